This design comes from an exercise in tuning for small area, a short achievable clock period and few clock cycles per item on the open sky130 flow, not from production work.
Function was checked by simulation only, so behaviour that the tests miss may differ from the original.
Order is by start time. A run may have started before the one above it ended, and the first run may already hold edits.
Not every run is shown, and edits may drop behaviour that the tests do not exercise.
Power figures rest on the tool's default switching activity, not on a simulated workload.

## flow/run.sh

```bash
#!/bin/bash
# synth_recipe.tcl (not shown) runs the flow's synth.tcl, then flattens the netlist and writes it again
# the make line also repeats each setting of config.mk as NAME=value (left out here)
make -C /OpenROAD-flow-scripts/flow DESIGN_CONFIG=/design/flow/config.mk WORK_HOME=/design/flow/orfs CLKGATE_MAP_FILE= SYNTH_SCRIPT=/design/flow/synth_recipe.tcl finish
```

## flow/constraint.sdc

```tcl
create_clock -name core_clock -period 25.0 [get_ports {clk}]
set_input_delay 5.0000 -clock core_clock [delete_from_list [all_inputs] [get_ports {clk}]]
set_output_delay 5.0000 -clock core_clock [all_outputs]
set_load 0.01 [all_outputs]
```

## flow/config.mk

```make
export PLATFORM = sky130hd
export DESIGN_NAME = srv_axis
export DESIGN_NICKNAME = srv_axis
export VERILOG_FILES = /design/flow/design.v
export SDC_FILE = /design/flow/constraint.sdc
export NUM_CORES = 8
export LEC_CHECK = 0
export CAP_MARGIN = 20
export CORE_MARGIN = 2
export CORE_UTILIZATION = 25
export SLEW_MARGIN = 20
```

## flow/design.v

```verilog
module srv_axis (
    input  wire        clk,
    input  wire        rst,
    input  wire        start,
    output wire        ready,
    output reg         done,
    input  wire        y_valid,
    input  wire        loop_start,
    input  wire [31:0] r,
    input  wire [31:0] y,
    input  wire [31:0] ul,
    input  wire        bq1_en,
    input  wire        bq2_en,
    input  wire        ff_en,
    input  wire [31:0] kp,
    input  wire [31:0] ki,
    input  wire [31:0] kd,
    input  wire [4:0]  sh_kp,
    input  wire [4:0]  sh_ki,
    input  wire [4:0]  sh_kd,
    input  wire [30:0] ilim,
    input  wire [22:0] out_lim,
    input  wire [31:0] kvf,
    input  wire [31:0] kaf,
    input  wire [4:0]  sh_kvf,
    input  wire [4:0]  sh_kaf,
    input  wire [159:0] bq1_coef,
    input  wire [24:0]  bq1_shift,
    input  wire [159:0] bq2_coef,
    input  wire [24:0]  bq2_shift,
    input  wire [191:0] pm_coef,
    input  wire [29:0]  pm_shift,
    input  wire [31:0]  pm_rest,
    input  wire [23:0]  pm_tol,
    input  wire [7:0]   pm_count,
    output reg  [23:0] u,
    output reg  [31:0] mon_e,
    output reg  [31:0] mon_i,
    output reg  [31:0] res,
    output reg         res_tested,
    output reg         arith_sat,
    output reg         i_sat,
    output reg         i_swap,
    output reg         out_sat,
    output wire        plaus
);
    localparam [4:0]
        S_IDLE  = 5'd0,
        S_COAST = 5'd1,
        S_MINIT = 5'd2,
        S_MRES  = 5'd3,
        S_ML    = 5'd4,
        S_MLV   = 5'd5,
        S_MDI   = 5'd6,
        S_MKC   = 5'd7,
        S_MKT   = 5'd8,
        S_MKB   = 5'd9,
        S_MDR   = 5'd10,
        S_MKS   = 5'd11,
        S_MP    = 5'd12,
        S_E     = 5'd13,
        S_SWAP  = 5'd14,
        S_V     = 5'd15,
        S_A     = 5'd16,
        S_P     = 5'd17,
        S_D     = 5'd18,
        S_I     = 5'd19,
        S_BINIT = 5'd20,
        S_BB0   = 5'd21,
        S_BB1   = 5'd22,
        S_BB2   = 5'd23,
        S_BA1   = 5'd24,
        S_BA2   = 5'd25,
        S_BEND  = 5'd26,
        S_FV    = 5'd27,
        S_FA    = 5'd28,
        S_W     = 5'd29,
        S_INT   = 5'd30,
        S_DONE  = 5'd31;
    localparam signed [39:0] MAX32 = 40'sd2147483647;
    localparam signed [39:0] MIN32 = -40'sd2147483648;
    function [31:0] sat32;
        input signed [39:0] x;
        begin
            if (x > MAX32)      sat32 = 32'h7fffffff;
            else if (x < MIN32) sat32 = 32'h80000000;
            else                sat32 = x[31:0];
        end
    endfunction
    function ovf32;
        input signed [39:0] x;
        begin
            ovf32 = (x > MAX32) || (x < MIN32);
        end
    endfunction
    function signed [39:0] sx;
        input [31:0] v;
        begin
            sx = {{8{v[31]}}, v};
        end
    endfunction
    reg [4:0]  state;
    reg [31:0] rp, vp, ep;
    reg signed [63:0] q;
    reg [4:0]  shki_prev;
    reg [30:0] ilim_prev;
    reg [1:0]  bqen_prev;
    reg [31:0] bx1 [0:1];
    reg [31:0] bx2 [0:1];
    reg [31:0] by1 [0:1];
    reg [31:0] by2 [0:1];
    reg [31:0] m, mp, wv, ic;
    reg [7:0]  pc;
    reg [31:0] e, v, a, tmp, c, f, w;
    reg signed [39:0] acc;
    reg        bsel;
    wire [31:0] b_b0 = bsel ? bq2_coef[31:0]    : bq1_coef[31:0];
    wire [31:0] b_b1 = bsel ? bq2_coef[63:32]   : bq1_coef[63:32];
    wire [31:0] b_b2 = bsel ? bq2_coef[95:64]   : bq1_coef[95:64];
    wire [31:0] b_a1 = bsel ? bq2_coef[127:96]  : bq1_coef[127:96];
    wire [31:0] b_a2 = bsel ? bq2_coef[159:128] : bq1_coef[159:128];
    wire [4:0]  s_b0 = bsel ? bq2_shift[4:0]   : bq1_shift[4:0];
    wire [4:0]  s_b1 = bsel ? bq2_shift[9:5]   : bq1_shift[9:5];
    wire [4:0]  s_b2 = bsel ? bq2_shift[14:10] : bq1_shift[14:10];
    wire [4:0]  s_a1 = bsel ? bq2_shift[19:15] : bq1_shift[19:15];
    wire [4:0]  s_a2 = bsel ? bq2_shift[24:20] : bq1_shift[24:20];
    wire [31:0] pm_kc = pm_coef[31:0];
    wire [31:0] pm_kt = pm_coef[63:32];
    wire [31:0] pm_kb = pm_coef[95:64];
    wire [31:0] pm_ks = pm_coef[127:96];
    wire [31:0] pm_l  = pm_coef[159:128];
    wire [31:0] pm_lv = pm_coef[191:160];
    wire [4:0]  s_kc  = pm_shift[4:0];
    wire [4:0]  s_kt  = pm_shift[9:5];
    wire [4:0]  s_kb  = pm_shift[14:10];
    wire [4:0]  s_ks  = pm_shift[19:15];
    wire [4:0]  s_l   = pm_shift[24:20];
    wire [4:0]  s_lv  = pm_shift[29:25];
    reg [31:0] mul_c, mul_x;
    reg [4:0]  mul_s;
    always @(*) begin
        mul_c = 32'd0;
        mul_x = 32'd0;
        mul_s = 5'd0;
        case (state)
            S_ML:   begin mul_c = pm_l;  mul_x = res; mul_s = s_l;  end
            S_MLV:  begin mul_c = pm_lv; mul_x = res; mul_s = s_lv; end
            S_MKC:  begin mul_c = pm_kc; mul_x = tmp; mul_s = s_kc; end
            S_MKT:  begin mul_c = pm_kt; mul_x = ic;  mul_s = s_kt; end
            S_MKB:  begin mul_c = pm_kb; mul_x = wv;  mul_s = s_kb; end
            S_MKS:  begin mul_c = pm_ks; mul_x = tmp; mul_s = s_ks; end
            S_P:    begin mul_c = kp;    mul_x = e;   mul_s = sh_kp; end
            S_D:    begin mul_c = kd;    mul_x = tmp; mul_s = sh_kd; end
            S_BB0:  begin mul_c = b_b0;  mul_x = c;            mul_s = s_b0; end
            S_BB1:  begin mul_c = b_b1;  mul_x = bx1[bsel];    mul_s = s_b1; end
            S_BB2:  begin mul_c = b_b2;  mul_x = bx2[bsel];    mul_s = s_b2; end
            S_BA1:  begin mul_c = b_a1;  mul_x = by1[bsel];    mul_s = s_a1; end
            S_BA2:  begin mul_c = b_a2;  mul_x = by2[bsel];    mul_s = s_a2; end
            S_FV:   begin mul_c = kvf;   mul_x = v;   mul_s = sh_kvf; end
            S_FA:   begin mul_c = kaf;   mul_x = a;   mul_s = sh_kaf; end
            S_INT:  begin mul_c = ki;    mul_x = e;   mul_s = 5'd0;   end
            default: ;
        endcase
    end
    wire signed [63:0] prod = $signed(mul_c) * $signed(mul_x);
    wire signed [63:0] prod_rnd = (mul_s == 5'd0) ? prod
                                : ((prod + (64'sd1 <<< (mul_s - 5'd1))) >>> mul_s);
    wire        ms_ovf = (prod_rnd > 64'sd2147483647) || (prod_rnd < -64'sd2147483648);
    wire [31:0] ms_val = (prod_rnd > 64'sd2147483647)  ? 32'h7fffffff :
                         (prod_rnd < -64'sd2147483648) ? 32'h80000000 :
                         prod_rnd[31:0];
    wire signed [39:0] ms = sx(ms_val);
    wire [4:0] q_s = (state == S_SWAP) ? shki_prev : sh_ki;
    wire signed [63:0] q_rnd = (q_s == 5'd0) ? q
                             : ((q + (64'sd1 <<< (q_s - 5'd1))) >>> q_s);
    wire        qi_ovf = (q_rnd > 64'sd2147483647) || (q_rnd < -64'sd2147483648);
    wire [31:0] qi_val = (q_rnd > 64'sd2147483647)  ? 32'h7fffffff :
                         (q_rnd < -64'sd2147483648) ? 32'h80000000 :
                         q_rnd[31:0];
    wire signed [63:0] q_bnd = $signed({33'd0, ilim}) <<< sh_ki;
    wire signed [63:0] q_resc  = (sh_ki != shki_prev) ? ($signed({{32{qi_val[31]}}, qi_val}) <<< sh_ki) : q;
    wire signed [63:0] q_swcl  = (q_resc > q_bnd) ? q_bnd : (q_resc < -q_bnd) ? -q_bnd : q_resc;
    wire               swap_go = !loop_start && ((sh_ki != shki_prev) || (ilim != ilim_prev));
    wire signed [64:0] q_sum = {q[63], q} + {prod[63], prod};
    wire signed [64:0] q_bnd65 = {q_bnd[63], q_bnd};
    wire signed [64:0] q_icl = (q_sum > q_bnd65) ? q_bnd65 : (q_sum < -q_bnd65) ? -q_bnd65 : q_sum;
    wire signed [39:0] w_s   = sx(w);
    wire signed [39:0] lim_s = {17'd0, out_lim};
    wire signed [39:0] u_s   = (w_s > lim_s) ? lim_s : (w_s < -lim_s) ? -lim_s : w_s;
    wire               osat  = (u_s != w_s);
    wire [1:0] sgn_e = (e == 32'd0) ? 2'b00 : e[31] ? 2'b11 : 2'b01;
    wire [1:0] sgn_w = (w == 32'd0) ? 2'b00 : w[31] ? 2'b11 : 2'b01;
    wire [32:0] res_abs = res[31] ? (33'd0 - {res[31], res}) : {1'b0, res};
    assign ready = (state == S_IDLE);
    assign plaus = (pc >= pm_count);
    wire signed [39:0] sum_bq  = acc - ms;
    wire signed [39:0] sum_i   = acc + sx(qi_val);
    wire signed [39:0] sum_w   = sx(c) + sx(f);
    integer k;
    always @(posedge clk) begin
        if (rst) begin
            state      <= S_IDLE;
            done       <= 1'b0;
            rp         <= 32'd0;
            vp         <= 32'd0;
            ep         <= 32'd0;
            q          <= 64'sd0;
            shki_prev  <= 5'd0;
            ilim_prev  <= 31'd0;
            bqen_prev  <= 2'b00;
            for (k = 0; k < 2; k = k + 1) begin
                bx1[k] <= 32'd0;
                bx2[k] <= 32'd0;
                by1[k] <= 32'd0;
                by2[k] <= 32'd0;
            end
            m          <= 32'd0;
            mp         <= 32'd0;
            wv         <= 32'd0;
            ic         <= 32'd0;
            pc         <= 8'd0;
            e          <= 32'd0;
            v          <= 32'd0;
            a          <= 32'd0;
            tmp        <= 32'd0;
            c          <= 32'd0;
            f          <= 32'd0;
            w          <= 32'd0;
            acc        <= 40'sd0;
            bsel       <= 1'b0;
            u          <= 24'd0;
            mon_e      <= 32'd0;
            mon_i      <= 32'd0;
            res        <= 32'd0;
            res_tested <= 1'b0;
            arith_sat  <= 1'b0;
            i_sat      <= 1'b0;
            i_swap     <= 1'b0;
            out_sat    <= 1'b0;
        end else begin
            done <= 1'b0;
            case (state)
                S_IDLE: begin
                    if (start) begin
                        arith_sat  <= 1'b0;
                        i_sat      <= 1'b0;
                        i_swap     <= 1'b0;
                        out_sat    <= 1'b0;
                        res_tested <= 1'b0;
                        if (!y_valid)       state <= S_COAST;
                        else if (loop_start) state <= S_MINIT;
                        else                state <= S_MRES;
                    end
                end
                S_COAST: begin
                    m <= mp;
                    mp <= sat32(sx(mp) + sx(wv));
                    if (ovf32(sx(mp) + sx(wv))) arith_sat <= 1'b1;
                    done  <= 1'b1;
                    state <= S_IDLE;
                end
                S_MINIT: begin
                    m  <= y;
                    mp <= y;
                    wv <= 32'd0;
                    ic <= 32'd0;
                    pc <= 8'd0;
                    state <= S_E;
                end
                S_MRES: begin
                    res <= sat32(sx(y) - sx(mp));
                    if (ovf32(sx(y) - sx(mp))) arith_sat <= 1'b1;
                    state <= S_ML;
                end
                S_ML: begin
                    m <= sat32(sx(mp) + ms);
                    if (ms_ovf || ovf32(sx(mp) + ms)) arith_sat <= 1'b1;
                    state <= S_MLV;
                end
                S_MLV: begin
                    wv <= sat32(sx(wv) + ms);
                    if (ms_ovf || ovf32(sx(wv) + ms)) arith_sat <= 1'b1;
                    state <= S_MDI;
                end
                S_MDI: begin
                    tmp <= sat32(sx(ul) - sx(ic));
                    if (ovf32(sx(ul) - sx(ic))) arith_sat <= 1'b1;
                    state <= S_MKC;
                end
                S_MKC: begin
                    ic <= sat32(sx(ic) + ms);
                    if (ms_ovf || ovf32(sx(ic) + ms)) arith_sat <= 1'b1;
                    state <= S_MKT;
                end
                S_MKT: begin
                    acc <= sx(wv) + ms;
                    if (ms_ovf) arith_sat <= 1'b1;
                    state <= S_MKB;
                end
                S_MKB: begin
                    acc <= acc - ms;
                    if (ms_ovf) arith_sat <= 1'b1;
                    state <= S_MDR;
                end
                S_MDR: begin
                    tmp <= sat32(sx(m) - sx(pm_rest));
                    if (ovf32(sx(m) - sx(pm_rest))) arith_sat <= 1'b1;
                    state <= S_MKS;
                end
                S_MKS: begin
                    wv <= sat32(acc - ms);
                    if (ms_ovf || ovf32(acc - ms)) arith_sat <= 1'b1;
                    state <= S_MP;
                end
                S_MP: begin
                    mp <= sat32(sx(m) + sx(wv));
                    if (ovf32(sx(m) + sx(wv))) arith_sat <= 1'b1;
                    if (res_abs > {9'd0, pm_tol})
                        pc <= (pc == 8'hff) ? pc : pc + 8'd1;
                    else
                        pc <= 8'd0;
                    res_tested <= 1'b1;
                    state <= S_E;
                end
                S_E: begin
                    e <= sat32(sx(r) - sx(y));
                    if (ovf32(sx(r) - sx(y))) arith_sat <= 1'b1;
                    if (loop_start) begin
                        q  <= 64'sd0;
                        rp <= r;
                        vp <= 32'd0;
                        ep <= sat32(sx(r) - sx(y));
                    end
                    state <= S_SWAP;
                end
                S_SWAP: begin
                    if (swap_go) begin
                        q <= q_swcl;
                        if (q_swcl != q_resc) begin
                            i_sat  <= 1'b1;
                            i_swap <= 1'b1;
                        end
                        if (qi_ovf) arith_sat <= 1'b1;
                    end
                    shki_prev <= sh_ki;
                    ilim_prev <= ilim;
                    state <= S_V;
                end
                S_V: begin
                    v <= sat32(sx(r) - sx(rp));
                    if (ovf32(sx(r) - sx(rp))) arith_sat <= 1'b1;
                    state <= S_A;
                end
                S_A: begin
                    a   <= sat32(sx(v) - sx(vp));
                    tmp <= sat32(sx(e) - sx(ep));
                    if (ovf32(sx(v) - sx(vp)) || ovf32(sx(e) - sx(ep))) arith_sat <= 1'b1;
                    state <= S_P;
                end
                S_P: begin
                    acc <= ms;
                    if (ms_ovf) arith_sat <= 1'b1;
                    state <= S_D;
                end
                S_D: begin
                    acc <= acc + ms;
                    if (ms_ovf) arith_sat <= 1'b1;
                    state <= S_I;
                end
                S_I: begin
                    mon_i <= qi_val;
                    c     <= sat32(sum_i);
                    f     <= 32'd0;
                    if (qi_ovf || ovf32(sum_i)) arith_sat <= 1'b1;
                    if (bq1_en) begin
                        bsel  <= 1'b0;
                        state <= (loop_start || !bqen_prev[0]) ? S_BINIT : S_BB0;
                    end else if (bq2_en) begin
                        bsel  <= 1'b1;
                        state <= (loop_start || !bqen_prev[1]) ? S_BINIT : S_BB0;
                    end else if (ff_en) begin
                        state <= S_FV;
                    end else begin
                        state <= S_W;
                    end
                end
                S_BINIT: begin
                    bx1[bsel] <= c;
                    bx2[bsel] <= c;
                    by1[bsel] <= c;
                    by2[bsel] <= c;
                    state <= S_BB0;
                end
                S_BB0: begin
                    acc <= ms;
                    if (ms_ovf) arith_sat <= 1'b1;
                    state <= S_BB1;
                end
                S_BB1: begin
                    acc <= acc + ms;
                    if (ms_ovf) arith_sat <= 1'b1;
                    state <= S_BB2;
                end
                S_BB2: begin
                    acc <= acc + ms;
                    if (ms_ovf) arith_sat <= 1'b1;
                    state <= S_BA1;
                end
                S_BA1: begin
                    acc <= sum_bq;
                    if (ms_ovf) arith_sat <= 1'b1;
                    state <= S_BA2;
                end
                S_BA2: begin
                    acc <= sum_bq;
                    if (ms_ovf) arith_sat <= 1'b1;
                    state <= S_BEND;
                end
                S_BEND: begin
                    bx2[bsel] <= bx1[bsel];
                    bx1[bsel] <= c;
                    by2[bsel] <= by1[bsel];
                    by1[bsel] <= sat32(acc);
                    c         <= sat32(acc);
                    if (ovf32(acc)) arith_sat <= 1'b1;
                    if (!bsel && bq2_en) begin
                        bsel  <= 1'b1;
                        state <= (loop_start || !bqen_prev[1]) ? S_BINIT : S_BB0;
                    end else if (ff_en) begin
                        state <= S_FV;
                    end else begin
                        state <= S_W;
                    end
                end
                S_FV: begin
                    acc <= ms;
                    if (ms_ovf) arith_sat <= 1'b1;
                    state <= S_FA;
                end
                S_FA: begin
                    f <= sat32(acc + ms);
                    if (ms_ovf || ovf32(acc + ms)) arith_sat <= 1'b1;
                    state <= S_W;
                end
                S_W: begin
                    w <= sat32(sum_w);
                    if (ovf32(sum_w)) arith_sat <= 1'b1;
                    state <= S_INT;
                end
                S_INT: begin
                    u       <= u_s[23:0];
                    mon_e   <= e;
                    out_sat <= osat;
                    if (!(osat && (sgn_e == sgn_w))) begin
                        q <= q_icl[63:0];
                        if (q_icl != q_sum) i_sat <= 1'b1;
                    end
                    state <= S_DONE;
                end
                S_DONE: begin
                    rp        <= r;
                    vp        <= v;
                    ep        <= e;
                    bqen_prev <= {bq2_en, bq1_en};
                    done      <= 1'b1;
                    state     <= S_IDLE;
                end
                default: state <= S_IDLE;
            endcase
        end
    end
endmodule
```

==> results of run 1 <==
==> layout make-up <==
cell class	instances	area [um^2]	share of cell area
diodes	379	948.4	0.004787
inverters	1575	5914	0.02985
clock buffers	155	3304	0.01668
flip-flops and latches	987	22350	0.1128
clock inverters	63	835.8	0.004219
well taps	8436	10560	0.05328
repair buffers	3001	26040	0.1314
multi-input cells	17277	128200	0.6469
==> cell families (layout without fill, tap and decap cells) <==
logic type      count (synthesis)  in the layout  share of synthesized area
mux                           584            584                    0.04222
buf+inv                      2926           4794                    0.07050
flops                         987            987                     0.1392
other cells                     0            379                          0
simple gates                 7287           7287                     0.2089
compound gates               6242           6242                     0.2604
fa+ha+maj                    2345           2345                     0.2340
xor+xnor                      819            819                    0.04484
==> power groups by stage <==
| stage | combinational (W) | sequential (W) | clock, W |
|---|---|---|---|
| after global placement | 0.0155 | 0.00209 | 0 |
| after CTS | 0.0156 | 0.00206 | 0.00195 |
| final | 0.0165 | 0.00210 | 0.00197 |
| after floorplan | 0.00804 | 0.00192 | 0 |
| after detailed placement | 0.0155 | 0.00210 | 0 |
| after global routing | 0.0169 | 0.00207 | 0.00201 |
==> per-stage QoR <==
step | area [um^2] | hold WS, ns | utilization
after floorplan | 160300 | 0.4319 | -
after global placement | 192600 | 0.4393 | 0.3009
after detailed placement | 192700 | 0.4447 | 0.3010
after CTS | 196800 | 0.4534 | 0.3075
after global routing | 197800 | 0.4677 | 0.3090
final | 198100 | 0.4535 | 0.3095
==> cells in the final DEF (no fill, tap or decap), types with 341 or more instances in the layout <==
master | netlist | final
dfxtp_1 | 731 | 713
buf_4 | 18 | 1815
a211oi_1 | 378 | 371
o21ai_0 | 1208 | 1177
mux2i_1 | 421 | 413
xnor2_1 | 620 | 616
nand2_1 | 2148 | 2136
nand3_1 | 515 | 505
ha_1 | 1206 | 1206
nor3_1 | 478 | 465
a21oi_1 | 1635 | 1609
fa_1 | 1101 | 1100
diode_2 | 0 | 379
nor2_1 | 2443 | 2397
clkdlybuf4s50_1 | 0 | 1120
inv_1 | 1542 | 1541
a21o_1 | 342 | 341
==> sequential cells by signal, indices dropped and copies added (netlist names), 40 cells and up, named ones only <==
| signal | count |
|---|---|
| q | 64 |
| bx1 | 64 |
| bx2 | 64 |
| acc | 40 |
| by2 | 64 |
| by1 | 64 |
==> path summary, 6_finish.rpt <==
kind | start | end | slack (ns)
worst max-delay path | bq2_coef[36] | wv[15]$_SDFFE_PP0P_ | 0.67
worst min-delay path | rp[14]$_SDFFE_PP0P_ | rp[14]$_SDFFE_PP0P_ | 0.45
worst min register to register | rp[14]$_SDFFE_PP0P_ | rp[14]$_SDFFE_PP0P_ | 0.45
worst max register to register | state[0]$_SDFFE_PP0P_ | wv[15]$_SDFFE_PP0P_ | 2.29
==> layer usage <==
layer / part of all wire / vias to the layer above
met3: 0.14 / 3778
met1: 0.35 / 94389
li1: - / 80127
met2: 0.39 / 15240
met4: 0.12 / 136
met5: 0.0012 / -
==> repair_timing <==
item                                    CTS  global route
hold buffers                              0             0
endpoints found under the setup margin    0           140
resized for setup                         0            29
setup buffers                             0             1
==> worst max-delay path: cells and delay by family <==
kind	cells	cell delay, ns
AOI/OAI and AO/OA	31	6.32
muxes	2	0.42
and+or+nand+nor	21	5.74
xor gates and xnor gates	2	0.28
adders and majority gates	11	4.66
buffers and inverters	18	2.58
==> out/qor.yml, run 1 <==
setup_path:
  crit_slowest_cell: "nand4_1"
  critPathCaptureType: "flop"
  cpPeakStageDelay_ns: 0.80
  crit_type: "input pin to flop"
  required_ns: 25.73
  arrival_ns: 25.06
  crit_fanout: 23
  reg2reg_depth: 87
  cp-start-kind: "input pin"
cts:
  clkTransAtPathRegs_ns: 0.07
  clock_latency_ns: 0.92
  cts_tree: "built"
  clk_path_buf_depth: 3
  cts-root-buf: "clkbuf_16"
  cts-htree-levels: 3
  clkSinkCount: 987
  cts_buffers: 114
floorplan:
  die_x_um: 804.8
  die_area_mm2: 0.6477
  rows: 294
  start_util: 0.2505
  boundaryPins: 1127
  core_mm2: 0.6401
  die_h_um: 804.8
logic_synthesis:
  synth_top_area_cell: "fa_1"
  synth_edf_count: 256
  synth_area_mm2: 0.1603
  synth_commonest_cells: "2443 x nor2_1, 2148 x nand2_1, 1635 x a21oi_1"
  synth_top_area_share: 0.1375
  postSynthAreaPerCell_um2: 7.566
  yosysSeqAreaShare: 0.1392
  synth_ff_type: "dfxtp_1"
  synth-seq-cells: 987
  synth_area_leaders: "fa_1 14%, ha_1 9.4%, dfxtp_1 9.1%, nor2_1 5.7%, a21oi_1 5.1%"
  synth_fp_nets: 24496
  yosysUniqueCellTypes: 140
  synthArstFlopShare: 0
  synth_most_common_cell: "nor2_1"
  syn_inst: 21190
  synth_warnings: 1
timing:
  slew_viol_final: 0
  relSlewSlack: 0.09886
  fmax_ghz: 0.04111
  layout_setup_ws_ns: 0.6723
  fin_crit_ns: 24.33
  hold_violations: 0
  setup_tns_ns: 0
  finClkSkew_ns: 0.1189
  worst_slew_pin_slew_ns: 1.342
  setup_viol: 0
  fin_crit_sh: 0.9731
global_routing:
  grt_pass1_vias: 177070
  antenna_found_initial: 327
  grtUsageMet2: 0.4706
  grt_pass1_wl_um: 1556000
  grt_max_degree: 198
  use_met1: 0.4012
  top_usage_layer: "met2"
  globalRouteTotalUtil: 0.3479
  gr-total-overflow: 0
  use_met3: 0.1485
min_path:
  holdPathStages: 2
  min_path_type: "flop to flop"
power:
  power_w: 0.02055
  combPwrFrac: 0.802
  p_leak_nw: 77.11
  p_int_w: 0.008563
  vdd_drop_max_mv: 0.2106
  seqPwrFrac: 0.102
  p_sw_frac: 0.5833
  cellPowerDensity_mw_per_mm2: 103.7
  clock_power_share: 0.096
  switchingPower_w: 0.01199
finish:
  fillers: 68948
  nets: 26262
  syn2layout_area_growth_pct: 23.57
  final_cells: 31873
  drive_above_1_share: 0.1197
drt:
  via_per_inst: 6.076
  finalWirelength_um: 1180000
  drtIter0Drc: 31635
  drc_errors: 0
  postRouteAntennaNets: 0
  drt-pass1-iter-count: 12
  vias: 193670
  wl_per_cell_um: 37.03
place:
  dp.final_hpwl_um: 960900
  dp.cells: 31265
  place.gp.congestion: 1.129
  portBuffers: 1126
  dp_slack_ns: -0.4072
run_status:
  status: "no timing/DRC/antenna violations"
job:
  drv_cap: 0
Testbench counts, summed over its fixed seeds: cycles 62,159, steps 1,920.
==> inputs of run 2 (changes only) <==
==> flow/design.v (replaced) <==
module srv_axis (
    input  wire        clk,
    input  wire        rst,
    input  wire        start,
    output wire        ready,
    output reg         done,
    input  wire        y_valid,
    input  wire        loop_start,
    input  wire [31:0] r,
    input  wire [31:0] y,
    input  wire [31:0] ul,
    input  wire        bq1_en,
    input  wire        bq2_en,
    input  wire        ff_en,
    input  wire [31:0] kp,
    input  wire [31:0] ki,
    input  wire [31:0] kd,
    input  wire [4:0]  sh_kp,
    input  wire [4:0]  sh_ki,
    input  wire [4:0]  sh_kd,
    input  wire [30:0] ilim,
    input  wire [22:0] out_lim,
    input  wire [31:0] kvf,
    input  wire [31:0] kaf,
    input  wire [4:0]  sh_kvf,
    input  wire [4:0]  sh_kaf,
    input  wire [159:0] bq1_coef,
    input  wire [24:0]  bq1_shift,
    input  wire [159:0] bq2_coef,
    input  wire [24:0]  bq2_shift,
    input  wire [191:0] pm_coef,
    input  wire [29:0]  pm_shift,
    input  wire [31:0]  pm_rest,
    input  wire [23:0]  pm_tol,
    input  wire [7:0]   pm_count,
    output reg  [23:0] u,
    output wire [31:0] mon_e,
    output reg  [31:0] mon_i,
    output reg  [31:0] res,
    output reg         res_tested,
    output reg         arith_sat,
    output reg         i_sat,
    output reg         i_swap,
    output reg         out_sat,
    output reg         plaus
);
    function [32:0] sat33;
        input [32:0] s;
        begin
            if (s[32] != s[31]) sat33 = {1'b1, s[32] ? 32'h80000000 : 32'h7fffffff};
            else                sat33 = {1'b0, s[31:0]};
        end
    endfunction
    function [32:0] ssub;
        input [31:0] a;
        input [31:0] b;
        begin
            ssub = sat33({a[31], a} - {b[31], b});
        end
    endfunction
    localparam [4:0]
        S_IDLE = 5'd0,
        S_L    = 5'd1,  S_LV  = 5'd2,  S_KC  = 5'd3,  S_KB  = 5'd4,
        S_KT   = 5'd5,  S_KS  = 5'd6,  S_P   = 5'd7,  S_D   = 5'd8,
        S_FV   = 5'd9,  S_FA  = 5'd10,
        S_1B1  = 5'd11, S_1B2 = 5'd12, S_1B0 = 5'd13, S_1A1 = 5'd14, S_1A2 = 5'd15,
        S_2B1  = 5'd16, S_2B2 = 5'd17, S_2B0 = 5'd18, S_2A1 = 5'd19, S_2A2 = 5'd20,
        S_KI   = 5'd21, S_FIN = 5'd22,
        S_W1   = 5'd23, S_W2  = 5'd24, S_W3  = 5'd25;
    localparam [3:0]
        PP_NOP = 4'd0,  PP_I   = 4'd1,  PP_M   = 4'd2,  PP_WV1 = 4'd3,
        PP_IC  = 4'd4,  PP_KB  = 4'd5,  PP_ADD = 4'd6,  PP_SUB = 4'd7,
        PP_KS  = 4'd8,  PP_P   = 4'd9,  PP_D   = 4'd10, PP_FST = 4'd11,
        PP_FA  = 4'd12, PP_LS1 = 4'd13, PP_LS2 = 4'd14, PP_Q   = 4'd15;
    reg [4:0]  st;
    reg [31:0] rp, vp, ep, mp, wv, ic;
    reg [31:0] qh;
    reg [30:0] ql;
    reg [4:0]  shki_prev;
    reg [30:0] ilim_prev;
    reg [1:0]  bqen_prev;
    reg [31:0] x1a, x2a, y1a, y2a, x1b, x2b, y1b, y2b;
    reg [7:0]  pc;
    reg [31:0] er, vr, tr, c;
    reg [35:0] acc;
    reg [63:0] pr;
    reg [31:0] cr;
    reg [4:0]  cs, ps;
    reg        ph, qc;
    reg [3:0]  pp_op;
    reg        first, second, chg, ffon, bq1on, bq2on, in1, in2, mdl;
    assign ready = (st == S_IDLE);
    assign mon_e = ep;
    wire go = (st == S_IDLE) && start;
    function [36:0] coef_of;
        input [4:0] s;
        begin
            case (s)
                S_L:   coef_of = {pm_shift[24:20], pm_coef[159:128]};
                S_LV:  coef_of = {pm_shift[29:25], pm_coef[191:160]};
                S_KC:  coef_of = {pm_shift[4:0],   pm_coef[31:0]};
                S_KB:  coef_of = {pm_shift[14:10], pm_coef[95:64]};
                S_KT:  coef_of = {pm_shift[9:5],   pm_coef[63:32]};
                S_KS:  coef_of = {pm_shift[19:15], pm_coef[127:96]};
                S_P:   coef_of = {sh_kp, kp};
                S_D:   coef_of = {sh_kd, kd};
                S_FV:  coef_of = {sh_kvf, kvf};
                S_FA:  coef_of = {sh_kaf, kaf};
                S_1B1: coef_of = {bq1_shift[9:5],   bq1_coef[63:32]};
                S_1B2: coef_of = {bq1_shift[14:10], bq1_coef[95:64]};
                S_1B0: coef_of = {bq1_shift[4:0],   bq1_coef[31:0]};
                S_1A1: coef_of = {bq1_shift[19:15], bq1_coef[127:96]};
                S_1A2: coef_of = {bq1_shift[24:20], bq1_coef[159:128]};
                S_2B1: coef_of = {bq2_shift[9:5],   bq2_coef[63:32]};
                S_2B2: coef_of = {bq2_shift[14:10], bq2_coef[95:64]};
                S_2B0: coef_of = {bq2_shift[4:0],   bq2_coef[31:0]};
                S_2A1: coef_of = {bq2_shift[19:15], bq2_coef[127:96]};
                S_2A2: coef_of = {bq2_shift[24:20], bq2_coef[159:128]};
                S_KI:  coef_of = {sh_ki, ki};
                default: coef_of = 37'd0;
            endcase
        end
    endfunction
    function [3:0] ppop_of;
        input [4:0] s;
        begin
            case (s)
                S_L:   ppop_of = PP_M;
                S_LV:  ppop_of = PP_WV1;
                S_KC:  ppop_of = PP_IC;
                S_KB:  ppop_of = PP_KB;
                S_KT:  ppop_of = PP_ADD;
                S_KS:  ppop_of = PP_KS;
                S_P:   ppop_of = PP_P;
                S_D:   ppop_of = PP_D;
                S_FV:  ppop_of = PP_FST;
                S_FA:  ppop_of = PP_FA;
                S_1B1, S_2B1: ppop_of = PP_FST;
                S_1B2, S_2B2, S_1B0, S_2B0: ppop_of = PP_ADD;
                S_1A1, S_2A1: ppop_of = PP_SUB;
                S_1A2: ppop_of = PP_LS1;
                S_2A2: ppop_of = PP_LS2;
                S_KI:  ppop_of = PP_Q;
                default: ppop_of = PP_NOP;
            endcase
        end
    endfunction
    reg [31:0] xop;
    reg        xc;
    always @(*) begin
        xc = 1'b0;
        case (st)
            S_L, S_LV:  xop = res;
            S_KC, S_KS: xop = tr;
            S_KB:       xop = wv;
            S_KT:       xop = ic;
            S_P, S_KI:  xop = ep;
            S_D:        xop = er;
            S_FV:       xop = vp;
            S_FA:       xop = vr;
            S_1B1:      begin xop = in1 ? c : x1a; xc = in1; end
            S_1B2:      begin xop = in1 ? c : x2a; xc = in1; end
            S_1A1:      begin xop = in1 ? c : y1a; xc = in1; end
            S_1A2:      begin xop = in1 ? c : y2a; xc = in1; end
            S_2B1:      begin xop = in2 ? c : x1b; xc = in2; end
            S_2B2:      begin xop = in2 ? c : x2b; xc = in2; end
            S_2A1:      begin xop = in2 ? c : y1b; xc = in2; end
            S_2A2:      begin xop = in2 ? c : y2b; xc = in2; end
            default:    begin xop = c; xc = 1'b1; end
        endcase
    end
    function [4:0] after_pid;
        input ff, b1, b2;
        begin
            if (ff)      after_pid = S_FV;
            else if (b1) after_pid = S_1B1;
            else if (b2) after_pid = S_2B1;
            else         after_pid = S_KI;
        end
    endfunction
    reg [4:0] nst;
    always @(*) begin
        case (st)
            S_D:   nst = after_pid(ffon, bq1on, bq2on);
            S_FA:  nst = after_pid(1'b0, bq1on, bq2on);
            S_1A2: nst = after_pid(1'b0, 1'b0, bq2on);
            default: nst = st + 5'd1;
        endcase
    end
    wire swap_in = !loop_start && ((sh_ki != shki_prev) || (ilim != ilim_prev));
    wire [4:0] st0 = !y_valid ? S_IDLE : loop_start ? S_P : swap_in ? S_W1 : S_L;
    wire        is_mul = (st >= S_L) && (st <= S_KI);
    wire        wide   = !((&cr[31:15]) || !(|cr[31:15]));
    wire        hazard = xc && ((pp_op == PP_D) || (pp_op == PP_LS1) || (pp_op == PP_LS2));
    wire [16:0] win    = ph ? cr[31:15] : {cr[15:0], 1'b0};
    wire [32:0] aop    = ph ? {pr[47], pr[47:16]} : (st == S_KI) ? {2'b00, ql} : 33'd0;
    wire [47:0] mu_p;
    srv_mu mu (.x(xop), .win(win), .A(aop), .P(mu_p));
    wire        useq = (pp_op == PP_I) || qc;
    wire        qop  = (pp_op == PP_Q) || qc;
    wire [63:0] pin  = useq ? {33'd0, ql} : pr;
    wire [63:0] shv  = $signed(pin) >>> ps;
    wire        rb   = (ps == 5'd0 || qop) ? 1'b0 : pin[ps - 5'd1];
    reg         fits;
    integer     k;
    always @(*) begin
        fits = 1'b1;
        for (k = 32; k < 64; k = k + 1)
            if ((k >= {27'd0, ps} + 32) && (pin[k] != pin[63])) fits = 1'b0;
    end
    wire [32:0] sh33 = shv[32:0];
    wire        l1   = &sh33[30:0];
    wire        ovh  = !qop && !pin[63] && (!fits || sh33[31] || (l1 && rb));
    wire        ovl  = !qop && pin[63] && (!fits || (!sh33[31] && !(l1 && rb)));
    wire        mso  = ovh || ovl;
    wire [32:0] msv  = ovh ? 33'h0_7fffffff : ovl ? 33'h1_80000000 : sh33;
    wire        mrb  = !mso && rb;
    reg  [35:0] pbase;
    reg         psub;
    always @(*) begin
        psub = 1'b0;
        if (qc) pbase = {{4{qh[31]}}, qh};
        else case (pp_op)
            PP_M:   pbase = {{4{mp[31]}}, mp};
            PP_WV1: pbase = {{4{wv[31]}}, wv};
            PP_IC:  pbase = {{4{ic[31]}}, ic};
            PP_KB:  begin pbase = {{4{wv[31]}}, wv}; psub = 1'b1; end
            PP_P:   pbase = {{4{mon_i[31]}}, mon_i};
            PP_I, PP_Q: pbase = {{4{qh[31]}}, qh};
            PP_FST: pbase = 36'd0;
            PP_SUB, PP_KS, PP_LS1, PP_LS2: begin pbase = acc; psub = 1'b1; end
            default: pbase = acc;
        endcase
    end
    wire [35:0] psum;
    wire        psum_co;
    srv_bk36 padd (.a(pbase), .b({{3{msv[32]}}, msv} ^ {36{psub}}), .ci(psub ^ mrb), .s(psum), .co(psum_co));
    wire        pso  = !((&psum[35:31]) || !(|psum[35:31]));
    wire [31:0] psat = pso ? (psum[35] ? 32'h80000000 : 32'h7fffffff) : psum[31:0];
    wire [30:0] qmask  = ~(31'h7fffffff << ps);
    wire [30:0] qfrac  = pin[30:0] & qmask;
    wire        fracnz = |qfrac;
    wire [35:0] q_hs   = {{4{qh[31]}}, qh} + {{3{sh33[32]}}, sh33} + {5'b11111, ~ilim_prev} + {35'd0, fracnz};
    wire [35:0] q_ls   = {{4{qh[31]}}, qh} + {{3{sh33[32]}}, sh33} + {5'd0, ilim_prev};
    wire        q_hi   = fits ? !q_hs[35] : !pin[63];
    wire        q_lo   = fits ? q_ls[35] : pin[63];
    wire [31:0] nilim  = 32'd0 - {1'b0, ilim_prev};
    wire [31:0] q_newh = q_hi ? {1'b0, ilim_prev} : q_lo ? nilim : psum[31:0];
    wire [30:0] q_newl = (q_hi || q_lo) ? 31'd0 : qfrac;
    wire        mdl_t2 = (st == S_KC);
    wire [32:0] a_res  = ssub(mdl_t2 ? mp : y, mdl_t2 ? pm_rest : mp);
    wire [32:0] a_t1   = ssub(ul, ic);
    wire [32:0] a_e    = ssub(r, y);
    wire [32:0] a_v    = ssub(r, rp);
    wire        fin    = (st == S_FIN);
    wire [31:0] b_a    = first ? er : second ? vr : fin ? c : mp;
    wire [31:0] b_b    = first ? ep : second ? vp : fin ? (ffon ? vr : 32'd0) : wv;
    wire        b_sub  = first || second;
    wire [32:0] b_s;
    wire        b_co;
    srv_bk33 badd (.a({b_a[31], b_a}), .b({b_b[31], b_b} ^ {33{b_sub}}), .ci(b_sub), .s(b_s), .co(b_co));
    wire [32:0] a_b1   = sat33(b_s);
    wire [32:0] res_x   = {res[31], res};
    wire [32:0] tol_x   = {9'd0, pm_tol};
    wire        res_big = ($signed(res_x) > $signed(tol_x)) || !($signed(res_x) > $signed(~tol_x));
    wire [31:0] wv_  = a_b1[31:0];
    wire [32:0] w_x  = {wv_[31], wv_};
    wire [32:0] lim  = {10'd0, out_lim};
    wire        w_hi = $signed(w_x) > $signed(lim);
    wire        w_lo = !($signed(w_x) > $signed(~lim));
    wire [23:0] u_v  = w_hi ? {1'b0, out_lim} : w_lo ? (24'd0 - {1'b0, out_lim}) : wv_[23:0];
    wire        osat = w_hi || w_lo;
    wire [1:0]  sg_e = (ep == 32'd0) ? 2'b00 : ep[31] ? 2'b11 : 2'b01;
    wire [1:0]  sg_w = (wv_ == 32'd0) ? 2'b00 : wv_[31] ? 2'b11 : 2'b01;
    wire        integ = !(osat && (sg_e == sg_w));
    always @(posedge clk) begin
        if (rst) begin
            st <= S_IDLE;
            done <= 1'b0;
            rp <= 32'd0; vp <= 32'd0; ep <= 32'd0;
            mp <= 32'd0; wv <= 32'd0; ic <= 32'd0;
            qh <= 32'd0; ql <= 31'd0;
            shki_prev <= 5'd0; ilim_prev <= 31'd0; bqen_prev <= 2'b00;
            x1a <= 32'd0; x2a <= 32'd0; y1a <= 32'd0; y2a <= 32'd0;
            x1b <= 32'd0; x2b <= 32'd0; y1b <= 32'd0; y2b <= 32'd0;
            pc <= 8'd0;
            pp_op <= PP_NOP;
            qc <= 1'b0;
            first <= 1'b0;
            second <= 1'b0;
        end else begin
            done   <= 1'b0;
            first  <= 1'b0;
            second <= first && mdl;
            qc     <= 1'b0;
            if (go) begin
                res_tested <= 1'b0;
                i_sat      <= 1'b0;
                i_swap     <= 1'b0;
                out_sat    <= 1'b0;
                st         <= st0;
                {cs, cr}   <= coef_of(st0);
                ph         <= 1'b0;
                pp_op      <= PP_NOP;
                if (!y_valid) begin
                    mp        <= a_b1[31:0];
                    arith_sat <= a_b1[32];
                    plaus     <= (pc >= pm_count);
                    done      <= 1'b1;
                end else begin
                    pp_op     <= PP_I;
                    ps        <= shki_prev;
                    first     <= !loop_start;
                    shki_prev <= sh_ki;
                    ilim_prev <= ilim;
                    bqen_prev <= {bq2_en, bq1_en};
                    in1       <= loop_start || !bqen_prev[0];
                    in2       <= loop_start || !bqen_prev[1];
                    bq1on     <= bq1_en;
                    bq2on     <= bq2_en;
                    ffon      <= ff_en && !loop_start;
                    mdl       <= !loop_start;
                    chg       <= (sh_ki != shki_prev);
                    rp        <= r;
                    if (loop_start) begin
                        mp <= y; wv <= 32'd0; ic <= 32'd0; pc <= 8'd0;
                        qh <= 32'd0; ql <= 31'd0;
                        ep <= a_e[31:0]; er <= 32'd0; vr <= 32'd0; vp <= 32'd0;
                        arith_sat <= a_e[32];
                    end else begin
                        res <= a_res[31:0];
                        tr  <= a_t1[31:0];
                        er  <= a_e[31:0];
                        vr  <= a_v[31:0];
                        res_tested <= 1'b1;
                        arith_sat <= a_res[32] | a_t1[32] | a_e[32] | a_v[32];
                    end
                end
            end
            if (first) begin
                er <= a_b1[31:0];
                ep <= er;
                if (a_b1[32]) arith_sat <= 1'b1;
                pc <= res_big ? ((pc == 8'hff) ? pc : pc + 8'd1) : 8'd0;
            end
            if (second) begin
                vr <= a_b1[31:0];
                vp <= vr;
                if (a_b1[32]) arith_sat <= 1'b1;
            end
            if (pp_op != PP_NOP && pp_op != PP_Q) begin
                if (mso) arith_sat <= 1'b1;
                case (pp_op)
                    PP_I:   mon_i <= psat;
                    PP_M:   mp <= psat;
                    PP_WV1, PP_KS: wv <= psat;
                    PP_IC:  ic <= psat;
                    PP_D:   c <= psat;
                    PP_FA:  vr <= psat;
                    PP_LS1: begin
                        c <= psat; y1a <= psat; y2a <= in1 ? c : y1a;
                        x1a <= c; x2a <= in1 ? c : x1a;
                    end
                    PP_LS2: begin
                        c <= psat; y1b <= psat; y2b <= in2 ? c : y1b;
                        x1b <= c; x2b <= in2 ? c : x1b;
                    end
                    default: acc <= psum;
                endcase
                case (pp_op)
                    PP_I, PP_M, PP_WV1, PP_KS, PP_IC, PP_D, PP_FA, PP_LS1, PP_LS2:
                        if (pso) arith_sat <= 1'b1;
                    default: ;
                endcase
            end
            if (is_mul) begin
                if (hazard) begin
                    pp_op <= PP_NOP;
                end else if (wide && !ph) begin
                    pp_op <= PP_NOP;
                    ph    <= 1'b1;
                    pr    <= {{16{mu_p[47]}}, mu_p};
                end else begin
                    pp_op <= ppop_of(st);
                    ps    <= cs;
                    ph    <= 1'b0;
                    pr    <= ph ? {mu_p, pr[15:0]} : {{16{mu_p[47]}}, mu_p};
                    st    <= nst;
                    {cs, cr} <= coef_of(nst);
                    if (st == S_KC) begin
                        tr <= a_res[31:0];
                        if (a_res[32]) arith_sat <= 1'b1;
                    end
                    if (st == S_D && mdl) begin
                        mp <= a_b1[31:0];
                        if (a_b1[32]) arith_sat <= 1'b1;
                    end
                end
            end
            if (st == S_W1) begin
                st    <= S_W2;
                pp_op <= PP_NOP;
            end
            if (st == S_W2) begin
                st <= S_W3;
                if (chg) begin
                    qh <= mon_i;
                    ql <= 31'd0;
                end
                qc <= 1'b1;
                ps <= shki_prev;
            end
            if (st == S_W3) begin
                st       <= S_L;
                {cs, cr} <= coef_of(S_L);
                qh       <= q_newh;
                ql       <= q_newl;
                if (q_hi || q_lo) begin
                    i_swap <= 1'b1;
                    i_sat  <= 1'b1;
                end
                pp_op <= PP_I;
                ps    <= shki_prev;
            end
            if (fin) begin
                st      <= S_IDLE;
                pp_op   <= PP_NOP;
                done    <= 1'b1;
                u       <= u_v;
                out_sat <= osat;
                if (a_b1[32]) arith_sat <= 1'b1;
                if (integ) begin
                    qh <= q_newh;
                    ql <= q_newl;
                    if (q_hi || q_lo) i_sat <= 1'b1;
                end
                plaus <= (pc >= pm_count);
            end
        end
    end
endmodule
module srv_mu (input [31:0] x, input [16:0] win, input [32:0] A, output [47:0] P);
  wire one0 = win[0] ^ win[1];
  wire two0 = (win[2] & ~win[1] & ~win[0]) | (~win[2] & win[1] & win[0]);
  wire [32:0] m0 = ({33{one0}} & {x[31], x}) | ({33{two0}} & {x, 1'b0});
  wire [32:0] r0 = m0 ^ {33{win[2]}};
  wire one1 = win[2] ^ win[3];
  wire two1 = (win[4] & ~win[3] & ~win[2]) | (~win[4] & win[3] & win[2]);
  wire [32:0] m1 = ({33{one1}} & {x[31], x}) | ({33{two1}} & {x, 1'b0});
  wire [32:0] r1 = m1 ^ {33{win[4]}};
  wire one2 = win[4] ^ win[5];
  wire two2 = (win[6] & ~win[5] & ~win[4]) | (~win[6] & win[5] & win[4]);
  wire [32:0] m2 = ({33{one2}} & {x[31], x}) | ({33{two2}} & {x, 1'b0});
  wire [32:0] r2 = m2 ^ {33{win[6]}};
  wire one3 = win[6] ^ win[7];
  wire two3 = (win[8] & ~win[7] & ~win[6]) | (~win[8] & win[7] & win[6]);
  wire [32:0] m3 = ({33{one3}} & {x[31], x}) | ({33{two3}} & {x, 1'b0});
  wire [32:0] r3 = m3 ^ {33{win[8]}};
  wire one4 = win[8] ^ win[9];
  wire two4 = (win[10] & ~win[9] & ~win[8]) | (~win[10] & win[9] & win[8]);
  wire [32:0] m4 = ({33{one4}} & {x[31], x}) | ({33{two4}} & {x, 1'b0});
  wire [32:0] r4 = m4 ^ {33{win[10]}};
  wire one5 = win[10] ^ win[11];
  wire two5 = (win[12] & ~win[11] & ~win[10]) | (~win[12] & win[11] & win[10]);
  wire [32:0] m5 = ({33{one5}} & {x[31], x}) | ({33{two5}} & {x, 1'b0});
  wire [32:0] r5 = m5 ^ {33{win[12]}};
  wire one6 = win[12] ^ win[13];
  wire two6 = (win[14] & ~win[13] & ~win[12]) | (~win[14] & win[13] & win[12]);
  wire [32:0] m6 = ({33{one6}} & {x[31], x}) | ({33{two6}} & {x, 1'b0});
  wire [32:0] r6 = m6 ^ {33{win[14]}};
  wire one7 = win[14] ^ win[15];
  wire two7 = (win[16] & ~win[15] & ~win[14]) | (~win[16] & win[15] & win[14]);
  wire [32:0] m7 = ({33{one7}} & {x[31], x}) | ({33{two7}} & {x, 1'b0});
  wire [32:0] r7 = m7 ^ {33{win[16]}};
  wire h_1 = r0[14] ^ r1[12];
  wire h_2 = r0[14] & r1[12];
  wire h_3 = r0[15] ^ r1[13];
  wire h_4 = r0[15] & r1[13];
  wire h_5 = r0[16] ^ r1[14];
  wire h_6 = r0[16] & r1[14];
  wire h_7 = r0[17] ^ r1[15];
  wire h_8 = r0[17] & r1[15];
  wire h_9 = r0[18] ^ r1[16];
  wire h_10 = r0[18] & r1[16];
  wire h_11 = r0[19] ^ r1[17];
  wire h_12 = r0[19] & r1[17];
  wire h_13 = r0[20] ^ r1[18];
  wire h_14 = r0[20] & r1[18];
  wire h_15 = r0[21] ^ r1[19];
  wire h_16 = r0[21] & r1[19];
  wire h_17 = r0[22] ^ r1[20];
  wire h_18 = r0[22] & r1[20];
  wire h_19 = r0[23] ^ r1[21];
  wire h_20 = r0[23] & r1[21];
  wire h_21 = r0[24] ^ r1[22];
  wire h_22 = r0[24] & r1[22];
  wire h_23 = r0[25] ^ r1[23];
  wire h_24 = r0[25] & r1[23];
  wire h_25 = r0[26] ^ r1[24];
  wire h_26 = r0[26] & r1[24];
  wire h_27 = r0[27] ^ r1[25];
  wire h_28 = r0[27] & r1[25];
  wire h_29 = r0[28] ^ r1[26];
  wire h_30 = r0[28] & r1[26];
  wire h_31 = r0[29] ^ r1[27];
  wire h_32 = r0[29] & r1[27];
  wire h_33 = r0[30] ^ r1[28];
  wire h_34 = r0[30] & r1[28];
  wire h_35 = r0[31] ^ r1[29];
  wire h_36 = r0[31] & r1[29];
  wire h_37 = ~r0[32] ^ r1[30];
  wire h_38 = ~r0[32] & r1[30];
  wire h_39 = r0[8] ^ r1[6];
  wire h_40 = r0[8] & r1[6];
  wire h_41 = r0[9] ^ r1[7];
  wire h_42 = r0[9] & r1[7];
  wire h_43 = r0[10] ^ r1[8] ^ r2[6];
  wire h_44 = (r0[10] & r1[8]) | (r2[6] & (r0[10] ^ r1[8]));
  wire h_45 = r3[4] ^ r4[2];
  wire h_46 = r3[4] & r4[2];
  wire h_47 = r0[11] ^ r1[9] ^ r2[7];
  wire h_48 = (r0[11] & r1[9]) | (r2[7] & (r0[11] ^ r1[9]));
  wire h_49 = r3[5] ^ r4[3];
  wire h_50 = r3[5] & r4[3];
  wire h_51 = r0[12] ^ r1[10] ^ r2[8];
  wire h_52 = (r0[12] & r1[10]) | (r2[8] & (r0[12] ^ r1[10]));
  wire h_53 = r3[6] ^ r4[4] ^ r5[2];
  wire h_54 = (r3[6] & r4[4]) | (r5[2] & (r3[6] ^ r4[4]));
  wire h_55 = r6[0] ^ win[14];
  wire h_56 = r6[0] & win[14];
  wire h_57 = r0[13] ^ r1[11] ^ r2[9];
  wire h_58 = (r0[13] & r1[11]) | (r2[9] & (r0[13] ^ r1[11]));
  wire h_59 = r3[7] ^ r4[5] ^ r5[3];
  wire h_60 = (r3[7] & r4[5]) | (r5[3] & (r3[7] ^ r4[5]));
  wire h_61 = r6[1] ^ A[13];
  wire h_62 = r6[1] & A[13];
  wire h_63 = h_1 ^ r2[10] ^ r3[8];
  wire h_64 = (h_1 & r2[10]) | (r3[8] & (h_1 ^ r2[10]));
  wire h_65 = r4[6] ^ r5[4] ^ r6[2];
  wire h_66 = (r4[6] & r5[4]) | (r6[2] & (r4[6] ^ r5[4]));
  wire h_67 = r7[0] ^ win[16] ^ A[14];
  wire h_68 = (r7[0] & win[16]) | (A[14] & (r7[0] ^ win[16]));
  wire h_69 = h_2 ^ h_3 ^ r2[11];
  wire h_70 = (h_2 & h_3) | (r2[11] & (h_2 ^ h_3));
  wire h_71 = r3[9] ^ r4[7] ^ r5[5];
  wire h_72 = (r3[9] & r4[7]) | (r5[5] & (r3[9] ^ r4[7]));
  wire h_73 = r6[3] ^ r7[1] ^ A[15];
  wire h_74 = (r6[3] & r7[1]) | (A[15] & (r6[3] ^ r7[1]));
  wire h_75 = h_4 ^ h_5 ^ r2[12];
  wire h_76 = (h_4 & h_5) | (r2[12] & (h_4 ^ h_5));
  wire h_77 = r3[10] ^ r4[8] ^ r5[6];
  wire h_78 = (r3[10] & r4[8]) | (r5[6] & (r3[10] ^ r4[8]));
  wire h_79 = r6[4] ^ r7[2] ^ A[16];
  wire h_80 = (r6[4] & r7[2]) | (A[16] & (r6[4] ^ r7[2]));
  wire h_81 = h_6 ^ h_7 ^ r2[13];
  wire h_82 = (h_6 & h_7) | (r2[13] & (h_6 ^ h_7));
  wire h_83 = r3[11] ^ r4[9] ^ r5[7];
  wire h_84 = (r3[11] & r4[9]) | (r5[7] & (r3[11] ^ r4[9]));
  wire h_85 = r6[5] ^ r7[3] ^ A[17];
  wire h_86 = (r6[5] & r7[3]) | (A[17] & (r6[5] ^ r7[3]));
  wire h_87 = h_8 ^ h_9 ^ r2[14];
  wire h_88 = (h_8 & h_9) | (r2[14] & (h_8 ^ h_9));
  wire h_89 = r3[12] ^ r4[10] ^ r5[8];
  wire h_90 = (r3[12] & r4[10]) | (r5[8] & (r3[12] ^ r4[10]));
  wire h_91 = r6[6] ^ r7[4] ^ A[18];
  wire h_92 = (r6[6] & r7[4]) | (A[18] & (r6[6] ^ r7[4]));
  wire h_93 = h_10 ^ h_11 ^ r2[15];
  wire h_94 = (h_10 & h_11) | (r2[15] & (h_10 ^ h_11));
  wire h_95 = r3[13] ^ r4[11] ^ r5[9];
  wire h_96 = (r3[13] & r4[11]) | (r5[9] & (r3[13] ^ r4[11]));
  wire h_97 = r6[7] ^ r7[5] ^ A[19];
  wire h_98 = (r6[7] & r7[5]) | (A[19] & (r6[7] ^ r7[5]));
  wire h_99 = h_12 ^ h_13 ^ r2[16];
  wire h_100 = (h_12 & h_13) | (r2[16] & (h_12 ^ h_13));
  wire h_101 = r3[14] ^ r4[12] ^ r5[10];
  wire h_102 = (r3[14] & r4[12]) | (r5[10] & (r3[14] ^ r4[12]));
  wire h_103 = r6[8] ^ r7[6] ^ A[20];
  wire h_104 = (r6[8] & r7[6]) | (A[20] & (r6[8] ^ r7[6]));
  wire h_105 = h_14 ^ h_15 ^ r2[17];
  wire h_106 = (h_14 & h_15) | (r2[17] & (h_14 ^ h_15));
  wire h_107 = r3[15] ^ r4[13] ^ r5[11];
  wire h_108 = (r3[15] & r4[13]) | (r5[11] & (r3[15] ^ r4[13]));
  wire h_109 = r6[9] ^ r7[7] ^ A[21];
  wire h_110 = (r6[9] & r7[7]) | (A[21] & (r6[9] ^ r7[7]));
  wire h_111 = h_16 ^ h_17 ^ r2[18];
  wire h_112 = (h_16 & h_17) | (r2[18] & (h_16 ^ h_17));
  wire h_113 = r3[16] ^ r4[14] ^ r5[12];
  wire h_114 = (r3[16] & r4[14]) | (r5[12] & (r3[16] ^ r4[14]));
  wire h_115 = r6[10] ^ r7[8] ^ A[22];
  wire h_116 = (r6[10] & r7[8]) | (A[22] & (r6[10] ^ r7[8]));
  wire h_117 = h_18 ^ h_19 ^ r2[19];
  wire h_118 = (h_18 & h_19) | (r2[19] & (h_18 ^ h_19));
  wire h_119 = r3[17] ^ r4[15] ^ r5[13];
  wire h_120 = (r3[17] & r4[15]) | (r5[13] & (r3[17] ^ r4[15]));
  wire h_121 = r6[11] ^ r7[9] ^ A[23];
  wire h_122 = (r6[11] & r7[9]) | (A[23] & (r6[11] ^ r7[9]));
  wire h_123 = h_20 ^ h_21 ^ r2[20];
  wire h_124 = (h_20 & h_21) | (r2[20] & (h_20 ^ h_21));
  wire h_125 = r3[18] ^ r4[16] ^ r5[14];
  wire h_126 = (r3[18] & r4[16]) | (r5[14] & (r3[18] ^ r4[16]));
  wire h_127 = r6[12] ^ r7[10] ^ A[24];
  wire h_128 = (r6[12] & r7[10]) | (A[24] & (r6[12] ^ r7[10]));
  wire h_129 = h_22 ^ h_23 ^ r2[21];
  wire h_130 = (h_22 & h_23) | (r2[21] & (h_22 ^ h_23));
  wire h_131 = r3[19] ^ r4[17] ^ r5[15];
  wire h_132 = (r3[19] & r4[17]) | (r5[15] & (r3[19] ^ r4[17]));
  wire h_133 = r6[13] ^ r7[11] ^ A[25];
  wire h_134 = (r6[13] & r7[11]) | (A[25] & (r6[13] ^ r7[11]));
  wire h_135 = h_24 ^ h_25 ^ r2[22];
  wire h_136 = (h_24 & h_25) | (r2[22] & (h_24 ^ h_25));
  wire h_137 = r3[20] ^ r4[18] ^ r5[16];
  wire h_138 = (r3[20] & r4[18]) | (r5[16] & (r3[20] ^ r4[18]));
  wire h_139 = r6[14] ^ r7[12] ^ A[26];
  wire h_140 = (r6[14] & r7[12]) | (A[26] & (r6[14] ^ r7[12]));
  wire h_141 = h_26 ^ h_27 ^ r2[23];
  wire h_142 = (h_26 & h_27) | (r2[23] & (h_26 ^ h_27));
  wire h_143 = r3[21] ^ r4[19] ^ r5[17];
  wire h_144 = (r3[21] & r4[19]) | (r5[17] & (r3[21] ^ r4[19]));
  wire h_145 = r6[15] ^ r7[13] ^ A[27];
  wire h_146 = (r6[15] & r7[13]) | (A[27] & (r6[15] ^ r7[13]));
  wire h_147 = h_28 ^ h_29 ^ r2[24];
  wire h_148 = (h_28 & h_29) | (r2[24] & (h_28 ^ h_29));
  wire h_149 = r3[22] ^ r4[20] ^ r5[18];
  wire h_150 = (r3[22] & r4[20]) | (r5[18] & (r3[22] ^ r4[20]));
  wire h_151 = r6[16] ^ r7[14] ^ A[28];
  wire h_152 = (r6[16] & r7[14]) | (A[28] & (r6[16] ^ r7[14]));
  wire h_153 = h_30 ^ h_31 ^ r2[25];
  wire h_154 = (h_30 & h_31) | (r2[25] & (h_30 ^ h_31));
  wire h_155 = r3[23] ^ r4[21] ^ r5[19];
  wire h_156 = (r3[23] & r4[21]) | (r5[19] & (r3[23] ^ r4[21]));
  wire h_157 = r6[17] ^ r7[15] ^ A[29];
  wire h_158 = (r6[17] & r7[15]) | (A[29] & (r6[17] ^ r7[15]));
  wire h_159 = h_32 ^ h_33 ^ r2[26];
  wire h_160 = (h_32 & h_33) | (r2[26] & (h_32 ^ h_33));
  wire h_161 = r3[24] ^ r4[22] ^ r5[20];
  wire h_162 = (r3[24] & r4[22]) | (r5[20] & (r3[24] ^ r4[22]));
  wire h_163 = r6[18] ^ r7[16] ^ A[30];
  wire h_164 = (r6[18] & r7[16]) | (A[30] & (r6[18] ^ r7[16]));
  wire h_165 = h_34 ^ h_35 ^ r2[27];
  wire h_166 = (h_34 & h_35) | (r2[27] & (h_34 ^ h_35));
  wire h_167 = r3[25] ^ r4[23] ^ r5[21];
  wire h_168 = (r3[25] & r4[23]) | (r5[21] & (r3[25] ^ r4[23]));
  wire h_169 = r6[19] ^ r7[17] ^ A[31];
  wire h_170 = (r6[19] & r7[17]) | (A[31] & (r6[19] ^ r7[17]));
  wire h_171 = h_36 ^ h_37 ^ r2[28];
  wire h_172 = (h_36 & h_37) | (r2[28] & (h_36 ^ h_37));
  wire h_173 = r3[26] ^ r4[24] ^ r5[22];
  wire h_174 = (r3[26] & r4[24]) | (r5[22] & (r3[26] ^ r4[24]));
  wire h_175 = r6[20] ^ r7[18] ^ ~A[32];
  wire h_176 = (r6[20] & r7[18]) | (~A[32] & (r6[20] ^ r7[18]));
  wire h_177 = h_38 ^ r1[31] ^ r2[29];
  wire h_178 = (h_38 & r1[31]) | (r2[29] & (h_38 ^ r1[31]));
  wire h_179 = r3[27] ^ r4[25] ^ r5[23];
  wire h_180 = (r3[27] & r4[25]) | (r5[23] & (r3[27] ^ r4[25]));
  wire h_181 = r6[21] ^ r7[19] ^ 1'b1;
  wire h_182 = (r6[21] & r7[19]) | (1'b1 & (r6[21] ^ r7[19]));
  wire h_183 = ~r1[32] ^ r2[30] ^ r3[28];
  wire h_184 = (~r1[32] & r2[30]) | (r3[28] & (~r1[32] ^ r2[30]));
  wire h_185 = r4[26] ^ r5[24] ^ r6[22];
  wire h_186 = (r4[26] & r5[24]) | (r6[22] & (r4[26] ^ r5[24]));
  wire h_187 = r2[31] ^ r3[29] ^ r4[27];
  wire h_188 = (r2[31] & r3[29]) | (r4[27] & (r2[31] ^ r3[29]));
  wire h_189 = r5[25] ^ r6[23];
  wire h_190 = r5[25] & r6[23];
  wire h_191 = ~r2[32] ^ r3[30] ^ r4[28];
  wire h_192 = (~r2[32] & r3[30]) | (r4[28] & (~r2[32] ^ r3[30]));
  wire h_193 = r3[31] ^ r4[29];
  wire h_194 = r3[31] & r4[29];
  wire h_195 = r0[4] ^ r1[2];
  wire h_196 = r0[4] & r1[2];
  wire h_197 = r0[5] ^ r1[3];
  wire h_198 = r0[5] & r1[3];
  wire h_199 = r0[6] ^ r1[4] ^ r2[2];
  wire h_200 = (r0[6] & r1[4]) | (r2[2] & (r0[6] ^ r1[4]));
  wire h_201 = r3[0] ^ win[8];
  wire h_202 = r3[0] & win[8];
  wire h_203 = r0[7] ^ r1[5] ^ r2[3];
  wire h_204 = (r0[7] & r1[5]) | (r2[3] & (r0[7] ^ r1[5]));
  wire h_205 = r3[1] ^ A[7];
  wire h_206 = r3[1] & A[7];
  wire h_207 = h_39 ^ r2[4] ^ r3[2];
  wire h_208 = (h_39 & r2[4]) | (r3[2] & (h_39 ^ r2[4]));
  wire h_209 = r4[0] ^ win[10] ^ A[8];
  wire h_210 = (r4[0] & win[10]) | (A[8] & (r4[0] ^ win[10]));
  wire h_211 = h_40 ^ h_41 ^ r2[5];
  wire h_212 = (h_40 & h_41) | (r2[5] & (h_40 ^ h_41));
  wire h_213 = r3[3] ^ r4[1] ^ A[9];
  wire h_214 = (r3[3] & r4[1]) | (A[9] & (r3[3] ^ r4[1]));
  wire h_215 = h_42 ^ h_43 ^ h_45;
  wire h_216 = (h_42 & h_43) | (h_45 & (h_42 ^ h_43));
  wire h_217 = r5[0] ^ win[12] ^ A[10];
  wire h_218 = (r5[0] & win[12]) | (A[10] & (r5[0] ^ win[12]));
  wire h_219 = h_44 ^ h_46 ^ h_47;
  wire h_220 = (h_44 & h_46) | (h_47 & (h_44 ^ h_46));
  wire h_221 = h_49 ^ r5[1] ^ A[11];
  wire h_222 = (h_49 & r5[1]) | (A[11] & (h_49 ^ r5[1]));
  wire h_223 = h_48 ^ h_50 ^ h_51;
  wire h_224 = (h_48 & h_50) | (h_51 & (h_48 ^ h_50));
  wire h_225 = h_53 ^ h_55 ^ A[12];
  wire h_226 = (h_53 & h_55) | (A[12] & (h_53 ^ h_55));
  wire h_227 = h_52 ^ h_54 ^ h_56;
  wire h_228 = (h_52 & h_54) | (h_56 & (h_52 ^ h_54));
  wire h_229 = h_57 ^ h_59 ^ h_61;
  wire h_230 = (h_57 & h_59) | (h_61 & (h_57 ^ h_59));
  wire h_231 = h_58 ^ h_60 ^ h_62;
  wire h_232 = (h_58 & h_60) | (h_62 & (h_58 ^ h_60));
  wire h_233 = h_63 ^ h_65 ^ h_67;
  wire h_234 = (h_63 & h_65) | (h_67 & (h_63 ^ h_65));
  wire h_235 = h_64 ^ h_66 ^ h_68;
  wire h_236 = (h_64 & h_66) | (h_68 & (h_64 ^ h_66));
  wire h_237 = h_69 ^ h_71 ^ h_73;
  wire h_238 = (h_69 & h_71) | (h_73 & (h_69 ^ h_71));
  wire h_239 = h_70 ^ h_72 ^ h_74;
  wire h_240 = (h_70 & h_72) | (h_74 & (h_70 ^ h_72));
  wire h_241 = h_75 ^ h_77 ^ h_79;
  wire h_242 = (h_75 & h_77) | (h_79 & (h_75 ^ h_77));
  wire h_243 = h_76 ^ h_78 ^ h_80;
  wire h_244 = (h_76 & h_78) | (h_80 & (h_76 ^ h_78));
  wire h_245 = h_81 ^ h_83 ^ h_85;
  wire h_246 = (h_81 & h_83) | (h_85 & (h_81 ^ h_83));
  wire h_247 = h_82 ^ h_84 ^ h_86;
  wire h_248 = (h_82 & h_84) | (h_86 & (h_82 ^ h_84));
  wire h_249 = h_87 ^ h_89 ^ h_91;
  wire h_250 = (h_87 & h_89) | (h_91 & (h_87 ^ h_89));
  wire h_251 = h_88 ^ h_90 ^ h_92;
  wire h_252 = (h_88 & h_90) | (h_92 & (h_88 ^ h_90));
  wire h_253 = h_93 ^ h_95 ^ h_97;
  wire h_254 = (h_93 & h_95) | (h_97 & (h_93 ^ h_95));
  wire h_255 = h_94 ^ h_96 ^ h_98;
  wire h_256 = (h_94 & h_96) | (h_98 & (h_94 ^ h_96));
  wire h_257 = h_99 ^ h_101 ^ h_103;
  wire h_258 = (h_99 & h_101) | (h_103 & (h_99 ^ h_101));
  wire h_259 = h_100 ^ h_102 ^ h_104;
  wire h_260 = (h_100 & h_102) | (h_104 & (h_100 ^ h_102));
  wire h_261 = h_105 ^ h_107 ^ h_109;
  wire h_262 = (h_105 & h_107) | (h_109 & (h_105 ^ h_107));
  wire h_263 = h_106 ^ h_108 ^ h_110;
  wire h_264 = (h_106 & h_108) | (h_110 & (h_106 ^ h_108));
  wire h_265 = h_111 ^ h_113 ^ h_115;
  wire h_266 = (h_111 & h_113) | (h_115 & (h_111 ^ h_113));
  wire h_267 = h_112 ^ h_114 ^ h_116;
  wire h_268 = (h_112 & h_114) | (h_116 & (h_112 ^ h_114));
  wire h_269 = h_117 ^ h_119 ^ h_121;
  wire h_270 = (h_117 & h_119) | (h_121 & (h_117 ^ h_119));
  wire h_271 = h_118 ^ h_120 ^ h_122;
  wire h_272 = (h_118 & h_120) | (h_122 & (h_118 ^ h_120));
  wire h_273 = h_123 ^ h_125 ^ h_127;
  wire h_274 = (h_123 & h_125) | (h_127 & (h_123 ^ h_125));
  wire h_275 = h_124 ^ h_126 ^ h_128;
  wire h_276 = (h_124 & h_126) | (h_128 & (h_124 ^ h_126));
  wire h_277 = h_129 ^ h_131 ^ h_133;
  wire h_278 = (h_129 & h_131) | (h_133 & (h_129 ^ h_131));
  wire h_279 = h_130 ^ h_132 ^ h_134;
  wire h_280 = (h_130 & h_132) | (h_134 & (h_130 ^ h_132));
  wire h_281 = h_135 ^ h_137 ^ h_139;
  wire h_282 = (h_135 & h_137) | (h_139 & (h_135 ^ h_137));
  wire h_283 = h_136 ^ h_138 ^ h_140;
  wire h_284 = (h_136 & h_138) | (h_140 & (h_136 ^ h_138));
  wire h_285 = h_141 ^ h_143 ^ h_145;
  wire h_286 = (h_141 & h_143) | (h_145 & (h_141 ^ h_143));
  wire h_287 = h_142 ^ h_144 ^ h_146;
  wire h_288 = (h_142 & h_144) | (h_146 & (h_142 ^ h_144));
  wire h_289 = h_147 ^ h_149 ^ h_151;
  wire h_290 = (h_147 & h_149) | (h_151 & (h_147 ^ h_149));
  wire h_291 = h_148 ^ h_150 ^ h_152;
  wire h_292 = (h_148 & h_150) | (h_152 & (h_148 ^ h_150));
  wire h_293 = h_153 ^ h_155 ^ h_157;
  wire h_294 = (h_153 & h_155) | (h_157 & (h_153 ^ h_155));
  wire h_295 = h_154 ^ h_156 ^ h_158;
  wire h_296 = (h_154 & h_156) | (h_158 & (h_154 ^ h_156));
  wire h_297 = h_159 ^ h_161 ^ h_163;
  wire h_298 = (h_159 & h_161) | (h_163 & (h_159 ^ h_161));
  wire h_299 = h_160 ^ h_162 ^ h_164;
  wire h_300 = (h_160 & h_162) | (h_164 & (h_160 ^ h_162));
  wire h_301 = h_165 ^ h_167 ^ h_169;
  wire h_302 = (h_165 & h_167) | (h_169 & (h_165 ^ h_167));
  wire h_303 = h_166 ^ h_168 ^ h_170;
  wire h_304 = (h_166 & h_168) | (h_170 & (h_166 ^ h_168));
  wire h_305 = h_171 ^ h_173 ^ h_175;
  wire h_306 = (h_171 & h_173) | (h_175 & (h_171 ^ h_173));
  wire h_307 = h_172 ^ h_174 ^ h_176;
  wire h_308 = (h_172 & h_174) | (h_176 & (h_172 ^ h_174));
  wire h_309 = h_177 ^ h_179 ^ h_181;
  wire h_310 = (h_177 & h_179) | (h_181 & (h_177 ^ h_179));
  wire h_311 = h_178 ^ h_180 ^ h_182;
  wire h_312 = (h_178 & h_180) | (h_182 & (h_178 ^ h_180));
  wire h_313 = h_183 ^ h_185 ^ r7[20];
  wire h_314 = (h_183 & h_185) | (r7[20] & (h_183 ^ h_185));
  wire h_315 = h_184 ^ h_186 ^ h_187;
  wire h_316 = (h_184 & h_186) | (h_187 & (h_184 ^ h_186));
  wire h_317 = h_189 ^ r7[21] ^ 1'b1;
  wire h_318 = (h_189 & r7[21]) | (1'b1 & (h_189 ^ r7[21]));
  wire h_319 = h_188 ^ h_190 ^ h_191;
  wire h_320 = (h_188 & h_190) | (h_191 & (h_188 ^ h_190));
  wire h_321 = r5[26] ^ r6[24] ^ r7[22];
  wire h_322 = (r5[26] & r6[24]) | (r7[22] & (r5[26] ^ r6[24]));
  wire h_323 = h_192 ^ h_193 ^ r5[27];
  wire h_324 = (h_192 & h_193) | (r5[27] & (h_192 ^ h_193));
  wire h_325 = r6[25] ^ r7[23] ^ 1'b1;
  wire h_326 = (r6[25] & r7[23]) | (1'b1 & (r6[25] ^ r7[23]));
  wire h_327 = h_194 ^ ~r3[32] ^ r4[30];
  wire h_328 = (h_194 & ~r3[32]) | (r4[30] & (h_194 ^ ~r3[32]));
  wire h_329 = r5[28] ^ r6[26] ^ r7[24];
  wire h_330 = (r5[28] & r6[26]) | (r7[24] & (r5[28] ^ r6[26]));
  wire h_331 = r4[31] ^ r5[29] ^ r6[27];
  wire h_332 = (r4[31] & r5[29]) | (r6[27] & (r4[31] ^ r5[29]));
  wire h_333 = r7[25] ^ 1'b1;
  wire h_334 = r7[25] & 1'b1;
  wire h_335 = ~r4[32] ^ r5[30] ^ r6[28];
  wire h_336 = (~r4[32] & r5[30]) | (r6[28] & (~r4[32] ^ r5[30]));
  wire h_337 = r5[31] ^ r6[29];
  wire h_338 = r5[31] & r6[29];
  wire h_339 = r0[2] ^ r1[0];
  wire h_340 = r0[2] & r1[0];
  wire h_341 = r0[3] ^ r1[1];
  wire h_342 = r0[3] & r1[1];
  wire h_343 = h_195 ^ r2[0] ^ win[6];
  wire h_344 = (h_195 & r2[0]) | (win[6] & (h_195 ^ r2[0]));
  wire h_345 = h_196 ^ h_197 ^ r2[1];
  wire h_346 = (h_196 & h_197) | (r2[1] & (h_196 ^ h_197));
  wire h_347 = h_198 ^ h_199 ^ h_201;
  wire h_348 = (h_198 & h_199) | (h_201 & (h_198 ^ h_199));
  wire h_349 = h_200 ^ h_202 ^ h_203;
  wire h_350 = (h_200 & h_202) | (h_203 & (h_200 ^ h_202));
  wire h_351 = h_204 ^ h_206 ^ h_207;
  wire h_352 = (h_204 & h_206) | (h_207 & (h_204 ^ h_206));
  wire h_353 = h_208 ^ h_210 ^ h_211;
  wire h_354 = (h_208 & h_210) | (h_211 & (h_208 ^ h_210));
  wire h_355 = h_212 ^ h_214 ^ h_215;
  wire h_356 = (h_212 & h_214) | (h_215 & (h_212 ^ h_214));
  wire h_357 = h_216 ^ h_218 ^ h_219;
  wire h_358 = (h_216 & h_218) | (h_219 & (h_216 ^ h_218));
  wire h_359 = h_220 ^ h_222 ^ h_223;
  wire h_360 = (h_220 & h_222) | (h_223 & (h_220 ^ h_222));
  wire h_361 = h_224 ^ h_226 ^ h_227;
  wire h_362 = (h_224 & h_226) | (h_227 & (h_224 ^ h_226));
  wire h_363 = h_228 ^ h_230 ^ h_231;
  wire h_364 = (h_228 & h_230) | (h_231 & (h_228 ^ h_230));
  wire h_365 = h_232 ^ h_234 ^ h_235;
  wire h_366 = (h_232 & h_234) | (h_235 & (h_232 ^ h_234));
  wire h_367 = h_236 ^ h_238 ^ h_239;
  wire h_368 = (h_236 & h_238) | (h_239 & (h_236 ^ h_238));
  wire h_369 = h_240 ^ h_242 ^ h_243;
  wire h_370 = (h_240 & h_242) | (h_243 & (h_240 ^ h_242));
  wire h_371 = h_244 ^ h_246 ^ h_247;
  wire h_372 = (h_244 & h_246) | (h_247 & (h_244 ^ h_246));
  wire h_373 = h_248 ^ h_250 ^ h_251;
  wire h_374 = (h_248 & h_250) | (h_251 & (h_248 ^ h_250));
  wire h_375 = h_252 ^ h_254 ^ h_255;
  wire h_376 = (h_252 & h_254) | (h_255 & (h_252 ^ h_254));
  wire h_377 = h_256 ^ h_258 ^ h_259;
  wire h_378 = (h_256 & h_258) | (h_259 & (h_256 ^ h_258));
  wire h_379 = h_260 ^ h_262 ^ h_263;
  wire h_380 = (h_260 & h_262) | (h_263 & (h_260 ^ h_262));
  wire h_381 = h_264 ^ h_266 ^ h_267;
  wire h_382 = (h_264 & h_266) | (h_267 & (h_264 ^ h_266));
  wire h_383 = h_268 ^ h_270 ^ h_271;
  wire h_384 = (h_268 & h_270) | (h_271 & (h_268 ^ h_270));
  wire h_385 = h_272 ^ h_274 ^ h_275;
  wire h_386 = (h_272 & h_274) | (h_275 & (h_272 ^ h_274));
  wire h_387 = h_276 ^ h_278 ^ h_279;
  wire h_388 = (h_276 & h_278) | (h_279 & (h_276 ^ h_278));
  wire h_389 = h_280 ^ h_282 ^ h_283;
  wire h_390 = (h_280 & h_282) | (h_283 & (h_280 ^ h_282));
  wire h_391 = h_284 ^ h_286 ^ h_287;
  wire h_392 = (h_284 & h_286) | (h_287 & (h_284 ^ h_286));
  wire h_393 = h_288 ^ h_290 ^ h_291;
  wire h_394 = (h_288 & h_290) | (h_291 & (h_288 ^ h_290));
  wire h_395 = h_292 ^ h_294 ^ h_295;
  wire h_396 = (h_292 & h_294) | (h_295 & (h_292 ^ h_294));
  wire h_397 = h_296 ^ h_298 ^ h_299;
  wire h_398 = (h_296 & h_298) | (h_299 & (h_296 ^ h_298));
  wire h_399 = h_300 ^ h_302 ^ h_303;
  wire h_400 = (h_300 & h_302) | (h_303 & (h_300 ^ h_302));
  wire h_401 = h_304 ^ h_306 ^ h_307;
  wire h_402 = (h_304 & h_306) | (h_307 & (h_304 ^ h_306));
  wire h_403 = h_308 ^ h_310 ^ h_311;
  wire h_404 = (h_308 & h_310) | (h_311 & (h_308 ^ h_310));
  wire h_405 = h_312 ^ h_314 ^ h_315;
  wire h_406 = (h_312 & h_314) | (h_315 & (h_312 ^ h_314));
  wire h_407 = h_316 ^ h_318 ^ h_319;
  wire h_408 = (h_316 & h_318) | (h_319 & (h_316 ^ h_318));
  wire h_409 = h_320 ^ h_322 ^ h_323;
  wire h_410 = (h_320 & h_322) | (h_323 & (h_320 ^ h_322));
  wire h_411 = h_324 ^ h_326 ^ h_327;
  wire h_412 = (h_324 & h_326) | (h_327 & (h_324 ^ h_326));
  wire h_413 = h_328 ^ h_330 ^ h_331;
  wire h_414 = (h_328 & h_330) | (h_331 & (h_328 ^ h_330));
  wire h_415 = h_332 ^ h_334 ^ h_335;
  wire h_416 = (h_332 & h_334) | (h_335 & (h_332 ^ h_334));
  wire h_417 = h_336 ^ h_337 ^ r7[27];
  wire h_418 = (h_336 & h_337) | (r7[27] & (h_336 ^ h_337));
  wire h_419 = h_338 ^ ~r5[32] ^ r6[30];
  wire h_420 = (h_338 & ~r5[32]) | (r6[30] & (h_338 ^ ~r5[32]));
  wire h_421 = r6[31] ^ r7[29];
  wire h_422 = r6[31] & r7[29];
  wire h_423 = r0[0] ^ win[2];
  wire h_424 = r0[0] & win[2];
  wire h_425 = r0[1] ^ A[1];
  wire h_426 = r0[1] & A[1];
  wire h_427 = h_339 ^ win[4] ^ A[2];
  wire h_428 = (h_339 & win[4]) | (A[2] & (h_339 ^ win[4]));
  wire h_429 = h_340 ^ h_341 ^ A[3];
  wire h_430 = (h_340 & h_341) | (A[3] & (h_340 ^ h_341));
  wire h_431 = h_342 ^ h_343 ^ A[4];
  wire h_432 = (h_342 & h_343) | (A[4] & (h_342 ^ h_343));
  wire h_433 = h_344 ^ h_345 ^ A[5];
  wire h_434 = (h_344 & h_345) | (A[5] & (h_344 ^ h_345));
  wire h_435 = h_346 ^ h_347 ^ A[6];
  wire h_436 = (h_346 & h_347) | (A[6] & (h_346 ^ h_347));
  wire h_437 = h_348 ^ h_349 ^ h_205;
  wire h_438 = (h_348 & h_349) | (h_205 & (h_348 ^ h_349));
  wire h_439 = h_350 ^ h_351 ^ h_209;
  wire h_440 = (h_350 & h_351) | (h_209 & (h_350 ^ h_351));
  wire h_441 = h_352 ^ h_353 ^ h_213;
  wire h_442 = (h_352 & h_353) | (h_213 & (h_352 ^ h_353));
  wire h_443 = h_354 ^ h_355 ^ h_217;
  wire h_444 = (h_354 & h_355) | (h_217 & (h_354 ^ h_355));
  wire h_445 = h_356 ^ h_357 ^ h_221;
  wire h_446 = (h_356 & h_357) | (h_221 & (h_356 ^ h_357));
  wire h_447 = h_358 ^ h_359 ^ h_225;
  wire h_448 = (h_358 & h_359) | (h_225 & (h_358 ^ h_359));
  wire h_449 = h_360 ^ h_361 ^ h_229;
  wire h_450 = (h_360 & h_361) | (h_229 & (h_360 ^ h_361));
  wire h_451 = h_362 ^ h_363 ^ h_233;
  wire h_452 = (h_362 & h_363) | (h_233 & (h_362 ^ h_363));
  wire h_453 = h_364 ^ h_365 ^ h_237;
  wire h_454 = (h_364 & h_365) | (h_237 & (h_364 ^ h_365));
  wire h_455 = h_366 ^ h_367 ^ h_241;
  wire h_456 = (h_366 & h_367) | (h_241 & (h_366 ^ h_367));
  wire h_457 = h_368 ^ h_369 ^ h_245;
  wire h_458 = (h_368 & h_369) | (h_245 & (h_368 ^ h_369));
  wire h_459 = h_370 ^ h_371 ^ h_249;
  wire h_460 = (h_370 & h_371) | (h_249 & (h_370 ^ h_371));
  wire h_461 = h_372 ^ h_373 ^ h_253;
  wire h_462 = (h_372 & h_373) | (h_253 & (h_372 ^ h_373));
  wire h_463 = h_374 ^ h_375 ^ h_257;
  wire h_464 = (h_374 & h_375) | (h_257 & (h_374 ^ h_375));
  wire h_465 = h_376 ^ h_377 ^ h_261;
  wire h_466 = (h_376 & h_377) | (h_261 & (h_376 ^ h_377));
  wire h_467 = h_378 ^ h_379 ^ h_265;
  wire h_468 = (h_378 & h_379) | (h_265 & (h_378 ^ h_379));
  wire h_469 = h_380 ^ h_381 ^ h_269;
  wire h_470 = (h_380 & h_381) | (h_269 & (h_380 ^ h_381));
  wire h_471 = h_382 ^ h_383 ^ h_273;
  wire h_472 = (h_382 & h_383) | (h_273 & (h_382 ^ h_383));
  wire h_473 = h_384 ^ h_385 ^ h_277;
  wire h_474 = (h_384 & h_385) | (h_277 & (h_384 ^ h_385));
  wire h_475 = h_386 ^ h_387 ^ h_281;
  wire h_476 = (h_386 & h_387) | (h_281 & (h_386 ^ h_387));
  wire h_477 = h_388 ^ h_389 ^ h_285;
  wire h_478 = (h_388 & h_389) | (h_285 & (h_388 ^ h_389));
  wire h_479 = h_390 ^ h_391 ^ h_289;
  wire h_480 = (h_390 & h_391) | (h_289 & (h_390 ^ h_391));
  wire h_481 = h_392 ^ h_393 ^ h_293;
  wire h_482 = (h_392 & h_393) | (h_293 & (h_392 ^ h_393));
  wire h_483 = h_394 ^ h_395 ^ h_297;
  wire h_484 = (h_394 & h_395) | (h_297 & (h_394 ^ h_395));
  wire h_485 = h_396 ^ h_397 ^ h_301;
  wire h_486 = (h_396 & h_397) | (h_301 & (h_396 ^ h_397));
  wire h_487 = h_398 ^ h_399 ^ h_305;
  wire h_488 = (h_398 & h_399) | (h_305 & (h_398 ^ h_399));
  wire h_489 = h_400 ^ h_401 ^ h_309;
  wire h_490 = (h_400 & h_401) | (h_309 & (h_400 ^ h_401));
  wire h_491 = h_402 ^ h_403 ^ h_313;
  wire h_492 = (h_402 & h_403) | (h_313 & (h_402 ^ h_403));
  wire h_493 = h_404 ^ h_405 ^ h_317;
  wire h_494 = (h_404 & h_405) | (h_317 & (h_404 ^ h_405));
  wire h_495 = h_406 ^ h_407 ^ h_321;
  wire h_496 = (h_406 & h_407) | (h_321 & (h_406 ^ h_407));
  wire h_497 = h_408 ^ h_409 ^ h_325;
  wire h_498 = (h_408 & h_409) | (h_325 & (h_408 ^ h_409));
  wire h_499 = h_410 ^ h_411 ^ h_329;
  wire h_500 = (h_410 & h_411) | (h_329 & (h_410 ^ h_411));
  wire h_501 = h_412 ^ h_413 ^ h_333;
  wire h_502 = (h_412 & h_413) | (h_333 & (h_412 ^ h_413));
  wire h_503 = h_414 ^ h_415 ^ r7[26];
  wire h_504 = (h_414 & h_415) | (r7[26] & (h_414 ^ h_415));
  wire h_505 = h_416 ^ h_417 ^ 1'b1;
  wire h_506 = (h_416 & h_417) | (1'b1 & (h_416 ^ h_417));
  wire h_507 = h_418 ^ h_419 ^ r7[28];
  wire h_508 = (h_418 & h_419) | (r7[28] & (h_418 ^ h_419));
  wire h_509 = h_420 ^ h_421 ^ 1'b1;
  wire h_510 = (h_420 & h_421) | (1'b1 & (h_420 ^ h_421));
  wire h_511 = h_422 ^ ~r6[32] ^ r7[30];
  wire h_512 = (h_422 & ~r6[32]) | (r7[30] & (h_422 ^ ~r6[32]));
  wire h_513 = r7[31] ^ 1'b1;
  wire h_514 = r7[31] & 1'b1;
  wire [47:0] sa = {1'b1, h_514, h_512, h_510, h_508, h_506, h_504, h_502, h_500, h_498, h_496, h_494, h_492, h_490, h_488, h_486, h_484, h_482, h_480, h_478, h_476, h_474, h_472, h_470, h_468, h_466, h_464, h_462, h_460, h_458, h_456, h_454, h_452, h_450, h_448, h_446, h_444, h_442, h_440, h_438, h_436, h_434, h_432, h_430, h_428, h_426, h_424, h_423};
  wire [47:0] sb = {1'b0, ~r7[32], h_513, h_511, h_509, h_507, h_505, h_503, h_501, h_499, h_497, h_495, h_493, h_491, h_489, h_487, h_485, h_483, h_481, h_479, h_477, h_475, h_473, h_471, h_469, h_467, h_465, h_463, h_461, h_459, h_457, h_455, h_453, h_451, h_449, h_447, h_445, h_443, h_441, h_439, h_437, h_435, h_433, h_431, h_429, h_427, h_425, A[0]};
  wire co_unused;
  srv_mu_add fadd (.a(sa), .b(sb), .ci(1'b0), .s(P), .co(co_unused));
endmodule
module srv_mu_add (input [47:0] a, input [47:0] b, input ci, output [47:0] s, output co);
  wire [47:0] p0 = a ^ b;
  wire [47:0] g0 = a & b;
  wire g_1 = g0[0] | (p0[0] & ci);
  wire g_2 = g0[2] | (p0[2] & g0[1]);
  wire p_2 = p0[2] & p0[1];
  wire g_3 = g0[4] | (p0[4] & g0[3]);
  wire p_3 = p0[4] & p0[3];
  wire g_4 = g0[6] | (p0[6] & g0[5]);
  wire p_4 = p0[6] & p0[5];
  wire g_5 = g0[8] | (p0[8] & g0[7]);
  wire p_5 = p0[8] & p0[7];
  wire g_6 = g0[10] | (p0[10] & g0[9]);
  wire p_6 = p0[10] & p0[9];
  wire g_7 = g0[12] | (p0[12] & g0[11]);
  wire p_7 = p0[12] & p0[11];
  wire g_8 = g0[14] | (p0[14] & g0[13]);
  wire p_8 = p0[14] & p0[13];
  wire g_9 = g0[16] | (p0[16] & g0[15]);
  wire p_9 = p0[16] & p0[15];
  wire g_10 = g0[18] | (p0[18] & g0[17]);
  wire p_10 = p0[18] & p0[17];
  wire g_11 = g0[20] | (p0[20] & g0[19]);
  wire p_11 = p0[20] & p0[19];
  wire g_12 = g0[22] | (p0[22] & g0[21]);
  wire p_12 = p0[22] & p0[21];
  wire g_13 = g0[24] | (p0[24] & g0[23]);
  wire p_13 = p0[24] & p0[23];
  wire g_14 = g0[26] | (p0[26] & g0[25]);
  wire p_14 = p0[26] & p0[25];
  wire g_15 = g0[28] | (p0[28] & g0[27]);
  wire p_15 = p0[28] & p0[27];
  wire g_16 = g0[30] | (p0[30] & g0[29]);
  wire p_16 = p0[30] & p0[29];
  wire g_17 = g0[32] | (p0[32] & g0[31]);
  wire p_17 = p0[32] & p0[31];
  wire g_18 = g0[34] | (p0[34] & g0[33]);
  wire p_18 = p0[34] & p0[33];
  wire g_19 = g0[36] | (p0[36] & g0[35]);
  wire p_19 = p0[36] & p0[35];
  wire g_20 = g0[38] | (p0[38] & g0[37]);
  wire p_20 = p0[38] & p0[37];
  wire g_21 = g0[40] | (p0[40] & g0[39]);
  wire p_21 = p0[40] & p0[39];
  wire g_22 = g0[42] | (p0[42] & g0[41]);
  wire p_22 = p0[42] & p0[41];
  wire g_23 = g0[44] | (p0[44] & g0[43]);
  wire p_23 = p0[44] & p0[43];
  wire g_24 = g0[46] | (p0[46] & g0[45]);
  wire p_24 = p0[46] & p0[45];
  wire g_25 = g_2 | (p_2 & g_1);
  wire g_26 = g_4 | (p_4 & g_3);
  wire p_26 = p_4 & p_3;
  wire g_27 = g_6 | (p_6 & g_5);
  wire p_27 = p_6 & p_5;
  wire g_28 = g_8 | (p_8 & g_7);
  wire p_28 = p_8 & p_7;
  wire g_29 = g_10 | (p_10 & g_9);
  wire p_29 = p_10 & p_9;
  wire g_30 = g_12 | (p_12 & g_11);
  wire p_30 = p_12 & p_11;
  wire g_31 = g_14 | (p_14 & g_13);
  wire p_31 = p_14 & p_13;
  wire g_32 = g_16 | (p_16 & g_15);
  wire p_32 = p_16 & p_15;
  wire g_33 = g_18 | (p_18 & g_17);
  wire p_33 = p_18 & p_17;
  wire g_34 = g_20 | (p_20 & g_19);
  wire p_34 = p_20 & p_19;
  wire g_35 = g_22 | (p_22 & g_21);
  wire p_35 = p_22 & p_21;
  wire g_36 = g_24 | (p_24 & g_23);
  wire p_36 = p_24 & p_23;
  wire g_37 = g_26 | (p_26 & g_25);
  wire g_38 = g_28 | (p_28 & g_27);
  wire p_38 = p_28 & p_27;
  wire g_39 = g_30 | (p_30 & g_29);
  wire p_39 = p_30 & p_29;
  wire g_40 = g_32 | (p_32 & g_31);
  wire p_40 = p_32 & p_31;
  wire g_41 = g_34 | (p_34 & g_33);
  wire p_41 = p_34 & p_33;
  wire g_42 = g_36 | (p_36 & g_35);
  wire p_42 = p_36 & p_35;
  wire g_43 = g_38 | (p_38 & g_37);
  wire g_44 = g_40 | (p_40 & g_39);
  wire p_44 = p_40 & p_39;
  wire g_45 = g_42 | (p_42 & g_41);
  wire p_45 = p_42 & p_41;
  wire g_46 = g_44 | (p_44 & g_43);
  wire g_47 = g_45 | (p_45 & g_46);
  wire g_48 = g_39 | (p_39 & g_43);
  wire g_49 = g_41 | (p_41 & g_46);
  wire g_50 = g_27 | (p_27 & g_37);
  wire g_51 = g_29 | (p_29 & g_43);
  wire g_52 = g_31 | (p_31 & g_48);
  wire g_53 = g_33 | (p_33 & g_46);
  wire g_54 = g_35 | (p_35 & g_49);
  wire g_55 = g_3 | (p_3 & g_25);
  wire g_56 = g_5 | (p_5 & g_37);
  wire g_57 = g_7 | (p_7 & g_50);
  wire g_58 = g_9 | (p_9 & g_43);
  wire g_59 = g_11 | (p_11 & g_51);
  wire g_60 = g_13 | (p_13 & g_48);
  wire g_61 = g_15 | (p_15 & g_52);
  wire g_62 = g_17 | (p_17 & g_46);
  wire g_63 = g_19 | (p_19 & g_53);
  wire g_64 = g_21 | (p_21 & g_49);
  wire g_65 = g_23 | (p_23 & g_54);
  wire g_66 = g0[1] | (p0[1] & g_1);
  wire g_67 = g0[3] | (p0[3] & g_25);
  wire g_68 = g0[5] | (p0[5] & g_55);
  wire g_69 = g0[7] | (p0[7] & g_37);
  wire g_70 = g0[9] | (p0[9] & g_56);
  wire g_71 = g0[11] | (p0[11] & g_50);
  wire g_72 = g0[13] | (p0[13] & g_57);
  wire g_73 = g0[15] | (p0[15] & g_43);
  wire g_74 = g0[17] | (p0[17] & g_58);
  wire g_75 = g0[19] | (p0[19] & g_51);
  wire g_76 = g0[21] | (p0[21] & g_59);
  wire g_77 = g0[23] | (p0[23] & g_48);
  wire g_78 = g0[25] | (p0[25] & g_60);
  wire g_79 = g0[27] | (p0[27] & g_52);
  wire g_80 = g0[29] | (p0[29] & g_61);
  wire g_81 = g0[31] | (p0[31] & g_46);
  wire g_82 = g0[33] | (p0[33] & g_62);
  wire g_83 = g0[35] | (p0[35] & g_53);
  wire g_84 = g0[37] | (p0[37] & g_63);
  wire g_85 = g0[39] | (p0[39] & g_49);
  wire g_86 = g0[41] | (p0[41] & g_64);
  wire g_87 = g0[43] | (p0[43] & g_54);
  wire g_88 = g0[45] | (p0[45] & g_65);
  wire g_89 = g0[47] | (p0[47] & g_47);
  wire [47:0] cc = {g_47, g_88, g_65, g_87, g_54, g_86, g_64, g_85, g_49, g_84, g_63, g_83, g_53, g_82, g_62, g_81, g_46, g_80, g_61, g_79, g_52, g_78, g_60, g_77, g_48, g_76, g_59, g_75, g_51, g_74, g_58, g_73, g_43, g_72, g_57, g_71, g_50, g_70, g_56, g_69, g_37, g_68, g_55, g_67, g_25, g_66, g_1, ci};
  assign s = p0 ^ cc;
  assign co = g_89;
endmodule
module srv_bk33 (input [32:0] a, input [32:0] b, input ci, output [32:0] s, output co);
  wire [32:0] p0 = a ^ b;
  wire [32:0] g0 = a & b;
  wire g_1 = g0[0] | (p0[0] & ci);
  wire g_2 = g0[2] | (p0[2] & g0[1]);
  wire p_2 = p0[2] & p0[1];
  wire g_3 = g0[4] | (p0[4] & g0[3]);
  wire p_3 = p0[4] & p0[3];
  wire g_4 = g0[6] | (p0[6] & g0[5]);
  wire p_4 = p0[6] & p0[5];
  wire g_5 = g0[8] | (p0[8] & g0[7]);
  wire p_5 = p0[8] & p0[7];
  wire g_6 = g0[10] | (p0[10] & g0[9]);
  wire p_6 = p0[10] & p0[9];
  wire g_7 = g0[12] | (p0[12] & g0[11]);
  wire p_7 = p0[12] & p0[11];
  wire g_8 = g0[14] | (p0[14] & g0[13]);
  wire p_8 = p0[14] & p0[13];
  wire g_9 = g0[16] | (p0[16] & g0[15]);
  wire p_9 = p0[16] & p0[15];
  wire g_10 = g0[18] | (p0[18] & g0[17]);
  wire p_10 = p0[18] & p0[17];
  wire g_11 = g0[20] | (p0[20] & g0[19]);
  wire p_11 = p0[20] & p0[19];
  wire g_12 = g0[22] | (p0[22] & g0[21]);
  wire p_12 = p0[22] & p0[21];
  wire g_13 = g0[24] | (p0[24] & g0[23]);
  wire p_13 = p0[24] & p0[23];
  wire g_14 = g0[26] | (p0[26] & g0[25]);
  wire p_14 = p0[26] & p0[25];
  wire g_15 = g0[28] | (p0[28] & g0[27]);
  wire p_15 = p0[28] & p0[27];
  wire g_16 = g0[30] | (p0[30] & g0[29]);
  wire p_16 = p0[30] & p0[29];
  wire g_17 = g0[32] | (p0[32] & g0[31]);
  wire p_17 = p0[32] & p0[31];
  wire g_18 = g_2 | (p_2 & g_1);
  wire g_19 = g_4 | (p_4 & g_3);
  wire p_19 = p_4 & p_3;
  wire g_20 = g_6 | (p_6 & g_5);
  wire p_20 = p_6 & p_5;
  wire g_21 = g_8 | (p_8 & g_7);
  wire p_21 = p_8 & p_7;
  wire g_22 = g_10 | (p_10 & g_9);
  wire p_22 = p_10 & p_9;
  wire g_23 = g_12 | (p_12 & g_11);
  wire p_23 = p_12 & p_11;
  wire g_24 = g_14 | (p_14 & g_13);
  wire p_24 = p_14 & p_13;
  wire g_25 = g_16 | (p_16 & g_15);
  wire p_25 = p_16 & p_15;
  wire g_26 = g_19 | (p_19 & g_18);
  wire g_27 = g_21 | (p_21 & g_20);
  wire p_27 = p_21 & p_20;
  wire g_28 = g_23 | (p_23 & g_22);
  wire p_28 = p_23 & p_22;
  wire g_29 = g_25 | (p_25 & g_24);
  wire p_29 = p_25 & p_24;
  wire g_30 = g_27 | (p_27 & g_26);
  wire g_31 = g_29 | (p_29 & g_28);
  wire p_31 = p_29 & p_28;
  wire g_32 = g_31 | (p_31 & g_30);
  wire g_33 = g_28 | (p_28 & g_30);
  wire g_34 = g_20 | (p_20 & g_26);
  wire g_35 = g_22 | (p_22 & g_30);
  wire g_36 = g_24 | (p_24 & g_33);
  wire g_37 = g_3 | (p_3 & g_18);
  wire g_38 = g_5 | (p_5 & g_26);
  wire g_39 = g_7 | (p_7 & g_34);
  wire g_40 = g_9 | (p_9 & g_30);
  wire g_41 = g_11 | (p_11 & g_35);
  wire g_42 = g_13 | (p_13 & g_33);
  wire g_43 = g_15 | (p_15 & g_36);
  wire g_44 = g_17 | (p_17 & g_32);
  wire g_45 = g0[1] | (p0[1] & g_1);
  wire g_46 = g0[3] | (p0[3] & g_18);
  wire g_47 = g0[5] | (p0[5] & g_37);
  wire g_48 = g0[7] | (p0[7] & g_26);
  wire g_49 = g0[9] | (p0[9] & g_38);
  wire g_50 = g0[11] | (p0[11] & g_34);
  wire g_51 = g0[13] | (p0[13] & g_39);
  wire g_52 = g0[15] | (p0[15] & g_30);
  wire g_53 = g0[17] | (p0[17] & g_40);
  wire g_54 = g0[19] | (p0[19] & g_35);
  wire g_55 = g0[21] | (p0[21] & g_41);
  wire g_56 = g0[23] | (p0[23] & g_33);
  wire g_57 = g0[25] | (p0[25] & g_42);
  wire g_58 = g0[27] | (p0[27] & g_36);
  wire g_59 = g0[29] | (p0[29] & g_43);
  wire g_60 = g0[31] | (p0[31] & g_32);
  wire [32:0] cc = {g_60, g_32, g_59, g_43, g_58, g_36, g_57, g_42, g_56, g_33, g_55, g_41, g_54, g_35, g_53, g_40, g_52, g_30, g_51, g_39, g_50, g_34, g_49, g_38, g_48, g_26, g_47, g_37, g_46, g_18, g_45, g_1, ci};
  assign s = p0 ^ cc;
  assign co = g_44;
endmodule
module srv_bk36 (input [35:0] a, input [35:0] b, input ci, output [35:0] s, output co);
  wire [35:0] p0 = a ^ b;
  wire [35:0] g0 = a & b;
  wire g_1 = g0[0] | (p0[0] & ci);
  wire g_2 = g0[2] | (p0[2] & g0[1]);
  wire p_2 = p0[2] & p0[1];
  wire g_3 = g0[4] | (p0[4] & g0[3]);
  wire p_3 = p0[4] & p0[3];
  wire g_4 = g0[6] | (p0[6] & g0[5]);
  wire p_4 = p0[6] & p0[5];
  wire g_5 = g0[8] | (p0[8] & g0[7]);
  wire p_5 = p0[8] & p0[7];
  wire g_6 = g0[10] | (p0[10] & g0[9]);
  wire p_6 = p0[10] & p0[9];
  wire g_7 = g0[12] | (p0[12] & g0[11]);
  wire p_7 = p0[12] & p0[11];
  wire g_8 = g0[14] | (p0[14] & g0[13]);
  wire p_8 = p0[14] & p0[13];
  wire g_9 = g0[16] | (p0[16] & g0[15]);
  wire p_9 = p0[16] & p0[15];
  wire g_10 = g0[18] | (p0[18] & g0[17]);
  wire p_10 = p0[18] & p0[17];
  wire g_11 = g0[20] | (p0[20] & g0[19]);
  wire p_11 = p0[20] & p0[19];
  wire g_12 = g0[22] | (p0[22] & g0[21]);
  wire p_12 = p0[22] & p0[21];
  wire g_13 = g0[24] | (p0[24] & g0[23]);
  wire p_13 = p0[24] & p0[23];
  wire g_14 = g0[26] | (p0[26] & g0[25]);
  wire p_14 = p0[26] & p0[25];
  wire g_15 = g0[28] | (p0[28] & g0[27]);
  wire p_15 = p0[28] & p0[27];
  wire g_16 = g0[30] | (p0[30] & g0[29]);
  wire p_16 = p0[30] & p0[29];
  wire g_17 = g0[32] | (p0[32] & g0[31]);
  wire p_17 = p0[32] & p0[31];
  wire g_18 = g0[34] | (p0[34] & g0[33]);
  wire p_18 = p0[34] & p0[33];
  wire g_19 = g_2 | (p_2 & g_1);
  wire g_20 = g_4 | (p_4 & g_3);
  wire p_20 = p_4 & p_3;
  wire g_21 = g_6 | (p_6 & g_5);
  wire p_21 = p_6 & p_5;
  wire g_22 = g_8 | (p_8 & g_7);
  wire p_22 = p_8 & p_7;
  wire g_23 = g_10 | (p_10 & g_9);
  wire p_23 = p_10 & p_9;
  wire g_24 = g_12 | (p_12 & g_11);
  wire p_24 = p_12 & p_11;
  wire g_25 = g_14 | (p_14 & g_13);
  wire p_25 = p_14 & p_13;
  wire g_26 = g_16 | (p_16 & g_15);
  wire p_26 = p_16 & p_15;
  wire g_27 = g_18 | (p_18 & g_17);
  wire p_27 = p_18 & p_17;
  wire g_28 = g_20 | (p_20 & g_19);
  wire g_29 = g_22 | (p_22 & g_21);
  wire p_29 = p_22 & p_21;
  wire g_30 = g_24 | (p_24 & g_23);
  wire p_30 = p_24 & p_23;
  wire g_31 = g_26 | (p_26 & g_25);
  wire p_31 = p_26 & p_25;
  wire g_32 = g_29 | (p_29 & g_28);
  wire g_33 = g_31 | (p_31 & g_30);
  wire p_33 = p_31 & p_30;
  wire g_34 = g_33 | (p_33 & g_32);
  wire g_35 = g_30 | (p_30 & g_32);
  wire g_36 = g_21 | (p_21 & g_28);
  wire g_37 = g_23 | (p_23 & g_32);
  wire g_38 = g_25 | (p_25 & g_35);
  wire g_39 = g_27 | (p_27 & g_34);
  wire g_40 = g_3 | (p_3 & g_19);
  wire g_41 = g_5 | (p_5 & g_28);
  wire g_42 = g_7 | (p_7 & g_36);
  wire g_43 = g_9 | (p_9 & g_32);
  wire g_44 = g_11 | (p_11 & g_37);
  wire g_45 = g_13 | (p_13 & g_35);
  wire g_46 = g_15 | (p_15 & g_38);
  wire g_47 = g_17 | (p_17 & g_34);
  wire g_48 = g0[1] | (p0[1] & g_1);
  wire g_49 = g0[3] | (p0[3] & g_19);
  wire g_50 = g0[5] | (p0[5] & g_40);
  wire g_51 = g0[7] | (p0[7] & g_28);
  wire g_52 = g0[9] | (p0[9] & g_41);
  wire g_53 = g0[11] | (p0[11] & g_36);
  wire g_54 = g0[13] | (p0[13] & g_42);
  wire g_55 = g0[15] | (p0[15] & g_32);
  wire g_56 = g0[17] | (p0[17] & g_43);
  wire g_57 = g0[19] | (p0[19] & g_37);
  wire g_58 = g0[21] | (p0[21] & g_44);
  wire g_59 = g0[23] | (p0[23] & g_35);
  wire g_60 = g0[25] | (p0[25] & g_45);
  wire g_61 = g0[27] | (p0[27] & g_38);
  wire g_62 = g0[29] | (p0[29] & g_46);
  wire g_63 = g0[31] | (p0[31] & g_34);
  wire g_64 = g0[33] | (p0[33] & g_47);
  wire g_65 = g0[35] | (p0[35] & g_39);
  wire [35:0] cc = {g_39, g_64, g_47, g_63, g_34, g_62, g_46, g_61, g_38, g_60, g_45, g_59, g_35, g_58, g_44, g_57, g_37, g_56, g_43, g_55, g_32, g_54, g_42, g_53, g_36, g_52, g_41, g_51, g_28, g_50, g_40, g_49, g_19, g_48, g_1, ci};
  assign s = p0 ^ cc;
  assign co = g_65;
endmodule
==> run 2 against run 1 <==
- still clean on timing, DRC and antenna
- first-iteration DRC count shrank 41%
- maximum frequency grew 72%
- synthesized cell count shrank 45%
- core utilization is essentially flat
- sequential share of layout area grew 8.7 points
- clock-buffer cell count grew 11
- setup slack gained 10 ns
- register-to-register slack gained 8.6 ns
- via count shrank 44%
- critical endpoint is now ql[7]$_SDFF_PP0_
==> out/qor.yml, run 2 <==
timing:
  finClkSkew_ns: 0.1011  # -0.01772 ns
  setup_viol: 0  # unchanged
  hold_violations: 0  # unchanged
  worst_slew_pin_slew_ns: 1.345  # +0.002986 ns
  rsz0062_at_grt: "no"
  fin_crit_sh: 0.5664  # -0.4067
  fmax_ghz: 0.07062  # +72%
  relSlewSlack: 0.09789  # -0.0009707
  setup_tns_ns: 0  # unchanged
  holdWs_ns: 0.4557  # +0.002180 ns
  fin_crit_ns: 14.16  # -10.17 ns
  slew_viol_final: 0  # unchanged
finish:
  drive_above_1_share: 0.07429  # -0.04541
  top_register: "pr"
  largest_reg_flops: 64
  layout.cells.most_common: "nand2_1"
  post-route-cell-area_mm2: 0.1131  # -43%
  reg_top3: "pr (64), acc (36)"
  syn2layout_area_growth_pct: 23.65  # about the same
  nets: 14034  # -47%
  layout_common_cells: "1355 x nand2_1, 1316 x a21oi_1, 1125 x clkdlybuf4s50_1, 854 x o21ai_0, 643 x inv_1"
setup_path:
  crit_fanout: 43  # +87%
  cp-start-kind: "flop"
  required_ns: 25.73  # about the same
  crit_slowest_cell: "dfxtp_1"
  cpPeakStageDelay_ns: 0.78  # -0.02 ns
  cpMostUsedCell: "o21ai_0"
  critPathCaptureType: "flop"
  arrival_ns: 14.89  # -10.17 ns
  crit_type: "flop to flop"
floorplan:
  die_x_um: 609.0  # -24%
  start_util: 0.2507  # about the same
  die_h_um: 609.0  # -24%
  rows: 222  # -24%
  core_mm2: 0.3650  # -43%
  boundaryPins: 1127  # unchanged
  die_area_mm2: 0.3708  # -43%
cts:
  clkTransAtPathRegs_ns: 0.06  # about the same
  cts_resized: 0  # unchanged
  clkSinkCount: 942  # -4.6%
  post_cts_buffers: 0  # unchanged
  cts-htree-levels: 3  # unchanged
  clock_latency_ns: 0.94  # +0.02 ns
  clk_path_buf_depth: 4  # +1
  hold_buffers: 0  # unchanged
  cts_buffers: 122  # +7.0%
  cts-root-buf: "clkbuf_16"
  cts_tree: "built"
logic_synthesis:
  syn_inst: 11640  # -45%
  synth_area_leaders: "dfxtp_1 12%, edfxtp_1 12%, a21oi_1 7.2%, ha_1 6.8%, fa_1 6.0%"
  synth-seq-cells: 942  # -4.6%
  synthArstFlopShare: 0  # unchanged
  synth_edf_count: 372  # +45%
  synth_commonest_cells: "1362 x nand2_1, 1324 x a21oi_1, 879 x clkbuf_1"
  synth_most_common_cell: "nand2_1"
  synth_area_mm2: 0.09149  # -43%
  synth_fp_nets: 13405  # -45%
  synth_top_area_share: 0.1247  # -0.01277
  yosysSeqAreaShare: 0.2468  # +0.1076
  postSynthAreaPerCell_um2: 7.860  # +3.9%
  synth_top_area_cell: "dfxtp_1"
  yosysUniqueCellTypes: 100  # -29%
  synth_warnings: 1  # unchanged
  synth_ff_type: "dfxtp_1"
drt:
  postRouteAntennaNets: 0  # unchanged
  drc_errors: 0  # unchanged
  finalWirelength_um: 706500  # -40%
  wl_per_cell_um: 40.79  # +10%
  drt-pass1-iter-count: 8  # -4
  vias: 108423  # -44%
  drtIter0Drc: 18636  # -41%
  via_per_inst: 6.260  # +3.0%
run_status:
  status: "no timing/DRC/antenna violations"
place:
  dp.final_hpwl_um: 562100  # -42%
  portBuffers: 1126  # unchanged
  place.gp.congestion: 1.089  # -3.5%
  dpl-instance-area_mm2: 0.1087  # -44%
global_routing:
  grt_max_degree: 108  # -45%
  antenna_found_initial: 222  # -32%
  gr-total-overflow: 0  # unchanged
  globalRouteTotalUtil: 0.3627  # +0.01478
  grt_pass1_wl_um: 922000  # -41%
  grt_pass1_vias: 98028  # -45%
min_path:
  min_path_type: "flop to flop"
job:
  drv_cap: 0  # unchanged
[run 2: cell types whose count changed in the layout (fill, tap and decap cells not counted), sizes merged, moves of 185 or more]
cell,delta
buf,-1496
inv,-900
nand2,-788
o211ai,-185
nand3,-250
xnor2,-411
a21oi,-317
ha,-712
o21ai,-371
fa,-829
a21o,-199
nor2,-1805
nor3,-338
diode,-246
[run 2: path summary, 6_finish.rpt]
| kind | from | end | slack [ns] | cells past startpoint |
|---|---|---|---|---|
| worst min register to register | rp[26]$_SDFFE_PP0P_ | rp[26]$_SDFFE_PP0P_ | 0.46 | 2 |
| worst max-delay path | st[2]$_SDFF_PP0_ | ql[7]$_SDFF_PP0_ | 10.84 | 43 |
| worst max register to register | st[2]$_SDFF_PP0_ | ql[7]$_SDFF_PP0_ | 10.84 | 43 |
| worst min-delay path | rp[26]$_SDFFE_PP0P_ | rp[26]$_SDFFE_PP0P_ | 0.46 | 2 |
[run 2: worst max-delay path: cells and delay by family, from the launching register on]
kind / cells / cell delay (ns)
simple gates: 9 / 3.55
fa+ha+maj: 4 / 2.00
buf+inv: 5 / 1.60
flops: 1 / 0.78
compound gates: 25 / 5.98
[run 2: kinds of logic after synthesis]
family,synth area share
muxes,0.05526
buffers and inverters,0.06912
xor gates and xnor gates,0.03130
and+or+nand+nor,0.1470
DFF,0.2468
AOI/OAI and AO/OA,0.3211
adders and majority gates,0.1294
[run 2: area by class of cell]
type	count	area, um^2
timing repair buffer	1509	14200
tap	4816	6026
clock inverter	60	646.9
multi-input combinational	9036	63470
inverter	658	2480
antenna	133	332.8
fill	39367	251900
clock buffer	166	3382
sequential	942	22590
[run 2: per-layer routing]
layer  GRT usage  vias to the layer above  share of wire
li1            -                    44809              -
met1      0.4430                    53511           0.38
met2      0.5272                     8223           0.41
met3      0.1377                     1820           0.13
met4      0.2418                       60          0.082
met5           0                        -        0.00058
[run 2: stage by stage]
| stage | util | cells | setup WS (ns) |
|---|---|---|---|
| final | 0.3100 | 17320 | 10.84 |
| after global routing | 0.3096 | 17263 | 10.14 |
| after CTS | 0.3088 | 17184 | 10.69 |
| after detailed placement | 0.2978 | 16958 | 10.80 |
| after global placement | 0.2978 | 16958 | 10.85 |
| after floorplan | - | 11640 | 14.63 |
Testbench counts for the RTL of run 2, summed over its fixed seeds: cycles 40,561, steps 1,920.
Power of run 2 is left out: the tool's default activity adds up to more than one toggle a clock period on the data nets, which glitch-free logic cannot reach.
==> run 3: too many edits to list; what changed since run 2 <==
flow/design.v: 1325 -> 1665 lines; modules unchanged: 0
  srv_axis: edited, 441 -> 1115 lines, shown in part
  srv_mucs: new, 550 lines, not shown
  removed: srv_mu, srv_mu_add, srv_bk33, srv_bk36
==> module srv_axis, changes in run 3, first 50 of 1414 lines <==
@@ -2,7 +2,7 @@
     input  wire        clk,
     input  wire        rst,
     input  wire        start,
-    output wire        ready,
+    output reg         ready,
     output reg         done,
     input  wire        y_valid,
     input  wire        loop_start,
@@ -51,391 +51,1065 @@
             else                sat33 = {1'b0, s[31:0]};
         end
     endfunction
-    function [32:0] ssub;
-        input [31:0] a;
-        input [31:0] b;
-        begin
-            ssub = sat33({a[31], a} - {b[31], b});
-        end
-    endfunction
-    localparam [4:0]
-        S_IDLE = 5'd0,
-        S_L    = 5'd1,  S_LV  = 5'd2,  S_KC  = 5'd3,  S_KB  = 5'd4,
-        S_KT   = 5'd5,  S_KS  = 5'd6,  S_P   = 5'd7,  S_D   = 5'd8,
-        S_FV   = 5'd9,  S_FA  = 5'd10,
-        S_1B1  = 5'd11, S_1B2 = 5'd12, S_1B0 = 5'd13, S_1A1 = 5'd14, S_1A2 = 5'd15,
-        S_2B1  = 5'd16, S_2B2 = 5'd17, S_2B0 = 5'd18, S_2A1 = 5'd19, S_2A2 = 5'd20,
-        S_KI   = 5'd21, S_FIN = 5'd22,
-        S_W1   = 5'd23, S_W2  = 5'd24, S_W3  = 5'd25;
-    localparam [3:0]
-        PP_NOP = 4'd0,  PP_I   = 4'd1,  PP_M   = 4'd2,  PP_WV1 = 4'd3,
-        PP_IC  = 4'd4,  PP_KB  = 4'd5,  PP_ADD = 4'd6,  PP_SUB = 4'd7,
-        PP_KS  = 4'd8,  PP_P   = 4'd9,  PP_D   = 4'd10, PP_FST = 4'd11,
-        PP_FA  = 4'd12, PP_LS1 = 4'd13, PP_LS2 = 4'd14, PP_Q   = 4'd15;
-    reg [4:0]  st;
-    reg [31:0] rp, vp, ep, mp, wv, ic;
+    reg [31:0] rp, vp, ep, mp, ic;
+    reg [33:0] wvw;      
+    wire [31:0] wv = wvw[31:0];
     reg [31:0] qh;
     reg [30:0] ql;
     reg [4:0]  shki_prev;
-    reg [30:0] ilim_prev;
     reg [1:0]  bqen_prev;
     reg [31:0] x1a, x2a, y1a, y2a, x1b, x2b, y1b, y2b;
     reg [7:0]  pc;
-    reg [31:0] er, vr, tr, c;
-    reg [35:0] acc;
-    reg [63:0] pr;
-    reg [31:0] cr;
--- a/flow/config.mk
+++ b/flow/config.mk
@@ -5,7 +5,7 @@
 export SDC_FILE = /design/flow/constraint.sdc
 export NUM_CORES = 8
 export LEC_CHECK = 0
-export CAP_MARGIN = 20
+export CAP_MARGIN = 35
 export CORE_MARGIN = 2
-export CORE_UTILIZATION = 25
+export CORE_UTILIZATION = 50
 export SLEW_MARGIN = 20
==> run 3 against run 2 <==
- now fails the layout checks on slew limit
- register-to-register slack improved by 6.6 ns
- via count up 51%
- flip-flop and latch count increased by 615
- setup slack better by 6.6 ns
- clock skew increased by 0.045 ns
- largest cell class unchanged
==> out/qor.yml, run 3 <==
finish:
  layout_common_cells: "1389 x nand2_1, 1354 x a21oi_1, 1330 x nor2_1, 1146 x o21ai_0, 1131 x dfxtp_1"
  reg_top3: "plo0 (48), plo1 (48)"
  syn2layout_area_growth_pct: 17.55
  fillers: 25231  # -36%
  drive_above_1_share: 0.07960  # +0.005311
  nets: 19718  # +41%
  layout.cells.most_common: "nand2_1"
  fin_util: 0.5915  # +0.2815
logic_synthesis:
  synth_area_mm2: 0.1378  # +51%
  synth_edf_count: 414  # +11%
  synth_area_leaders: "dfxtp_1 17%, edfxtp_1 9.0%, fa_1 7.7%, ha_1 4.9%, a21oi_1 4.9%"
  synthSimpleGateAreaFrac: 0.1407  # -0.006307
  yosysUniqueCellTypes: 106  # +6.0%
  yosysSeqAreaShare: 0.2563  # +0.009451
  synth-xor-area-share: 0.03825  # +0.006950
  synth_commonest_cells: "1401 x nand2_1, 1360 x nor2_1, 1358 x a21oi_1"
  syn_inst: 17163  # +47%
  synth_most_common_cell: "nand2_1"
  synth_top_area_share: 0.1660  # +0.04133
  synthArstFlopShare: 0  # unchanged
  synth-seq-cells: 1557  # +65%
  postSynthAreaPerCell_um2: 8.029  # +2.1%
  synth_fp_nets: 19239  # +44%
  synth_top_area_cell: "dfxtp_1"
  synth_ff_type: "dfxtp_1"
  synth_compound_area_frac: 0.3195  # -0.001607
  synth_comb_area_leader: "compound AO/OA/AOI/OAI gates"
  synth_mux_area_frac: 0.04547  # -0.009791
  synth_warnings: 1  # unchanged
  yosys.area_share.adder: 0.1285  # -0.0008555
setup_path:
  required_ns: 25.71  # -0.02 ns
  cp-start-kind: "flop"
  crit_slowest_cell: "nand2_2"
  crit_type: "flop to flop"
  arrival_ns: 8.31  # -6.58 ns
  critPathCaptureType: "flop"
  crit_fanout: 33  # -23%
  crit_family: "compound AO/OA/AOI/OAI gates"
  path_buf_inv: 2  # -3
  crit_chain: "buf_4 -> or2_2 -> a222oi_1 -> a21oi_1 -> fa_1 -> a21oi_1 -> o221a_2 -> o221a_2 -> o21ai_0 -> o211ai_1 -> a41oi_1 -> o21ai_0 -> o21ai_0 -> and2_1 -> nand2_1 -> a41oi_2 -> buf_4 -> or2_2 -> nand2_2 -> a21oi_1 -> a21o_1"
  cp_num_cells: 21  # -51%
  cpPeakStageDelay_ns: 0.82  # +0.04 ns
  reg2reg_depth: 21  # -51%
place:
  place.gp.congestion: 1.164  # +6.9%
  portBuffers: 1126  # unchanged
  dp.final_hpwl_um: 668000  # +19%
cts:
  hold_buffers: 0  # unchanged
  cts_buffers: 190  # +56%
  clk_path_buf_depth: 4  # unchanged
  cts_resized: 0  # unchanged
  cts_tree: "built"
  post_cts_buffers: 0  # unchanged
  cts-root-buf: "clkbuf_16"
  cts-htree-levels: 4  # +1
  clkSinkCount: 1557  # +65%
  clock_latency_ns: 1.00  # +0.06 ns
  clkTransAtPathRegs_ns: 0.06  # about the same
timing:
  finClkSkew_ns: 0.1463  # +0.04514 ns
  rsz0062_at_grt: "no"
  worst_slew_pin_slew_ns: 1.522  # +0.1774 ns
  holdWs_ns: 0.4376  # -0.01805 ns
  setup_viol: 0  # unchanged
  fin_crit_sh: 0.3040  # -0.2624
  fin_crit_ns: 7.600  # -6.560 ns
  relSlewSlack: -0.01494  # -0.1128
  slew_viol_final: 1  # +1
  setup_tns_ns: 0  # unchanged
  fmax_ghz: 0.1316  # +86%
  hold_violations: 0  # unchanged
power:
  vdd_drop_max_mv: 0.1020
  power_w: 0.02047
  p_leak_nw: 63.38
  cellPowerDensity_mw_per_mm2: 126.4
global_routing:
  grt_max_degree: 130  # +20%
  globalRouteTotalUtil: 0.6026  # +0.2400
  grt_pass1_vias: 144264  # +47%
  gr-total-overflow: 0  # unchanged
  grt_pass1_wl_um: 1189000  # +29%
  antenna_found_initial: 224  # +0.90%
drt:
  drc_errors: 0  # unchanged
  wl_per_cell_um: 40.51  # -0.68%
  drt-pass1-iter-count: 17  # +9
  via_per_inst: 7.552  # +21%
  finalWirelength_um: 878200  # +24%
  postRouteAntennaNets: 0  # unchanged
  drtIter0Drc: 35977  # +93%
  vias: 163708  # +51%
min_path:
  min_path_type: "flop to flop"
  holdPathStages: 0  # -2
floorplan:
  start_util: 0.5032  # +0.2525
  die_x_um: 529.0  # -13%
  rows: 192  # -14%
  boundaryPins: 1127  # unchanged
  core_mm2: 0.2739  # -25%
  die_h_um: 529.0  # -13%
  die_area_mm2: 0.2798  # -25%
run_status:
  violations: "slew limit"
  status: "finished with violations"
job:
  drv_cap: 0  # unchanged
run 3: cell count changes in the layout (fill, tap and decap cells not counted), moves of 185 or more:
cell     previous run  this run
mux2i_1           265       450
o21ai_0           854      1146
inv_1             643      1066
nor2_1            612      1330
dfxtp_1           567      1131
a22oi_1           331       818
xnor2_1           208       452
fa_1              272       532
run 3: area by class of cell:
cell class                 count  area, um^2  share of cell area
antenna                      287       718.2            0.004434
clock buffer                 268        5632             0.03477
clock inverter                84       819.5            0.005059
inverter                    1092        4106             0.02535
multi-input combinational  13011       93820              0.5792
sequential                  1557       35330              0.2181
tap                         3589        4491             0.02772
timing repair buffer        1790       17060              0.1053
run 3: worst reg2reg max path: stages (launching register included):
cell	delay [ns]
edfxtp_1	0.36
buf_4	0.22
or2_2	0.65
a222oi_1	0.65
a21oi_1	0.18
fa_1	0.44
a21oi_1	0.32
o221a_2	0.31
o221a_2	0.22
o21ai_0	0.17
o211ai_1	0.24
a41oi_1	0.18
o21ai_0	0.60
o21ai_0	0.25
and2_1	0.22
nand2_1	0.08
a41oi_2	0.12
buf_4	0.28
or2_2	0.63
nand2_2	0.82
a21oi_1	0.14
a21o_1	0.20
run 3: report_power, final:
group	switching, W	internal (W)	total (W)
Combinational	0.00948	0.00431	0.0138
Sequential	0.000527	0.00319	0.00371
Clock	0.00130	0.00167	0.00297
run 3: worst paths after layout:
kind | endpoint | slack [ns] | start
hold / removal | ps1[2]$_DFFE_PP_ | 0.44 | cs1[2]$_DFF_P_
setup reg to reg | vr[8]$_DFFE_PP_ | 17.40 | aa[1]$_SDFFCE_PP0P_
setup / recovery | vr[8]$_DFFE_PP_ | 17.40 | aa[1]$_SDFFCE_PP0P_
hold reg to reg | ps1[2]$_DFFE_PP_ | 0.44 | cs1[2]$_DFF_P_
run 3: routing by layer:
metal	vias to the layer above	track usage	wire length (um)
met5	-	0.08710	3369
met4	126	0.5390	104400
met3	4380	0.3660	162300
met2	16455	0.7628	317000
met1	77378	0.6864	291200
li1	65369	-	-
run 3: kinds of logic (layout without fill, tap and decap cells):
| kind of cell | Yosys count | after routing |
|---|---|---|
| compound gates | 6464 | 6464 |
| simple gates | 4280 | 4280 |
| buf+inv | 2595 | 3234 |
| flops | 1557 | 1557 |
| fa+ha+maj | 1101 | 1101 |
| xor+xnor | 601 | 601 |
| mux | 565 | 565 |
| other cells | 0 | 287 |
run 3: metrics by stage:
step	cells	cell area [um^2]	setup WS (ns)
4_1_cts	21328	160400	17.66
5_1_grt	21586	161800	17.32
6_report	21678	162000	17.40
2_1_floorplan	17163	137800	17.57
3_3_place_gp	20902	152900	17.16
3_5_place_dp	20976	154000	17.11
Testbench counts for the RTL of run 3, summed over its fixed seeds: cycles 26,969, steps 1,920.
==> inputs of run 4 (changes only) <==
--- a/flow/design.v
+++ b/flow/design.v
@@ -61,562 +61,555 @@
     reg [31:0] x1a, x2a, y1a, y2a, x1b, x2b, y1b, y2b;
     reg [7:0]  pc;
     reg        run;
-    reg [1:0]  pre;
+    reg        pre, chk;
+    reg [4:0]  skr;      
     reg [4:0]  t;
-    reg [3:0]  vsel;
+    reg [4:0]  vsel;
     reg        ls, ffon, in1, in2, coast;
     reg [31:0] sy, sr, er, vr, tr;
     reg [30:0] ilr;      
     reg [22:0] olr;
     reg [23:0] tlr;
-    reg [7:0]  pcr;
     reg        rst_r;    
     reg [32:0] cw;       
     wire [31:0] c = cw[31:0];
     reg [35:0] acc0, acc1;
     assign mon_e = ep;
     function [4:0] iop0;
-        input [3:0] vv;
+        input [4:0] vv;
         input [4:0] tt;
         begin
             iop0 = 5'd0;
             case ({vv, tt})
-                {4'd0, 5'd2}: iop0 = 5'd9;  
-                {4'd0, 5'd3}: iop0 = 5'd7;  
-                {4'd0, 5'd4}: iop0 = 5'd11;  
-                {4'd0, 5'd5}: iop0 = 5'd1;  
-                {4'd0, 5'd6}: iop0 = 5'd2;  
-                {4'd0, 5'd7}: iop0 = 5'd5;  
-                {4'd0, 5'd8}: iop0 = 5'd6;  
-                {4'd0, 5'd9}: iop0 = 5'd4;  
-                {4'd0, 5'd10}: iop0 = 5'd10;  
-                {4'd0, 5'd11}: iop0 = 5'd8;  
-                {4'd1, 5'd2}: iop0 = 5'd9;  
-                {4'd1, 5'd3}: iop0 = 5'd7;  
-                {4'd1, 5'd4}: iop0 = 5'd1;  
-                {4'd1, 5'd5}: iop0 = 5'd11;  
-                {4'd1, 5'd6}: iop0 = 5'd2;  
-                {4'd1, 5'd8}: iop0 = 5'd6;  
-                {4'd1, 5'd9}: iop0 = 5'd10;  
-                {4'd1, 5'd10}: iop0 = 5'd5;  
-                {4'd1, 5'd11}: iop0 = 5'd4;  
-                {4'd1, 5'd14}: iop0 = 5'd8;  
-                {4'd2, 5'd2}: iop0 = 5'd9;  
-                {4'd2, 5'd3}: iop0 = 5'd7;  
-                {4'd2, 5'd4}: iop0 = 5'd11;  
-                {4'd2, 5'd5}: iop0 = 5'd1;  
-                {4'd2, 5'd6}: iop0 = 5'd2;  
-                {4'd2, 5'd7}: iop0 = 5'd6;  
-                {4'd2, 5'd8}: iop0 = 5'd10;  
-                {4'd2, 5'd10}: iop0 = 5'd8;  
-                {4'd3, 5'd2}: iop0 = 5'd9;  
-                {4'd3, 5'd3}: iop0 = 5'd7;  
-                {4'd3, 5'd4}: iop0 = 5'd11;  
-                {4'd3, 5'd5}: iop0 = 5'd4;  
-                {4'd3, 5'd6}: iop0 = 5'd2;  
-                {4'd3, 5'd7}: iop0 = 5'd6;  
-                {4'd3, 5'd8}: iop0 = 5'd10;  
-                {4'd3, 5'd9}: iop0 = 5'd1;  
-                {4'd3, 5'd10}: iop0 = 5'd3;  
-                {4'd3, 5'd11}: iop0 = 5'd5;  
-                {4'd3, 5'd14}: iop0 = 5'd8;  
-                {4'd4, 5'd2}: iop0 = 5'd9;  
-                {4'd4, 5'd3}: iop0 = 5'd7;  
-                {4'd4, 5'd4}: iop0 = 5'd11;  
-                {4'd4, 5'd6}: iop0 = 5'd2;  
-                {4'd4, 5'd7}: iop0 = 5'd6;  
-                {4'd4, 5'd8}: iop0 = 5'd10;  
-                {4'd4, 5'd9}: iop0 = 5'd1;  
-                {4'd4, 5'd10}: iop0 = 5'd3;  
-                {4'd4, 5'd13}: iop0 = 5'd4;  
-                {4'd4, 5'd14}: iop0 = 5'd5;  
-                {4'd4, 5'd18}: iop0 = 5'd8;  
-                {4'd5, 5'd2}: iop0 = 5'd9;  
-                {4'd5, 5'd3}: iop0 = 5'd7;  
-                {4'd5, 5'd4}: iop0 = 5'd11;  
-                {4'd5, 5'd6}: iop0 = 5'd2;  
-                {4'd5, 5'd7}: iop0 = 5'd6;  
-                {4'd5, 5'd8}: iop0 = 5'd10;  
-                {4'd5, 5'd9}: iop0 = 5'd1;  
-                {4'd5, 5'd10}: iop0 = 5'd3;  
-                {4'd5, 5'd11}: iop0 = 5'd8;  
-                {4'd6, 5'd2}: iop0 = 5'd9;  
-                {4'd6, 5'd3}: iop0 = 5'd7;  
-                {4'd6, 5'd4}: iop0 = 5'd11;  
-                {4'd6, 5'd5}: iop0 = 5'd4;  
-                {4'd6, 5'd6}: iop0 = 5'd5;  
-                {4'd6, 5'd7}: iop0 = 5'd6;  
-                {4'd6, 5'd8}: iop0 = 5'd10;  
-                {4'd6, 5'd10}: iop0 = 5'd8;  
-                {4'd7, 5'd2}: iop0 = 5'd9;  
-                {4'd7, 5'd3}: iop0 = 5'd7;  
-                {4'd7, 5'd4}: iop0 = 5'd11;  
-                {4'd7, 5'd6}: iop0 = 5'd4;  
-                {4'd7, 5'd7}: iop0 = 5'd6;  
-                {4'd7, 5'd8}: iop0 = 5'd10;  
-                {4'd7, 5'd9}: iop0 = 5'd5;  
-                {4'd7, 5'd11}: iop0 = 5'd8;  
-                {4'd8, 5'd2}: iop0 = 5'd9;  
-                {4'd8, 5'd3}: iop0 = 5'd7;  
-                {4'd8, 5'd4}: iop0 = 5'd11;  
-                {4'd8, 5'd7}: iop0 = 5'd6;  
-                {4'd8, 5'd8}: iop0 = 5'd10;  
-                {4'd8, 5'd10}: iop0 = 5'd8;  
-                {4'd9, 5'd2}: iop0 = 5'd9;  
-                {4'd9, 5'd5}: iop0 = 5'd2;  
-                {4'd9, 5'd6}: iop0 = 5'd1;  
-                {4'd9, 5'd7}: iop0 = 5'd3;  
-                {4'd9, 5'd12}: iop0 = 5'd4;  
-                {4'd9, 5'd13}: iop0 = 5'd5;  
-                {4'd9, 5'd17}: iop0 = 5'd8;  
-                {4'd10, 5'd2}: iop0 = 5'd9;  
-                {4'd10, 5'd5}: iop0 = 5'd2;  
-                {4'd10, 5'd6}: iop0 = 5'd1;  
-                {4'd10, 5'd7}: iop0 = 5'd3;  
-                {4'd10, 5'd10}: iop0 = 5'd8;  
-                {4'd11, 5'd2}: iop0 = 5'd9;  
-                {4'd11, 5'd5}: iop0 = 5'd4;  
-                {4'd11, 5'd6}: iop0 = 5'd5;  
-                {4'd11, 5'd10}: iop0 = 5'd8;  
-                {4'd12, 5'd2}: iop0 = 5'd9;  
-                {4'd12, 5'd3}: iop0 = 5'd8;  
+                {5'd0, 5'd2}: iop0 = 5'd9;  
+                {5'd0, 5'd3}: iop0 = 5'd7;  
+                {5'd0, 5'd4}: iop0 = 5'd1;  
+                {5'd0, 5'd5}: iop0 = 5'd11;  
+                {5'd0, 5'd6}: iop0 = 5'd2;  
+                {5'd0, 5'd7}: iop0 = 5'd5;  
+                {5'd0, 5'd8}: iop0 = 5'd6;  
+                {5'd0, 5'd9}: iop0 = 5'd10;  
+                {5'd0, 5'd10}: iop0 = 5'd4;  
+                {5'd0, 5'd11}: iop0 = 5'd8;  
+                {5'd1, 5'd2}: iop0 = 5'd9;  
+                {5'd1, 5'd3}: iop0 = 5'd7;  
+                {5'd1, 5'd4}: iop0 = 5'd1;  
+                {5'd1, 5'd5}: iop0 = 5'd11;  
+                {5'd1, 5'd6}: iop0 = 5'd2;  
+                {5'd1, 5'd8}: iop0 = 5'd6;  
+                {5'd1, 5'd9}: iop0 = 5'd10;  
+                {5'd1, 5'd10}: iop0 = 5'd4;  
+                {5'd1, 5'd11}: iop0 = 5'd5;  
+                {5'd1, 5'd14}: iop0 = 5'd8;  
+                {5'd2, 5'd2}: iop0 = 5'd9;  
+                {5'd2, 5'd3}: iop0 = 5'd7;  
+                {5'd2, 5'd4}: iop0 = 5'd11;  
+                {5'd2, 5'd5}: iop0 = 5'd1;  
+                {5'd2, 5'd6}: iop0 = 5'd2;  
+                {5'd2, 5'd7}: iop0 = 5'd6;  
+                {5'd2, 5'd8}: iop0 = 5'd10;  
+                {5'd2, 5'd10}: iop0 = 5'd8;  
+                {5'd4, 5'd2}: iop0 = 5'd9;  
+                {5'd4, 5'd3}: iop0 = 5'd7;  
+                {5'd4, 5'd4}: iop0 = 5'd11;  
+                {5'd4, 5'd5}: iop0 = 5'd4;  
+                {5'd4, 5'd6}: iop0 = 5'd2;  
+                {5'd4, 5'd7}: iop0 = 5'd6;  
+                {5'd4, 5'd8}: iop0 = 5'd10;  
+                {5'd4, 5'd9}: iop0 = 5'd1;  
+                {5'd4, 5'd10}: iop0 = 5'd3;  
+                {5'd4, 5'd11}: iop0 = 5'd5;  
+                {5'd4, 5'd14}: iop0 = 5'd8;  
+                {5'd5, 5'd2}: iop0 = 5'd9;  
+                {5'd5, 5'd3}: iop0 = 5'd7;  
+                {5'd5, 5'd4}: iop0 = 5'd11;  
+                {5'd5, 5'd6}: iop0 = 5'd2;  
+                {5'd5, 5'd7}: iop0 = 5'd6;  
+                {5'd5, 5'd8}: iop0 = 5'd10;  
+                {5'd5, 5'd9}: iop0 = 5'd1;  
+                {5'd5, 5'd10}: iop0 = 5'd3;  
+                {5'd5, 5'd13}: iop0 = 5'd4;  
+                {5'd5, 5'd14}: iop0 = 5'd5;  
+                {5'd5, 5'd18}: iop0 = 5'd8;  
+                {5'd6, 5'd2}: iop0 = 5'd9;  
+                {5'd6, 5'd3}: iop0 = 5'd7;  
+                {5'd6, 5'd4}: iop0 = 5'd11;  
+                {5'd6, 5'd6}: iop0 = 5'd2;  
+                {5'd6, 5'd7}: iop0 = 5'd6;  
+                {5'd6, 5'd8}: iop0 = 5'd10;  
+                {5'd6, 5'd9}: iop0 = 5'd1;  
+                {5'd6, 5'd10}: iop0 = 5'd3;  
+                {5'd6, 5'd11}: iop0 = 5'd8;  
+                {5'd8, 5'd2}: iop0 = 5'd9;  
+                {5'd8, 5'd3}: iop0 = 5'd7;  
+                {5'd8, 5'd4}: iop0 = 5'd11;  
+                {5'd8, 5'd5}: iop0 = 5'd4;  
+                {5'd8, 5'd6}: iop0 = 5'd5;  
+                {5'd8, 5'd7}: iop0 = 5'd6;  
+                {5'd8, 5'd8}: iop0 = 5'd10;  
+                {5'd8, 5'd10}: iop0 = 5'd8;  
+                {5'd9, 5'd2}: iop0 = 5'd9;  
+                {5'd9, 5'd3}: iop0 = 5'd7;  
+                {5'd9, 5'd4}: iop0 = 5'd11;  
+                {5'd9, 5'd6}: iop0 = 5'd4;  
+                {5'd9, 5'd7}: iop0 = 5'd6;  
+                {5'd9, 5'd8}: iop0 = 5'd10;  
+                {5'd9, 5'd9}: iop0 = 5'd5;  
+                {5'd9, 5'd11}: iop0 = 5'd8;  
+                {5'd10, 5'd2}: iop0 = 5'd9;  
+                {5'd10, 5'd3}: iop0 = 5'd7;  
+                {5'd10, 5'd4}: iop0 = 5'd11;  
+                {5'd10, 5'd7}: iop0 = 5'd6;  
+                {5'd10, 5'd8}: iop0 = 5'd10;  
+                {5'd10, 5'd10}: iop0 = 5'd8;  
+                {5'd21, 5'd2}: iop0 = 5'd9;  
+                {5'd21, 5'd5}: iop0 = 5'd2;  
+                {5'd21, 5'd6}: iop0 = 5'd1;  
+                {5'd21, 5'd7}: iop0 = 5'd3;  
+                {5'd21, 5'd12}: iop0 = 5'd4;  
+                {5'd21, 5'd13}: iop0 = 5'd5;  
+                {5'd21, 5'd17}: iop0 = 5'd8;  
+                {5'd22, 5'd2}: iop0 = 5'd9;  
+                {5'd22, 5'd5}: iop0 = 5'd2;  
+                {5'd22, 5'd6}: iop0 = 5'd1;  
+                {5'd22, 5'd7}: iop0 = 5'd3;  
+                {5'd22, 5'd10}: iop0 = 5'd8;  
+                {5'd25, 5'd2}: iop0 = 5'd9;  
+                {5'd25, 5'd5}: iop0 = 5'd4;  
+                {5'd25, 5'd6}: iop0 = 5'd5;  
+                {5'd25, 5'd10}: iop0 = 5'd8;  
+                {5'd26, 5'd2}: iop0 = 5'd9;  
+                {5'd26, 5'd3}: iop0 = 5'd8;  
                 default: ;
             endcase
         end
     endfunction
     function [5:0] slot0;
-        input [3:0] vv;
+        input [4:0] vv;
         input [4:0] tt;
         begin
             slot0 = 6'd0;
             case ({vv, tt})
-                {4'd0, 5'd1}: slot0 = 6'd1;  
-                {4'd0, 5'd2}: slot0 = 6'd2;  
-                {4'd0, 5'd3}: slot0 = 6'd3;  
-                {4'd0, 5'd4}: slot0 = 6'd4;  
-                {4'd0, 5'd5}: slot0 = 6'd5;  
-                {4'd0, 5'd6}: slot0 = 6'd6;  
-                {4'd0, 5'd7}: slot0 = 6'd7;  
-                {4'd0, 5'd8}: slot0 = 6'd8;  
-                {4'd0, 5'd9}: slot0 = 6'd9;  
-                {4'd0, 5'd10}: slot0 = 6'd10;  
-                {4'd0, 5'd11}: slot0 = 6'd11;  
-                {4'd1, 5'd1}: slot0 = 6'd1;  
-                {4'd1, 5'd2}: slot0 = 6'd2;  
-                {4'd1, 5'd3}: slot0 = 6'd3;  
-                {4'd1, 5'd4}: slot0 = 6'd5;  
-                {4'd1, 5'd5}: slot0 = 6'd4;  
-                {4'd1, 5'd6}: slot0 = 6'd12;  
-                {4'd1, 5'd8}: slot0 = 6'd8;  
-                {4'd1, 5'd9}: slot0 = 6'd13;  
-                {4'd1, 5'd10}: slot0 = 6'd14;  
-                {4'd1, 5'd11}: slot0 = 6'd15;  
-                {4'd1, 5'd14}: slot0 = 6'd11;  
-                {4'd2, 5'd1}: slot0 = 6'd1;  
-                {4'd2, 5'd2}: slot0 = 6'd2;  
-                {4'd2, 5'd3}: slot0 = 6'd3;  
-                {4'd2, 5'd4}: slot0 = 6'd4;  
-                {4'd2, 5'd5}: slot0 = 6'd5;  
-                {4'd2, 5'd6}: slot0 = 6'd6;  
-                {4'd2, 5'd7}: slot0 = 6'd8;  
-                {4'd2, 5'd8}: slot0 = 6'd13;  
-                {4'd2, 5'd10}: slot0 = 6'd11;  
-                {4'd3, 5'd2}: slot0 = 6'd2;  
-                {4'd3, 5'd3}: slot0 = 6'd3;  
-                {4'd3, 5'd4}: slot0 = 6'd4;  
-                {4'd3, 5'd5}: slot0 = 6'd15;  
-                {4'd3, 5'd6}: slot0 = 6'd16;  
-                {4'd3, 5'd7}: slot0 = 6'd8;  
-                {4'd3, 5'd8}: slot0 = 6'd13;  
-                {4'd3, 5'd9}: slot0 = 6'd17;  
-                {4'd3, 5'd10}: slot0 = 6'd18;  
-                {4'd3, 5'd11}: slot0 = 6'd14;  
-                {4'd3, 5'd14}: slot0 = 6'd11;  
-                {4'd4, 5'd2}: slot0 = 6'd2;  
-                {4'd4, 5'd3}: slot0 = 6'd3;  
-                {4'd4, 5'd4}: slot0 = 6'd4;  
-                {4'd4, 5'd6}: slot0 = 6'd19;  
-                {4'd4, 5'd7}: slot0 = 6'd8;  
-                {4'd4, 5'd8}: slot0 = 6'd13;  
-                {4'd4, 5'd9}: slot0 = 6'd5;  
-                {4'd4, 5'd10}: slot0 = 6'd20;  
-                {4'd4, 5'd13}: slot0 = 6'd21;  
-                {4'd4, 5'd14}: slot0 = 6'd14;  
-                {4'd4, 5'd18}: slot0 = 6'd11;  
-                {4'd5, 5'd2}: slot0 = 6'd2;  
-                {4'd5, 5'd3}: slot0 = 6'd3;  
-                {4'd5, 5'd4}: slot0 = 6'd4;  
-                {4'd5, 5'd6}: slot0 = 6'd19;  
-                {4'd5, 5'd7}: slot0 = 6'd8;  
-                {4'd5, 5'd8}: slot0 = 6'd13;  
-                {4'd5, 5'd9}: slot0 = 6'd5;  
-                {4'd5, 5'd10}: slot0 = 6'd20;  
-                {4'd5, 5'd11}: slot0 = 6'd11;  
-                {4'd6, 5'd2}: slot0 = 6'd2;  
-                {4'd6, 5'd3}: slot0 = 6'd3;  
-                {4'd6, 5'd4}: slot0 = 6'd4;  
-                {4'd6, 5'd5}: slot0 = 6'd15;  
-                {4'd6, 5'd6}: slot0 = 6'd14;  
-                {4'd6, 5'd7}: slot0 = 6'd8;  
-                {4'd6, 5'd8}: slot0 = 6'd13;  
-                {4'd6, 5'd10}: slot0 = 6'd11;  
-                {4'd7, 5'd2}: slot0 = 6'd2;  
-                {4'd7, 5'd3}: slot0 = 6'd3;  
-                {4'd7, 5'd4}: slot0 = 6'd4;  
-                {4'd7, 5'd6}: slot0 = 6'd21;  
-                {4'd7, 5'd7}: slot0 = 6'd8;  
-                {4'd7, 5'd8}: slot0 = 6'd13;  
-                {4'd7, 5'd9}: slot0 = 6'd14;  
-                {4'd7, 5'd11}: slot0 = 6'd11;  
-                {4'd8, 5'd2}: slot0 = 6'd2;  
-                {4'd8, 5'd3}: slot0 = 6'd3;  
-                {4'd8, 5'd4}: slot0 = 6'd4;  
-                {4'd8, 5'd7}: slot0 = 6'd8;  
-                {4'd8, 5'd8}: slot0 = 6'd13;  
-                {4'd8, 5'd10}: slot0 = 6'd11;  
-                {4'd9, 5'd2}: slot0 = 6'd22;  
-                {4'd9, 5'd5}: slot0 = 6'd19;  
-                {4'd9, 5'd6}: slot0 = 6'd5;  
-                {4'd9, 5'd7}: slot0 = 6'd23;  
-                {4'd9, 5'd12}: slot0 = 6'd21;  
-                {4'd9, 5'd13}: slot0 = 6'd14;  
-                {4'd9, 5'd17}: slot0 = 6'd11;  
-                {4'd10, 5'd2}: slot0 = 6'd22;  
-                {4'd10, 5'd5}: slot0 = 6'd19;  
-                {4'd10, 5'd6}: slot0 = 6'd5;  
-                {4'd10, 5'd7}: slot0 = 6'd23;  
-                {4'd10, 5'd10}: slot0 = 6'd11;  
-                {4'd11, 5'd2}: slot0 = 6'd22;  
-                {4'd11, 5'd5}: slot0 = 6'd21;  
-                {4'd11, 5'd6}: slot0 = 6'd14;  
-                {4'd11, 5'd10}: slot0 = 6'd11;  
-                {4'd12, 5'd2}: slot0 = 6'd22;  
-                {4'd12, 5'd3}: slot0 = 6'd11;  
+                {5'd0, 5'd1}: slot0 = 6'd1;  
+                {5'd0, 5'd2}: slot0 = 6'd2;  
+                {5'd0, 5'd3}: slot0 = 6'd3;  
+                {5'd0, 5'd4}: slot0 = 6'd4;  
+                {5'd0, 5'd5}: slot0 = 6'd5;  
+                {5'd0, 5'd6}: slot0 = 6'd6;  
+                {5'd0, 5'd7}: slot0 = 6'd7;  
+                {5'd0, 5'd8}: slot0 = 6'd8;  
+                {5'd0, 5'd9}: slot0 = 6'd9;  
+                {5'd0, 5'd10}: slot0 = 6'd10;  
+                {5'd0, 5'd11}: slot0 = 6'd11;  
+                {5'd1, 5'd1}: slot0 = 6'd1;  
+                {5'd1, 5'd2}: slot0 = 6'd2;  
+                {5'd1, 5'd3}: slot0 = 6'd3;  
+                {5'd1, 5'd4}: slot0 = 6'd4;  
+                {5'd1, 5'd5}: slot0 = 6'd5;  
+                {5'd1, 5'd6}: slot0 = 6'd6;  
+                {5'd1, 5'd8}: slot0 = 6'd8;  
+                {5'd1, 5'd9}: slot0 = 6'd9;  
+                {5'd1, 5'd10}: slot0 = 6'd12;  
+                {5'd1, 5'd11}: slot0 = 6'd13;  
+                {5'd1, 5'd14}: slot0 = 6'd11;  
+                {5'd2, 5'd1}: slot0 = 6'd1;  
+                {5'd2, 5'd2}: slot0 = 6'd2;  
+                {5'd2, 5'd3}: slot0 = 6'd3;  
+                {5'd2, 5'd4}: slot0 = 6'd5;  
+                {5'd2, 5'd5}: slot0 = 6'd4;  
+                {5'd2, 5'd6}: slot0 = 6'd14;  
+                {5'd2, 5'd7}: slot0 = 6'd8;  
+                {5'd2, 5'd8}: slot0 = 6'd9;  
+                {5'd2, 5'd10}: slot0 = 6'd11;  
+                {5'd4, 5'd2}: slot0 = 6'd2;  
+                {5'd4, 5'd3}: slot0 = 6'd3;  
+                {5'd4, 5'd4}: slot0 = 6'd5;  
+                {5'd4, 5'd5}: slot0 = 6'd12;  
+                {5'd4, 5'd6}: slot0 = 6'd15;  
+                {5'd4, 5'd7}: slot0 = 6'd8;  
+                {5'd4, 5'd8}: slot0 = 6'd9;  
+                {5'd4, 5'd9}: slot0 = 6'd16;  
+                {5'd4, 5'd10}: slot0 = 6'd17;  
+                {5'd4, 5'd11}: slot0 = 6'd13;  
+                {5'd4, 5'd14}: slot0 = 6'd11;  
+                {5'd5, 5'd2}: slot0 = 6'd2;  
+                {5'd5, 5'd3}: slot0 = 6'd3;  
+                {5'd5, 5'd4}: slot0 = 6'd5;  
+                {5'd5, 5'd6}: slot0 = 6'd18;  
+                {5'd5, 5'd7}: slot0 = 6'd8;  
+                {5'd5, 5'd8}: slot0 = 6'd9;  
+                {5'd5, 5'd9}: slot0 = 6'd4;  
+                {5'd5, 5'd10}: slot0 = 6'd19;  
+                {5'd5, 5'd13}: slot0 = 6'd20;  
+                {5'd5, 5'd14}: slot0 = 6'd13;  
+                {5'd5, 5'd18}: slot0 = 6'd11;  
+                {5'd6, 5'd2}: slot0 = 6'd2;  
+                {5'd6, 5'd3}: slot0 = 6'd3;  
+                {5'd6, 5'd4}: slot0 = 6'd5;  
+                {5'd6, 5'd6}: slot0 = 6'd18;  
+                {5'd6, 5'd7}: slot0 = 6'd8;  
+                {5'd6, 5'd8}: slot0 = 6'd9;  
+                {5'd6, 5'd9}: slot0 = 6'd4;  
+                {5'd6, 5'd10}: slot0 = 6'd19;  
+                {5'd6, 5'd11}: slot0 = 6'd11;  
+                {5'd8, 5'd2}: slot0 = 6'd2;  
+                {5'd8, 5'd3}: slot0 = 6'd3;  
+                {5'd8, 5'd4}: slot0 = 6'd5;  
+                {5'd8, 5'd5}: slot0 = 6'd12;  
+                {5'd8, 5'd6}: slot0 = 6'd13;  
+                {5'd8, 5'd7}: slot0 = 6'd8;  
+                {5'd8, 5'd8}: slot0 = 6'd9;  
+                {5'd8, 5'd10}: slot0 = 6'd11;  
+                {5'd9, 5'd2}: slot0 = 6'd2;  
+                {5'd9, 5'd3}: slot0 = 6'd3;  
+                {5'd9, 5'd4}: slot0 = 6'd5;  
+                {5'd9, 5'd6}: slot0 = 6'd20;  
+                {5'd9, 5'd7}: slot0 = 6'd8;  
+                {5'd9, 5'd8}: slot0 = 6'd9;  
+                {5'd9, 5'd9}: slot0 = 6'd13;  
+                {5'd9, 5'd11}: slot0 = 6'd11;  
+                {5'd10, 5'd2}: slot0 = 6'd2;  
+                {5'd10, 5'd3}: slot0 = 6'd3;  
+                {5'd10, 5'd4}: slot0 = 6'd5;  
+                {5'd10, 5'd7}: slot0 = 6'd8;  
+                {5'd10, 5'd8}: slot0 = 6'd9;  
+                {5'd10, 5'd10}: slot0 = 6'd11;  
+                {5'd21, 5'd2}: slot0 = 6'd21;  
+                {5'd21, 5'd5}: slot0 = 6'd18;  
+                {5'd21, 5'd6}: slot0 = 6'd4;  
+                {5'd21, 5'd7}: slot0 = 6'd22;  
+                {5'd21, 5'd12}: slot0 = 6'd20;  
+                {5'd21, 5'd13}: slot0 = 6'd13;  
+                {5'd21, 5'd17}: slot0 = 6'd11;  
+                {5'd22, 5'd2}: slot0 = 6'd21;  
+                {5'd22, 5'd5}: slot0 = 6'd18;  
+                {5'd22, 5'd6}: slot0 = 6'd4;  
+                {5'd22, 5'd7}: slot0 = 6'd22;  
+                {5'd22, 5'd10}: slot0 = 6'd11;  
+                {5'd25, 5'd2}: slot0 = 6'd21;  
+                {5'd25, 5'd5}: slot0 = 6'd20;  
+                {5'd25, 5'd6}: slot0 = 6'd13;  
+                {5'd25, 5'd10}: slot0 = 6'd11;  
+                {5'd26, 5'd2}: slot0 = 6'd21;  
+                {5'd26, 5'd3}: slot0 = 6'd11;  
                 default: ;
             endcase
-            if (tt == 5'd0)  slot0 = 6'd24;  
-            if (tt == 5'd31) slot0 = 6'd25;  
+            if (tt == 5'd0)  slot0 = 6'd23;  
         end
     endfunction
     function [4:0] iop1;
-        input [3:0] vv;
+        input [4:0] vv;
         input [4:0] tt;
         begin
             iop1 = 5'd0;
             case ({vv, tt})
-                {4'd0, 5'd2}: iop1 = 5'd10;  
-                {4'd0, 5'd3}: iop1 = 5'd1;  
-                {4'd0, 5'd4}: iop1 = 5'd7;  
-                {4'd0, 5'd5}: iop1 = 5'd3;  
-                {4'd0, 5'd6}: iop1 = 5'd6;  
-                {4'd0, 5'd7}: iop1 = 5'd2;  
-                {4'd0, 5'd8}: iop1 = 5'd9;  
-                {4'd0, 5'd9}: iop1 = 5'd8;  
-                {4'd0, 5'd10}: iop1 = 5'd4;  
-                {4'd1, 5'd2}: iop1 = 5'd1;  
-                {4'd1, 5'd3}: iop1 = 5'd7;  
-                {4'd1, 5'd4}: iop1 = 5'd10;  
-                {4'd1, 5'd5}: iop1 = 5'd2;  
-                {4'd1, 5'd6}: iop1 = 5'd6;  
-                {4'd1, 5'd7}: iop1 = 5'd9;  
-                {4'd1, 5'd9}: iop1 = 5'd4;  
-                {4'd1, 5'd10}: iop1 = 5'd8;  
-                {4'd1, 5'd12}: iop1 = 5'd3;  
-                {4'd1, 5'd13}: iop1 = 5'd5;  
-                {4'd2, 5'd2}: iop1 = 5'd10;  
-                {4'd2, 5'd3}: iop1 = 5'd7;  
-                {4'd2, 5'd4}: iop1 = 5'd1;  
-                {4'd2, 5'd5}: iop1 = 5'd6;  
-                {4'd2, 5'd6}: iop1 = 5'd9;  
-                {4'd2, 5'd7}: iop1 = 5'd2;  
-                {4'd2, 5'd9}: iop1 = 5'd8;  
-                {4'd3, 5'd2}: iop1 = 5'd10;  
-                {4'd3, 5'd3}: iop1 = 5'd7;  
-                {4'd3, 5'd4}: iop1 = 5'd3;  
-                {4'd3, 5'd5}: iop1 = 5'd6;  
-                {4'd3, 5'd6}: iop1 = 5'd9;  
-                {4'd3, 5'd7}: iop1 = 5'd1;  
-                {4'd3, 5'd8}: iop1 = 5'd2;  
-                {4'd3, 5'd9}: iop1 = 5'd8;  
-                {4'd3, 5'd13}: iop1 = 5'd4;  
-                {4'd4, 5'd2}: iop1 = 5'd10;  
-                {4'd4, 5'd3}: iop1 = 5'd7;  
-                {4'd4, 5'd4}: iop1 = 5'd9;  
-                {4'd4, 5'd5}: iop1 = 5'd6;  
-                {4'd4, 5'd7}: iop1 = 5'd1;  
-                {4'd4, 5'd8}: iop1 = 5'd2;  
-                {4'd4, 5'd9}: iop1 = 5'd8;  
-                {4'd4, 5'd15}: iop1 = 5'd4;  
-                {4'd4, 5'd16}: iop1 = 5'd3;  
-                {4'd4, 5'd17}: iop1 = 5'd5;  
-                {4'd5, 5'd2}: iop1 = 5'd10;  
-                {4'd5, 5'd3}: iop1 = 5'd7;  
-                {4'd5, 5'd4}: iop1 = 5'd9;  
-                {4'd5, 5'd5}: iop1 = 5'd6;  
-                {4'd5, 5'd7}: iop1 = 5'd1;  
-                {4'd5, 5'd8}: iop1 = 5'd2;  
-                {4'd5, 5'd9}: iop1 = 5'd8;  
-                {4'd6, 5'd2}: iop1 = 5'd10;  
-                {4'd6, 5'd3}: iop1 = 5'd7;  
-                {4'd6, 5'd4}: iop1 = 5'd3;  
-                {4'd6, 5'd5}: iop1 = 5'd6;  
-                {4'd6, 5'd6}: iop1 = 5'd9;  
-                {4'd6, 5'd7}: iop1 = 5'd4;  
-                {4'd6, 5'd9}: iop1 = 5'd8;  
-                {4'd7, 5'd2}: iop1 = 5'd10;  
-                {4'd7, 5'd3}: iop1 = 5'd7;  
-                {4'd7, 5'd4}: iop1 = 5'd9;  
-                {4'd7, 5'd5}: iop1 = 5'd6;  
-                {4'd7, 5'd7}: iop1 = 5'd4;  
-                {4'd7, 5'd8}: iop1 = 5'd3;  
-                {4'd7, 5'd9}: iop1 = 5'd8;  
-                {4'd7, 5'd10}: iop1 = 5'd5;  
-                {4'd8, 5'd2}: iop1 = 5'd10;  
-                {4'd8, 5'd3}: iop1 = 5'd7;  
-                {4'd8, 5'd4}: iop1 = 5'd9;  
-                {4'd8, 5'd5}: iop1 = 5'd6;  
-                {4'd8, 5'd9}: iop1 = 5'd8;  
-                {4'd9, 5'd8}: iop1 = 5'd1;  
-                {4'd9, 5'd9}: iop1 = 5'd2;  
-                {4'd9, 5'd14}: iop1 = 5'd4;  
-                {4'd9, 5'd15}: iop1 = 5'd3;  
-                {4'd9, 5'd16}: iop1 = 5'd5;  
-                {4'd10, 5'd8}: iop1 = 5'd1;  
-                {4'd10, 5'd9}: iop1 = 5'd2;  
-                {4'd11, 5'd7}: iop1 = 5'd4;  
-                {4'd11, 5'd8}: iop1 = 5'd3;  
-                {4'd11, 5'd9}: iop1 = 5'd5;  
+                {5'd0, 5'd2}: iop1 = 5'd1;  
+                {5'd0, 5'd3}: iop1 = 5'd7;  
+                {5'd0, 5'd4}: iop1 = 5'd10;  
+                {5'd0, 5'd5}: iop1 = 5'd2;  
+                {5'd0, 5'd6}: iop1 = 5'd3;  
+                {5'd0, 5'd7}: iop1 = 5'd9;  
+                {5'd0, 5'd8}: iop1 = 5'd6;  
+                {5'd0, 5'd9}: iop1 = 5'd4;  
+                {5'd0, 5'd10}: iop1 = 5'd8;  
+                {5'd1, 5'd2}: iop1 = 5'd2;  
+                {5'd1, 5'd3}: iop1 = 5'd10;  
+                {5'd1, 5'd4}: iop1 = 5'd7;  
+                {5'd1, 5'd5}: iop1 = 5'd1;  
+                {5'd1, 5'd6}: iop1 = 5'd6;  
+                {5'd1, 5'd7}: iop1 = 5'd9;  
+                {5'd1, 5'd9}: iop1 = 5'd4;  
+                {5'd1, 5'd10}: iop1 = 5'd8;  
+                {5'd1, 5'd12}: iop1 = 5'd5;  
+                {5'd1, 5'd13}: iop1 = 5'd3;  
+                {5'd2, 5'd2}: iop1 = 5'd10;  
+                {5'd2, 5'd3}: iop1 = 5'd7;  
+                {5'd2, 5'd4}: iop1 = 5'd1;  
+                {5'd2, 5'd5}: iop1 = 5'd6;  
+                {5'd2, 5'd6}: iop1 = 5'd9;  
+                {5'd2, 5'd7}: iop1 = 5'd2;  
+                {5'd2, 5'd9}: iop1 = 5'd8;  
+                {5'd4, 5'd2}: iop1 = 5'd10;  
+                {5'd4, 5'd3}: iop1 = 5'd7;  
+                {5'd4, 5'd4}: iop1 = 5'd3;  
+                {5'd4, 5'd5}: iop1 = 5'd6;  
+                {5'd4, 5'd6}: iop1 = 5'd9;  
+                {5'd4, 5'd7}: iop1 = 5'd1;  
+                {5'd4, 5'd8}: iop1 = 5'd2;  
+                {5'd4, 5'd9}: iop1 = 5'd8;  
+                {5'd4, 5'd13}: iop1 = 5'd4;  
+                {5'd5, 5'd2}: iop1 = 5'd10;  
+                {5'd5, 5'd3}: iop1 = 5'd7;  
+                {5'd5, 5'd4}: iop1 = 5'd9;  
+                {5'd5, 5'd5}: iop1 = 5'd6;  
+                {5'd5, 5'd7}: iop1 = 5'd1;  
+                {5'd5, 5'd8}: iop1 = 5'd2;  
+                {5'd5, 5'd9}: iop1 = 5'd8;  
+                {5'd5, 5'd15}: iop1 = 5'd4;  
+                {5'd5, 5'd16}: iop1 = 5'd3;  
+                {5'd5, 5'd17}: iop1 = 5'd5;  
+                {5'd6, 5'd2}: iop1 = 5'd10;  
+                {5'd6, 5'd3}: iop1 = 5'd7;  
+                {5'd6, 5'd4}: iop1 = 5'd9;  
+                {5'd6, 5'd5}: iop1 = 5'd6;  
+                {5'd6, 5'd7}: iop1 = 5'd1;  
+                {5'd6, 5'd8}: iop1 = 5'd2;  
+                {5'd6, 5'd9}: iop1 = 5'd8;  
+                {5'd8, 5'd2}: iop1 = 5'd10;  
+                {5'd8, 5'd3}: iop1 = 5'd7;  
+                {5'd8, 5'd4}: iop1 = 5'd3;  
+                {5'd8, 5'd5}: iop1 = 5'd6;  
+                {5'd8, 5'd6}: iop1 = 5'd9;  
+                {5'd8, 5'd7}: iop1 = 5'd4;  
+                {5'd8, 5'd9}: iop1 = 5'd8;  
+                {5'd9, 5'd2}: iop1 = 5'd10;  
+                {5'd9, 5'd3}: iop1 = 5'd7;  
+                {5'd9, 5'd4}: iop1 = 5'd9;  
+                {5'd9, 5'd5}: iop1 = 5'd6;  
+                {5'd9, 5'd7}: iop1 = 5'd4;  
+                {5'd9, 5'd8}: iop1 = 5'd3;  
+                {5'd9, 5'd9}: iop1 = 5'd8;  
+                {5'd9, 5'd10}: iop1 = 5'd5;  
+                {5'd10, 5'd2}: iop1 = 5'd10;  
+                {5'd10, 5'd3}: iop1 = 5'd7;  
+                {5'd10, 5'd4}: iop1 = 5'd9;  
+                {5'd10, 5'd5}: iop1 = 5'd6;  
+                {5'd10, 5'd9}: iop1 = 5'd8;  
+                {5'd21, 5'd8}: iop1 = 5'd1;  
+                {5'd21, 5'd9}: iop1 = 5'd2;  
+                {5'd21, 5'd14}: iop1 = 5'd4;  
+                {5'd21, 5'd15}: iop1 = 5'd3;  
+                {5'd21, 5'd16}: iop1 = 5'd5;  
+                {5'd22, 5'd8}: iop1 = 5'd1;  
+                {5'd22, 5'd9}: iop1 = 5'd2;  
+                {5'd25, 5'd7}: iop1 = 5'd4;  
+                {5'd25, 5'd8}: iop1 = 5'd3;  
+                {5'd25, 5'd9}: iop1 = 5'd5;  
                 default: ;
             endcase
         end
     endfunction
     function [5:0] slot1;
-        input [3:0] vv;
+        input [4:0] vv;
         input [4:0] tt;
         begin
             slot1 = 6'd0;
             case ({vv, tt})
-                {4'd0, 5'd1}: slot1 = 6'd1;  
-                {4'd0, 5'd2}: slot1 = 6'd2;  
-                {4'd0, 5'd3}: slot1 = 6'd3;  
-                {4'd0, 5'd4}: slot1 = 6'd4;  
-                {4'd0, 5'd5}: slot1 = 6'd5;  
-                {4'd0, 5'd6}: slot1 = 6'd6;  
-                {4'd0, 5'd7}: slot1 = 6'd7;  
-                {4'd0, 5'd8}: slot1 = 6'd8;  
-                {4'd0, 5'd9}: slot1 = 6'd9;  
-                {4'd0, 5'd10}: slot1 = 6'd10;  
-                {4'd1, 5'd2}: slot1 = 6'd3;  
-                {4'd1, 5'd3}: slot1 = 6'd4;  
-                {4'd1, 5'd4}: slot1 = 6'd2;  
-                {4'd1, 5'd5}: slot1 = 6'd11;  
-                {4'd1, 5'd6}: slot1 = 6'd6;  
-                {4'd1, 5'd7}: slot1 = 6'd8;  
-                {4'd1, 5'd9}: slot1 = 6'd12;  
-                {4'd1, 5'd10}: slot1 = 6'd13;  
-                {4'd1, 5'd12}: slot1 = 6'd14;  
-                {4'd1, 5'd13}: slot1 = 6'd15;  
-                {4'd2, 5'd2}: slot1 = 6'd2;  
-                {4'd2, 5'd3}: slot1 = 6'd4;  
-                {4'd2, 5'd4}: slot1 = 6'd3;  
-                {4'd2, 5'd5}: slot1 = 6'd6;  
-                {4'd2, 5'd6}: slot1 = 6'd8;  
-                {4'd2, 5'd7}: slot1 = 6'd7;  
-                {4'd2, 5'd9}: slot1 = 6'd13;  
-                {4'd3, 5'd1}: slot1 = 6'd16;  
-                {4'd3, 5'd2}: slot1 = 6'd2;  
-                {4'd3, 5'd3}: slot1 = 6'd4;  
-                {4'd3, 5'd4}: slot1 = 6'd14;  
-                {4'd3, 5'd5}: slot1 = 6'd6;  
-                {4'd3, 5'd6}: slot1 = 6'd8;  
-                {4'd3, 5'd7}: slot1 = 6'd17;  
-                {4'd3, 5'd8}: slot1 = 6'd18;  
-                {4'd3, 5'd9}: slot1 = 6'd13;  
-                {4'd3, 5'd13}: slot1 = 6'd19;  
-                {4'd4, 5'd2}: slot1 = 6'd2;  
-                {4'd4, 5'd3}: slot1 = 6'd4;  
-                {4'd4, 5'd4}: slot1 = 6'd20;  
-                {4'd4, 5'd5}: slot1 = 6'd21;  
-                {4'd4, 5'd7}: slot1 = 6'd3;  
-                {4'd4, 5'd8}: slot1 = 6'd11;  
-                {4'd4, 5'd9}: slot1 = 6'd13;  
-                {4'd4, 5'd15}: slot1 = 6'd22;  
-                {4'd4, 5'd16}: slot1 = 6'd14;  
-                {4'd4, 5'd17}: slot1 = 6'd15;  
-                {4'd5, 5'd2}: slot1 = 6'd2;  
-                {4'd5, 5'd3}: slot1 = 6'd4;  
-                {4'd5, 5'd4}: slot1 = 6'd20;  
-                {4'd5, 5'd5}: slot1 = 6'd21;  
-                {4'd5, 5'd7}: slot1 = 6'd3;  
-                {4'd5, 5'd8}: slot1 = 6'd11;  
-                {4'd5, 5'd9}: slot1 = 6'd13;  
-                {4'd6, 5'd1}: slot1 = 6'd16;  
-                {4'd6, 5'd2}: slot1 = 6'd2;  
-                {4'd6, 5'd3}: slot1 = 6'd4;  
-                {4'd6, 5'd4}: slot1 = 6'd14;  
-                {4'd6, 5'd5}: slot1 = 6'd6;  
-                {4'd6, 5'd6}: slot1 = 6'd8;  
-                {4'd6, 5'd7}: slot1 = 6'd19;  
-                {4'd6, 5'd9}: slot1 = 6'd13;  
-                {4'd7, 5'd2}: slot1 = 6'd2;  
-                {4'd7, 5'd3}: slot1 = 6'd4;  
-                {4'd7, 5'd4}: slot1 = 6'd20;  
-                {4'd7, 5'd5}: slot1 = 6'd21;  
-                {4'd7, 5'd7}: slot1 = 6'd22;  
-                {4'd7, 5'd8}: slot1 = 6'd14;  
-                {4'd7, 5'd9}: slot1 = 6'd13;  
-                {4'd7, 5'd10}: slot1 = 6'd15;  
-                {4'd8, 5'd2}: slot1 = 6'd2;  
-                {4'd8, 5'd3}: slot1 = 6'd4;  
-                {4'd8, 5'd4}: slot1 = 6'd20;  
-                {4'd8, 5'd5}: slot1 = 6'd21;  
-                {4'd8, 5'd9}: slot1 = 6'd13;  
-                {4'd9, 5'd8}: slot1 = 6'd3;  
-                {4'd9, 5'd9}: slot1 = 6'd7;  
-                {4'd9, 5'd14}: slot1 = 6'd22;  
-                {4'd9, 5'd15}: slot1 = 6'd14;  
-                {4'd9, 5'd16}: slot1 = 6'd15;  
-                {4'd10, 5'd8}: slot1 = 6'd3;  
-                {4'd10, 5'd9}: slot1 = 6'd7;  
-                {4'd11, 5'd7}: slot1 = 6'd22;  
-                {4'd11, 5'd8}: slot1 = 6'd14;  
-                {4'd11, 5'd9}: slot1 = 6'd15;  
+                {5'd0, 5'd1}: slot1 = 6'd1;  
+                {5'd0, 5'd2}: slot1 = 6'd2;  
+                {5'd0, 5'd3}: slot1 = 6'd3;  
+                {5'd0, 5'd4}: slot1 = 6'd4;  
+                {5'd0, 5'd5}: slot1 = 6'd5;  
+                {5'd0, 5'd6}: slot1 = 6'd6;  
+                {5'd0, 5'd7}: slot1 = 6'd7;  
+                {5'd0, 5'd8}: slot1 = 6'd8;  
+                {5'd0, 5'd9}: slot1 = 6'd9;  
+                {5'd0, 5'd10}: slot1 = 6'd10;  
+                {5'd1, 5'd2}: slot1 = 6'd5;  
+                {5'd1, 5'd3}: slot1 = 6'd4;  
+                {5'd1, 5'd4}: slot1 = 6'd3;  
+                {5'd1, 5'd5}: slot1 = 6'd2;  
+                {5'd1, 5'd6}: slot1 = 6'd11;  
+                {5'd1, 5'd7}: slot1 = 6'd12;  
+                {5'd1, 5'd9}: slot1 = 6'd13;  
+                {5'd1, 5'd10}: slot1 = 6'd10;  
+                {5'd1, 5'd12}: slot1 = 6'd14;  
+                {5'd1, 5'd13}: slot1 = 6'd15;  
+                {5'd2, 5'd2}: slot1 = 6'd4;  
+                {5'd2, 5'd3}: slot1 = 6'd3;  
+                {5'd2, 5'd4}: slot1 = 6'd2;  
+                {5'd2, 5'd5}: slot1 = 6'd11;  
+                {5'd2, 5'd6}: slot1 = 6'd12;  
+                {5'd2, 5'd7}: slot1 = 6'd16;  
+                {5'd2, 5'd9}: slot1 = 6'd10;  
+                {5'd4, 5'd1}: slot1 = 6'd17;  
+                {5'd4, 5'd2}: slot1 = 6'd4;  
+                {5'd4, 5'd3}: slot1 = 6'd3;  
+                {5'd4, 5'd4}: slot1 = 6'd18;  
+                {5'd4, 5'd5}: slot1 = 6'd11;  
+                {5'd4, 5'd6}: slot1 = 6'd12;  
+                {5'd4, 5'd7}: slot1 = 6'd19;  
+                {5'd4, 5'd8}: slot1 = 6'd20;  
+                {5'd4, 5'd9}: slot1 = 6'd10;  
+                {5'd4, 5'd13}: slot1 = 6'd21;  
+                {5'd5, 5'd2}: slot1 = 6'd4;  
+                {5'd5, 5'd3}: slot1 = 6'd3;  
+                {5'd5, 5'd4}: slot1 = 6'd7;  
+                {5'd5, 5'd5}: slot1 = 6'd8;  
+                {5'd5, 5'd7}: slot1 = 6'd2;  
+                {5'd5, 5'd8}: slot1 = 6'd5;  
+                {5'd5, 5'd9}: slot1 = 6'd10;  
+                {5'd5, 5'd15}: slot1 = 6'd22;  
+                {5'd5, 5'd16}: slot1 = 6'd18;  
+                {5'd5, 5'd17}: slot1 = 6'd23;  
+                {5'd6, 5'd2}: slot1 = 6'd4;  
+                {5'd6, 5'd3}: slot1 = 6'd3;  
+                {5'd6, 5'd4}: slot1 = 6'd7;  
+                {5'd6, 5'd5}: slot1 = 6'd8;  
+                {5'd6, 5'd7}: slot1 = 6'd2;  
+                {5'd6, 5'd8}: slot1 = 6'd5;  
+                {5'd6, 5'd9}: slot1 = 6'd10;  
+                {5'd8, 5'd1}: slot1 = 6'd17;  
+                {5'd8, 5'd2}: slot1 = 6'd4;  
+                {5'd8, 5'd3}: slot1 = 6'd3;  
+                {5'd8, 5'd4}: slot1 = 6'd18;  
+                {5'd8, 5'd5}: slot1 = 6'd11;  
+                {5'd8, 5'd6}: slot1 = 6'd12;  
+                {5'd8, 5'd7}: slot1 = 6'd21;  
+                {5'd8, 5'd9}: slot1 = 6'd10;  
+                {5'd9, 5'd2}: slot1 = 6'd4;  
+                {5'd9, 5'd3}: slot1 = 6'd3;  
+                {5'd9, 5'd4}: slot1 = 6'd7;  
+                {5'd9, 5'd5}: slot1 = 6'd8;  
+                {5'd9, 5'd7}: slot1 = 6'd22;  
+                {5'd9, 5'd8}: slot1 = 6'd18;  
+                {5'd9, 5'd9}: slot1 = 6'd10;  
+                {5'd9, 5'd10}: slot1 = 6'd23;  
+                {5'd10, 5'd2}: slot1 = 6'd4;  
+                {5'd10, 5'd3}: slot1 = 6'd3;  
+                {5'd10, 5'd4}: slot1 = 6'd7;  
+                {5'd10, 5'd5}: slot1 = 6'd8;  
+                {5'd10, 5'd9}: slot1 = 6'd10;  
+                {5'd21, 5'd8}: slot1 = 6'd2;  
+                {5'd21, 5'd9}: slot1 = 6'd16;  
+                {5'd21, 5'd14}: slot1 = 6'd22;  
+                {5'd21, 5'd15}: slot1 = 6'd18;  
+                {5'd21, 5'd16}: slot1 = 6'd23;  
+                {5'd22, 5'd8}: slot1 = 6'd2;  
+                {5'd22, 5'd9}: slot1 = 6'd16;  
+                {5'd25, 5'd7}: slot1 = 6'd22;  
+                {5'd25, 5'd8}: slot1 = 6'd18;  
+                {5'd25, 5'd9}: slot1 = 6'd23;  
                 default: ;
             endcase
         end
     endfunction
     function [2:0] aluA;
-        input [3:0] vv;
+        input [4:0] vv;
         input [4:0] tt;
         begin
             aluA = 3'd0;
             case ({vv, tt})
-                {4'd0, 5'd1}: aluA = 3'd1;  
-                {4'd0, 5'd2}: aluA = 3'd2;  
-                {4'd0, 5'd3}: aluA = 3'd3;  
-                {4'd0, 5'd5}: aluA = 3'd4;  
-                {4'd0, 5'd13}: aluA = 3'd5;  
-                {4'd1, 5'd1}: aluA = 3'd1;  
-                {4'd1, 5'd2}: aluA = 3'd2;  
-                {4'd1, 5'd3}: aluA = 3'd3;  
-                {4'd1, 5'd7}: aluA = 3'd4;  
-                {4'd1, 5'd13}: aluA = 3'd5;  
-                {4'd2, 5'd1}: aluA = 3'd1;  
-                {4'd2, 5'd2}: aluA = 3'd2;  
-                {4'd2, 5'd3}: aluA = 3'd3;  
-                {4'd2, 5'd5}: aluA = 3'd4;  
-                {4'd2, 5'd12}: aluA = 3'd5;  
-                {4'd3, 5'd1}: aluA = 3'd1;  
-                {4'd3, 5'd2}: aluA = 3'd2;  
-                {4'd3, 5'd3}: aluA = 3'd3;  
-                {4'd3, 5'd5}: aluA = 3'd4;  
-                {4'd3, 5'd12}: aluA = 3'd5;  
-                {4'd4, 5'd1}: aluA = 3'd1;  
-                {4'd4, 5'd2}: aluA = 3'd2;  
-                {4'd4, 5'd3}: aluA = 3'd3;  
-                {4'd4, 5'd5}: aluA = 3'd4;  
-                {4'd4, 5'd12}: aluA = 3'd5;  
-                {4'd5, 5'd1}: aluA = 3'd1;  
-                {4'd5, 5'd2}: aluA = 3'd2;  
-                {4'd5, 5'd3}: aluA = 3'd3;  
-                {4'd5, 5'd5}: aluA = 3'd4;  
-                {4'd5, 5'd12}: aluA = 3'd5;  
-                {4'd6, 5'd1}: aluA = 3'd1;  
-                {4'd6, 5'd2}: aluA = 3'd2;  
-                {4'd6, 5'd3}: aluA = 3'd3;  
-                {4'd6, 5'd5}: aluA = 3'd4;  
-                {4'd6, 5'd12}: aluA = 3'd5;  
-                {4'd7, 5'd1}: aluA = 3'd1;  
-                {4'd7, 5'd2}: aluA = 3'd2;  
-                {4'd7, 5'd3}: aluA = 3'd3;  
-                {4'd7, 5'd5}: aluA = 3'd4;  
-                {4'd7, 5'd12}: aluA = 3'd5;  
-                {4'd8, 5'd1}: aluA = 3'd1;  
-                {4'd8, 5'd2}: aluA = 3'd2;  
-                {4'd8, 5'd3}: aluA = 3'd3;  
-                {4'd8, 5'd5}: aluA = 3'd4;  
-                {4'd8, 5'd12}: aluA = 3'd5;  
+                {5'd0, 5'd1}: aluA = 3'd1;  
+                {5'd0, 5'd2}: aluA = 3'd2;  
+                {5'd0, 5'd3}: aluA = 3'd3;  
+                {5'd0, 5'd7}: aluA = 3'd4;  
+                {5'd0, 5'd13}: aluA = 3'd5;  
+                {5'd1, 5'd1}: aluA = 3'd1;  
+                {5'd1, 5'd2}: aluA = 3'd2;  
+                {5'd1, 5'd3}: aluA = 3'd3;  
+                {5'd1, 5'd6}: aluA = 3'd4;  
+                {5'd1, 5'd13}: aluA = 3'd5;  
+                {5'd2, 5'd1}: aluA = 3'd1;  
+                {5'd2, 5'd2}: aluA = 3'd2;  
+                {5'd2, 5'd3}: aluA = 3'd3;  
+                {5'd2, 5'd5}: aluA = 3'd4;  
+                {5'd2, 5'd12}: aluA = 3'd5;  
+                {5'd4, 5'd1}: aluA = 3'd1;  
+                {5'd4, 5'd2}: aluA = 3'd2;  
+                {5'd4, 5'd3}: aluA = 3'd3;  
+                {5'd4, 5'd5}: aluA = 3'd4;  
+                {5'd4, 5'd12}: aluA = 3'd5;  
+                {5'd5, 5'd1}: aluA = 3'd1;  
+                {5'd5, 5'd2}: aluA = 3'd2;  
+                {5'd5, 5'd3}: aluA = 3'd3;  
+                {5'd5, 5'd5}: aluA = 3'd4;  
+                {5'd5, 5'd12}: aluA = 3'd5;  
+                {5'd6, 5'd1}: aluA = 3'd1;  
+                {5'd6, 5'd2}: aluA = 3'd2;  
+                {5'd6, 5'd3}: aluA = 3'd3;  
+                {5'd6, 5'd5}: aluA = 3'd4;  
+                {5'd6, 5'd12}: aluA = 3'd5;  
+                {5'd8, 5'd1}: aluA = 3'd1;  
+                {5'd8, 5'd2}: aluA = 3'd2;  
+                {5'd8, 5'd3}: aluA = 3'd3;  
+                {5'd8, 5'd5}: aluA = 3'd4;  
+                {5'd8, 5'd12}: aluA = 3'd5;  
+                {5'd9, 5'd1}: aluA = 3'd1;  
+                {5'd9, 5'd2}: aluA = 3'd2;  
+                {5'd9, 5'd3}: aluA = 3'd3;  
+                {5'd9, 5'd5}: aluA = 3'd4;  
+                {5'd9, 5'd12}: aluA = 3'd5;  
+                {5'd10, 5'd1}: aluA = 3'd1;  
+                {5'd10, 5'd2}: aluA = 3'd2;  
+                {5'd10, 5'd3}: aluA = 3'd3;  
+                {5'd10, 5'd5}: aluA = 3'd4;  
+                {5'd10, 5'd12}: aluA = 3'd5;  
                 default: ;
             endcase
         end
     endfunction
     function [2:0] aluB;
-        input [3:0] vv;
+        input [4:0] vv;
         input [4:0] tt;
         begin
             aluB = 3'd0;
             case ({vv, tt})
-                {4'd0, 5'd1}: aluB = 3'd1;  
-                {4'd0, 5'd2}: aluB = 3'd2;  
-                {4'd0, 5'd4}: aluB = 3'd3;  
-                {4'd1, 5'd1}: aluB = 3'd1;  
-                {4'd1, 5'd2}: aluB = 3'd2;  
-                {4'd1, 5'd4}: aluB = 3'd3;  
-                {4'd2, 5'd1}: aluB = 3'd1;  
-                {4'd2, 5'd2}: aluB = 3'd2;  
-                {4'd2, 5'd4}: aluB = 3'd3;  
-                {4'd3, 5'd1}: aluB = 3'd1;  
-                {4'd3, 5'd2}: aluB = 3'd2;  
-                {4'd3, 5'd4}: aluB = 3'd3;  
-                {4'd4, 5'd1}: aluB = 3'd1;  
-                {4'd4, 5'd2}: aluB = 3'd2;  
-                {4'd4, 5'd4}: aluB = 3'd3;  
-                {4'd5, 5'd1}: aluB = 3'd1;  
-                {4'd5, 5'd2}: aluB = 3'd2;  
-                {4'd5, 5'd4}: aluB = 3'd3;  
-                {4'd6, 5'd1}: aluB = 3'd1;  
-                {4'd6, 5'd2}: aluB = 3'd2;  
-                {4'd6, 5'd4}: aluB = 3'd3;  
-                {4'd7, 5'd1}: aluB = 3'd1;  
-                {4'd7, 5'd2}: aluB = 3'd2;  
-                {4'd7, 5'd4}: aluB = 3'd3;  
-                {4'd8, 5'd1}: aluB = 3'd1;  
-                {4'd8, 5'd2}: aluB = 3'd2;  
-                {4'd8, 5'd4}: aluB = 3'd3;  
-                {4'd9, 5'd1}: aluB = 3'd1;  
-                {4'd10, 5'd1}: aluB = 3'd1;  
-                {4'd11, 5'd1}: aluB = 3'd1;  
-                {4'd12, 5'd1}: aluB = 3'd1;  
+                {5'd0, 5'd1}: aluB = 3'd1;  
+                {5'd0, 5'd2}: aluB = 3'd2;  
+                {5'd0, 5'd4}: aluB = 3'd3;  
+                {5'd1, 5'd1}: aluB = 3'd1;  
+                {5'd1, 5'd2}: aluB = 3'd2;  
+                {5'd1, 5'd4}: aluB = 3'd3;  
+                {5'd2, 5'd1}: aluB = 3'd1;  
+                {5'd2, 5'd2}: aluB = 3'd2;  
+                {5'd2, 5'd4}: aluB = 3'd3;  
+                {5'd4, 5'd1}: aluB = 3'd1;  
+                {5'd4, 5'd2}: aluB = 3'd2;  
+                {5'd4, 5'd4}: aluB = 3'd3;  
+                {5'd5, 5'd1}: aluB = 3'd1;  
+                {5'd5, 5'd2}: aluB = 3'd2;  
+                {5'd5, 5'd4}: aluB = 3'd3;  
+                {5'd6, 5'd1}: aluB = 3'd1;  
+                {5'd6, 5'd2}: aluB = 3'd2;  
+                {5'd6, 5'd4}: aluB = 3'd3;  
+                {5'd8, 5'd1}: aluB = 3'd1;  
+                {5'd8, 5'd2}: aluB = 3'd2;  
+                {5'd8, 5'd4}: aluB = 3'd3;  
+                {5'd9, 5'd1}: aluB = 3'd1;  
+                {5'd9, 5'd2}: aluB = 3'd2;  
+                {5'd9, 5'd4}: aluB = 3'd3;  
+                {5'd10, 5'd1}: aluB = 3'd1;  
+                {5'd10, 5'd2}: aluB = 3'd2;  
+                {5'd10, 5'd4}: aluB = 3'd3;  
+                {5'd21, 5'd1}: aluB = 3'd1;  
+                {5'd22, 5'd1}: aluB = 3'd1;  
+                {5'd25, 5'd1}: aluB = 3'd1;  
+                {5'd26, 5'd1}: aluB = 3'd1;  
                 default: ;
             endcase
         end
     endfunction
     function [4:0] nsteps;
-        input [3:0] vv;
+        input [4:0] vv;
         begin
             case (vv)
-                4'd0: nsteps = 5'd13;
-                4'd1: nsteps = 5'd16;
-                4'd2: nsteps = 5'd12;
-                4'd3: nsteps = 5'd16;
-                4'd4: nsteps = 5'd20;
-                4'd5: nsteps = 5'd13;
-                4'd6: nsteps = 5'd12;
-                4'd7: nsteps = 5'd13;
-                4'd8: nsteps = 5'd12;
-                4'd9: nsteps = 5'd19;
-                4'd10: nsteps = 5'd12;
-                4'd11: nsteps = 5'd12;
-                4'd12: nsteps = 5'd5;
+                5'd0: nsteps = 5'd13;
+                5'd1: nsteps = 5'd16;
+                5'd2: nsteps = 5'd12;
+                5'd4: nsteps = 5'd16;
+                5'd5: nsteps = 5'd20;
+                5'd6: nsteps = 5'd13;
+                5'd8: nsteps = 5'd12;
+                5'd9: nsteps = 5'd13;
+                5'd10: nsteps = 5'd12;
+                5'd21: nsteps = 5'd19;
+                5'd22: nsteps = 5'd12;
+                5'd25: nsteps = 5'd12;
+                5'd26: nsteps = 5'd5;
                 default: nsteps = 5'd1;
             endcase
         end
     endfunction
-    localparam [3:0] V_COAST = 4'd13;
+    localparam [4:0] V_COAST = 5'd31;
     wire [1:0] bqp = rst_r ? 2'b00 : bqen_prev;
-    wire [4:0] skp = rst_r ? 5'd0 : shki_prev;
-    wire       chg_in = y_valid && !loop_start && (sh_ki != skp);
+    wire       chg1 = chk && (skr != shki_prev);
     wire [1:0] m1 = !bq1_en ? 2'd2 : (loop_start || !bqp[0]) ? 2'd1 : 2'd0;   
     wire [1:0] m2 = !bq2_en ? 2'd2 : (loop_start || !bqp[1]) ? 2'd1 : 2'd0;
-    reg  [3:0] var_in;
-    always @(*) begin
-        if (!y_valid) var_in = V_COAST;
-        else if (!loop_start) var_in = {2'd0, m1} * 4'd3 + {2'd0, m2};
-        else var_in = 4'd9 + {3'd0, m1 == 2'd2} * 4'd2 + {3'd0, m2 == 2'd2};
-    end
+    wire [4:0] var_in = !y_valid ? V_COAST : {loop_start, m1, m2};
     wire go = ready && start;
     wire [4:0] nst = nsteps(vsel);
-    wire fin = run && (pre == 2'd0) && finr;
+    wire fin = run && !pre && finr;
     wire adv;    
     reg [31:0] cr0;
     reg [4:0]  cs0;
@@ -733,7 +726,7 @@
     srv_mucs mu_1 (.x(xop1), .win(win1), .A(aop1), .S(mus1), .C(muc1));
     wire [47:0] cpa1  = ms1 + mc1;    
     wire stall = (wide0 && !hp0) || (wide1 && !hp1);
-    assign adv = run && (pre == 2'd0) && !stall;
+    assign adv = run && !pre && !chg1 && !stall;
     reg        useq0, qop0;
     wire [63:0] pin0 = useq0 ? {33'd0, ql} : pw0 ? {cpa0, plo0[15:0]} : {{16{cpa0[47]}}, cpa0};
     wire [63:0] shv0 = $signed(pin0) >>> ps0;
@@ -777,33 +770,32 @@
                 6'd1: pdec0 = {1'b0, 1'b0, 1'b0, 15'd1, 11'd1};  
                 6'd2: pdec0 = {1'b0, 1'b0, 1'b0, 15'd4096, 11'd64};  
                 6'd3: pdec0 = {1'b0, 1'b1, 1'b0, 15'd32, 11'd256};  
-                6'd4: pdec0 = {1'b0, 1'b1, 1'b0, 15'd8, 11'd16};  
-                6'd5: pdec0 = {1'b0, 1'b0, 1'b1, 15'd1, 11'd2};  
-                6'd6: pdec0 = {1'b0, 1'b0, 1'b0, 15'd1, 11'd2};  
+                6'd4: pdec0 = {1'b0, 1'b0, 1'b1, 15'd1, 11'd2};  
+                6'd5: pdec0 = {1'b0, 1'b1, 1'b0, 15'd8, 11'd16};  
+                6'd6: pdec0 = {1'b0, 1'b1, 1'b0, 15'd128, 11'd2};  
                 6'd7: pdec0 = {1'b0, 1'b0, 1'b0, 15'd2, 11'd4};  
                 6'd8: pdec0 = {1'b0, 1'b0, 1'b1, 15'd8192, 11'd16};  
-                6'd9: pdec0 = {1'b0, 1'b0, 1'b1, 15'd2, 11'd4};  
-                6'd10: pdec0 = {1'b0, 1'b1, 1'b0, 15'd8, 11'd512};  
+                6'd9: pdec0 = {1'b0, 1'b0, 1'b0, 15'd8192, 11'd512};  
+                6'd10: pdec0 = {1'b0, 1'b1, 1'b1, 15'd256, 11'd4};  
                 6'd11: pdec0 = {1'b0, 1'b0, 1'b0, 15'd2048, 11'd128};  
-                6'd12: pdec0 = {1'b0, 1'b1, 1'b0, 15'd128, 11'd2};  
-                6'd13: pdec0 = {1'b0, 1'b0, 1'b0, 15'd8192, 11'd512};  
+                6'd12: pdec0 = {1'b0, 1'b0, 1'b1, 15'd1, 11'd2};  
+                6'd13: pdec0 = {1'b0, 1'b0, 1'b0, 15'd1, 11'd2};  
                 6'd14: pdec0 = {1'b0, 1'b0, 1'b0, 15'd1, 11'd2};  
-                6'd15: pdec0 = {1'b0, 1'b0, 1'b1, 15'd1, 11'd2};  
-                6'd16: pdec0 = {1'b0, 1'b0, 1'b0, 15'd2, 11'd1};  
-                6'd17: pdec0 = {1'b0, 1'b0, 1'b1, 15'd2, 11'd4};  
-                6'd18: pdec0 = {1'b0, 1'b1, 1'b0, 15'd128, 11'd4};  
-                6'd19: pdec0 = {1'b0, 1'b0, 1'b0, 15'd1, 11'd1};  
-                6'd20: pdec0 = {1'b0, 1'b1, 1'b0, 15'd128, 11'd2};  
-                6'd21: pdec0 = {1'b0, 1'b0, 1'b1, 15'd1, 11'd1};  
-                6'd22: pdec0 = {1'b0, 1'b1, 1'b0, 15'd32, 11'd64};  
-                6'd23: pdec0 = {1'b0, 1'b0, 1'b0, 15'd1, 11'd2};  
-                6'd24: pdec0 = {1'b0, 1'b1, 1'b0, 15'd512, 11'd128};  
-                6'd25: pdec0 = {1'b0, 1'b1, 1'b0, 15'd1024, 11'd128};  
+                6'd15: pdec0 = {1'b0, 1'b0, 1'b0, 15'd2, 11'd1};  
+                6'd16: pdec0 = {1'b0, 1'b0, 1'b1, 15'd2, 11'd4};  
+                6'd17: pdec0 = {1'b0, 1'b1, 1'b0, 15'd128, 11'd4};  
+                6'd18: pdec0 = {1'b0, 1'b0, 1'b0, 15'd1, 11'd1};  
+                6'd19: pdec0 = {1'b0, 1'b1, 1'b0, 15'd128, 11'd2};  
+                6'd20: pdec0 = {1'b0, 1'b0, 1'b1, 15'd1, 11'd1};  
+                6'd21: pdec0 = {1'b0, 1'b1, 1'b0, 15'd32, 11'd64};  
+                6'd22: pdec0 = {1'b0, 1'b0, 1'b0, 15'd1, 11'd2};  
+                6'd23: pdec0 = {1'b0, 1'b1, 1'b0, 15'd512, 11'd128};  
+                6'd24: pdec0 = {1'b0, 1'b1, 1'b0, 15'd1024, 11'd128};  
                 default: pdec0 = 29'd0;
             endcase
         end
     endfunction
-    wire [28:0] pdn0 = pdec0(slot0(vsel, p1t0));
+    wire [28:0] pdn0 = pdec0(chg1 ? 6'd24 : slot0(vsel, p1t0));
     wire [35:0] pb0 = ({36{bs0[1]}} & acc0) | ({36{bs0[2]}} & acc1) | ({36{bs0[4]}} & {{4{wv[31]}}, wv}) | ({36{bs0[6]}} & {{4{mon_i[31]}}, mon_i}) | ({36{bs0[7]}} & {{4{qh[31]}}, qh}) | ({36{bs0[8]}} & {{3{cw[32]}}, cw}) | ({36{bs0[9]}} & {{2{wvw[33]}}, wvw});
     wire [35:0] psum0 = pb0 + ({{3{msv0[32]}}, msv0} ^ {36{sub0}}) + {35'd0, sub0 ^ mrb0};
     wire        pso0  = !((&psum0[35:31]) || !(|psum0[35:31]));
@@ -818,27 +810,28 @@
         begin
             case (code)
                 6'd1: pdec1 = {1'b0, 1'b0, 1'b0, 15'd2, 11'd1};  
-                6'd2: pdec1 = {1'b0, 1'b1, 1'b0, 15'd4, 11'd8};  
-                6'd3: pdec1 = {1'b0, 1'b0, 1'b1, 15'd1, 11'd2};  
-                6'd4: pdec1 = {1'b0, 1'b1, 1'b0, 15'd16, 11'd32};  
-                6'd5: pdec1 = {1'b0, 1'b0, 1'b1, 15'd2, 11'd4};  
-                6'd6: pdec1 = {1'b1, 1'b0, 1'b0, 15'd16384, 11'd1};  
-                6'd7: pdec1 = {1'b0, 1'b1, 1'b0, 15'd128, 11'd2};  
+                6'd2: pdec1 = {1'b0, 1'b0, 1'b1, 15'd1, 11'd2};  
+                6'd3: pdec1 = {1'b0, 1'b1, 1'b0, 15'd16, 11'd32};  
+                6'd4: pdec1 = {1'b0, 1'b1, 1'b0, 15'd4, 11'd8};  
+                6'd5: pdec1 = {1'b0, 1'b0, 1'b0, 15'd1, 11'd2};  
+                6'd6: pdec1 = {1'b0, 1'b0, 1'b1, 15'd2, 11'd4};  
+                6'd7: pdec1 = {1'b1, 1'b0, 1'b0, 15'd16384, 11'd1};  
                 6'd8: pdec1 = {1'b1, 1'b1, 1'b0, 15'd64, 11'd1024};  
-                6'd9: pdec1 = {1'b0, 1'b0, 1'b1, 15'd8192, 11'd512};  
-                6'd10: pdec1 = {1'b0, 1'b1, 1'b0, 15'd256, 11'd4};  
-                6'd11: pdec1 = {1'b0, 1'b0, 1'b0, 15'd1, 11'd2};  
-                6'd12: pdec1 = {1'b0, 1'b0, 1'b0, 15'd1, 11'd1};  
-                6'd13: pdec1 = {1'b0, 1'b1, 1'b1, 15'd8, 11'd512};  
-                6'd14: pdec1 = {1'b0, 1'b0, 1'b1, 15'd1, 11'd2};  
-                6'd15: pdec1 = {1'b0, 1'b1, 1'b0, 15'd256, 11'd2};  
-                6'd16: pdec1 = {1'b0, 1'b0, 1'b0, 15'd1, 11'd1};  
-                6'd17: pdec1 = {1'b0, 1'b0, 1'b1, 15'd2, 11'd4};  
-                6'd18: pdec1 = {1'b0, 1'b0, 1'b0, 15'd2, 11'd4};  
-                6'd19: pdec1 = {1'b0, 1'b1, 1'b0, 15'd256, 11'd2};  
-                6'd20: pdec1 = {1'b1, 1'b0, 1'b0, 15'd16384, 11'd1};  
-                6'd21: pdec1 = {1'b1, 1'b1, 1'b0, 15'd64, 11'd1024};  
+                6'd9: pdec1 = {1'b0, 1'b0, 1'b0, 15'd2, 11'd4};  
+                6'd10: pdec1 = {1'b0, 1'b1, 1'b1, 15'd8, 11'd512};  
+                6'd11: pdec1 = {1'b1, 1'b0, 1'b0, 15'd16384, 11'd1};  
+                6'd12: pdec1 = {1'b1, 1'b1, 1'b0, 15'd64, 11'd1024};  
+                6'd13: pdec1 = {1'b0, 1'b0, 1'b0, 15'd1, 11'd1};  
+                6'd14: pdec1 = {1'b0, 1'b0, 1'b0, 15'd1, 11'd2};  
+                6'd15: pdec1 = {1'b0, 1'b1, 1'b1, 15'd256, 11'd2};  
+                6'd16: pdec1 = {1'b0, 1'b1, 1'b0, 15'd128, 11'd2};  
+                6'd17: pdec1 = {1'b0, 1'b0, 1'b0, 15'd1, 11'd1};  
+                6'd18: pdec1 = {1'b0, 1'b0, 1'b1, 15'd1, 11'd2};  
+                6'd19: pdec1 = {1'b0, 1'b0, 1'b1, 15'd2, 11'd4};  
+                6'd20: pdec1 = {1'b0, 1'b0, 1'b0, 15'd2, 11'd4};  
+                6'd21: pdec1 = {1'b0, 1'b1, 1'b0, 15'd256, 11'd2};  
                 6'd22: pdec1 = {1'b0, 1'b0, 1'b0, 15'd1, 11'd2};  
+                6'd23: pdec1 = {1'b0, 1'b1, 1'b0, 15'd256, 11'd2};  
                 default: pdec1 = 29'd0;
             endcase
         end
@@ -901,14 +894,14 @@
     wire        integ = !((w_hi && e_pos) || (w_lo && er[31]));
     always @(posedge clk) begin
         rst_r <= rst;
+        ilr <= ilim;
+        olr <= out_lim;
+        tlr <= pm_tol;
+        skr <= sh_ki;
         begin
             done <= 1'b0;
             if (ready) begin
                 sy <= y;
-                ilr <= ilim;
-                olr <= out_lim;
-                tlr <= pm_tol;
-                pcr <= pm_count;
                 sr <= r;
                 {cs0, cr0} <= coef0(5'd3);
                 xs0 <= xsel0(5'd3, 1'b0, 1'b0);
@@ -930,7 +923,6 @@
                 i_swap     <= 1'b0;
                 out_sat    <= 1'b0;
                 arith_sat  <= 1'b0;
-                pre        <= chg_in ? 2'd2 : 2'd0;
                 aa         <= !y_valid ? 5'b10000 : loop_start ? 5'b00000 : 5'b00001;
                 ab         <= !y_valid ? 3'b000 : 3'b001;
                 finr       <= !y_valid;
@@ -939,9 +931,8 @@
                 ready      <= 1'b0;
                 run        <= 1'b1;
             end
-            if (run && pre != 2'd0) begin
-                pre <= pre - 2'd1;
-            end
+            chk <= go && y_valid && !loop_start;
+            pre <= chg1;
             p2v0 <= p1v0;
             {gf0, sat0, sub0, ds0, bs0} <= pdn0;
             msv0 <= ovh0 ? 33'h0_7fffffff : ovl0 ? 33'h1_80000000 : sh0;
@@ -950,7 +941,7 @@
             fits2_0 <= fits0; sgn2_0 <= pin0[63]; frac2_0 <= pin0[30:0] & qmask0;
             ms0 <= mus0;
             mc0 <= muc0;
-            if (run && pre == 2'd0) begin
+            if (run && !pre && !chg1) begin
                 if (stall) begin
                     p1v0 <= 1'b0;
                     if (wide0 && wp0 == 2'd0) wp0 <= 2'd1;
@@ -973,11 +964,11 @@
                 end
             end else if (ready) begin
                 p1v0 <= go && y_valid;
-                p1t0 <= chg_in ? 5'd31 : 5'd0;
-                ps0  <= skp;
+                p1t0 <= 5'd0;
+                ps0  <= shki_prev;
                 useq0 <= 1'b1; qop0 <= 1'b0;
-            end else if (run && pre == 2'd1) begin
-                p1v0 <= 1'b1; p1t0 <= 5'd0; ps0 <= sh_ki; useq0 <= 1'b1; qop0 <= 1'b0;
+            end else if (run && pre) begin
+                p1v0 <= 1'b1; p1t0 <= 5'd0; ps0 <= skr; useq0 <= 1'b1; qop0 <= 1'b0;
             end else begin
                 p1v0 <= 1'b0;
             end
@@ -988,7 +979,7 @@
             mso1 <= ovh1 || ovl1;
             ms1 <= mus1;
             mc1 <= muc1;
-            if (run && pre == 2'd0) begin
+            if (run && !pre && !chg1) begin
                 if (stall) begin
                     p1v1 <= 1'b0;
                     if (wide1 && wp1 == 2'd0) wp1 <= 2'd1;
@@ -1084,7 +1075,7 @@
                     run   <= 1'b0;
                     ready <= 1'b1;
                     done  <= 1'b1;
-                    plaus <= (pc >= pcr);
+                    plaus <= (pc >= pm_count);
                     if (!coast) begin
                         if (rB[32]) arith_sat <= 1'b1;
                         u       <= u_v;
@@ -1101,7 +1092,7 @@
             end
         end
         if (rst) begin
-            ready <= 1'b1; done <= 1'b0; run <= 1'b0; pre <= 2'd0;
+            ready <= 1'b1; done <= 1'b0; run <= 1'b0; pre <= 1'b0; chk <= 1'b0;
             p1v0 <= 1'b0; p2v0 <= 1'b0; iv0 <= 1'b0; wp0 <= 2'd0;
             p1v1 <= 1'b0; p2v1 <= 1'b0; iv1 <= 1'b0; wp1 <= 2'd0;
         end
==> flow/config.mk (replaced) <==
export PLATFORM = sky130hd
export DESIGN_NAME = srv_axis
export DESIGN_NICKNAME = srv_axis
export VERILOG_FILES = /design/flow/design.v
export SDC_FILE = /design/flow/constraint.sdc
export NUM_CORES = 8
export LEC_CHECK = 0
export CAP_MARGIN = 40
export CORE_MARGIN = 2
export CORE_UTILIZATION = 30
export SLEW_MARGIN = 60
==> run 4 against run 3 <==
- now clean on timing, DRC and antenna
- routed wire length grew 9.4%
- combinational power grew 12%
- clock skew shrank 0.042 ns
- synthesized cell count shrank 2.2%
- power grew 9.1%
==> out/qor.yml, run 4 <==
run_status:
  status: "no timing/DRC/antenna violations"
cts:
  clkSinkCount: 1549  # -0.51%
  cts-htree-levels: 4  # unchanged
  cts_resized: 0  # unchanged
  cts-root-buf: "clkbuf_16"
  hold_buffers: 0  # unchanged
  cts_buffers: 199  # +4.7%
  clk_path_buf_depth: 4  # unchanged
  clkTransAtPathRegs_ns: 0.07  # about the same
  clock_latency_ns: 1.02  # +0.02 ns
  cts_tree: "built"
  post_cts_buffers: 0  # unchanged
logic_synthesis:
  synthArstFlopShare: 0  # unchanged
  synth-seq-cells: 1549  # -0.51%
  yosysSeqAreaShare: 0.2531  # -0.003149
  synth_top_area_share: 0.1802  # +0.01417
  synth_warnings: 1  # unchanged
  yosysUniqueCellTypes: 116  # +9.4%
  syn_inst: 16779  # -2.2%
  synth_commonest_cells: "1415 x nand2_1, 1337 x a21oi_1, 1284 x clkbuf_1"
  postSynthAreaPerCell_um2: 8.077  # +0.60%
  synth_ff_type: "dfxtp_1"
  synth_fp_nets: 18852  # -2.0%
  synth_area_leaders: "dfxtp_1 18%, fa_1 7.9%, edfxtp_1 7.3%, ha_1 5.0%, a21oi_1 4.9%"
  synth_most_common_cell: "nand2_1"
  synth_top_area_cell: "dfxtp_1"
  synth_edf_count: 329  # -21%
  synth_area_mm2: 0.1355  # -1.7%
setup_path:
  reg2reg_depth: 22  # +4.8%
  r2r-end: "vr[12]$_DFFE_PP_"
  crit_type: "flop to output port"
  cp-start-kind: "flop"
  r2r-start: "aa[4]$_DFFE_PP_"
  arrival_ns: 2.52  # -5.79 ns
  setup.worst_path.end: "res[0]"
  critPathCaptureType: "output port"
  crit_slowest_cell: "edfxtp_1"
  cpPeakStageDelay_ns: 0.67  # -0.15 ns
  crit_chain: "buf_4 -> clkdlybuf4s50_1"
  critPathLaunch: "res[0]$_DFFE_PP_"
  r2r_slack_ns: 17.85  # +0.45 ns
  required_ns: 20.00  # -5.71 ns
  crit_fanout: 3  # -91%
place:
  portBuffers: 1126  # unchanged
  dpl-instance-area_mm2: 0.1576  # +2.4%
  dp.final_hpwl_um: 747000  # +12%
  place.gp.congestion: 1.074  # -7.7%
  dp_slack_ns: 17.88  # +0.7660 ns
timing:
  hold_violations: 0  # unchanged
  setup_tns_ns: 0  # unchanged
  slew_viol_final: 0  # -1
  relSlewSlack: 0.5114  # +0.5263
  fmax_ghz: 0.1329  # +1.0%
  holdWs_ns: 0.4395  # +0.001866 ns
  fin_crit_sh: 0.3009  # -0.003100
  rsz0062_at_grt: "no"
  finClkSkew_ns: 0.1041  # -0.04220 ns
  layout_setup_ws_ns: 17.48  # +0.07750 ns
  fin_crit_ns: 7.523  # -0.07750 ns
  worst_slew_pin_slew_ns: 0.7328  # -0.7896 ns
  setup_viol: 0  # unchanged
finish:
  post-route-cell-area_mm2: 0.1660  # +2.5%
  fin_util: 0.3694  # -0.2220
  syn2layout_area_growth_pct: 22.50
  layout_common_cells: "1391 x nand2_1, 1306 x a21oi_1, 1136 x dfxtp_1, 1077 x clkdlybuf4s50_1, 1068 x nor2_1"
  reg_top3: "plo0 (48), plo1 (48)"
  fillers: 46411  # +84%
  layout.cells.most_common: "nand2_1"
  nets: 19466  # -1.3%
  drive_above_1_share: 0.1179  # +0.03827
global_routing:
  antenna_found_initial: 232  # +3.6%
  globalRouteTotalUtil: 0.4005  # -0.2022
  grt_pass1_vias: 142954  # -0.91%
  grt_pass1_wl_um: 1271000  # +6.9%
  grt_max_degree: 88  # -32%
  gr-total-overflow: 0  # unchanged
floorplan:
  start_util: 0.3016  # -0.2016
  die_h_um: 676.1  # +28%
  die_area_mm2: 0.4571  # +63%
  rows: 246  # +28%
  boundaryPins: 1127  # unchanged
  die_x_um: 676.1  # +28%
  core_mm2: 0.4494  # +64%
drt:
  drtIter0Drc: 28197  # -22%
  finalWirelength_um: 960700  # +9.4%
  via_per_inst: 6.704  # -11%
  drc_errors: 0  # unchanged
  postRouteAntennaNets: 0  # unchanged
  vias: 159175  # -2.8%
  drt-pass1-iter-count: 14  # -3
  wl_per_cell_um: 40.46  # -0.13%
power:
  p_leak_nw: 63.13  # -0.40%
  vdd_drop_max_mv: 0.1428  # +40%
  cellPowerDensity_mw_per_mm2: 134.5  # +6.4%
min_path:
  holdPathStages: 0  # unchanged
  min_path_type: "flop to flop"
job:
  drv_cap: 0  # unchanged
==> run 4: changes by cell type after synthesis, sizes merged, moves of 43 or more <==
cell    delta
edfxtp    -85
nor2     -206
o21ai     -83
a211oi    -43
mux2      +50
dfxtp     +77
a221oi    +61
a41o      +43
clkbuf    -58
==> run 4: cell families after synthesis <==
family	count (synthesis)	synth area share
xor+xnor	601	0.03884
compound gates	6313	0.3202
mux	584	0.04829
buf+inv	2558	0.07155
flops	1549	0.2531
simple gates	4095	0.1390
fa+ha+maj	1079	0.1290
==> run 4: how the worst min path moves through the flow <==
stage,from,to
6_report,cs1[2]$_DFF_P_,ps1[2]$_DFFE_PP_
5_1_grt,p1v0$_SDFF_PP0_,p2v0$_SDFF_PP0_
4_1_cts,p1v0$_SDFF_PP0_,p2v0$_SDFF_PP0_
3_5_place_dp,cs1[2]$_DFF_P_,ps1[2]$_DFFE_PP_
3_3_place_gp,plo0[16]$_DFFE_PP_,mc0[0]$_DFF_P_
2_1_floorplan,cs1[0]$_DFF_P_,ps1[0]$_DFFE_PP_
==> run 4: worst max-delay path, delay by kind of cell, from the launching register on <==
family / cells / cell delay (ns)
buffers and inverters: 2 / 0.85
DFF: 1 / 0.67
==> run 4: layout make-up <==
| cell class | instances | area, um^2 | area share |
|---|---|---|---|
| Multi-Input combinational cell | 12672 | 95230 | 0.5736 |
| Sequential cell | 1549 | 34420 | 0.2073 |
| Timing Repair Buffer | 1879 | 17390 | 0.1048 |
| Tap cell | 5952 | 7447 | 0.04486 |
| Clock buffer | 277 | 5771 | 0.03476 |
| Inverter | 1092 | 4114 | 0.02478 |
| Clock inverter | 93 | 1069 | 0.006436 |
| Antenna cell | 230 | 575.6 | 0.003467 |
==> run 4: where the power goes <==
part,leakage (nW),switching (W),internal [W]
logic,46.7,0.0109,0.00466
registers,13.1,0.000504,0.00314
clock network,3.37,0.00139,0.00178
==> run 4: through the flow <==
| step | instances | power (W) |
|---|---|---|
| after CTS | 23489 | 0.02121 |
| final | 23744 | 0.02233 |
| after global routing | 23592 | 0.02277 |
| after detailed placement | 23119 | 0.01799 |
| after global placement | 22990 | 0.01752 |
| after floorplan | 16779 | 0.01117 |
==> run 4: per-layer routing <==
layer  vias to the layer above  global-route usage  share of wire
met4                       106              0.3276          0.099
li1                      64286                   -              -
met2                     13591              0.5442           0.39
met3                      3146              0.1632           0.14
met5                         -             0.01368         0.0018
met1                     78046              0.4903           0.37
Testbench counts for the RTL of run 4, summed over its fixed seeds: cycles 26,969, steps 1,920.
==> inputs of run 5 (changes only) <==
--- a/flow/design.v
+++ b/flow/design.v
@@ -69,7 +69,6 @@
     reg [31:0] sy, sr, er, vr, tr;
     reg [30:0] ilr;      
     reg [22:0] olr;
-    reg [23:0] tlr;
     reg        rst_r;    
     reg [32:0] cw;       
     wire [31:0] c = cw[31:0];
@@ -83,13 +82,13 @@
             case ({vv, tt})
                 {5'd0, 5'd2}: iop0 = 5'd9;  
                 {5'd0, 5'd3}: iop0 = 5'd7;  
-                {5'd0, 5'd4}: iop0 = 5'd1;  
-                {5'd0, 5'd5}: iop0 = 5'd11;  
-                {5'd0, 5'd6}: iop0 = 5'd2;  
-                {5'd0, 5'd7}: iop0 = 5'd5;  
+                {5'd0, 5'd4}: iop0 = 5'd11;  
+                {5'd0, 5'd5}: iop0 = 5'd1;  
+                {5'd0, 5'd6}: iop0 = 5'd4;  
+                {5'd0, 5'd7}: iop0 = 5'd2;  
                 {5'd0, 5'd8}: iop0 = 5'd6;  
-                {5'd0, 5'd9}: iop0 = 5'd10;  
-                {5'd0, 5'd10}: iop0 = 5'd4;  
+                {5'd0, 5'd9}: iop0 = 5'd5;  
+                {5'd0, 5'd10}: iop0 = 5'd10;  
                 {5'd0, 5'd11}: iop0 = 5'd8;  
                 {5'd1, 5'd2}: iop0 = 5'd9;  
                 {5'd1, 5'd3}: iop0 = 5'd7;  
@@ -98,8 +97,8 @@
                 {5'd1, 5'd6}: iop0 = 5'd2;  
                 {5'd1, 5'd8}: iop0 = 5'd6;  
                 {5'd1, 5'd9}: iop0 = 5'd10;  
-                {5'd1, 5'd10}: iop0 = 5'd4;  
-                {5'd1, 5'd11}: iop0 = 5'd5;  
+                {5'd1, 5'd10}: iop0 = 5'd5;  
+                {5'd1, 5'd11}: iop0 = 5'd4;  
                 {5'd1, 5'd14}: iop0 = 5'd8;  
                 {5'd2, 5'd2}: iop0 = 5'd9;  
                 {5'd2, 5'd3}: iop0 = 5'd7;  
@@ -113,32 +112,32 @@
                 {5'd4, 5'd3}: iop0 = 5'd7;  
                 {5'd4, 5'd4}: iop0 = 5'd11;  
                 {5'd4, 5'd5}: iop0 = 5'd4;  
-                {5'd4, 5'd6}: iop0 = 5'd2;  
+                {5'd4, 5'd6}: iop0 = 5'd1;  
                 {5'd4, 5'd7}: iop0 = 5'd6;  
                 {5'd4, 5'd8}: iop0 = 5'd10;  
-                {5'd4, 5'd9}: iop0 = 5'd1;  
-                {5'd4, 5'd10}: iop0 = 5'd3;  
+                {5'd4, 5'd9}: iop0 = 5'd3;  
+                {5'd4, 5'd10}: iop0 = 5'd2;  
                 {5'd4, 5'd11}: iop0 = 5'd5;  
                 {5'd4, 5'd14}: iop0 = 5'd8;  
                 {5'd5, 5'd2}: iop0 = 5'd9;  
                 {5'd5, 5'd3}: iop0 = 5'd7;  
                 {5'd5, 5'd4}: iop0 = 5'd11;  
-                {5'd5, 5'd6}: iop0 = 5'd2;  
+                {5'd5, 5'd6}: iop0 = 5'd1;  
                 {5'd5, 5'd7}: iop0 = 5'd6;  
                 {5'd5, 5'd8}: iop0 = 5'd10;  
-                {5'd5, 5'd9}: iop0 = 5'd1;  
-                {5'd5, 5'd10}: iop0 = 5'd3;  
+                {5'd5, 5'd9}: iop0 = 5'd3;  
+                {5'd5, 5'd10}: iop0 = 5'd2;  
                 {5'd5, 5'd13}: iop0 = 5'd4;  
                 {5'd5, 5'd14}: iop0 = 5'd5;  
                 {5'd5, 5'd18}: iop0 = 5'd8;  
                 {5'd6, 5'd2}: iop0 = 5'd9;  
                 {5'd6, 5'd3}: iop0 = 5'd7;  
                 {5'd6, 5'd4}: iop0 = 5'd11;  
-                {5'd6, 5'd6}: iop0 = 5'd2;  
+                {5'd6, 5'd6}: iop0 = 5'd1;  
                 {5'd6, 5'd7}: iop0 = 5'd6;  
                 {5'd6, 5'd8}: iop0 = 5'd10;  
-                {5'd6, 5'd9}: iop0 = 5'd1;  
-                {5'd6, 5'd10}: iop0 = 5'd3;  
+                {5'd6, 5'd9}: iop0 = 5'd3;  
+                {5'd6, 5'd10}: iop0 = 5'd2;  
                 {5'd6, 5'd11}: iop0 = 5'd8;  
                 {5'd8, 5'd2}: iop0 = 5'd9;  
                 {5'd8, 5'd3}: iop0 = 5'd7;  
@@ -163,16 +162,16 @@
                 {5'd10, 5'd8}: iop0 = 5'd10;  
                 {5'd10, 5'd10}: iop0 = 5'd8;  
                 {5'd21, 5'd2}: iop0 = 5'd9;  
-                {5'd21, 5'd5}: iop0 = 5'd2;  
-                {5'd21, 5'd6}: iop0 = 5'd1;  
-                {5'd21, 5'd7}: iop0 = 5'd3;  
+                {5'd21, 5'd5}: iop0 = 5'd1;  
+                {5'd21, 5'd6}: iop0 = 5'd3;  
+                {5'd21, 5'd9}: iop0 = 5'd2;  
                 {5'd21, 5'd12}: iop0 = 5'd4;  
                 {5'd21, 5'd13}: iop0 = 5'd5;  
                 {5'd21, 5'd17}: iop0 = 5'd8;  
                 {5'd22, 5'd2}: iop0 = 5'd9;  
-                {5'd22, 5'd5}: iop0 = 5'd2;  
-                {5'd22, 5'd6}: iop0 = 5'd1;  
-                {5'd22, 5'd7}: iop0 = 5'd3;  
+                {5'd22, 5'd5}: iop0 = 5'd1;  
+                {5'd22, 5'd6}: iop0 = 5'd3;  
+                {5'd22, 5'd9}: iop0 = 5'd2;  
                 {5'd22, 5'd10}: iop0 = 5'd8;  
                 {5'd25, 5'd2}: iop0 = 5'd9;  
                 {5'd25, 5'd5}: iop0 = 5'd4;  
@@ -204,87 +203,87 @@
                 {5'd1, 5'd1}: slot0 = 6'd1;  
                 {5'd1, 5'd2}: slot0 = 6'd2;  
                 {5'd1, 5'd3}: slot0 = 6'd3;  
-                {5'd1, 5'd4}: slot0 = 6'd4;  
-                {5'd1, 5'd5}: slot0 = 6'd5;  
-                {5'd1, 5'd6}: slot0 = 6'd6;  
+                {5'd1, 5'd4}: slot0 = 6'd5;  
+                {5'd1, 5'd5}: slot0 = 6'd4;  
+                {5'd1, 5'd6}: slot0 = 6'd7;  
                 {5'd1, 5'd8}: slot0 = 6'd8;  
-                {5'd1, 5'd9}: slot0 = 6'd9;  
-                {5'd1, 5'd10}: slot0 = 6'd12;  
-                {5'd1, 5'd11}: slot0 = 6'd13;  
+                {5'd1, 5'd9}: slot0 = 6'd12;  
+                {5'd1, 5'd10}: slot0 = 6'd13;  
+                {5'd1, 5'd11}: slot0 = 6'd14;  
                 {5'd1, 5'd14}: slot0 = 6'd11;  
                 {5'd2, 5'd1}: slot0 = 6'd1;  
                 {5'd2, 5'd2}: slot0 = 6'd2;  
                 {5'd2, 5'd3}: slot0 = 6'd3;  
-                {5'd2, 5'd4}: slot0 = 6'd5;  
-                {5'd2, 5'd5}: slot0 = 6'd4;  
-                {5'd2, 5'd6}: slot0 = 6'd14;  
+                {5'd2, 5'd4}: slot0 = 6'd4;  
+                {5'd2, 5'd5}: slot0 = 6'd5;  
+                {5'd2, 5'd6}: slot0 = 6'd7;  
                 {5'd2, 5'd7}: slot0 = 6'd8;  
-                {5'd2, 5'd8}: slot0 = 6'd9;  
+                {5'd2, 5'd8}: slot0 = 6'd12;  
                 {5'd2, 5'd10}: slot0 = 6'd11;  
                 {5'd4, 5'd2}: slot0 = 6'd2;  
                 {5'd4, 5'd3}: slot0 = 6'd3;  
-                {5'd4, 5'd4}: slot0 = 6'd5;  
-                {5'd4, 5'd5}: slot0 = 6'd12;  
+                {5'd4, 5'd4}: slot0 = 6'd4;  
+                {5'd4, 5'd5}: slot0 = 6'd14;  
                 {5'd4, 5'd6}: slot0 = 6'd15;  
                 {5'd4, 5'd7}: slot0 = 6'd8;  
-                {5'd4, 5'd8}: slot0 = 6'd9;  
+                {5'd4, 5'd8}: slot0 = 6'd12;  
                 {5'd4, 5'd9}: slot0 = 6'd16;  
                 {5'd4, 5'd10}: slot0 = 6'd17;  
                 {5'd4, 5'd11}: slot0 = 6'd13;  
                 {5'd4, 5'd14}: slot0 = 6'd11;  
                 {5'd5, 5'd2}: slot0 = 6'd2;  
                 {5'd5, 5'd3}: slot0 = 6'd3;  
-                {5'd5, 5'd4}: slot0 = 6'd5;  
+                {5'd5, 5'd4}: slot0 = 6'd4;  
                 {5'd5, 5'd6}: slot0 = 6'd18;  
                 {5'd5, 5'd7}: slot0 = 6'd8;  
-                {5'd5, 5'd8}: slot0 = 6'd9;  
-                {5'd5, 5'd9}: slot0 = 6'd4;  
-                {5'd5, 5'd10}: slot0 = 6'd19;  
+                {5'd5, 5'd8}: slot0 = 6'd12;  
+                {5'd5, 5'd9}: slot0 = 6'd19;  
+                {5'd5, 5'd10}: slot0 = 6'd7;  
                 {5'd5, 5'd13}: slot0 = 6'd20;  
                 {5'd5, 5'd14}: slot0 = 6'd13;  
                 {5'd5, 5'd18}: slot0 = 6'd11;  
                 {5'd6, 5'd2}: slot0 = 6'd2;  
                 {5'd6, 5'd3}: slot0 = 6'd3;  
-                {5'd6, 5'd4}: slot0 = 6'd5;  
+                {5'd6, 5'd4}: slot0 = 6'd4;  
                 {5'd6, 5'd6}: slot0 = 6'd18;  
                 {5'd6, 5'd7}: slot0 = 6'd8;  
-                {5'd6, 5'd8}: slot0 = 6'd9;  
-                {5'd6, 5'd9}: slot0 = 6'd4;  
-                {5'd6, 5'd10}: slot0 = 6'd19;  
+                {5'd6, 5'd8}: slot0 = 6'd12;  
+                {5'd6, 5'd9}: slot0 = 6'd19;  
+                {5'd6, 5'd10}: slot0 = 6'd7;  
                 {5'd6, 5'd11}: slot0 = 6'd11;  
                 {5'd8, 5'd2}: slot0 = 6'd2;  
                 {5'd8, 5'd3}: slot0 = 6'd3;  
-                {5'd8, 5'd4}: slot0 = 6'd5;  
-                {5'd8, 5'd5}: slot0 = 6'd12;  
+                {5'd8, 5'd4}: slot0 = 6'd4;  
+                {5'd8, 5'd5}: slot0 = 6'd14;  
                 {5'd8, 5'd6}: slot0 = 6'd13;  
                 {5'd8, 5'd7}: slot0 = 6'd8;  
-                {5'd8, 5'd8}: slot0 = 6'd9;  
+                {5'd8, 5'd8}: slot0 = 6'd12;  
                 {5'd8, 5'd10}: slot0 = 6'd11;  
                 {5'd9, 5'd2}: slot0 = 6'd2;  
                 {5'd9, 5'd3}: slot0 = 6'd3;  
-                {5'd9, 5'd4}: slot0 = 6'd5;  
+                {5'd9, 5'd4}: slot0 = 6'd4;  
                 {5'd9, 5'd6}: slot0 = 6'd20;  
                 {5'd9, 5'd7}: slot0 = 6'd8;  
-                {5'd9, 5'd8}: slot0 = 6'd9;  
+                {5'd9, 5'd8}: slot0 = 6'd12;  
                 {5'd9, 5'd9}: slot0 = 6'd13;  
                 {5'd9, 5'd11}: slot0 = 6'd11;  
                 {5'd10, 5'd2}: slot0 = 6'd2;  
                 {5'd10, 5'd3}: slot0 = 6'd3;  
-                {5'd10, 5'd4}: slot0 = 6'd5;  
+                {5'd10, 5'd4}: slot0 = 6'd4;  
                 {5'd10, 5'd7}: slot0 = 6'd8;  
-                {5'd10, 5'd8}: slot0 = 6'd9;  
+                {5'd10, 5'd8}: slot0 = 6'd12;  
                 {5'd10, 5'd10}: slot0 = 6'd11;  
                 {5'd21, 5'd2}: slot0 = 6'd21;  
                 {5'd21, 5'd5}: slot0 = 6'd18;  
-                {5'd21, 5'd6}: slot0 = 6'd4;  
-                {5'd21, 5'd7}: slot0 = 6'd22;  
+                {5'd21, 5'd6}: slot0 = 6'd19;  
+                {5'd21, 5'd9}: slot0 = 6'd7;  
                 {5'd21, 5'd12}: slot0 = 6'd20;  
                 {5'd21, 5'd13}: slot0 = 6'd13;  
                 {5'd21, 5'd17}: slot0 = 6'd11;  
                 {5'd22, 5'd2}: slot0 = 6'd21;  
                 {5'd22, 5'd5}: slot0 = 6'd18;  
-                {5'd22, 5'd6}: slot0 = 6'd4;  
-                {5'd22, 5'd7}: slot0 = 6'd22;  
+                {5'd22, 5'd6}: slot0 = 6'd19;  
+                {5'd22, 5'd9}: slot0 = 6'd7;  
                 {5'd22, 5'd10}: slot0 = 6'd11;  
                 {5'd25, 5'd2}: slot0 = 6'd21;  
                 {5'd25, 5'd5}: slot0 = 6'd20;  
@@ -294,7 +293,7 @@
                 {5'd26, 5'd3}: slot0 = 6'd11;  
                 default: ;
             endcase
-            if (tt == 5'd0)  slot0 = 6'd23;  
+            if (tt == 5'd0)  slot0 = 6'd22;  
         end
     endfunction
     function [4:0] iop1;
@@ -303,31 +302,31 @@
         begin
             iop1 = 5'd0;
             case ({vv, tt})
-                {5'd0, 5'd2}: iop1 = 5'd1;  
+                {5'd0, 5'd2}: iop1 = 5'd10;  
                 {5'd0, 5'd3}: iop1 = 5'd7;  
-                {5'd0, 5'd4}: iop1 = 5'd10;  
-                {5'd0, 5'd5}: iop1 = 5'd2;  
-                {5'd0, 5'd6}: iop1 = 5'd3;  
+                {5'd0, 5'd4}: iop1 = 5'd2;  
+                {5'd0, 5'd5}: iop1 = 5'd3;  
+                {5'd0, 5'd6}: iop1 = 5'd1;  
                 {5'd0, 5'd7}: iop1 = 5'd9;  
                 {5'd0, 5'd8}: iop1 = 5'd6;  
-                {5'd0, 5'd9}: iop1 = 5'd4;  
-                {5'd0, 5'd10}: iop1 = 5'd8;  
-                {5'd1, 5'd2}: iop1 = 5'd2;  
+                {5'd0, 5'd9}: iop1 = 5'd8;  
+                {5'd0, 5'd10}: iop1 = 5'd4;  
+                {5'd1, 5'd2}: iop1 = 5'd1;  
                 {5'd1, 5'd3}: iop1 = 5'd10;  
                 {5'd1, 5'd4}: iop1 = 5'd7;  
-                {5'd1, 5'd5}: iop1 = 5'd1;  
+                {5'd1, 5'd5}: iop1 = 5'd2;  
                 {5'd1, 5'd6}: iop1 = 5'd6;  
                 {5'd1, 5'd7}: iop1 = 5'd9;  
-                {5'd1, 5'd9}: iop1 = 5'd4;  
+                {5'd1, 5'd9}: iop1 = 5'd3;  
                 {5'd1, 5'd10}: iop1 = 5'd8;  
                 {5'd1, 5'd12}: iop1 = 5'd5;  
-                {5'd1, 5'd13}: iop1 = 5'd3;  
-                {5'd2, 5'd2}: iop1 = 5'd10;  
+                {5'd1, 5'd13}: iop1 = 5'd4;  
+                {5'd2, 5'd2}: iop1 = 5'd1;  
                 {5'd2, 5'd3}: iop1 = 5'd7;  
-                {5'd2, 5'd4}: iop1 = 5'd1;  
-                {5'd2, 5'd5}: iop1 = 5'd6;  
-                {5'd2, 5'd6}: iop1 = 5'd9;  
-                {5'd2, 5'd7}: iop1 = 5'd2;  
+                {5'd2, 5'd4}: iop1 = 5'd2;  
+                {5'd2, 5'd5}: iop1 = 5'd10;  
+                {5'd2, 5'd6}: iop1 = 5'd6;  
+                {5'd2, 5'd7}: iop1 = 5'd9;  
                 {5'd2, 5'd9}: iop1 = 5'd8;  
                 {5'd4, 5'd2}: iop1 = 5'd10;  
                 {5'd4, 5'd3}: iop1 = 5'd7;  
@@ -345,9 +344,9 @@
                 {5'd5, 5'd7}: iop1 = 5'd1;  
                 {5'd5, 5'd8}: iop1 = 5'd2;  
                 {5'd5, 5'd9}: iop1 = 5'd8;  
-                {5'd5, 5'd15}: iop1 = 5'd4;  
-                {5'd5, 5'd16}: iop1 = 5'd3;  
-                {5'd5, 5'd17}: iop1 = 5'd5;  
+                {5'd5, 5'd15}: iop1 = 5'd3;  
+                {5'd5, 5'd16}: iop1 = 5'd5;  
+                {5'd5, 5'd17}: iop1 = 5'd4;  
                 {5'd6, 5'd2}: iop1 = 5'd10;  
                 {5'd6, 5'd3}: iop1 = 5'd7;  
                 {5'd6, 5'd4}: iop1 = 5'd9;  
@@ -366,25 +365,25 @@
                 {5'd9, 5'd3}: iop1 = 5'd7;  
                 {5'd9, 5'd4}: iop1 = 5'd9;  
                 {5'd9, 5'd5}: iop1 = 5'd6;  
-                {5'd9, 5'd7}: iop1 = 5'd4;  
-                {5'd9, 5'd8}: iop1 = 5'd3;  
+                {5'd9, 5'd7}: iop1 = 5'd3;  
+                {5'd9, 5'd8}: iop1 = 5'd5;  
                 {5'd9, 5'd9}: iop1 = 5'd8;  
-                {5'd9, 5'd10}: iop1 = 5'd5;  
+                {5'd9, 5'd10}: iop1 = 5'd4;  
                 {5'd10, 5'd2}: iop1 = 5'd10;  
                 {5'd10, 5'd3}: iop1 = 5'd7;  
                 {5'd10, 5'd4}: iop1 = 5'd9;  
                 {5'd10, 5'd5}: iop1 = 5'd6;  
                 {5'd10, 5'd9}: iop1 = 5'd8;  
-                {5'd21, 5'd8}: iop1 = 5'd1;  
-                {5'd21, 5'd9}: iop1 = 5'd2;  
-                {5'd21, 5'd14}: iop1 = 5'd4;  
-                {5'd21, 5'd15}: iop1 = 5'd3;  
-                {5'd21, 5'd16}: iop1 = 5'd5;  
-                {5'd22, 5'd8}: iop1 = 5'd1;  
-                {5'd22, 5'd9}: iop1 = 5'd2;  
-                {5'd25, 5'd7}: iop1 = 5'd4;  
-                {5'd25, 5'd8}: iop1 = 5'd3;  
-                {5'd25, 5'd9}: iop1 = 5'd5;  
+                {5'd21, 5'd7}: iop1 = 5'd1;  
+                {5'd21, 5'd8}: iop1 = 5'd2;  
+                {5'd21, 5'd14}: iop1 = 5'd3;  
+                {5'd21, 5'd15}: iop1 = 5'd5;  
+                {5'd21, 5'd16}: iop1 = 5'd4;  
+                {5'd22, 5'd7}: iop1 = 5'd1;  
+                {5'd22, 5'd8}: iop1 = 5'd2;  
+                {5'd25, 5'd7}: iop1 = 5'd3;  
+                {5'd25, 5'd8}: iop1 = 5'd5;  
+                {5'd25, 5'd9}: iop1 = 5'd4;  
                 default: ;
             endcase
         end
@@ -405,81 +404,81 @@
                 {5'd0, 5'd8}: slot1 = 6'd8;  
                 {5'd0, 5'd9}: slot1 = 6'd9;  
                 {5'd0, 5'd10}: slot1 = 6'd10;  
-                {5'd1, 5'd2}: slot1 = 6'd5;  
-                {5'd1, 5'd3}: slot1 = 6'd4;  
+                {5'd1, 5'd2}: slot1 = 6'd6;  
+                {5'd1, 5'd3}: slot1 = 6'd2;  
                 {5'd1, 5'd4}: slot1 = 6'd3;  
-                {5'd1, 5'd5}: slot1 = 6'd2;  
+                {5'd1, 5'd5}: slot1 = 6'd4;  
                 {5'd1, 5'd6}: slot1 = 6'd11;  
                 {5'd1, 5'd7}: slot1 = 6'd12;  
                 {5'd1, 5'd9}: slot1 = 6'd13;  
-                {5'd1, 5'd10}: slot1 = 6'd10;  
-                {5'd1, 5'd12}: slot1 = 6'd14;  
-                {5'd1, 5'd13}: slot1 = 6'd15;  
-                {5'd2, 5'd2}: slot1 = 6'd4;  
+                {5'd1, 5'd10}: slot1 = 6'd14;  
+                {5'd1, 5'd12}: slot1 = 6'd15;  
+                {5'd1, 5'd13}: slot1 = 6'd16;  
+                {5'd2, 5'd2}: slot1 = 6'd6;  
                 {5'd2, 5'd3}: slot1 = 6'd3;  
-                {5'd2, 5'd4}: slot1 = 6'd2;  
-                {5'd2, 5'd5}: slot1 = 6'd11;  
-                {5'd2, 5'd6}: slot1 = 6'd12;  
-                {5'd2, 5'd7}: slot1 = 6'd16;  
-                {5'd2, 5'd9}: slot1 = 6'd10;  
+                {5'd2, 5'd4}: slot1 = 6'd4;  
+                {5'd2, 5'd5}: slot1 = 6'd2;  
+                {5'd2, 5'd6}: slot1 = 6'd11;  
+                {5'd2, 5'd7}: slot1 = 6'd12;  
+                {5'd2, 5'd9}: slot1 = 6'd14;  
                 {5'd4, 5'd1}: slot1 = 6'd17;  
-                {5'd4, 5'd2}: slot1 = 6'd4;  
+                {5'd4, 5'd2}: slot1 = 6'd2;  
                 {5'd4, 5'd3}: slot1 = 6'd3;  
                 {5'd4, 5'd4}: slot1 = 6'd18;  
                 {5'd4, 5'd5}: slot1 = 6'd11;  
                 {5'd4, 5'd6}: slot1 = 6'd12;  
                 {5'd4, 5'd7}: slot1 = 6'd19;  
                 {5'd4, 5'd8}: slot1 = 6'd20;  
-                {5'd4, 5'd9}: slot1 = 6'd10;  
-                {5'd4, 5'd13}: slot1 = 6'd21;  
-                {5'd5, 5'd2}: slot1 = 6'd4;  
+                {5'd4, 5'd9}: slot1 = 6'd14;  
+                {5'd4, 5'd13}: slot1 = 6'd16;  
+                {5'd5, 5'd2}: slot1 = 6'd2;  
                 {5'd5, 5'd3}: slot1 = 6'd3;  
                 {5'd5, 5'd4}: slot1 = 6'd7;  
                 {5'd5, 5'd5}: slot1 = 6'd8;  
-                {5'd5, 5'd7}: slot1 = 6'd2;  
-                {5'd5, 5'd8}: slot1 = 6'd5;  
-                {5'd5, 5'd9}: slot1 = 6'd10;  
-                {5'd5, 5'd15}: slot1 = 6'd22;  
-                {5'd5, 5'd16}: slot1 = 6'd18;  
-                {5'd5, 5'd17}: slot1 = 6'd23;  
-                {5'd6, 5'd2}: slot1 = 6'd4;  
+                {5'd5, 5'd7}: slot1 = 6'd6;  
+                {5'd5, 5'd8}: slot1 = 6'd4;  
+                {5'd5, 5'd9}: slot1 = 6'd14;  
+                {5'd5, 5'd15}: slot1 = 6'd18;  
+                {5'd5, 5'd16}: slot1 = 6'd15;  
+                {5'd5, 5'd17}: slot1 = 6'd16;  
+                {5'd6, 5'd2}: slot1 = 6'd2;  
                 {5'd6, 5'd3}: slot1 = 6'd3;  
                 {5'd6, 5'd4}: slot1 = 6'd7;  
                 {5'd6, 5'd5}: slot1 = 6'd8;  
-                {5'd6, 5'd7}: slot1 = 6'd2;  
-                {5'd6, 5'd8}: slot1 = 6'd5;  
-                {5'd6, 5'd9}: slot1 = 6'd10;  
+                {5'd6, 5'd7}: slot1 = 6'd6;  
+                {5'd6, 5'd8}: slot1 = 6'd4;  
+                {5'd6, 5'd9}: slot1 = 6'd14;  
                 {5'd8, 5'd1}: slot1 = 6'd17;  
-                {5'd8, 5'd2}: slot1 = 6'd4;  
+                {5'd8, 5'd2}: slot1 = 6'd2;  
                 {5'd8, 5'd3}: slot1 = 6'd3;  
                 {5'd8, 5'd4}: slot1 = 6'd18;  
                 {5'd8, 5'd5}: slot1 = 6'd11;  
                 {5'd8, 5'd6}: slot1 = 6'd12;  
-                {5'd8, 5'd7}: slot1 = 6'd21;  
-                {5'd8, 5'd9}: slot1 = 6'd10;  
-                {5'd9, 5'd2}: slot1 = 6'd4;  
+                {5'd8, 5'd7}: slot1 = 6'd16;  
+                {5'd8, 5'd9}: slot1 = 6'd14;  
+                {5'd9, 5'd2}: slot1 = 6'd2;  
                 {5'd9, 5'd3}: slot1 = 6'd3;  
                 {5'd9, 5'd4}: slot1 = 6'd7;  
                 {5'd9, 5'd5}: slot1 = 6'd8;  
-                {5'd9, 5'd7}: slot1 = 6'd22;  
-                {5'd9, 5'd8}: slot1 = 6'd18;  
-                {5'd9, 5'd9}: slot1 = 6'd10;  
-                {5'd9, 5'd10}: slot1 = 6'd23;  
-                {5'd10, 5'd2}: slot1 = 6'd4;  
+                {5'd9, 5'd7}: slot1 = 6'd18;  
+                {5'd9, 5'd8}: slot1 = 6'd15;  
+                {5'd9, 5'd9}: slot1 = 6'd14;  
+                {5'd9, 5'd10}: slot1 = 6'd16;  
+                {5'd10, 5'd2}: slot1 = 6'd2;  
                 {5'd10, 5'd3}: slot1 = 6'd3;  
                 {5'd10, 5'd4}: slot1 = 6'd7;  
                 {5'd10, 5'd5}: slot1 = 6'd8;  
-                {5'd10, 5'd9}: slot1 = 6'd10;  
-                {5'd21, 5'd8}: slot1 = 6'd2;  
-                {5'd21, 5'd9}: slot1 = 6'd16;  
-                {5'd21, 5'd14}: slot1 = 6'd22;  
-                {5'd21, 5'd15}: slot1 = 6'd18;  
-                {5'd21, 5'd16}: slot1 = 6'd23;  
-                {5'd22, 5'd8}: slot1 = 6'd2;  
-                {5'd22, 5'd9}: slot1 = 6'd16;  
-                {5'd25, 5'd7}: slot1 = 6'd22;  
-                {5'd25, 5'd8}: slot1 = 6'd18;  
-                {5'd25, 5'd9}: slot1 = 6'd23;  
+                {5'd10, 5'd9}: slot1 = 6'd14;  
+                {5'd21, 5'd7}: slot1 = 6'd6;  
+                {5'd21, 5'd8}: slot1 = 6'd4;  
+                {5'd21, 5'd14}: slot1 = 6'd18;  
+                {5'd21, 5'd15}: slot1 = 6'd15;  
+                {5'd21, 5'd16}: slot1 = 6'd16;  
+                {5'd22, 5'd7}: slot1 = 6'd6;  
+                {5'd22, 5'd8}: slot1 = 6'd4;  
+                {5'd25, 5'd7}: slot1 = 6'd18;  
+                {5'd25, 5'd8}: slot1 = 6'd15;  
+                {5'd25, 5'd9}: slot1 = 6'd16;  
                 default: ;
             endcase
         end
@@ -493,7 +492,7 @@
                 {5'd0, 5'd1}: aluA = 3'd1;  
                 {5'd0, 5'd2}: aluA = 3'd2;  
                 {5'd0, 5'd3}: aluA = 3'd3;  
-                {5'd0, 5'd7}: aluA = 3'd4;  
+                {5'd0, 5'd5}: aluA = 3'd4;  
                 {5'd0, 5'd13}: aluA = 3'd5;  
                 {5'd1, 5'd1}: aluA = 3'd1;  
                 {5'd1, 5'd2}: aluA = 3'd2;  
@@ -503,7 +502,7 @@
                 {5'd2, 5'd1}: aluA = 3'd1;  
                 {5'd2, 5'd2}: aluA = 3'd2;  
                 {5'd2, 5'd3}: aluA = 3'd3;  
-                {5'd2, 5'd5}: aluA = 3'd4;  
+                {5'd2, 5'd8}: aluA = 3'd4;  
                 {5'd2, 5'd12}: aluA = 3'd5;  
                 {5'd4, 5'd1}: aluA = 3'd1;  
                 {5'd4, 5'd2}: aluA = 3'd2;  
@@ -770,32 +769,31 @@
                 6'd1: pdec0 = {1'b0, 1'b0, 1'b0, 15'd1, 11'd1};  
                 6'd2: pdec0 = {1'b0, 1'b0, 1'b0, 15'd4096, 11'd64};  
                 6'd3: pdec0 = {1'b0, 1'b1, 1'b0, 15'd32, 11'd256};  
-                6'd4: pdec0 = {1'b0, 1'b0, 1'b1, 15'd1, 11'd2};  
-                6'd5: pdec0 = {1'b0, 1'b1, 1'b0, 15'd8, 11'd16};  
-                6'd6: pdec0 = {1'b0, 1'b1, 1'b0, 15'd128, 11'd2};  
-                6'd7: pdec0 = {1'b0, 1'b0, 1'b0, 15'd2, 11'd4};  
+                6'd4: pdec0 = {1'b0, 1'b1, 1'b0, 15'd8, 11'd16};  
+                6'd5: pdec0 = {1'b0, 1'b0, 1'b1, 15'd1, 11'd2};  
+                6'd6: pdec0 = {1'b0, 1'b0, 1'b1, 15'd2, 11'd4};  
+                6'd7: pdec0 = {1'b0, 1'b1, 1'b0, 15'd128, 11'd2};  
                 6'd8: pdec0 = {1'b0, 1'b0, 1'b1, 15'd8192, 11'd16};  
-                6'd9: pdec0 = {1'b0, 1'b0, 1'b0, 15'd8192, 11'd512};  
-                6'd10: pdec0 = {1'b0, 1'b1, 1'b1, 15'd256, 11'd4};  
+                6'd9: pdec0 = {1'b0, 1'b0, 1'b0, 15'd2, 11'd4};  
+                6'd10: pdec0 = {1'b0, 1'b1, 1'b0, 15'd8, 11'd512};  
                 6'd11: pdec0 = {1'b0, 1'b0, 1'b0, 15'd2048, 11'd128};  
-                6'd12: pdec0 = {1'b0, 1'b0, 1'b1, 15'd1, 11'd2};  
+                6'd12: pdec0 = {1'b0, 1'b0, 1'b0, 15'd8192, 11'd512};  
                 6'd13: pdec0 = {1'b0, 1'b0, 1'b0, 15'd1, 11'd2};  
-                6'd14: pdec0 = {1'b0, 1'b0, 1'b0, 15'd1, 11'd2};  
-                6'd15: pdec0 = {1'b0, 1'b0, 1'b0, 15'd2, 11'd1};  
-                6'd16: pdec0 = {1'b0, 1'b0, 1'b1, 15'd2, 11'd4};  
+                6'd14: pdec0 = {1'b0, 1'b0, 1'b1, 15'd1, 11'd2};  
+                6'd15: pdec0 = {1'b0, 1'b0, 1'b1, 15'd2, 11'd1};  
+                6'd16: pdec0 = {1'b0, 1'b0, 1'b0, 15'd2, 11'd4};  
                 6'd17: pdec0 = {1'b0, 1'b1, 1'b0, 15'd128, 11'd4};  
-                6'd18: pdec0 = {1'b0, 1'b0, 1'b0, 15'd1, 11'd1};  
-                6'd19: pdec0 = {1'b0, 1'b1, 1'b0, 15'd128, 11'd2};  
+                6'd18: pdec0 = {1'b0, 1'b0, 1'b1, 15'd1, 11'd1};  
+                6'd19: pdec0 = {1'b0, 1'b0, 1'b0, 15'd1, 11'd2};  
                 6'd20: pdec0 = {1'b0, 1'b0, 1'b1, 15'd1, 11'd1};  
                 6'd21: pdec0 = {1'b0, 1'b1, 1'b0, 15'd32, 11'd64};  
-                6'd22: pdec0 = {1'b0, 1'b0, 1'b0, 15'd1, 11'd2};  
-                6'd23: pdec0 = {1'b0, 1'b1, 1'b0, 15'd512, 11'd128};  
-                6'd24: pdec0 = {1'b0, 1'b1, 1'b0, 15'd1024, 11'd128};  
+                6'd22: pdec0 = {1'b0, 1'b1, 1'b0, 15'd512, 11'd128};  
+                6'd23: pdec0 = {1'b0, 1'b1, 1'b0, 15'd1024, 11'd128};  
                 default: pdec0 = 29'd0;
             endcase
         end
     endfunction
-    wire [28:0] pdn0 = pdec0(chg1 ? 6'd24 : slot0(vsel, p1t0));
+    wire [28:0] pdn0 = pdec0(chg1 ? 6'd23 : slot0(vsel, p1t0));
     wire [35:0] pb0 = ({36{bs0[1]}} & acc0) | ({36{bs0[2]}} & acc1) | ({36{bs0[4]}} & {{4{wv[31]}}, wv}) | ({36{bs0[6]}} & {{4{mon_i[31]}}, mon_i}) | ({36{bs0[7]}} & {{4{qh[31]}}, qh}) | ({36{bs0[8]}} & {{3{cw[32]}}, cw}) | ({36{bs0[9]}} & {{2{wvw[33]}}, wvw});
     wire [35:0] psum0 = pb0 + ({{3{msv0[32]}}, msv0} ^ {36{sub0}}) + {35'd0, sub0 ^ mrb0};
     wire        pso0  = !((&psum0[35:31]) || !(|psum0[35:31]));
@@ -810,28 +808,25 @@
         begin
             case (code)
                 6'd1: pdec1 = {1'b0, 1'b0, 1'b0, 15'd2, 11'd1};  
-                6'd2: pdec1 = {1'b0, 1'b0, 1'b1, 15'd1, 11'd2};  
+                6'd2: pdec1 = {1'b0, 1'b1, 1'b0, 15'd4, 11'd8};  
                 6'd3: pdec1 = {1'b0, 1'b1, 1'b0, 15'd16, 11'd32};  
-                6'd4: pdec1 = {1'b0, 1'b1, 1'b0, 15'd4, 11'd8};  
-                6'd5: pdec1 = {1'b0, 1'b0, 1'b0, 15'd1, 11'd2};  
-                6'd6: pdec1 = {1'b0, 1'b0, 1'b1, 15'd2, 11'd4};  
+                6'd4: pdec1 = {1'b0, 1'b0, 1'b0, 15'd1, 11'd2};  
+                6'd5: pdec1 = {1'b0, 1'b0, 1'b1, 15'd2, 11'd4};  
+                6'd6: pdec1 = {1'b0, 1'b0, 1'b1, 15'd1, 11'd2};  
                 6'd7: pdec1 = {1'b1, 1'b0, 1'b0, 15'd16384, 11'd1};  
                 6'd8: pdec1 = {1'b1, 1'b1, 1'b0, 15'd64, 11'd1024};  
-                6'd9: pdec1 = {1'b0, 1'b0, 1'b0, 15'd2, 11'd4};  
-                6'd10: pdec1 = {1'b0, 1'b1, 1'b1, 15'd8, 11'd512};  
+                6'd9: pdec1 = {1'b0, 1'b0, 1'b1, 15'd8192, 11'd512};  
+                6'd10: pdec1 = {1'b0, 1'b1, 1'b0, 15'd256, 11'd4};  
                 6'd11: pdec1 = {1'b1, 1'b0, 1'b0, 15'd16384, 11'd1};  
                 6'd12: pdec1 = {1'b1, 1'b1, 1'b0, 15'd64, 11'd1024};  
-                6'd13: pdec1 = {1'b0, 1'b0, 1'b0, 15'd1, 11'd1};  
-                6'd14: pdec1 = {1'b0, 1'b0, 1'b0, 15'd1, 11'd2};  
-                6'd15: pdec1 = {1'b0, 1'b1, 1'b1, 15'd256, 11'd2};  
-                6'd16: pdec1 = {1'b0, 1'b1, 1'b0, 15'd128, 11'd2};  
+                6'd13: pdec1 = {1'b0, 1'b0, 1'b1, 15'd1, 11'd1};  
+                6'd14: pdec1 = {1'b0, 1'b1, 1'b1, 15'd8, 11'd512};  
+                6'd15: pdec1 = {1'b0, 1'b0, 1'b0, 15'd1, 11'd2};  
+                6'd16: pdec1 = {1'b0, 1'b1, 1'b0, 15'd256, 11'd2};  
                 6'd17: pdec1 = {1'b0, 1'b0, 1'b0, 15'd1, 11'd1};  
                 6'd18: pdec1 = {1'b0, 1'b0, 1'b1, 15'd1, 11'd2};  
                 6'd19: pdec1 = {1'b0, 1'b0, 1'b1, 15'd2, 11'd4};  
                 6'd20: pdec1 = {1'b0, 1'b0, 1'b0, 15'd2, 11'd4};  
-                6'd21: pdec1 = {1'b0, 1'b1, 1'b0, 15'd256, 11'd2};  
-                6'd22: pdec1 = {1'b0, 1'b0, 1'b0, 15'd1, 11'd2};  
-                6'd23: pdec1 = {1'b0, 1'b1, 1'b0, 15'd256, 11'd2};  
                 default: pdec1 = 29'd0;
             endcase
         end
@@ -878,7 +873,7 @@
         end
     endfunction
     wire [32:0] res_x   = {res[31], res};
-    wire [32:0] tol_x   = {9'd0, tlr};
+    wire [32:0] tol_x   = {9'd0, pm_tol};
     wire        res_big = ($signed(res_x) > $signed(tol_x)) || !($signed(res_x) > $signed(~tol_x));
     wire [33:0] c34  = {{2{c[31]}}, c};
     wire [33:0] f34  = ffon ? {{2{sr[31]}}, sr} : 34'd0;
@@ -896,7 +891,6 @@
         rst_r <= rst;
         ilr <= ilim;
         olr <= out_lim;
-        tlr <= pm_tol;
         skr <= sh_ki;
         begin
             done <= 1'b0;
--- a/flow/config.mk
+++ b/flow/config.mk
@@ -5,6 +5,7 @@
 export SDC_FILE = /design/flow/constraint.sdc
 export NUM_CORES = 8
 export LEC_CHECK = 0
+export ABC_AREA = 1
 export CAP_MARGIN = 40
 export CORE_MARGIN = 2
 export CORE_UTILIZATION = 30
==> run 5 against run 4 <==
- final area is 2.0% lower
- global-route usage down 0.65 points
- clock power is essentially flat
- cell count increased by 13%
- critical endpoint is now pc[4]$_SDFFE_PP0P_
- largest cell class unchanged
- clock skew grew 0.031 ns
- sequential power down 5.5%
- highest routed layer unchanged
- sequential share of layout area up 0.099 points
==> out/qor.yml, run 5 <==
timing:
  slew_viol_final: 0  # unchanged
  finClkSkew_ns: 0.1353  # +0.03121 ns
  fin_crit_sh: 0.3425  # +0.04155
  fmax_ghz: 0.1168  # -12%
  holdWs_ns: 0.4102  # -0.02929 ns
  setup_tns_ns: 0  # unchanged
  setup_viol: 0  # unchanged
  worst_slew_pin_slew_ns: 0.7250  # -0.007801 ns
  hold_violations: 0  # unchanged
  relSlewSlack: 0.5167  # +0.005265
  layout_setup_ws_ns: 16.44  # -1.039 ns
  fin_crit_ns: 8.562  # +1.039 ns
  rsz0062_at_grt: "no"
floorplan:
  die_area_mm2: 0.4520  # -1.1%
  boundaryPins: 1127  # unchanged
  die_h_um: 672.3  # -0.56%
  start_util: 0.3010  # -0.0005274
  core_mm2: 0.4451  # -0.95%
  die_x_um: 672.3  # -0.56%
  rows: 245  # -0.41%
drt:
  drt-pass1-iter-count: 7  # -7
  m1WireLength_um: 356600  # +1.0%
  via_per_inst: 5.934  # -11%
  highest_layer: "met5"
  wl_met2_um: 368100  # -1.9%
  route.met3.wl_um: 127900  # -5.9%
  drtIter0Drc: 23685  # -16%
  drc_errors: 0  # unchanged
  vias: 158920  # -0.16%
  wl_per_cell_um: 34.72  # -14%
  finalWirelength_um: 930000  # -3.2%
  postRouteAntennaNets: 0  # unchanged
cts:
  cts-htree-levels: 4  # unchanged
  post_cts_buffers: 0  # unchanged
  clkTransAtPathRegs_ns: 0.06  # about the same
  clkSinkCount: 1525  # -1.5%
  cts_tree: "built"
  clock_latency_ns: 1.02  # about the same
  cts_buffers: 204  # +2.5%
  cts_resized: 0  # unchanged
  cts-root-buf: "clkbuf_16"
  hold_buffers: 0  # unchanged
  clk_path_buf_depth: 4  # unchanged
finish:
  reg_top3: "plo0 (48), plo1 (48)"
  fillers: 48077  # +3.6%
  drive_above_1_share: 0.07083  # -0.04704
  final_cells: 26782  # +13%
  layout.cells.most_common: "nand2_1"
  layout_common_cells: "4298 x nand2_1, 2627 x inv_1, 1845 x nand3_1, 1337 x o21ai_0, 1209 x a21oi_1"
  seqCellArea_mm2: 0.03391  # -1.5%
  nets: 22557  # +16%
  syn2layout_area_growth_pct: 21.47
  multiInputGateArea_mm2: 0.08728  # -8.4%
power:
  seqPwrFrac: 0.196  # +0.033
  vdd_drop_max_mv: 0.1189  # -17%
  clock_power_share: 0.180  # +0.038
  switchingPower_w: 0.009734  # -24%
  p_leak_nw: 71.40  # +13%
  combPwrFrac: 0.624  # -0.071
  p_sw_frac: 0.5544  # -0.01646
  cellPowerDensity_mw_per_mm2: 107.9  # -20%
  power_w: 0.01756  # -21%
  p_int_w: 0.007824  # -18%
global_routing:
  gr-total-overflow: 0  # unchanged
  grt_max_degree: 92  # +4.5%
  globalRouteTotalUtil: 0.3940  # -0.006467
  grt_pass1_wl_um: 1243000  # -2.2%
  grt_pass1_vias: 147575  # +3.2%
  antenna_found_initial: 176  # -24%
setup_path:
  critPathCaptureType: "flop"
  r2r_slack_ns: 17.18  # -0.67 ns
  crit_slowest_cell: "clkdlybuf4s50_1"
  cpPeakStageDelay_ns: 0.52  # -0.15 ns
  crit_family: "buffers and inverters"
  cp-start-kind: "input pin"
  path_buf_inv: 9  # +7
  crit_fanout: 8  # +5
  required_ns: 25.80  # +5.80 ns
  crit_type: "input pin to flop"
  arrival_ns: 9.37  # +6.85 ns
  crit_chain: "clkdlybuf4s50_1 -> buf_4 -> inv_1 -> ha_1 -> nand3_1 -> inv_1 -> nand2_1 -> nor4_1 -> a21boi_0 -> o311ai_0 -> o211ai_1 -> clkdlybuf4s18_2 -> buf_4 -> buf_6 -> buf_4 -> nand2_1 -> o21ai_1 -> inv_1 -> o21ai_0 -> a31oi_1"
place:
  dp_slack_ns: 15.66  # -2.216 ns
  dp.final_hpwl_um: 748900  # +0.25%
  dp.cells: 26189  # +13%
  portBuffers: 1126  # unchanged
  place.gp.congestion: 1.092  # +1.7%
job:
  drv_cap: 0  # unchanged
logic_synthesis:
  synthArstFlopShare: 0  # unchanged
  postSynthAreaPerCell_um2: 6.778  # -16%
  synth_commonest_cells: "4338 x nand2_1, 2705 x inv_1, 1869 x nand3_1"
  synth_fp_nets: 21842  # +16%
  synth_most_common_cell: "nand2_1"
  synth_area_leaders: "dfxtp_1 18%, nand2_1 12%, fa_1 7.9%, inv_1 7.6%, edfxtp_1 7.4%"
  synth_ff_type: "dfxtp_1"
  yosysSeqAreaShare: 0.2524  # -0.0007045
  synth_edf_count: 329  # unchanged
  yosysUniqueCellTypes: 74  # -36%
  synth_area_mm2: 0.1340  # -1.1%
  syn_inst: 19769  # +18%
  synth_warnings: 1  # unchanged
  synth-seq-cells: 1525  # -1.5%
  synth_top_area_share: 0.1787  # -0.001534
  synth_top_area_cell: "dfxtp_1"
min_path:
  min_path_type: "flop to flop"
run_status:
  status: "no timing/DRC/antenna violations"
run 5: changes by cell type after synthesis, moves of 322 or more:
cell / previous run / this run
mux2i_1: 440 / 30
a22oi_1: 859 / 89
o21ai_0: 1063 / 1385
inv_1: 1068 / 2705
nand3_1: 307 / 1869
o22ai_1: 361 / 828
xnor2_1: 445 / 52
nand2_1: 1415 / 4338
clkbuf_1: 1284 / 896
xor2_1: 156 / 739
run 5: layer usage:
layer  track usage  vias to the layer above
met2        0.5525                    11113
met3        0.1539                     2343
li1              -                    68106
met4        0.2716                      104
met5             0                        -
met1        0.4926                    77254
run 5: final timing paths:
path                         from                  to  depth (start not counted)
setup reg to reg   bs1[1]$_DFF_P_      sr[13]$_DFF_P_                         26
setup / recovery       pm_tol[23]  pc[4]$_SDFFE_PP0P_                         20
hold / removal    p1v0$_SDFF_PP0_     p2v0$_SDFF_PP0_                          2
hold reg to reg   p1v0$_SDFF_PP0_     p2v0$_SDFF_PP0_                          2
run 5: area by class of cell:
type | count | area share
Inverter | 2759 | 0.06411
Timing Repair Buffer | 1702 | 0.1005
Sequential cell | 1525 | 0.2083
Multi-Input combinational cell | 14292 | 0.5362
Antenna cell | 199 | 0.003060
Clock inverter | 88 | 0.006111
Tap cell | 5928 | 0.04557
Clock buffer | 289 | 0.03610
run 5: worst register-to-register path, stage by stage (launching register included):
cell and delay (ns):
dfxtp_1 0.31, buf_4 0.24, inv_1 0.27, buf_4 0.48, o22ai_1 0.22, a221oi_1 0.36, o221ai_2 0.33, fa_1 0.56
nand3_1 0.10, nand2_1 0.10, nand2_1 0.09, nand2_1 0.05, a21oi_1 0.28, o21ai_1 0.20, a21oi_1 0.27, o21ai_1 0.17
a21oi_1 0.44, o21ai_1 0.36, nand2_1 0.21, nand3_1 0.09, nand2_1 0.44, nand4_1 0.26, nand2_4 0.33, buf_4 0.55
nand2_1 0.62, o21bai_1 0.29, a31oi_1 0.09
run 5: logic make-up (layout without fill, tap and decap cells):
| kind of cell | Yosys count | after routing | synth area share |
|---|---|---|---|
| AOI/OAI and AO/OA | 4666 | 4666 | 0.2079 |
| and+or+nand+nor | 7728 | 7728 | 0.2427 |
| muxes | 32 | 32 | 0.002409 |
| other | 0 | 199 | 0 |
| adders and majority gates | 1074 | 1074 | 0.1301 |
| buffers and inverters | 3952 | 4838 | 0.1126 |
| DFF | 1525 | 1525 | 0.2524 |
| xor gates and xnor gates | 792 | 792 | 0.05191 |
run 5: power groups by stage:
stage               Sequential [W]  Clock, W  Combinational [W]
floorplan                  0.00326         0            0.00601
global route               0.00344   0.00326             0.0116
finish                     0.00344   0.00317             0.0110
global placement           0.00346         0             0.0103
CTS                        0.00342   0.00317             0.0105
detailed placement         0.00347         0             0.0104
run 5: metrics by stage:
| step | util | instance area (um^2) |
|---|---|---|
| CTS | 0.3633 | 161700 |
| detailed placement | 0.3479 | 154800 |
| floorplan | - | 134000 |
| global route | 0.3653 | 162600 |
| finish | 0.3657 | 162800 |
| global placement | 0.3426 | 152500 |
Testbench counts for the RTL of run 5, summed over its fixed seeds: cycles 26,969, steps 1,920.
==> inputs of run 6 (changes only) <==
--- a/flow/design.v
+++ b/flow/design.v
@@ -69,6 +69,7 @@
     reg [31:0] sy, sr, er, vr, tr;
     reg [30:0] ilr;      
     reg [22:0] olr;
+    reg [23:0] tlr;
     reg        rst_r;    
     reg [32:0] cw;       
     wire [31:0] c = cw[31:0];
@@ -728,16 +729,11 @@
     assign adv = run && !pre && !chg1 && !stall;
     reg        useq0, qop0;
     wire [63:0] pin0 = useq0 ? {33'd0, ql} : pw0 ? {cpa0, plo0[15:0]} : {{16{cpa0[47]}}, cpa0};
-    wire [63:0] shv0 = $signed(pin0) >>> ps0;
-    wire        rb0  = (ps0 == 5'd0 || qop0) ? 1'b0 : pin0[ps0 - 5'd1];
-    reg         fits0;
-    integer     k0;
-    always @(*) begin
-        fits0 = 1'b1;
-        for (k0 = 32; k0 < 64; k0 = k0 + 1)
-            if ((k0 >= {27'd0, ps0} + 32) && (pin0[k0] != pin0[63])) fits0 = 1'b0;
-    end
-    wire [32:0] sh0 = shv0[32:0];
+    wire [64:0] shw0 = $signed({pin0, 1'b0}) >>> ps0;
+    wire [32:0] sh0 = shw0[33:1];
+    wire        rb0  = shw0[0] && !qop0;
+    wire [31:0] th0  = ~(32'hffffffff << ps0);
+    wire        fits0 = &(~(pin0[63:32] ^ {32{pin0[63]}}) | th0);
     wire        l1_0 = &sh0[30:0];
     wire        ovh0 = !qop0 && !pin0[63] && (!fits0 || sh0[31] || (l1_0 && rb0));
     wire        ovl0 = !qop0 && pin0[63] && (!fits0 || (!sh0[31] && !(l1_0 && rb0)));
@@ -745,16 +741,11 @@
     reg  [30:0] frac2_0;
     wire [30:0] qmask0 = ~(31'h7fffffff << ps0);
     wire [63:0] pin1 = pw1 ? {cpa1, plo1[15:0]} : {{16{cpa1[47]}}, cpa1};
-    wire [63:0] shv1 = $signed(pin1) >>> ps1;
-    wire        rb1  = (ps1 == 5'd0) ? 1'b0 : pin1[ps1 - 5'd1];
-    reg         fits1;
-    integer     k1;
-    always @(*) begin
-        fits1 = 1'b1;
-        for (k1 = 32; k1 < 64; k1 = k1 + 1)
-            if ((k1 >= {27'd0, ps1} + 32) && (pin1[k1] != pin1[63])) fits1 = 1'b0;
-    end
-    wire [32:0] sh1 = shv1[32:0];
+    wire [64:0] shw1 = $signed({pin1, 1'b0}) >>> ps1;
+    wire [32:0] sh1 = shw1[33:1];
+    wire        rb1  = shw1[0];
+    wire [31:0] th1  = ~(32'hffffffff << ps1);
+    wire        fits1 = &(~(pin1[63:32] ^ {32{pin1[63]}}) | th1);
     wire        l1_1 = &sh1[30:0];
     wire        ovh1 = !pin1[63] && (!fits1 || sh1[31] || (l1_1 && rb1));
     wire        ovl1 = pin1[63] && (!fits1 || (!sh1[31] && !(l1_1 && rb1)));
@@ -873,7 +864,7 @@
         end
     endfunction
     wire [32:0] res_x   = {res[31], res};
-    wire [32:0] tol_x   = {9'd0, pm_tol};
+    wire [32:0] tol_x   = {9'd0, tlr};
     wire        res_big = ($signed(res_x) > $signed(tol_x)) || !($signed(res_x) > $signed(~tol_x));
     wire [33:0] c34  = {{2{c[31]}}, c};
     wire [33:0] f34  = ffon ? {{2{sr[31]}}, sr} : 34'd0;
@@ -891,6 +882,7 @@
         rst_r <= rst;
         ilr <= ilim;
         olr <= out_lim;
+        tlr <= pm_tol;
         skr <= sh_ki;
         begin
             done <= 1'b0;
--- a/flow/config.mk
+++ b/flow/config.mk
@@ -5,7 +5,6 @@
 export SDC_FILE = /design/flow/constraint.sdc
 export NUM_CORES = 8
 export LEC_CHECK = 0
-export ABC_AREA = 1
 export CAP_MARGIN = 40
 export CORE_MARGIN = 2
 export CORE_UTILIZATION = 30
==> run 6 against run 5 <==
- sequential share of layout area increased by 0.28 points
- critical path type is now flop to output port
- sequential power increased by 4%
- clock-buffer cell count fell by 41
- worst hold slack improved by 0.031 ns
- combinational power grew 14%
- still clean
==> out/qor.yml, run 6 <==
finish:
  layout.cells.most_common: "nand2_1"
  reg_top3: "plo0 (48), plo1 (48)"
  final_cells: 23275  # -13%
  drive_above_1_share: 0.1052  # +0.03437
  fin_util: 0.3656  # about the same
  nets: 19186  # -15%
  syn2layout_area_growth_pct: 21.38  # about the same
  post-route-cell-area_mm2: 0.1628  # about the same
  layout_common_cells: "1452 x nand2_1, 1226 x a21oi_1, 1175 x dfxtp_1, 1109 x clkdlybuf4s50_1, 1075 x nor2_1"
drt:
  wl_per_cell_um: 36.06  # +3.8%
  finalWirelength_um: 839300  # -9.8%
  postRouteAntennaNets: 0  # unchanged
  vias: 151267  # -4.8%
  drtIter0Drc: 24934  # +5.3%
  via_per_inst: 6.499  # +9.5%
  drc_errors: 0  # unchanged
  drt-pass1-iter-count: 13  # +6
logic_synthesis:
  synth_area_leaders: "dfxtp_1 18%, fa_1 7.9%, edfxtp_1 7.4%, ha_1 5.0%, a22oi_1 4.9%"
  syn_inst: 16612  # -16%
  yosys.area_share.adder: 0.1308  # +0.0007437
  synth_top_area_share: 0.1821  # +0.003373
  synth_commonest_cells: "1482 x nand2_1, 1310 x clkbuf_1, 1272 x a21oi_1"
  synth_comb_area_leader: "compound AO/OA/AOI/OAI gates"
  yosysSeqAreaShare: 0.2557  # +0.003287
  synth_mux_area_frac: 0.04500  # +0.04259
  synthSimpleGateAreaFrac: 0.1452  # -0.09746
  synthArstFlopShare: 0  # unchanged
  synth_most_common_cell: "nand2_1"
  synth_warnings: 1  # unchanged
  synth_top_area_cell: "dfxtp_1"
  synth_edf_count: 329  # unchanged
  synth_ff_type: "dfxtp_1"
  postSynthAreaPerCell_um2: 8.076  # +19%
  yosysUniqueCellTypes: 111  # +50%
  synth_fp_nets: 18677  # -14%
  synth_compound_area_frac: 0.3139  # +0.1061
  synth-seq-cells: 1549  # +1.6%
  synth_area_mm2: 0.1342  # +0.12%
  synth-xor-area-share: 0.03929  # -0.01261
cts:
  clkSinkCount: 1549  # +1.6%
  cts-htree-levels: 4  # unchanged
  clock_latency_ns: 1.05  # +0.03 ns
  cts_resized: 0  # unchanged
  clk_path_buf_depth: 4  # unchanged
  cts_buffers: 191  # -6.4%
  post_cts_buffers: 0  # unchanged
  cts-root-buf: "clkbuf_16"
  cts_tree: "built"
  hold_buffers: 0  # unchanged
  clkTransAtPathRegs_ns: 0.07  # about the same
global_routing:
  grt_pass1_vias: 139869  # -5.2%
  antenna_found_initial: 111  # -37%
  grt_pass1_wl_um: 1145000  # -7.9%
  globalRouteTotalUtil: 0.3537  # -0.04026
  gr-total-overflow: 0  # unchanged
  grt_max_degree: 86  # -6.5%
timing:
  worst_slew_pin_slew_ns: 0.6980  # -0.02702 ns
  setup_tns_ns: 0  # unchanged
  fmax_ghz: 0.1305  # +12%
  fin_crit_ns: 7.664  # -0.8978 ns
  fin_crit_sh: 0.3066  # -0.03591
  rsz0062_at_grt: "no"
  setup_viol: 0  # unchanged
  slew_viol_final: 0  # unchanged
  holdWs_ns: 0.4413  # +0.03114 ns
  finClkSkew_ns: 0.1863  # +0.05103 ns
  relSlewSlack: 0.5255  # +0.008811
  hold_violations: 0  # unchanged
floorplan:
  die_h_um: 672.7  # about the same
  die_x_um: 672.7  # about the same
  rows: 245  # unchanged
  core_mm2: 0.4454  # about the same
  boundaryPins: 1127  # unchanged
  start_util: 0.3012  # about the same
  die_area_mm2: 0.4525  # +0.12%
setup_path:
  arrival_ns: 2.66  # -6.71 ns
  path_buf_inv: 1  # -8
  crit_fanout: 6  # -2
  crit_family: "buffers and inverters"
  critPathCaptureType: "output port"
  required_ns: 20.00  # -5.80 ns
  crit_type: "flop to output port"
  crit_chain: "clkdlybuf4s50_1"
  crit_slowest_cell: "clkdlybuf4s50_1"
  cpPeakStageDelay_ns: 0.99  # +0.47 ns
  cp-start-kind: "flop"
place:
  dp.final_hpwl_um: 647700  # -14%
  dpl-instance-area_mm2: 0.1552  # +0.21%
  dp.cells: 22819  # -13%
  portBuffers: 1126  # unchanged
  place.gp.congestion: 1.093  # about the same
min_path:
  min_path_type: "flop to flop"
power:
  vdd_drop_max_mv: 0.09004  # -24%
  p_leak_nw: 62.15  # -13%
  cellPowerDensity_mw_per_mm2: 117.4  # +8.8%
job:
  drv_cap: 0  # unchanged
run_status:
  status: "no timing/DRC/antenna violations"
## run 6: changes by cell type in the layout (fill, tap and decap cells not counted), sizes merged, moves of 230 or more
| cell | before | now |
|---|---|---|
| xnor2 | 52 | 435 |
| a21o | 13 | 243 |
| nand2 | 4345 | 1482 |
| a22oi | 89 | 875 |
| inv | 2733 | 1023 |
| nand3 | 1870 | 285 |
| xor2 | 740 | 166 |
| mux2i | 30 | 440 |
| o21ai | 1446 | 1023 |
| o22ai | 828 | 359 |
## run 6: routing by layer
layer / global-route usage / vias to the layer above / share of wire
met2: 0.5065 / 11585 / 0.41
li1: - / 63209 / -
met1: 0.4270 / 73608 / 0.36
met4: 0.2761 / 54 / 0.098
met5: 0 / - / 0.00077
met3: 0.1298 / 2811 / 0.13
## run 6: area by class of cell
type | instances | area, um^2
Tap cell | 5928 | 7417
Clock inverter | 106 | 1139
Clock buffer | 248 | 5384
Antenna cell | 65 | 162.7
Sequential cell | 1549 | 34380
Inverter | 1010 | 3805
Multi-Input combinational cell | 12579 | 93490
Fill cell | 45903 | 282600
Timing Repair Buffer | 1790 | 17060
## run 6: cell families after synthesis
kind of cell	count (synthesis)
XOR/XNOR	601
flip-flops	1549
buffers and inverters	2484
multiplexers	548
AO/OA/AOI/OAI	6112
AND/OR/NAND/NOR	4230
adder cells (fa/ha/maj)	1088
## run 6: where the power goes
group          switching (W)  leakage [nW]  internal (W)
Combinational        0.00847          45.9       0.00406
Clock                0.00133          3.19       0.00168
Sequential          0.000444          13.1       0.00313
Total                 0.0102          62.1       0.00887
## run 6: per-stage QoR
| step | power (W) | setup slack, ns |
|---|---|---|
| after floorplan | 0.01040 | 18.46 |
| after global placement | 0.01508 | 16.98 |
| after detailed placement | 0.01548 | 17.14 |
| after CTS | 0.01851 | 17.13 |
| after global routing | 0.01986 | 17.14 |
| final | 0.01911 | 17.34 |
## run 6: path summary, 6_finish.rpt
kind	startpoint	endpoint	slack, ns	cells past startpoint
max	res[31]$_DFFE_PP_	res[31]	17.34	1
min	plo1[16]$_DFFE_PP_	mc1[0]$_SDFF_PN0_	0.44	1
max reg2reg	bs0[9]$_SDFF_PP0_	cw[19]$_DFF_P_	17.48	23
min reg2reg	plo1[16]$_DFFE_PP_	mc1[0]$_SDFF_PN0_	0.44	1
Testbench counts for the RTL of run 6, summed over its fixed seeds: cycles 26,969, steps 1,920.
==> inputs of run 7 (changes only) <==
--- a/flow/design.v
+++ b/flow/design.v
@@ -70,6 +70,7 @@
     reg [30:0] ilr;      
     reg [22:0] olr;
     reg [23:0] tlr;
+    reg [7:0]  pcr;
     reg        rst_r;    
     reg [32:0] cw;       
     wire [31:0] c = cw[31:0];
@@ -668,7 +669,8 @@
     wire [32:0] aop0  = hp0 ? {plo0[47], plo0[47:16]} : ka0 ? {2'b00, ql} : 33'd0;
     wire [47:0] mus0, muc0;
     srv_mucs mu_0 (.x(xop0), .win(win0), .A(aop0), .S(mus0), .C(muc0));
-    wire [47:0] cpa0  = ms0 + mc0;    
+    wire [47:0] cpa0;   
+    srv_ks48 cpa_0 (.a(ms0), .b(mc0), .ci(1'b0), .s(cpa0), .co());
     reg [31:0] cr1;
     reg [4:0]  cs1;
     reg [8:0] xs1;     
@@ -724,7 +726,8 @@
     wire [32:0] aop1  = hp1 ? {plo1[47], plo1[47:16]} : 33'd0;
     wire [47:0] mus1, muc1;
     srv_mucs mu_1 (.x(xop1), .win(win1), .A(aop1), .S(mus1), .C(muc1));
-    wire [47:0] cpa1  = ms1 + mc1;    
+    wire [47:0] cpa1;   
+    srv_ks48 cpa_1 (.a(ms1), .b(mc1), .ci(1'b0), .s(cpa1), .co());
     wire stall = (wide0 && !hp0) || (wide1 && !hp1);
     assign adv = run && !pre && !chg1 && !stall;
     reg        useq0, qop0;
@@ -786,7 +789,8 @@
     endfunction
     wire [28:0] pdn0 = pdec0(chg1 ? 6'd23 : slot0(vsel, p1t0));
     wire [35:0] pb0 = ({36{bs0[1]}} & acc0) | ({36{bs0[2]}} & acc1) | ({36{bs0[4]}} & {{4{wv[31]}}, wv}) | ({36{bs0[6]}} & {{4{mon_i[31]}}, mon_i}) | ({36{bs0[7]}} & {{4{qh[31]}}, qh}) | ({36{bs0[8]}} & {{3{cw[32]}}, cw}) | ({36{bs0[9]}} & {{2{wvw[33]}}, wvw});
-    wire [35:0] psum0 = pb0 + ({{3{msv0[32]}}, msv0} ^ {36{sub0}}) + {35'd0, sub0 ^ mrb0};
+    wire [35:0] psum0;
+    srv_ks36 padd_0 (.a(pb0), .b({{3{msv0[32]}}, msv0} ^ {36{sub0}}), .ci(sub0 ^ mrb0), .s(psum0), .co());
     wire        pso0  = !((&psum0[35:31]) || !(|psum0[35:31]));
     wire [31:0] psat0 = pso0 ? (psum0[35] ? 32'h80000000 : 32'h7fffffff) : psum0[31:0];
     wire        we0 = p2v0 && (|ds0) && !(gf0 && !ffon);
@@ -824,7 +828,8 @@
     endfunction
     wire [28:0] pdn1 = pdec1(slot1(vsel, p1t1));
     wire [35:0] pb1 = ({36{bs1[1]}} & acc0) | ({36{bs1[2]}} & acc1) | ({36{bs1[3]}} & {{4{mp[31]}}, mp}) | ({36{bs1[5]}} & {{4{ic[31]}}, ic}) | ({36{bs1[9]}} & {{2{wvw[33]}}, wvw}) | ({36{bs1[10]}} & {{4{sr[31]}}, sr});
-    wire [35:0] psum1 = pb1 + ({{3{msv1[32]}}, msv1} ^ {36{sub1}}) + {35'd0, sub1 ^ mrb1};
+    wire [35:0] psum1;
+    srv_ks36 padd_1 (.a(pb1), .b({{3{msv1[32]}}, msv1} ^ {36{sub1}}), .ci(sub1 ^ mrb1), .s(psum1), .co());
     wire        pso1  = !((&psum1[35:31]) || !(|psum1[35:31]));
     wire [31:0] psat1 = pso1 ? (psum1[35] ? 32'h80000000 : 32'h7fffffff) : psum1[31:0];
     wire        we1 = p2v1 && (|ds1) && !(gf1 && !ffon);
@@ -843,14 +848,19 @@
     reg  [4:0] aa;    
     reg  [2:0] ab;    
     reg        finr;
-    wire       a_add = aa[4];
-    wire [31:0] aA = ({32{aa[0] | aa[1]}} & sy) | ({32{aa[2]}} & sr) | ({32{aa[3] | aa[4]}} & mp);
+    reg  [2:0] asA;   
+    reg        asub, bsub;
+    reg  [3:0] bsA, bsB;
+    wire [31:0] aA = ({32{asA[0]}} & sy) | ({32{asA[1]}} & sr) | ({32{asA[2]}} & mp);
     wire [31:0] aB = ({32{aa[0]}} & mp) | ({32{aa[1]}} & ic) | ({32{aa[2]}} & rp) | ({32{aa[3]}} & sy) | ({32{aa[4]}} & wv);
-    wire [32:0] rA = sat33({aA[31], aA} + ({aB[31], aB} ^ {33{!a_add}}) + {32'd0, !a_add});
-    wire [31:0] bA = ({32{ab[0]}} & sr) | ({32{ab[1]}} & er) | ({32{ab[2]}} & vr) | ({32{ab == 3'd0}} & c);
-    wire [31:0] bB = ({32{ab[0]}} & sy) | ({32{ab[1]}} & ep) | ({32{ab[2]}} & vp) | ({32{ab == 3'd0 && ffon}} & sr);
-    wire        b_add = (ab == 3'd0);
-    wire [32:0] rB = sat33({bA[31], bA} + ({bB[31], bB} ^ {33{!b_add}}) + {32'd0, !b_add});
+    wire [32:0] sA;
+    srv_ks33 alua (.a({aA[31], aA}), .b({aB[31], aB} ^ {33{asub}}), .ci(asub), .s(sA), .co());
+    wire [32:0] rA = sat33(sA);
+    wire [31:0] bA = ({32{bsA[0]}} & sr) | ({32{bsA[1]}} & er) | ({32{bsA[2]}} & vr) | ({32{bsA[3]}} & c);
+    wire [31:0] bB = ({32{bsB[0]}} & sy) | ({32{bsB[1]}} & ep) | ({32{bsB[2]}} & vp) | ({32{bsB[3]}} & sr);
+    wire [32:0] sB;
+    srv_ks33 alub (.a({bA[31], bA}), .b({bB[31], bB} ^ {33{bsub}}), .ci(bsub), .s(sB), .co());
+    wire [32:0] rB = sat33(sB);
     function [4:0] onehotA;
         input [2:0] x;
         begin
@@ -883,6 +893,7 @@
         ilr <= ilim;
         olr <= out_lim;
         tlr <= pm_tol;
+        pcr <= pm_count;
         skr <= sh_ki;
         begin
             done <= 1'b0;
@@ -910,7 +921,12 @@
                 out_sat    <= 1'b0;
                 arith_sat  <= 1'b0;
                 aa         <= !y_valid ? 5'b10000 : loop_start ? 5'b00000 : 5'b00001;
+                asA        <= !y_valid ? 3'b100 : 3'b001;
+                asub       <= y_valid;
                 ab         <= !y_valid ? 3'b000 : 3'b001;
+                bsA        <= 4'b0001;
+                bsB        <= 4'b0001;
+                bsub       <= 1'b1;
                 finr       <= !y_valid;
             end
             if (go) begin
@@ -1029,8 +1045,19 @@
             end
             if (adv) begin
                 t <= t + 5'd1;
-                aa <= onehotA(aluA(vsel, t + 5'd1));
-                ab <= onehotB(aluB(vsel, t + 5'd1));
+                begin : nalu
+                    reg [4:0] na;
+                    reg [2:0] nb;
+                    na = onehotA(aluA(vsel, t + 5'd1));
+                    nb = onehotB(aluB(vsel, t + 5'd1));
+                    aa   <= na;
+                    asA  <= {na[3] | na[4], na[2], na[0] | na[1]};
+                    asub <= !na[4];
+                    ab   <= nb;
+                    bsA  <= {nb == 3'd0, nb[2], nb[1], nb[0]};
+                    bsB  <= {nb == 3'd0 && ffon, nb[2], nb[1], nb[0]};
+                    bsub <= (nb != 3'd0);
+                end
                 finr <= (t + 5'd1 == nst);
                 if (t == 5'd1) begin
                     sy <= ul;
@@ -1061,7 +1088,7 @@
                     run   <= 1'b0;
                     ready <= 1'b1;
                     done  <= 1'b1;
-                    plaus <= (pc >= pm_count);
+                    plaus <= (pc >= pcr);
                     if (!coast) begin
                         if (rB[32]) arith_sat <= 1'b1;
                         u       <= u_v;
@@ -1640,3 +1667,969 @@
   assign S = {1'b1, h_514, h_512, h_510, h_508, h_506, h_504, h_502, h_500, h_498, h_496, h_494, h_492, h_490, h_488, h_486, h_484, h_482, h_480, h_478, h_476, h_474, h_472, h_470, h_468, h_466, h_464, h_462, h_460, h_458, h_456, h_454, h_452, h_450, h_448, h_446, h_444, h_442, h_440, h_438, h_436, h_434, h_432, h_430, h_428, h_426, h_424, h_423};
   assign C = {1'b0, ~r7[32], h_513, h_511, h_509, h_507, h_505, h_503, h_501, h_499, h_497, h_495, h_493, h_491, h_489, h_487, h_485, h_483, h_481, h_479, h_477, h_475, h_473, h_471, h_469, h_467, h_465, h_463, h_461, h_459, h_457, h_455, h_453, h_451, h_449, h_447, h_445, h_443, h_441, h_439, h_437, h_435, h_433, h_431, h_429, h_427, h_425, A[0]};
 endmodule
+module srv_ks48 (input [47:0] a, input [47:0] b, input ci, output [47:0] s, output co);
+  wire [47:0] p0 = a ^ b;
+  wire [47:0] g0 = a & b;
+  wire kg1 = g0[0] | (p0[0] & ci);
+  wire kg2 = g0[1] | (p0[1] & g0[0]);
+  wire kp2 = p0[1] & p0[0];
+  wire kg3 = g0[2] | (p0[2] & g0[1]);
+  wire kp3 = p0[2] & p0[1];
+  wire kg4 = g0[3] | (p0[3] & g0[2]);
+  wire kp4 = p0[3] & p0[2];
+  wire kg5 = g0[4] | (p0[4] & g0[3]);
+  wire kp5 = p0[4] & p0[3];
+  wire kg6 = g0[5] | (p0[5] & g0[4]);
+  wire kp6 = p0[5] & p0[4];
+  wire kg7 = g0[6] | (p0[6] & g0[5]);
+  wire kp7 = p0[6] & p0[5];
+  wire kg8 = g0[7] | (p0[7] & g0[6]);
+  wire kp8 = p0[7] & p0[6];
+  wire kg9 = g0[8] | (p0[8] & g0[7]);
+  wire kp9 = p0[8] & p0[7];
+  wire kg10 = g0[9] | (p0[9] & g0[8]);
+  wire kp10 = p0[9] & p0[8];
+  wire kg11 = g0[10] | (p0[10] & g0[9]);
+  wire kp11 = p0[10] & p0[9];
+  wire kg12 = g0[11] | (p0[11] & g0[10]);
+  wire kp12 = p0[11] & p0[10];
+  wire kg13 = g0[12] | (p0[12] & g0[11]);
+  wire kp13 = p0[12] & p0[11];
+  wire kg14 = g0[13] | (p0[13] & g0[12]);
+  wire kp14 = p0[13] & p0[12];
+  wire kg15 = g0[14] | (p0[14] & g0[13]);
+  wire kp15 = p0[14] & p0[13];
+  wire kg16 = g0[15] | (p0[15] & g0[14]);
+  wire kp16 = p0[15] & p0[14];
+  wire kg17 = g0[16] | (p0[16] & g0[15]);
+  wire kp17 = p0[16] & p0[15];
+  wire kg18 = g0[17] | (p0[17] & g0[16]);
+  wire kp18 = p0[17] & p0[16];
+  wire kg19 = g0[18] | (p0[18] & g0[17]);
+  wire kp19 = p0[18] & p0[17];
+  wire kg20 = g0[19] | (p0[19] & g0[18]);
+  wire kp20 = p0[19] & p0[18];
+  wire kg21 = g0[20] | (p0[20] & g0[19]);
+  wire kp21 = p0[20] & p0[19];
+  wire kg22 = g0[21] | (p0[21] & g0[20]);
+  wire kp22 = p0[21] & p0[20];
+  wire kg23 = g0[22] | (p0[22] & g0[21]);
+  wire kp23 = p0[22] & p0[21];
+  wire kg24 = g0[23] | (p0[23] & g0[22]);
+  wire kp24 = p0[23] & p0[22];
+  wire kg25 = g0[24] | (p0[24] & g0[23]);
+  wire kp25 = p0[24] & p0[23];
+  wire kg26 = g0[25] | (p0[25] & g0[24]);
+  wire kp26 = p0[25] & p0[24];
+  wire kg27 = g0[26] | (p0[26] & g0[25]);
+  wire kp27 = p0[26] & p0[25];
+  wire kg28 = g0[27] | (p0[27] & g0[26]);
+  wire kp28 = p0[27] & p0[26];
+  wire kg29 = g0[28] | (p0[28] & g0[27]);
+  wire kp29 = p0[28] & p0[27];
+  wire kg30 = g0[29] | (p0[29] & g0[28]);
+  wire kp30 = p0[29] & p0[28];
+  wire kg31 = g0[30] | (p0[30] & g0[29]);
+  wire kp31 = p0[30] & p0[29];
+  wire kg32 = g0[31] | (p0[31] & g0[30]);
+  wire kp32 = p0[31] & p0[30];
+  wire kg33 = g0[32] | (p0[32] & g0[31]);
+  wire kp33 = p0[32] & p0[31];
+  wire kg34 = g0[33] | (p0[33] & g0[32]);
+  wire kp34 = p0[33] & p0[32];
+  wire kg35 = g0[34] | (p0[34] & g0[33]);
+  wire kp35 = p0[34] & p0[33];
+  wire kg36 = g0[35] | (p0[35] & g0[34]);
+  wire kp36 = p0[35] & p0[34];
+  wire kg37 = g0[36] | (p0[36] & g0[35]);
+  wire kp37 = p0[36] & p0[35];
+  wire kg38 = g0[37] | (p0[37] & g0[36]);
+  wire kp38 = p0[37] & p0[36];
+  wire kg39 = g0[38] | (p0[38] & g0[37]);
+  wire kp39 = p0[38] & p0[37];
+  wire kg40 = g0[39] | (p0[39] & g0[38]);
+  wire kp40 = p0[39] & p0[38];
+  wire kg41 = g0[40] | (p0[40] & g0[39]);
+  wire kp41 = p0[40] & p0[39];
+  wire kg42 = g0[41] | (p0[41] & g0[40]);
+  wire kp42 = p0[41] & p0[40];
+  wire kg43 = g0[42] | (p0[42] & g0[41]);
+  wire kp43 = p0[42] & p0[41];
+  wire kg44 = g0[43] | (p0[43] & g0[42]);
+  wire kp44 = p0[43] & p0[42];
+  wire kg45 = g0[44] | (p0[44] & g0[43]);
+  wire kp45 = p0[44] & p0[43];
+  wire kg46 = g0[45] | (p0[45] & g0[44]);
+  wire kp46 = p0[45] & p0[44];
+  wire kg47 = g0[46] | (p0[46] & g0[45]);
+  wire kp47 = p0[46] & p0[45];
+  wire kg48 = g0[47] | (p0[47] & g0[46]);
+  wire kp48 = p0[47] & p0[46];
+  wire kg49 = kg2 | (kp2 & ci);
+  wire kg50 = kg3 | (kp3 & kg1);
+  wire kg51 = kg4 | (kp4 & kg2);
+  wire kp51 = kp4 & kp2;
+  wire kg52 = kg5 | (kp5 & kg3);
+  wire kp52 = kp5 & kp3;
+  wire kg53 = kg6 | (kp6 & kg4);
+  wire kp53 = kp6 & kp4;
+  wire kg54 = kg7 | (kp7 & kg5);
+  wire kp54 = kp7 & kp5;
+  wire kg55 = kg8 | (kp8 & kg6);
+  wire kp55 = kp8 & kp6;
+  wire kg56 = kg9 | (kp9 & kg7);
+  wire kp56 = kp9 & kp7;
+  wire kg57 = kg10 | (kp10 & kg8);
+  wire kp57 = kp10 & kp8;
+  wire kg58 = kg11 | (kp11 & kg9);
+  wire kp58 = kp11 & kp9;
+  wire kg59 = kg12 | (kp12 & kg10);
+  wire kp59 = kp12 & kp10;
+  wire kg60 = kg13 | (kp13 & kg11);
+  wire kp60 = kp13 & kp11;
+  wire kg61 = kg14 | (kp14 & kg12);
+  wire kp61 = kp14 & kp12;
+  wire kg62 = kg15 | (kp15 & kg13);
+  wire kp62 = kp15 & kp13;
+  wire kg63 = kg16 | (kp16 & kg14);
+  wire kp63 = kp16 & kp14;
+  wire kg64 = kg17 | (kp17 & kg15);
+  wire kp64 = kp17 & kp15;
+  wire kg65 = kg18 | (kp18 & kg16);
+  wire kp65 = kp18 & kp16;
+  wire kg66 = kg19 | (kp19 & kg17);
+  wire kp66 = kp19 & kp17;
+  wire kg67 = kg20 | (kp20 & kg18);
+  wire kp67 = kp20 & kp18;
+  wire kg68 = kg21 | (kp21 & kg19);
+  wire kp68 = kp21 & kp19;
+  wire kg69 = kg22 | (kp22 & kg20);
+  wire kp69 = kp22 & kp20;
+  wire kg70 = kg23 | (kp23 & kg21);
+  wire kp70 = kp23 & kp21;
+  wire kg71 = kg24 | (kp24 & kg22);
+  wire kp71 = kp24 & kp22;
+  wire kg72 = kg25 | (kp25 & kg23);
+  wire kp72 = kp25 & kp23;
+  wire kg73 = kg26 | (kp26 & kg24);
+  wire kp73 = kp26 & kp24;
+  wire kg74 = kg27 | (kp27 & kg25);
+  wire kp74 = kp27 & kp25;
+  wire kg75 = kg28 | (kp28 & kg26);
+  wire kp75 = kp28 & kp26;
+  wire kg76 = kg29 | (kp29 & kg27);
+  wire kp76 = kp29 & kp27;
+  wire kg77 = kg30 | (kp30 & kg28);
+  wire kp77 = kp30 & kp28;
+  wire kg78 = kg31 | (kp31 & kg29);
+  wire kp78 = kp31 & kp29;
+  wire kg79 = kg32 | (kp32 & kg30);
+  wire kp79 = kp32 & kp30;
+  wire kg80 = kg33 | (kp33 & kg31);
+  wire kp80 = kp33 & kp31;
+  wire kg81 = kg34 | (kp34 & kg32);
+  wire kp81 = kp34 & kp32;
+  wire kg82 = kg35 | (kp35 & kg33);
+  wire kp82 = kp35 & kp33;
+  wire kg83 = kg36 | (kp36 & kg34);
+  wire kp83 = kp36 & kp34;
+  wire kg84 = kg37 | (kp37 & kg35);
+  wire kp84 = kp37 & kp35;
+  wire kg85 = kg38 | (kp38 & kg36);
+  wire kp85 = kp38 & kp36;
+  wire kg86 = kg39 | (kp39 & kg37);
+  wire kp86 = kp39 & kp37;
+  wire kg87 = kg40 | (kp40 & kg38);
+  wire kp87 = kp40 & kp38;
+  wire kg88 = kg41 | (kp41 & kg39);
+  wire kp88 = kp41 & kp39;
+  wire kg89 = kg42 | (kp42 & kg40);
+  wire kp89 = kp42 & kp40;
+  wire kg90 = kg43 | (kp43 & kg41);
+  wire kp90 = kp43 & kp41;
+  wire kg91 = kg44 | (kp44 & kg42);
+  wire kp91 = kp44 & kp42;
+  wire kg92 = kg45 | (kp45 & kg43);
+  wire kp92 = kp45 & kp43;
+  wire kg93 = kg46 | (kp46 & kg44);
+  wire kp93 = kp46 & kp44;
+  wire kg94 = kg47 | (kp47 & kg45);
+  wire kp94 = kp47 & kp45;
+  wire kg95 = kg48 | (kp48 & kg46);
+  wire kp95 = kp48 & kp46;
+  wire kg96 = kg51 | (kp51 & ci);
+  wire kg97 = kg52 | (kp52 & kg1);
+  wire kg98 = kg53 | (kp53 & kg49);
+  wire kg99 = kg54 | (kp54 & kg50);
+  wire kg100 = kg55 | (kp55 & kg51);
+  wire kp100 = kp55 & kp51;
+  wire kg101 = kg56 | (kp56 & kg52);
+  wire kp101 = kp56 & kp52;
+  wire kg102 = kg57 | (kp57 & kg53);
+  wire kp102 = kp57 & kp53;
+  wire kg103 = kg58 | (kp58 & kg54);
+  wire kp103 = kp58 & kp54;
+  wire kg104 = kg59 | (kp59 & kg55);
+  wire kp104 = kp59 & kp55;
+  wire kg105 = kg60 | (kp60 & kg56);
+  wire kp105 = kp60 & kp56;
+  wire kg106 = kg61 | (kp61 & kg57);
+  wire kp106 = kp61 & kp57;
+  wire kg107 = kg62 | (kp62 & kg58);
+  wire kp107 = kp62 & kp58;
+  wire kg108 = kg63 | (kp63 & kg59);
+  wire kp108 = kp63 & kp59;
+  wire kg109 = kg64 | (kp64 & kg60);
+  wire kp109 = kp64 & kp60;
+  wire kg110 = kg65 | (kp65 & kg61);
+  wire kp110 = kp65 & kp61;
+  wire kg111 = kg66 | (kp66 & kg62);
+  wire kp111 = kp66 & kp62;
+  wire kg112 = kg67 | (kp67 & kg63);
+  wire kp112 = kp67 & kp63;
+  wire kg113 = kg68 | (kp68 & kg64);
+  wire kp113 = kp68 & kp64;
+  wire kg114 = kg69 | (kp69 & kg65);
+  wire kp114 = kp69 & kp65;
+  wire kg115 = kg70 | (kp70 & kg66);
+  wire kp115 = kp70 & kp66;
+  wire kg116 = kg71 | (kp71 & kg67);
+  wire kp116 = kp71 & kp67;
+  wire kg117 = kg72 | (kp72 & kg68);
+  wire kp117 = kp72 & kp68;
+  wire kg118 = kg73 | (kp73 & kg69);
+  wire kp118 = kp73 & kp69;
+  wire kg119 = kg74 | (kp74 & kg70);
+  wire kp119 = kp74 & kp70;
+  wire kg120 = kg75 | (kp75 & kg71);
+  wire kp120 = kp75 & kp71;
+  wire kg121 = kg76 | (kp76 & kg72);
+  wire kp121 = kp76 & kp72;
+  wire kg122 = kg77 | (kp77 & kg73);
+  wire kp122 = kp77 & kp73;
+  wire kg123 = kg78 | (kp78 & kg74);
+  wire kp123 = kp78 & kp74;
+  wire kg124 = kg79 | (kp79 & kg75);
+  wire kp124 = kp79 & kp75;
+  wire kg125 = kg80 | (kp80 & kg76);
+  wire kp125 = kp80 & kp76;
+  wire kg126 = kg81 | (kp81 & kg77);
+  wire kp126 = kp81 & kp77;
+  wire kg127 = kg82 | (kp82 & kg78);
+  wire kp127 = kp82 & kp78;
+  wire kg128 = kg83 | (kp83 & kg79);
+  wire kp128 = kp83 & kp79;
+  wire kg129 = kg84 | (kp84 & kg80);
+  wire kp129 = kp84 & kp80;
+  wire kg130 = kg85 | (kp85 & kg81);
+  wire kp130 = kp85 & kp81;
+  wire kg131 = kg86 | (kp86 & kg82);
+  wire kp131 = kp86 & kp82;
+  wire kg132 = kg87 | (kp87 & kg83);
+  wire kp132 = kp87 & kp83;
+  wire kg133 = kg88 | (kp88 & kg84);
+  wire kp133 = kp88 & kp84;
+  wire kg134 = kg89 | (kp89 & kg85);
+  wire kp134 = kp89 & kp85;
+  wire kg135 = kg90 | (kp90 & kg86);
+  wire kp135 = kp90 & kp86;
+  wire kg136 = kg91 | (kp91 & kg87);
+  wire kp136 = kp91 & kp87;
+  wire kg137 = kg92 | (kp92 & kg88);
+  wire kp137 = kp92 & kp88;
+  wire kg138 = kg93 | (kp93 & kg89);
+  wire kp138 = kp93 & kp89;
+  wire kg139 = kg94 | (kp94 & kg90);
+  wire kp139 = kp94 & kp90;
+  wire kg140 = kg95 | (kp95 & kg91);
+  wire kp140 = kp95 & kp91;
+  wire kg141 = kg100 | (kp100 & ci);
+  wire kg142 = kg101 | (kp101 & kg1);
+  wire kg143 = kg102 | (kp102 & kg49);
+  wire kg144 = kg103 | (kp103 & kg50);
+  wire kg145 = kg104 | (kp104 & kg96);
+  wire kg146 = kg105 | (kp105 & kg97);
+  wire kg147 = kg106 | (kp106 & kg98);
+  wire kg148 = kg107 | (kp107 & kg99);
+  wire kg149 = kg108 | (kp108 & kg100);
+  wire kp149 = kp108 & kp100;
+  wire kg150 = kg109 | (kp109 & kg101);
+  wire kp150 = kp109 & kp101;
+  wire kg151 = kg110 | (kp110 & kg102);
+  wire kp151 = kp110 & kp102;
+  wire kg152 = kg111 | (kp111 & kg103);
+  wire kp152 = kp111 & kp103;
+  wire kg153 = kg112 | (kp112 & kg104);
+  wire kp153 = kp112 & kp104;
+  wire kg154 = kg113 | (kp113 & kg105);
+  wire kp154 = kp113 & kp105;
+  wire kg155 = kg114 | (kp114 & kg106);
+  wire kp155 = kp114 & kp106;
+  wire kg156 = kg115 | (kp115 & kg107);
+  wire kp156 = kp115 & kp107;
+  wire kg157 = kg116 | (kp116 & kg108);
+  wire kp157 = kp116 & kp108;
+  wire kg158 = kg117 | (kp117 & kg109);
+  wire kp158 = kp117 & kp109;
+  wire kg159 = kg118 | (kp118 & kg110);
+  wire kp159 = kp118 & kp110;
+  wire kg160 = kg119 | (kp119 & kg111);
+  wire kp160 = kp119 & kp111;
+  wire kg161 = kg120 | (kp120 & kg112);
+  wire kp161 = kp120 & kp112;
+  wire kg162 = kg121 | (kp121 & kg113);
+  wire kp162 = kp121 & kp113;
+  wire kg163 = kg122 | (kp122 & kg114);
+  wire kp163 = kp122 & kp114;
+  wire kg164 = kg123 | (kp123 & kg115);
+  wire kp164 = kp123 & kp115;
+  wire kg165 = kg124 | (kp124 & kg116);
+  wire kp165 = kp124 & kp116;
+  wire kg166 = kg125 | (kp125 & kg117);
+  wire kp166 = kp125 & kp117;
+  wire kg167 = kg126 | (kp126 & kg118);
+  wire kp167 = kp126 & kp118;
+  wire kg168 = kg127 | (kp127 & kg119);
+  wire kp168 = kp127 & kp119;
+  wire kg169 = kg128 | (kp128 & kg120);
+  wire kp169 = kp128 & kp120;
+  wire kg170 = kg129 | (kp129 & kg121);
+  wire kp170 = kp129 & kp121;
+  wire kg171 = kg130 | (kp130 & kg122);
+  wire kp171 = kp130 & kp122;
+  wire kg172 = kg131 | (kp131 & kg123);
+  wire kp172 = kp131 & kp123;
+  wire kg173 = kg132 | (kp132 & kg124);
+  wire kp173 = kp132 & kp124;
+  wire kg174 = kg133 | (kp133 & kg125);
+  wire kp174 = kp133 & kp125;
+  wire kg175 = kg134 | (kp134 & kg126);
+  wire kp175 = kp134 & kp126;
+  wire kg176 = kg135 | (kp135 & kg127);
+  wire kp176 = kp135 & kp127;
+  wire kg177 = kg136 | (kp136 & kg128);
+  wire kp177 = kp136 & kp128;
+  wire kg178 = kg137 | (kp137 & kg129);
+  wire kp178 = kp137 & kp129;
+  wire kg179 = kg138 | (kp138 & kg130);
+  wire kp179 = kp138 & kp130;
+  wire kg180 = kg139 | (kp139 & kg131);
+  wire kp180 = kp139 & kp131;
+  wire kg181 = kg140 | (kp140 & kg132);
+  wire kp181 = kp140 & kp132;
+  wire kg182 = kg149 | (kp149 & ci);
+  wire kg183 = kg150 | (kp150 & kg1);
+  wire kg184 = kg151 | (kp151 & kg49);
+  wire kg185 = kg152 | (kp152 & kg50);
+  wire kg186 = kg153 | (kp153 & kg96);
+  wire kg187 = kg154 | (kp154 & kg97);
+  wire kg188 = kg155 | (kp155 & kg98);
+  wire kg189 = kg156 | (kp156 & kg99);
+  wire kg190 = kg157 | (kp157 & kg141);
+  wire kg191 = kg158 | (kp158 & kg142);
+  wire kg192 = kg159 | (kp159 & kg143);
+  wire kg193 = kg160 | (kp160 & kg144);
+  wire kg194 = kg161 | (kp161 & kg145);
+  wire kg195 = kg162 | (kp162 & kg146);
+  wire kg196 = kg163 | (kp163 & kg147);
+  wire kg197 = kg164 | (kp164 & kg148);
+  wire kg198 = kg165 | (kp165 & kg149);
+  wire kp198 = kp165 & kp149;
+  wire kg199 = kg166 | (kp166 & kg150);
+  wire kp199 = kp166 & kp150;
+  wire kg200 = kg167 | (kp167 & kg151);
+  wire kp200 = kp167 & kp151;
+  wire kg201 = kg168 | (kp168 & kg152);
+  wire kp201 = kp168 & kp152;
+  wire kg202 = kg169 | (kp169 & kg153);
+  wire kp202 = kp169 & kp153;
+  wire kg203 = kg170 | (kp170 & kg154);
+  wire kp203 = kp170 & kp154;
+  wire kg204 = kg171 | (kp171 & kg155);
+  wire kp204 = kp171 & kp155;
+  wire kg205 = kg172 | (kp172 & kg156);
+  wire kp205 = kp172 & kp156;
+  wire kg206 = kg173 | (kp173 & kg157);
+  wire kp206 = kp173 & kp157;
+  wire kg207 = kg174 | (kp174 & kg158);
+  wire kp207 = kp174 & kp158;
+  wire kg208 = kg175 | (kp175 & kg159);
+  wire kp208 = kp175 & kp159;
+  wire kg209 = kg176 | (kp176 & kg160);
+  wire kp209 = kp176 & kp160;
+  wire kg210 = kg177 | (kp177 & kg161);
+  wire kp210 = kp177 & kp161;
+  wire kg211 = kg178 | (kp178 & kg162);
+  wire kp211 = kp178 & kp162;
+  wire kg212 = kg179 | (kp179 & kg163);
+  wire kp212 = kp179 & kp163;
+  wire kg213 = kg180 | (kp180 & kg164);
+  wire kp213 = kp180 & kp164;
+  wire kg214 = kg181 | (kp181 & kg165);
+  wire kp214 = kp181 & kp165;
+  wire kg215 = kg198 | (kp198 & ci);
+  wire kg216 = kg199 | (kp199 & kg1);
+  wire kg217 = kg200 | (kp200 & kg49);
+  wire kg218 = kg201 | (kp201 & kg50);
+  wire kg219 = kg202 | (kp202 & kg96);
+  wire kg220 = kg203 | (kp203 & kg97);
+  wire kg221 = kg204 | (kp204 & kg98);
+  wire kg222 = kg205 | (kp205 & kg99);
+  wire kg223 = kg206 | (kp206 & kg141);
+  wire kg224 = kg207 | (kp207 & kg142);
+  wire kg225 = kg208 | (kp208 & kg143);
+  wire kg226 = kg209 | (kp209 & kg144);
+  wire kg227 = kg210 | (kp210 & kg145);
+  wire kg228 = kg211 | (kp211 & kg146);
+  wire kg229 = kg212 | (kp212 & kg147);
+  wire kg230 = kg213 | (kp213 & kg148);
+  wire kg231 = kg214 | (kp214 & kg182);
+  wire [47:0] cc = {kg230, kg229, kg228, kg227, kg226, kg225, kg224, kg223, kg222, kg221, kg220, kg219, kg218, kg217, kg216, kg215, kg197, kg196, kg195, kg194, kg193, kg192, kg191, kg190, kg189, kg188, kg187, kg186, kg185, kg184, kg183, kg182, kg148, kg147, kg146, kg145, kg144, kg143, kg142, kg141, kg99, kg98, kg97, kg96, kg50, kg49, kg1, ci};
+  assign s = p0 ^ cc;
+  assign co = kg231;
+endmodule
+module srv_ks36 (input [35:0] a, input [35:0] b, input ci, output [35:0] s, output co);
+  wire [35:0] p0 = a ^ b;
+  wire [35:0] g0 = a & b;
+  wire kg1 = g0[0] | (p0[0] & ci);
+  wire kg2 = g0[1] | (p0[1] & g0[0]);
+  wire kp2 = p0[1] & p0[0];
+  wire kg3 = g0[2] | (p0[2] & g0[1]);
+  wire kp3 = p0[2] & p0[1];
+  wire kg4 = g0[3] | (p0[3] & g0[2]);
+  wire kp4 = p0[3] & p0[2];
+  wire kg5 = g0[4] | (p0[4] & g0[3]);
+  wire kp5 = p0[4] & p0[3];
+  wire kg6 = g0[5] | (p0[5] & g0[4]);
+  wire kp6 = p0[5] & p0[4];
+  wire kg7 = g0[6] | (p0[6] & g0[5]);
+  wire kp7 = p0[6] & p0[5];
+  wire kg8 = g0[7] | (p0[7] & g0[6]);
+  wire kp8 = p0[7] & p0[6];
+  wire kg9 = g0[8] | (p0[8] & g0[7]);
+  wire kp9 = p0[8] & p0[7];
+  wire kg10 = g0[9] | (p0[9] & g0[8]);
+  wire kp10 = p0[9] & p0[8];
+  wire kg11 = g0[10] | (p0[10] & g0[9]);
+  wire kp11 = p0[10] & p0[9];
+  wire kg12 = g0[11] | (p0[11] & g0[10]);
+  wire kp12 = p0[11] & p0[10];
+  wire kg13 = g0[12] | (p0[12] & g0[11]);
+  wire kp13 = p0[12] & p0[11];
+  wire kg14 = g0[13] | (p0[13] & g0[12]);
+  wire kp14 = p0[13] & p0[12];
+  wire kg15 = g0[14] | (p0[14] & g0[13]);
+  wire kp15 = p0[14] & p0[13];
+  wire kg16 = g0[15] | (p0[15] & g0[14]);
+  wire kp16 = p0[15] & p0[14];
+  wire kg17 = g0[16] | (p0[16] & g0[15]);
+  wire kp17 = p0[16] & p0[15];
+  wire kg18 = g0[17] | (p0[17] & g0[16]);
+  wire kp18 = p0[17] & p0[16];
+  wire kg19 = g0[18] | (p0[18] & g0[17]);
+  wire kp19 = p0[18] & p0[17];
+  wire kg20 = g0[19] | (p0[19] & g0[18]);
+  wire kp20 = p0[19] & p0[18];
+  wire kg21 = g0[20] | (p0[20] & g0[19]);
+  wire kp21 = p0[20] & p0[19];
+  wire kg22 = g0[21] | (p0[21] & g0[20]);
+  wire kp22 = p0[21] & p0[20];
+  wire kg23 = g0[22] | (p0[22] & g0[21]);
+  wire kp23 = p0[22] & p0[21];
+  wire kg24 = g0[23] | (p0[23] & g0[22]);
+  wire kp24 = p0[23] & p0[22];
+  wire kg25 = g0[24] | (p0[24] & g0[23]);
+  wire kp25 = p0[24] & p0[23];
+  wire kg26 = g0[25] | (p0[25] & g0[24]);
+  wire kp26 = p0[25] & p0[24];
+  wire kg27 = g0[26] | (p0[26] & g0[25]);
+  wire kp27 = p0[26] & p0[25];
+  wire kg28 = g0[27] | (p0[27] & g0[26]);
+  wire kp28 = p0[27] & p0[26];
+  wire kg29 = g0[28] | (p0[28] & g0[27]);
+  wire kp29 = p0[28] & p0[27];
+  wire kg30 = g0[29] | (p0[29] & g0[28]);
+  wire kp30 = p0[29] & p0[28];
+  wire kg31 = g0[30] | (p0[30] & g0[29]);
+  wire kp31 = p0[30] & p0[29];
+  wire kg32 = g0[31] | (p0[31] & g0[30]);
+  wire kp32 = p0[31] & p0[30];
+  wire kg33 = g0[32] | (p0[32] & g0[31]);
+  wire kp33 = p0[32] & p0[31];
+  wire kg34 = g0[33] | (p0[33] & g0[32]);
+  wire kp34 = p0[33] & p0[32];
+  wire kg35 = g0[34] | (p0[34] & g0[33]);
+  wire kp35 = p0[34] & p0[33];
+  wire kg36 = g0[35] | (p0[35] & g0[34]);
+  wire kp36 = p0[35] & p0[34];
+  wire kg37 = kg2 | (kp2 & ci);
+  wire kg38 = kg3 | (kp3 & kg1);
+  wire kg39 = kg4 | (kp4 & kg2);
+  wire kp39 = kp4 & kp2;
+  wire kg40 = kg5 | (kp5 & kg3);
+  wire kp40 = kp5 & kp3;
+  wire kg41 = kg6 | (kp6 & kg4);
+  wire kp41 = kp6 & kp4;
+  wire kg42 = kg7 | (kp7 & kg5);
+  wire kp42 = kp7 & kp5;
+  wire kg43 = kg8 | (kp8 & kg6);
+  wire kp43 = kp8 & kp6;
+  wire kg44 = kg9 | (kp9 & kg7);
+  wire kp44 = kp9 & kp7;
+  wire kg45 = kg10 | (kp10 & kg8);
+  wire kp45 = kp10 & kp8;
+  wire kg46 = kg11 | (kp11 & kg9);
+  wire kp46 = kp11 & kp9;
+  wire kg47 = kg12 | (kp12 & kg10);
+  wire kp47 = kp12 & kp10;
+  wire kg48 = kg13 | (kp13 & kg11);
+  wire kp48 = kp13 & kp11;
+  wire kg49 = kg14 | (kp14 & kg12);
+  wire kp49 = kp14 & kp12;
+  wire kg50 = kg15 | (kp15 & kg13);
+  wire kp50 = kp15 & kp13;
+  wire kg51 = kg16 | (kp16 & kg14);
+  wire kp51 = kp16 & kp14;
+  wire kg52 = kg17 | (kp17 & kg15);
+  wire kp52 = kp17 & kp15;
+  wire kg53 = kg18 | (kp18 & kg16);
+  wire kp53 = kp18 & kp16;
+  wire kg54 = kg19 | (kp19 & kg17);
+  wire kp54 = kp19 & kp17;
+  wire kg55 = kg20 | (kp20 & kg18);
+  wire kp55 = kp20 & kp18;
+  wire kg56 = kg21 | (kp21 & kg19);
+  wire kp56 = kp21 & kp19;
+  wire kg57 = kg22 | (kp22 & kg20);
+  wire kp57 = kp22 & kp20;
+  wire kg58 = kg23 | (kp23 & kg21);
+  wire kp58 = kp23 & kp21;
+  wire kg59 = kg24 | (kp24 & kg22);
+  wire kp59 = kp24 & kp22;
+  wire kg60 = kg25 | (kp25 & kg23);
+  wire kp60 = kp25 & kp23;
+  wire kg61 = kg26 | (kp26 & kg24);
+  wire kp61 = kp26 & kp24;
+  wire kg62 = kg27 | (kp27 & kg25);
+  wire kp62 = kp27 & kp25;
+  wire kg63 = kg28 | (kp28 & kg26);
+  wire kp63 = kp28 & kp26;
+  wire kg64 = kg29 | (kp29 & kg27);
+  wire kp64 = kp29 & kp27;
+  wire kg65 = kg30 | (kp30 & kg28);
+  wire kp65 = kp30 & kp28;
+  wire kg66 = kg31 | (kp31 & kg29);
+  wire kp66 = kp31 & kp29;
+  wire kg67 = kg32 | (kp32 & kg30);
+  wire kp67 = kp32 & kp30;
+  wire kg68 = kg33 | (kp33 & kg31);
+  wire kp68 = kp33 & kp31;
+  wire kg69 = kg34 | (kp34 & kg32);
+  wire kp69 = kp34 & kp32;
+  wire kg70 = kg35 | (kp35 & kg33);
+  wire kp70 = kp35 & kp33;
+  wire kg71 = kg36 | (kp36 & kg34);
+  wire kp71 = kp36 & kp34;
+  wire kg72 = kg39 | (kp39 & ci);
+  wire kg73 = kg40 | (kp40 & kg1);
+  wire kg74 = kg41 | (kp41 & kg37);
+  wire kg75 = kg42 | (kp42 & kg38);
+  wire kg76 = kg43 | (kp43 & kg39);
+  wire kp76 = kp43 & kp39;
+  wire kg77 = kg44 | (kp44 & kg40);
+  wire kp77 = kp44 & kp40;
+  wire kg78 = kg45 | (kp45 & kg41);
+  wire kp78 = kp45 & kp41;
+  wire kg79 = kg46 | (kp46 & kg42);
+  wire kp79 = kp46 & kp42;
+  wire kg80 = kg47 | (kp47 & kg43);
+  wire kp80 = kp47 & kp43;
+  wire kg81 = kg48 | (kp48 & kg44);
+  wire kp81 = kp48 & kp44;
+  wire kg82 = kg49 | (kp49 & kg45);
+  wire kp82 = kp49 & kp45;
+  wire kg83 = kg50 | (kp50 & kg46);
+  wire kp83 = kp50 & kp46;
+  wire kg84 = kg51 | (kp51 & kg47);
+  wire kp84 = kp51 & kp47;
+  wire kg85 = kg52 | (kp52 & kg48);
+  wire kp85 = kp52 & kp48;
+  wire kg86 = kg53 | (kp53 & kg49);
+  wire kp86 = kp53 & kp49;
+  wire kg87 = kg54 | (kp54 & kg50);
+  wire kp87 = kp54 & kp50;
+  wire kg88 = kg55 | (kp55 & kg51);
+  wire kp88 = kp55 & kp51;
+  wire kg89 = kg56 | (kp56 & kg52);
+  wire kp89 = kp56 & kp52;
+  wire kg90 = kg57 | (kp57 & kg53);
+  wire kp90 = kp57 & kp53;
+  wire kg91 = kg58 | (kp58 & kg54);
+  wire kp91 = kp58 & kp54;
+  wire kg92 = kg59 | (kp59 & kg55);
+  wire kp92 = kp59 & kp55;
+  wire kg93 = kg60 | (kp60 & kg56);
+  wire kp93 = kp60 & kp56;
+  wire kg94 = kg61 | (kp61 & kg57);
+  wire kp94 = kp61 & kp57;
+  wire kg95 = kg62 | (kp62 & kg58);
+  wire kp95 = kp62 & kp58;
+  wire kg96 = kg63 | (kp63 & kg59);
+  wire kp96 = kp63 & kp59;
+  wire kg97 = kg64 | (kp64 & kg60);
+  wire kp97 = kp64 & kp60;
+  wire kg98 = kg65 | (kp65 & kg61);
+  wire kp98 = kp65 & kp61;
+  wire kg99 = kg66 | (kp66 & kg62);
+  wire kp99 = kp66 & kp62;
+  wire kg100 = kg67 | (kp67 & kg63);
+  wire kp100 = kp67 & kp63;
+  wire kg101 = kg68 | (kp68 & kg64);
+  wire kp101 = kp68 & kp64;
+  wire kg102 = kg69 | (kp69 & kg65);
+  wire kp102 = kp69 & kp65;
+  wire kg103 = kg70 | (kp70 & kg66);
+  wire kp103 = kp70 & kp66;
+  wire kg104 = kg71 | (kp71 & kg67);
+  wire kp104 = kp71 & kp67;
+  wire kg105 = kg76 | (kp76 & ci);
+  wire kg106 = kg77 | (kp77 & kg1);
+  wire kg107 = kg78 | (kp78 & kg37);
+  wire kg108 = kg79 | (kp79 & kg38);
+  wire kg109 = kg80 | (kp80 & kg72);
+  wire kg110 = kg81 | (kp81 & kg73);
+  wire kg111 = kg82 | (kp82 & kg74);
+  wire kg112 = kg83 | (kp83 & kg75);
+  wire kg113 = kg84 | (kp84 & kg76);
+  wire kp113 = kp84 & kp76;
+  wire kg114 = kg85 | (kp85 & kg77);
+  wire kp114 = kp85 & kp77;
+  wire kg115 = kg86 | (kp86 & kg78);
+  wire kp115 = kp86 & kp78;
+  wire kg116 = kg87 | (kp87 & kg79);
+  wire kp116 = kp87 & kp79;
+  wire kg117 = kg88 | (kp88 & kg80);
+  wire kp117 = kp88 & kp80;
+  wire kg118 = kg89 | (kp89 & kg81);
+  wire kp118 = kp89 & kp81;
+  wire kg119 = kg90 | (kp90 & kg82);
+  wire kp119 = kp90 & kp82;
+  wire kg120 = kg91 | (kp91 & kg83);
+  wire kp120 = kp91 & kp83;
+  wire kg121 = kg92 | (kp92 & kg84);
+  wire kp121 = kp92 & kp84;
+  wire kg122 = kg93 | (kp93 & kg85);
+  wire kp122 = kp93 & kp85;
+  wire kg123 = kg94 | (kp94 & kg86);
+  wire kp123 = kp94 & kp86;
+  wire kg124 = kg95 | (kp95 & kg87);
+  wire kp124 = kp95 & kp87;
+  wire kg125 = kg96 | (kp96 & kg88);
+  wire kp125 = kp96 & kp88;
+  wire kg126 = kg97 | (kp97 & kg89);
+  wire kp126 = kp97 & kp89;
+  wire kg127 = kg98 | (kp98 & kg90);
+  wire kp127 = kp98 & kp90;
+  wire kg128 = kg99 | (kp99 & kg91);
+  wire kp128 = kp99 & kp91;
+  wire kg129 = kg100 | (kp100 & kg92);
+  wire kp129 = kp100 & kp92;
+  wire kg130 = kg101 | (kp101 & kg93);
+  wire kp130 = kp101 & kp93;
+  wire kg131 = kg102 | (kp102 & kg94);
+  wire kp131 = kp102 & kp94;
+  wire kg132 = kg103 | (kp103 & kg95);
+  wire kp132 = kp103 & kp95;
+  wire kg133 = kg104 | (kp104 & kg96);
+  wire kp133 = kp104 & kp96;
+  wire kg134 = kg113 | (kp113 & ci);
+  wire kg135 = kg114 | (kp114 & kg1);
+  wire kg136 = kg115 | (kp115 & kg37);
+  wire kg137 = kg116 | (kp116 & kg38);
+  wire kg138 = kg117 | (kp117 & kg72);
+  wire kg139 = kg118 | (kp118 & kg73);
+  wire kg140 = kg119 | (kp119 & kg74);
+  wire kg141 = kg120 | (kp120 & kg75);
+  wire kg142 = kg121 | (kp121 & kg105);
+  wire kg143 = kg122 | (kp122 & kg106);
+  wire kg144 = kg123 | (kp123 & kg107);
+  wire kg145 = kg124 | (kp124 & kg108);
+  wire kg146 = kg125 | (kp125 & kg109);
+  wire kg147 = kg126 | (kp126 & kg110);
+  wire kg148 = kg127 | (kp127 & kg111);
+  wire kg149 = kg128 | (kp128 & kg112);
+  wire kg150 = kg129 | (kp129 & kg113);
+  wire kp150 = kp129 & kp113;
+  wire kg151 = kg130 | (kp130 & kg114);
+  wire kp151 = kp130 & kp114;
+  wire kg152 = kg131 | (kp131 & kg115);
+  wire kp152 = kp131 & kp115;
+  wire kg153 = kg132 | (kp132 & kg116);
+  wire kp153 = kp132 & kp116;
+  wire kg154 = kg133 | (kp133 & kg117);
+  wire kp154 = kp133 & kp117;
+  wire kg155 = kg150 | (kp150 & ci);
+  wire kg156 = kg151 | (kp151 & kg1);
+  wire kg157 = kg152 | (kp152 & kg37);
+  wire kg158 = kg153 | (kp153 & kg38);
+  wire kg159 = kg154 | (kp154 & kg72);
+  wire [35:0] cc = {kg158, kg157, kg156, kg155, kg149, kg148, kg147, kg146, kg145, kg144, kg143, kg142, kg141, kg140, kg139, kg138, kg137, kg136, kg135, kg134, kg112, kg111, kg110, kg109, kg108, kg107, kg106, kg105, kg75, kg74, kg73, kg72, kg38, kg37, kg1, ci};
+  assign s = p0 ^ cc;
+  assign co = kg159;
+endmodule
+module srv_ks33 (input [32:0] a, input [32:0] b, input ci, output [32:0] s, output co);
+  wire [32:0] p0 = a ^ b;
+  wire [32:0] g0 = a & b;
+  wire kg1 = g0[0] | (p0[0] & ci);
+  wire kg2 = g0[1] | (p0[1] & g0[0]);
+  wire kp2 = p0[1] & p0[0];
+  wire kg3 = g0[2] | (p0[2] & g0[1]);
+  wire kp3 = p0[2] & p0[1];
+  wire kg4 = g0[3] | (p0[3] & g0[2]);
+  wire kp4 = p0[3] & p0[2];
+  wire kg5 = g0[4] | (p0[4] & g0[3]);
+  wire kp5 = p0[4] & p0[3];
+  wire kg6 = g0[5] | (p0[5] & g0[4]);
+  wire kp6 = p0[5] & p0[4];
+  wire kg7 = g0[6] | (p0[6] & g0[5]);
+  wire kp7 = p0[6] & p0[5];
+  wire kg8 = g0[7] | (p0[7] & g0[6]);
+  wire kp8 = p0[7] & p0[6];
+  wire kg9 = g0[8] | (p0[8] & g0[7]);
+  wire kp9 = p0[8] & p0[7];
+  wire kg10 = g0[9] | (p0[9] & g0[8]);
+  wire kp10 = p0[9] & p0[8];
+  wire kg11 = g0[10] | (p0[10] & g0[9]);
+  wire kp11 = p0[10] & p0[9];
+  wire kg12 = g0[11] | (p0[11] & g0[10]);
+  wire kp12 = p0[11] & p0[10];
+  wire kg13 = g0[12] | (p0[12] & g0[11]);
+  wire kp13 = p0[12] & p0[11];
+  wire kg14 = g0[13] | (p0[13] & g0[12]);
+  wire kp14 = p0[13] & p0[12];
+  wire kg15 = g0[14] | (p0[14] & g0[13]);
+  wire kp15 = p0[14] & p0[13];
+  wire kg16 = g0[15] | (p0[15] & g0[14]);
+  wire kp16 = p0[15] & p0[14];
+  wire kg17 = g0[16] | (p0[16] & g0[15]);
+  wire kp17 = p0[16] & p0[15];
+  wire kg18 = g0[17] | (p0[17] & g0[16]);
+  wire kp18 = p0[17] & p0[16];
+  wire kg19 = g0[18] | (p0[18] & g0[17]);
+  wire kp19 = p0[18] & p0[17];
+  wire kg20 = g0[19] | (p0[19] & g0[18]);
+  wire kp20 = p0[19] & p0[18];
+  wire kg21 = g0[20] | (p0[20] & g0[19]);
+  wire kp21 = p0[20] & p0[19];
+  wire kg22 = g0[21] | (p0[21] & g0[20]);
+  wire kp22 = p0[21] & p0[20];
+  wire kg23 = g0[22] | (p0[22] & g0[21]);
+  wire kp23 = p0[22] & p0[21];
+  wire kg24 = g0[23] | (p0[23] & g0[22]);
+  wire kp24 = p0[23] & p0[22];
+  wire kg25 = g0[24] | (p0[24] & g0[23]);
+  wire kp25 = p0[24] & p0[23];
+  wire kg26 = g0[25] | (p0[25] & g0[24]);
+  wire kp26 = p0[25] & p0[24];
+  wire kg27 = g0[26] | (p0[26] & g0[25]);
+  wire kp27 = p0[26] & p0[25];
+  wire kg28 = g0[27] | (p0[27] & g0[26]);
+  wire kp28 = p0[27] & p0[26];
+  wire kg29 = g0[28] | (p0[28] & g0[27]);
+  wire kp29 = p0[28] & p0[27];
+  wire kg30 = g0[29] | (p0[29] & g0[28]);
+  wire kp30 = p0[29] & p0[28];
+  wire kg31 = g0[30] | (p0[30] & g0[29]);
+  wire kp31 = p0[30] & p0[29];
+  wire kg32 = g0[31] | (p0[31] & g0[30]);
+  wire kp32 = p0[31] & p0[30];
+  wire kg33 = g0[32] | (p0[32] & g0[31]);
+  wire kp33 = p0[32] & p0[31];
+  wire kg34 = kg2 | (kp2 & ci);
+  wire kg35 = kg3 | (kp3 & kg1);
+  wire kg36 = kg4 | (kp4 & kg2);
+  wire kp36 = kp4 & kp2;
+  wire kg37 = kg5 | (kp5 & kg3);
+  wire kp37 = kp5 & kp3;
+  wire kg38 = kg6 | (kp6 & kg4);
+  wire kp38 = kp6 & kp4;
+  wire kg39 = kg7 | (kp7 & kg5);
+  wire kp39 = kp7 & kp5;
+  wire kg40 = kg8 | (kp8 & kg6);
+  wire kp40 = kp8 & kp6;
+  wire kg41 = kg9 | (kp9 & kg7);
+  wire kp41 = kp9 & kp7;
+  wire kg42 = kg10 | (kp10 & kg8);
+  wire kp42 = kp10 & kp8;
+  wire kg43 = kg11 | (kp11 & kg9);
+  wire kp43 = kp11 & kp9;
+  wire kg44 = kg12 | (kp12 & kg10);
+  wire kp44 = kp12 & kp10;
+  wire kg45 = kg13 | (kp13 & kg11);
+  wire kp45 = kp13 & kp11;
+  wire kg46 = kg14 | (kp14 & kg12);
+  wire kp46 = kp14 & kp12;
+  wire kg47 = kg15 | (kp15 & kg13);
+  wire kp47 = kp15 & kp13;
+  wire kg48 = kg16 | (kp16 & kg14);
+  wire kp48 = kp16 & kp14;
+  wire kg49 = kg17 | (kp17 & kg15);
+  wire kp49 = kp17 & kp15;
+  wire kg50 = kg18 | (kp18 & kg16);
+  wire kp50 = kp18 & kp16;
+  wire kg51 = kg19 | (kp19 & kg17);
+  wire kp51 = kp19 & kp17;
+  wire kg52 = kg20 | (kp20 & kg18);
+  wire kp52 = kp20 & kp18;
+  wire kg53 = kg21 | (kp21 & kg19);
+  wire kp53 = kp21 & kp19;
+  wire kg54 = kg22 | (kp22 & kg20);
+  wire kp54 = kp22 & kp20;
+  wire kg55 = kg23 | (kp23 & kg21);
+  wire kp55 = kp23 & kp21;
+  wire kg56 = kg24 | (kp24 & kg22);
+  wire kp56 = kp24 & kp22;
+  wire kg57 = kg25 | (kp25 & kg23);
+  wire kp57 = kp25 & kp23;
+  wire kg58 = kg26 | (kp26 & kg24);
+  wire kp58 = kp26 & kp24;
+  wire kg59 = kg27 | (kp27 & kg25);
+  wire kp59 = kp27 & kp25;
+  wire kg60 = kg28 | (kp28 & kg26);
+  wire kp60 = kp28 & kp26;
+  wire kg61 = kg29 | (kp29 & kg27);
+  wire kp61 = kp29 & kp27;
+  wire kg62 = kg30 | (kp30 & kg28);
+  wire kp62 = kp30 & kp28;
+  wire kg63 = kg31 | (kp31 & kg29);
+  wire kp63 = kp31 & kp29;
+  wire kg64 = kg32 | (kp32 & kg30);
+  wire kp64 = kp32 & kp30;
+  wire kg65 = kg33 | (kp33 & kg31);
+  wire kp65 = kp33 & kp31;
+  wire kg66 = kg36 | (kp36 & ci);
+  wire kg67 = kg37 | (kp37 & kg1);
+  wire kg68 = kg38 | (kp38 & kg34);
+  wire kg69 = kg39 | (kp39 & kg35);
+  wire kg70 = kg40 | (kp40 & kg36);
+  wire kp70 = kp40 & kp36;
+  wire kg71 = kg41 | (kp41 & kg37);
+  wire kp71 = kp41 & kp37;
+  wire kg72 = kg42 | (kp42 & kg38);
+  wire kp72 = kp42 & kp38;
+  wire kg73 = kg43 | (kp43 & kg39);
+  wire kp73 = kp43 & kp39;
+  wire kg74 = kg44 | (kp44 & kg40);
+  wire kp74 = kp44 & kp40;
+  wire kg75 = kg45 | (kp45 & kg41);
+  wire kp75 = kp45 & kp41;
+  wire kg76 = kg46 | (kp46 & kg42);
+  wire kp76 = kp46 & kp42;
+  wire kg77 = kg47 | (kp47 & kg43);
+  wire kp77 = kp47 & kp43;
+  wire kg78 = kg48 | (kp48 & kg44);
+  wire kp78 = kp48 & kp44;
+  wire kg79 = kg49 | (kp49 & kg45);
+  wire kp79 = kp49 & kp45;
+  wire kg80 = kg50 | (kp50 & kg46);
+  wire kp80 = kp50 & kp46;
+  wire kg81 = kg51 | (kp51 & kg47);
+  wire kp81 = kp51 & kp47;
+  wire kg82 = kg52 | (kp52 & kg48);
+  wire kp82 = kp52 & kp48;
+  wire kg83 = kg53 | (kp53 & kg49);
+  wire kp83 = kp53 & kp49;
+  wire kg84 = kg54 | (kp54 & kg50);
+  wire kp84 = kp54 & kp50;
+  wire kg85 = kg55 | (kp55 & kg51);
+  wire kp85 = kp55 & kp51;
+  wire kg86 = kg56 | (kp56 & kg52);
+  wire kp86 = kp56 & kp52;
+  wire kg87 = kg57 | (kp57 & kg53);
+  wire kp87 = kp57 & kp53;
+  wire kg88 = kg58 | (kp58 & kg54);
+  wire kp88 = kp58 & kp54;
+  wire kg89 = kg59 | (kp59 & kg55);
+  wire kp89 = kp59 & kp55;
+  wire kg90 = kg60 | (kp60 & kg56);
+  wire kp90 = kp60 & kp56;
+  wire kg91 = kg61 | (kp61 & kg57);
+  wire kp91 = kp61 & kp57;
+  wire kg92 = kg62 | (kp62 & kg58);
+  wire kp92 = kp62 & kp58;
+  wire kg93 = kg63 | (kp63 & kg59);
+  wire kp93 = kp63 & kp59;
+  wire kg94 = kg64 | (kp64 & kg60);
+  wire kp94 = kp64 & kp60;
+  wire kg95 = kg65 | (kp65 & kg61);
+  wire kp95 = kp65 & kp61;
+  wire kg96 = kg70 | (kp70 & ci);
+  wire kg97 = kg71 | (kp71 & kg1);
+  wire kg98 = kg72 | (kp72 & kg34);
+  wire kg99 = kg73 | (kp73 & kg35);
+  wire kg100 = kg74 | (kp74 & kg66);
+  wire kg101 = kg75 | (kp75 & kg67);
+  wire kg102 = kg76 | (kp76 & kg68);
+  wire kg103 = kg77 | (kp77 & kg69);
+  wire kg104 = kg78 | (kp78 & kg70);
+  wire kp104 = kp78 & kp70;
+  wire kg105 = kg79 | (kp79 & kg71);
+  wire kp105 = kp79 & kp71;
+  wire kg106 = kg80 | (kp80 & kg72);
+  wire kp106 = kp80 & kp72;
+  wire kg107 = kg81 | (kp81 & kg73);
+  wire kp107 = kp81 & kp73;
+  wire kg108 = kg82 | (kp82 & kg74);
+  wire kp108 = kp82 & kp74;
+  wire kg109 = kg83 | (kp83 & kg75);
+  wire kp109 = kp83 & kp75;
+  wire kg110 = kg84 | (kp84 & kg76);
+  wire kp110 = kp84 & kp76;
+  wire kg111 = kg85 | (kp85 & kg77);
+  wire kp111 = kp85 & kp77;
+  wire kg112 = kg86 | (kp86 & kg78);
+  wire kp112 = kp86 & kp78;
+  wire kg113 = kg87 | (kp87 & kg79);
+  wire kp113 = kp87 & kp79;
+  wire kg114 = kg88 | (kp88 & kg80);
+  wire kp114 = kp88 & kp80;
+  wire kg115 = kg89 | (kp89 & kg81);
+  wire kp115 = kp89 & kp81;
+  wire kg116 = kg90 | (kp90 & kg82);
+  wire kp116 = kp90 & kp82;
+  wire kg117 = kg91 | (kp91 & kg83);
+  wire kp117 = kp91 & kp83;
+  wire kg118 = kg92 | (kp92 & kg84);
+  wire kp118 = kp92 & kp84;
+  wire kg119 = kg93 | (kp93 & kg85);
+  wire kp119 = kp93 & kp85;
+  wire kg120 = kg94 | (kp94 & kg86);
+  wire kp120 = kp94 & kp86;
+  wire kg121 = kg95 | (kp95 & kg87);
+  wire kp121 = kp95 & kp87;
+  wire kg122 = kg104 | (kp104 & ci);
+  wire kg123 = kg105 | (kp105 & kg1);
+  wire kg124 = kg106 | (kp106 & kg34);
+  wire kg125 = kg107 | (kp107 & kg35);
+  wire kg126 = kg108 | (kp108 & kg66);
+  wire kg127 = kg109 | (kp109 & kg67);
+  wire kg128 = kg110 | (kp110 & kg68);
+  wire kg129 = kg111 | (kp111 & kg69);
+  wire kg130 = kg112 | (kp112 & kg96);
+  wire kg131 = kg113 | (kp113 & kg97);
+  wire kg132 = kg114 | (kp114 & kg98);
+  wire kg133 = kg115 | (kp115 & kg99);
+  wire kg134 = kg116 | (kp116 & kg100);
+  wire kg135 = kg117 | (kp117 & kg101);
+  wire kg136 = kg118 | (kp118 & kg102);
+  wire kg137 = kg119 | (kp119 & kg103);
+  wire kg138 = kg120 | (kp120 & kg104);
+  wire kp138 = kp120 & kp104;
+  wire kg139 = kg121 | (kp121 & kg105);
+  wire kp139 = kp121 & kp105;
+  wire kg140 = kg138 | (kp138 & ci);
+  wire kg141 = kg139 | (kp139 & kg1);
+  wire [32:0] cc = {kg140, kg137, kg136, kg135, kg134, kg133, kg132, kg131, kg130, kg129, kg128, kg127, kg126, kg125, kg124, kg123, kg122, kg103, kg102, kg101, kg100, kg99, kg98, kg97, kg96, kg69, kg68, kg67, kg66, kg35, kg34, kg1, ci};
+  assign s = p0 ^ cc;
+  assign co = kg141;
+endmodule
==> run 7 against run 6 <==
- power rose by 8.6%
- first-iteration DRC count increased by 11%
- final area up 2.1%
- largest power group unchanged
- critical endpoint is now res[3]
- clock power rose by 6.6%
- largest cell class unchanged
==> out/qor.yml, run 7 <==
timing:
  layout_setup_ws_ns: 17.43  # +0.09370 ns
  hold_violations: 0  # unchanged
  rsz0062_at_grt: "no"
  fin_crit_ns: 7.570  # -0.09370 ns
  setup_viol: 0  # unchanged
  holdWs_ns: 0.4318  # -0.009542 ns
  finClkSkew_ns: 0.1544  # -0.03189 ns
  relSlewSlack: 0.5191  # -0.006375
  fmax_ghz: 0.1321  # +1.2%
  fin_crit_sh: 0.3028  # -0.003748
  slew_viol_final: 0  # unchanged
  worst_slew_pin_slew_ns: 0.7214  # +0.02337 ns
  setup_tns_ns: 0  # unchanged
cts:
  cts-root-buf: "clkbuf_16"
  cts-htree-levels: 4  # unchanged
  clock_latency_ns: 1.11  # +0.06 ns
  clkTransAtPathRegs_ns: 0.06  # about the same
  hold_buffers: 0  # unchanged
  cts_resized: 0  # unchanged
  clkSinkCount: 1564  # +0.97%
  post_cts_buffers: 0  # unchanged
  cts_buffers: 197  # +3.1%
  cts_tree: "built"
  clk_path_buf_depth: 4  # unchanged
floorplan:
  rows: 247  # +0.82%
  die_area_mm2: 0.4585  # +1.3%
  core_mm2: 0.4518  # +1.4%
  boundaryPins: 1127  # unchanged
  start_util: 0.3008  # -0.0003567
  die_x_um: 677.1  # +0.65%
  die_h_um: 677.1  # +0.65%
power:
  p_leak_nw: 63.29  # +1.8%
  combPwrFrac: 0.667  # +0.012
  p_int_w: 0.009299  # +4.8%
  switchingPower_w: 0.01145  # +12%
  clock_power_share: 0.155  # -0.003
  vdd_drop_max_mv: 0.09044  # +0.44%
  cellPowerDensity_mw_per_mm2: 124.8  # +6.3%
  seqPwrFrac: 0.178  # -0.009
  p_sw_frac: 0.5519  # +0.01607
drt:
  finalWirelength_um: 915500  # +9.1%
  drt-pass1-iter-count: 12  # -1
  drc_errors: 0  # unchanged
  postRouteAntennaNets: 0  # unchanged
  vias: 157925  # +4.4%
  drtIter0Drc: 27649  # +11%
  wl_per_cell_um: 38.55  # +6.9%
  via_per_inst: 6.651  # +2.3%
logic_synthesis:
  synth_most_common_cell: "nand2_1"
  synth_area_leaders: "dfxtp_1 18%, fa_1 7.8%, edfxtp_1 7.4%, a22oi_1 5.4%, ha_1 5.0%"
  synth_ff_type: "dfxtp_1"
  synth_area_mm2: 0.1359  # +1.3%
  yosysUniqueCellTypes: 112  # +0.90%
  synth_commonest_cells: "1422 x nand2_1, 1344 x clkbuf_1, 1228 x dfxtp_1"
  synth_top_area_cell: "dfxtp_1"
  yosysSeqAreaShare: 0.2551  # -0.0006082
  synthArstFlopShare: 0  # unchanged
  synth_top_area_share: 0.1809  # -0.001195
  synth_warnings: 1  # unchanged
  synth_edf_count: 336  # +2.1%
  synth-seq-cells: 1564  # +0.97%
  postSynthAreaPerCell_um2: 8.057  # -0.23%
  syn_inst: 16871  # +1.6%
  synth_fp_nets: 18936  # +1.4%
setup_path:
  path_buf_inv: 1  # unchanged
  crit_slowest_cell: "edfxtp_1"
  crit_family: "flip-flops"
  critPathCaptureType: "output port"
  r2r-start: "bsB[2]$_SDFFCE_PN0P_"
  crit_type: "flop to output port"
  reg2reg_depth: 21  # -8.7%
  arrival_ns: 2.57  # -0.09 ns
  cpPeakStageDelay_ns: 0.76  # -0.23 ns
  required_ns: 20.00  # about the same
  cp-start-kind: "flop"
  r2r_slack_ns: 18.02  # +0.54 ns
  r2r-end: "u[14]$_DFFE_PP_"
  crit_fanout: 5  # -1
  crit_chain: "clkdlybuf4s50_1"
global_routing:
  grt_pass1_vias: 143901  # +2.9%
  use_met3: 0.1603  # +0.03057
  gr-total-overflow: 0  # unchanged
  grt_pass1_wl_um: 1232000  # +7.6%
  top_usage_layer: "met2"
  globalRouteTotalUtil: 0.3795  # +0.02576
  grt_max_degree: 89  # +3.5%
  use_met1: 0.4323  # +0.005238
  antenna_found_initial: 175  # +58%
  grtUsageMet2: 0.5451  # +0.03863
min_path:
  min_path_type: "flop to flop"
  min_to: "mc0[0]$_DFF_P_"
  worstHoldStart: "plo0[16]$_DFFE_PP_"
  holdPathStages: 2  # +1
place:
  dp_slack_ns: 17.79  # +0.6539 ns
  dp.final_hpwl_um: 698800  # +7.9%
  dpl-instance-area_mm2: 0.1582  # +2.0%
  portBuffers: 1126  # unchanged
  place.gp.congestion: 1.079  # -1.3%
finish:
  drive_above_1_share: 0.1120  # +0.006760
  fin_util: 0.3681  # +0.002506
  syn2layout_area_growth_pct: 22.35
  reg_top3: "plo0 (48), plo1 (48)"
  fillers: 46711  # +1.8%
  layout.cells.most_common: "nand2_1"
  nets: 19521  # +1.7%
  post-route-cell-area_mm2: 0.1663  # +2.1%
  layout_common_cells: "1398 x nand2_1, 1164 x o21ai_0, 1151 x dfxtp_1, 1112 x a21oi_1, 1100 x clkdlybuf4s50_1"
job:
  drv_cap: 0  # unchanged
run_status:
  status: "no timing/DRC/antenna violations"
## run 7: worst max path at each step
stage                startpoint              end  slack [ns]  cells after the start
2_1_floorplan            kp[16]  cr0[16]$_DFF_P_       19.10                      7
3_3_place_gp       bq2_coef[84]  cr0[20]$_DFF_P_       17.03                      5
3_5_place_dp       bq2_coef[70]   cr0[6]$_DFF_P_       17.79                      5
4_1_cts        res[3]$_DFFE_PP_           res[3]       17.54                      1
5_1_grt        res[3]$_DFFE_PP_           res[3]       17.54                      1
6_report       res[3]$_DFFE_PP_           res[3]       17.43                      1
## run 7: cell type report
type,instances,area [um^2],share of cell area
Multi-Input combinational cell,12793,95370,0.5734
Tap cell,5976,7477,0.04496
Timing Repair Buffer,1882,17510,0.1053
Clock buffer,255,5518,0.03318
Antenna cell,147,367.9,0.002212
Sequential cell,1564,34800,0.2093
Clock inverter,111,1428,0.008584
Inverter,1018,3839,0.02308
## run 7: power groups by stage
stage	Clock (W)	Combinational, W	Sequential (W)
final	0.00321	0.0138	0.00370
after global routing	0.00329	0.0143	0.00368
after CTS	0.00320	0.0131	0.00365
after detailed placement	0	0.0130	0.00370
after global placement	0	0.0126	0.00371
after floorplan	0	0.00722	0.00340
## run 7: through the flow
| stage | total power [W] | std cells |
|---|---|---|
| 3_3_place_gp | 0.01632 | 23068 |
| 2_1_floorplan | 0.01061 | 16871 |
| 6_report | 0.02075 | 23746 |
| 3_5_place_dp | 0.01669 | 23201 |
| 5_1_grt | 0.02130 | 23631 |
| 4_1_cts | 0.01994 | 23567 |
## run 7: metal layers
metal	routed length [um]	share of wire	vias up
met4	96620	0.11	106
met3	128500	0.14	3457
li1	-	-	64466
met5	919	0.0010	-
met2	374000	0.41	13107
met1	315400	0.34	76789
## run 7: kinds of logic (layout without fill, tap and decap cells)
logic type               count (synthesis)  in the layout  share of synthesized area
AO/OA/AOI/OAI                         6286           6286                     0.3158
buffers and inverters                 2514           3266                    0.06988
flip-flops                            1564           1564                     0.2551
XOR/XNOR                               683            683                    0.04406
multiplexers                           527            527                    0.04181
other                                    0            147                          0
adder cells (fa/ha/maj)               1110           1110                     0.1305
AND/OR/NAND/NOR                       4187           4187                     0.1428
Testbench counts for the RTL of run 7, summed over its fixed seeds: cycles 26,969, steps 1,920.
==> inputs of run 8 (changes only) <==
--- a/flow/config.mk
+++ b/flow/config.mk
@@ -5,7 +5,7 @@
 export SDC_FILE = /design/flow/constraint.sdc
 export NUM_CORES = 8
 export LEC_CHECK = 0
-export CAP_MARGIN = 40
+export CAP_MARGIN = 50
 export CORE_MARGIN = 2
 export CORE_UTILIZATION = 30
-export SLEW_MARGIN = 60
+export SLEW_MARGIN = 70
==> run 8 against run 7 <==
- still clean on timing, DRC and antenna
- setup slack gained 0.14 ns
- synthesized cell count is the same
- synthesized area is the same
- core utilization grew 1.3 points
- via count grew 0.96%
- routed wire length grew 0.18%
- largest cell class unchanged
==> out/qor.yml, run 8 <==
logic_synthesis:
  synth_warnings: 1  # unchanged
  synth_fp_nets: 18936  # unchanged
  synthArstFlopShare: 0  # unchanged
  synth_most_common_cell: "nand2_1"
  synth_area_mm2: 0.1359  # unchanged
  synth_edf_count: 336  # unchanged
  synth_ff_type: "dfxtp_1"
  synth-seq-cells: 1564  # unchanged
  postSynthAreaPerCell_um2: 8.057  # unchanged
  synth_top_area_cell: "dfxtp_1"
  synth_top_area_share: 0.1809  # unchanged
  syn_inst: 16871  # unchanged
  yosysSeqAreaShare: 0.2551  # unchanged
  synth_area_leaders: "dfxtp_1 18%, fa_1 7.8%, edfxtp_1 7.4%, a22oi_1 5.4%, ha_1 5.0%"
  synth_commonest_cells: "1422 x nand2_1, 1344 x clkbuf_1, 1228 x dfxtp_1"
  yosysUniqueCellTypes: 112  # unchanged
setup_path:
  path_buf_inv: 2  # +1
  cpPeakStageDelay_ns: 0.59  # -0.17 ns
  cp-start-kind: "flop"
  crit_type: "flop to output port"
  critPathCaptureType: "output port"
  crit_chain: "buf_4 -> clkdlybuf4s50_1"
  crit_family: "buffers and inverters"
  crit_slowest_cell: "clkdlybuf4s50_1"
  required_ns: 20.00  # about the same
  arrival_ns: 2.43  # -0.14 ns
  crit_fanout: 3  # -2
cts:
  post_cts_buffers: 0  # unchanged
  cts-root-buf: "clkbuf_16"
  clkTransAtPathRegs_ns: 0.07  # about the same
  cts_tree: "built"
  hold_buffers: 0  # unchanged
  cts-htree-levels: 4  # unchanged
  clkSinkCount: 1564  # unchanged
  clk_path_buf_depth: 4  # unchanged
  cts_resized: 0  # unchanged
  clock_latency_ns: 1.06  # -0.05 ns
  cts_buffers: 200  # +1.5%
floorplan:
  core_mm2: 0.4518  # unchanged
  die_x_um: 677.1  # unchanged
  boundaryPins: 1127  # unchanged
  start_util: 0.3008  # unchanged
  rows: 247  # unchanged
  die_area_mm2: 0.4585  # unchanged
  die_h_um: 677.1  # unchanged
job:
  drv_cap: 0  # unchanged
timing:
  slew_viol_final: 0  # unchanged
  hold_violations: 0  # unchanged
  fmax_ghz: 0.1346  # +1.9%
  holdWs_ns: 0.4278  # -0.003960 ns
  fin_crit_sh: 0.2972  # -0.005628
  setup_viol: 0  # unchanged
  layout_setup_ws_ns: 17.57  # +0.1407 ns
  fin_crit_ns: 7.429  # -0.1407 ns
  setup_tns_ns: 0  # unchanged
  finClkSkew_ns: 0.1359  # -0.01856 ns
  rsz0062_at_grt: "no"
  relSlewSlack: 0.6290  # +0.1099
  worst_slew_pin_slew_ns: 0.5566  # -0.1648 ns
global_routing:
  gr-total-overflow: 0  # unchanged
  grt_pass1_wl_um: 1236000  # +0.31%
  globalRouteTotalUtil: 0.3799  # +0.0004426
  grt_max_degree: 68  # -24%
  antenna_found_initial: 168  # -4.0%
  grt_pass1_vias: 145778  # +1.3%
power:
  vdd_drop_max_mv: 0.1047  # +16%
  switchingPower_w: 0.01178  # +2.8%
  cellPowerDensity_mw_per_mm2: 124.4  # -0.31%
  p_sw_frac: 0.5493  # -0.002665
  seqPwrFrac: 0.173  # -0.005
  p_int_w: 0.009663  # +3.9%
  clock_power_share: 0.150  # -0.005
  combPwrFrac: 0.678  # +0.011
  p_leak_nw: 65.65  # +3.7%
drt:
  via_per_inst: 6.635  # -0.24%
  drt-pass1-iter-count: 11  # -1
  drc_errors: 0  # unchanged
  drtIter0Drc: 26990  # -2.4%
  vias: 159440  # +0.96%
  postRouteAntennaNets: 0  # unchanged
  finalWirelength_um: 917100  # +0.18%
  wl_per_cell_um: 38.17  # -1.0%
place:
  dp.final_hpwl_um: 708500  # +1.4%
  dp_slack_ns: 17.86  # +0.07010 ns
  place.gp.congestion: 1.079  # unchanged
  portBuffers: 1126  # unchanged
min_path:
  min_path_type: "flop to flop"
run_status:
  status: "no timing/DRC/antenna violations"
finish:
  layout.cells.most_common: "nand2_1"
  reg_top3: "plo0 (48), plo1 (48)"
  fillers: 46191  # -1.1%
  layout_common_cells: "1375 x nand2_1, 1112 x o21ai_0, 1098 x dfxtp_1, 1069 x a21oi_1, 1060 x clkdlybuf4s50_1"
  nets: 19802  # +1.4%
  drive_above_1_share: 0.1488  # +0.03685
  fin_util: 0.3814  # +0.01335
  syn2layout_area_growth_pct: 26.79
==> run 8: cell counts after synthesis <==
Identical to the previous run, type by type.
==> run 8: logic make-up after synthesis <==
kind of cell               after synthesis  synth area share
AOI/OAI and AO/OA                     6286            0.3158
xor gates and xnor gates               683           0.04406
adders and majority gates             1110            0.1305
buffers and inverters                 2514           0.06988
DFF                                   1564            0.2551
muxes                                  527           0.04181
and+or+nand+nor                       4187            0.1428
==> run 8: per-stage QoR <==
step,instance area (um^2),total power [W],instances
floorplan,135900,0.01061,16871
global placement,154800,0.01632,23068
detailed placement,163100,0.01722,23439
CTS,170100,0.02048,23813
global route,172100,0.02197,23918
finish,172300,0.02144,24031
==> run 8: path summary, 6_finish.rpt <==
check                                        from                to  slack, ns  cells after the start
worst min-delay path               cs1[1]$_DFF_P_  ps1[1]$_DFFE_PP_       0.43                      0
worst max register to register     mc0[0]$_DFF_P_      mrb0$_DFF_P_      18.06                     21
worst min register to register     cs1[1]$_DFF_P_  ps1[1]$_DFFE_PP_       0.43                      0
worst max-delay path            res[12]$_DFFE_PP_           res[12]      17.57                      2
==> run 8: per-layer routing <==
metal / vias to the layer above / routed length [um] / part of all wire / track usage
met4: 80 / 99270 / 0.11 / 0.3310
met5: - / 754 / 0.00082 / 0.0001041
met1: 77640 / 315600 / 0.34 / 0.4359
li1: 65001 / - / - / -
met3: 3432 / 128500 / 0.14 / 0.1546
met2: 13287 / 373000 / 0.41 / 0.5444
==> run 8: power groups by stage <==
| stage | clock network [W] | registers (W) | logic, W |
|---|---|---|---|
| 2_1_floorplan | 0 | 0.00340 | 0.00722 |
| 3_3_place_gp | 0 | 0.00371 | 0.0126 |
| 3_5_place_dp | 0 | 0.00370 | 0.0135 |
| 4_1_cts | 0.00321 | 0.00365 | 0.0136 |
| 5_1_grt | 0.00330 | 0.00368 | 0.0150 |
| 6_report | 0.00321 | 0.00370 | 0.0145 |
==> run 8: area by class of cell <==
type | count | area [um^2] | share of cell area
Clock buffer | 257 | 5703 | 0.03309
Tap cell | 5976 | 7477 | 0.04339
Inverter | 1018 | 3854 | 0.02236
Multi-Input combinational cell | 12793 | 97980 | 0.5685
Timing Repair Buffer | 2160 | 20700 | 0.1201
Antenna cell | 146 | 365.4 | 0.002120
Sequential cell | 1564 | 34910 | 0.2026
Clock inverter | 117 | 1351 | 0.007841
==> inputs of run 9 (changes only) <==
--- a/flow/config.mk
+++ b/flow/config.mk
@@ -5,7 +5,8 @@
 export SDC_FILE = /design/flow/constraint.sdc
 export NUM_CORES = 8
 export LEC_CHECK = 0
-export CAP_MARGIN = 50
+export ABC_AREA = 1
+export CAP_MARGIN = 40
 export CORE_MARGIN = 2
 export CORE_UTILIZATION = 30
-export SLEW_MARGIN = 70
+export SLEW_MARGIN = 60
==> run 9 against run 8 <==
- synthesized cell count is 18% higher
- flip-flop and latch count unchanged
- first-iteration DRC count shrank 19%
- setup slack lost 0.016 ns
- clock skew decreased by 0.055 ns
- power down 15%
- register-to-register slack gained 0.14 ns
- synthesized area shrank 0.61%
- critical path type unchanged
- largest cell class unchanged
==> out/qor.yml, run 9 <==
timing:
  setup_tns_ns: 0  # unchanged
  relSlewSlack: 0.5161  # -0.1129
  setup_viol: 0  # unchanged
  worst_slew_pin_slew_ns: 0.7214  # +0.1648 ns
  rsz0062_at_grt: "no"
  hold_violations: 0  # unchanged
  fin_crit_ns: 7.445  # +0.01590 ns
  fmax_ghz: 0.1343  # -0.21%
  finClkSkew_ns: 0.08106  # -0.05479 ns
  fin_crit_sh: 0.2978  # +0.0006360
  slew_viol_final: 0  # unchanged
cts:
  cts_resized: 0  # unchanged
  clkTransAtPathRegs_ns: 0.06  # about the same
  clock_latency_ns: 0.99  # -0.07 ns
  hold_buffers: 0  # unchanged
  cts_buffers: 204  # +2.0%
  post_cts_buffers: 0  # unchanged
  cts_tree: "built"
  cts-root-buf: "clkbuf_16"
  cts-htree-levels: 4  # unchanged
  clk_path_buf_depth: 4  # unchanged
  clkSinkCount: 1564  # unchanged
drt:
  drt-pass1-iter-count: 8  # -3
  vias: 156209  # -2.0%
  postRouteAntennaNets: 0  # unchanged
  wl_per_cell_um: 32.97  # -14%
  drc_errors: 0  # unchanged
  via_per_inst: 5.870  # -12%
  finalWirelength_um: 877500  # -4.3%
  drtIter0Drc: 21907  # -19%
floorplan:
  start_util: 0.3010  # about the same
  die_h_um: 675.1  # -0.30%
  die_x_um: 675.1  # -0.30%
  rows: 246  # -0.40%
  die_area_mm2: 0.4557  # -0.60%
  core_mm2: 0.4488  # -0.68%
  boundaryPins: 1127  # unchanged
global_routing:
  use_met1: 0.4801  # +0.04423
  gr-total-overflow: 0  # unchanged
  grtUsageMet2: 0.5360  # -0.008467
  globalRouteTotalUtil: 0.3686  # -0.01130
  grt_pass1_wl_um: 1182000  # -4.3%
  grt_max_degree: 112  # +65%
  use_met3: 0.1183  # -0.03629
  top_usage_layer: "met2"
  antenna_found_initial: 142  # -15%
  grt_pass1_vias: 143028  # -1.9%
min_path:
  min_path_type: "flop to flop"
power:
  p_int_w: 0.008037  # -17%
  vdd_drop_max_mv: 0.09980  # -4.7%
  clock_power_share: 0.178  # +0.028
  combPwrFrac: 0.627  # -0.051
  switchingPower_w: 0.01008  # -14%
  p_leak_nw: 71.00  # +8.2%
  seqPwrFrac: 0.195  # +0.022
  cellPowerDensity_mw_per_mm2: 111.1  # -11%
  p_sw_frac: 0.5564  # +0.007083
job:
  drv_cap: 0  # unchanged
logic_synthesis:
  synth_area_mm2: 0.1351  # -0.61%
  synth_compound_area_frac: 0.2102  # -0.1057
  postSynthAreaPerCell_um2: 6.812  # -15%
  synth_ff_type: "dfxtp_1"
  synthArstFlopShare: 0  # unchanged
  yosys.area_share.adder: 0.1281  # -0.002462
  synth-xor-area-share: 0.05591  # +0.01185
  synth_top_area_share: 0.1820  # +0.001106
  synth_edf_count: 336  # unchanged
  yosysSeqAreaShare: 0.2566  # +0.001559
  synth_mux_area_frac: 0.001056  # -0.04075
  synthSimpleGateAreaFrac: 0.2352  # +0.09245
  yosysUniqueCellTypes: 77  # -31%
  synth_area_leaders: "dfxtp_1 18%, nand2_1 12%, fa_1 7.8%, inv_1 7.5%, edfxtp_1 7.5%"
  syn_inst: 19832  # +18%
  synth_comb_area_leader: "simple AND/OR/NAND/NOR gates"
  synth-seq-cells: 1564  # unchanged
  synth_most_common_cell: "nand2_1"
  synth_fp_nets: 21897  # +16%
  synth_top_area_cell: "dfxtp_1"
  synth_warnings: 1  # unchanged
  synth_commonest_cells: "4168 x nand2_1, 2707 x inv_1, 1854 x nand3_1"
finish:
  layout_common_cells: "4130 x nand2_1, 2653 x inv_1, 1850 x nand3_1, 1343 x a21oi_1, 1277 x o21ai_0"
  drive_above_1_share: 0.06590  # -0.08291
  fillers: 48288  # +4.5%
  layout.cells.most_common: "nand2_1"
  reg_top3: "plo0 (48), plo1 (48)"
  fin_util: 0.3635  # -0.01792
  nets: 22468  # +13%
  syn2layout_area_growth_pct: 20.75
setup_path:
  critPathCaptureType: "output port"
  crit_family: "flip-flops"
  crit_type: "flop to output port"
  cp-start-kind: "flop"
  crit_chain: "clkdlybuf4s50_1"
  crit_slowest_cell: "edfxtp_1"
  required_ns: 20.00  # about the same
  crit_fanout: 5  # +2
  cpPeakStageDelay_ns: 0.76  # +0.17 ns
  path_buf_inv: 1  # -1
  arrival_ns: 2.45  # +0.02 ns
place:
  place.gp.congestion: 1.126  # +4.3%
  dp.final_hpwl_um: 704000  # -0.64%
  portBuffers: 1126  # unchanged
run_status:
  status: "no timing/DRC/antenna violations"
run 9: path summary, 6_finish.rpt:
path,start,to,slack [ns],depth (start not counted)
max,res[26]$_DFFE_PP_,res[26],17.55,1
min,frac2_0[6]$_DFF_P_,ql[6]$_SDFF_PP0_,0.42,2
max reg2reg,bs1[1]$_DFF_P_,wvw[19]$_SDFF_PP0_,18.20,30
min reg2reg,frac2_0[6]$_DFF_P_,ql[6]$_SDFF_PP0_,0.42,2
run 9: area by class of cell:
cell class                      instances  area (um^2)  area share
Clock inverter                         98         1096    0.006719
Antenna cell                           82        205.2    0.001258
Timing Repair Buffer                 1571        15430     0.09459
Sequential cell                      1564        34710      0.2128
Clock buffer                          283         5959     0.03653
Inverter                             2792        10550     0.06469
Multi-Input combinational cell      14270        87730      0.5378
Tap cell                             5952         7447     0.04565
run 9: cell families after synthesis:
| group | after synthesis |
|---|---|
| adder cells (fa/ha/maj) | 1066 |
| XOR/XNOR | 859 |
| AND/OR/NAND/NOR | 7511 |
| AO/OA/AOI/OAI | 4820 |
| buffers and inverters | 3998 |
| multiplexers | 14 |
| flip-flops | 1564 |
run 9: layer usage:
layer / share of wire / wire (um)
met1: 0.40 / 350600
met2: 0.41 / 358400
met3: 0.12 / 109500
met4: 0.067 / 58590
met5: 0.00046 / 400
run 9: worst min-delay path, delay by kind of cell, from the launching register on:
| family | cells | cell delay, ns |
|---|---|---|
| simple gates | 1 | 0.07 |
| flops | 1 | 0.31 |
| compound gates | 1 | 0.06 |
run 9: metrics by stage:
step / cell area, um^2 / setup WS (ns) / hold WS, ns / cells / power (W)
3_3_place_gp: 153000 / 17.29 / 0.4312 / 26091 / 0.01412
2_1_floorplan: 135100 / 19.13 / 0.3883 / 19832 / 0.009446
3_5_place_dp: 155300 / 17.74 / 0.4442 / 26133 / 0.01436
6_report: 163100 / 17.55 / 0.4229 / 26612 / 0.01812
5_1_grt: 163000 / 17.55 / 0.4514 / 26558 / 0.01886
4_1_cts: 162400 / 17.42 / 0.4375 / 26514 / 0.01761
run 9: power by group through the flow:
stage / Sequential (W) / Clock [W] / Combinational [W]
after floorplan: 0.00335 / 0 / 0.00610
after global placement: 0.00355 / 0 / 0.0106
after detailed placement: 0.00356 / 0 / 0.0108
after CTS: 0.00351 / 0.00324 / 0.0109
after global routing: 0.00355 / 0.00332 / 0.0120
final: 0.00354 / 0.00322 / 0.0114

## what the ideal ports hide
Ports are ideal in the flow. The routed layouts listed here were re-timed in OpenROAD.
Step 1 sets driving cells, clkbuf_16 on the clock port and buf_2 on the other inputs (assumed; they add their load-dependent delay and slew).
Step 2 also shifts input and output timing later by t, the mid clock arrival at the registers, as if the neighbouring blocks saw the same clock.
Three values: ideal, step 1, step 2; two values: the first two.
run | shift t [ns] | setup WS [ns] | slew at the worst register clock pin (ns) | worst slew at a driven data input, ns
run 1 | 0.960 | 0.672 / 0.683 / -0.276 | 0.12 / 0.12 | 0.79
run 2 | 1.025 | 10.840 / 10.840 / 10.840 | 0.07 / 0.07 | 0.49
run 3 | 1.050 | 17.400 / 17.400 / 16.962 | 0.08 / 0.08 | 0.73
run 4 | 1.095 | 17.477 / 17.350 / 17.850 | 0.08 / 0.08 | 0.63
run 5 | 1.071 | 16.438 / 16.450 / 15.379 | 0.07 / 0.07 | 0.57
run 6 | 1.075 | 17.336 / 17.217 / 17.483 | 0.08 / 0.08 | 0.40
run 7 | 1.143 | 17.430 / 17.322 / 17.920 | 0.07 / 0.07 | 0.60
run 8 | 1.138 | 17.571 / 17.429 / 17.775 | 0.07 / 0.07 | 0.59
run 9 | 1.046 | 17.555 / 17.455 / 17.468 | 0.07 / 0.07 | 0.31
With both steps, setup timing fails in run 1, where it was met with ideal ports. For run 5, which loses most, drivers alone change the setup slack by +0.012 ns; drivers and shift together by -1.059 ns.
